This is an optimization exercise on Yosys and OpenROAD, whose aim is small area and a short achievable clock period, not a production implementation.
Where RTL was checked, it was by simulation tests only, not by an equivalence proof against the original.
Order is by start time. A run may have started before the one above it ended, and the first run may already hold edits.
The series may have gaps, and a smaller design here may also do less where the tests do not look.
No functional check of the RTL was part of runs 1, 3 to 9 and 11 to 18.
Power is estimated from default activity; no workload was simulated.

`flow/config.mk`:
```
export PLATFORM = sky130hd
export DESIGN_NAME = decb_lane
export DESIGN_NICKNAME = decb_lane
export VERILOG_FILES = /design/flow/design.v
export SDC_FILE = /design/flow/constraint.sdc
export NUM_CORES = 4
export LEC_CHECK = 0
export CAP_MARGIN = 20
export CORE_MARGIN = 2
export CORE_UTILIZATION = 40
export SLEW_MARGIN = 20
```
`flow/constraint.sdc`:
```
create_clock -name core_clock -period 48.0 [get_ports {clk}]
set_input_delay 9.6000 -clock core_clock [delete_from_list [all_inputs] [get_ports {clk}]]
set_output_delay 9.6000 -clock core_clock [all_outputs]
set_load 0.01 [all_outputs]
```
`flow/design.v`:
```
module decb_halfband (
    input  wire [26:0] w0,
    input  wire [26:0] w1,
    input  wire [26:0] w2,
    input  wire [26:0] w3,
    input  wire [26:0] w4,
    input  wire [26:0] w5,
    input  wire [31:0] w6,
    output wire [31:0] y
);
    localparam signed [31:0] VMAX = 32'sd8388607;
    wire signed [31:0] v0 = {{8{w0[23]}}, w0[23:0]};
    wire signed [31:0] v2 = {{8{w2[23]}}, w2[23:0]};
    wire signed [31:0] v3 = {{8{w3[23]}}, w3[23:0]};
    wire signed [31:0] v4 = {{8{w4[23]}}, w4[23:0]};
    wire signed [31:0] v6 = {{8{w6[23]}}, w6[23:0]};
    wire signed [31:0] sum = -v0 + 9 * v2 + 16 * v3 + 9 * v4 - v6;
    wire signed [31:0] q   = sum >>> 5;
    wire        [4:0]  rem = sum[4:0];
    wire               up  = (rem > 5'd16) || (rem == 5'd16 && q[0]);
    wire signed [31:0] r   = q + {31'd0, up};
    wire signed [31:0] c = (r > VMAX) ? VMAX : (r < -VMAX) ? -VMAX : r;
    wire [2:0] fl = w0[26:24] | w1[26:24] | w2[26:24] | w3[26:24]
                  | w4[26:24] | w5[26:24] | w6[26:24];
    assign y = {w6[31:27], fl, c[23:0]};
endmodule
module decb_thresh (
    input  wire        clk,
    input  wire        rst,
    input  wire        en,           
    input  wire [31:0] word,
    input  wire [23:0] level,
    input  wire [7:0]  hys,
    input  wire        clr_seen,
    output reg         state,
    output reg  [7:0]  cnt,
    output reg         seen
);
    wire        u = word[24];
    wire        o = word[25];
    wire [24:0] mag = word[23] ? (25'd0 - {word[23], word[23:0]}) : {1'b0, word[23:0]};
    wire signed [33:0] lim = $signed({10'd0, level}) - $signed({14'd0, hys, 12'd0});
    wire               below = $signed({9'd0, mag}) < lim;
    wire               above = o || (mag >= {1'b0, level});
    wire rise = (level != 24'd0) && !u && !state && above;
    wire fall = (level != 24'd0) && !u && state && !o && below;
    always @(posedge clk) begin
        if (rst) begin
            state <= 1'b0;
            cnt   <= 8'd0;
            seen  <= 1'b0;
        end else if (en) begin
            if (level == 24'd0)
                state <= 1'b0;
            else if (rise)
                state <= 1'b1;
            else if (fall)
                state <= 1'b0;
            if (rise)
                cnt <= cnt + 8'd1;
            if (rise)
                seen <= 1'b1;
            else if (clr_seen)
                seen <= 1'b0;
        end
    end
endmodule
module decb_lane (
    input  wire        clk,
    input  wire        rst,
    input  wire        in_valid,
    input  wire [5:0]  in_frame,    
    input  wire [31:0] in_word,     
    input  wire [2:0]  bk,          
    input  wire [23:0] hi_level,
    input  wire [7:0]  hi_hys,
    input  wire [23:0] hh_level,
    input  wire [7:0]  hh_hys,
    input  wire [1:0]  clr_seen,    
    output reg         out_valid,
    output reg  [31:0] out_word,    
    output wire [1:0]  thr_state,   
    output wire [7:0]  hi_cnt,
    output wire [7:0]  hh_cnt,
    output wire [1:0]  seen         
);
    localparam [26:0] OFF27 = 27'h500_0000;
    localparam [31:0] OFF32 = 32'h0500_0000;
    reg  [26:0] hist [0:35];
    wire [31:0] p0 = in_word;
    wire [31:0] p1, p2, p3, p4, p5, p6;
    decb_halfband u_hb1 (
        .w0 (hist[0]), .w1 (hist[1]), .w2 (hist[2]),
        .w3 (hist[3]), .w4 (hist[4]), .w5 (hist[5]),
        .w6 (p0), .y (p1)
    );
    decb_halfband u_hb2 (
        .w0 (hist[6]), .w1 (hist[7]), .w2 (hist[8]),
        .w3 (hist[9]), .w4 (hist[10]), .w5 (hist[11]),
        .w6 (p1), .y (p2)
    );
    decb_halfband u_hb3 (
        .w0 (hist[12]), .w1 (hist[13]), .w2 (hist[14]),
        .w3 (hist[15]), .w4 (hist[16]), .w5 (hist[17]),
        .w6 (p2), .y (p3)
    );
    decb_halfband u_hb4 (
        .w0 (hist[18]), .w1 (hist[19]), .w2 (hist[20]),
        .w3 (hist[21]), .w4 (hist[22]), .w5 (hist[23]),
        .w6 (p3), .y (p4)
    );
    decb_halfband u_hb5 (
        .w0 (hist[24]), .w1 (hist[25]), .w2 (hist[26]),
        .w3 (hist[27]), .w4 (hist[28]), .w5 (hist[29]),
        .w6 (p4), .y (p5)
    );
    decb_halfband u_hb6 (
        .w0 (hist[30]), .w1 (hist[31]), .w2 (hist[32]),
        .w3 (hist[33]), .w4 (hist[34]), .w5 (hist[35]),
        .w6 (p5), .y (p6)
    );
    wire [6:0] fire;
    assign fire[0] = 1'b1;
    assign fire[1] = in_frame[0];
    assign fire[2] = &in_frame[1:0];
    assign fire[3] = &in_frame[2:0];
    assign fire[4] = &in_frame[3:0];
    assign fire[5] = &in_frame[4:0];
    assign fire[6] = &in_frame[5:0];
    reg  [2:0]  sel;
    wire [2:0]  bk_eff = (bk == 3'd7) ? 3'd6 : bk;
    wire [2:0]  prod_idx = (bk_eff != sel && fire[bk_eff]) ? bk_eff : sel;
    reg [31:0] prod_sel;
    always @(*) begin
        case (prod_idx)
            3'd0: prod_sel = p0;
            3'd1: prod_sel = p1;
            3'd2: prod_sel = p2;
            3'd3: prod_sel = p3;
            3'd4: prod_sel = p4;
            3'd5: prod_sel = p5;
            default: prod_sel = p6;
        endcase
    end
    wire [26:0] stage_in [0:5];
    assign stage_in[0] = p0[26:0];
    assign stage_in[1] = p1[26:0];
    assign stage_in[2] = p2[26:0];
    assign stage_in[3] = p3[26:0];
    assign stage_in[4] = p4[26:0];
    assign stage_in[5] = p5[26:0];
    integer i, s;
    always @(posedge clk) begin
        if (rst) begin
            for (i = 0; i < 36; i = i + 1)
                hist[i] <= OFF27;
            sel       <= 3'd0;
            out_word  <= OFF32;
            out_valid <= 1'b0;
        end else begin
            out_valid <= in_valid;
            if (in_valid) begin
                for (s = 0; s < 6; s = s + 1) begin
                    if (fire[s]) begin
                        for (i = 0; i < 5; i = i + 1)
                            hist[6*s + i] <= hist[6*s + i + 1];
                        hist[6*s + 5] <= stage_in[s];
                    end
                end
                if (bk_eff != sel && fire[bk_eff])
                    sel <= bk_eff;
                if (fire[prod_idx])
                    out_word <= prod_sel;
            end
        end
    end
    decb_thresh u_hi (
        .clk      (clk),
        .rst      (rst),
        .en       (in_valid),
        .word     (in_word),
        .level    (hi_level),
        .hys      (hi_hys),
        .clr_seen (clr_seen[0]),
        .state    (thr_state[0]),
        .cnt      (hi_cnt),
        .seen     (seen[0])
    );
    decb_thresh u_hh (
        .clk      (clk),
        .rst      (rst),
        .en       (in_valid),
        .word     (in_word),
        .level    (hh_level),
        .hys      (hh_hys),
        .clr_seen (clr_seen[1]),
        .state    (thr_state[1]),
        .cnt      (hh_cnt),
        .seen     (seen[1])
    );
endmodule
```
`flow/run.sh`:
```
#!/bin/bash
# synth_recipe.tcl (not shown) runs the flow's synth.tcl, then flattens the netlist and writes it again
# the make line also repeats each setting of config.mk as NAME=value (left out here)
make -C /OpenROAD-flow-scripts/flow DESIGN_CONFIG=/design/flow/config.mk WORK_HOME=/design/flow/orfs CLKGATE_MAP_FILE= SYNTH_SCRIPT=/design/flow/synth_recipe.tcl finish
```
==> results of run 1 <==
==> registers in the layout (all words and copies together), names as in the netlist <==
name        flops
hist          972
out_word       32
u_hh.cnt        8
u_hi.cnt        8
sel             3
out_valid       1
u_hh.seen       1
u_hh.state      1
u_hi.seen       1
u_hi.state      1
==> Yosys cell counts, types with 46 or more instances <==
library cell,instances
a211oi_1,81
a21boi_0,52
a21o_1,148
a21oi_1,1016
a31oi_1,57
and2_1,63
and3_1,84
clkbuf_1,414
dfxtp_1,1028
fa_1,512
ha_1,835
inv_1,933
mux2i_1,201
nand2_1,1895
nand2b_1,83
nand3_1,257
nand4_1,88
nor2_1,697
nor2b_1,81
nor3_1,237
nor4_1,76
o211ai_1,48
o21a_1,88
o21ai_0,393
o31ai_1,46
or2_2,58
or3_1,53
xnor2_1,306
xor2_1,206
==> per-stage QoR <==
step                util, %   TNS, ns
floorplan                 -         0
global placement      42.61    -6.550
detailed placement    42.61    -16.14
CTS                   44.63         0
global route          44.81  -0.01740
finish                44.81         0
==> worst reg2reg max path, delay by kind of cell (launching register included) <==
kind | cells | cell delay, ns
buffers and inverters | 17 | 2.31
adders and majority gates | 28 | 11.86
AOI/OAI and AO/OA | 47 | 12.03
xor gates and xnor gates | 3 | 0.58
DFF | 1 | 0.45
and+or+nand+nor | 45 | 12.40
==> final timing paths <==
check	start	end	slack, ns	cells past startpoint
worst min-delay path	hist[13][20]$_SDFFE_PP0P_	hist[12][20]$_SDFFE_PP0P_	0.40	2
worst max-delay path	in_word[7]	out_word[7]$_SDFFE_PP0P_	2.08	131
worst max register to register	hist[4][2]$_SDFFE_PP0P_	out_word[7]$_SDFFE_PP0P_	8.26	140
worst min register to register	hist[13][20]$_SDFFE_PP0P_	hist[12][20]$_SDFFE_PP0P_	0.40	2
==> cells by family (layout without fill, tap and decap cells) <==
kind of cell / count (synthesis) / in the layout / share of synthesized area (%)
other cells: 0 / 7 / 0
flops: 1028 / 1028 / 24.14
buf+inv: 1396 / 1552 / 6.218
compound gates: 2386 / 2386 / 17.56
xor+xnor: 514 / 514 / 5.298
simple gates: 3811 / 3811 / 20.06
fa+ha+maj: 1347 / 1347 / 24.28
mux: 208 / 208 / 2.452
==> final cells by class <==
type	instances	area, sq um	area share (%)
diodes	7	17.52	0.01843
clock buffers	167	3440	3.619
clock inverters	59	810.8	0.8530
inverters	935	3512	3.695
multi-input cells	8266	59760	62.88
flip-flops and latches	1028	20580	21.65
well taps	2821	3530	3.714
repair buffers	391	3393	3.570
==> what timing repair did <==
action                     in CTS  in global routing
setup endpoints to repair       6                 24
pin swaps                       0                  9
setup buffers                   0                 14
gates resized for setup         8                 81
==> routing by layer <==
layer  up-vias  track usage, %
met3       451           3.229
met4         4           10.06
li1      36792               -
met2      1923           39.59
met1     36682           33.50
met5         -               0
==> summary.md, run 1 <==
| Metric | Value |
|---|---|
| Mean Syn Cell Area | `7.976 sq um` |
| CTS Root Cell | `clkbuf_16` |
| Fin crit period | `45.92 ns` |
| FMAX | `21.78 MHz` |
| Run status | `timing/DRC/antenna clean` |
| H-tree depth | `3` |
| WP buf/inv | `23` |
| Core area | `212100 sq um` |
| Uppermost layer routed | `met5` |
| Hold Violations, Final | `0` |
| Worst relative slew slack | `19.80%` |
| Vias in the first global route | `73448` |
| Port bufs | `162` |
| Metal-1 WL | `123.6 mm` |
| Max Cap Viol | `0` |
| Nets | `12199` |
| Routed Antenna Nets | `0` |
| TritonCTS clock tree | `built` |
| # fillers | `21089` |
| CP max stage cell | `or4b_1` |
| Global Route Usage Sum | `24.70%` |
| Area leader, netlist | `dfxtp_1` |
| Setup slack after layout | `2.079 ns` |
| Yosys reg bits | `1028` |
| Top_reg_cell synth | `dfxtp_1` |
| Final setup fails | `0` |
| Synth unique cells | `103` |
| Num CTS Buffers | `120` |
| Most frequent cells in the layout | `nand2_1 (1890), dfxtp_1 (1028), a21oi_1 (1011), inv_1 (933), ha_1 (833)` |
| Inst Count DP | `13427` |
| Fin area | `95050 sq um` |
| Net Count, Synth | `12147` |
| Placer Congestion | `0.9849` |
| Post-synth ARST share | `0%` |
| Die ar. | `216900 sq um` |
| Crit end category | `register` |
| Synthesis warning total | `4` |
| Die Wd | `465.7 um` |
| Post-route insts no fill | `13674` |
| Commonest non-fill, non-tap cell in the layout | `nand2_1` |
| Overflow after GRT | `0` |
| First-pass GRT wire length | `425.1 mm` |
| Max incr delay on CP | `0.62 ns` |
| Sequential fraction of the synthesis area | `24.14%` |
| Met2 Wirelength | `123.0 mm` |
| Drt total wl | `273.0 mm` |
| CTS max path bufs | `3` |
| Required @ worst endpoint | `48.70 ns` |
| Clk slew on worst S/H paths | `0.06 ns` |
| Worst skew pair latency | `0.83 ns` |
| Arrival @ worst endpoint | `46.62 ns` |
| EDFF count, synth | `0` |
| Clock Sinks | `1028` |
| Met3 routed WL | `14.00 mm` |
| Share of cells above drive strength 1 | `5.716%` |
| Worst Clk Skew | `0.06781 ns` |
| CP max FO | `16` |
| CP startpoint kind | `input port` |
| Placed cell area | `90380 sq um` |
| DR iter-0 viols | `5804` |
| Min-delay worst type | `register to register` |
| Top cells by area, synth | `dfxtp_1 (24%), ha_1 (12%), fa_1 (12%)` |
| Most used cell, CP | `fa_1` |
| Mapped cell area | `85260 sq um` |
| Hold buffer count at CTS | `0` |
| Die Ht | `465.7 um` |
| Initial antenna violation count | `15` |
| Final Max Slew Viols | `0` |
| Area added between synthesis and finish | `11.48%` |
| WL/cell | `19.97 um` |
| Cell row count | `169` |
| Crit Path Class | `input port to register` |
| DRT Pass-1 Iters | `8` |
| # DRC | `0` |
| Synth top area share | `24.14%` |
| Period utilization | `95.67%` |
| Io pins | `163` |
| DPL Wire Length | `216.2 mm` |
| Post-synthesis cell count | `10690` |
| Worst Hold Slack | `0.4039 ns` |
| Initial core utilization | `40.20%` |
| Via count | `75852` |
| Vias per cell | `5.547` |
| Worst Tran Pin Value | `1.199 ns` |
| Pin count of the biggest net entering global routing | `181` |
| Pre-CTS setup slack | `-1.019 ns` |
| Worst path top cell family by delay | `adder cells` |
Power of run 1 is left out: the tool's default activity adds up to more than one toggle a clock period on the data nets, which glitch-free logic cannot reach.
==> run 2, diff against run 1 <==
==> flow/design.v (replaced) <==
module decb_halfband (
    input  wire [88:0] h,       
    input  wire [26:0] x,       
    input  wire        ev,      
    output wire [26:0] y,       
    output wire [88:0] nh       
);
    localparam signed [25:0] VMAX = 26'sd8388607;
    wire signed [29:0] r1 = h[88:59];
    wire signed [28:0] r2 = h[58:30];
    wire signed [23:0] e  = h[29:6];
    wire [1:0] ls = h[5:4];
    wire [1:0] lo = h[3:2];
    wire [1:0] lu = h[1:0];
    wire signed [23:0] xv = x[23:0];
    wire signed [30:0] n  = r1 - xv;
    wire signed [25:0] q  = n[30:5];
    wire               up = n[4] & ((|n[3:0]) | q[0]);
    wire signed [25:0] r  = q + {25'd0, up};
    wire signed [23:0] c  = (r > VMAX) ? 24'sh7FFFFF :
                            (r < -VMAX) ? 24'sh800001 : r[23:0];
    assign y = {(|ls) | x[26], (|lo) | x[25], (|lu) | x[24], c};
    wire signed [27:0] x9 = {{4{xv[23]}}, xv} + {xv[23], xv, 3'd0};
    wire signed [29:0] sa = r2 + $signed(ev ? {{2{x9[27]}}, x9} : {{2{xv[23]}}, xv, 4'd0});
    wire signed [28:0] sb = x9 - e;
    function [1:0] lvl_next(input [1:0] l, input f, input even);
        lvl_next = f ? 2'd3 : (even ? ((l == 2'd0) ? 2'd0 : l - 2'd1) : l);
    endfunction
    wire [1:0] nls = lvl_next(ls, x[26], ev);
    wire [1:0] nlo = lvl_next(lo, x[25], ev);
    wire [1:0] nlu = lvl_next(lu, x[24], ev);
    assign nh = ev ? {sa, sb, xv, nls, nlo, nlu}
                   : {r1, sa[28:0], e, nls, nlo, nlu};
endmodule
module decb_thresh (
    input  wire        clk,
    input  wire        rst,
    input  wire        en,           
    input  wire [25:0] word,         
    input  wire [23:0] level,
    input  wire [7:0]  hys,
    input  wire        clr_seen,
    output reg         state,
    output reg  [7:0]  cnt,
    output reg         seen
);
    wire        u = word[24];
    wire        o = word[25];
    wire [24:0] mag = word[23] ? (25'd0 - {word[23], word[23:0]}) : {1'b0, word[23:0]};
    wire signed [33:0] lim = $signed({10'd0, level}) - $signed({14'd0, hys, 12'd0});
    wire               below = $signed({9'd0, mag}) < lim;
    wire               above = o || (mag >= {1'b0, level});
    wire rise = (level != 24'd0) && !u && !state && above;
    wire fall = (level != 24'd0) && !u && state && !o && below;
    always @(posedge clk) begin
        if (rst) begin
            state <= 1'b0;
            cnt   <= 8'd0;
            seen  <= 1'b0;
        end else if (en) begin
            if (level == 24'd0)
                state <= 1'b0;
            else if (rise)
                state <= 1'b1;
            else if (fall)
                state <= 1'b0;
            if (rise)
                cnt <= cnt + 8'd1;
            if (rise)
                seen <= 1'b1;
            else if (clr_seen)
                seen <= 1'b0;
        end
    end
endmodule
module decb_lane (
    input  wire        clk,
    input  wire        rst,
    input  wire        in_valid,
    input  wire [5:0]  in_frame,    
    input  wire [31:0] in_word,     
    input  wire [2:0]  bk,          
    input  wire [23:0] hi_level,
    input  wire [7:0]  hi_hys,
    input  wire [23:0] hh_level,
    input  wire [7:0]  hh_hys,
    input  wire [1:0]  clr_seen,    
    output reg         out_valid,
    output reg  [31:0] out_word,    
    output wire [1:0]  thr_state,   
    output wire [7:0]  hi_cnt,
    output wire [7:0]  hh_cnt,
    output wire [1:0]  seen         
);
    localparam [31:0] OFF32 = 32'h0500_0000;
    localparam [88:0] CLEAN = {83'd0, 2'd3, 2'd0, 2'd3};
    reg  [88:0] ring0, ring1, ring2, ring3, ring4, ring5;
    reg  [2:0]  pc;           
    reg         clean_q;      
    wire        clean = rst | clean_q;
    reg  [26:0] x_q;          
    reg  [4:0]  srct_q;       
    reg  [5:0]  frame_q;
    reg  [2:0]  bk_q;
    reg  [2:0]  sel;          
    reg         pending;      
    reg         busy;         
    reg         fin;          
    wire        proc = (pending && pc == 3'd0) || busy;
    wire [5:0] ones;
    assign ones[0] = frame_q[0];
    assign ones[1] = ones[0] & frame_q[1];
    assign ones[2] = ones[1] & frame_q[2];
    assign ones[3] = ones[2] & frame_q[3];
    assign ones[4] = ones[3] & frame_q[4];
    assign ones[5] = ones[4] & frame_q[5];
    wire [6:0] fire = {ones, 1'b1};
    wire take = fire[pc];
    wire ev   = ones[pc];
    wire [26:0] y;
    wire [88:0] nh;
    decb_halfband u_hb (
        .h  (ring0),
        .x  (x_q),
        .ev (ev),
        .y  (y),
        .nh (nh)
    );
    always @(posedge clk) begin
        ring0 <= ring1;
        ring1 <= ring2;
        ring2 <= ring3;
        ring3 <= ring4;
        ring4 <= ring5;
        if (clean)
            ring5 <= CLEAN;
        else if (proc && take)
            ring5 <= nh;
        else
            ring5 <= ring0;
    end
    always @(posedge clk) begin
        if (rst) begin
            pc      <= 3'd1;
            clean_q <= 1'b1;
        end else begin
            pc      <= (pc == 3'd5) ? 3'd0 : pc + 3'd1;
            if (pc == 3'd5)
                clean_q <= 1'b0;
        end
    end
    wire [2:0] bk_eff = (bk_q == 3'd7) ? 3'd6 : bk_q;
    wire [2:0] nsel   = (bk_eff != sel && fire[bk_eff]) ? bk_eff : sel;
    wire       dlv    = fire[nsel];
    wire       we     = dlv && ((proc && pc == nsel) || (fin && nsel == 3'd6));
    always @(posedge clk) begin
        if (rst) begin
            pending   <= 1'b0;
            busy      <= 1'b0;
            fin       <= 1'b0;
            out_valid <= 1'b0;
            sel       <= 3'd0;
            out_word  <= OFF32;
        end else begin
            if (in_valid)
                pending <= 1'b1;
            else if (pc == 3'd0)
                pending <= 1'b0;
            if (pc == 3'd0)
                busy <= pending;
            else if (pc == 3'd5)
                busy <= 1'b0;
            fin       <= busy && pc == 3'd5;
            out_valid <= fin;
            if (fin)
                sel <= nsel;
            if (we)
                out_word <= {srct_q, x_q};
        end
    end
    always @(posedge clk) begin
        if (in_valid) begin
            x_q     <= in_word[26:0];
            srct_q  <= in_word[31:27];
            frame_q <= in_frame;
            bk_q    <= bk;
        end else if (proc) begin
            x_q     <= y;
        end
    end
    reg        v1;
    reg [23:0] hi_level_q, hh_level_q;
    reg [7:0]  hi_hys_q, hh_hys_q;
    reg [1:0]  clr_q;
    always @(posedge clk) begin
        v1         <= in_valid;
        hi_level_q <= hi_level;
        hh_level_q <= hh_level;
        hi_hys_q   <= hi_hys;
        hh_hys_q   <= hh_hys;
        clr_q      <= clr_seen;
    end
    decb_thresh u_hi (
        .clk      (clk),
        .rst      (rst),
        .en       (v1),
        .word     (x_q[25:0]),
        .level    (hi_level_q),
        .hys      (hi_hys_q),
        .clr_seen (clr_q[0]),
        .state    (thr_state[0]),
        .cnt      (hi_cnt),
        .seen     (seen[0])
    );
    decb_thresh u_hh (
        .clk      (clk),
        .rst      (rst),
        .en       (v1),
        .word     (x_q[25:0]),
        .level    (hh_level_q),
        .hys      (hh_hys_q),
        .clr_seen (clr_q[1]),
        .state    (thr_state[1]),
        .cnt      (hh_cnt),
        .seen     (seen[1])
    );
endmodule
==> summary.md, run 2 <==
| Metric | Value |
|---|---|
| Inst Count DP | `3811 (-72%)` |
| Worst Clk Skew | `0.03030 ns (-0.03752 ns)` |
| Worst-path cell chain | `clkdlybuf4s50_1` |
| Worst path top cell family by delay | `buffers and inverters` |
| Worst relative slew slack | `27.37% (+7.6 points)` |
| Crit Path Class | `register to output pin` |
| Origin of the critical flop-to-flop path | `x_q[5]$_DFFE_PP_` |
| Share of cells above drive strength 1 | `6.609% (+0.89 points)` |
| Io pins | `163 (unchanged)` |
| Hold Violations, Final | `0 (unchanged)` |
| Clock Sinks | `705 (-31%)` |
| Mapped cell area | `27920 sq um (-67%)` |
| Overflow after GRT | `0 (unchanged)` |
| Net Count, Synth | `3114 (-74%)` |
| Drt total wl | `78.84 mm (-71%)` |
| Num CTS Buffers | `72 (-40%)` |
| Commonest non-fill, non-tap cell in the layout | `dfxtp_1` |
| Placed cell area | `30500 sq um (-66%)` |
| CP max stage cell | `clkdlybuf4s50_1` |
| Run status | `timing/DRC/antenna clean` |
| Clk slew on worst S/H paths | `0.07 ns (about the same)` |
| Fin crit period | `11.26 ns (-34.66 ns)` |
| # DRC | `0 (unchanged)` |
| Die Wd | `268.2 um (-42%)` |
| Required @ worst endpoint | `38.40 ns (-10.30 ns)` |
| Hold buffer count at CTS | `0 (unchanged)` |
| Die ar. | `71940 sq um (-67%)` |
| Top cells by area, synth | `dfxtp_1 (48%), ha_1 (9.2%), edfxtp_1 (4.4%)` |
| FMAX | `88.78 MHz (+310%)` |
| Final Max Slew Viols | `0 (unchanged)` |
| Power Density | `46.16 nW/um^2` |
| Antenna Cells | `0 (-7)` |
| DRT Pass-1 Iters | `6 (-2)` |
| Most numerous cell in the Yosys netlist | `dfxtp_1` |
| Pre-CTS setup slack | `36.46 ns (+37.47 ns)` |
| Area leader, netlist | `dfxtp_1` |
| WP buf/inv | `1 (-96%)` |
| EDFF count, synth | `41 (+41)` |
| Synth unique cells | `99 (-3.9%)` |
| Max incr delay on CP | `0.60 ns (-0.02 ns)` |
| Vias per cell | `5.252 (-5.3%)` |
| Post-synthesis cell count | `2792 (-74%)` |
| DPL Wire Length | `57.25 mm (-74%)` |
| WL/cell | `20.00 um (+0.17%)` |
| Post-synth ARST share | `0% (unchanged)` |
| Sequential fraction of the synthesis area | `52.01% (+28 points)` |
| Final setup fails | `0 (unchanged)` |
| Post_cts resized | `0 (-8)` |
| Min-delay worst type | `register to register` |
| Critical Path Start | `u_hi.cnt[2]$_SDFFE_PP0P_` |
| Fin area | `32990 sq um (-65%)` |
| Cell row count | `96 (-43%)` |
| Synthesis warning total | `3 (-1)` |
| Port bufs | `162 (unchanged)` |
| Global Route Usage Sum | `21.85% (-2.8 points)` |
| DR iter-0 viols | `1386 (-76%)` |
| CTS max path bufs | `3 (unchanged)` |
| CTS Root Cell | `clkbuf_16` |
| Nets | `3276 (-73%)` |
| Mean Syn Cell Area | `10.00 sq um (+25%)` |
| CP max FO | `7 (-9)` |
| Worst Tran Pin Value | `1.082 ns (-0.1164 ns)` |
| Post-route insts no fill | `3942 (-71%)` |
| Die Ht | `268.2 um (-42%)` |
| Worst skew pair latency | `0.63 ns (-0.20 ns)` |
| Pin count of the biggest net entering global routing | `77 (-57%)` |
| Setup slack after layout | `36.74 ns (+34.66 ns)` |
| Synth top area share | `47.60% (+23 points)` |
| Initial antenna violation count | `0 (-15)` |
| Vias in the first global route | `20576 (-72%)` |
| Max Cap Viol | `0 (unchanged)` |
| Routed Antenna Nets | `0 (unchanged)` |
| Most frequent cells in the layout | `dfxtp_1 (664), nand2_1 (265), a21oi_1 (206), ha_1 (206), nor2_1 (174)` |
| Via count | `20704 (-73%)` |
| Area added between synthesis and finish | `18.12%` |
| Post-route setup TNS | `0 ns (unchanged)` |
| H-tree depth | `3 (unchanged)` |
| Post-CTS Repair Setup Buffers | `0 (unchanged)` |
| Top post-synthesis cells by count | `dfxtp_1 (664), nand2_1 (266), a21oi_1 (207)` |
| Core area | `68830 sq um (-68%)` |
| Yosys reg bits | `705 (-31%)` |
| First-pass GRT wire length | `120.3 mm (-72%)` |
| Maximum VDD drop | `0.02527 mV` |
| Crit end category | `output pin` |
| Arrival @ worst endpoint | `1.66 ns (-44.96 ns)` |
| CP startpoint kind | `register` |
| Hold path startpoint | `ring5[47]$_SDFF_PP0_` |
| Placer Congestion | `0.9079 (-7.8%)` |
| Initial core utilization | `40.57% (+0.37 points)` |
| LEAKAGE | `0.01329 uW` |
| Unrepaired setup endpoints after global routing | `no` |
| Top_reg_cell synth | `dfxtp_1` |
| Period utilization | `23.47% (-72 points)` |
| TritonCTS clock tree | `built` |
==> run 2: changes by cell type in the layout (fill, tap and decap cells not counted), moves of 212 or more <==
cell	before	now
a21oi_1	1011	206
dfxtp_1	1028	664
fa_1	512	6
ha_1	833	206
inv_1	933	169
nand2_1	1890	265
nor2_1	695	174
o21ai_0	362	150
==> run 2: per-layer routing <==
layer	global-route usage [%]	wire, um	share of wire (%)	up-vias
li1	-	-	-	10109
met1	29.33	36370	46	9837
met2	35.78	35850	45	599
met3	2.923	4048	5.1	159
met4	8.289	2577	3.3	0
met5	0	0	0	-
==> run 2: worst paths after layout <==
path | end | slack, ns | depth (start not counted)
worst max-delay path | hi_cnt[2] | 36.74 | 1
worst min-delay path | ring4[47]$_DFF_P_ | 0.31 | 0
worst max register to register | x_q[5]$_DFFE_PP_ | 41.60 | 15
worst min register to register | ring4[47]$_DFF_P_ | 0.31 | 0
==> run 2: logic make-up (layout without fill, tap and decap cells) <==
family                   count (synthesis)  count (layout)  share of synthesized area [%]
multiplexers                            44              44                          1.600
buffers and inverters                  266             485                          3.746
flip-flops                             705             705                          52.01
adder cells (fa/ha/maj)                212             212                          9.660
AO/OA/AOI/OAI                          680             680                          15.79
AND/OR/NAND/NOR                        735             735                          12.49
XOR/XNOR                               150             150                          4.705
==> run 2: area by class of cell <==
| cell class | instances | area (sq um) |
|---|---|---|
| clock buffers | 105 | 2100 |
| clock inverters | 26 | 381.6 |
| fillers | 6250 | 35840 |
| inverters | 170 | 638.1 |
| multi-input cells | 1821 | 12400 |
| flip-flops and latches | 705 | 14520 |
| well taps | 931 | 1165 |
| repair buffers | 184 | 1777 |
==> run 2: report_power, final <==
group	switching (uW)	internal, uW	leakage (uW)
combinational	192	130	0.00630
sequential	16.9	601	0.00578
clock	237	346	0.00121
total	446	1080	0.0133
==> run 2: per-stage QoR <==
stage	hold WS (ns)	total power, uW	util (%)
floorplan	0.3096	849.9	-
global placement	0.3096	940.2	44.32
detailed placement	0.3121	945.9	44.32
CTS	0.3078	1529	47.93
global route	0.3020	1592	47.93
finish	0.3072	1522	47.93
==> run 3, diff against run 2 <==
--- a/flow/design.v
+++ b/flow/design.v
@@ -6,5 +6,4 @@
     output wire [88:0] nh       
 );
-    localparam signed [25:0] VMAX = 26'sd8388607;
     wire signed [29:0] r1 = h[88:59];
     wire signed [28:0] r2 = h[58:30];
@@ -14,10 +13,12 @@
     wire [1:0] lu = h[1:0];
     wire signed [23:0] xv = x[23:0];
-    wire signed [30:0] n  = r1 - xv;
-    wire signed [25:0] q  = n[30:5];
-    wire               up = n[4] & ((|n[3:0]) | q[0]);
-    wire signed [25:0] r  = q + {25'd0, up};
-    wire signed [23:0] c  = (r > VMAX) ? 24'sh7FFFFF :
-                            (r < -VMAX) ? 24'sh800001 : r[23:0];
+    wire signed [30:0] n   = r1 - xv;
+    wire signed [25:0] ru  = n[30:5] + {25'd0, n[4]};
+    wire               tie = n[4] & ~|n[3:0];
+    wire        [25:0] r   = {ru[25:1], ru[0] & ~tie};
+    wire               ovp = ~r[25] & (r[24] | r[23]);
+    wire               ovn = r[25] & ~(r[24] & r[23] & |r[22:0]);
+    wire        [23:0] c   = ovp ? 24'h7FFFFF :
+                             ovn ? 24'h800001 : r[23:0];
     assign y = {(|ls) | x[26], (|lo) | x[25], (|lu) | x[24], c};
     wire signed [27:0] x9 = {{4{xv[23]}}, xv} + {xv[23], xv, 3'd0};
@@ -37,5 +38,7 @@
     input  wire        rst,
     input  wire        en,           
-    input  wire [25:0] word,         
+    input  wire        o,            
+    input  wire        u,            
+    input  wire [24:0] mag,          
     input  wire [23:0] level,
     input  wire [7:0]  hys,
@@ -45,9 +48,6 @@
     output reg         seen
 );
-    wire        u = word[24];
-    wire        o = word[25];
-    wire [24:0] mag = word[23] ? (25'd0 - {word[23], word[23:0]}) : {1'b0, word[23:0]};
-    wire signed [33:0] lim = $signed({10'd0, level}) - $signed({14'd0, hys, 12'd0});
-    wire               below = $signed({9'd0, mag}) < lim;
+    wire signed [25:0] lim = $signed({2'd0, level}) - $signed({6'd0, hys, 12'd0});
+    wire               below = $signed({1'b0, mag}) < lim;
     wire               above = o || (mag >= {1'b0, level});
     wire rise = (level != 24'd0) && !u && !state && above;
@@ -98,5 +98,5 @@
     reg  [2:0]  pc;           
     reg         clean_q;      
-    wire        clean = rst | clean_q;
+    reg         rst_q;        
     reg  [26:0] x_q;          
     reg  [4:0]  srct_q;       
@@ -133,5 +133,5 @@
         ring3 <= ring4;
         ring4 <= ring5;
-        if (clean)
+        if (clean_q)
             ring5 <= CLEAN;
         else if (proc && take)
@@ -141,6 +141,7 @@
     end
     always @(posedge clk) begin
+        rst_q <= rst;
         if (rst) begin
-            pc      <= 3'd1;
+            pc      <= 3'd0;
             clean_q <= 1'b1;
         end else begin
@@ -160,6 +161,4 @@
             fin       <= 1'b0;
             out_valid <= 1'b0;
-            sel       <= 3'd0;
-            out_word  <= OFF32;
         end else begin
             if (in_valid)
@@ -173,4 +172,11 @@
             fin       <= busy && pc == 3'd5;
             out_valid <= fin;
+        end
+    end
+    always @(posedge clk) begin
+        if (rst_q) begin
+            sel      <= 3'd0;
+            out_word <= OFF32;
+        end else begin
             if (fin)
                 sel <= nsel;
@@ -179,12 +185,14 @@
         end
     end
-    always @(posedge clk) begin
-        if (in_valid) begin
-            x_q     <= in_word[26:0];
+    wire hold_in = pending || busy || fin;
+    always @(posedge clk) begin
+        if (proc)
+            x_q <= y;
+        else if (!pending)
+            x_q <= in_word[26:0];
+        if (!hold_in) begin
             srct_q  <= in_word[31:27];
             frame_q <= in_frame;
             bk_q    <= bk;
-        end else if (proc) begin
-            x_q     <= y;
         end
     end
@@ -193,4 +201,5 @@
     reg [7:0]  hi_hys_q, hh_hys_q;
     reg [1:0]  clr_q;
+    wire [24:0] mag = x_q[23] ? (25'd0 - {x_q[23], x_q[23:0]}) : {1'b0, x_q[23:0]};
     always @(posedge clk) begin
         v1         <= in_valid;
@@ -203,7 +212,9 @@
     decb_thresh u_hi (
         .clk      (clk),
-        .rst      (rst),
+        .rst      (rst_q),
         .en       (v1),
-        .word     (x_q[25:0]),
+        .o        (x_q[25]),
+        .u        (x_q[24]),
+        .mag      (mag),
         .level    (hi_level_q),
         .hys      (hi_hys_q),
@@ -215,7 +226,9 @@
     decb_thresh u_hh (
         .clk      (clk),
-        .rst      (rst),
+        .rst      (rst_q),
         .en       (v1),
-        .word     (x_q[25:0]),
+        .o        (x_q[25]),
+        .u        (x_q[24]),
+        .mag      (mag),
         .level    (hh_level_q),
         .hys      (hh_hys_q),
==> flow/flow/run.sh (new file) <==
#!/bin/bash
# Layout: the standard flow (standard.sh: standard synthesis and ORFS
# steps, unchanged), with the port buffers that buffer_ports inserts made
# plain sky130_fd_sc_hd__buf_1 cells instead of its default delay buffers.
set -euo pipefail
bash standard.sh "BUFFER_PORTS_ARGS=-buffer_cell sky130_fd_sc_hd__buf_1" finish > standard_make.log 2>&1
==> flow/standard.sh (new file) <==
#!/bin/bash
# synth_recipe.tcl (not shown) runs the flow's synth.tcl, then flattens the netlist and writes it again
# the make line also repeats each setting of config.mk as NAME=value (left out here)
make -C /OpenROAD-flow-scripts/flow DESIGN_CONFIG=/design/flow/config.mk WORK_HOME=/design/flow/orfs CLKGATE_MAP_FILE= SYNTH_SCRIPT=/design/flow/synth_recipe.tcl "${@:-finish}"
removed: flow/run.sh
==> summary.md, run 3 <==
| Metric | Value |
|---|---|
| Clk slew on worst S/H paths | `0.06 ns (about the same)` |
| Met2 usage | `34.65% (-1.1 points)` |
| WHS Endpoint | `ring1[33]$_DFF_P_` |
| Crit end category | `output pin` |
| Area leader, netlist | `dfxtp_1` |
| GR Layer Usage met1 | `26.39% (-2.9 points)` |
| Top post-synthesis cells by count | `dfxtp_1 (665), nand2_1 (264), ha_1 (207)` |
| Fin area | `31500 sq um (-4.5%)` |
| CP startpoint kind | `register` |
| Top Usage Layer GRT | `met2` |
| Run status | `timing/DRC/antenna clean` |
| Port bufs | `162 (unchanged)` |
| Drt total wl | `73.78 mm (-6.4%)` |
| CTS max path bufs | `3 (unchanged)` |
| Setup slack after layout | `37.11 ns (+0.3750 ns)` |
| Hold path startpoint | `ring2[33]$_DFF_P_` |
| Die Wd | `266.7 um (-0.56%)` |
| Power Density | `54.92 nW/um^2 (+19%)` |
| Worst Tran Pin Value | `0.9531 ns (-0.1291 ns)` |
| CP max stage cell | `dfxtp_1` |
| Cell row count | `96 (unchanged)` |
| Crit Path Class | `register to output pin` |
| Min-delay worst type | `register to register` |
| Net Count, Synth | `3056 (-1.9%)` |
| Post-synth ARST share | `0% (unchanged)` |
| Placed cell area | `29110 sq um (-4.6%)` |
| FMAX | `91.83 MHz (+3.4%)` |
| R2r worst-path depth | `29 (+14)` |
| Yosys reg bits | `706 (+0.14%)` |
| Top_reg_cell synth | `dfxtp_1` |
| WL/cell | `19.23 um (-3.9%)` |
| R2R setup slack | `40.34 ns (-1.26 ns)` |
| Io pins | `163 (unchanged)` |
| Routed Antenna Nets | `0 (unchanged)` |
| Die ar. | `71140 sq um (-1.1%)` |
| CP max FO | `6 (-1)` |
| Area added between synthesis and finish | `14.09%` |
| DR iter-0 viols | `1233 (-11%)` |
| Initial antenna violation count | `0 (unchanged)` |
| Pre-CTS setup slack | `37.74 ns (+1.289 ns)` |
| Fin crit period | `10.89 ns (-0.3750 ns)` |
| Required @ worst endpoint | `38.40 ns (about the same)` |
| Synth unique cells | `82 (-17%)` |
| Post_cts resized | `0 (unchanged)` |
| Global Route Usage Sum | `20.44% (-1.4 points)` |
| First-pass GRT wire length | `112.6 mm (-6.4%)` |
| Met3 usage | `3.146% (+0.22 points)` |
| WP buf/inv | `1 (unchanged)` |
| Antenna Cells | `0 (unchanged)` |
| Post-CTS Repair Setup Buffers | `0 (unchanged)` |
| Synth top area share | `48.22% (+0.62 points)` |
| Overflow after GRT | `0 (unchanged)` |
| Sequential fraction of the synthesis area | `52.68% (+0.67 points)` |
| Pin count of the biggest net entering global routing | `66 (-14%)` |
| Hold buffer count at CTS | `0 (unchanged)` |
| TritonCTS clock tree | `built` |
| Final setup fails | `0 (unchanged)` |
| Vias per cell | `5.242 (-0.20%)` |
| Max Cap Viol | `0 (unchanged)` |
| LEAKAGE | `0.01298 uW (-2.4%)` |
| Max incr delay on CP | `0.48 ns (-0.12 ns)` |
| Period utilization | `22.69% (-0.78 points)` |
| Origin of the critical flop-to-flop path | `x_q[1]$_DFFE_PP_` |
| Share of cells above drive strength 1 | `5.922% (-0.69 points)` |
| Worst Clk Skew | `0.02978 ns (-0.0005143 ns)` |
| Die Ht | `266.7 um (-0.56%)` |
| Synthesis warning total | `3 (unchanged)` |
| Worst skew pair latency | `0.62 ns (about the same)` |
| CTS Root Cell | `clkbuf_16` |
| RR Endpoint | `ring5[58]$_SDFF_PP0_` |
| Post-synthesis cell count | `2733 (-2.1%)` |
| Placer Congestion | `0.9446 (+4.0%)` |
| Initial core utilization | `40.33% (-0.25 points)` |
| Worst-path cell chain | `buf_1` |
| DPL Wire Length | `54.26 mm (-5.2%)` |
| H-tree depth | `3 (unchanged)` |
| DRT Pass-1 Iters | `6 (unchanged)` |
| # DRC | `0 (unchanged)` |
| Unrepaired setup endpoints after global routing | `no` |
| Hold depth | `0 (unchanged)` |
| Nets | `3220 (-1.7%)` |
| Most numerous cell in the Yosys netlist | `dfxtp_1` |
| Most frequent cells in the layout | `dfxtp_1 (663), nand2_1 (263), ha_1 (207), a21oi_1 (190), nor2_1 (184)` |
| Mapped cell area | `27610 sq um (-1.1%)` |
| Mean Syn Cell Area | `10.10 sq um (+1.0%)` |
| Arrival @ worst endpoint | `1.29 ns (-0.37 ns)` |
| Hold Violations, Final | `0 (unchanged)` |
| # fillers | `6385 (+2.2%)` |
| Maximum VDD drop | `0.02647 mV (+4.8%)` |
| Num CTS Buffers | `72 (unchanged)` |
| Clock Sinks | `706 (+0.14%)` |
| Final Max Slew Viols | `0 (unchanged)` |
| Post-route setup TNS | `0 ns (unchanged)` |
| Via count | `20113 (-2.9%)` |
| EDFF count, synth | `41 (unchanged)` |
| Core area | `68470 sq um (-0.52%)` |
| Worst relative slew slack | `36.01% (+8.6 points)` |
| Vias in the first global route | `19804 (-3.8%)` |
| Commonest non-fill, non-tap cell in the layout | `dfxtp_1` |
| Top cells by area, synth | `dfxtp_1 (48%), ha_1 (9.4%), edfxtp_1 (4.5%)` |
| Worst path top cell family by delay | `flip-flops` |
run 3: cell types whose count changed in the layout (fill, tap and decap cells not counted), sizes merged, moves of 9 or more:
cell and delta:
a21oi -15, a31oi -11, buf +154, clkdlybuf4s50 -160, nand3 -13, nand4 +10
nor2 +9, nor2b +9, o21ai -39, o311ai +17
run 3: per-layer routing:
metal	part of all wire, %	vias to the layer above
met1	45	9598
met2	47	535
met5	0	-
met4	3.0	0
met3	5.0	131
li1	-	9849
run 3: cell type report:
cell class              instances  area [sq um]  share of cell area [%]
multi-input cells            1779         12140                   38.54
flip-flops and latches        706         14550                   46.19
clock buffers                  97          2007                   6.371
clock inverters                35         369.1                   1.172
inverters                     160         600.6                   1.907
repair buffers                178         728.2                   2.312
well taps                     882          1104                   3.503
run 3: cells by family (layout without fill, tap and decap cells):
kind of cell,count (synthesis),count (layout),synth area share [%]
buf+inv,248,470,3.571
simple gates,763,763,13.35
mux,49,49,1.808
compound gates,594,594,13.70
fa+ha+maj,213,213,9.816
flops,706,706,52.68
xor+xnor,160,160,5.076
run 3: per-stage QoR:
step	total power, uW	std cells	hold WS [ns]	util [%]
finish	1730	3837	0.3156	46.01
global route	1823	3837	0.3195	46.01
CTS	1736	3836	0.3114	45.99
detailed placement	1173	3704	0.3121	42.52
global placement	1165	3704	0.3095	42.52
floorplan	1028	2733	0.3096	-
run 3: how the worst max path moves through the flow:
stage	from	to	slack (ns)	cells after the start
2_1_floorplan	u_hi.state$_SDFFE_PP0P_	thr_state[0]	37.97	1
3_3_place_gp	u_hi.cnt[0]$_SDFFE_PP0P_	hi_cnt[0]	37.75	1
3_5_place_dp	u_hi.cnt[0]$_SDFFE_PP0P_	hi_cnt[0]	37.74	1
4_1_cts	u_hi.cnt[0]$_SDFFE_PP0P_	hi_cnt[0]	37.08	1
5_1_grt	u_hi.cnt[0]$_SDFFE_PP0P_	hi_cnt[0]	37.05	1
6_report	u_hi.cnt[0]$_SDFFE_PP0P_	hi_cnt[0]	37.11	1
run 3: worst register-to-register path, delay by kind of cell (launching register included):
family                     cells  cell delay, ns
AOI/OAI and AO/OA             16            3.85
xor gates and xnor gates       2            0.37
adders and majority gates      2            0.65
buffers and inverters          1            0.42
DFF                            1            0.63
and+or+nand+nor                8            1.61
run 3: power breakdown:
group / switching, uW / total, uW / internal [uW]
combinational: 319 / 532 / 213
clock: 238 / 558 / 320
sequential: 31.9 / 639 / 607
total: 589 / 1730 / 1140
==> run 4, diff against run 3 <==
--- a/flow/config.mk
+++ b/flow/config.mk
@@ -9,3 +9,5 @@
 export CORE_MARGIN = 2
 export CORE_UTILIZATION = 40
+export CTS_BUF_LIST = sky130_fd_sc_hd__clkbuf_8
+export CTS_CLUSTER_SIZE = 30
 export SLEW_MARGIN = 20
==> summary.md, run 4 <==
| Metric | Value |
|---|---|
| Arrival @ worst endpoint | `1.36 ns (+0.07 ns)` |
| Crit end category | `output pin` |
| Worst-path cell chain | `buf_1` |
| Mean Syn Cell Area | `10.10 sq um (unchanged)` |
| Initial antenna violation count | `4 (+4)` |
| Min-delay worst type | `register to register` |
| First-pass GRT wire length | `112.5 mm (-0.12%)` |
| FMAX | `91.24 MHz (-0.65%)` |
| Fin crit period | `10.96 ns (+0.07100 ns)` |
| WP buf/inv | `1 (unchanged)` |
| Hold Violations, Final | `0 (unchanged)` |
| Overflow after GRT | `0 (unchanged)` |
| Num CTS Buffers | `106 (+47%)` |
| H-tree depth | `3 (unchanged)` |
| Area added between synthesis and finish | `14.02% (about the same)` |
| Area leader, netlist | `dfxtp_1` |
| Routed Antenna Nets | `0 (unchanged)` |
| Port bufs | `162 (unchanged)` |
| Placer Congestion | `0.9446 (unchanged)` |
| Inst Count DP | `3704 (unchanged)` |
| Maximum VDD drop | `0.02549 mV (-3.7%)` |
| Global Route Usage Sum | `20.46% (about the same)` |
| Post-synth ARST share | `0% (unchanged)` |
| Worst relative slew slack | `35.34% (-0.66 points)` |
| Run status | `timing/DRC/antenna clean` |
| # DRC | `0 (unchanged)` |
| Top post-synthesis cells by count | `dfxtp_1 (665), nand2_1 (264), ha_1 (207)` |
| Pin count of the biggest net entering global routing | `66 (unchanged)` |
| Hold buffer count at CTS | `0 (unchanged)` |
| Met3 routed WL | `4.369 mm (+19%)` |
| Die Ht | `266.7 um (unchanged)` |
| CP max FO | `6 (unchanged)` |
| Met2 Wirelength | `34.11 mm (-1.4%)` |
| Initial core utilization | `40.33% (unchanged)` |
| Worst Tran Pin Value | `0.9610 ns (+0.007929 ns)` |
| Die Wd | `266.7 um (unchanged)` |
| Most frequent cells in the layout | `dfxtp_1 (663), nand2_1 (263), ha_1 (207), a21oi_1 (190)` |
| Io pins | `163 (unchanged)` |
| Power Density | `53.94 nW/um^2 (-1.8%)` |
| Post_cts resized | `0 (unchanged)` |
| Top cells by area, synth | `dfxtp_1 (48%), ha_1 (9.4%), edfxtp_1 (4.5%)` |
| Sequential fraction of the synthesis area | `52.68% (unchanged)` |
| Required @ worst endpoint | `38.40 ns (about the same)` |
| Worst skew pair latency | `0.71 ns (+0.09 ns)` |
| Nets | `3253 (+1.0%)` |
| Share of cells above drive strength 1 | `7.373% (+1.5 points)` |
| Final Max Slew Viols | `0 (unchanged)` |
| Worst Clk Skew | `0.05276 ns (+0.02297 ns)` |
| Synth unique cells | `82 (unchanged)` |
| Via count | `20279 (+0.83%)` |
| WL/cell | `18.97 um (-1.3%)` |
| Max Cap Viol | `0 (unchanged)` |
| Yosys reg bits | `706 (unchanged)` |
| CTS max path bufs | `3 (unchanged)` |
| DPL Wire Length | `54.26 mm (unchanged)` |
| TritonCTS clock tree | `built` |
| Post-route setup TNS | `0 ns (unchanged)` |
| LEAKAGE | `0.01312 uW (+1.1%)` |
| CTS Root Cell | `clkbuf_8` |
| Post-route insts no fill | `3895 (+1.5%)` |
| Worst path top cell family by delay | `flip-flops` |
| Post-synthesis cell count | `2733 (unchanged)` |
| Unrepaired setup endpoints after global routing | `no` |
| Drt total wl | `73.89 mm (+0.16%)` |
| DR iter-0 viols | `1226 (-0.57%)` |
| Cell row count | `96 (unchanged)` |
| Post-CTS Repair Setup Buffers | `0 (unchanged)` |
| Uppermost layer routed | `met5` |
| DRT Pass-1 Iters | `5 (-1)` |
| Clock Sinks | `706 (unchanged)` |
| Metal-1 WL | `32.70 mm (-1.9%)` |
| Vias in the first global route | `20048 (+1.2%)` |
| CP startpoint kind | `register` |
| Top_reg_cell synth | `dfxtp_1` |
| EDFF count, synth | `41 (unchanged)` |
| CP max stage cell | `dfxtp_1` |
| Vias per cell | `5.206 (-0.68%)` |
| Die ar. | `71140 sq um (unchanged)` |
| Final setup fails | `0 (unchanged)` |
| Core area | `68470 sq um (unchanged)` |
| Placed cell area | `29110 sq um (unchanged)` |
| Net Count, Synth | `3056 (unchanged)` |
| Commonest non-fill, non-tap cell in the layout | `dfxtp_1` |
| Mapped cell area | `27610 sq um (unchanged)` |
| Synthesis warning total | `3 (unchanged)` |
| Period utilization | `22.83% (+0.15 points)` |
| Most numerous cell in the Yosys netlist | `dfxtp_1` |
| Max incr delay on CP | `0.47 ns (about the same)` |
| Clk slew on worst S/H paths | `0.06 ns (about the same)` |
| Synth top area share | `48.22% (unchanged)` |
| Fin area | `31480 sq um (about the same)` |
| Total Power | `1698 uW (-1.8%)` |
| Crit Path Class | `register to output pin` |
run 4: final cells by class:
class	instances	area (sq um)
antenna	2	5.005
clock buffer	139	1913
clock inverter	50	437.9
fill	6430	36990
inverter	160	600.6
multi-input combinational	1779	12150
sequential	706	14550
tap	882	1104
timing repair buffer	177	720.7
run 4: where the power goes:
group / total, uW / internal [uW] / switching (uW)
clock network: 528 / 298 / 230
registers: 640 / 608 / 32.1
logic: 531 / 213 / 318
total: 1700 / 1120 / 579
run 4: stage by stage:
step / utilization (%) / hold slack [ns] / setup slack, ns
after floorplan: - / 0.3096 / 37.97
after global placement: 42.52 / 0.3095 / 37.75
after detailed placement: 42.52 / 0.3121 / 37.74
after CTS: 45.96 / 0.2895 / 36.98
after global routing: 45.98 / 0.2948 / 36.96
final: 45.98 / 0.2991 / 37.04
run 4: kinds of logic after synthesis:
| logic type | synth area share [%] |
|---|---|
| and+or+nand+nor | 13.35 |
| DFF | 52.68 |
| AOI/OAI and AO/OA | 13.70 |
| buffers and inverters | 3.571 |
| adders and majority gates | 9.816 |
| xor gates and xnor gates | 5.076 |
| muxes | 1.808 |
run 4: per-layer routing:
metal	global-route usage, %	vias to the layer above
met5	0	-
met4	8.624	6
met3	4.013	157
met2	34.16	589
met1	25.76	9600
li1	-	9927
run 4: path summary, 6_finish.rpt:
check / end / slack [ns] / from / depth (start not counted)
min: ring1[8]$_DFF_P_ / 0.30 / ring2[8]$_DFF_P_ / 0
min reg2reg: ring1[8]$_DFF_P_ / 0.30 / ring2[8]$_DFF_P_ / 0
max reg2reg: ring5[58]$_SDFF_PP0_ / 40.42 / x_q[1]$_DFFE_PP_ / 29
max: hi_cnt[0] / 37.04 / u_hi.cnt[0]$_SDFFE_PP0P_ / 1
==> run 5, diff against run 4 <==
==> flow/flow/run.sh (replaced) <==
#!/bin/bash
set -euo pipefail
bash standard.sh "BUFFER_PORTS_ARGS=-buffer_cell sky130_fd_sc_hd__buf_1" "CTS_ARGS=-sink_clustering_enable -repair_clock_nets -dont_use_dummy_load -buf_list sky130_fd_sc_hd__clkbuf_8" finish > standard_make.log 2>&1
--- a/flow/config.mk
+++ b/flow/config.mk
@@ -9,5 +9,3 @@
 export CORE_MARGIN = 2
 export CORE_UTILIZATION = 40
-export CTS_BUF_LIST = sky130_fd_sc_hd__clkbuf_8
-export CTS_CLUSTER_SIZE = 30
 export SLEW_MARGIN = 20
==> summary.md, run 5 <==
| Metric | Value |
|---|---|
| Yosys reg bits | `706 (unchanged)` |
| Run status | `timing/DRC/antenna clean` |
| Period utilization | `22.78% (-0.054 points)` |
| FMAX | `91.46 MHz (+0.24%)` |
| Hold buffer count at CTS | `0 (unchanged)` |
| Required @ worst endpoint | `38.40 ns (about the same)` |
| Total Power | `1562 uW (-8.0%)` |
| Synth top area share | `48.22% (unchanged)` |
| Clock Sinks | `706 (unchanged)` |
| Mean Syn Cell Area | `10.10 sq um (unchanged)` |
| Net Count, Synth | `3056 (unchanged)` |
| Final setup fails | `0 (unchanged)` |
| Io pins | `163 (unchanged)` |
| TritonCTS clock tree | `built` |
| DPL Wire Length | `54.26 mm (unchanged)` |
| Area share of fa/ha/maj cells after synthesis | `9.816% (unchanged)` |
| Core area | `68470 sq um (unchanged)` |
| Top_reg_cell synth | `dfxtp_1` |
| Initial antenna violation count | `1 (-3)` |
| Placed cell area | `29110 sq um (unchanged)` |
| Worst path top cell family by delay | `flip-flops` |
| Most frequent cells in the layout | `dfxtp_1 (663), nand2_1 (263), ha_1 (207), a21oi_1 (190), nor2_1 (184)` |
| Post-route setup TNS | `0 ns (unchanged)` |
| Worst Clk Skew | `0.1020 ns (+0.04928 ns)` |
| Initial core utilization | `40.33% (unchanged)` |
| Multiplexer area fraction after synthesis | `1.808% (unchanged)` |
| Routed Antenna Nets | `0 (unchanged)` |
| CP max stage cell | `dfxtp_1` |
| Maximum VDD drop | `0.02346 mV (-7.9%)` |
| Worst Tran Pin Value | `0.9533 ns (-0.007663 ns)` |
| Mapped cell area | `27610 sq um (unchanged)` |
| Overflow after GRT | `0 (unchanged)` |
| Power Density | `51.05 nW/um^2 (-5.3%)` |
| Num CTS Buffers | `106 (unchanged)` |
| Die ar. | `71140 sq um (unchanged)` |
| Worst relative slew slack | `35.99% (+0.64 points)` |
| Fin area | `30590 sq um (-2.8%)` |
| Most numerous cell in the Yosys netlist | `dfxtp_1` |
| Worst-path cell chain | `buf_1` |
| CP max FO | `6 (unchanged)` |
| Xor/xnor share of the synthesized area | `5.076% (unchanged)` |
| Synth unique cells | `82 (unchanged)` |
| Post-synthesis compound-gate area fraction | `13.70% (unchanged)` |
| CP startpoint kind | `register` |
| Area added between synthesis and finish | `10.80%` |
| Hold Violations, Final | `0 (unchanged)` |
| Area leader, netlist | `dfxtp_1` |
| First-pass GRT wire length | `112.3 mm (-0.14%)` |
| Die Wd | `266.7 um (unchanged)` |
| Drt total wl | `73.25 mm (-0.87%)` |
| Worst Hold Slack | `0.2378 ns (-0.06125 ns)` |
| Max incr delay on CP | `0.47 ns (about the same)` |
| Placer Congestion | `0.9446 (unchanged)` |
| Max Cap Viol | `0 (unchanged)` |
| Share of cells above drive strength 1 | `5.599% (-1.8 points)` |
| Clk slew on worst S/H paths | `0.05 ns (about the same)` |
| Top post-synthesis cells by count | `dfxtp_1 (665), nand2_1 (264), ha_1 (207)` |
| CTS Root Cell | `clkbuf_8` |
| Via count | `20084 (-0.96%)` |
| Post-synthesis cell count | `2733 (unchanged)` |
| # DRC | `0 (unchanged)` |
| Cell row count | `96 (unchanged)` |
| Unrepaired setup endpoints after global routing | `no` |
| DR iter-0 viols | `1197 (-2.4%)` |
| WL/cell | `19.21 um (+1.2%)` |
| Synthesis warning total | `3 (unchanged)` |
| WP buf/inv | `1 (unchanged)` |
| Util after Layout | `44.68% (-1.3 points)` |
| Final Max Slew Viols | `0 (unchanged)` |
| Sequential fraction of the synthesis area | `52.68% (unchanged)` |
| Post_cts resized | `0 (unchanged)` |
| DRT Pass-1 Iters | `5 (unchanged)` |
| Global Route Usage Sum | `20.34% (-0.12 points)` |
| Simple-gate share of the synthesized area | `13.35% (unchanged)` |
| Top cells by area, synth | `dfxtp_1 (48%), ha_1 (9.4%), edfxtp_1 (4.5%)` |
| Arrival @ worst endpoint | `1.33 ns (-0.03 ns)` |
| Port bufs | `162 (unchanged)` |
| EDFF count, synth | `41 (unchanged)` |
| Worst skew pair latency | `0.70 ns (about the same)` |
| Post-CTS Repair Setup Buffers | `0 (unchanged)` |
| Min-delay worst type | `register to register` |
| Die Ht | `266.7 um (unchanged)` |
| Fin crit period | `10.93 ns (-0.02590 ns)` |
| CTS max path bufs | `3 (unchanged)` |
| Crit Path Class | `register to output pin` |
| Nets | `3254 (+0.031%)` |
| Vias in the first global route | `20020 (-0.14%)` |
| Commonest non-fill, non-tap cell in the layout | `dfxtp_1` |
| Pin count of the biggest net entering global routing | `66 (unchanged)` |
| Main combinational cell family by area after synthesis | `compound AO/OA/AOI/OAI gates` |
| LEAKAGE | `0.01258 uW (-4.1%)` |
| Crit end category | `output pin` |
| Vias per cell | `5.266 (+1.1%)` |
| H-tree depth | `3 (unchanged)` |
| Post-synth ARST share | `0% (unchanged)` |
[run 5: path summary, 6_finish.rpt]
kind	start	end	slack, ns	cells past startpoint
setup / recovery	u_hi.cnt[0]$_SDFFE_PP0P_	hi_cnt[0]	37.07	1
hold / removal	ring1[67]$_DFF_P_	ring0[67]$_DFF_P_	0.24	0
hold reg to reg	ring1[67]$_DFF_P_	ring0[67]$_DFF_P_	0.24	0
setup reg to reg	x_q[1]$_DFFE_PP_	ring5[58]$_SDFF_PP0_	40.33	29
[run 5: logic make-up (layout without fill, tap and decap cells)]
kind of cell    after synthesis  in the layout
other cells                   0              3
buf+inv                     248            444
simple gates                763            763
mux                          49             49
xor+xnor                    160            160
flops                       706            706
fa+ha+maj                   213            213
compound gates              594            594
[run 5: power breakdown]
group / leakage, uW / internal (uW) / switching [uW]
logic: 0.00601 / 213 / 319
clock network: 0.000762 / 193 / 197
registers: 0.00581 / 608 / 31.4
total: 0.0126 / 1010 / 547
[run 5: routing by layer]
layer / routed length, um / GRT usage (%)
met1: 33040 / 26.04
met3: 3761 / 3.331
met4: 2299 / 7.759
met2: 34150 / 34.33
met5: 0 / 0
[run 5: layout make-up]
cell class                      instances  area, sq um
Clock buffer                          106         1459
Fill cell                            6496        37880
Sequential cell                       706        14550
Timing Repair Buffer                  178        728.2
Inverter                              160        600.6
Antenna cell                            3        7.507
Tap cell                              882         1104
Multi-Input combinational cell       1779        12140
[run 5: through the flow]
step                      cells  setup WS (ns)
after floorplan            2733          37.97
after global placement     3704          37.75
after detailed placement   3704          37.74
after CTS                  3810          36.99
after global routing       3813          36.98
final                      3814          37.07
==> run 6, diff against run 5 <==
==> flow/flow/run.sh (replaced) <==
#!/bin/bash
set -euo pipefail
bash standard.sh "BUFFER_PORTS_ARGS=-buffer_cell sky130_fd_sc_hd__buf_1" "CTS_ARGS=-sink_clustering_enable -repair_clock_nets -dont_use_dummy_load -buf_list sky130_fd_sc_hd__clkbuf_4" finish > standard_make.log 2>&1
==> summary.md, run 6 <==
| Metric | Value |
|---|---|
| Worst relative slew slack | `36.49% (+0.51 points)` |
| Hold Violations, Final | `0 (unchanged)` |
| Mean Syn Cell Area | `10.10 sq um (unchanged)` |
| LEAKAGE | `0.01261 uW (+0.27%)` |
| Most frequent cells in the layout | `dfxtp_1 (663), nand2_1 (263), ha_1 (207), a21oi_1 (190), nor2_1 (184)` |
| Power Density | `50.48 nW/um^2 (-1.1%)` |
| Synth unique cells | `82 (unchanged)` |
| Pin count of the biggest net entering global routing | `66 (unchanged)` |
| DRT Pass-1 Iters | `6 (+1)` |
| Sequential fraction of the synthesis area | `52.68% (unchanged)` |
| Overflow after GRT | `0 (unchanged)` |
| Commonest non-fill, non-tap cell in the layout | `dfxtp_1` |
| Net Count, Synth | `3056 (unchanged)` |
| Core area | `68470 sq um (unchanged)` |
| Share of cells above drive strength 1 | `7.710% (+2.1 points)` |
| Placer Congestion | `0.9446 (unchanged)` |
| Worst Clk Skew | `0.1519 ns (+0.04983 ns)` |
| Worst-path cell chain | `buf_1` |
| Post-synthesis compound-gate area fraction | `13.70% (unchanged)` |
| Max Cap Viol | `0 (unchanged)` |
| H-tree depth | `4 (+1)` |
| CP max FO | `6 (unchanged)` |
| Fin crit period | `11.20 ns (+0.2708 ns)` |
| DPL Wire Length | `54.26 mm (unchanged)` |
| Worst skew pair latency | `1.00 ns (+0.30 ns)` |
| Final Max Slew Viols | `0 (unchanged)` |
| Synth top area share | `48.22% (unchanged)` |
| Mapped cell area | `27610 sq um (unchanged)` |
| Main combinational cell family by area after synthesis | `compound AO/OA/AOI/OAI gates` |
| Area leader, netlist | `dfxtp_1` |
| CP startpoint kind | `register` |
| Maximum VDD drop | `0.02095 mV (-11%)` |
| Unrepaired setup endpoints after global routing | `no` |
| Xor/xnor share of the synthesized area | `5.076% (unchanged)` |
| Post_cts resized | `0 (unchanged)` |
| Synthesis warning total | `3 (unchanged)` |
| TritonCTS clock tree | `built` |
| Die ar. | `71140 sq um (unchanged)` |
| Num CTS Buffers | `173 (+63%)` |
| Multi-input logic area | `12140 sq um (unchanged)` |
| Post-synthesis cell count | `2733 (unchanged)` |
| # fillers | `6560 (+0.99%)` |
| Required @ worst endpoint | `38.40 ns (about the same)` |
| Yosys reg bits | `706 (unchanged)` |
| Setup slack after layout | `36.80 ns (-0.2708 ns)` |
| Top post-synthesis cells by count | `dfxtp_1 (665), nand2_1 (264), ha_1 (207)` |
| Placed cell area | `29110 sq um (unchanged)` |
| WL/cell | `19.11 um (-0.49%)` |
| CTS max path bufs | `3 (unchanged)` |
| Top_reg_cell synth | `dfxtp_1` |
| Most numerous cell in the Yosys netlist | `dfxtp_1` |
| Final setup fails | `0 (unchanged)` |
| Area share of fa/ha/maj cells after synthesis | `9.816% (unchanged)` |
| # DRC | `0 (unchanged)` |
| Initial core utilization | `40.33% (unchanged)` |
| Crit Path Class | `register to output pin` |
| Vias per cell | `5.284 (+0.34%)` |
| Arrival @ worst endpoint | `1.60 ns (+0.27 ns)` |
| EDFF count, synth | `41 (unchanged)` |
| Multiplexer area fraction after synthesis | `1.808% (unchanged)` |
| Post-CTS Repair Setup Buffers | `0 (unchanged)` |
| Fin area | `30430 sq um (-0.53%)` |
| Cell row count | `96 (unchanged)` |
| Reg area | `14550 sq um (unchanged)` |
| Pre-CTS setup slack | `37.74 ns (unchanged)` |
| Routed Antenna Nets | `0 (unchanged)` |
| Worst Tran Pin Value | `0.9439 ns (-0.009436 ns)` |
| Worst path top cell family by delay | `flip-flops` |
| Via count | `20501 (+2.1%)` |
| Global Route Usage Sum | `20.69% (+0.35 points)` |
| First-pass GRT wire length | `113.1 mm (+0.66%)` |
| Drt total wl | `74.15 mm (+1.2%)` |
| Post-synth ARST share | `0% (unchanged)` |
| Post-route setup TNS | `0 ns (unchanged)` |
| Die Ht | `266.7 um (unchanged)` |
| Crit end category | `output pin` |
| Port bufs | `162 (unchanged)` |
| Nets | `3321 (+2.1%)` |
| CP max stage cell | `dfxtp_1` |
| Max incr delay on CP | `0.47 ns (about the same)` |
| CTS Root Cell | `clkbuf_4` |
| Hold buffer count at CTS | `0 (unchanged)` |
| DR iter-0 viols | `1175 (-1.8%)` |
| Vias in the first global route | `20522 (+2.5%)` |
| Clock Sinks | `706 (unchanged)` |
| Period utilization | `23.34% (+0.56 points)` |
| Clk slew on worst S/H paths | `0.06 ns (about the same)` |
| Run status | `timing/DRC/antenna clean` |
| Initial antenna violation count | `4 (+3)` |
| WP buf/inv | `1 (unchanged)` |
| Top cells by area, synth | `dfxtp_1 (48%), ha_1 (9.4%), edfxtp_1 (4.5%)` |
| Die Wd | `266.7 um (unchanged)` |
| Simple-gate share of the synthesized area | `13.35% (unchanged)` |
| FMAX | `89.25 MHz (-2.4%)` |
| Io pins | `163 (unchanged)` |
| Min-delay worst type | `register to register` |
| Area added between synthesis and finish | `10.21%` |
## run 6: area by class of cell
class	count	area share (%)
Timing Repair Buffer	178	2.393
Multi-Input combinational cell	1779	39.90
Inverter	160	1.974
Sequential cell	706	47.82
Clock buffer	173	4.268
Tap cell	882	3.627
Antenna cell	2	0.01645
## run 6: power by group
group | internal, uW | total, uW | switching (uW)
sequential | 608 | 640 | 32.2
clock | 163 | 365 | 202
combinational | 213 | 532 | 318
## run 6: kinds of logic after synthesis
logic type               after synthesis
AO/OA/AOI/OAI                        594
XOR/XNOR                             160
adder cells (fa/ha/maj)              213
buffers and inverters                248
flip-flops                           706
multiplexers                          49
AND/OR/NAND/NOR                      763
## run 6: final timing paths
path | from | slack [ns] | endpoint | cells after the start
setup / recovery | u_hi.cnt[0]$_SDFFE_PP0P_ | 36.80 | hi_cnt[0] | 1
hold / removal | ring4[51]$_DFF_P_ | 0.25 | ring3[51]$_DFF_P_ | 0
setup reg to reg | x_q[1]$_DFFE_PP_ | 40.35 | ring5[58]$_SDFF_PP0_ | 29
hold reg to reg | ring4[51]$_DFF_P_ | 0.25 | ring3[51]$_DFF_P_ | 0
## run 6: routing by layer
layer,wire (um),part of all wire (%),vias up,track usage [%]
met4,2489,3.4,6,9.080
met3,4351,5.9,143,4.881
met2,34540,47,614,34.35
met1,32730,44,9704,25.56
li1,-,-,10034,-
met5,35,0.047,-,0
## run 6: stage by stage
| step | total power (uW) | hold slack [ns] | util (%) | instances |
|---|---|---|---|---|
| after detailed placement | 1173 | 0.3121 | 42.52 | 3704 |
| after floorplan | 1028 | 0.3096 | - | 2733 |
| final | 1536 | 0.2520 | 44.44 | 3880 |
| after global routing | 1635 | 0.2561 | 44.44 | 3880 |
| after global placement | 1165 | 0.3095 | 42.52 | 3704 |
| after CTS | 1545 | 0.2482 | 44.42 | 3877 |
==> run 7, diff against run 6 <==
==> flow/flow/run.sh (replaced) <==
#!/bin/bash
set -euo pipefail
bash standard.sh "BUFFER_PORTS_ARGS=-buffer_cell sky130_fd_sc_hd__buf_1" "CTS_ARGS=-sink_clustering_enable -repair_clock_nets -dont_use_dummy_load -buf_list sky130_fd_sc_hd__clkbuf_16 -sink_clustering_size 25 -sink_clustering_max_diameter 80" finish > standard_make.log 2>&1
==> summary.md, run 7 <==
| Metric | Value |
|---|---|
| Drt total wl | `72.52 mm (-2.2%)` |
| Final setup fails | `0 (unchanged)` |
| Worst path top cell family by delay | `flip-flops` |
| Origin of the critical flop-to-flop path | `x_q[1]$_DFFE_PP_` |
| Via count | `19707 (-3.9%)` |
| Synthesis warning total | `3 (unchanged)` |
| Die Ht | `266.7 um (unchanged)` |
| Period utilization | `22.65% (-0.70 points)` |
| Critical Path Start | `u_hi.cnt[0]$_SDFFE_PP0P_` |
| Fin crit period | `10.87 ns (-0.3350 ns)` |
| Sequential fraction of the synthesis area | `52.68% (unchanged)` |
| Initial antenna violation count | `3 (-1)` |
| Port bufs | `162 (unchanged)` |
| Maximum VDD drop | `0.03023 mV (+44%)` |
| Net Count, Synth | `3056 (unchanged)` |
| Area added between synthesis and finish | `9.032%` |
| Crit end category | `output pin` |
| Max Cap Viol | `0 (unchanged)` |
| WL/cell | `19.36 um (+1.3%)` |
| Unrepaired setup endpoints after global routing | `no` |
| Initial core utilization | `40.33% (unchanged)` |
| # fillers | `6498 (-0.95%)` |
| H-tree depth | `2 (-2)` |
| Area leader, netlist | `dfxtp_1` |
| EDFF count, synth | `41 (unchanged)` |
| Placer Congestion | `0.9446 (unchanged)` |
| FMAX | `92.00 MHz (+3.1%)` |
| Yosys reg bits | `706 (unchanged)` |
| Clock Sinks | `706 (unchanged)` |
| Core area | `68470 sq um (unchanged)` |
| Vias in the first global route | `19357 (-5.7%)` |
| Most numerous cell in the Yosys netlist | `dfxtp_1` |
| Top cells by area, synth | `dfxtp_1 (48%), ha_1 (9.4%), edfxtp_1 (4.5%)` |
| Post-synth ARST share | `0% (unchanged)` |
| Power Density | `49.66 nW/um^2 (-1.6%)` |
| Worst skew pair latency | `0.59 ns (-0.41 ns)` |
| Share of cells above drive strength 1 | `3.389% (-4.3 points)` |
| Max incr delay on CP | `0.49 ns (+0.02 ns)` |
| # DRC | `0 (unchanged)` |
| Hold Violations, Final | `0 (unchanged)` |
| DRT Pass-1 Iters | `5 (-1)` |
| Mapped cell area | `27610 sq um (unchanged)` |
| Hold path startpoint | `ring5[28]$_SDFF_PP0_` |
| Worst Hold Slack | `0.2726 ns (+0.02060 ns)` |
| Mean Syn Cell Area | `10.10 sq um (unchanged)` |
| Post-synthesis cell count | `2733 (unchanged)` |
| Top post-synthesis cells by count | `dfxtp_1 (665), nand2_1 (264), ha_1 (207)` |
| Run status | `timing/DRC/antenna clean` |
| Die Wd | `266.7 um (unchanged)` |
| CP startpoint kind | `register` |
| Hold buffer count at CTS | `0 (unchanged)` |
| Pin count of the biggest net entering global routing | `66 (unchanged)` |
| Die ar. | `71140 sq um (unchanged)` |
| Arrival @ worst endpoint | `1.27 ns (-0.33 ns)` |
| Cell row count | `96 (unchanged)` |
| Vias per cell | `5.262 (-0.41%)` |
| Synth top area share | `48.22% (unchanged)` |
| Num CTS Buffers | `39 (-77%)` |
| Worst relative slew slack | `36.54% (+0.052 points)` |
| Worst-path cell chain | `buf_1` |
| Synth unique cells | `82 (unchanged)` |
| Io pins | `163 (unchanged)` |
| Routed Antenna Nets | `0 (unchanged)` |
| TritonCTS clock tree | `built` |
| Post-route setup TNS | `0 ns (unchanged)` |
| Final Max Slew Viols | `0 (unchanged)` |
| CP max FO | `6 (unchanged)` |
| Required @ worst endpoint | `38.40 ns (about the same)` |
| Crit Path Class | `register to output pin` |
| DPL Wire Length | `54.26 mm (unchanged)` |
| Overflow after GRT | `0 (unchanged)` |
| Clk slew on worst S/H paths | `0.10 ns (+0.04 ns)` |
| Nets | `3187 (-4.0%)` |
| WP buf/inv | `1 (unchanged)` |
| Worst Tran Pin Value | `0.9450 ns (+0.001140 ns)` |
| Global Route Usage Sum | `20.02% (-0.66 points)` |
| Worst Clk Skew | `0.07302 ns (-0.07884 ns)` |
| Most frequent cells in the layout | `dfxtp_1 (663), nand2_1 (263), ha_1 (207), a21oi_1 (190), nor2_1 (184)` |
| CTS max path bufs | `3 (unchanged)` |
| CP max stage cell | `dfxtp_1` |
| Post-CTS Repair Setup Buffers | `0 (unchanged)` |
| LEAKAGE | `0.01229 uW (-2.5%)` |
| Commonest non-fill, non-tap cell in the layout | `dfxtp_1` |
| Min-delay worst type | `register to register` |
| Post_cts resized | `0 (unchanged)` |
| DR iter-0 viols | `1204 (+2.5%)` |
| Top_reg_cell synth | `dfxtp_1` |
| First-pass GRT wire length | `110.2 mm (-2.5%)` |
| CTS Root Cell | `clkbuf_16` |
==> run 7: cell types whose count changed in the layout (fill, tap and decap cells not counted), sizes merged <==
cell,previous run,this run
diode,2,1
clkbuf,173,39
==> run 7: power breakdown <==
| part | switching (uW) | total [uW] | leakage (uW) | internal (uW) |
|---|---|---|---|---|
| registers | 31.9 | 639 | 0.00581 | 607 |
| clock network | 180 | 325 | 0.000481 | 145 |
| logic | 318 | 532 | 0.00601 | 213 |
==> run 7: final timing paths <==
path / cells past startpoint / to / slack [ns]
max reg2reg: 29 / ring5[58]$_SDFF_PP0_ / 40.43
min reg2reg: 0 / ring4[28]$_DFF_P_ / 0.27
max: 1 / hi_cnt[0] / 37.13
min: 0 / ring4[28]$_DFF_P_ / 0.27
==> run 7: kinds of logic (layout without fill, tap and decap cells) <==
kind of cell,after synthesis,after routing,synth area share (%)
and+or+nand+nor,763,763,13.35
DFF,706,706,52.68
AOI/OAI and AO/OA,594,594,13.70
buffers and inverters,248,377,3.571
adders and majority gates,213,213,9.816
xor gates and xnor gates,160,160,5.076
muxes,49,49,1.808
other,0,1,0
==> run 7: metrics by stage <==
stage | cell area, sq um | instances | worst slack (ns) | total power, uW | util (%)
after global placement | 29110 | 3704 | 37.75 | 1165 | 42.52
after global routing | 30100 | 3744 | 37.05 | 1582 | 43.96
after detailed placement | 29110 | 3704 | 37.74 | 1173 | 42.52
after floorplan | 27610 | 2733 | 37.97 | 1028 | -
final | 30100 | 3745 | 37.13 | 1495 | 43.97
after CTS | 30090 | 3743 | 37.10 | 1497 | 43.95
==> run 7: area by class of cell <==
class	instances	area (sq um)	area share [%]
Antenna cell	1	2.502	0.008313
Clock buffer	39	975.9	3.242
Inverter	160	600.6	1.995
Multi-Input combinational cell	1779	12140	40.33
Sequential cell	706	14550	48.34
Tap cell	882	1104	3.666
Timing Repair Buffer	178	728.2	2.419
==> run 7: layer usage <==
layer	GRT usage, %	vias up	wire length, um
met1	25.78	9372	32310
met3	3.229	110	3987
li1	-	9719	-
met2	34.04	500	33790
met4	6.833	6	2407
met5	0	-	34
==> run 8, diff against run 7 <==
==> flow/flow/run.sh (replaced) <==
#!/bin/bash
set -euo pipefail
bash standard.sh "BUFFER_PORTS_ARGS=-buffer_cell sky130_fd_sc_hd__buf_1" "CTS_ARGS=-sink_clustering_enable -repair_clock_nets -dont_use_dummy_load -buf_list sky130_fd_sc_hd__clkbuf_8 -sink_clustering_size 20 -sink_clustering_max_diameter 60" finish > standard_make.log 2>&1
==> summary.md, run 8 <==
| Metric | Value |
|---|---|
| Vias in the first global route | `19400 (+0.22%)` |
| Maximum VDD drop | `0.01951 mV (-35%)` |
| Min-delay worst type | `register to register` |
| Top_reg_cell synth | `dfxtp_1` |
| Core area | `68470 sq um (unchanged)` |
| Cell row count | `96 (unchanged)` |
| Most frequent cells in the layout | `dfxtp_1 (663), nand2_1 (263), ha_1 (207), a21oi_1 (190), nor2_1 (184)` |
| FMAX | `91.45 MHz (-0.59%)` |
| Global Route Usage Sum | `20.09% (+0.064 points)` |
| DPL Wire Length | `54.26 mm (unchanged)` |
| Post-CTS Repair Setup Buffers | `0 (unchanged)` |
| Synthesis warning total | `3 (unchanged)` |
| Mapped cell area | `27610 sq um (unchanged)` |
| Worst Clk Skew | `0.09186 ns (+0.01884 ns)` |
| Die Wd | `266.7 um (unchanged)` |
| Nets | `3197 (+0.31%)` |
| Overflow after GRT | `0 (unchanged)` |
| Net Count, Synth | `3056 (unchanged)` |
| Clk slew on worst S/H paths | `0.11 ns (about the same)` |
| Yosys reg bits | `706 (unchanged)` |
| Top cells by area, synth | `dfxtp_1 (48%), ha_1 (9.4%), edfxtp_1 (4.5%)` |
| EDFF count, synth | `41 (unchanged)` |
| # fillers | `6543 (+0.69%)` |
| CTS Root Cell | `clkbuf_8` |
| Die ar. | `71140 sq um (unchanged)` |
| Met2 Wirelength | `33.58 mm (-0.60%)` |
| DRT Pass-1 Iters | `5 (unchanged)` |
| CP max stage cell | `dfxtp_1` |
| Power Density | `48.14 nW/um^2 (-3.1%)` |
| Multi-input logic area | `12140 sq um (unchanged)` |
| Post-synth ARST share | `0% (unchanged)` |
| Final Max Slew Viols | `0 (unchanged)` |
| LEAKAGE | `0.01217 uW (-1.0%)` |
| Synth top area share | `48.22% (unchanged)` |
| Clock Sinks | `706 (unchanged)` |
| Most numerous cell in the Yosys netlist | `dfxtp_1` |
| Met3 routed WL | `3.732 mm (-6.4%)` |
| CP startpoint kind | `register` |
| Max incr delay on CP | `0.47 ns (-0.02 ns)` |
| Final setup fails | `0 (unchanged)` |
| CP max FO | `6 (unchanged)` |
| Share of cells above drive strength 1 | `3.726% (+0.34 points)` |
| Area added between synthesis and finish | `7.940%` |
| Vias per cell | `5.277 (+0.28%)` |
| Via count | `19814 (+0.54%)` |
| Worst path top cell family by delay | `flip-flops` |
| Period utilization | `22.78% (+0.14 points)` |
| Unrepaired setup endpoints after global routing | `no` |
| DR iter-0 viols | `1264 (+5.0%)` |
| Reg area | `14550 sq um (unchanged)` |
| Hold buffer count at CTS | `0 (unchanged)` |
| Die Ht | `266.7 um (unchanged)` |
| H-tree depth | `2 (unchanged)` |
| First-pass GRT wire length | `110.6 mm (+0.31%)` |
| Commonest non-fill, non-tap cell in the layout | `dfxtp_1` |
| Required @ worst endpoint | `38.40 ns (about the same)` |
| Mean Syn Cell Area | `10.10 sq um (unchanged)` |
| Hold Violations, Final | `0 (unchanged)` |
| Sequential fraction of the synthesis area | `52.68% (unchanged)` |
| Worst Tran Pin Value | `0.9517 ns (+0.006686 ns)` |
| Run status | `timing/DRC/antenna clean` |
| Drt total wl | `72.63 mm (+0.15%)` |
| Metal-1 WL | `32.75 mm (+1.4%)` |
| Crit Path Class | `register to output pin` |
| Uppermost layer routed | `met5` |
| Util after Layout | `43.53% (-0.44 points)` |
| CTS max path bufs | `3 (unchanged)` |
| Worst relative slew slack | `35.97% (-0.58 points)` |
| Num CTS Buffers | `49 (+26%)` |
| Initial antenna violation count | `4 (+1)` |
| # DRC | `0 (unchanged)` |
| R2R setup slack | `40.35 ns (-0.08 ns)` |
| Total Power | `1435 uW (-4.0%)` |
| Post_cts resized | `0 (unchanged)` |
| Pin count of the biggest net entering global routing | `66 (unchanged)` |
| Worst-path cell chain | `buf_1` |
| Initial core utilization | `40.33% (unchanged)` |
| Worst skew pair latency | `0.69 ns (+0.10 ns)` |
| Routed Antenna Nets | `0 (unchanged)` |
| Synth unique cells | `82 (unchanged)` |
| Top post-synthesis cells by count | `dfxtp_1 (665), nand2_1 (264), ha_1 (207)` |
| TritonCTS clock tree | `built` |
| WP buf/inv | `1 (unchanged)` |
| Post-route setup TNS | `0 ns (unchanged)` |
| Arrival @ worst endpoint | `1.33 ns (+0.06 ns)` |
| Max Cap Viol | `0 (unchanged)` |
| Area leader, netlist | `dfxtp_1` |
| Placer Congestion | `0.9446 (unchanged)` |
| Post-synthesis cell count | `2733 (unchanged)` |
| Io pins | `163 (unchanged)` |
| Port bufs | `162 (unchanged)` |
| WL/cell | `19.34 um (-0.12%)` |
| Fin crit period | `10.94 ns (+0.06500 ns)` |
| Crit end category | `output pin` |
==> run 8: final timing paths <==
kind,start,to,cells after the start
setup reg to reg,x_q[1]$_DFFE_PP_,ring5[58]$_SDFF_PP0_,29
setup / recovery,u_hi.cnt[0]$_SDFFE_PP0P_,hi_cnt[0],1
hold / removal,ring1[4]$_DFF_P_,ring0[4]$_DFF_P_,0
hold reg to reg,ring1[4]$_DFF_P_,ring0[4]$_DFF_P_,0
==> run 8: stage by stage <==
step,instance area [sq um],instances,setup slack (ns),hold WS [ns]
floorplan,27610,2733,37.97,0.3096
global placement,29110,3704,37.75,0.3095
detailed placement,29110,3704,37.74,0.3121
CTS,29790,3753,37.00,0.2607
global route,29800,3755,36.97,0.2644
finish,29800,3755,37.07,0.2833
==> run 8: cell type report <==
type	count	area share, %
antenna	1	0.008397
clock buffer	49	2.263
inverter	160	2.015
multi-input combinational	1779	40.74
sequential	706	48.83
tap	882	3.703
timing repair buffer	178	2.444
==> run 8: kinds of logic after synthesis <==
| logic type | after synthesis | share of synthesized area (%) |
|---|---|---|
| adder cells (fa/ha/maj) | 213 | 9.816 |
| AND/OR/NAND/NOR | 763 | 13.35 |
| flip-flops | 706 | 52.68 |
| multiplexers | 49 | 1.808 |
| AO/OA/AOI/OAI | 594 | 13.70 |
| XOR/XNOR | 160 | 5.076 |
| buffers and inverters | 248 | 3.571 |
==> run 8: metal layers <==
metal  track usage, %  vias up
met5                0        -
met4            7.182        6
met3            3.441      133
met2            33.93      497
met1            25.79     9440
li1                 -     9738
==> run 8: where the power goes <==
group | switching [uW] | leakage (uW) | internal (uW)
sequential | 32.1 | 0.00581 | 607
clock | 173 | 0.000352 | 91.4
combinational | 318 | 0.00601 | 213
==> run 9, diff against run 8 <==
--- a/flow/design.v
+++ b/flow/design.v
@@ -13,6 +13,8 @@
     wire [1:0] lu = h[1:0];
     wire signed [23:0] xv = x[23:0];
-    wire signed [30:0] n   = r1 - xv;
-    wire signed [25:0] ru  = n[30:5] + {25'd0, n[4]};
+    wire        [30:0] n;
+    decb_add #(31) u_n (.a({r1[29], r1}), .b(~{{7{xv[23]}}, xv}), .ci(1'b1), .s(n), .co());
+    wire        [25:0] ru;
+    decb_add #(26) u_ru (.a(n[30:5]), .b(26'd0), .ci(n[4]), .s(ru), .co());
     wire               tie = n[4] & ~|n[3:0];
     wire        [25:0] r   = {ru[25:1], ru[0] & ~tie};
@@ -22,7 +24,12 @@
                              ovn ? 24'h800001 : r[23:0];
     assign y = {(|ls) | x[26], (|lo) | x[25], (|lu) | x[24], c};
-    wire signed [27:0] x9 = {{4{xv[23]}}, xv} + {xv[23], xv, 3'd0};
-    wire signed [29:0] sa = r2 + $signed(ev ? {{2{x9[27]}}, x9} : {{2{xv[23]}}, xv, 4'd0});
-    wire signed [28:0] sb = x9 - e;
+    wire        [24:0] x9h;
+    decb_add #(25) u_x9 (.a({{4{xv[23]}}, xv[23:3]}), .b({xv[23], xv}), .ci(1'b0), .s(x9h), .co());
+    wire signed [27:0] x9 = {x9h, xv[2:0]};
+    wire signed [29:0] sa;
+    decb_add #(30) u_sa (.a({r2[28], r2}), .b(ev ? {{2{x9[27]}}, x9} : {{2{xv[23]}}, xv, 4'd0}),
+                         .ci(1'b0), .s(sa), .co());
+    wire signed [28:0] sb;
+    decb_add #(29) u_sb (.a({x9[27], x9}), .b(~{{5{e[23]}}, e}), .ci(1'b1), .s(sb), .co());
     function [1:0] lvl_next(input [1:0] l, input f, input even);
         lvl_next = f ? 2'd3 : (even ? ((l == 2'd0) ? 2'd0 : l - 2'd1) : l);
@@ -33,4 +40,46 @@
     assign nh = ev ? {sa, sb, xv, nls, nlo, nlu}
                    : {r1, sa[28:0], e, nls, nlo, nlu};
+endmodule
+module decb_add #(
+    parameter integer W   = 8,
+    parameter integer CMP = 0
+) (
+    input  wire [W-1:0] a,
+    input  wire [W-1:0] b,
+    input  wire         ci,
+    output wire [W-1:0] s,
+    output wire         co
+);
+    localparam integer L = (W > 1) ? $clog2(W) : 1;
+    wire [W-1:0] p = a ^ b;
+    wire [W-1:0] gl [0:2*L];
+    wire [W-1:0] tl [0:2*L];
+    assign gl[0] = (a & b) | {{(W-1){1'b0}}, (CMP ? (a[0] | b[0]) : p[0]) & ci};
+    assign tl[0] = CMP ? (a | b) : p;
+    genvar k, i;
+    generate
+        for (k = 1; k <= 2 * L; k = k + 1) begin : lv
+            localparam integer D = (k <= L) ? (1 << (k - 1)) : (1 << (2 * L - k));
+            for (i = 0; i < W; i = i + 1) begin : bt
+                if ((k <= L && (i + 1) % (2 * D) == 0) ||
+                    (k > L && (i + 1) % (2 * D) == D && i + 1 >= 3 * D)) begin : nd
+                    assign gl[k][i] = gl[k-1][i] | (tl[k-1][i] & gl[k-1][i-D]);
+                    assign tl[k][i] = tl[k-1][i] & tl[k-1][i-D];
+                end else begin : ps
+                    assign gl[k][i] = gl[k-1][i];
+                    assign tl[k][i] = tl[k-1][i];
+                end
+            end
+        end
+    endgenerate
+    wire [W-1:0] c = gl[2*L];
+    generate
+        if (W > 1) begin : sm
+            assign s = p ^ {c[W-2:0], ci};
+        end else begin : s1
+            assign s = p ^ ci;
+        end
+    endgenerate
+    assign co = c[W-1];
 endmodule
 module decb_thresh (
@@ -48,7 +97,12 @@
     output reg         seen
 );
-    wire signed [25:0] lim = $signed({2'd0, level}) - $signed({6'd0, hys, 12'd0});
-    wire               below = $signed({1'b0, mag}) < lim;
-    wire               above = o || (mag >= {1'b0, level});
+    wire [11:0] lim_hi;
+    wire        lim_nn;
+    decb_add #(12) u_lim (.a(level[23:12]), .b(~{4'd0, hys}), .ci(1'b1), .s(lim_hi), .co(lim_nn));
+    wire ge_lim, ge_lvl;
+    decb_add #(25, 1) u_cl (.a(mag), .b(~{1'b0, lim_hi, level[11:0]}), .ci(1'b1), .s(), .co(ge_lim));
+    decb_add #(25, 1) u_cv (.a(mag), .b(~{1'b0, level}), .ci(1'b1), .s(), .co(ge_lvl));
+    wire below = lim_nn & ~ge_lim;
+    wire above = o || ge_lvl;
     wire rise = (level != 24'd0) && !u && !state && above;
     wire fall = (level != 24'd0) && !u && state && !o && below;
@@ -201,5 +255,7 @@
     reg [7:0]  hi_hys_q, hh_hys_q;
     reg [1:0]  clr_q;
-    wire [24:0] mag = x_q[23] ? (25'd0 - {x_q[23], x_q[23:0]}) : {1'b0, x_q[23:0]};
+    wire [24:0] mag;
+    decb_add #(25) u_mag (.a({1'b0, x_q[23:0] ^ {24{x_q[23]}}}), .b(25'd0), .ci(x_q[23]),
+                          .s(mag), .co());
     always @(posedge clk) begin
         v1         <= in_valid;
==> flow/flow/run.sh (replaced) <==
#!/bin/bash
set -euo pipefail
bash standard.sh "BUFFER_PORTS_ARGS=-buffer_cell sky130_fd_sc_hd__buf_1" "CTS_ARGS=-sink_clustering_enable -repair_clock_nets -dont_use_dummy_load -buf_list sky130_fd_sc_hd__clkbuf_8" finish > standard_make.log 2>&1
==> summary.md, run 9 <==
| Metric | Value |
|---|---|
| Run status | `timing/DRC/antenna clean` |
| Period utilization | `22.79% (about the same)` |
| Port bufs | `162 (unchanged)` |
| Top cells by area, synth | `dfxtp_1 (51%), ha_1 (7.4%), fa_1 (5.0%)` |
| Unrepaired setup endpoints after global routing | `no` |
| Area added between synthesis and finish | `11.42%` |
| Vias per cell | `5.125 (-2.9%)` |
| Die Ht | `259.3 um (-2.8%)` |
| EDFF count, synth | `41 (unchanged)` |
| Initial antenna violation count | `3 (-1)` |
| Util after Layout | `45.07% (+1.5 points)` |
| Placer Congestion | `0.9104 (-3.6%)` |
| Worst path top cell family by delay | `flip-flops` |
| Maximum VDD drop | `0.02779 mV (+42%)` |
| Post-CTS Repair Setup Buffers | `0 (unchanged)` |
| Num CTS Buffers | `104 (+110%)` |
| Area leader, netlist | `dfxtp_1` |
| Die Wd | `259.3 um (-2.8%)` |
| DR iter-0 viols | `1139 (-9.9%)` |
| Clock Sinks | `706 (unchanged)` |
| First-pass GRT wire length | `99.64 mm (-9.9%)` |
| Top post-synthesis cells by count | `dfxtp_1 (665), nand2_1 (267), ha_1 (155)` |
| FMAX | `91.41 MHz (about the same)` |
| TritonCTS clock tree | `built` |
| CP startpoint kind | `register` |
| CTS Root Cell | `clkbuf_8` |
| WP buf/inv | `1 (unchanged)` |
| DRT Pass-1 Iters | `5 (unchanged)` |
| CP max stage cell | `dfxtp_1` |
| CTS max path bufs | `3 (unchanged)` |
| Hold Violations, Final | `0 (unchanged)` |
| Mean Syn Cell Area | `11.06 sq um (+9.5%)` |
| Final Max Slew Viols | `0 (unchanged)` |
| Mapped cell area | `26080 sq um (-5.5%)` |
| CP max FO | `5 (-1)` |
| Max incr delay on CP | `0.40 ns (-0.07 ns)` |
| Top_reg_cell synth | `dfxtp_1` |
| H-tree depth | `3 (+1)` |
| Power Density | `50.37 nW/um^2 (+4.6%)` |
| Sequential fraction of the synthesis area | `55.77% (+3.1 points)` |
| Post-synth ARST share | `0% (unchanged)` |
| Crit end category | `output pin` |
| Global Route Usage Sum | `19.30% (-0.79 points)` |
| Nets | `2901 (-9.3%)` |
| # DRC | `0 (unchanged)` |
| R2R setup slack | `40.35 ns (about the same)` |
| Total Power | `1463 uW (+2.0%)` |
| LEAKAGE | `0.01183 uW (-2.7%)` |
| Synth unique cells | `81 (-1.2%)` |
| Worst Hold Slack | `0.2722 ns (-0.01102 ns)` |
| # fillers | `6100 (-6.8%)` |
| Yosys reg bits | `706 (unchanged)` |
| Min-delay worst type | `register to register` |
| Synthesis warning total | `10 (+7)` |
| Routed Antenna Nets | `0 (unchanged)` |
| Cell row count | `93 (-3.1%)` |
| Worst skew pair latency | `0.70 ns (about the same)` |
| Final setup fails | `0 (unchanged)` |
| Pin count of the biggest net entering global routing | `72 (+9.1%)` |
| Hold buffer count at CTS | `0 (unchanged)` |
| Worst relative slew slack | `15.25% (-21 points)` |
| Vias in the first global route | `17683 (-8.9%)` |
| Overflow after GRT | `0 (unchanged)` |
| Max Cap Viol | `0 (unchanged)` |
| Die ar. | `67250 sq um (-5.5%)` |
| WL/cell | `19.13 um (-1.1%)` |
| Initial core utilization | `40.45% (+0.13 points)` |
| Fin crit period | `10.94 ns (+0.004200 ns)` |
| Post-route setup TNS | `0 ns (unchanged)` |
| Io pins | `163 (unchanged)` |
| Post-synthesis cell count | `2358 (-14%)` |
| Core area | `64460 sq um (-5.8%)` |
| Commonest non-fill, non-tap cell in the layout | `dfxtp_1` |
| Worst Clk Skew | `0.06765 ns (-0.02421 ns)` |
| Most numerous cell in the Yosys netlist | `dfxtp_1` |
| Via count | `17558 (-11%)` |
| Drt total wl | `65.55 mm (-9.8%)` |
| Most frequent cells in the layout | `dfxtp_1 (663), nand2_1 (266), buf_1 (162), ha_1 (155), inv_1 (153)` |
| DPL Wire Length | `48.13 mm (-11%)` |
| Arrival @ worst endpoint | `1.34 ns (about the same)` |
| Crit Path Class | `register to output pin` |
| Required @ worst endpoint | `38.40 ns (about the same)` |
| Net Count, Synth | `2688 (-12%)` |
| Synth top area share | `51.05% (+2.8 points)` |
| Share of cells above drive strength 1 | `6.656% (+2.9 points)` |
| Worst-path cell chain | `buf_1` |
| Worst Tran Pin Value | `1.239 ns (+0.2875 ns)` |
| Post_cts resized | `0 (unchanged)` |
| Clk slew on worst S/H paths | `0.06 ns (-0.05 ns)` |
-- run 9: worst paths after layout --
path	start	to	cells past startpoint
worst max-delay path	u_hh.state$_SDFFE_PP0P_	thr_state[1]	1
worst min-delay path	ring4[27]$_DFF_P_	ring3[27]$_DFF_P_	0
worst max register to register	x_q[2]$_DFFE_PP_	x_q[4]$_DFFE_PP_	23
worst min register to register	ring4[27]$_DFF_P_	ring3[27]$_DFF_P_	0
-- run 9: metrics by stage --
stage | cells | cell area, sq um | setup slack, ns
final | 3426 | 29060 | 37.06
after global routing | 3425 | 29050 | 37.01
after CTS | 3424 | 29050 | 37.01
after detailed placement | 3320 | 27620 | 37.74
after global placement | 3320 | 27620 | 37.77
after floorplan | 2358 | 26080 | 37.86
-- run 9: logic make-up (layout without fill, tap and decap cells) --
group / after synthesis / in the layout / share of synthesized area (%)
muxes: 54 / 54 / 2.102
adders and majority gates: 235 / 235 / 13.03
DFF: 706 / 706 / 55.77
and+or+nand+nor: 573 / 573 / 10.09
xor gates and xnor gates: 107 / 107 / 3.915
other: 0 / 2 / 0
buffers and inverters: 226 / 437 / 3.411
AOI/OAI and AO/OA: 457 / 457 / 11.68
-- run 9: cell type report --
class	count	area (sq um)	area share [%]
Sequential cell	706	14550	50.07
Multi-Input combinational cell	1426	10690	36.79
Clock buffer	104	1431	4.926
Tap cell	855	1070	3.682
Timing Repair Buffer	178	728.2	2.506
Inverter	155	581.8	2.002
Antenna cell	2	5.005	0.01723
-- run 9: power by group --
part,switching (uW),internal [uW],leakage [uW]
sequential,29.3,608,0.00580
combinational,260,181,0.00528
clock,195,190,0.000748
total,484,980,0.0118
-- run 9: per-layer routing --
layer	wire length [um]	part of all wire, %	vias to the layer above	track usage [%]
met3	4328	6.6	122	3.866
li1	-	-	8474	-
met5	0	0	-	0
met2	29750	45	509	30.43
met1	29710	45	8453	26.32
met4	1763	2.7	0	6.817
==> run 10, diff against run 9 <==
--- a/flow/design.v
+++ b/flow/design.v
@@ -51,5 +51,5 @@
     output wire         co
 );
-    localparam integer L = (W > 1) ? $clog2(W) : 1;
+    localparam integer L = (W > 32) ? 6 : (W > 16) ? 5 : (W > 8) ? 4 : (W > 4) ? 3 : (W > 2) ? 2 : 1;
     wire [W-1:0] p = a ^ b;
     wire [W-1:0] gl [0:2*L];
==> flow/flow/run.sh (replaced) <==
#!/bin/bash
set -euo pipefail
bash standard.sh "BUFFER_PORTS_ARGS=-buffer_cell sky130_fd_sc_hd__buf_1" "CTS_ARGS=-sink_clustering_enable -repair_clock_nets -dont_use_dummy_load -buf_list sky130_fd_sc_hd__clkbuf_8 -sink_clustering_size 20 -sink_clustering_max_diameter 60" finish > standard_make.log 2>&1
==> summary.md, run 10 <==
| Metric | Value |
|---|---|
| DRT Pass-1 Iters | `5 (unchanged)` |
| Mean Syn Cell Area | `11.06 sq um (unchanged)` |
| Final Max Slew Viols | `0 (unchanged)` |
| Worst-path cell chain | `buf_1` |
| Initial core utilization | `40.45% (unchanged)` |
| Nets | `2842 (-2.0%)` |
| Post-synth ARST share | `0% (unchanged)` |
| Power Density | `47.16 nW/um^2 (-6.4%)` |
| CP startpoint kind | `register` |
| Most numerous cell in the Yosys netlist | `dfxtp_1` |
| CTS Root Cell | `clkbuf_8` |
| Placer Congestion | `0.9104 (unchanged)` |
| Mapped cell area | `26080 sq um (unchanged)` |
| Total Power | `1332 uW (-9.0%)` |
| Via count | `17325 (-1.3%)` |
| CTS max path bufs | `3 (unchanged)` |
| Core area | `64460 sq um (unchanged)` |
| DPL Wire Length | `48.13 mm (unchanged)` |
| Util after Layout | `43.81% (-1.3 points)` |
| Multi-input logic area | `10690 sq um (unchanged)` |
| Die ar. | `67250 sq um (unchanged)` |
| Unrepaired setup endpoints after global routing | `no` |
| Die Wd | `259.3 um (unchanged)` |
| WL/cell | `19.23 um (+0.51%)` |
| # DRC | `0 (unchanged)` |
| Yosys reg bits | `706 (unchanged)` |
| FMAX | `91.47 MHz (about the same)` |
| Synthesis warning total | `10 (unchanged)` |
| Overflow after GRT | `0 (unchanged)` |
| Vias in the first global route | `17167 (-2.9%)` |
| Worst Tran Pin Value | `1.262 ns (+0.02326 ns)` |
| Area leader, netlist | `dfxtp_1` |
| Area added between synthesis and finish | `8.305%` |
| CP max FO | `5 (unchanged)` |
| Post_cts resized | `0 (unchanged)` |
| Hold Violations, Final | `0 (unchanged)` |
| Clk slew on worst S/H paths | `0.11 ns (+0.05 ns)` |
| Run status | `timing/DRC/antenna clean` |
| Post-CTS Repair Setup Buffers | `0 (unchanged)` |
| Pre-CTS setup slack | `37.74 ns (unchanged)` |
| Crit Path Class | `register to output pin` |
| Min-delay worst type | `register to register` |
| Num CTS Buffers | `45 (-57%)` |
| Net Count, Synth | `2688 (unchanged)` |
| Top_reg_cell synth | `dfxtp_1` |
| Reg area | `14550 sq um (unchanged)` |
| # fillers | `6148 (+0.79%)` |
| Sequential fraction of the synthesis area | `55.77% (unchanged)` |
| Maximum VDD drop | `0.02350 mV (-15%)` |
| Arrival @ worst endpoint | `1.33 ns (about the same)` |
| Max incr delay on CP | `0.42 ns (+0.02 ns)` |
| Post-synthesis cell count | `2358 (unchanged)` |
| Worst relative slew slack | `15.38% (+0.13 points)` |
| Io pins | `163 (unchanged)` |
| CP max stage cell | `dfxtp_1` |
| Hold buffer count at CTS | `0 (unchanged)` |
| Share of cells above drive strength 1 | `4.462% (-2.2 points)` |
| TritonCTS clock tree | `built` |
| Vias per cell | `5.146 (+0.40%)` |
| Clock Sinks | `706 (unchanged)` |
| WP buf/inv | `1 (unchanged)` |
| H-tree depth | `2 (-1)` |
| LEAKAGE | `0.01141 uW (-3.6%)` |
| Routed Antenna Nets | `0 (unchanged)` |
| Most frequent cells in the layout | `dfxtp_1 (663), nand2_1 (266), buf_1 (162), ha_1 (155), inv_1 (153)` |
| Worst skew pair latency | `0.68 ns (-0.02 ns)` |
| First-pass GRT wire length | `98.25 mm (-1.4%)` |
| R2R setup slack | `40.29 ns (-0.06 ns)` |
| Max Cap Viol | `0 (unchanged)` |
| Setup slack after layout | `37.07 ns (+0.006700 ns)` |
| Synth unique cells | `81 (unchanged)` |
| Synth top area share | `51.05% (unchanged)` |
| Post-route setup TNS | `0 ns (unchanged)` |
| Cell row count | `93 (unchanged)` |
| Port bufs | `162 (unchanged)` |
| Initial antenna violation count | `5 (+2)` |
| Global Route Usage Sum | `18.97% (-0.33 points)` |
| Required @ worst endpoint | `38.40 ns (about the same)` |
| Crit end category | `output pin` |
| Worst Clk Skew | `0.07685 ns (+0.009206 ns)` |
| Top cells by area, synth | `dfxtp_1 (51%), ha_1 (7.4%), fa_1 (5.0%)` |
| Fin crit period | `10.93 ns (-0.006700 ns)` |
| Final setup fails | `0 (unchanged)` |
| Commonest non-fill, non-tap cell in the layout | `dfxtp_1` |
| Period utilization | `22.78% (about the same)` |
| EDFF count, synth | `41 (unchanged)` |
| Top post-synthesis cells by count | `dfxtp_1 (665), nand2_1 (267), ha_1 (155)` |
| Die Ht | `259.3 um (unchanged)` |
| Worst path top cell family by delay | `flip-flops` |
| DR iter-0 viols | `1076 (-5.5%)` |
| Drt total wl | `64.75 mm (-1.2%)` |
| Pin count of the biggest net entering global routing | `72 (unchanged)` |
[run 10: cell families (layout without fill, tap and decap cells)]
family / after synthesis / count (layout) / synth area share [%]
AND/OR/NAND/NOR: 573 / 573 / 10.09
buffers and inverters: 226 / 378 / 3.411
XOR/XNOR: 107 / 107 / 3.915
adder cells (fa/ha/maj): 235 / 235 / 13.03
AO/OA/AOI/OAI: 457 / 457 / 11.68
multiplexers: 54 / 54 / 2.102
flip-flops: 706 / 706 / 55.77
other: 0 / 2 / 0
[run 10: path summary, 6_finish.rpt]
kind,from,to,cells after the start
setup / recovery,u_hh.state$_SDFFE_PP0P_,thr_state[1],1
hold / removal,ring2[76]$_DFF_P_,ring1[76]$_DFF_P_,0
setup reg to reg,x_q[2]$_DFFE_PP_,x_q[4]$_DFFE_PP_,22
hold reg to reg,ring2[76]$_DFF_P_,ring1[76]$_DFF_P_,0
[run 10: layout make-up]
| cell class | count | share of cell area, % |
|---|---|---|
| Antenna cell | 2 | 0.01772 |
| Clock buffer | 45 | 2.193 |
| Inverter | 155 | 2.060 |
| Multi-Input combinational cell | 1426 | 37.85 |
| Sequential cell | 706 | 51.51 |
| Tap cell | 855 | 3.788 |
| Timing Repair Buffer | 178 | 2.578 |
[run 10: stage by stage]
step	cell area [sq um]	hold slack, ns	instances
3_5_place_dp	27620	0.3121	3320
5_1_grt	28240	0.2911	3367
2_1_floorplan	26080	0.3096	2358
3_3_place_gp	27620	0.3095	3320
4_1_cts	28240	0.2748	3365
6_report	28240	0.2699	3367
[run 10: power breakdown]
group	internal [uW]	total [uW]	leakage [uW]	switching, uW
Combinational	181	441	0.00528	259
Clock	84.4	255	0.000324	170
Sequential	607	637	0.00580	29.4
Total	873	1330	0.0114	459
[run 10: per-layer routing]
| metal | wire length, um | part of all wire, % | track usage, % |
|---|---|---|---|
| met1 | 29730 | 46 | 26.21 |
| met2 | 29160 | 45 | 30.13 |
| met3 | 4262 | 6.6 | 3.730 |
| met4 | 1599 | 2.5 | 5.508 |
| met5 | 0 | 0 | 0 |
==> run 11, diff against run 10 <==
--- a/flow/design.v
+++ b/flow/design.v
@@ -99,10 +99,10 @@
     wire [11:0] lim_hi;
     wire        lim_nn;
-    decb_add #(12) u_lim (.a(level[23:12]), .b(~{4'd0, hys}), .ci(1'b1), .s(lim_hi), .co(lim_nn));
-    wire ge_lim, ge_lvl;
-    decb_add #(25, 1) u_cl (.a(mag), .b(~{1'b0, lim_hi, level[11:0]}), .ci(1'b1), .s(), .co(ge_lim));
-    decb_add #(25, 1) u_cv (.a(mag), .b(~{1'b0, level}), .ci(1'b1), .s(), .co(ge_lvl));
-    wire below = lim_nn & ~ge_lim;
-    wire above = o || ge_lvl;
+    decb_add #(12) u_lim (.a(level[23:12]), .b(~{4'd0, hys & {8{state}}}), .ci(1'b1),
+                          .s(lim_hi), .co(lim_nn));
+    wire ge;
+    decb_add #(25, 1) u_ge (.a(mag), .b(~{1'b0, lim_hi, level[11:0]}), .ci(1'b1), .s(), .co(ge));
+    wire above = o || ge;
+    wire below = lim_nn & ~ge;
     wire rise = (level != 24'd0) && !u && !state && above;
     wire fall = (level != 24'd0) && !u && state && !o && below;
==> summary.md, run 11 <==
| Metric | Value |
|---|---|
| First-pass GRT wire length | `97.21 mm (-1.1%)` |
| Final Max Slew Viols | `0 (unchanged)` |
| Area added between synthesis and finish | `8.157%` |
| Max incr delay on CP | `0.69 ns (+0.27 ns)` |
| Crit end category | `output pin` |
| Post-CTS Repair Setup Buffers | `0 (unchanged)` |
| Die Wd | `258.0 um (-0.50%)` |
| Max Cap Viol | `0 (unchanged)` |
| Placer Congestion | `0.8749 (-3.9%)` |
| Io pins | `163 (unchanged)` |
| Hold depth | `0 (unchanged)` |
| Overflow after GRT | `0 (unchanged)` |
| Hold buffer count at CTS | `0 (unchanged)` |
| Placed cell area | `27300 sq um (-1.2%)` |
| Run status | `timing/DRC/antenna clean` |
| Nets | `2796 (-1.6%)` |
| LEAKAGE | `0.01117 uW (-2.1%)` |
| Core area | `64120 sq um (-0.54%)` |
| Area leader, netlist | `dfxtp_1` |
| Worst path top cell family by delay | `flip-flops` |
| # DRC | `0 (unchanged)` |
| WL/cell | `18.88 um (-1.8%)` |
| CTS max path bufs | `3 (unchanged)` |
| Share of cells above drive strength 1 | `4.260% (-0.20 points)` |
| FMAX | `89.28 MHz (-2.4%)` |
| Cell row count | `93 (unchanged)` |
| Most numerous cell in the Yosys netlist | `dfxtp_1` |
| Post-synthesis cell count | `2316 (-1.8%)` |
| Pin count of the biggest net entering global routing | `67 (-6.9%)` |
| Yosys reg bits | `706 (unchanged)` |
| Unrepaired setup endpoints after global routing | `no` |
| DRT Pass-1 Iters | `5 (unchanged)` |
| Clock Sinks | `706 (unchanged)` |
| WHS Endpoint | `ring4[29]$_DFF_P_` |
| CP startpoint kind | `register` |
| Most frequent cells in the layout | `dfxtp_1 (663), nand2_1 (232), nor2_1 (171), buf_1 (162), ha_1 (154)` |
| DR iter-0 viols | `1075 (-0.093%)` |
| Top cells by area, synth | `dfxtp_1 (52%), ha_1 (7.5%), fa_1 (5.0%)` |
| Worst skew pair latency | `0.66 ns (-0.02 ns)` |
| DPL Wire Length | `46.29 mm (-3.8%)` |
| R2r worst-path depth | `26 (+18%)` |
| Net Count, Synth | `2645 (-1.6%)` |
| Commonest non-fill, non-tap cell in the layout | `dfxtp_1` |
| CP max stage cell | `dfxtp_1` |
| Initial antenna violation count | `0 (-5)` |
| Worst Clk Skew | `0.05665 ns (-0.02020 ns)` |
| Fin crit period | `11.20 ns (+0.2682 ns)` |
| Num CTS Buffers | `45 (unchanged)` |
| Fin area | `27920 sq um (-1.1%)` |
| Crit Path Class | `register to output pin` |
| Die ar. | `66590 sq um (-0.99%)` |
| Synthesis warning total | `10 (unchanged)` |
| Min-delay worst type | `register to register` |
| CTS Root Cell | `clkbuf_8` |
| CP max FO | `12 (+7)` |
| Mean Syn Cell Area | `11.15 sq um (+0.79%)` |
| Drt total wl | `62.67 mm (-3.2%)` |
| Mapped cell area | `25820 sq um (-1.0%)` |
| Post_cts resized | `0 (unchanged)` |
| Top post-synthesis cells by count | `dfxtp_1 (665), nand2_1 (233), nor2_1 (172)` |
| Arrival @ worst endpoint | `1.60 ns (+0.27 ns)` |
| Required @ worst endpoint | `38.40 ns (about the same)` |
| Synth top area share | `51.57% (+0.52 points)` |
| Synth unique cells | `88 (+8.6%)` |
| Post-route setup TNS | `0 ns (unchanged)` |
| Routed Antenna Nets | `0 (unchanged)` |
| Power Density | `46.48 nW/um^2 (-1.5%)` |
| Vias in the first global route | `17181 (+0.082%)` |
| Worst Tran Pin Value | `1.148 ns (-0.1147 ns)` |
| EDFF count, synth | `41 (unchanged)` |
| Period utilization | `23.33% (+0.56 points)` |
| Hold path startpoint | `ring5[29]$_SDFF_PP0_` |
| H-tree depth | `2 (unchanged)` |
| Origin of the critical flop-to-flop path | `x_q[10]$_DFFE_PP_` |
| Die Ht | `258.0 um (-0.50%)` |
| Worst-path cell chain | `buf_1` |
| Antenna Cells | `0 (-2)` |
| Final setup fails | `0 (unchanged)` |
| WP buf/inv | `1 (unchanged)` |
| Initial core utilization | `40.27% (-0.19 points)` |
| TritonCTS clock tree | `built` |
| R2R setup slack | `40.35 ns (+0.06 ns)` |
| Global Route Usage Sum | `18.80% (-0.18 points)` |
| Post-synth ARST share | `0% (unchanged)` |
| Pre-CTS setup slack | `37.48 ns (-0.2555 ns)` |
| Clk slew on worst S/H paths | `0.11 ns (about the same)` |
| Sequential fraction of the synthesis area | `56.34% (+0.56 points)` |
| Top_reg_cell synth | `dfxtp_1` |
| Hold Violations, Final | `0 (unchanged)` |
| Via count | `16925 (-2.3%)` |
| Vias per cell | `5.098 (-0.93%)` |
| Port bufs | `162 (unchanged)` |
| Worst relative slew slack | `22.78% (+7.4 points)` |
| RR Endpoint | `x_q[10]$_DFFE_PP_` |
| Setup slack after layout | `36.80 ns (-0.2682 ns)` |
| Maximum VDD drop | `0.02586 mV (+10%)` |
run 11: report_power, final:
| group | switching, uW | total (uW) | internal, uW |
|---|---|---|---|
| logic | 244 | 410 | 165 |
| registers | 27.9 | 635 | 607 |
| clock network | 168 | 253 | 84.5 |
| total | 441 | 1300 | 857 |
run 11: cell type report:
cell class / instances / area [sq um]
fillers: 5966 / 36190
flip-flops and latches: 706 / 14550
well taps: 855 / 1070
inverters: 131 / 491.7
multi-input cells: 1402 / 10440
clock buffers: 45 / 619.3
repair buffers: 181 / 750.7
run 11: kinds of logic after synthesis:
kind of cell / after synthesis / synth area share (%)
AOI/OAI and AO/OA: 419 / 10.91
xor gates and xnor gates: 112 / 4.289
adders and majority gates: 228 / 12.86
buffers and inverters: 208 / 3.359
DFF: 706 / 56.34
muxes: 36 / 1.396
and+or+nand+nor: 607 / 10.84
run 11: worst max path at each step:
stage	endpoint	depth (start not counted)	startpoint	slack [ns]
detailed placement	thr_state[0]	1	u_hi.state$_SDFFE_PP0P_	37.48
floorplan	x_q[10]$_DFFE_PP_	1	in_word[10]	37.89
CTS	thr_state[0]	1	u_hi.state$_SDFFE_PP0P_	36.72
global placement	thr_state[0]	1	u_hi.state$_SDFFE_PP0P_	37.49
global route	thr_state[0]	1	u_hi.state$_SDFFE_PP0P_	36.72
finish	thr_state[0]	1	u_hi.state$_SDFFE_PP0P_	36.80
run 11: per-layer routing:
metal | GRT usage (%) | vias to the layer above | part of all wire [%]
li1 | - | 8164 | -
met1 | 25.20 | 8136 | 46
met2 | 29.80 | 505 | 44
met3 | 3.642 | 120 | 6.0
met4 | 7.755 | 0 | 4.2
met5 | 0 | - | 0
run 11: per-stage QoR:
step,utilization (%),std cells,hold slack [ns],power [uW]
5_1_grt,43.55,3320,0.2795,1378
6_report,43.55,3320,0.2835,1298
4_1_cts,43.54,3320,0.2760,1308
3_3_place_gp,42.57,3275,0.3096,1044
2_1_floorplan,-,2316,0.3096,934.6
3_5_place_dp,42.57,3275,0.3121,1056
==> run 12, diff against run 11 <==
==> flow/flow/run.sh (replaced) <==
#!/bin/bash
set -euo pipefail
bash standard.sh "BUFFER_PORTS_ARGS=-buffer_cell sky130_fd_sc_hd__buf_1" "CTS_ARGS=-sink_clustering_enable -repair_clock_nets -dont_use_dummy_load -buf_list sky130_fd_sc_hd__clkbuf_8 -sink_clustering_size 20 -sink_clustering_max_diameter 60" "SETUP_SLACK_MARGIN=37.4" finish > standard_make.log 2>&1
==> summary.md, run 12 <==
| Metric | Value |
|---|---|
| Crit Path Class | `register to output pin` |
| Mapped cell area | `25820 sq um (unchanged)` |
| Max incr delay on CP | `0.37 ns (-0.32 ns)` |
| Fin area | `28590 sq um (+2.4%)` |
| Worst Clk Skew | `0.06547 ns (+0.008817 ns)` |
| Min-delay worst type | `register to register` |
| Overflow after GRT | `0 (unchanged)` |
| Die Ht | `258.0 um (unchanged)` |
| R2R setup slack | `40.34 ns (about the same)` |
| CTS Root Cell | `clkbuf_8` |
| Met2 usage | `30.44% (+0.63 points)` |
| Num CTS Buffers | `45 (unchanged)` |
| Worst path top cell family by delay | `flip-flops` |
| Pin count of the biggest net entering global routing | `67 (unchanged)` |
| CP max FO | `2 (-10)` |
| Worst relative slew slack | `24.68% (+1.9 points)` |
| Nets | `2821 (+0.89%)` |
| Maximum VDD drop | `0.02691 mV (+4.1%)` |
| Core area | `64120 sq um (unchanged)` |
| DR iter-0 viols | `979 (-8.9%)` |
| Post-synth ARST share | `0% (unchanged)` |
| Cell row count | `93 (unchanged)` |
| WP buf/inv | `1 (unchanged)` |
| DRT Pass-1 Iters | `5 (unchanged)` |
| Multi-input logic area | `10440 sq um (unchanged)` |
| Hold buffer count at CTS | `0 (unchanged)` |
| Period utilization | `22.41% (-0.92 points)` |
| Synthesis warning total | `10 (unchanged)` |
| CTS max path bufs | `3 (unchanged)` |
| Clock Sinks | `706 (unchanged)` |
| H-tree depth | `2 (unchanged)` |
| Via count | `17024 (+0.58%)` |
| Max Cap Viol | `0 (unchanged)` |
| GR Layer Usage met1 | `25.36% (+0.17 points)` |
| Vias in the first global route | `17484 (+1.8%)` |
| Placed cell area | `27300 sq um (unchanged)` |
| Final setup fails | `0 (unchanged)` |
| Top cells by area, synth | `dfxtp_1 (52%), ha_1 (7.5%), fa_1 (5.0%)` |
| CP startpoint kind | `register` |
| Top post-synthesis cells by count | `dfxtp_1 (665), nand2_1 (233), nor2_1 (172)` |
| Worst-path cell chain | `buf_6` |
| Post-route setup TNS | `0 ns (unchanged)` |
| Run status | `timing/DRC/antenna clean` |
| TritonCTS clock tree | `built` |
| Crit end category | `output pin` |
| Clk slew on worst S/H paths | `0.12 ns (about the same)` |
| Top Usage Layer GRT | `met2` |
| Share of cells above drive strength 1 | `9.478% (+5.2 points)` |
| LEAKAGE | `0.01159 uW (+3.8%)` |
| FMAX | `92.95 MHz (+4.1%)` |
| # fillers | `5890 (-1.3%)` |
| Synth unique cells | `88 (unchanged)` |
| Vias per cell | `5.089 (-0.17%)` |
| Top_reg_cell synth | `dfxtp_1` |
| Util after Layout | `44.59% (+1.0 points)` |
| Worst skew pair latency | `0.67 ns (about the same)` |
| Arrival @ worst endpoint | `1.16 ns (-0.44 ns)` |
| DPL Wire Length | `46.29 mm (unchanged)` |
| Port bufs | `162 (unchanged)` |
| Net Count, Synth | `2645 (unchanged)` |
| Reg area | `14630 sq um (+0.54%)` |
| EDFF count, synth | `41 (unchanged)` |
| First-pass GRT wire length | `98.83 mm (+1.7%)` |
| Most numerous cell in the Yosys netlist | `dfxtp_1` |
| Unrepaired setup endpoints after global routing | `yes` |
| Synth top area share | `51.57% (unchanged)` |
| # DRC | `0 (unchanged)` |
| Final Max Slew Viols | `0 (unchanged)` |
| Worst Tran Pin Value | `1.119 ns (-0.02829 ns)` |
| Fin crit period | `10.76 ns (-0.4426 ns)` |
| Drt total wl | `63.52 mm (+1.4%)` |
| CP max stage cell | `dfxtp_4` |
| Sequential fraction of the synthesis area | `56.34% (unchanged)` |
| Io pins | `163 (unchanged)` |
| Antenna Cells | `0 (unchanged)` |
| Most frequent cells in the layout | `dfxtp_1 (610), nand2_1 (232), nor2_1 (171), ha_1 (154), a21oi_1 (139)` |
| Yosys reg bits | `706 (unchanged)` |
| Required @ worst endpoint | `38.40 ns (about the same)` |
| Initial antenna violation count | `0 (unchanged)` |
| Total Power | `1305 uW (+0.57%)` |
| Die Wd | `258.0 um (unchanged)` |
| Die ar. | `66590 sq um (unchanged)` |
| Hold Violations, Final | `0 (unchanged)` |
| Post-synthesis cell count | `2316 (unchanged)` |
| Placer Congestion | `0.8749 (unchanged)` |
| Commonest non-fill, non-tap cell in the layout | `dfxtp_1` |
| Global Route Usage Sum | `19.05% (+0.25 points)` |
| WL/cell | `18.99 um (+0.61%)` |
| Power Density | `45.66 nW/um^2 (-1.8%)` |
| Routed Antenna Nets | `0 (unchanged)` |
| Initial core utilization | `40.27% (unchanged)` |
| Met3 usage | `3.651% (+0.0098 points)` |
| Area leader, netlist | `dfxtp_1` |
| Mean Syn Cell Area | `11.15 sq um (unchanged)` |
| Area added between synthesis and finish | `10.73%` |
-- run 12: what timing repair did --
action	in CTS	in global routing
endpoints found under the hold margin	0	0
setup buffers	23	2
setup endpoints to repair	53	53
gates resized for setup	162	3
pin swaps	0	0
-- run 12: report_power, final --
group	switching [uW]	internal [uW]	total, uW
clock network	169	84.5	253
registers	27.0	608	635
logic	246	171	417
-- run 12: per-stage QoR --
| stage | worst slack (ns) | hold WS [ns] | std cells |
|---|---|---|---|
| final | 37.24 | 0.2742 | 3345 |
| after floorplan | 37.89 | 0.3096 | 2316 |
| after CTS | 37.19 | 0.2760 | 3343 |
| after global routing | 37.20 | 0.2795 | 3345 |
| after detailed placement | 37.48 | 0.3121 | 3275 |
| after global placement | 37.49 | 0.3096 | 3275 |
-- run 12: layer usage --
layer	vias up	wire, um
li1	8212	-
met1	8193	29110
met2	507	28060
met3	112	3774
met4	0	2569
met5	-	0
-- run 12: cell type report --
class	count	share of cell area (%)
clock buffer	45	2.167
inverter	131	1.720
multi-input combinational	1402	36.53
sequential	706	51.17
tap	855	3.742
timing repair buffer	206	4.675
-- run 12: final timing paths --
| check | start | end | cells past startpoint |
|---|---|---|---|
| setup / recovery | u_hi.state$_SDFFE_PP0P_ | thr_state[0] | 1 |
| hold / removal | ring5[29]$_SDFF_PP0_ | ring4[29]$_DFF_P_ | 0 |
| setup reg to reg | x_q[10]$_DFFE_PP_ | x_q[10]$_DFFE_PP_ | 26 |
| hold reg to reg | ring5[29]$_SDFF_PP0_ | ring4[29]$_DFF_P_ | 0 |
-- run 12: kinds of logic (layout without fill, tap and decap cells) --
logic type	count (synthesis)	count (layout)	synth area share, %
buf+inv	208	382	3.359
xor+xnor	112	112	4.289
flops	706	706	56.34
simple gates	607	607	10.84
compound gates	419	419	10.91
mux	36	36	1.396
fa+ha+maj	228	228	12.86
==> run 13, diff against run 12 <==
--- a/flow/design.v
+++ b/flow/design.v
@@ -85,5 +85,6 @@
 module decb_thresh (
     input  wire        clk,
-    input  wire        rst,
+    input  wire        rst,          
+    input  wire        rst_d,        
     input  wire        en,           
     input  wire        o,            
@@ -97,14 +98,23 @@
     output reg         seen
 );
+    wire        st = state & ~rst_d;
     wire [11:0] lim_hi;
     wire        lim_nn;
-    decb_add #(12) u_lim (.a(level[23:12]), .b(~{4'd0, hys & {8{state}}}), .ci(1'b1),
+    decb_add #(12) u_lim (.a(level[23:12]), .b(~{4'd0, hys & {8{st}}}), .ci(1'b1),
                           .s(lim_hi), .co(lim_nn));
+    reg  [23:0] lim_q;
+    reg         lim_nn_q;
+    reg         on_q;            
+    reg         clr_q;
+    always @(posedge clk) begin
+        lim_q    <= {lim_hi, level[11:0]};
+        lim_nn_q <= lim_nn;
+        on_q     <= |level;
+        clr_q    <= clr_seen;
+    end
     wire ge;
-    decb_add #(25, 1) u_ge (.a(mag), .b(~{1'b0, lim_hi, level[11:0]}), .ci(1'b1), .s(), .co(ge));
-    wire above = o || ge;
-    wire below = lim_nn & ~ge;
-    wire rise = (level != 24'd0) && !u && !state && above;
-    wire fall = (level != 24'd0) && !u && state && !o && below;
+    decb_add #(25, 1) u_ge (.a(mag), .b(~{1'b0, lim_q}), .ci(1'b1), .s(), .co(ge));
+    wire rise = on_q && !u && !state && (o || ge);
+    wire fall = on_q && !u && state && !o && lim_nn_q && !ge;
     always @(posedge clk) begin
         if (rst) begin
@@ -113,5 +123,5 @@
             seen  <= 1'b0;
         end else if (en) begin
-            if (level == 24'd0)
+            if (!on_q)
                 state <= 1'b0;
             else if (rise)
@@ -123,5 +133,5 @@
             if (rise)
                 seen <= 1'b1;
-            else if (clr_seen)
+            else if (clr_q)
                 seen <= 1'b0;
         end
@@ -155,6 +165,6 @@
     reg  [26:0] x_q;          
     reg  [4:0]  srct_q;       
-    reg  [5:0]  frame_q;
-    reg  [2:0]  bk_q;
+    reg  [2:0]  t_q;          
+    reg  [2:0]  bk_q;         
     reg  [2:0]  sel;          
     reg         pending;      
@@ -162,14 +172,6 @@
     reg         fin;          
     wire        proc = (pending && pc == 3'd0) || busy;
-    wire [5:0] ones;
-    assign ones[0] = frame_q[0];
-    assign ones[1] = ones[0] & frame_q[1];
-    assign ones[2] = ones[1] & frame_q[2];
-    assign ones[3] = ones[2] & frame_q[3];
-    assign ones[4] = ones[3] & frame_q[4];
-    assign ones[5] = ones[4] & frame_q[5];
-    wire [6:0] fire = {ones, 1'b1};
-    wire take = fire[pc];
-    wire ev   = ones[pc];
+    wire take = pc <= t_q;
+    wire ev   = pc < t_q;
     wire [26:0] y;
     wire [88:0] nh;
@@ -205,7 +207,6 @@
         end
     end
-    wire [2:0] bk_eff = (bk_q == 3'd7) ? 3'd6 : bk_q;
-    wire [2:0] nsel   = (bk_eff != sel && fire[bk_eff]) ? bk_eff : sel;
-    wire       dlv    = fire[nsel];
+    wire [2:0] nsel   = (bk_q != sel && bk_q <= t_q) ? bk_q : sel;
+    wire       dlv    = nsel <= t_q;
     wire       we     = dlv && ((proc && pc == nsel) || (fin && nsel == 3'd6));
     always @(posedge clk) begin
@@ -240,4 +241,7 @@
     end
     wire hold_in = pending || busy || fin;
+    wire [2:0] t_in = !in_frame[0] ? 3'd0 : !in_frame[1] ? 3'd1 :
+                      !in_frame[2] ? 3'd2 : !in_frame[3] ? 3'd3 :
+                      !in_frame[4] ? 3'd4 : !in_frame[5] ? 3'd5 : 3'd6;
     always @(posedge clk) begin
         if (proc)
@@ -247,23 +251,14 @@
         if (!hold_in) begin
             srct_q  <= in_word[31:27];
-            frame_q <= in_frame;
-            bk_q    <= bk;
-        end
-    end
-    reg        v1;
-    reg [23:0] hi_level_q, hh_level_q;
-    reg [7:0]  hi_hys_q, hh_hys_q;
-    reg [1:0]  clr_q;
+            t_q     <= t_in;
+            bk_q    <= {bk[2:1], bk[0] & ~(bk[2] & bk[1])};
+        end
+    end
+    reg        v1;           
+    always @(posedge clk)
+        v1 <= in_valid;
     wire [24:0] mag;
     decb_add #(25) u_mag (.a({1'b0, x_q[23:0] ^ {24{x_q[23]}}}), .b(25'd0), .ci(x_q[23]),
                           .s(mag), .co());
-    always @(posedge clk) begin
-        v1         <= in_valid;
-        hi_level_q <= hi_level;
-        hh_level_q <= hh_level;
-        hi_hys_q   <= hi_hys;
-        hh_hys_q   <= hh_hys;
-        clr_q      <= clr_seen;
-    end
     decb_thresh u_hi (
         .clk      (clk),
@@ -273,7 +268,8 @@
         .u        (x_q[24]),
         .mag      (mag),
-        .level    (hi_level_q),
-        .hys      (hi_hys_q),
-        .clr_seen (clr_q[0]),
+        .rst_d    (rst_q),
+        .level    (hi_level),
+        .hys      (hi_hys),
+        .clr_seen (clr_seen[0]),
         .state    (thr_state[0]),
         .cnt      (hi_cnt),
@@ -287,7 +283,8 @@
         .u        (x_q[24]),
         .mag      (mag),
-        .level    (hh_level_q),
-        .hys      (hh_hys_q),
-        .clr_seen (clr_q[1]),
+        .rst_d    (rst_q),
+        .level    (hh_level),
+        .hys      (hh_hys),
+        .clr_seen (clr_seen[1]),
         .state    (thr_state[1]),
         .cnt      (hh_cnt),
==> flow/flow/run.sh (replaced) <==
#!/bin/bash
set -euo pipefail
bash standard.sh "BUFFER_PORTS_ARGS=-buffer_cell sky130_fd_sc_hd__buf_1" "CTS_ARGS=-sink_clustering_enable -repair_clock_nets -dont_use_dummy_load -buf_list sky130_fd_sc_hd__clkbuf_8 -sink_clustering_size 20 -sink_clustering_max_diameter 60" finish > standard_make.log 2>&1
==> summary.md, run 13 <==
| Metric | Value |
|---|---|
| Mapped cell area | `25330 sq um (-1.9%)` |
| Sequential fraction of the synthesis area | `56.12% (-0.22 points)` |
| CTS Root Cell | `clkbuf_8` |
| Most numerous cell in the Yosys netlist | `dfxtp_1` |
| Port bufs | `162 (unchanged)` |
| Fin crit period | `11.54 ns (+0.7788 ns)` |
| Post-synth ARST share | `0% (unchanged)` |
| Top cells by area, synth | `dfxtp_1 (52%), ha_1 (8.1%), fa_1 (5.1%)` |
| Post-route setup TNS | `0 ns (unchanged)` |
| Synth top area share | `51.61% (about the same)` |
| Initial core utilization | `40.30% (about the same)` |
| Vias per cell | `4.926 (-3.2%)` |
| DRT Pass-1 Iters | `6 (+1)` |
| Arrival @ worst endpoint | `12.13 ns (+10.97 ns)` |
| Synth unique cells | `72 (-18%)` |
| Clock Sinks | `691 (-2.1%)` |
| Final setup fails | `0 (unchanged)` |
| WL/cell | `17.70 um (-6.8%)` |
| Maximum VDD drop | `0.03308 mV (+23%)` |
| DR iter-0 viols | `1016 (+3.8%)` |
| Io pins | `163 (unchanged)` |
| Switching pwr | `418.5 uW (-5.3%)` |
| Share of cells above drive strength 1 | `3.289% (-6.2 points)` |
| Most frequent cells in the layout | `dfxtp_1 (651), nand2_1 (253), inv_1 (182), ha_1 (164), buf_1 (162)` |
| Placer Congestion | `0.8815 (+0.75%)` |
| Die ar. | `65350 sq um (-1.9%)` |
| Power Density | `45.49 nW/um^2 (-0.37%)` |
| Min-delay worst type | `register to register` |
| Combinational Power Share | `30.1% (-1.8 points)` |
| Inst Count DP | `3292 (+0.52%)` |
| Nets | `2834 (+0.46%)` |
| FMAX | `86.68 MHz (-6.8%)` |
| Hold buffer count at CTS | `0 (unchanged)` |
| Area added between synthesis and finish | `8.605%` |
| Worst skew pair latency | `0.68 ns (about the same)` |
| Vias in the first global route | `16756 (-4.2%)` |
| Area leader, netlist | `dfxtp_1` |
| Routed Antenna Nets | `0 (unchanged)` |
| Worst path top cell family by delay | `compound AO/OA/AOI/OAI gates` |
| EDFF count, synth | `38 (-7.3%)` |
| Clock Power Share | `20.4% (+1.0 points)` |
| Post-route insts no fill | `3343 (-0.060%)` |
| Net Count, Synth | `2678 (+1.2%)` |
| LEAKAGE | `0.01137 uW (-1.9%)` |
| CP max stage cell | `a21oi_1` |
| TritonCTS clock tree | `built` |
| Drt total wl | `59.18 mm (-6.8%)` |
| # DRC | `0 (unchanged)` |
| Period utilization | `24.04% (+1.6 points)` |
| Crit Path Class | `input port to register` |
| Worst Tran Pin Value | `0.9267 ns (-0.1928 ns)` |
| Post-CTS Repair Setup Buffers | `0 (-100%)` |
| Pin count of the biggest net entering global routing | `70 (+4.5%)` |
| Yosys reg bits | `691 (-2.1%)` |
| Post_cts resized | `0 (-100%)` |
| Sw Share | `33.44% (-0.41 points)` |
| Unrepaired setup endpoints after global routing | `no` |
| Max Cap Viol | `0 (unchanged)` |
| H-tree depth | `2 (unchanged)` |
| P_int | `832.8 uW (-3.5%)` |
| Run status | `timing/DRC/antenna clean` |
| Crit end category | `register` |
| DPL Wire Length | `44.56 mm (-3.7%)` |
| First-pass GRT wire length | `92.33 mm (-6.6%)` |
| Top post-synthesis cells by count | `dfxtp_1 (653), nand2_1 (254), inv_1 (182)` |
| Worst relative slew slack | `37.65% (+13 points)` |
| Core area | `62850 sq um (-2.0%)` |
| Cell row count | `92 (-1.1%)` |
| Die Ht | `255.6 um (-0.93%)` |
| Most used cell, CP | `a21oi_1` |
| Required @ worst endpoint | `48.59 ns (+10.19 ns)` |
| Hold Violations, Final | `0 (unchanged)` |
| Flop pwr share | `49.5% (+0.9 points)` |
| Final Max Slew Viols | `0 (unchanged)` |
| Mean Syn Cell Area | `10.83 sq um (-2.9%)` |
| CTS max path bufs | `3 (unchanged)` |
| Via count | `16469 (-3.3%)` |
| Worst-path cell chain | `buf_1 -> and2_1 -> ha_1 -> fa_1 -> inv_1 -> a21o_1 -> a21oi_1 -> o21bai_1 -> a21oi_1 -> o21bai_1 -> a21oi_1 -> nor3b_1 -> ha_1 -> xor2_1` |
| Synthesis warning total | `10 (unchanged)` |
| CP max FO | `3 (+1)` |
| WP buf/inv | `2 (+1)` |
| Num CTS Buffers | `47 (+4.4%)` |
| Top_reg_cell synth | `dfxtp_1` |
| Max incr delay on CP | `0.36 ns (about the same)` |
| Die Wd | `255.6 um (-0.93%)` |
| Initial antenna violation count | `8 (+8)` |
| CP startpoint kind | `input port` |
| Overflow after GRT | `0 (unchanged)` |
| Worst Clk Skew | `0.08659 ns (+0.02113 ns)` |
| Post-synthesis cell count | `2339 (+0.99%)` |
| Commonest non-fill, non-tap cell in the layout | `dfxtp_1` |
| Global Route Usage Sum | `17.94% (-1.1 points)` |
| Clk slew on worst S/H paths | `0.12 ns (about the same)` |
-- run 13: cell count changes in the layout (fill, tap and decap cells not counted), sizes merged, moves of 7 or more --
cell	previous run	this run
ha	154	164
a211oi	23	16
o311ai	9	0
inv	131	182
o21ai	58	95
nor2	172	159
o221a	12	1
buf	206	176
nand4	22	12
nand2	233	254
dfxtp	665	653
-- run 13: power by group through the flow --
stage	Combinational [uW]	Sequential [uW]	Clock, uW
after floorplan	280	620	0
after global placement	366	632	0
after detailed placement	376	632	0
after CTS	378	619	267
after global routing	427	621	287
final	376	619	256
-- run 13: metrics by stage --
stage               cell area (sq um)  setup slack, ns  total power (uW)  hold slack (ns)  utilization (%)
finish                          27510            36.46              1251           0.2772            43.77
global route                    27500            36.26              1335           0.2864            43.76
CTS                             27500            36.52              1264           0.2904            43.75
detailed placement              26850            35.78              1008           0.3121            42.72
global placement                26850            35.83             998.2           0.3096            42.72
floorplan                       25330            36.46             900.4           0.3096                -
-- run 13: final timing paths --
check	from	end	slack, ns	depth (start not counted)
max	hh_hys[0]	u_hh.lim_q[23]$_DFF_P_	36.46	14
min	ring3[19]$_DFF_P_	ring2[19]$_DFF_P_	0.28	0
max reg2reg	x_q[1]$_DFFE_PP_	ring5[58]$_SDFF_PP0_	40.87	24
min reg2reg	ring3[19]$_DFF_P_	ring2[19]$_DFF_P_	0.28	0
-- run 13: area by class of cell --
type,instances,area (sq um)
fill,6054,35340
tap,846,1059
clock buffer,47,646.9
timing repair buffer,176,713.2
multi-input combinational,1397,10180
sequential,691,14220
inverter,182,683.2
antenna,4,10.01
-- run 13: logic make-up after synthesis --
kind of cell / synth area share [%]
adder cells (fa/ha/maj): 13.53
AND/OR/NAND/NOR: 10.75
AO/OA/AOI/OAI: 10.29
buffers and inverters: 3.833
XOR/XNOR: 4.011
flip-flops: 56.12
multiplexers: 1.467
-- run 13: metal layers --
metal | vias up | routed length, um | global-route usage [%]
met2 | 387 | 25820 | 28.28
met1 | 7828 | 27600 | 23.99
li1 | 8132 | - | -
met5 | - | 39 | 0
met4 | 8 | 2015 | 6.238
met3 | 114 | 3706 | 4.486
-- run 13: worst reg2reg max path: stages, from the launching register on --
cell and delay [ns]:
edfxtp_1 0.69, inv_1 0.22, fa_1 0.50, nor2b_1 0.13
o21ai_0 0.11, a21boi_0 0.40, o311a_1 0.27, o21ai_0 0.08
nor2b_1 0.16, fa_1 0.38, xnor2_1 0.31, nand2_1 0.08
o21ai_0 0.19, ha_1 0.33, a21o_1 0.16, a221o_1 0.33
a31oi_1 0.38, o31ai_1 0.29, a41oi_1 0.35, a21oi_1 0.16
o41a_1 0.42, fa_1 0.57, o221ai_1 0.13, a21oi_1 0.18
o31a_1 0.22
==> run 14, diff against run 13 <==
==> flow/flow/run.sh (replaced) <==
#!/bin/bash
set -euo pipefail
bash standard.sh "BUFFER_PORTS_ARGS=-buffer_cell sky130_fd_sc_hd__buf_1" "CTS_ARGS=-sink_clustering_enable -repair_clock_nets -dont_use_dummy_load -buf_list sky130_fd_sc_hd__clkbuf_8 -sink_clustering_size 20 -sink_clustering_max_diameter 60" "SETUP_SLACK_MARGIN=37.4" finish > standard_make.log 2>&1
==> summary.md, run 14 <==
| Metric | Value |
|---|---|
| Run status | `timing/DRC/antenna clean` |
| Final setup fails | `0 (unchanged)` |
| Synth top area share | `51.61% (unchanged)` |
| CP max FO | `2 (-1)` |
| Min-delay worst type | `register to register` |
| Die ar. | `65350 sq um (unchanged)` |
| RR Endpoint | `x_q[1]$_DFFE_PP_` |
| Hold Violations, Final | `0 (unchanged)` |
| Crit end category | `register` |
| Placer Congestion | `0.8820 (about the same)` |
| Area leader, netlist | `dfxtp_1` |
| FMAX | `90.64 MHz (+4.6%)` |
| Global Route Usage Sum | `18.10% (+0.16 points)` |
| Max incr delay on CP | `0.37 ns (about the same)` |
| EDFF count, synth | `38 (unchanged)` |
| Die Wd | `255.6 um (unchanged)` |
| Routed Antenna Nets | `0 (unchanged)` |
| Combinational Power Share | `30.5% (+0.4 points)` |
| Vias per cell | `4.943 (+0.34%)` |
| Power Density | `44.53 nW/um^2 (-2.1%)` |
| Switching pwr | `419.8 uW (+0.32%)` |
| Cell row count | `92 (unchanged)` |
| CTS Root Cell | `clkbuf_8` |
| DPL Wire Length | `43.90 mm (-1.5%)` |
| Sw Share | `33.31% (-0.14 points)` |
| Unrepaired setup endpoints after global routing | `yes` |
| Die Ht | `255.6 um (unchanged)` |
| Mean Syn Cell Area | `10.83 sq um (unchanged)` |
| Max Cap Viol | `0 (unchanged)` |
| Nets | `2862 (+0.99%)` |
| Initial antenna violation count | `3 (-5)` |
| Flop pwr share | `49.1% (-0.4 points)` |
| Worst Tran Pin Value | `1.011 ns (+0.08453 ns)` |
| Share of cells above drive strength 1 | `9.718% (+6.4 points)` |
| Overflow after GRT | `0 (unchanged)` |
| Worst-path cell chain | `buf_1 -> and2_4 -> ha_4 -> fa_2 -> inv_2 -> a21o_1 -> a21oi_2 -> o21bai_1 -> a21oi_2 -> o21bai_1 -> a21oi_2 -> nor3b_2 -> ha_1 -> xor2_1` |
| P_int | `840.6 uW (+0.94%)` |
| Clock Sinks | `691 (unchanged)` |
| Hold path startpoint | `ring3[70]$_DFF_P_` |
| TritonCTS clock tree | `built` |
| Worst skew pair latency | `0.68 ns (about the same)` |
| R2r worst-path depth | `25 (+4.2%)` |
| Yosys reg bits | `691 (unchanged)` |
| Mapped cell area | `25330 sq um (unchanged)` |
| Most used cell, CP | `a21oi_2` |
| # DRC | `0 (unchanged)` |
| Post-synthesis cell count | `2339 (unchanged)` |
| Synthesis warning total | `10 (unchanged)` |
| Commonest non-fill, non-tap cell in the layout | `dfxtp_1` |
| Worst path top cell family by delay | `adder cells` |
| DR iter-0 viols | `923 (-9.2%)` |
| Arrival @ worst endpoint | `11.58 ns (-0.55 ns)` |
| Io pins | `163 (unchanged)` |
| Initial core utilization | `40.30% (unchanged)` |
| Period utilization | `22.98% (-1.1 points)` |
| Origin of the critical flop-to-flop path | `x_q[2]$_DFFE_PP_` |
| Area added between synthesis and finish | `11.76%` |
| CTS max path bufs | `3 (unchanged)` |
| Num CTS Buffers | `48 (+2.1%)` |
| Clock Power Share | `20.4% (about the same)` |
| Total Power | `1260 uW (+0.73%)` |
| Pin count of the biggest net entering global routing | `62 (-11%)` |
| LEAKAGE | `0.01180 uW (+3.8%)` |
| Final Max Slew Viols | `0 (unchanged)` |
| R2R setup slack | `40.92 ns (+0.05 ns)` |
| Crit Path Class | `input port to register` |
| Drt total wl | `59.60 mm (+0.71%)` |
| WP buf/inv | `2 (unchanged)` |
| Post-route setup TNS | `0 ns (unchanged)` |
| Top_reg_cell synth | `dfxtp_1` |
| Fin crit period | `11.03 ns (-0.5047 ns)` |
| H-tree depth | `2 (unchanged)` |
| Most numerous cell in the Yosys netlist | `dfxtp_1` |
| Synth unique cells | `72 (unchanged)` |
| CP max stage cell | `fa_2` |
| DRT Pass-1 Iters | `7 (+1)` |
| Top cells by area, synth | `dfxtp_1 (52%), ha_1 (8.1%), fa_1 (5.1%)` |
| Required @ worst endpoint | `48.55 ns (-0.04 ns)` |
| Maximum VDD drop | `0.03089 mV (-6.6%)` |
| WHS Endpoint | `ring2[70]$_DFF_P_` |
| Hold buffer count at CTS | `0 (unchanged)` |
| Sequential fraction of the synthesis area | `56.12% (unchanged)` |
| CP startpoint kind | `input port` |
| Worst Clk Skew | `0.08428 ns (-0.002315 ns)` |
| Most frequent cells in the layout | `dfxtp_1 (598), nand2_1 (252), inv_1 (175), ha_1 (159), nor2_1 (158)` |
| Via count | `16648 (+1.1%)` |
| Worst relative slew slack | `31.88% (-5.8 points)` |
| Vias in the first global route | `16865 (+0.65%)` |
| WL/cell | `17.70 um (about the same)` |
| Net Count, Synth | `2678 (unchanged)` |
| Clk slew on worst S/H paths | `0.11 ns (about the same)` |
| Post-synth ARST share | `0% (unchanged)` |
| Top post-synthesis cells by count | `dfxtp_1 (653), nand2_1 (254), inv_1 (182)` |
| Hold depth | `0 (unchanged)` |
| Core area | `62850 sq um (unchanged)` |
| First-pass GRT wire length | `93.40 mm (+1.2%)` |
| Port bufs | `162 (unchanged)` |
## run 14: cell counts after synthesis
Identical to the previous run, type by type.
## run 14: stage by stage
stage	setup slack, ns	cells	utilization [%]	hold slack, ns	cell area, sq um
floorplan	36.55	2339	-	0.3096	25390
global placement	36.21	3292	42.82	0.3096	26910
detailed placement	36.13	3292	42.82	0.3121	26910
CTS	36.99	3363	44.98	0.2570	28270
global route	36.88	3367	45.04	0.2476	28300
finish	36.97	3368	45.04	0.2527	28310
## run 14: cell families after synthesis
group           count (synthesis)  synth area share [%]
compound gates                416                 10.29
xor+xnor                      105                 4.011
fa+ha+maj                     236                 13.53
buf+inv                       251                 3.833
flops                         691                 56.12
mux                            37                 1.467
simple gates                  603                 10.75
## run 14: area by class of cell
class                   instances  area [sq um]
flip-flops and latches        691         14300
inverters                     182         683.2
well taps                     846          1059
fillers                      5931         34540
repair buffers                203          1314
multi-input cells            1397         10290
diodes                          1         2.502
clock buffers                  48         660.6
## run 14: worst reg2reg max path: stages (launching register included)
cell and delay [ns]:
edfxtp_1 0.69, inv_1 0.32, ha_1 0.36, nor2b_1 0.15, o31a_1 0.28, o21ai_0 0.26
nand2_1 0.13, a21o_1 0.19, a21o_1 0.18, fa_1 0.37, xor2_1 0.27, nand2_1 0.13
nor4_1 0.35, and3_1 0.25, and3_1 0.19, and3_1 0.18, and3_1 0.18, and3_1 0.19
ha_1 0.26, nor4_1 0.15, and3_1 0.19, a31oi_1 0.13, a211oi_1 0.55, nor2_1 0.27
nand2_1 0.36, o21ai_0 0.17
## run 14: power by group through the flow
| stage | logic [uW] | clock network [uW] | registers (uW) |
|---|---|---|---|
| floorplan | 281 | 0 | 620 |
| detailed placement | 375 | 0 | 632 |
| CTS | 384 | 268 | 620 |
| global route | 434 | 288 | 621 |
| global placement | 366 | 0 | 632 |
| finish | 384 | 257 | 620 |
## run 14: how the worst max path moves through the flow
stage          startpoint  depth (start not counted)                     end  slack (ns)
2_1_floorplan   hh_hys[0]                         13  u_hh.lim_q[23]$_DFF_P_       36.55
3_3_place_gp    hh_hys[0]                         14  u_hh.lim_q[23]$_DFF_P_       36.21
3_5_place_dp    hh_hys[0]                         14  u_hh.lim_q[23]$_DFF_P_       36.13
4_1_cts         hh_hys[0]                         14  u_hh.lim_q[23]$_DFF_P_       36.99
5_1_grt         hh_hys[0]                         14  u_hh.lim_q[23]$_DFF_P_       36.88
6_report        hh_hys[0]                         14  u_hh.lim_q[23]$_DFF_P_       36.97
## run 14: what timing repair did
| action | CTS | global route |
|---|---|---|
| endpoints found under the setup margin | 67 | 71 |
| cloned | 0 | 0 |
| pin swaps | 3 | 2 |
| setup buffers | 23 | 4 |
| resized for setup | 191 | 8 |
## run 14: per-layer routing
metal / share of wire (%) / vias to the layer above / global-route usage [%]
li1: - / 8173 / -
met1: 45 / 7972 / 23.97
met2: 45 / 397 / 29.01
met3: 6.8 / 102 / 4.526
met4: 3.0 / 4 / 5.848
met5: 0.044 / - / 0
==> run 15, diff against run 14 <==
--- a/flow/design.v
+++ b/flow/design.v
@@ -85,6 +85,5 @@
 module decb_thresh (
     input  wire        clk,
-    input  wire        rst,          
-    input  wire        rst_d,        
+    input  wire        rst,
     input  wire        en,           
     input  wire        o,            
@@ -98,23 +97,14 @@
     output reg         seen
 );
-    wire        st = state & ~rst_d;
     wire [11:0] lim_hi;
     wire        lim_nn;
-    decb_add #(12) u_lim (.a(level[23:12]), .b(~{4'd0, hys & {8{st}}}), .ci(1'b1),
+    decb_add #(12) u_lim (.a(level[23:12]), .b(~{4'd0, hys & {8{state}}}), .ci(1'b1),
                           .s(lim_hi), .co(lim_nn));
-    reg  [23:0] lim_q;
-    reg         lim_nn_q;
-    reg         on_q;            
-    reg         clr_q;
-    always @(posedge clk) begin
-        lim_q    <= {lim_hi, level[11:0]};
-        lim_nn_q <= lim_nn;
-        on_q     <= |level;
-        clr_q    <= clr_seen;
-    end
     wire ge;
-    decb_add #(25, 1) u_ge (.a(mag), .b(~{1'b0, lim_q}), .ci(1'b1), .s(), .co(ge));
-    wire rise = on_q && !u && !state && (o || ge);
-    wire fall = on_q && !u && state && !o && lim_nn_q && !ge;
+    decb_add #(25, 1) u_ge (.a(mag), .b(~{1'b0, lim_hi, level[11:0]}), .ci(1'b1), .s(), .co(ge));
+    wire above = o || ge;
+    wire below = lim_nn & ~ge;
+    wire rise = (level != 24'd0) && !u && !state && above;
+    wire fall = (level != 24'd0) && !u && state && !o && below;
     always @(posedge clk) begin
         if (rst) begin
@@ -123,5 +113,5 @@
             seen  <= 1'b0;
         end else if (en) begin
-            if (!on_q)
+            if (level == 24'd0)
                 state <= 1'b0;
             else if (rise)
@@ -133,5 +123,5 @@
             if (rise)
                 seen <= 1'b1;
-            else if (clr_q)
+            else if (clr_seen)
                 seen <= 1'b0;
         end
@@ -256,6 +246,15 @@
     end
     reg        v1;           
-    always @(posedge clk)
-        v1 <= in_valid;
+    reg [23:0] hi_level_q, hh_level_q;
+    reg [7:0]  hi_hys_q, hh_hys_q;
+    reg [1:0]  clr_q;
+    always @(posedge clk) begin
+        v1         <= in_valid;
+        hi_level_q <= hi_level;
+        hh_level_q <= hh_level;
+        hi_hys_q   <= hi_hys;
+        hh_hys_q   <= hh_hys;
+        clr_q      <= clr_seen;
+    end
     wire [24:0] mag;
     decb_add #(25) u_mag (.a({1'b0, x_q[23:0] ^ {24{x_q[23]}}}), .b(25'd0), .ci(x_q[23]),
@@ -268,8 +267,7 @@
         .u        (x_q[24]),
         .mag      (mag),
-        .rst_d    (rst_q),
-        .level    (hi_level),
-        .hys      (hi_hys),
-        .clr_seen (clr_seen[0]),
+        .level    (hi_level_q),
+        .hys      (hi_hys_q),
+        .clr_seen (clr_q[0]),
         .state    (thr_state[0]),
         .cnt      (hi_cnt),
@@ -283,8 +281,7 @@
         .u        (x_q[24]),
         .mag      (mag),
-        .rst_d    (rst_q),
-        .level    (hh_level),
-        .hys      (hh_hys),
-        .clr_seen (clr_seen[1]),
+        .level    (hh_level_q),
+        .hys      (hh_hys_q),
+        .clr_seen (clr_q[1]),
         .state    (thr_state[1]),
         .cnt      (hh_cnt),
==> flow/flow/run.sh (replaced) <==
#!/bin/bash
set -euo pipefail
bash standard.sh "BUFFER_PORTS_ARGS=-buffer_cell sky130_fd_sc_hd__buf_1" "CTS_ARGS=-sink_clustering_enable -repair_clock_nets -dont_use_dummy_load -buf_list sky130_fd_sc_hd__clkbuf_8 -sink_clustering_size 20 -sink_clustering_max_diameter 60" finish > standard_make.log 2>&1
==> summary.md, run 15 <==
| Metric | Value |
|---|---|
| Via count | `16081 (-3.4%)` |
| Initial antenna violation count | `1 (-2)` |
| Io pins | `163 (unchanged)` |
| Area leader, netlist | `dfxtp_1` |
| Vias per cell | `4.934 (-0.18%)` |
| Commonest non-fill, non-tap cell in the layout | `dfxtp_1` |
| Xor/xnor share of the synthesized area | `4.208% (+0.20 points)` |
| Cell depth of the worst setup path | `1 (-13)` |
| Mapped cell area | `25330 sq um (about the same)` |
| Vias in the first global route | `16216 (-3.8%)` |
| Post-synth ARST share | `0% (unchanged)` |
| LEAKAGE | `0.01137 uW (-3.6%)` |
| Most frequent cells in the layout | `dfxtp_1 (663), nand2_1 (231), ha_1 (164), buf_1 (162), nor2_1 (149)` |
| Placer Congestion | `0.8569 (-2.8%)` |
| Simple-gate share of the synthesized area | `9.938% (-0.81 points)` |
| Worst skew pair latency | `0.67 ns (about the same)` |
| Unrepaired setup endpoints after global routing | `no` |
| Port bufs | `162 (unchanged)` |
| Pin count of the biggest net entering global routing | `58 (-6.5%)` |
| Top post-synthesis cells by count | `dfxtp_1 (665), nand2_1 (232), ha_1 (164)` |
| RR Endpoint | `x_q[7]$_DFFE_PP_` |
| CTS Root Cell | `clkbuf_8` |
| Antenna Cells | `0 (-1)` |
| Overflow after GRT | `0 (unchanged)` |
| Post_cts resized | `0 (-100%)` |
| Hold buffer count at CTS | `0 (unchanged)` |
| H-tree depth | `2 (unchanged)` |
| Worst path top cell family by delay | `flip-flops` |
| Crit end category | `output pin` |
| WP buf/inv | `1 (-1)` |
| Die Wd | `255.7 um (about the same)` |
| Run status | `timing/DRC/antenna clean` |
| Max Cap Viol | `0 (unchanged)` |
| Clk slew on worst S/H paths | `0.11 ns (about the same)` |
| Arrival @ worst endpoint | `1.50 ns (-10.08 ns)` |
| Worst-path cell chain | `buf_1` |
| Main combinational cell family by area after synthesis | `adder cells` |
| Origin of the critical flop-to-flop path | `x_q[2]$_DFFE_PP_` |
| Routed Antenna Nets | `0 (unchanged)` |
| WL/cell | `18.01 um (+1.8%)` |
| Top_reg_cell synth | `dfxtp_1` |
| Nets | `2754 (-3.8%)` |
| Final setup fails | `0 (unchanged)` |
| CP max FO | `12 (+10)` |
| Max incr delay on CP | `0.61 ns (+0.24 ns)` |
| First-pass GRT wire length | `91.31 mm (-2.2%)` |
| Power Density | `47.81 nW/um^2 (+7.4%)` |
| Top cells by area, synth | `dfxtp_1 (53%), ha_1 (8.1%), fa_1 (5.1%)` |
| TritonCTS clock tree | `built` |
| Post-synthesis compound-gate area fraction | `10.42% (+0.13 points)` |
| CTS max path bufs | `3 (unchanged)` |
| Clock Sinks | `703 (+1.7%)` |
| Cell row count | `92 (unchanged)` |
| Die ar. | `65360 sq um (about the same)` |
| EDFF count, synth | `38 (unchanged)` |
| CP startpoint kind | `register` |
| Area added between synthesis and finish | `8.471%` |
| Die Ht | `255.7 um (about the same)` |
| R2r worst-path depth | `23 (-8.0%)` |
| Num CTS Buffers | `44 (-8.3%)` |
| Net Count, Synth | `2601 (-2.9%)` |
| DRT Pass-1 Iters | `5 (-2)` |
| Crit Path Class | `register to output pin` |
| DPL Wire Length | `43.38 mm (-1.2%)` |
| Worst Clk Skew | `0.06905 ns (-0.01523 ns)` |
| Synth unique cells | `74 (+2.8%)` |
| Fin area | `27480 sq um (-2.9%)` |
| FMAX | `90.06 MHz (-0.64%)` |
| Global Route Usage Sum | `17.89% (-0.20 points)` |
| Post-route setup TNS | `0 ns (unchanged)` |
| Mean Syn Cell Area | `11.20 sq um (+3.4%)` |
| Critical Path Start | `u_hh.state$_SDFFE_PP0P_` |
| Synthesis warning total | `10 (unchanged)` |
| # fillers | `6006 (+1.3%)` |
| Initial core utilization | `40.30% (about the same)` |
| Multiplexer area fraction after synthesis | `1.462% (-0.0051 points)` |
| Setup slack after layout | `36.90 ns (-0.07100 ns)` |
| Required @ worst endpoint | `38.40 ns (-10.15 ns)` |
| Hold Violations, Final | `0 (unchanged)` |
| Final Max Slew Viols | `0 (unchanged)` |
| Min-delay worst type | `register to register` |
| Period utilization | `23.13% (+0.15 points)` |
| Fin crit period | `11.10 ns (+0.07100 ns)` |
| Maximum VDD drop | `0.02684 mV (-13%)` |
| Area share of fa/ha/maj cells after synthesis | `13.61% (+0.078 points)` |
| R2R setup slack | `40.02 ns (-0.90 ns)` |
| Worst relative slew slack | `27.64% (-4.2 points)` |
| CP max stage cell | `dfxtp_1` |
| Most numerous cell in the Yosys netlist | `dfxtp_1` |
| Hold depth | `0 (unchanged)` |
| Share of cells above drive strength 1 | `4.434% (-5.3 points)` |
| DR iter-0 viols | `1050 (+14%)` |
| Worst Tran Pin Value | `1.081 ns (+0.07010 ns)` |
| Core area | `62850 sq um (unchanged)` |
| Drt total wl | `58.71 mm (-1.5%)` |
| Sequential fraction of the synthesis area | `57.06% (+0.94 points)` |
| Post-CTS Repair Setup Buffers | `0 (-100%)` |
| Critical Path Sink | `thr_state[1]` |
| Post-synthesis cell count | `2262 (-3.3%)` |
| Yosys reg bits | `703 (+1.7%)` |
| Placed cell area | `26850 sq um (-0.24%)` |
| Pre-CTS setup slack | `37.59 ns (+1.458 ns)` |
| # DRC | `0 (unchanged)` |
| Synth top area share | `52.55% (+0.94 points)` |
run 15: changes by cell type after synthesis, moves of 7 or more:
cell,change
a21o_1,+9
a21oi_1,-10
dfxtp_1,+12
inv_1,-36
nand2_1,-22
nor2_1,-9
o21a_1,-7
o21ai_0,-22
o221a_2,+21
run 15: where the power goes:
part	switching, uW	leakage, uW	total [uW]	internal, uW
sequential	31.0	0.00577	635	604
combinational	257	0.00528	431	173
clock	165	0.000316	248	82.8
run 15: kinds of logic after synthesis:
kind of cell               count (synthesis)
AOI/OAI and AO/OA                        401
xor gates and xnor gates                 109
adders and majority gates                238
buffers and inverters                    216
DFF                                      703
muxes                                     37
and+or+nand+nor                          558
run 15: stage by stage:
stage / cells / utilization, % / power, uW / hold WS [ns]
final: 3259 / 43.72 / 1314 / 0.2933
after detailed placement: 3214 / 42.71 / 1077 / 0.3121
after global placement: 3214 / 42.71 / 1066 / 0.3099
after CTS: 3258 / 43.68 / 1326 / 0.2918
after global routing: 3259 / 43.72 / 1399 / 0.2959
after floorplan: 2262 / - / 941.6 / 0.3096
run 15: worst min path at each step:
stage                             start                 to  slack, ns
CTS                 ring5[8]$_SDFF_PP0_   ring4[8]$_DFF_P_       0.29
detailed placement    ring1[52]$_DFF_P_  ring0[52]$_DFF_P_       0.31
global placement      ring3[35]$_DFF_P_  ring2[35]$_DFF_P_       0.31
global route          ring3[84]$_DFF_P_  ring2[84]$_DFF_P_       0.30
finish                ring3[84]$_DFF_P_  ring2[84]$_DFF_P_       0.29
floorplan              ring1[0]$_DFF_P_   ring0[0]$_DFF_P_       0.31
run 15: final cells by class:
cell class                      count  area [sq um]  share of cell area, %
Sequential cell                   703         14460                  52.63
Multi-Input combinational cell   1343         10070                  36.65
Tap cell                          846          1059                  3.852
Timing Repair Buffer              177         733.2                  2.668
Clock buffer                       44         605.6                  2.204
Inverter                          146         548.0                  1.994
run 15: routing by layer:
metal | up-vias | global-route usage [%] | wire (um)
li1 | 7923 | - | -
met1 | 7676 | 24.50 | 26920
met2 | 383 | 28.19 | 26150
met3 | 97 | 4.070 | 4149
met4 | 2 | 5.458 | 1475
met5 | - | 0 | 13
==> run 16, diff against run 15 <==
--- a/flow/config.mk
+++ b/flow/config.mk
@@ -8,4 +8,4 @@
 export CAP_MARGIN = 20
 export CORE_MARGIN = 2
-export CORE_UTILIZATION = 40
+export CORE_UTILIZATION = 65
 export SLEW_MARGIN = 20
==> summary.md, run 16 <==
| Metric | Value |
|---|---|
| Cell depth of the worst setup path | `1 (unchanged)` |
| Area share of fa/ha/maj cells after synthesis | `13.61% (unchanged)` |
| Core area | `38560 sq um (-39%)` |
| Port bufs | `162 (unchanged)` |
| Util after Layout | `70.18% (+26 points)` |
| CP max stage cell | `dfxtp_1` |
| Crit end category | `output pin` |
| Post-synth ARST share | `0% (unchanged)` |
| Worst path top cell family by delay | `flip-flops` |
| Post-synthesis cell count | `2262 (unchanged)` |
| WL/cell | `19.32 um (+7.2%)` |
| Routed Antenna Nets | `0 (unchanged)` |
| Pin count of the biggest net entering global routing | `69 (+19%)` |
| Maximum VDD drop | `0.03309 mV (+23%)` |
| Die Ht | `201.4 um (-21%)` |
| Main combinational cell family by area after synthesis | `adder cells` |
| Synth unique cells | `74 (unchanged)` |
| Antenna Cells | `0 (unchanged)` |
| Hold buffer count at CTS | `0 (unchanged)` |
| TritonCTS clock tree | `built` |
| R2r worst-path depth | `26 (+13%)` |
| Clk slew on worst S/H paths | `0.11 ns (about the same)` |
| Die Wd | `201.4 um (-21%)` |
| Xor/xnor share of the synthesized area | `4.208% (unchanged)` |
| Period utilization | `22.99% (-0.15 points)` |
| Top_reg_cell synth | `dfxtp_1` |
| Final setup fails | `0 (unchanged)` |
| Unrepaired setup endpoints after global routing | `no` |
| Worst Clk Skew | `0.04880 ns (-0.02025 ns)` |
| Yosys reg bits | `703 (unchanged)` |
| Post-route setup TNS | `0 ns (unchanged)` |
| DR iter-0 viols | `1101 (+4.9%)` |
| Net Count, Synth | `2601 (unchanged)` |
| Min-delay worst type | `register to register` |
| Most frequent cells in the layout | `dfxtp_1 (663), nand2_1 (231), ha_1 (164), buf_1 (162), nor2_1 (149)` |
| Fin area | `27060 sq um (-1.5%)` |
| CP startpoint kind | `register` |
| Cell row count | `72 (-22%)` |
| Crit Path Class | `register to output pin` |
| Post-synthesis compound-gate area fraction | `10.42% (unchanged)` |
| Worst skew pair latency | `0.65 ns (-0.02 ns)` |
| Initial antenna violation count | `0 (-1)` |
| CP max FO | `12 (unchanged)` |
| Top post-synthesis cells by count | `dfxtp_1 (665), nand2_1 (232), ha_1 (164)` |
| Top cells by area, synth | `dfxtp_1 (53%), ha_1 (8.1%), fa_1 (5.1%)` |
| DPL Wire Length | `41.96 mm (-3.3%)` |
| CTS Root Cell | `clkbuf_8` |
| Nets | `2755 (+0.036%)` |
| Vias per cell | `5.587 (+13%)` |
| Worst relative slew slack | `24.39% (-3.2 points)` |
| Arrival @ worst endpoint | `1.43 ns (-0.07 ns)` |
| Share of cells above drive strength 1 | `4.432% (about the same)` |
| Post-CTS Repair Setup Buffers | `0 (unchanged)` |
| Placed cell area | `26420 sq um (-1.6%)` |
| Io pins | `163 (unchanged)` |
| Num CTS Buffers | `46 (+4.5%)` |
| Commonest non-fill, non-tap cell in the layout | `dfxtp_1` |
| Fin crit period | `11.03 ns (-0.07040 ns)` |
| Hold Violations, Final | `0 (unchanged)` |
| Synth top area share | `52.55% (unchanged)` |
| Post_cts resized | `0 (unchanged)` |
| Worst-path cell chain | `buf_1` |
| Initial core utilization | `65.70% (+25 points)` |
| Run status | `timing/DRC/antenna clean` |
| Vias in the first global route | `16290 (+0.46%)` |
| Drt total wl | `56.64 mm (-3.5%)` |
| DRT Pass-1 Iters | `6 (+1)` |
| EDFF count, synth | `38 (unchanged)` |
| Placer Congestion | `0.9290 (+8.4%)` |
| Max Cap Viol | `0 (unchanged)` |
| WP buf/inv | `1 (unchanged)` |
| H-tree depth | `2 (unchanged)` |
| Area added between synthesis and finish | `6.826%` |
| Hold depth | `0 (unchanged)` |
| CTS max path bufs | `3 (unchanged)` |
| Via count | `16382 (+1.9%)` |
| Power Density | `48.42 nW/um^2 (+1.3%)` |
| Multiplexer area fraction after synthesis | `1.462% (unchanged)` |
| First-pass GRT wire length | `88.64 mm (-2.9%)` |
| Simple-gate share of the synthesized area | `9.938% (unchanged)` |
| LEAKAGE | `0.01137 uW (about the same)` |
| Synthesis warning total | `10 (unchanged)` |
| Most numerous cell in the Yosys netlist | `dfxtp_1` |
| Max incr delay on CP | `0.59 ns (-0.02 ns)` |
| Mean Syn Cell Area | `11.20 sq um (unchanged)` |
| Worst Tran Pin Value | `1.122 ns (+0.04097 ns)` |
| # DRC | `0 (unchanged)` |
| Final Max Slew Viols | `0 (unchanged)` |
| Mapped cell area | `25330 sq um (unchanged)` |
| Global Route Usage Sum | `28.14% (+10 points)` |
| Area leader, netlist | `dfxtp_1` |
| Die ar. | `40570 sq um (-38%)` |
| Required @ worst endpoint | `38.40 ns (about the same)` |
| Clock Sinks | `703 (unchanged)` |
| Overflow after GRT | `0 (unchanged)` |
| FMAX | `90.64 MHz (+0.64%)` |
| Sequential fraction of the synthesis area | `57.06% (unchanged)` |
## run 16: layout make-up
cell class	instances	area, sq um
flip-flops and latches	703	14460
fillers	2964	11500
multi-input cells	1343	10060
repair buffers	176	713.2
well taps	518	648.1
clock buffers	46	633.1
inverters	146	548.0
## run 16: worst paths after layout
path                                 from               end  slack [ns]
hold / removal           ring3[0]$_DFF_P_  ring2[0]$_DFF_P_        0.27
hold reg to reg          ring3[0]$_DFF_P_  ring2[0]$_DFF_P_        0.27
setup reg to reg         x_q[2]$_DFFE_PP_  x_q[3]$_DFFE_PP_       40.10
setup / recovery  u_hh.state$_SDFFE_PP0P_      thr_state[1]       36.97
## run 16: cell families (layout without fill, tap and decap cells)
family,after synthesis,in the layout
flops,703,703
simple gates,558,558
compound gates,401,401
fa+ha+maj,238,238
buf+inv,216,368
xor+xnor,109,109
mux,37,37
## run 16: report_power, final
part	internal [uW]	leakage [uW]	switching (uW)	total (uW)
Sequential	604	0.00577	30.5	635
Clock	86.4	0.000331	165	252
Combinational	171	0.00527	253	424
## run 16: layer usage
metal	share of wire, %	vias up	GRT usage, %
met3	6.5	116	5.151
met1	45	7867	38.43
met5	0	-	0
met4	3.0	0	9.270
met2	46	484	45.58
li1	-	7915	-
## run 16: metrics by stage
stage / cells / worst slack (ns) / hold slack [ns] / total power [uW]
floorplan: 2262 / 37.89 / 0.3096 / 941.6
global placement: 2885 / 37.65 / 0.3095 / 1058
detailed placement: 2885 / 37.63 / 0.3121 / 1067
CTS: 2931 / 36.91 / 0.2740 / 1316
global route: 2932 / 36.86 / 0.2686 / 1388
finish: 2932 / 36.97 / 0.2722 / 1310
==> run 17, diff against run 16 <==
--- a/flow/design.v
+++ b/flow/design.v
@@ -86,4 +86,5 @@
     input  wire        clk,
     input  wire        rst,
+    input  wire        rst_d,        
     input  wire        en,           
     input  wire        o,            
@@ -97,7 +98,10 @@
     output reg         seen
 );
+    reg         st;
+    always @(posedge clk)
+        st <= state & ~rst_d;
     wire [11:0] lim_hi;
     wire        lim_nn;
-    decb_add #(12) u_lim (.a(level[23:12]), .b(~{4'd0, hys & {8{state}}}), .ci(1'b1),
+    decb_add #(12) u_lim (.a(level[23:12]), .b(~{4'd0, hys & {8{st}}}), .ci(1'b1),
                           .s(lim_hi), .co(lim_nn));
     wire ge;
@@ -263,4 +267,5 @@
         .clk      (clk),
         .rst      (rst_q),
+        .rst_d    (rst_q),
         .en       (v1),
         .o        (x_q[25]),
@@ -277,4 +282,5 @@
         .clk      (clk),
         .rst      (rst_q),
+        .rst_d    (rst_q),
         .en       (v1),
         .o        (x_q[25]),
--- a/flow/config.mk
+++ b/flow/config.mk
@@ -8,4 +8,4 @@
 export CAP_MARGIN = 20
 export CORE_MARGIN = 2
-export CORE_UTILIZATION = 65
+export CORE_UTILIZATION = 40
 export SLEW_MARGIN = 20
==> summary.md, run 17 <==
| Metric | Value |
|---|---|
| Run status | `timing/DRC/antenna clean` |
| Clock Power Share | `19.5% (+0.3 points)` |
| Fin area | `27650 sq um (+2.2%)` |
| DRT Pass-1 Iters | `5 (-1)` |
| Flop pwr share | `48.3% (-0.2 points)` |
| Die Wd | `256.4 um (+27%)` |
| Max incr delay on CP | `0.48 ns (-0.11 ns)` |
| CP startpoint kind | `register` |
| Worst Tran Pin Value | `1.265 ns (+0.1430 ns)` |
| FMAX | `91.37 MHz (+0.80%)` |
| Top_reg_cell synth | `dfxtp_1` |
| Fin crit period | `10.95 ns (-0.08780 ns)` |
| H-tree depth | `2 (unchanged)` |
| Initial antenna violation count | `1 (+1)` |
| Top post-synthesis cells by count | `dfxtp_1 (667), nand2_1 (217), ha_1 (164), nor2_1 (164), inv_1 (138)` |
| Worst skew pair latency | `0.68 ns (+0.03 ns)` |
| Routed Antenna Nets | `0 (unchanged)` |
| Placer Congestion | `0.9078 (-2.3%)` |
| Area leader, netlist | `dfxtp_1` |
| Post-synthesis cell count | `2266 (+0.18%)` |
| Clk slew on worst S/H paths | `0.12 ns (about the same)` |
| Worst-path cell chain | `buf_1` |
| Final Max Slew Viols | `0 (unchanged)` |
| Min-delay worst type | `register to register` |
| Hold Violations, Final | `0 (unchanged)` |
| Nets | `2761 (+0.22%)` |
| Commonest non-fill, non-tap cell in the layout | `dfxtp_1` |
| Antenna Cells | `0 (unchanged)` |
| CTS max path bufs | `3 (unchanged)` |
| Most numerous cell in the Yosys netlist | `dfxtp_1` |
| Post-synth ARST share | `0% (unchanged)` |
| Num CTS Buffers | `46 (unchanged)` |
| Worst Clk Skew | `0.1059 ns (+0.05710 ns)` |
| Mapped cell area | `25480 sq um (+0.58%)` |
| DR iter-0 viols | `1170 (+6.3%)` |
| Crit end category | `output pin` |
| CP max FO | `6 (-6)` |
| Pre-CTS setup slack | `37.69 ns (+0.05800 ns)` |
| Power Density | `47.46 nW/um^2 (-2.0%)` |
| Vias in the first global route | `16303 (+0.080%)` |
| Worst path top cell family by delay | `flip-flops` |
| Cell row count | `92 (+28%)` |
| Post-CTS Repair Setup Buffers | `0 (unchanged)` |
| Sw Share | `34.48% (+0.25 points)` |
| Sequential fraction of the synthesis area | `56.88% (-0.17 points)` |
| WP buf/inv | `1 (unchanged)` |
| EDFF count, synth | `38 (unchanged)` |
| Crit Path Class | `register to output pin` |
| Setup slack after layout | `37.06 ns (+0.08780 ns)` |
| LEAKAGE | `0.01139 uW (+0.16%)` |
| Synthesis warning total | `10 (unchanged)` |
| Worst Hold Slack | `0.2779 ns (+0.005654 ns)` |
| Share of cells above drive strength 1 | `4.711% (+0.28 points)` |
| Net Count, Synth | `2605 (+0.15%)` |
| Area added between synthesis and finish | `8.505%` |
| Period utilization | `22.80% (-0.18 points)` |
| Pin count of the biggest net entering global routing | `65 (-5.8%)` |
| Hold buffer count at CTS | `0 (unchanged)` |
| Mean Syn Cell Area | `11.24 sq um (+0.41%)` |
| Global Route Usage Sum | `17.98% (-10 points)` |
| Synth top area share | `52.41% (-0.15 points)` |
| Worst relative slew slack | `14.87% (-9.5 points)` |
| Overflow after GRT | `0 (unchanged)` |
| CP max stage cell | `dfxtp_1` |
| Unrepaired setup endpoints after global routing | `no` |
| Most frequent cells in the layout | `dfxtp_1 (665), nand2_1 (216), ha_1 (164), nor2_1 (163), buf_1 (162)` |
| Post_cts resized | `0 (unchanged)` |
| Top cells by area, synth | `dfxtp_1 (52%), ha_1 (8.1%), fa_1 (5.1%)` |
| Die Ht | `256.4 um (+27%)` |
| Placed cell area | `27010 sq um (+2.2%)` |
| Post-route setup TNS | `0 ns (unchanged)` |
| Maximum VDD drop | `0.02568 mV (-22%)` |
| # DRC | `0 (unchanged)` |
| First-pass GRT wire length | `92.49 mm (+4.3%)` |
| Required @ worst endpoint | `38.40 ns (about the same)` |
| DPL Wire Length | `43.89 mm (+4.6%)` |
| Max Cap Viol | `0 (unchanged)` |
| Via count | `16337 (-0.27%)` |
| Switching pwr | `452.4 uW (+0.89%)` |
| CTS Root Cell | `clkbuf_8` |
| P_int | `859.8 uW (-0.25%)` |
| Vias per cell | `5.002 (-10%)` |
| Synth unique cells | `88 (+19%)` |
| Port bufs | `162 (unchanged)` |
| Arrival @ worst endpoint | `1.34 ns (-0.09 ns)` |
| Io pins | `163 (unchanged)` |
| Final setup fails | `0 (unchanged)` |
| Clock Sinks | `705 (+0.28%)` |
| WL/cell | `18.21 um (-5.7%)` |
| TritonCTS clock tree | `built` |
| Core area | `63080 sq um (+64%)` |
| Combinational Power Share | `32.1% (-0.3 points)` |
| Drt total wl | `59.49 mm (+5.0%)` |
| Die ar. | `65730 sq um (+62%)` |
| Initial core utilization | `40.39% (-25 points)` |
| Yosys reg bits | `705 (+0.28%)` |
run 17: cell type report:
type	count	area, sq um
flip-flops and latches	705	14500
repair buffers	178	728.2
multi-input cells	1353	10210
well taps	846	1059
clock buffers	46	633.1
fillers	6041	35430
inverters	138	518.0
run 17: worst paths after layout:
check / from / to / slack (ns) / cells past startpoint
setup reg to reg: x_q[2]$_DFFE_PP_ / x_q[8]$_DFFE_PP_ / 40.55 / 24
hold reg to reg: ring3[71]$_DFF_P_ / ring2[71]$_DFF_P_ / 0.28 / 0
setup / recovery: u_hh.cnt[0]$_SDFFE_PP0P_ / hh_cnt[0] / 37.06 / 1
hold / removal: ring3[71]$_DFF_P_ / ring2[71]$_DFF_P_ / 0.28 / 0
run 17: layer usage:
metal / track usage [%] / up-vias / routed length [um]
met5: 0 / - / 0
met4: 5.168 / 0 / 1418
met3: 2.649 / 102 / 2811
met2: 29.29 / 326 / 27470
met1: 24.86 / 7936 / 27790
li1: - / 7973 / -
run 17: cell families (layout without fill, tap and decap cells):
family,after synthesis,count (layout),synth area share (%)
AOI/OAI and AO/OA,416,416,11.04
xor gates and xnor gates,107,107,4.007
adders and majority gates,239,239,13.56
buffers and inverters,208,362,3.212
DFF,705,705,56.88
muxes,39,39,1.562
and+or+nand+nor,552,552,9.733
run 17: through the flow:
stage	power (uW)	utilization (%)	instances
6_report	1312	43.83	3266
5_1_grt	1396	43.83	3266
4_1_cts	1323	43.82	3266
3_5_place_dp	1065	42.81	3220
3_3_place_gp	1055	42.81	3220
2_1_floorplan	938.7	-	2266
run 17: power by group through the flow:
| stage | Combinational, uW | Sequential [uW] | Clock, uW |
|---|---|---|---|
| 2_1_floorplan | 307 | 632 | 0 |
| 3_3_place_gp | 408 | 647 | 0 |
| 3_5_place_dp | 418 | 647 | 0 |
| 4_1_cts | 421 | 634 | 267 |
| 5_1_grt | 473 | 636 | 288 |
| 6_report | 422 | 634 | 256 |
==> run 18, diff against run 17 <==
--- a/flow/config.mk
+++ b/flow/config.mk
@@ -8,4 +8,4 @@
 export CAP_MARGIN = 20
 export CORE_MARGIN = 2
-export CORE_UTILIZATION = 40
+export CORE_UTILIZATION = 65
 export SLEW_MARGIN = 20
==> summary.md, run 18 <==
| Metric | Value |
|---|---|
| Run status | `timing/DRC/antenna clean` |
| Worst path top cell family by delay | `flip-flops` |
| Crit end category | `output pin` |
| Share of cells above drive strength 1 | `4.591% (-0.12 points)` |
| Area leader, netlist | `dfxtp_1` |
| Arrival @ worst endpoint | `1.28 ns (-0.06 ns)` |
| Post-synth ARST share | `0% (unchanged)` |
| # fillers | `2926 (-52%)` |
| Io pins | `163 (unchanged)` |
| Worst Tran Pin Value | `1.150 ns (-0.1157 ns)` |
| Worst relative slew slack | `22.66% (+7.8 points)` |
| Routed Antenna Nets | `0 (unchanged)` |
| Num CTS Buffers | `46 (unchanged)` |
| H-tree depth | `2 (unchanged)` |
| Hold buffer count at CTS | `0 (unchanged)` |
| Reg area | `14500 sq um (unchanged)` |
| Pin count of the biggest net entering global routing | `63 (-3.1%)` |
| Xor/xnor share of the synthesized area | `4.007% (unchanged)` |
| Die Wd | `202.0 um (-21%)` |
| Synth top area share | `52.41% (unchanged)` |
| FMAX | `91.89 MHz (+0.57%)` |
| Sequential fraction of the synthesis area | `56.88% (unchanged)` |
| Post_cts resized | `0 (unchanged)` |
| Commonest non-fill, non-tap cell in the layout | `dfxtp_1` |
| Area added between synthesis and finish | `6.801%` |
| Unrepaired setup endpoints after global routing | `no` |
| Max incr delay on CP | `0.43 ns (-0.05 ns)` |
| Final setup fails | `0 (unchanged)` |
| Overflow after GRT | `0 (unchanged)` |
| Mean Syn Cell Area | `11.24 sq um (unchanged)` |
| First-pass GRT wire length | `87.84 mm (-5.0%)` |
| EDFF count, synth | `38 (unchanged)` |
| Placed cell area | `26580 sq um (-1.6%)` |
| Area share of fa/ha/maj cells after synthesis | `13.56% (unchanged)` |
| Drt total wl | `55.50 mm (-6.7%)` |
| CP max stage cell | `dfxtp_1` |
| Most numerous cell in the Yosys netlist | `dfxtp_1` |
| Vias per cell | `5.546 (+11%)` |
| Max Cap Viol | `0 (unchanged)` |
| Placer Congestion | `0.8505 (-6.3%)` |
| Vias in the first global route | `16590 (+1.8%)` |
| Die Ht | `202.0 um (-21%)` |
| Post-CTS Repair Setup Buffers | `0 (unchanged)` |
| Cell row count | `72 (-22%)` |
| Nets | `2759 (-0.072%)` |
| CP max FO | `5 (-1)` |
| Port bufs | `162 (unchanged)` |
| WL/cell | `18.90 um (+3.8%)` |
| Via count | `16284 (-0.32%)` |
| WHS Endpoint | `ring4[18]$_DFF_P_` |
| Min-delay worst type | `register to register` |
| DRT Pass-1 Iters | `5 (unchanged)` |
| Fin area | `27210 sq um (-1.6%)` |
| CP startpoint kind | `register` |
| Synth unique cells | `88 (unchanged)` |
| Clk slew on worst S/H paths | `0.12 ns (about the same)` |
| Multi-input logic area | `10200 sq um (about the same)` |
| Final Max Slew Viols | `0 (unchanged)` |
| Core area | `38650 sq um (-39%)` |
| Most frequent cells in the layout | `dfxtp_1 (665), nand2_1 (216), ha_1 (164), nor2_1 (163), buf_1 (162)` |
| Post-route setup TNS | `0 ns (unchanged)` |
| Inst Count DP | `2890 (-10%)` |
| CTS Root Cell | `clkbuf_8` |
| CTS max path bufs | `3 (unchanged)` |
| Power Density | `47.79 nW/um^2 (+0.69%)` |
| Multiplexer area fraction after synthesis | `1.562% (unchanged)` |
| Worst Clk Skew | `0.06524 ns (-0.04066 ns)` |
| Required @ worst endpoint | `38.40 ns (about the same)` |
| Net Count, Synth | `2605 (unchanged)` |
| Post-synthesis cell count | `2266 (unchanged)` |
| Post-synthesis compound-gate area fraction | `11.04% (unchanged)` |
| Simple-gate share of the synthesized area | `9.733% (unchanged)` |
| Fin crit period | `10.88 ns (-0.06240 ns)` |
| Initial core utilization | `65.93% (+26 points)` |
| Pre-CTS setup slack | `37.69 ns (+0.004800 ns)` |
| Origin of the critical flop-to-flop path | `x_q[0]$_DFFE_PP_` |
| WP buf/inv | `1 (unchanged)` |
| Hold depth | `0 (unchanged)` |
| Setup slack after layout | `37.12 ns (+0.06240 ns)` |
| Initial antenna violation count | `1 (unchanged)` |
| R2r worst-path depth | `25 (+4.2%)` |
| Hold Violations, Final | `0 (unchanged)` |
| Antenna Cells | `0 (unchanged)` |
| Worst skew pair latency | `0.66 ns (-0.02 ns)` |
| DPL Wire Length | `40.52 mm (-7.7%)` |
| Crit Path Class | `register to output pin` |
| # DRC | `0 (unchanged)` |
| RR Endpoint | `ring5[58]$_SDFF_PP0_` |
| Post-route insts no fill | `2936 (-10%)` |
| Yosys reg bits | `705 (unchanged)` |
| Period utilization | `22.67% (-0.13 points)` |
| Top post-synthesis cells by count | `dfxtp_1 (667), nand2_1 (217), ha_1 (164), nor2_1 (164), inv_1 (138)` |
| LEAKAGE | `0.01138 uW (-0.13%)` |
| Worst Hold Slack | `0.2803 ns (+0.002404 ns)` |
| Top_reg_cell synth | `dfxtp_1` |
| R2R setup slack | `40.69 ns (+0.14 ns)` |
| Clock Sinks | `705 (unchanged)` |
| Worst-path cell chain | `buf_1` |
| Global Route Usage Sum | `27.68% (+9.7 points)` |
| TritonCTS clock tree | `built` |
| DR iter-0 viols | `828 (-29%)` |
| Die ar. | `40800 sq um (-38%)` |
| Maximum VDD drop | `0.03266 mV (+27%)` |
| Mapped cell area | `25480 sq um (unchanged)` |
| Synthesis warning total | `10 (unchanged)` |
| Hold path startpoint | `ring5[18]$_SDFF_PP0_` |
| Top cells by area, synth | `dfxtp_1 (52%), ha_1 (8.1%), fa_1 (5.1%)` |
| Main combinational cell family by area after synthesis | `adder cells` |
==> run 18: cell counts after synthesis <==
Identical to the previous run, type by type.
==> run 18: layout make-up <==
cell class | instances | share of cell area, %
flip-flops and latches | 705 | 53.28
multi-input cells | 1353 | 37.49
repair buffers | 176 | 2.621
well taps | 518 | 2.382
clock buffers | 46 | 2.327
inverters | 138 | 1.904
==> run 18: how the worst max path moves through the flow <==
stage	depth (start not counted)	to	slack, ns	start
5_1_grt	1	hi_cnt[1]	37.05	u_hi.cnt[1]$_SDFFE_PP0P_
4_1_cts	1	hi_cnt[1]	37.08	u_hi.cnt[1]$_SDFFE_PP0P_
3_5_place_dp	5	t_q[0]$_SDFFCE_PN0N_	37.69	in_frame[4]
6_report	1	hi_cnt[1]	37.12	u_hi.cnt[1]$_SDFFE_PP0P_
3_3_place_gp	5	t_q[0]$_SDFFCE_PN0N_	37.71	in_frame[4]
2_1_floorplan	1	x_q[10]$_DFFE_PP_	37.89	in_word[10]
==> run 18: cell families (layout without fill, tap and decap cells) <==
family,Yosys count,in the layout
mux,39,39
fa+ha+maj,239,239
flops,705,705
xor+xnor,107,107
compound gates,416,416
simple gates,552,552
buf+inv,208,360
==> run 18: per-stage QoR <==
step,util (%),total power (uW)
global route,70.41,1379
CTS,70.41,1305
global placement,68.77,1041
floorplan,-,938.7
finish,70.41,1300
detailed placement,68.77,1054
==> run 18: report_power, final <==
part / internal [uW] / switching [uW]
combinational: 166 / 247
clock: 86.3 / 168
sequential: 606 / 28.0
==> run 18: routing by layer <==
layer / up-vias / track usage, % / part of all wire, %
met5: - / 0 / 0.014
met4: 2 / 9.533 / 3.2
met3: 114 / 5.015 / 5.3
met2: 378 / 45.19 / 46
met1: 7837 / 37.32 / 45
li1: 7953 / - / -
==> run 19, diff against run 18 <==
--- a/flow/design.v
+++ b/flow/design.v
@@ -111,8 +111,24 @@
     wire rise = (level != 24'd0) && !u && !state && above;
     wire fall = (level != 24'd0) && !u && state && !o && below;
+    wire       inc = en && rise;
+    wire [8:0] cc;
+    wire [7:0] cnt_nx;
+    assign cc[0] = inc;
+    genvar b;
+    generate
+        for (b = 0; b < 8; b = b + 1) begin : ic
+            assign cnt_nx[b]  = cnt[b] ^ cc[b];
+            assign cc[b + 1] = cnt[b] & cc[b];
+        end
+    endgenerate
+    always @(posedge clk) begin
+        if (rst)
+            cnt <= 8'd0;
+        else
+            cnt <= cnt_nx;
+    end
     always @(posedge clk) begin
         if (rst) begin
             state <= 1'b0;
-            cnt   <= 8'd0;
             seen  <= 1'b0;
         end else if (en) begin
@@ -124,6 +140,4 @@
                 state <= 1'b0;
             if (rise)
-                cnt <= cnt + 8'd1;
-            if (rise)
                 seen <= 1'b1;
             else if (clr_seen)
--- a/flow/config.mk
+++ b/flow/config.mk
@@ -8,4 +8,4 @@
 export CAP_MARGIN = 20
 export CORE_MARGIN = 2
-export CORE_UTILIZATION = 65
+export CORE_UTILIZATION = 40
 export SLEW_MARGIN = 20
==> summary.md, run 19 <==
| Metric | Value |
|---|---|
| Fin crit period | `10.87 ns (-0.01380 ns)` |
| Top cells by area, synth | `dfxtp_1 (52%), ha_1 (8.6%), fa_1 (5.1%)` |
| Initial core utilization | `40.44% (-25 points)` |
| Top_reg_cell synth | `dfxtp_1` |
| Synth top area share | `52.44% (about the same)` |
| Met2 usage | `27.54% (-18 points)` |
| DRT Pass-1 Iters | `5 (unchanged)` |
| Global Route Usage Sum | `17.65% (-10 points)` |
| CP startpoint kind | `register` |
| EDFF count, synth | `38 (unchanged)` |
| Worst skew pair latency | `0.66 ns (about the same)` |
| Vias in the first global route | `16204 (-2.3%)` |
| Nets | `2751 (-0.29%)` |
| Clk slew on worst S/H paths | `0.12 ns (about the same)` |
| First-pass GRT wire length | `90.40 mm (+2.9%)` |
| Required @ worst endpoint | `38.40 ns (about the same)` |
| Cell row count | `92 (+28%)` |
| H-tree depth | `2 (unchanged)` |
| DPL Wire Length | `43.33 mm (+6.9%)` |
| Net Count, Synth | `2597 (-0.31%)` |
| Setup slack after layout | `37.13 ns (+0.01380 ns)` |
| Worst Tran Pin Value | `1.027 ns (-0.1222 ns)` |
| Core area | `62970 sq um (+63%)` |
| Initial antenna violation count | `1 (unchanged)` |
| CP max stage cell | `dfxtp_1` |
| DR iter-0 viols | `1065 (+29%)` |
| Most frequent cells in the layout | `dfxtp_1 (665), nand2_1 (212), ha_1 (176), buf_1 (162), nor2_1 (154)` |
| Mapped cell area | `25460 sq um (about the same)` |
| # DRC | `0 (unchanged)` |
| R2R setup slack | `40.03 ns (-0.66 ns)` |
| Pin count of the biggest net entering global routing | `89 (+41%)` |
| Hold Violations, Final | `0 (unchanged)` |
| Met3 usage | `4.162% (-0.85 points)` |
| Post-synthesis cell count | `2246 (-0.88%)` |
| CTS Root Cell | `clkbuf_8` |
| Mean Syn Cell Area | `11.34 sq um (+0.82%)` |
| CP max FO | `4 (-1)` |
| Clock Sinks | `705 (unchanged)` |
| RR Endpoint | `ring5[58]$_SDFF_PP0_` |
| Pre-CTS setup slack | `37.71 ns (+0.01130 ns)` |
| Num CTS Buffers | `45 (-2.2%)` |
| Worst Clk Skew | `0.07484 ns (+0.009593 ns)` |
| Vias per cell | `4.957 (-11%)` |
| Unrepaired setup endpoints after global routing | `no` |
| Origin of the critical flop-to-flop path | `x_q[0]$_DFFE_PP_` |
| WP buf/inv | `1 (unchanged)` |
| Placer Congestion | `0.9222 (+8.4%)` |
| Max Cap Viol | `0 (unchanged)` |
| CTS max path bufs | `3 (unchanged)` |
| Io pins | `163 (unchanged)` |
| Maximum VDD drop | `0.02804 mV (-14%)` |
| GR Layer Usage met1 | `24.04% (-13 points)` |
| Synthesis warning total | `10 (unchanged)` |
| Sequential fraction of the synthesis area | `56.93% (about the same)` |
| # fillers | `5934 (+100%)` |
| Die Ht | `256.3 um (+27%)` |
| Hold depth | `0 (unchanged)` |
| Most numerous cell in the Yosys netlist | `dfxtp_1` |
| Die ar. | `65680 sq um (+61%)` |
| Area added between synthesis and finish | `8.340%` |
| Port bufs | `162 (unchanged)` |
| Post-CTS Repair Setup Buffers | `0 (unchanged)` |
| Via count | `16085 (-1.2%)` |
| Max incr delay on CP | `0.39 ns (-0.04 ns)` |
| Hold buffer count at CTS | `0 (unchanged)` |
| Share of cells above drive strength 1 | `4.671% (+0.080 points)` |
| Min-delay worst type | `register to register` |
| Area leader, netlist | `dfxtp_1` |
| Post-route setup TNS | `0 ns (unchanged)` |
| Worst relative slew slack | `31.28% (+8.6 points)` |
| Top post-synthesis cells by count | `dfxtp_1 (667), nand2_1 (213), ha_1 (176)` |
| Worst path top cell family by delay | `flip-flops` |
| Synth unique cells | `81 (-8.0%)` |
| WHS Endpoint | `ring3[17]$_DFF_P_` |
| Multi-input logic area | `10170 sq um (-0.29%)` |
| Commonest non-fill, non-tap cell in the layout | `dfxtp_1` |
| Post-synth ARST share | `0% (unchanged)` |
| Overflow after GRT | `0 (unchanged)` |
| Routed Antenna Nets | `0 (unchanged)` |
| Period utilization | `22.64% (-0.029 points)` |
| Hold path startpoint | `ring4[17]$_DFF_P_` |
| Worst-path cell chain | `buf_1` |
| Power Density | `47.99 nW/um^2 (+0.41%)` |
| Drt total wl | `58.74 mm (+5.8%)` |
| FMAX | `92.01 MHz (+0.13%)` |
| Die Wd | `256.3 um (+27%)` |
| LEAKAGE | `0.01139 uW (about the same)` |
| Crit Path Class | `register to output pin` |
| WL/cell | `18.10 um (-4.2%)` |
| Reg area | `14500 sq um (about the same)` |
| Post_cts resized | `0 (unchanged)` |
| R2r worst-path depth | `27 (+8.0%)` |
| Run status | `timing/DRC/antenna clean` |
| Crit end category | `output pin` |
| Final setup fails | `0 (unchanged)` |
| Final Max Slew Viols | `0 (unchanged)` |
| Arrival @ worst endpoint | `1.27 ns (about the same)` |
| Yosys reg bits | `705 (unchanged)` |
| Top Usage Layer GRT | `met2` |
| TritonCTS clock tree | `built` |
==> run 19: cells by family after synthesis <==
logic type | share of synthesized area (%)
muxes | 1.297
DFF | 56.93
buffers and inverters | 3.268
adders and majority gates | 14.24
AOI/OAI and AO/OA | 10.39
xor gates and xnor gates | 3.833
and+or+nand+nor | 10.04
==> run 19: metrics by stage <==
step	cells	utilization (%)	total power, uW	hold slack (ns)	area, sq um
floorplan	2246	-	947.1	0.3096	25460
global placement	3199	42.80	1069	0.3099	26950
detailed placement	3199	42.81	1078	0.3121	26960
CTS	3244	43.79	1331	0.2583	27580
global route	3245	43.81	1407	0.2479	27580
finish	3245	43.81	1324	0.2564	27580
==> run 19: final cells by class <==
class	instances	area share, %
flip-flops and latches	705	52.57
multi-input cells	1335	36.87
well taps	846	3.837
repair buffers	176	2.599
clock buffers	45	2.245
inverters	137	1.864
diodes	1	0.009072
==> run 19: worst max path at each step <==
stage / end / startpoint / slack (ns) / cells after the start
floorplan: x_q[10]$_DFFE_PP_ / in_word[10] / 37.89 / 1
global placement: t_q[0]$_SDFFCE_PN0N_ / in_frame[4] / 37.68 / 5
detailed placement: t_q[0]$_SDFFCE_PN0N_ / in_frame[4] / 37.71 / 5
CTS: thr_state[1] / u_hh.state$_SDFFE_PP0P_ / 37.08 / 1
global route: thr_state[1] / u_hh.state$_SDFFE_PP0P_ / 37.06 / 1
finish: thr_state[1] / u_hh.state$_SDFFE_PP0P_ / 37.13 / 1
==> run 19: metal layers <==
layer	part of all wire (%)	routed length, um	vias up
li1	-	-	7890
met1	47	27470	7736
met2	44	25920	353
met3	6.1	3587	104
met4	2.8	1651	2
met5	0.20	115	-
==> run 19: power breakdown <==
group	total (uW)	switching (uW)	leakage, uW	internal, uW
combinational	435	260	0.00527	175
sequential	636	27.3	0.00579	609
clock	253	168	0.000324	84.6
total	1320	455	0.0114	868
==> run 20, diff against run 19 <==
--- a/flow/config.mk
+++ b/flow/config.mk
@@ -8,4 +8,4 @@
 export CAP_MARGIN = 20
 export CORE_MARGIN = 2
-export CORE_UTILIZATION = 40
+export CORE_UTILIZATION = 65
 export SLEW_MARGIN = 20
==> summary.md, run 20 <==
| Metric | Value |
|---|---|
| Run status | `timing/DRC/antenna clean` |
| Antenna Cells | `0 (-1)` |
| Final Max Slew Viols | `0 (unchanged)` |
| Routed Antenna Nets | `0 (unchanged)` |
| LEAKAGE | `0.01138 uW (about the same)` |
| Global Route Usage Sum | `27.28% (+9.6 points)` |
| Unrepaired setup endpoints after global routing | `no` |
| Sw Share | `33.92% (-0.49 points)` |
| R2r worst-path depth | `27 (unchanged)` |
| Top_reg_cell synth | `dfxtp_1` |
| Area leader, netlist | `dfxtp_1` |
| Share of cells above drive strength 1 | `4.591% (-0.080 points)` |
| Commonest non-fill, non-tap cell in the layout | `dfxtp_1` |
| Pre-CTS setup slack | `37.72 ns (+0.01900 ns)` |
| Yosys reg bits | `705 (unchanged)` |
| Switching pwr | `445.5 uW (-2.2%)` |
| Mapped cell area | `25460 sq um (unchanged)` |
| Power Density | `48.37 nW/um^2 (+0.80%)` |
| Die Wd | `201.9 um (-21%)` |
| Post_cts resized | `0 (unchanged)` |
| Synth unique cells | `81 (unchanged)` |
| P_int | `868.0 uW (about the same)` |
| RR Endpoint | `ring5[58]$_SDFF_PP0_` |
| Util after Layout | `70.27% (+26 points)` |
| Fin crit period | `10.80 ns (-0.06980 ns)` |
| Via count | `16084 (-0.0062%)` |
| Worst path top cell family by delay | `flip-flops` |
| Multi-input logic area | `10170 sq um (about the same)` |
| Hold Violations, Final | `0 (unchanged)` |
| Post-CTS Repair Setup Buffers | `0 (unchanged)` |
| First-pass GRT wire length | `85.93 mm (-4.9%)` |
| Top cells by area, synth | `dfxtp_1 (52%), ha_1 (8.6%), fa_1 (5.1%)` |
| WL/cell | `18.93 um (+4.6%)` |
| Sequential fraction of the synthesis area | `56.93% (unchanged)` |
| Top post-synthesis cells by count | `dfxtp_1 (667), nand2_1 (213), ha_1 (176)` |
| # fillers | `2917 (-51%)` |
| Worst Tran Pin Value | `1.101 ns (+0.07387 ns)` |
| Synthesis warning total | `10 (unchanged)` |
| Pin count of the biggest net entering global routing | `64 (-28%)` |
| WHS Endpoint | `ring2[13]$_DFF_P_` |
| EDFF count, synth | `38 (unchanged)` |
| DPL Wire Length | `40.20 mm (-7.2%)` |
| # DRC | `0 (unchanged)` |
| Clock Sinks | `705 (unchanged)` |
| Max Cap Viol | `0 (unchanged)` |
| TritonCTS clock tree | `built` |
| R2R setup slack | `40.65 ns (+0.62 ns)` |
| Initial core utilization | `65.88% (+25 points)` |
| Area added between synthesis and finish | `6.664%` |
| Vias in the first global route | `16094 (-0.68%)` |
| CP max stage cell | `dfxtp_1` |
| Net Count, Synth | `2597 (unchanged)` |
| Origin of the critical flop-to-flop path | `x_q[0]$_DFFE_PP_` |
| Die Ht | `201.9 um (-21%)` |
| Nets | `2749 (-0.073%)` |
| Worst-path cell chain | `buf_1` |
| Post-route setup TNS | `0 ns (unchanged)` |
| Period utilization | `22.50% (-0.15 points)` |
| Core area | `38650 sq um (-39%)` |
| Hold buffer count at CTS | `0 (unchanged)` |
| Drt total wl | `55.17 mm (-6.1%)` |
| Maximum VDD drop | `0.03225 mV (+15%)` |
| Synth top area share | `52.44% (unchanged)` |
| Max incr delay on CP | `0.37 ns (-0.02 ns)` |
| Flop pwr share | `48.3% (+0.3 points)` |
| Io pins | `163 (unchanged)` |
| Hold depth | `0 (unchanged)` |
| Setup slack after layout | `37.20 ns (+0.06980 ns)` |
| CP max FO | `4 (unchanged)` |
| Cell row count | `72 (-22%)` |
| Num CTS Buffers | `46 (+2.2%)` |
| DR iter-0 viols | `902 (-15%)` |
| Mean Syn Cell Area | `11.34 sq um (unchanged)` |
| Worst skew pair latency | `0.66 ns (about the same)` |
| Placer Congestion | `0.8872 (-3.8%)` |
| CTS Root Cell | `clkbuf_8` |
| Worst relative slew slack | `25.81% (-5.5 points)` |
| Most frequent cells in the layout | `dfxtp_1 (665), nand2_1 (211), ha_1 (176), buf_1 (162), nor2_1 (154)` |
| Port bufs | `162 (unchanged)` |
| Vias per cell | `5.520 (+11%)` |
| Worst Clk Skew | `0.06701 ns (-0.007830 ns)` |
| Post-synthesis cell count | `2246 (unchanged)` |
| Worst Hold Slack | `0.2710 ns (+0.01453 ns)` |
| Required @ worst endpoint | `38.40 ns (about the same)` |
| Crit end category | `output pin` |
| Initial antenna violation count | `0 (-1)` |
| H-tree depth | `2 (unchanged)` |
| Min-delay worst type | `register to register` |
| Hold path startpoint | `ring3[13]$_DFF_P_` |
| Crit Path Class | `register to output pin` |
| CP startpoint kind | `register` |
| Post-synth ARST share | `0% (unchanged)` |
| Most numerous cell in the Yosys netlist | `dfxtp_1` |
| Die ar. | `40770 sq um (-38%)` |
| Combinational Power Share | `32.3% (-0.6 points)` |
| Arrival @ worst endpoint | `1.20 ns (-0.07 ns)` |
| DRT Pass-1 Iters | `7 (+2)` |
| Overflow after GRT | `0 (unchanged)` |
| Reg area | `14500 sq um (unchanged)` |
| Clock Power Share | `19.4% (+0.3 points)` |
| FMAX | `92.60 MHz (+0.65%)` |
| CTS max path bufs | `3 (unchanged)` |
| Cell depth of the worst setup path | `1 (unchanged)` |
| Final setup fails | `0 (unchanged)` |
| Clk slew on worst S/H paths | `0.11 ns (about the same)` |
| Total Power | `1314 uW (-0.76%)` |
| WP buf/inv | `1 (unchanged)` |
[run 20: cell counts after synthesis]
No cell type changed its count.
[run 20: power groups by stage]
stage | Clock, uW | Combinational (uW) | Sequential (uW)
CTS | 261 | 424 | 635
floorplan | 0 | 311 | 636
finish | 254 | 424 | 635
detailed placement | 0 | 421 | 648
global placement | 0 | 411 | 647
global route | 282 | 475 | 637
[run 20: logic make-up (layout without fill, tap and decap cells)]
| family | after synthesis | in the layout | share of synthesized area (%) |
|---|---|---|---|
| mux | 33 | 33 | 1.297 |
| xor+xnor | 105 | 105 | 3.833 |
| compound gates | 392 | 392 | 10.39 |
| simple gates | 552 | 552 | 10.04 |
| buf+inv | 206 | 356 | 3.268 |
| flops | 705 | 705 | 56.93 |
| fa+ha+maj | 253 | 253 | 14.24 |
[run 20: final cells by class]
class / instances / share of cell area, %
Tap cell: 518 / 2.387
Inverter: 137 / 1.894
Sequential cell: 705 / 53.40
Multi-Input combinational cell: 1335 / 37.45
Timing Repair Buffer: 173 / 2.543
Clock buffer: 46 / 2.331
[run 20: worst reg2reg max path, cell delays in order (launching register included)]
cell and delay [ns]:
edfxtp_1 0.76, ha_1 0.26, inv_1 0.05, fa_1 0.43, nor2b_1 0.13, o21ai_0 0.10, a21boi_1 0.18, o311a_1 0.30
o21a_1 0.14, nor2_1 0.06, fa_1 0.37, xnor2_1 0.38, nand2_1 0.10, o21ai_0 0.18, ha_1 0.32, and4_1 0.22
nand4_1 0.10, nor2_1 0.05, nor4_1 0.27, o31ai_1 0.24, a211oi_1 0.52, o21ai_0 0.26, o221a_2 0.32, o41a_1 0.38
fa_1 0.55, nor3_1 0.06, a2111oi_0 0.39, o21a_1 0.19
[run 20: layer usage]
metal	global-route usage, %	part of all wire, %	vias to the layer above	routed length (um)
met5	1.190	0.11	-	62
met2	44.16	46	433	25270
met1	36.53	44	7671	24520
met4	9.690	3.2	2	1761
li1	-	-	7873	-
met3	5.466	6.4	105	3545
[run 20: worst max-delay path by stage]
stage / from / end / slack (ns)
floorplan: in_word[10] / x_q[10]$_DFFE_PP_ / 37.89
global placement: in_word[12] / x_q[12]$_DFFE_PP_ / 37.73
detailed placement: in_word[12] / x_q[12]$_DFFE_PP_ / 37.72
CTS: u_hh.state$_SDFFE_PP0P_ / thr_state[1] / 37.15
global route: u_hh.state$_SDFFE_PP0P_ / thr_state[1] / 37.13
finish: u_hh.state$_SDFFE_PP0P_ / thr_state[1] / 37.20
[run 20: per-stage QoR]
step | cells | instance area (sq um)
3_5_place_dp | 2868 | 26520
3_3_place_gp | 2868 | 26520
4_1_cts | 2914 | 27150
2_1_floorplan | 2246 | 25460
5_1_grt | 2914 | 27160
6_report | 2914 | 27160
==> run 21, diff against run 20 <==
==> flow/flow/run.sh (replaced) <==
#!/bin/bash
set -euo pipefail
bash standard.sh "BUFFER_PORTS_ARGS=-buffer_cell sky130_fd_sc_hd__buf_1" "CTS_ARGS=-sink_clustering_enable -repair_clock_nets -dont_use_dummy_load -buf_list sky130_fd_sc_hd__clkbuf_8 -sink_clustering_size 16 -sink_clustering_max_diameter 60" finish > standard_make.log 2>&1
==> summary.md, run 21 <==
| Metric | Value |
|---|---|
| Die Ht | `201.9 um (unchanged)` |
| Fin crit period | `10.81 ns (+0.01470 ns)` |
| Sequential fraction of the synthesis area | `56.93% (unchanged)` |
| Mean Syn Cell Area | `11.34 sq um (unchanged)` |
| CP max FO | `3 (-1)` |
| Pin count of the biggest net entering global routing | `64 (unchanged)` |
| Antenna Cells | `0 (unchanged)` |
| Unrepaired setup endpoints after global routing | `no` |
| Max Cap Viol | `0 (unchanged)` |
| DR iter-0 viols | `786 (-13%)` |
| DPL Wire Length | `40.20 mm (unchanged)` |
| Synth top area share | `52.44% (unchanged)` |
| Placed cell area | `26520 sq um (unchanged)` |
| Nets | `2756 (+0.25%)` |
| Worst path top cell family by delay | `flip-flops` |
| Hold Violations, Final | `0 (unchanged)` |
| Maximum VDD drop | `0.03000 mV (-7.0%)` |
| WL/cell | `18.95 um (about the same)` |
| Drt total wl | `55.34 mm (+0.32%)` |
| Placer Congestion | `0.8872 (unchanged)` |
| Min-delay worst type | `register to register` |
| TritonCTS clock tree | `built` |
| Synth unique cells | `81 (unchanged)` |
| Vias per cell | `5.532 (+0.22%)` |
| Die ar. | `40770 sq um (unchanged)` |
| FMAX | `92.48 MHz (-0.14%)` |
| Worst Tran Pin Value | `1.137 ns (+0.03608 ns)` |
| Routed Antenna Nets | `0 (unchanged)` |
| Post-CTS Repair Setup Buffers | `0 (unchanged)` |
| Vias in the first global route | `16190 (+0.60%)` |
| Net Count, Synth | `2597 (unchanged)` |
| Period utilization | `22.53% (+0.031 points)` |
| Clock Sinks | `705 (unchanged)` |
| Mapped cell area | `25460 sq um (unchanged)` |
| Arrival @ worst endpoint | `1.21 ns (about the same)` |
| Util after Layout | `70.52% (+0.25 points)` |
| Crit end category | `output pin` |
| H-tree depth | `2 (unchanged)` |
| Area added between synthesis and finish | `7.042%` |
| CTS max path bufs | `3 (unchanged)` |
| Top post-synthesis cells by count | `dfxtp_1 (667), nand2_1 (213), ha_1 (176)` |
| Required @ worst endpoint | `38.40 ns (about the same)` |
| Clk slew on worst S/H paths | `0.10 ns (about the same)` |
| CP startpoint kind | `register` |
| Top_reg_cell synth | `dfxtp_1` |
| Crit Path Class | `register to output pin` |
| Num CTS Buffers | `53 (+15%)` |
| Worst relative slew slack | `23.38% (-2.4 points)` |
| Most frequent cells in the layout | `dfxtp_1 (665), nand2_1 (211), ha_1 (176), buf_1 (162), nor2_1 (154)` |
| Top cells by area, synth | `dfxtp_1 (52%), ha_1 (8.6%), fa_1 (5.1%)` |
| Final setup fails | `0 (unchanged)` |
| Post-synthesis cell count | `2246 (unchanged)` |
| Post-route setup TNS | `0 ns (unchanged)` |
| Worst-path cell chain | `buf_1` |
| # DRC | `0 (unchanged)` |
| Commonest non-fill, non-tap cell in the layout | `dfxtp_1` |
| Yosys reg bits | `705 (unchanged)` |
| Cell row count | `72 (unchanged)` |
| Worst skew pair latency | `0.68 ns (+0.02 ns)` |
| Port bufs | `162 (unchanged)` |
| Post-synth ARST share | `0% (unchanged)` |
| EDFF count, synth | `38 (unchanged)` |
| Overflow after GRT | `0 (unchanged)` |
| Run status | `timing/DRC/antenna clean` |
| LEAKAGE | `0.01143 uW (+0.44%)` |
| Die Wd | `201.9 um (unchanged)` |
| Hold buffer count at CTS | `0 (unchanged)` |
| Initial antenna violation count | `0 (unchanged)` |
| Most numerous cell in the Yosys netlist | `dfxtp_1` |
| Initial core utilization | `65.88% (unchanged)` |
| DRT Pass-1 Iters | `5 (-2)` |
| Global Route Usage Sum | `27.40% (+0.13 points)` |
| Synthesis warning total | `10 (unchanged)` |
| WP buf/inv | `1 (unchanged)` |
| First-pass GRT wire length | `86.24 mm (+0.36%)` |
| Via count | `16158 (+0.46%)` |
| CP max stage cell | `dfxtp_1` |
| Share of cells above drive strength 1 | `4.869% (+0.28 points)` |
| Power Density | `48.74 nW/um^2 (+0.76%)` |
| Final Max Slew Viols | `0 (unchanged)` |
| CTS Root Cell | `clkbuf_8` |
| Core area | `38650 sq um (unchanged)` |
| Fin area | `27250 sq um (+0.35%)` |
| Max incr delay on CP | `0.37 ns (about the same)` |
| R2R setup slack | `40.62 ns (-0.03 ns)` |
| Area leader, netlist | `dfxtp_1` |
| Post_cts resized | `0 (unchanged)` |
| Worst Clk Skew | `0.05405 ns (-0.01295 ns)` |
| Io pins | `163 (unchanged)` |
[run 21: cell types whose count changed in the layout (fill, tap and decap cells not counted)]
cell      change
clkbuf_8      +7
[run 21: power by group]
group,switching [uW],leakage (uW),internal (uW)
logic,251,0.00526,173
registers,26.2,0.00579,608
clock network,171,0.000381,98.7
[run 21: layer usage]
metal  vias to the layer above  global-route usage [%]  share of wire, %
li1                       7891                       -                 -
met1                      7745                   36.47                44
met2                       418                   44.44                46
met3                       102                   5.321               6.6
met4                         2                   10.43               3.1
met5                         -                   1.190              0.11
[run 21: cell families after synthesis]
logic type / after synthesis / synth area share [%]
adders and majority gates: 253 / 14.24
buffers and inverters: 206 / 3.268
xor gates and xnor gates: 105 / 3.833
DFF: 705 / 56.93
AOI/OAI and AO/OA: 392 / 10.39
muxes: 33 / 1.297
and+or+nand+nor: 552 / 10.04
[run 21: final cells by class]
| class | instances | area (sq um) |
|---|---|---|
| fillers | 2906 | 11390 |
| multi-input cells | 1335 | 10170 |
| flip-flops and latches | 705 | 14500 |
| inverters | 137 | 514.2 |
| clock buffers | 53 | 729.5 |
| well taps | 518 | 648.1 |
| repair buffers | 173 | 690.7 |
[run 21: path summary, 6_finish.rpt]
| path | depth (start not counted) | startpoint | end |
|---|---|---|---|
| min reg2reg | 0 | ring3[13]$_DFF_P_ | ring2[13]$_DFF_P_ |
| max | 1 | u_hi.state$_SDFFE_PP0P_ | thr_state[0] |
| min | 0 | ring3[13]$_DFF_P_ | ring2[13]$_DFF_P_ |
| max reg2reg | 27 | x_q[0]$_DFFE_PP_ | ring5[58]$_SDFF_PP0_ |
[run 21: through the flow]
step | power (uW) | setup slack [ns] | instances | hold slack [ns]
after detailed placement | 1069 | 37.72 | 2868 | 0.3121
final | 1328 | 37.19 | 2921 | 0.2839
after global placement | 1058 | 37.73 | 2868 | 0.3097
after floorplan | 947.1 | 37.89 | 2246 | 0.3096
after CTS | 1335 | 37.13 | 2921 | 0.2873
after global routing | 1409 | 37.13 | 2921 | 0.2829
==> run 22, diff against run 21 <==
--- a/flow/design.v
+++ b/flow/design.v
@@ -86,5 +86,4 @@
     input  wire        clk,
     input  wire        rst,
-    input  wire        rst_d,        
     input  wire        en,           
     input  wire        o,            
@@ -94,11 +93,15 @@
     input  wire [7:0]  hys,
     input  wire        clr_seen,
-    output reg         state,
+    output reg         state,        
     output reg  [7:0]  cnt,
     output reg         seen
 );
     reg         st;
-    always @(posedge clk)
-        st <= state & ~rst_d;
+    always @(posedge clk) begin
+        if (rst)
+            state <= 1'b0;
+        else
+            state <= st;
+    end
     wire [11:0] lim_hi;
     wire        lim_nn;
@@ -109,6 +112,6 @@
     wire above = o || ge;
     wire below = lim_nn & ~ge;
-    wire rise = (level != 24'd0) && !u && !state && above;
-    wire fall = (level != 24'd0) && !u && state && !o && below;
+    wire rise = (level != 24'd0) && !u && !st && above;
+    wire fall = (level != 24'd0) && !u && st && !o && below;
     wire       inc = en && rise;
     wire [8:0] cc;
@@ -130,13 +133,13 @@
     always @(posedge clk) begin
         if (rst) begin
-            state <= 1'b0;
+            st    <= 1'b0;
             seen  <= 1'b0;
         end else if (en) begin
             if (level == 24'd0)
-                state <= 1'b0;
+                st <= 1'b0;
             else if (rise)
-                state <= 1'b1;
+                st <= 1'b1;
             else if (fall)
-                state <= 1'b0;
+                st <= 1'b0;
             if (rise)
                 seen <= 1'b1;
@@ -281,5 +284,4 @@
         .clk      (clk),
         .rst      (rst_q),
-        .rst_d    (rst_q),
         .en       (v1),
         .o        (x_q[25]),
@@ -296,5 +298,4 @@
         .clk      (clk),
         .rst      (rst_q),
-        .rst_d    (rst_q),
         .en       (v1),
         .o        (x_q[25]),
==> summary.md, run 22 <==
| Metric | Value |
|---|---|
| Multiplexer area fraction after synthesis | `1.476% (+0.18 points)` |
| Multi-input logic area | `10000 sq um (-1.7%)` |
| Num CTS Buffers | `52 (-1.9%)` |
| CTS max path bufs | `3 (unchanged)` |
| Crit Path Class | `register to output pin` |
| Most numerous cell in the Yosys netlist | `dfxtp_1` |
| Required @ worst endpoint | `38.40 ns (about the same)` |
| CTS Root Cell | `clkbuf_8` |
| Max Cap Viol | `0 (unchanged)` |
| Global Route Usage Sum | `27.82% (+0.42 points)` |
| Origin of the critical flop-to-flop path | `x_q[3]$_DFFE_PP_` |
| RR Endpoint | `ring5[58]$_SDFF_PP0_` |
| Main combinational cell family by area after synthesis | `adder cells` |
| WL/cell | `19.16 um (+1.1%)` |
| Vias per cell | `5.512 (-0.35%)` |
| DRT Pass-1 Iters | `7 (+2)` |
| Hold path startpoint | `ring1[69]$_DFF_P_` |
| H-tree depth | `2 (unchanged)` |
| Run status | `timing/DRC/antenna clean` |
| CP max stage cell | `dfxtp_1` |
| Top_reg_cell synth | `dfxtp_1` |
| Area leader, netlist | `dfxtp_1` |
| Commonest non-fill, non-tap cell in the layout | `dfxtp_1` |
| Post_cts resized | `0 (unchanged)` |
| Maximum VDD drop | `0.03622 mV (+21%)` |
| FMAX | `92.46 MHz (about the same)` |
| R2R setup slack | `40.51 ns (-0.11 ns)` |
| Net Count, Synth | `2584 (-0.50%)` |
| Most frequent cells in the layout | `dfxtp_1 (665), nand2_1 (232), ha_1 (176), buf_1 (162), inv_1 (141)` |
| Power Density | `48.40 nW/um^2 (-0.69%)` |
| Die Wd | `201.1 um (-0.38%)` |
| Max incr delay on CP | `0.34 ns (-0.03 ns)` |
| Crit end category | `output pin` |
| Xor/xnor share of the synthesized area | `3.972% (+0.14 points)` |
| Post-synthesis cell count | `2233 (-0.58%)` |
| Drt total wl | `55.74 mm (+0.72%)` |
| Pre-CTS setup slack | `37.73 ns (+0.002600 ns)` |
| Vias in the first global route | `15922 (-1.7%)` |
| WHS Endpoint | `ring0[69]$_DFF_P_` |
| Area added between synthesis and finish | `7.226%` |
| Synth top area share | `52.86% (+0.41 points)` |
| Worst Hold Slack | `0.2861 ns (+0.002171 ns)` |
| Reg area | `14500 sq um (about the same)` |
| Area share of fa/ha/maj cells after synthesis | `14.36% (+0.12 points)` |
| Placer Congestion | `0.8831 (-0.46%)` |
| Post-route setup TNS | `0 ns (unchanged)` |
| Nets | `2744 (-0.44%)` |
| Post-synth ARST share | `0% (unchanged)` |
| Min-delay worst type | `register to register` |
| CP max FO | `2 (-1)` |
| Fin area | `27090 sq um (-0.61%)` |
| Top post-synthesis cells by count | `dfxtp_1 (667), nand2_1 (233), ha_1 (176)` |
| Core area | `38470 sq um (-0.47%)` |
| Worst Tran Pin Value | `1.055 ns (-0.08268 ns)` |
| Clk slew on worst S/H paths | `0.10 ns (about the same)` |
| Pin count of the biggest net entering global routing | `85 (+33%)` |
| Die Ht | `201.1 um (-0.38%)` |
| Clock Sinks | `705 (unchanged)` |
| Fin crit period | `10.82 ns (+0.001800 ns)` |
| Post-synthesis compound-gate area fraction | `9.896% (-0.50 points)` |
| TritonCTS clock tree | `built` |
| Setup slack after layout | `37.18 ns (-0.001800 ns)` |
| EDFF count, synth | `38 (unchanged)` |
| Worst Clk Skew | `0.05444 ns (+0.0003911 ns)` |
| Placed cell area | `26360 sq um (-0.59%)` |
| Worst path top cell family by delay | `flip-flops` |
| Simple-gate share of the synthesized area | `9.698% (-0.34 points)` |
| Hold depth | `0 (unchanged)` |
| First-pass GRT wire length | `87.05 mm (+0.94%)` |
| Mapped cell area | `25260 sq um (-0.78%)` |
| CP startpoint kind | `register` |
| Synthesis warning total | `10 (unchanged)` |
| Overflow after GRT | `0 (unchanged)` |
| Io pins | `163 (unchanged)` |
| Worst skew pair latency | `0.68 ns (about the same)` |
| Via count | `16035 (-0.76%)` |
| DR iter-0 viols | `917 (+17%)` |
| Arrival @ worst endpoint | `1.22 ns (about the same)` |
| Port bufs | `162 (unchanged)` |
| Antenna Cells | `0 (unchanged)` |
| LEAKAGE | `0.01115 uW (-2.4%)` |
| Final Max Slew Viols | `0 (unchanged)` |
| Share of cells above drive strength 1 | `4.224% (-0.64 points)` |
| WP buf/inv | `1 (unchanged)` |
| Initial antenna violation count | `0 (unchanged)` |
| Hold Violations, Final | `0 (unchanged)` |
| Routed Antenna Nets | `0 (unchanged)` |
| Worst-path cell chain | `buf_1` |
| Final setup fails | `0 (unchanged)` |
| Mean Syn Cell Area | `11.31 sq um (-0.20%)` |
| # fillers | `2878 (-0.96%)` |
| Cell row count | `72 (unchanged)` |
| Top cells by area, synth | `dfxtp_1 (53%), ha_1 (8.7%), fa_1 (5.2%)` |
| DPL Wire Length | `41.36 mm (+2.9%)` |
| Initial core utilization | `65.67% (-0.21 points)` |
| Die ar. | `40460 sq um (-0.77%)` |
| Worst relative slew slack | `29.69% (+6.3 points)` |
| Util after Layout | `70.42% (-0.10 points)` |
| # DRC | `0 (unchanged)` |
| Yosys reg bits | `705 (unchanged)` |
| Synth unique cells | `72 (-11%)` |
| Sequential fraction of the synthesis area | `57.37% (+0.45 points)` |
| Post-CTS Repair Setup Buffers | `0 (unchanged)` |
| Period utilization | `22.53% (about the same)` |
| Unrepaired setup endpoints after global routing | `no` |
| Hold buffer count at CTS | `0 (unchanged)` |
| R2r worst-path depth | `22 (-19%)` |
run 22: changes by cell type in the layout (fill, tap and decap cells not counted), sizes merged, moves of 6 or more:
cell,previous run,this run
nand2,214,233
a221o,2,15
nor2,155,142
a211oi,29,18
o221a,24,13
a21o,42,33
o211ai,17,24
a2111oi,7,1
a21oi,120,126
run 22: worst max-delay path by stage:
stage	from	to	slack (ns)	cells after the start
5_1_grt	out_word[31]$_SDFFE_PP0P_	out_word[31]	37.12	1
4_1_cts	out_word[31]$_SDFFE_PP0P_	out_word[31]	37.15	1
3_5_place_dp	in_frame[4]	t_q[0]$_SDFFCE_PN0N_	37.73	5
2_1_floorplan	in_word[11]	x_q[11]$_DFFE_PP_	37.86	1
6_report	out_word[31]$_SDFFE_PP0P_	out_word[31]	37.18	1
3_3_place_gp	in_frame[4]	t_q[0]$_SDFFCE_PN0N_	37.71	5
run 22: layout make-up:
class / count / area share (%)
Sequential cell: 705 / 53.52
Multi-Input combinational cell: 1319 / 36.92
Clock buffer: 52 / 2.642
Timing Repair Buffer: 174 / 2.577
Tap cell: 518 / 2.393
Inverter: 141 / 1.954
run 22: power breakdown:
group / switching [uW] / internal, uW
logic: 244 / 166
clock network: 170 / 96.9
registers: 28.9 / 606
total: 443 / 868
run 22: logic make-up after synthesis:
group / count (synthesis)
buf+inv: 209
xor+xnor: 105
mux: 37
flops: 705
compound gates: 382
fa+ha+maj: 253
simple gates: 542
run 22: metal layers:
layer | GRT usage (%) | share of wire (%) | wire length, um
met5 | 0 | 0 | 0
met3 | 6.365 | 7.3 | 4076
met2 | 42.35 | 43 | 23960
met4 | 9.577 | 3.0 | 1693
met1 | 39.36 | 47 | 26010
run 22: stage by stage:
step / total power [uW] / cells
final: 1311 / 2909
after global routing: 1393 / 2909
after CTS: 1315 / 2909
after detailed placement: 1052 / 2857
after global placement: 1038 / 2857
after floorplan: 935.8 / 2233
==> run 23, diff against run 22 <==
--- a/flow/design.v
+++ b/flow/design.v
@@ -15,8 +15,6 @@
     wire        [30:0] n;
     decb_add #(31) u_n (.a({r1[29], r1}), .b(~{{7{xv[23]}}, xv}), .ci(1'b1), .s(n), .co());
-    wire        [25:0] ru;
-    decb_add #(26) u_ru (.a(n[30:5]), .b(26'd0), .ci(n[4]), .s(ru), .co());
-    wire               tie = n[4] & ~|n[3:0];
-    wire        [25:0] r   = {ru[25:1], ru[0] & ~tie};
+    wire               tie = ~|n[4:0];
+    wire        [25:0] r   = {n[30:6], n[5] & ~tie};
     wire               ovp = ~r[25] & (r[24] | r[23]);
     wire               ovn = r[25] & ~(r[24] & r[23] & |r[22:0]);
@@ -25,5 +23,5 @@
     assign y = {(|ls) | x[26], (|lo) | x[25], (|lu) | x[24], c};
     wire        [24:0] x9h;
-    decb_add #(25) u_x9 (.a({{4{xv[23]}}, xv[23:3]}), .b({xv[23], xv}), .ci(1'b0), .s(x9h), .co());
+    decb_add #(25) u_x9 (.a({{4{xv[23]}}, xv[23:3]}), .b({xv[23], xv}), .ci(1'b1), .s(x9h), .co());
     wire signed [27:0] x9 = {x9h, xv[2:0]};
     wire signed [29:0] sa;
@@ -169,5 +167,5 @@
 );
     localparam [31:0] OFF32 = 32'h0500_0000;
-    localparam [88:0] CLEAN = {83'd0, 2'd3, 2'd0, 2'd3};
+    localparam [88:0] CLEAN = {30'd16, 29'd8, 24'd0, 2'd3, 2'd0, 2'd3};
     reg  [88:0] ring0, ring1, ring2, ring3, ring4, ring5;
     reg  [2:0]  pc;           
@@ -281,4 +279,5 @@
     decb_add #(25) u_mag (.a({1'b0, x_q[23:0] ^ {24{x_q[23]}}}), .b(25'd0), .ci(x_q[23]),
                           .s(mag), .co());
+    wire [24:0] mag_n = ~mag;
     decb_thresh u_hi (
         .clk      (clk),
==> summary.md, run 23 <==
| Metric | Value |
|---|---|
| WP buf/inv | `1 (unchanged)` |
| Synth top area share | `53.28% (+0.42 points)` |
| Crit end category | `output pin` |
| Port bufs | `162 (unchanged)` |
| Initial antenna violation count | `0 (unchanged)` |
| Multi-input logic area | `9703 sq um (-3.0%)` |
| Vias in the first global route | `16061 (+0.87%)` |
| H-tree depth | `2 (unchanged)` |
| First-pass GRT wire length | `87.37 mm (+0.36%)` |
| Worst skew pair latency | `0.67 ns (about the same)` |
| DPL Wire Length | `41.47 mm (+0.27%)` |
| Top cells by area, synth | `dfxtp_1 (53%), ha_1 (8.1%), fa_1 (5.2%)` |
| Run status | `timing/DRC/antenna clean` |
| Commonest non-fill, non-tap cell in the layout | `dfxtp_1` |
| Final Max Slew Viols | `0 (unchanged)` |
| Overflow after GRT | `0 (unchanged)` |
| Worst relative slew slack | `26.14% (-3.6 points)` |
| Crit Path Class | `register to output pin` |
| Worst Clk Skew | `0.05762 ns (+0.003175 ns)` |
| Die Ht | `200.4 um (-0.39%)` |
| DRT Pass-1 Iters | `6 (-1)` |
| DR iter-0 viols | `818 (-11%)` |
| Sw Share | `33.94% (+0.19 points)` |
| Hold buffer count at CTS | `0 (unchanged)` |
| Fin crit period | `10.78 ns (-0.03510 ns)` |
| EDFF count, synth | `38 (unchanged)` |
| Arrival @ worst endpoint | `1.18 ns (-0.04 ns)` |
| Sequential fraction of the synthesis area | `57.83% (+0.46 points)` |
| Maximum VDD drop | `0.03774 mV (+4.2%)` |
| Global Route Usage Sum | `28.21% (+0.39 points)` |
| Most frequent cells in the layout | `dfxtp_1 (665), nand2_1 (204), ha_1 (162), buf_1 (162), inv_1 (148)` |
| Via count | `16026 (-0.056%)` |
| P_int | `874.8 uW (+0.73%)` |
| TritonCTS clock tree | `built` |
| Switching pwr | `449.5 uW (+1.6%)` |
| Reg area | `14500 sq um (about the same)` |
| Total Power | `1324 uW (+1.0%)` |
| Core area | `37840 sq um (-1.6%)` |
| Post_cts resized | `0 (unchanged)` |
| Hold Violations, Final | `0 (unchanged)` |
| Period utilization | `22.46% (-0.073 points)` |
| Max Cap Viol | `0 (unchanged)` |
| Die ar. | `40140 sq um (-0.77%)` |
| Mean Syn Cell Area | `11.37 sq um (+0.52%)` |
| Unrepaired setup endpoints after global routing | `no` |
| Fin area | `26820 sq um (-0.98%)` |
| Clk slew on worst S/H paths | `0.09 ns (about the same)` |
| Most numerous cell in the Yosys netlist | `dfxtp_1` |
| Die Wd | `200.4 um (-0.39%)` |
| Min-delay worst type | `register to register` |
| Net Count, Synth | `2541 (-1.7%)` |
| Io pins | `163 (unchanged)` |
| Yosys reg bits | `705 (unchanged)` |
| Cell row count | `71 (-1.4%)` |
| Worst Hold Slack | `0.3030 ns (+0.01698 ns)` |
| Worst-path cell chain | `buf_1` |
| Area leader, netlist | `dfxtp_1` |
| Vias per cell | `5.584 (+1.3%)` |
| Synth unique cells | `73 (+1.4%)` |
| Power Density | `49.38 nW/um^2 (+2.0%)` |
| Placed cell area | `26100 sq um (-0.99%)` |
| Mapped cell area | `25060 sq um (-0.79%)` |
| CP max FO | `2 (unchanged)` |
| Synthesis warning total | `9 (-1)` |
| Share of cells above drive strength 1 | `4.070% (-0.15 points)` |
| Flop pwr share | `48.1% (-0.3 points)` |
| Nets | `2698 (-1.7%)` |
| Worst path top cell family by delay | `flip-flops` |
| CP startpoint kind | `register` |
| CP max stage cell | `dfxtp_1` |
| CTS max path bufs | `3 (unchanged)` |
| # DRC | `0 (unchanged)` |
| Post-CTS Repair Setup Buffers | `0 (unchanged)` |
| Max incr delay on CP | `0.36 ns (+0.02 ns)` |
| Initial core utilization | `66.23% (+0.56 points)` |
| CTS Root Cell | `clkbuf_8` |
| Top_reg_cell synth | `dfxtp_1` |
| Worst Tran Pin Value | `1.108 ns (+0.05331 ns)` |
| Pin count of the biggest net entering global routing | `66 (-22%)` |
| Placer Congestion | `0.8932 (+1.1%)` |
| LEAKAGE | `0.01081 uW (-3.1%)` |
| Drt total wl | `56.15 mm (+0.74%)` |
| Num CTS Buffers | `52 (unchanged)` |
| Clock Sinks | `705 (unchanged)` |
| Top post-synthesis cells by count | `dfxtp_1 (667), nand2_1 (205), ha_1 (162)` |
| Final setup fails | `0 (unchanged)` |
| WL/cell | `19.57 um (+2.1%)` |
| Clock Power Share | `20.2% (-0.2 points)` |
| Post-synth ARST share | `0% (unchanged)` |
| Required @ worst endpoint | `38.40 ns (about the same)` |
| Combinational Power Share | `31.8% (+0.6 points)` |
| Routed Antenna Nets | `0 (unchanged)` |
| Area added between synthesis and finish | `7.014%` |
| Post-synthesis cell count | `2204 (-1.3%)` |
| FMAX | `92.76 MHz (+0.33%)` |
| # fillers | `2880 (+0.069%)` |
| Post-route setup TNS | `0 ns (unchanged)` |
| Antenna Cells | `0 (unchanged)` |
run 23: cell types whose count changed in the layout (fill, tap and decap cells not counted), moves of 7 or more:
cell      change
maj3_1        -7
nand2_1      -28
and2_1        -8
ha_1         -14
o21bai_1      +7
inv_1         +7
a211oi_1     +17
xor2_1       -18
o221a_2      -13
o21a_1        +8
o21ai_0       -9
run 23: path summary, 6_finish.rpt:
kind	slack, ns	cells after the start	to	from
hold reg to reg	0.30	0	ring2[35]$_DFF_P_	ring3[35]$_DFF_P_
setup / recovery	37.22	1	hh_cnt[7]	u_hh.cnt[7]$_SDFF_PP0_
setup reg to reg	40.82	24	ring5[58]$_SDFF_PP0_	x_q[4]$_DFFE_PP_
hold / removal	0.30	0	ring2[35]$_DFF_P_	ring3[35]$_DFF_P_
run 23: logic make-up after synthesis:
kind of cell	Yosys count	synth area share, %
flip-flops	705	57.83
XOR/XNOR	94	3.679
buffers and inverters	220	3.579
adder cells (fa/ha/maj)	229	13.36
multiplexers	35	1.398
AND/OR/NAND/NOR	517	9.510
AO/OA/AOI/OAI	404	10.64
run 23: per-stage QoR:
step	utilization, %	instances	setup slack (ns)
finish	70.87	2870	37.22
global route	70.87	2870	37.15
CTS	70.87	2870	37.17
detailed placement	68.97	2818	37.68
global placement	68.97	2818	37.71
floorplan	-	2204	37.86
run 23: power groups by stage:
stage	Sequential [uW]	Combinational [uW]	Clock (uW)
floorplan	633	314	0
global placement	650	404	0
detailed placement	650	417	0
CTS	636	420	273
global route	638	473	294
finish	636	421	267
run 23: area by class of cell:
type | instances | share of cell area, %
clock buffers | 52 | 2.668
inverters | 148 | 2.071
multi-input cells | 1279 | 36.18
flip-flops and latches | 705 | 54.07
well taps | 511 | 2.384
repair buffers | 175 | 2.631
run 23: layer usage:
layer | vias to the layer above | global-route usage, % | share of wire (%)
met5 | - | 0 | 0
met4 | 0 | 10.85 | 3.3
met3 | 104 | 6.704 | 7.1
met2 | 460 | 46.30 | 47
met1 | 7730 | 36.38 | 43
li1 | 7732 | - | -
==> run 24, diff against run 23 <==
==> flow/flow/run.sh (replaced) <==
#!/bin/bash
set -euo pipefail
bash standard.sh "BUFFER_PORTS_ARGS=-buffer_cell sky130_fd_sc_hd__buf_1" "CTS_ARGS=-sink_clustering_enable -repair_clock_nets -dont_use_dummy_load -buf_list sky130_fd_sc_hd__clkbuf_8 -root_buf sky130_fd_sc_hd__clkbuf_16 -sink_clustering_size 16 -sink_clustering_max_diameter 60" finish > standard_make.log 2>&1
==> summary.md, run 24 <==
| Metric | Value |
|---|---|
| Global Route Usage Sum | `28.28% (+0.064 points)` |
| CTS max path bufs | `3 (unchanged)` |
| Reg area | `14500 sq um (unchanged)` |
| Core area | `37840 sq um (unchanged)` |
| Hold path startpoint | `ring3[35]$_DFF_P_` |
| Top post-synthesis cells by count | `dfxtp_1 (667), nand2_1 (205), ha_1 (162)` |
| Sequential fraction of the synthesis area | `57.83% (unchanged)` |
| DRT Pass-1 Iters | `5 (-1)` |
| Multiplexer area fraction after synthesis | `1.398% (unchanged)` |
| Drt total wl | `56.16 mm (about the same)` |
| CTS Root Cell | `clkbuf_16` |
| Run status | `timing/DRC/antenna clean` |
| Clk slew on worst S/H paths | `0.09 ns (about the same)` |
| Top cells by area, synth | `dfxtp_1 (53%), ha_1 (8.1%), fa_1 (5.2%)` |
| Vias in the first global route | `16095 (+0.21%)` |
| Worst relative slew slack | `27.40% (+1.3 points)` |
| Synth unique cells | `73 (unchanged)` |
| Power Density | `49.67 nW/um^2 (+0.60%)` |
| Crit Path Class | `register to output pin` |
| Clock Sinks | `705 (unchanged)` |
| Num CTS Buffers | `52 (unchanged)` |
| Area leader, netlist | `dfxtp_1` |
| Most frequent cells in the layout | `dfxtp_1 (665), nand2_1 (204), ha_1 (162), buf_1 (162), inv_1 (148)` |
| Routed Antenna Nets | `0 (unchanged)` |
| Die ar. | `40140 sq um (unchanged)` |
| Synth top area share | `53.28% (unchanged)` |
| Placer Congestion | `0.8932 (unchanged)` |
| Area added between synthesis and finish | `7.239%` |
| Synthesis warning total | `9 (unchanged)` |
| CP startpoint kind | `register` |
| Min-delay worst type | `register to register` |
| Nets | `2698 (unchanged)` |
| Mapped cell area | `25060 sq um (unchanged)` |
| Yosys reg bits | `705 (unchanged)` |
| Unrepaired setup endpoints after global routing | `no` |
| Die Wd | `200.4 um (unchanged)` |
| R2R setup slack | `40.75 ns (-0.07 ns)` |
| Overflow after GRT | `0 (unchanged)` |
| Initial antenna violation count | `0 (unchanged)` |
| Multi-input logic area | `9703 sq um (unchanged)` |
| Most numerous cell in the Yosys netlist | `dfxtp_1` |
| Hold buffer count at CTS | `0 (unchanged)` |
| Required @ worst endpoint | `38.40 ns (about the same)` |
| Antenna Cells | `0 (unchanged)` |
| First-pass GRT wire length | `87.49 mm (+0.14%)` |
| Critical Path Start | `u_hh.cnt[7]$_SDFF_PP0_` |
| Worst Tran Pin Value | `1.089 ns (-0.01885 ns)` |
| H-tree depth | `2 (unchanged)` |
| Post-synth ARST share | `0% (unchanged)` |
| Io pins | `163 (unchanged)` |
| TritonCTS clock tree | `built` |
| WP buf/inv | `1 (unchanged)` |
| WL/cell | `19.57 um (about the same)` |
| Xor/xnor share of the synthesized area | `3.679% (unchanged)` |
| Max incr delay on CP | `0.37 ns (about the same)` |
| DPL Wire Length | `41.47 mm (unchanged)` |
| Post-route setup TNS | `0 ns (unchanged)` |
| Origin of the critical flop-to-flop path | `x_q[4]$_DFFE_PP_` |
| LEAKAGE | `0.01083 uW (+0.24%)` |
| Worst skew pair latency | `0.57 ns (-0.10 ns)` |
| CP max FO | `2 (unchanged)` |
| Maximum VDD drop | `0.03781 mV (+0.19%)` |
| Port bufs | `162 (unchanged)` |
| # DRC | `0 (unchanged)` |
| Post-synthesis cell count | `2204 (unchanged)` |
| Period utilization | `22.28% (-0.18 points)` |
| Commonest non-fill, non-tap cell in the layout | `dfxtp_1` |
| Cell row count | `71 (unchanged)` |
| EDFF count, synth | `38 (unchanged)` |
| Top_reg_cell synth | `dfxtp_1` |
| Area share of fa/ha/maj cells after synthesis | `13.36% (unchanged)` |
| Pin count of the biggest net entering global routing | `66 (unchanged)` |
| Worst-path cell chain | `buf_1` |
| Simple-gate share of the synthesized area | `9.510% (unchanged)` |
| Fin crit period | `10.69 ns (-0.08820 ns)` |
| Vias per cell | `5.554 (-0.54%)` |
| DR iter-0 viols | `800 (-2.2%)` |
| CP max stage cell | `dfxtp_1` |
| # fillers | `2871 (-0.31%)` |
| Worst Clk Skew | `0.04144 ns (-0.01618 ns)` |
| Share of cells above drive strength 1 | `4.070% (unchanged)` |
| Crit end category | `output pin` |
| Via count | `15940 (-0.54%)` |
| Final setup fails | `0 (unchanged)` |
| Worst path top cell family by delay | `flip-flops` |
| FMAX | `93.53 MHz (+0.82%)` |
| Hold Violations, Final | `0 (unchanged)` |
| Arrival @ worst endpoint | `1.09 ns (-0.09 ns)` |
| Net Count, Synth | `2541 (unchanged)` |
| Post-synthesis compound-gate area fraction | `10.64% (unchanged)` |
| Util after Layout | `71.02% (+0.15 points)` |
| Final Max Slew Viols | `0 (unchanged)` |
| Max Cap Viol | `0 (unchanged)` |
| Mean Syn Cell Area | `11.37 sq um (unchanged)` |
| Post-CTS Repair Setup Buffers | `0 (unchanged)` |
| Main combinational cell family by area after synthesis | `adder cells` |
| Post_cts resized | `0 (unchanged)` |
| Die Ht | `200.4 um (unchanged)` |
| Initial core utilization | `66.23% (unchanged)` |
## run 24: cell counts after synthesis
Identical to the previous run, type by type.
## run 24: kinds of logic after synthesis
family,after synthesis
mux,35
compound gates,404
xor+xnor,94
flops,705
fa+ha+maj,229
buf+inv,220
simple gates,517
## run 24: report_power, final
group	switching, uW	internal (uW)
clock network	171	107
registers	30.5	606
logic	249	172
total	450	885
## run 24: final cells by class
cell class	instances	share of cell area, %
flip-flops and latches	705	53.95
multi-input cells	1279	36.10
clock buffers	52	2.872
repair buffers	175	2.626
well taps	511	2.379
inverters	148	2.067
## run 24: routing by layer
layer / part of all wire (%) / global-route usage, % / up-vias
met5: 0.25 / 2.500 / -
met4: 3.5 / 11.19 / 2
met3: 6.3 / 5.760 / 112
met2: 46 / 46.37 / 410
met1: 44 / 36.78 / 7678
li1: - / - / 7738
## run 24: path summary, 6_finish.rpt
check / endpoint / cells after the start
min: ring2[35]$_DFF_P_ / 0
min reg2reg: ring2[35]$_DFF_P_ / 0
max: hh_cnt[7] / 1
max reg2reg: ring5[58]$_SDFF_PP0_ / 24
## run 24: per-stage QoR
step / power (uW) / instances / setup WS [ns] / instance area [sq um] / hold WS (ns)
floorplan: 946.6 / 2204 / 37.86 / 25060 / 0.3096
global placement: 1054 / 2818 / 37.71 / 26100 / 0.3095
detailed placement: 1066 / 2818 / 37.68 / 26100 / 0.3121
CTS: 1340 / 2870 / 37.28 / 26870 / 0.3042
global route: 1416 / 2870 / 37.25 / 26880 / 0.3076
finish: 1335 / 2870 / 37.31 / 26880 / 0.3025
==> run 25, diff against run 24 <==
==> flow/flow/run.sh (replaced) <==
#!/bin/bash
set -euo pipefail
bash standard.sh "BUFFER_PORTS_ARGS=-buffer_cell sky130_fd_sc_hd__buf_1" "CTS_ARGS=-sink_clustering_enable -repair_clock_nets -dont_use_dummy_load -buf_list sky130_fd_sc_hd__clkbuf_8 -root_buf sky130_fd_sc_hd__clkbuf_16 -tree_buf sky130_fd_sc_hd__clkbuf_16 -sink_clustering_size 16 -sink_clustering_max_diameter 60" finish > standard_make.log 2>&1
==> summary.md, run 25 <==
| Metric | Value |
|---|---|
| Run status | `timing/DRC/antenna clean` |
| Post-CTS Repair Setup Buffers | `0 (unchanged)` |
| Post-synthesis cell count | `2204 (unchanged)` |
| Area leader, netlist | `dfxtp_1` |
| Via count | `15940 (unchanged)` |
| TritonCTS clock tree | `built` |
| Die Wd | `200.4 um (unchanged)` |
| Die ar. | `40140 sq um (unchanged)` |
| Worst path top cell family by delay | `flip-flops` |
| Top post-synthesis cells by count | `dfxtp_1 (667), nand2_1 (205), ha_1 (162)` |
| Top cells by area, synth | `dfxtp_1 (53%), ha_1 (8.1%), fa_1 (5.2%)` |
| Pin count of the biggest net entering global routing | `66 (unchanged)` |
| Yosys reg bits | `705 (unchanged)` |
| Hold Violations, Final | `0 (unchanged)` |
| Mean Syn Cell Area | `11.37 sq um (unchanged)` |
| First-pass GRT wire length | `87.49 mm (unchanged)` |
| Multiplexer area fraction after synthesis | `1.398% (unchanged)` |
| H-tree depth | `2 (unchanged)` |
| Simple-gate share of the synthesized area | `9.510% (unchanged)` |
| Multi-input logic area | `9703 sq um (unchanged)` |
| CP max stage cell | `dfxtp_1` |
| Routed Antenna Nets | `0 (unchanged)` |
| Mapped cell area | `25060 sq um (unchanged)` |
| Nets | `2698 (unchanged)` |
| Port bufs | `162 (unchanged)` |
| FMAX | `93.53 MHz (unchanged)` |
| Fin crit period | `10.69 ns (unchanged)` |
| Setup slack after layout | `37.31 ns (unchanged)` |
| CP max FO | `2 (unchanged)` |
| Post-synth ARST share | `0% (unchanged)` |
| EDFF count, synth | `38 (unchanged)` |
| Hold buffer count at CTS | `0 (unchanged)` |
| Synthesis warning total | `9 (unchanged)` |
| R2R setup slack | `40.75 ns (about the same)` |
| Initial core utilization | `66.23% (unchanged)` |
| Worst-path cell chain | `buf_1` |
| Vias in the first global route | `16095 (unchanged)` |
| Util after Layout | `71.02% (unchanged)` |
| Max Cap Viol | `0 (unchanged)` |
| Reg area | `14500 sq um (unchanged)` |
| Max incr delay on CP | `0.37 ns (about the same)` |
| Share of cells above drive strength 1 | `4.070% (unchanged)` |
| Post_cts resized | `0 (unchanged)` |
| Final setup fails | `0 (unchanged)` |
| Global Route Usage Sum | `28.28% (unchanged)` |
| Xor/xnor share of the synthesized area | `3.679% (unchanged)` |
| Post-route setup TNS | `0 ns (unchanged)` |
| Io pins | `163 (unchanged)` |
| Unrepaired setup endpoints after global routing | `no` |
| # fillers | `2871 (unchanged)` |
| Sequential fraction of the synthesis area | `57.83% (unchanged)` |
| DR iter-0 viols | `800 (unchanged)` |
| Overflow after GRT | `0 (unchanged)` |
| Maximum VDD drop | `0.03781 mV (unchanged)` |
| Synth top area share | `53.28% (unchanged)` |
| Antenna Cells | `0 (unchanged)` |
| Commonest non-fill, non-tap cell in the layout | `dfxtp_1` |
| Num CTS Buffers | `52 (unchanged)` |
| CP startpoint kind | `register` |
| Top_reg_cell synth | `dfxtp_1` |
| DRT Pass-1 Iters | `5 (unchanged)` |
| Area added between synthesis and finish | `7.239% (unchanged)` |
| Worst Clk Skew | `0.04144 ns (unchanged)` |
| Clk slew on worst S/H paths | `0.09 ns (about the same)` |
| Net Count, Synth | `2541 (unchanged)` |
| Synth unique cells | `73 (unchanged)` |
| Period utilization | `22.28% (unchanged)` |
| Crit Path Class | `register to output pin` |
| Placer Congestion | `0.8932 (unchanged)` |
| Min-delay worst type | `register to register` |
| LEAKAGE | `0.01083 uW (unchanged)` |
| Pre-CTS setup slack | `37.68 ns (unchanged)` |
| Worst skew pair latency | `0.57 ns (about the same)` |
| Most numerous cell in the Yosys netlist | `dfxtp_1` |
| Drt total wl | `56.16 mm (unchanged)` |
| CTS max path bufs | `3 (unchanged)` |
| WP buf/inv | `1 (unchanged)` |
| Worst relative slew slack | `27.40% (unchanged)` |
| Core area | `37840 sq um (unchanged)` |
| CTS Root Cell | `clkbuf_16` |
| Worst Tran Pin Value | `1.089 ns (unchanged)` |
| Crit end category | `output pin` |
| WL/cell | `19.57 um (unchanged)` |
| Post-synthesis compound-gate area fraction | `10.64% (unchanged)` |
| Power Density | `49.67 nW/um^2 (unchanged)` |
| DPL Wire Length | `41.47 mm (unchanged)` |
| Die Ht | `200.4 um (unchanged)` |
| Most frequent cells in the layout | `dfxtp_1 (665), nand2_1 (204), ha_1 (162), buf_1 (162), inv_1 (148)` |
| Initial antenna violation count | `0 (unchanged)` |
| # DRC | `0 (unchanged)` |
| Arrival @ worst endpoint | `1.09 ns (about the same)` |
| Area share of fa/ha/maj cells after synthesis | `13.36% (unchanged)` |
| Clock Sinks | `705 (unchanged)` |
| Total Power | `1335 uW (unchanged)` |
| Cell row count | `71 (unchanged)` |
| Main combinational cell family by area after synthesis | `adder cells` |
| Vias per cell | `5.554 (unchanged)` |
| Final Max Slew Viols | `0 (unchanged)` |
| Required @ worst endpoint | `38.40 ns (about the same)` |
## run 25: cell counts after synthesis
No cell type changed its count.
## run 25: area by class of cell
| class | instances | area share [%] |
|---|---|---|
| well taps | 511 | 2.379 |
| flip-flops and latches | 705 | 53.95 |
| repair buffers | 175 | 2.626 |
| clock buffers | 52 | 2.872 |
| multi-input cells | 1279 | 36.10 |
| inverters | 148 | 2.067 |
## run 25: per-stage QoR
step / hold slack [ns] / cell area [sq um] / instances
2_1_floorplan: 0.3096 / 25060 / 2204
3_3_place_gp: 0.3095 / 26100 / 2818
3_5_place_dp: 0.3121 / 26100 / 2818
4_1_cts: 0.3042 / 26870 / 2870
5_1_grt: 0.3076 / 26880 / 2870
6_report: 0.3025 / 26880 / 2870
## run 25: logic make-up (layout without fill, tap and decap cells)
kind of cell               after synthesis  after routing
and+or+nand+nor                        517            517
xor gates and xnor gates                94             94
adders and majority gates              229            229
buffers and inverters                  220            375
AOI/OAI and AO/OA                      404            404
DFF                                    705            705
muxes                                   35             35
## run 25: layer usage
metal | routed length [um] | track usage (%)
met5 | 138 | 2.500
met4 | 1972 | 11.19
met3 | 3516 | 5.760
met2 | 26090 | 46.37
met1 | 24450 | 36.78
## run 25: final timing paths
check,start,endpoint,cells past startpoint
min,ring3[35]$_DFF_P_,ring2[35]$_DFF_P_,0
max reg2reg,x_q[4]$_DFFE_PP_,ring5[58]$_SDFF_PP0_,24
max,u_hh.cnt[7]$_SDFF_PP0_,hh_cnt[7],1
min reg2reg,ring3[35]$_DFF_P_,ring2[35]$_DFF_P_,0
## run 25: power by group
part,switching (uW),internal [uW],leakage (uW)
Clock,171,107,0.000400
Sequential,30.5,606,0.00579
Combinational,249,172,0.00464
Total,450,885,0.0108
==> run 26, diff against run 25 <==
==> flow/flow/run.sh (replaced) <==
#!/bin/bash
set -euo pipefail
bash standard.sh "BUFFER_PORTS_ARGS=-buffer_cell sky130_fd_sc_hd__buf_1" "CTS_ARGS=-sink_clustering_enable -repair_clock_nets -dont_use_dummy_load -buf_list {sky130_fd_sc_hd__clkbuf_8 sky130_fd_sc_hd__clkbuf_16} -root_buf sky130_fd_sc_hd__clkbuf_16 -sink_clustering_size 16 -sink_clustering_max_diameter 60" finish > standard_make.log 2>&1
==> summary.md, run 26 <==
| Metric | Value |
|---|---|
| Worst Tran Pin Value | `1.022 ns (-0.06751 ns)` |
| Port bufs | `162 (unchanged)` |
| Hold depth | `0 (unchanged)` |
| Core area | `37840 sq um (unchanged)` |
| Cell row count | `71 (unchanged)` |
| Placer Congestion | `0.8932 (unchanged)` |
| Net Count, Synth | `2541 (unchanged)` |
| R2R setup slack | `40.76 ns (about the same)` |
| CP startpoint kind | `register` |
| # DRC | `0 (unchanged)` |
| Period utilization | `22.31% (+0.036 points)` |
| Required @ worst endpoint | `38.40 ns (about the same)` |
| WP buf/inv | `1 (unchanged)` |
| Most frequent cells in the layout | `dfxtp_1 (665), nand2_1 (204), ha_1 (162), buf_1 (162), inv_1 (148)` |
| Worst relative slew slack | `31.90% (+4.5 points)` |
| TritonCTS clock tree | `built` |
| Maximum VDD drop | `0.03526 mV (-6.7%)` |
| Mean Syn Cell Area | `11.37 sq um (unchanged)` |
| Power Density | `52.26 nW/um^2 (+5.2%)` |
| DRT Pass-1 Iters | `5 (unchanged)` |
| Cell depth of the worst setup path | `1 (unchanged)` |
| Yosys reg bits | `705 (unchanged)` |
| R2r worst-path depth | `24 (unchanged)` |
| RR Endpoint | `ring5[58]$_SDFF_PP0_` |
| Hold Violations, Final | `0 (unchanged)` |
| Area added between synthesis and finish | `9.351%` |
| FMAX | `93.37 MHz (-0.16%)` |
| Area leader, netlist | `dfxtp_1` |
| Io pins | `163 (unchanged)` |
| Clk slew on worst S/H paths | `0.07 ns (-0.02 ns)` |
| DR iter-0 viols | `803 (+0.38%)` |
| WL/cell | `19.93 um (+1.8%)` |
| Post-synthesis cell count | `2204 (unchanged)` |
| Hold buffer count at CTS | `0 (unchanged)` |
| Min-delay worst type | `register to register` |
| Die Wd | `200.4 um (unchanged)` |
| WHS Endpoint | `ring0[21]$_DFF_P_` |
| Fin crit period | `10.71 ns (+0.01740 ns)` |
| Reg area | `14500 sq um (unchanged)` |
| Top_reg_cell synth | `dfxtp_1` |
| # fillers | `2764 (-3.7%)` |
| Routed Antenna Nets | `0 (unchanged)` |
| Origin of the critical flop-to-flop path | `x_q[4]$_DFFE_PP_` |
| Worst-path cell chain | `buf_1` |
| Arrival @ worst endpoint | `1.11 ns (+0.02 ns)` |
| Global Route Usage Sum | `28.73% (+0.45 points)` |
| Final Max Slew Viols | `0 (unchanged)` |
| Drt total wl | `57.20 mm (+1.8%)` |
| Top cells by area, synth | `dfxtp_1 (53%), ha_1 (8.1%), fa_1 (5.2%)` |
| Final setup fails | `0 (unchanged)` |
| Via count | `15980 (+0.25%)` |
| CP max stage cell | `dfxtp_1` |
| Vias per cell | `5.568 (+0.25%)` |
| Worst path top cell family by delay | `flip-flops` |
| DPL Wire Length | `41.47 mm (unchanged)` |
| Unrepaired setup endpoints after global routing | `no` |
| Worst Clk Skew | `0.04142 ns (-0.00001500 ns)` |
| Max incr delay on CP | `0.34 ns (-0.03 ns)` |
| Post-CTS Repair Setup Buffers | `0 (unchanged)` |
| Mapped cell area | `25060 sq um (unchanged)` |
| Pin count of the biggest net entering global routing | `66 (unchanged)` |
| Num CTS Buffers | `52 (unchanged)` |
| Initial core utilization | `66.23% (unchanged)` |
| Synthesis warning total | `9 (unchanged)` |
| Run status | `timing/DRC/antenna clean` |
| Antenna Cells | `0 (unchanged)` |
| Top post-synthesis cells by count | `dfxtp_1 (667), nand2_1 (205), ha_1 (162)` |
| Most numerous cell in the Yosys netlist | `dfxtp_1` |
| Crit end category | `output pin` |
| LEAKAGE | `0.01107 uW (+2.2%)` |
| Clock Sinks | `705 (unchanged)` |
| Post-synth ARST share | `0% (unchanged)` |
| Post_cts resized | `0 (unchanged)` |
| Hold path startpoint | `ring1[21]$_DFF_P_` |
| Sequential fraction of the synthesis area | `57.83% (unchanged)` |
| Die ar. | `40140 sq um (unchanged)` |
| Initial antenna violation count | `0 (unchanged)` |
| CTS max path bufs | `3 (unchanged)` |
| Overflow after GRT | `0 (unchanged)` |
| CP max FO | `2 (unchanged)` |
| H-tree depth | `2 (unchanged)` |
| Crit Path Class | `register to output pin` |
| CTS Root Cell | `clkbuf_16` |
| Synth unique cells | `73 (unchanged)` |
| Synth top area share | `53.28% (unchanged)` |
| Setup slack after layout | `37.29 ns (-0.01740 ns)` |
| Die Ht | `200.4 um (unchanged)` |
| Worst skew pair latency | `0.60 ns (+0.03 ns)` |
| Nets | `2698 (unchanged)` |
| First-pass GRT wire length | `88.98 mm (+1.7%)` |
| Util after Layout | `72.42% (+1.4 points)` |
| Commonest non-fill, non-tap cell in the layout | `dfxtp_1` |
| EDFF count, synth | `38 (unchanged)` |
| Pre-CTS setup slack | `37.68 ns (unchanged)` |
| Vias in the first global route | `16302 (+1.3%)` |
| Share of cells above drive strength 1 | `4.070% (unchanged)` |
| Post-route setup TNS | `0 ns (unchanged)` |
| Multi-input logic area | `9703 sq um (unchanged)` |
| Max Cap Viol | `0 (unchanged)` |
run 26: cell types whose count changed in the layout (fill, tap and decap cells not counted):
cell / previous run / this run
clkbuf_8: 47 / 0
clkbuf_16: 5 / 52
run 26: power by group:
group / internal [uW] / switching (uW)
logic: 172 / 249
clock network: 190 / 184
registers: 607 / 30.6
run 26: layout make-up:
class                   count  area share [%]
flip-flops and latches    705           52.91
multi-input cells        1279           35.40
clock buffers              52           4.748
inverters                 148           2.027
repair buffers            175           2.575
well taps                 511           2.333
run 26: cell families (layout without fill, tap and decap cells):
family	after synthesis	count (layout)	share of synthesized area (%)
AND/OR/NAND/NOR	517	517	9.510
flip-flops	705	705	57.83
multiplexers	35	35	1.398
AO/OA/AOI/OAI	404	404	10.64
buffers and inverters	220	375	3.579
XOR/XNOR	94	94	3.679
adder cells (fa/ha/maj)	229	229	13.36
run 26: worst max-delay path by stage:
stage               slack (ns)                   end                      from
finish                   37.29           out_word[7]  out_word[7]$_SDFFE_PP0P_
global route             37.24             hh_cnt[6]    u_hh.cnt[6]$_SDFF_PP0_
CTS                      37.24           out_word[7]  out_word[7]$_SDFFE_PP0P_
detailed placement       37.68  t_q[0]$_SDFFCE_PN0N_               in_frame[4]
global placement         37.71  t_q[0]$_SDFFCE_PN0N_               in_frame[4]
floorplan                37.86     x_q[10]$_DFFE_PP_               in_word[10]
run 26: routing by layer:
| metal | GRT usage [%] | share of wire (%) |
|---|---|---|
| met1 | 36.51 | 42 |
| met4 | 10.79 | 3.3 |
| met3 | 7.013 | 7.0 |
| met2 | 47.74 | 47 |
| met5 | 0 | 0 |
run 26: per-stage QoR:
| stage | hold WS [ns] | area [sq um] | cells | total power (uW) |
|---|---|---|---|---|
| 2_1_floorplan | 0.3096 | 25060 | 2204 | 946.6 |
| 3_3_place_gp | 0.3095 | 26100 | 2818 | 1054 |
| 3_5_place_dp | 0.3121 | 26100 | 2818 | 1066 |
| 4_1_cts | 0.3014 | 27400 | 2870 | 1438 |
| 5_1_grt | 0.3077 | 27410 | 2870 | 1513 |
| 6_report | 0.3046 | 27410 | 2870 | 1432 |
==> run 27, diff against run 26 <==
==> flow/flow/run.sh (replaced) <==
#!/bin/bash
set -euo pipefail
bash standard.sh "BUFFER_PORTS_ARGS=-buffer_cell sky130_fd_sc_hd__buf_1" "CTS_ARGS=-sink_clustering_enable -repair_clock_nets -dont_use_dummy_load -buf_list sky130_fd_sc_hd__clkbuf_8 -root_buf sky130_fd_sc_hd__clkbuf_16 -sink_clustering_size 16 -sink_clustering_max_diameter 60" finish > standard_make.log 2>&1
--- a/flow/config.mk
+++ b/flow/config.mk
@@ -8,4 +8,4 @@
 export CAP_MARGIN = 20
 export CORE_MARGIN = 2
-export CORE_UTILIZATION = 65
+export CORE_UTILIZATION = 75
 export SLEW_MARGIN = 20
==> summary.md, run 27 <==
| Metric | Value |
|---|---|
| WP buf/inv | `1 (unchanged)` |
| Worst Clk Skew | `0.03706 ns (-0.004365 ns)` |
| Antenna Cells | `0 (unchanged)` |
| Hold path startpoint | `ring5[29]$_SDFF_PP0_` |
| Post-route setup TNS | `0 ns (unchanged)` |
| Inst Count DP | `2751 (-2.4%)` |
| Most frequent cells in the layout | `dfxtp_1 (665), nand2_1 (204), ha_1 (162), buf_1 (162), inv_1 (148)` |
| DR iter-0 viols | `1178 (+47%)` |
| TritonCTS clock tree | `built` |
| R2R setup slack | `40.90 ns (+0.14 ns)` |
| Port bufs | `162 (unchanged)` |
| Vias in the first global route | `17226 (+5.7%)` |
| Worst path top cell family by delay | `flip-flops` |
| RR Endpoint | `ring5[58]$_SDFF_PP0_` |
| Post-synth ARST share | `0% (unchanged)` |
| Drt total wl | `59.16 mm (+3.4%)` |
| Combinational Power Share | `32.5% (+3.1 points)` |
| CTS Root Cell | `clkbuf_16` |
| Mean Syn Cell Area | `11.37 sq um (unchanged)` |
| Post_cts resized | `0 (unchanged)` |
| Reg area | `14500 sq um (about the same)` |
| WHS Endpoint | `ring4[29]$_DFF_P_` |
| Worst skew pair latency | `0.55 ns (-0.05 ns)` |
| CP max FO | `2 (unchanged)` |
| Fin crit period | `10.68 ns (-0.02980 ns)` |
| Hold buffer count at CTS | `0 (unchanged)` |
| Placer Congestion | `0.9118 (+2.1%)` |
| Worst Tran Pin Value | `0.9006 ns (-0.1209 ns)` |
| Worst-path cell chain | `buf_1` |
| Cell row count | `66 (-7.0%)` |
| Synthesis warning total | `9 (unchanged)` |
| FMAX | `93.63 MHz (+0.28%)` |
| Area added between synthesis and finish | `6.854%` |
| Period utilization | `22.25% (-0.062 points)` |
| Share of cells above drive strength 1 | `4.068% (about the same)` |
| Post-synthesis cell count | `2204 (unchanged)` |
| Multi-input logic area | `9694 sq um (about the same)` |
| Top post-synthesis cells by count | `dfxtp_1 (667), nand2_1 (205), ha_1 (162)` |
| Pin count of the biggest net entering global routing | `67 (+1.5%)` |
| Arrival @ worst endpoint | `1.08 ns (-0.03 ns)` |
| Sw Share | `34.46% (+2.1 points)` |
| Max Cap Viol | `0 (unchanged)` |
| # DRC | `0 (unchanged)` |
| CP max stage cell | `dfxtp_1` |
| Power Density | `50.49 nW/um^2 (-3.4%)` |
| Area leader, netlist | `dfxtp_1` |
| Clock Power Share | `20.5% (-5.6 points)` |
| Sequential fraction of the synthesis area | `57.83% (unchanged)` |
| Core area | `32700 sq um (-14%)` |
| EDFF count, synth | `38 (unchanged)` |
| CP startpoint kind | `register` |
| Min-delay worst type | `register to register` |
| Maximum VDD drop | `0.03695 mV (+4.8%)` |
| Crit end category | `output pin` |
| Max incr delay on CP | `0.37 ns (+0.03 ns)` |
| Num CTS Buffers | `51 (-1.9%)` |
| Top_reg_cell synth | `dfxtp_1` |
| Synth top area share | `53.28% (unchanged)` |
| Most numerous cell in the Yosys netlist | `dfxtp_1` |
| Final Max Slew Viols | `0 (unchanged)` |
| Final setup fails | `0 (unchanged)` |
| R2r worst-path depth | `24 (unchanged)` |
| Routed Antenna Nets | `0 (unchanged)` |
| CTS max path bufs | `3 (unchanged)` |
| Hold Violations, Final | `0 (unchanged)` |
| DPL Wire Length | `42.45 mm (+2.4%)` |
| Mapped cell area | `25060 sq um (unchanged)` |
| Flop pwr share | `47.0% (+2.5 points)` |
| Commonest non-fill, non-tap cell in the layout | `dfxtp_1` |
| WL/cell | `21.11 um (+5.9%)` |
| Unrepaired setup endpoints after global routing | `no` |
| Via count | `16780 (+5.0%)` |
| Global Route Usage Sum | `34.07% (+5.3 points)` |
| First-pass GRT wire length | `92.20 mm (+3.6%)` |
| # fillers | `1991 (-28%)` |
| Hold depth | `0 (unchanged)` |
| Die Ht | `186.8 um (-6.8%)` |
| Origin of the critical flop-to-flop path | `x_q[1]$_DFFE_PP_` |
| Die ar. | `34900 sq um (-13%)` |
| Run status | `timing/DRC/antenna clean` |
| Crit Path Class | `register to output pin` |
| Switching pwr | `465.9 uW (+0.54%)` |
| Yosys reg bits | `705 (unchanged)` |
| LEAKAGE | `0.01083 uW (-2.2%)` |
| Clock Sinks | `705 (unchanged)` |
| Clk slew on worst S/H paths | `0.09 ns (+0.02 ns)` |
| DRT Pass-1 Iters | `7 (+2)` |
| Overflow after GRT | `0 (unchanged)` |
| Worst relative slew slack | `39.96% (+8.1 points)` |
| H-tree depth | `2 (unchanged)` |
| Net Count, Synth | `2541 (unchanged)` |
| Vias per cell | `5.989 (+7.6%)` |
| Post-route insts no fill | `2802 (-2.4%)` |
| Post-CTS Repair Setup Buffers | `0 (unchanged)` |
| Io pins | `163 (unchanged)` |
| P_int | `886.2 uW (-8.5%)` |
| Nets | `2699 (+0.037%)` |
| Top cells by area, synth | `dfxtp_1 (53%), ha_1 (8.1%), fa_1 (5.2%)` |
| Initial antenna violation count | `0 (unchanged)` |
| Initial core utilization | `76.64% (+10 points)` |
| Util after Layout | `81.89% (+9.5 points)` |
| Required @ worst endpoint | `38.40 ns (about the same)` |
| Die Wd | `186.8 um (-6.8%)` |
| Synth unique cells | `73 (unchanged)` |
[run 27: cell counts after synthesis]
Identical to the previous run, type by type.
[run 27: power groups by stage]
stage	Clock [uW]	Combinational, uW	Sequential [uW]
floorplan	0	314	633
global placement	0	404	647
detailed placement	0	425	648
CTS	280	431	634
global route	301	481	636
finish	278	439	635
[run 27: layout make-up]
type | instances | share of cell area, %
clock buffer | 51 | 2.831
multi-input combinational | 1279 | 36.20
tap | 442 | 2.065
timing repair buffer | 177 | 2.691
inverter | 148 | 2.074
sequential | 705 | 54.14
[run 27: worst max path at each step]
stage                             start                   end  slack [ns]  cells after the start
2_1_floorplan               in_word[10]     x_q[10]$_DFFE_PP_       37.86                      1
3_3_place_gp                in_frame[4]  t_q[0]$_SDFFCE_PN0N_       37.73                      5
3_5_place_dp                in_frame[4]  t_q[0]$_SDFFCE_PN0N_       37.70                      5
4_1_cts          u_hh.cnt[7]$_SDFF_PP0_             hh_cnt[7]       37.31                      1
5_1_grt          u_hh.cnt[7]$_SDFF_PP0_             hh_cnt[7]       37.25                      1
6_report       out_word[8]$_SDFFE_PP0P_           out_word[8]       37.32                      1
[run 27: per-stage QoR]
stage	setup WS [ns]	hold slack [ns]	area, sq um	total power [uW]
floorplan	37.86	0.3096	25060	946.6
global placement	37.73	0.3096	26020	1051
detailed placement	37.70	0.3121	26020	1072
CTS	37.31	0.3047	26780	1346
global route	37.25	0.3005	26780	1418
finish	37.32	0.2982	26780	1352
[run 27: routing by layer]
layer  vias up  share of wire [%]  global-route usage [%]
li1       7742                  -                       -
met1      8015                 39                   43.95
met2       825                 47                   56.23
met3       198                8.4                   5.379
met4         0                5.1                   17.09
met5         -                  0                       0
[run 27: cells by family (layout without fill, tap and decap cells)]
| group | count (synthesis) | after routing | share of synthesized area [%] |
|---|---|---|---|
| AO/OA/AOI/OAI | 404 | 404 | 10.64 |
| XOR/XNOR | 94 | 94 | 3.679 |
| adder cells (fa/ha/maj) | 229 | 229 | 13.36 |
| buffers and inverters | 220 | 376 | 3.579 |
| flip-flops | 705 | 705 | 57.83 |
| multiplexers | 35 | 35 | 1.398 |
| AND/OR/NAND/NOR | 517 | 517 | 9.510 |
==> run 28, diff against run 27 <==
--- a/flow/config.mk
+++ b/flow/config.mk
@@ -8,4 +8,6 @@
 export CAP_MARGIN = 20
 export CORE_MARGIN = 2
-export CORE_UTILIZATION = 75
+export CORE_UTILIZATION = 65
+export GPL_ROUTABILITY_DRIVEN = 0
+export GPL_TIMING_DRIVEN = 0
 export SLEW_MARGIN = 20
==> summary.md, run 28 <==
| Metric | Value |
|---|---|
| Run status | `timing/DRC/antenna clean` |
| Post-CTS Repair Setup Buffers | `0 (unchanged)` |
| Drt total wl | `59.48 mm (+0.54%)` |
| Overflow after GRT | `0 (unchanged)` |
| Top post-synthesis cells by count | `dfxtp_1 (667), nand2_1 (205), ha_1 (162)` |
| EDFF count, synth | `38 (unchanged)` |
| Num CTS Buffers | `53 (+3.9%)` |
| Mean Syn Cell Area | `11.37 sq um (unchanged)` |
| Synth top area share | `53.28% (unchanged)` |
| DRT Pass-1 Iters | `5 (-2)` |
| Crit Path Class | `register to output pin` |
| # fillers | `2873 (+44%)` |
| First-pass GRT wire length | `91.23 mm (-1.1%)` |
| Switching pwr | `458.7 uW (-1.5%)` |
| Hold buffer count at CTS | `0 (unchanged)` |
| CP max FO | `2 (unchanged)` |
| # DRC | `0 (unchanged)` |
| TritonCTS clock tree | `built` |
| Net Count, Synth | `2541 (unchanged)` |
| CP max stage cell | `dfxtp_1` |
| Io pins | `163 (unchanged)` |
| Commonest non-fill, non-tap cell in the layout | `dfxtp_1` |
| Yosys reg bits | `705 (unchanged)` |
| Worst skew pair latency | `0.58 ns (+0.03 ns)` |
| WL/cell | `20.29 um (-3.9%)` |
| Maximum VDD drop | `0.03930 mV (+6.4%)` |
| Max Cap Viol | `0 (unchanged)` |
| Most numerous cell in the Yosys netlist | `dfxtp_1` |
| Fin crit period | `10.76 ns (+0.08060 ns)` |
| Share of cells above drive strength 1 | `4.007% (-0.061 points)` |
| Most frequent cells in the layout | `dfxtp_1 (667), nand2_1 (205), buf_1 (168), ha_1 (162), inv_1 (148)` |
| Core area | `37840 sq um (+16%)` |
| Min-delay worst type | `register to register` |
| Mapped cell area | `25060 sq um (unchanged)` |
| Max incr delay on CP | `0.36 ns (about the same)` |
| Top_reg_cell synth | `dfxtp_1` |
| Pin count of the biggest net entering global routing | `17 (-75%)` |
| LEAKAGE | `0.01094 uW (+1.0%)` |
| DR iter-0 viols | `1101 (-6.5%)` |
| Worst-path cell chain | `buf_4 -> buf_1` |
| Arrival @ worst endpoint | `1.16 ns (+0.08 ns)` |
| Post-synthesis cell count | `2204 (unchanged)` |
| Post-route setup TNS | `0 ns (unchanged)` |
| Vias in the first global route | `16463 (-4.4%)` |
| Cell row count | `71 (+7.6%)` |
| Worst relative slew slack | `20.18% (-20 points)` |
| Power Density | `49.79 nW/um^2 (-1.4%)` |
| Total Power | `1350 uW (-0.13%)` |
| Routed Antenna Nets | `0 (unchanged)` |
| Vias per cell | `5.674 (-5.3%)` |
| CTS max path bufs | `3 (unchanged)` |
| Combinational Power Share | `32.8% (+0.3 points)` |
| Initial antenna violation count | `0 (unchanged)` |
| Clk slew on worst S/H paths | `0.09 ns (about the same)` |
| Initial core utilization | `66.23% (-10 points)` |
| Antenna Cells | `0 (unchanged)` |
| Die ar. | `40140 sq um (+15%)` |
| Post-route insts no fill | `2932 (+4.6%)` |
| H-tree depth | `2 (unchanged)` |
| Worst Clk Skew | `0.05009 ns (+0.01303 ns)` |
| Worst Tran Pin Value | `1.193 ns (+0.2922 ns)` |
| Period utilization | `22.42% (+0.17 points)` |
| Die Ht | `200.4 um (+7.3%)` |
| Post_cts resized | `0 (unchanged)` |
| Global Route Usage Sum | `29.68% (-4.4 points)` |
| Top cells by area, synth | `dfxtp_1 (53%), ha_1 (8.1%), fa_1 (5.2%)` |
| Area leader, netlist | `dfxtp_1` |
| Crit end category | `output pin` |
| Final setup fails | `0 (unchanged)` |
| Area added between synthesis and finish | `8.207%` |
| Sequential fraction of the synthesis area | `57.83% (unchanged)` |
| Via count | `16636 (-0.86%)` |
| Pre-CTS setup slack | `37.62 ns (-0.08490 ns)` |
| WP buf/inv | `2 (+1)` |
| Worst path top cell family by delay | `flip-flops` |
| Clock Sinks | `705 (unchanged)` |
| Hold Violations, Final | `0 (unchanged)` |
| Clock Power Share | `20.7% (+0.2 points)` |
| Unrepaired setup endpoints after global routing | `no` |
| Inst Count DP | `2879 (+4.7%)` |
| Final Max Slew Viols | `0 (unchanged)` |
| Nets | `2760 (+2.3%)` |
| P_int | `891.6 uW (+0.61%)` |
| Post-synth ARST share | `0% (unchanged)` |
| Synth unique cells | `73 (unchanged)` |
| Flop pwr share | `46.6% (-0.4 points)` |
| Die Wd | `200.4 um (+7.3%)` |
| FMAX | `92.93 MHz (-0.75%)` |
| Sw Share | `33.97% (-0.49 points)` |
| CTS Root Cell | `clkbuf_16` |
| Port bufs | `162 (unchanged)` |
| CP startpoint kind | `register` |
| Required @ worst endpoint | `38.40 ns (about the same)` |
| Setup slack after layout | `37.24 ns (-0.08060 ns)` |
| Synthesis warning total | `9 (unchanged)` |
| DPL Wire Length | `46.02 mm (+8.4%)` |
==> run 28: final cells by class <==
cell class / count / area, sq um / area share [%]
buffer: 72 / 341.6 / 1.260
sequential: 705 / 14490 / 53.44
multi-input combinational: 1279 / 9677 / 35.68
tap: 511 / 639.4 / 2.358
clock buffer: 53 / 785.8 / 2.897
timing repair buffer: 164 / 626.9 / 2.311
inverter: 148 / 555.5 / 2.048
==> run 28: power groups by stage <==
| stage | combinational, uW | clock [uW] | sequential (uW) |
|---|---|---|---|
| floorplan | 314 | 0 | 633 |
| global placement | 419 | 0 | 642 |
| detailed placement | 432 | 0 | 642 |
| CTS | 435 | 286 | 628 |
| global route | 488 | 306 | 631 |
| finish | 442 | 279 | 629 |
==> run 28: per-layer routing <==
| layer | vias to the layer above | wire length [um] | GRT usage [%] |
|---|---|---|---|
| met5 | - | 0 | 0 |
| met4 | 0 | 2455 | 12.70 |
| met3 | 141 | 3838 | 4.572 |
| met2 | 596 | 27220 | 47.64 |
| met1 | 8032 | 25970 | 40.32 |
| li1 | 7867 | - | - |
==> run 28: metrics by stage <==
step	cell area [sq um]	utilization (%)	hold slack [ns]
6_report	27120	71.66	0.2975
5_1_grt	27120	71.66	0.2936
4_1_cts	27120	71.66	0.2972
3_5_place_dp	26330	69.59	0.3121
3_3_place_gp	26310	69.52	0.3096
2_1_floorplan	25060	-	0.3096
==> run 28: final timing paths <==
kind                               start                     end  slack [ns]  cells after the start
setup / recovery  u_hi.seen$_SDFFE_PP0P_                 seen[0]       37.24                      2
hold / removal         ring2[56]$_DFF_P_       ring1[56]$_DFF_P_        0.30                      0
setup reg to reg       x_q[23]$_DFFE_PP_  u_hh.cnt[6]$_SDFF_PP0_       40.65                     27
hold reg to reg        ring2[56]$_DFF_P_       ring1[56]$_DFF_P_        0.30                      0
==> run 28: worst register-to-register path, delay by kind of cell (launching register included) <==
kind,cells,cell delay (ns)
xor gates and xnor gates,1,0.18
and+or+nand+nor,7,1.80
adders and majority gates,9,1.90
AOI/OAI and AO/OA,4,1.06
DFF,1,0.93
buffers and inverters,6,1.38
==> run 28: kinds of logic after synthesis <==
logic type,synth area share [%]
buffers and inverters,3.579
and+or+nand+nor,9.510
adders and majority gates,13.36
xor gates and xnor gates,3.679
muxes,1.398
DFF,57.83
AOI/OAI and AO/OA,10.64
==> run 29, diff against run 28 <==
==> flow/flow/run.sh (replaced) <==
#!/bin/bash
set -euo pipefail
bash standard.sh "BUFFER_PORTS_ARGS=-buffer_cell sky130_fd_sc_hd__buf_1" "CTS_ARGS=-sink_clustering_enable -repair_clock_nets -dont_use_dummy_load -buf_list sky130_fd_sc_hd__clkbuf_8 -root_buf sky130_fd_sc_hd__clkbuf_16 -sink_clustering_size 16 -sink_clustering_max_diameter 60" "SETUP_SLACK_MARGIN=37.4" finish > standard_make.log 2>&1
--- a/flow/config.mk
+++ b/flow/config.mk
@@ -9,5 +9,3 @@
 export CORE_MARGIN = 2
 export CORE_UTILIZATION = 65
-export GPL_ROUTABILITY_DRIVEN = 0
-export GPL_TIMING_DRIVEN = 0
 export SLEW_MARGIN = 20
==> summary.md, run 29 <==
| Metric | Value |
|---|---|
| Run status | `timing/DRC/antenna clean` |
| # DRC | `0 (unchanged)` |
| Maximum VDD drop | `0.03785 mV (-3.7%)` |
| Overflow after GRT | `0 (unchanged)` |
| Net Count, Synth | `2541 (unchanged)` |
| Global Route Usage Sum | `28.65% (-1.0 points)` |
| Cell row count | `71 (unchanged)` |
| Vias in the first global route | `16304 (-0.97%)` |
| Commonest non-fill, non-tap cell in the layout | `dfxtp_1` |
| Most numerous cell in the Yosys netlist | `dfxtp_1` |
| DR iter-0 viols | `791 (-28%)` |
| Worst Hold Slack | `0.3023 ns (+0.004825 ns)` |
| Num CTS Buffers | `52 (-1.9%)` |
| P_int | `889.5 uW (-0.24%)` |
| Fin crit period | `10.63 ns (-0.1353 ns)` |
| First-pass GRT wire length | `88.64 mm (-2.8%)` |
| Core area | `37840 sq um (unchanged)` |
| Hold Violations, Final | `0 (unchanged)` |
| Max Cap Viol | `0 (unchanged)` |
| Hold buffer count at CTS | `0 (unchanged)` |
| CTS Root Cell | `clkbuf_16` |
| Final setup fails | `0 (unchanged)` |
| Area added between synthesis and finish | `9.450%` |
| Sequential fraction of the synthesis area | `57.83% (unchanged)` |
| Post-route insts no fill | `2883 (-1.7%)` |
| Post-synthesis cell count | `2204 (unchanged)` |
| Worst Clk Skew | `0.03910 ns (-0.01099 ns)` |
| Area share of fa/ha/maj cells after synthesis | `13.36% (unchanged)` |
| Total Power | `1341 uW (-0.67%)` |
| Xor/xnor share of the synthesized area | `3.679% (unchanged)` |
| Synth unique cells | `73 (unchanged)` |
| Flop pwr share | `47.5% (+0.9 points)` |
| Worst skew pair latency | `0.57 ns (about the same)` |
| DRT Pass-1 Iters | `6 (+1)` |
| Placed cell area | `26100 sq um (-0.88%)` |
| Drt total wl | `57.15 mm (-3.9%)` |
| Via count | `16135 (-3.0%)` |
| Clock Sinks | `705 (unchanged)` |
| Sw Share | `33.69% (-0.29 points)` |
| Main combinational cell family by area after synthesis | `adder cells` |
| CTS max path bufs | `3 (unchanged)` |
| Initial antenna violation count | `0 (unchanged)` |
| R2R setup slack | `40.78 ns (+0.13 ns)` |
| Top post-synthesis cells by count | `dfxtp_1 (667), nand2_1 (205), ha_1 (162)` |
| Worst relative slew slack | `26.38% (+6.2 points)` |
| Synth top area share | `53.28% (unchanged)` |
| Routed Antenna Nets | `0 (unchanged)` |
| Power Density | `48.90 nW/um^2 (-1.8%)` |
| Yosys reg bits | `705 (unchanged)` |
| CP max FO | `2 (unchanged)` |
| Fin area | `27430 sq um (+1.1%)` |
| Vias per cell | `5.597 (-1.4%)` |
| Die ar. | `40140 sq um (unchanged)` |
| Arrival @ worst endpoint | `1.03 ns (-0.13 ns)` |
| Post-synth ARST share | `0% (unchanged)` |
| Required @ worst endpoint | `38.40 ns (about the same)` |
| Share of cells above drive strength 1 | `9.022% (+5.0 points)` |
| Final Max Slew Viols | `0 (unchanged)` |
| Initial core utilization | `66.23% (unchanged)` |
| Worst Tran Pin Value | `1.104 ns (-0.08846 ns)` |
| Pin count of the biggest net entering global routing | `66 (+49)` |
| Mean Syn Cell Area | `11.37 sq um (unchanged)` |
| Clock Power Share | `20.7% (about the same)` |
| Combinational Power Share | `31.7% (-1.1 points)` |
| Post-synthesis compound-gate area fraction | `10.64% (unchanged)` |
| Post-route setup TNS | `0 ns (unchanged)` |
| Area leader, netlist | `dfxtp_1` |
| Inst Count DP | `2818 (-2.1%)` |
| WL/cell | `19.82 um (-2.3%)` |
| Top_reg_cell synth | `dfxtp_1` |
| Synthesis warning total | `9 (unchanged)` |
| EDFF count, synth | `38 (unchanged)` |
| Switching pwr | `451.8 uW (-1.5%)` |
| Worst path top cell family by delay | `flip-flops` |
| Max incr delay on CP | `0.36 ns (about the same)` |
| Crit end category | `output pin` |
| WP buf/inv | `1 (-1)` |
| Crit Path Class | `register to output pin` |
| DPL Wire Length | `41.47 mm (-9.9%)` |
| Simple-gate share of the synthesized area | `9.510% (unchanged)` |
| Worst-path cell chain | `buf_6` |
| Unrepaired setup endpoints after global routing | `yes` |
| Io pins | `163 (unchanged)` |
| Nets | `2711 (-1.8%)` |
| Period utilization | `22.14% (-0.28 points)` |
| Multiplexer area fraction after synthesis | `1.398% (unchanged)` |
| Most frequent cells in the layout | `dfxtp_1 (613), nand2_1 (204), ha_1 (162), inv_1 (148), nor2_1 (139)` |
| Placer Congestion | `0.8932` |
| Min-delay worst type | `register to register` |
| CP startpoint kind | `register` |
| H-tree depth | `2 (unchanged)` |
| TritonCTS clock tree | `built` |
| Port bufs | `162 (unchanged)` |
| Top cells by area, synth | `dfxtp_1 (53%), ha_1 (8.1%), fa_1 (5.2%)` |
| Die Ht | `200.4 um (unchanged)` |
| CP max stage cell | `dfxtp_2` |
| Mapped cell area | `25060 sq um (unchanged)` |
| LEAKAGE | `0.01119 uW (+2.3%)` |
| Antenna Cells | `0 (unchanged)` |
| Die Wd | `200.4 um (unchanged)` |
| FMAX | `94.12 MHz (+1.3%)` |
| Clk slew on worst S/H paths | `0.09 ns (about the same)` |
run 29: cell counts after synthesis:
No cell type changed its count.
run 29: path summary, 6_finish.rpt:
check / end / startpoint / cells past startpoint
setup / recovery: hh_cnt[4] / u_hh.cnt[4]$_SDFF_PP0_ / 1
hold / removal: ring2[35]$_DFF_P_ / ring3[35]$_DFF_P_ / 0
setup reg to reg: ring5[58]$_SDFF_PP0_ / x_q[4]$_DFFE_PP_ / 24
hold reg to reg: ring2[35]$_DFF_P_ / ring3[35]$_DFF_P_ / 0
run 29: what timing repair did:
item / in CTS / in global routing
endpoints found under the setup margin: 53 / 53
gates resized for setup: 155 / 2
gates cloned: 0 / 0
endpoints found under the hold margin: 0 / 0
setup buffers: 7 / 6
run 29: area by class of cell:
class	count	area, sq um
clock buffers	52	772.0
inverters	148	555.5
fillers	2771	10410
well taps	511	639.4
multi-input cells	1279	9703
repair buffers	188	1195
flip-flops and latches	705	14570
run 29: power by group through the flow:
| stage | sequential, uW | combinational (uW) | clock, uW |
|---|---|---|---|
| final | 638 | 425 | 278 |
| after global routing | 639 | 476 | 305 |
| after CTS | 637 | 423 | 284 |
| after detailed placement | 650 | 417 | 0 |
| after global placement | 650 | 404 | 0 |
| after floorplan | 633 | 314 | 0 |
run 29: cell families after synthesis:
family | after synthesis
AO/OA/AOI/OAI | 404
XOR/XNOR | 94
adder cells (fa/ha/maj) | 229
buffers and inverters | 220
flip-flops | 705
multiplexers | 35
AND/OR/NAND/NOR | 517
run 29: through the flow:
step / worst slack, ns / util [%]
global route: 37.33 / 72.49
floorplan: 37.86 / -
CTS: 37.35 / 72.34
finish: 37.37 / 72.49
detailed placement: 37.68 / 68.97
global placement: 37.71 / 68.97
run 29: routing by layer:
| layer | GRT usage [%] | part of all wire [%] |
|---|---|---|
| met5 | 2.500 | 0.24 |
| met4 | 11.40 | 3.6 |
| met3 | 5.955 | 6.3 |
| met2 | 47.17 | 47 |
| met1 | 36.99 | 43 |
==> run 30, diff against run 29 <==
--- a/flow/design.v
+++ b/flow/design.v
@@ -96,10 +96,6 @@
 );
     reg         st;
-    always @(posedge clk) begin
-        if (rst)
-            state <= 1'b0;
-        else
-            state <= st;
-    end
+    always @(posedge clk)
+        state <= st;
     wire [11:0] lim_hi;
     wire        lim_nn;
@@ -166,5 +162,4 @@
     output wire [1:0]  seen         
 );
-    localparam [31:0] OFF32 = 32'h0500_0000;
     localparam [88:0] CLEAN = {30'd16, 29'd8, 24'd0, 2'd3, 2'd0, 2'd3};
     reg  [88:0] ring0, ring1, ring2, ring3, ring4, ring5;
@@ -239,13 +234,12 @@
     end
     always @(posedge clk) begin
-        if (rst_q) begin
-            sel      <= 3'd0;
-            out_word <= OFF32;
-        end else begin
-            if (fin)
-                sel <= nsel;
-            if (we)
-                out_word <= {srct_q, x_q};
-        end
+        if (rst_q)
+            sel <= 3'd0;
+        else if (fin)
+            sel <= nsel;
+    end
+    always @(posedge clk) begin
+        if (we)
+            out_word <= {srct_q, x_q};
     end
     wire hold_in = pending || busy || fin;
==> flow/flow/run.sh (replaced) <==
#!/bin/bash
set -euo pipefail
bash standard.sh "BUFFER_PORTS_ARGS=-buffer_cell sky130_fd_sc_hd__buf_1" "CTS_ARGS=-sink_clustering_enable -repair_clock_nets -dont_use_dummy_load -buf_list sky130_fd_sc_hd__clkbuf_8 -root_buf sky130_fd_sc_hd__clkbuf_16 -sink_clustering_size 16 -sink_clustering_max_diameter 60" finish > standard_make.log 2>&1
==> summary.md, run 30 <==
| Metric | Value |
|---|---|
| Run status | `timing/DRC/antenna clean` |
| Required @ worst endpoint | `38.40 ns (about the same)` |
| # DRC | `0 (unchanged)` |
| Post-route setup TNS | `0 ns (unchanged)` |
| CP max FO | `1 (-1)` |
| Die ar. | `39330 sq um (-2.0%)` |
| FMAX | `93.43 MHz (-0.73%)` |
| Post-CTS Repair Setup Buffers | `0 (-7)` |
| Arrival @ worst endpoint | `1.10 ns (+0.07 ns)` |
| Area leader, netlist | `dfxtp_1` |
| Post_cts resized | `0 (-100%)` |
| Hold path startpoint | `ring2[25]$_DFF_P_` |
| Hold buffer count at CTS | `0 (unchanged)` |
| Routed Antenna Nets | `0 (unchanged)` |
| WP buf/inv | `1 (unchanged)` |
| Worst skew pair latency | `0.58 ns (about the same)` |
| Share of cells above drive strength 1 | `3.479% (-5.5 points)` |
| Post-synthesis cell count | `2104 (-4.5%)` |
| Final Max Slew Viols | `0 (unchanged)` |
| Synth unique cells | `71 (-2.7%)` |
| WL/cell | `19.33 um (-2.5%)` |
| Crit end category | `output pin` |
| Most numerous cell in the Yosys netlist | `dfxtp_1` |
| Min-delay worst type | `register to register` |
| Core area | `37400 sq um (-1.2%)` |
| Maximum VDD drop | `0.03477 mV (-8.1%)` |
| Area added between synthesis and finish | `7.773%` |
| Global Route Usage Sum | `27.79% (-0.86 points)` |
| Mean Syn Cell Area | `11.67 sq um (+2.6%)` |
| CTS Root Cell | `clkbuf_16` |
| Worst-path cell chain | `buf_1` |
| Drt total wl | `53.79 mm (-5.9%)` |
| Commonest non-fill, non-tap cell in the layout | `dfxtp_1` |
| EDFF count, synth | `70 (+84%)` |
| Nets | `2610 (-3.7%)` |
| CTS max path bufs | `3 (unchanged)` |
| Cell row count | `71 (unchanged)` |
| Hold Violations, Final | `0 (unchanged)` |
| Worst path top cell family by delay | `flip-flops` |
| Post-synth ARST share | `0% (unchanged)` |
| Top_reg_cell synth | `dfxtp_1` |
| Worst Clk Skew | `0.06177 ns (+0.02267 ns)` |
| First-pass GRT wire length | `82.81 mm (-6.6%)` |
| Io pins | `163 (unchanged)` |
| Synth top area share | `51.79% (-1.5 points)` |
| H-tree depth | `2 (unchanged)` |
| Vias per cell | `5.506 (-1.6%)` |
| Initial antenna violation count | `0 (unchanged)` |
| Worst Tran Pin Value | `1.100 ns (-0.004170 ns)` |
| R2R setup slack | `40.51 ns (-0.27 ns)` |
| Worst relative slew slack | `25.88% (-0.50 points)` |
| Overflow after GRT | `0 (unchanged)` |
| Die Ht | `198.3 um (-1.0%)` |
| Synthesis warning total | `9 (unchanged)` |
| Placer Congestion | `0.8846 (-0.96%)` |
| Fin crit period | `10.70 ns (+0.07870 ns)` |
| Origin of the critical flop-to-flop path | `x_q[23]$_DFFE_PP_` |
| Vias in the first global route | `15312 (-6.1%)` |
| Top post-synthesis cells by count | `dfxtp_1 (635), nand2_1 (215), ha_1 (162)` |
| Period utilization | `22.30% (+0.16 points)` |
| Crit Path Class | `register to output pin` |
| Via count | `15324 (-5.0%)` |
| Pre-CTS setup slack | `37.73 ns (+0.05380 ns)` |
| Critical Path Start | `out_word[14]$_DFFE_PP_` |
| Initial core utilization | `65.63% (-0.60 points)` |
| Die Wd | `198.3 um (-1.0%)` |
| Num CTS Buffers | `51 (-1.9%)` |
| Final setup fails | `0 (unchanged)` |
| Clk slew on worst S/H paths | `0.10 ns (about the same)` |
| CP max stage cell | `edfxtp_1` |
| Total Power | `1329 uW (-0.88%)` |
| Clock Sinks | `705 (unchanged)` |
| Power Density | `50.26 nW/um^2 (+2.8%)` |
| Pin count of the biggest net entering global routing | `66 (unchanged)` |
| Port bufs | `162 (unchanged)` |
| CP startpoint kind | `register` |
| DRT Pass-1 Iters | `6 (unchanged)` |
| Unrepaired setup endpoints after global routing | `no` |
| Yosys reg bits | `705 (unchanged)` |
| Mapped cell area | `24550 sq um (-2.1%)` |
| DR iter-0 viols | `841 (+6.3%)` |
| DPL Wire Length | `39.89 mm (-3.8%)` |
| Sequential fraction of the synthesis area | `60.35% (+2.5 points)` |
| Setup slack after layout | `37.30 ns (-0.07870 ns)` |
| LEAKAGE | `0.01061 uW (-5.2%)` |
| Max Cap Viol | `0 (unchanged)` |
| Most frequent cells in the layout | `dfxtp_1 (634), nand2_1 (214), ha_1 (162), buf_1 (162), inv_1 (141)` |
| Max incr delay on CP | `0.40 ns (+0.04 ns)` |
| Net Count, Synth | `2441 (-3.9%)` |
| TritonCTS clock tree | `built` |
| Top cells by area, synth | `dfxtp_1 (52%), edfxtp_1 (8.6%), ha_1 (8.3%)` |
-- run 30: cell count changes in the layout (fill, tap and decap cells not counted), moves of 10 or more --
| cell | change |
|---|---|
| nor2_1 | -25 |
| dfxtp_1 | +21 |
| buf_1 | +53 |
| edfxtp_1 | +32 |
| dfxtp_2 | -52 |
| mux2i_1 | -30 |
| buf_6 | -52 |
| nand2_1 | +10 |
| buf_4 | -13 |
-- run 30: path summary, 6_finish.rpt --
path                            endpoint  cells after the start
setup reg to reg  u_hi.cnt[7]$_SDFF_PP0_                     28
hold reg to reg        ring1[25]$_DFF_P_                      0
hold / removal         ring1[25]$_DFF_P_                      0
setup / recovery            out_word[14]                      1
-- run 30: through the flow --
step / utilization [%] / cells / cell area (sq um) / hold WS [ns]
after global placement: 68.68 / 2731 / 25690 / 0.3097
after floorplan: - / 2104 / 24550 / 0.3096
after global routing: 70.73 / 2782 / 26450 / 0.3085
final: 70.73 / 2783 / 26450 / 0.2921
after CTS: 70.71 / 2782 / 26450 / 0.2980
after detailed placement: 68.68 / 2731 / 25690 / 0.3121
-- run 30: area by class of cell --
class | instances | area [sq um]
repair buffers | 175 | 705.7
multi-input cells | 1199 | 9001
inverters | 141 | 529.3
clock buffers | 51 | 758.2
diodes | 1 | 2.502
flip-flops and latches | 705 | 14820
well taps | 511 | 639.4
fillers | 2788 | 10950
-- run 30: kinds of logic after synthesis --
logic type	synth area share, %
xor+xnor	3.487
simple gates	8.839
flops	60.35
mux	0.2039
buf+inv	3.160
fa+ha+maj	13.84
compound gates	10.11
-- run 30: layer usage --
layer / share of wire [%] / wire (um) / vias up / global-route usage (%)
li1: - / - / 7443 / -
met1: 43 / 23200 / 7380 / 36.00
met2: 48 / 25740 / 379 / 46.34
met3: 5.0 / 2672 / 122 / 4.190
met4: 4.0 / 2177 / 0 / 12.39
met5: 0 / 0 / - / 0
-- run 30: where the power goes --
group	internal, uW	switching, uW
sequential	617	29.2
clock	105	169
combinational	160	249
total	882	447
==> run 31, diff against run 30 <==
--- a/flow/config.mk
+++ b/flow/config.mk
@@ -8,4 +8,4 @@
 export CAP_MARGIN = 20
 export CORE_MARGIN = 2
-export CORE_UTILIZATION = 65
+export CORE_UTILIZATION = 75
 export SLEW_MARGIN = 20
==> summary.md, run 31 <==
| Metric | Value |
|---|---|
| Global Route Usage Sum | `32.08% (+4.3 points)` |
| Maximum VDD drop | `0.04131 mV (+19%)` |
| Post_cts resized | `0 (unchanged)` |
| R2r worst-path depth | `28 (unchanged)` |
| DRT Pass-1 Iters | `6 (unchanged)` |
| Die Wd | `184.9 um (-6.8%)` |
| Initial core utilization | `75.83% (+10 points)` |
| Run status | `timing/DRC/antenna clean` |
| Worst Clk Skew | `0.03323 ns (-0.02855 ns)` |
| Mean Syn Cell Area | `11.67 sq um (unchanged)` |
| Unrepaired setup endpoints after global routing | `no` |
| Worst skew pair latency | `0.56 ns (-0.02 ns)` |
| WP buf/inv | `1 (unchanged)` |
| Worst-path cell chain | `buf_1` |
| Worst Hold Slack | `0.3204 ns (+0.02824 ns)` |
| CTS max path bufs | `3 (unchanged)` |
| Post-route setup TNS | `0 ns (unchanged)` |
| Inst Count DP | `2663 (-2.5%)` |
| Net Count, Synth | `2441 (unchanged)` |
| Port bufs | `162 (unchanged)` |
| Hold Violations, Final | `0 (unchanged)` |
| LEAKAGE | `0.01060 uW (-0.17%)` |
| Worst Tran Pin Value | `1.122 ns (+0.02210 ns)` |
| Clk slew on worst S/H paths | `0.11 ns (about the same)` |
| Share of cells above drive strength 1 | `3.479% (unchanged)` |
| Num CTS Buffers | `50 (-2.0%)` |
| Most numerous cell in the Yosys netlist | `dfxtp_1` |
| TritonCTS clock tree | `built` |
| Mapped cell area | `24550 sq um (unchanged)` |
| Clock Sinks | `705 (unchanged)` |
| EDFF count, synth | `70 (unchanged)` |
| Drt total wl | `54.65 mm (+1.6%)` |
| Worst relative slew slack | `24.77% (-1.1 points)` |
| CP max FO | `1 (unchanged)` |
| Final Max Slew Viols | `0 (unchanged)` |
| DR iter-0 viols | `1229 (+46%)` |
| Area leader, netlist | `dfxtp_1` |
| Vias per cell | `5.833 (+5.9%)` |
| Most frequent cells in the layout | `dfxtp_1 (634), nand2_1 (214), ha_1 (162), buf_1 (162), inv_1 (141)` |
| Synth top area share | `51.79% (unchanged)` |
| WHS Endpoint | `ring2[63]$_DFF_P_` |
| CTS Root Cell | `clkbuf_16` |
| Overflow after GRT | `0 (unchanged)` |
| Vias in the first global route | `15800 (+3.2%)` |
| Max Cap Viol | `0 (unchanged)` |
| Pin count of the biggest net entering global routing | `65 (-1.5%)` |
| Synthesis warning total | `9 (unchanged)` |
| Power Density | `50.87 nW/um^2 (+1.2%)` |
| Required @ worst endpoint | `38.40 ns (about the same)` |
| Synth unique cells | `71 (unchanged)` |
| Top post-synthesis cells by count | `dfxtp_1 (635), nand2_1 (215), ha_1 (162)` |
| CP max stage cell | `edfxtp_1` |
| Post-route insts no fill | `2714 (-2.5%)` |
| Nets | `2610 (unchanged)` |
| Hold path startpoint | `ring3[63]$_DFF_P_` |
| Via count | `15831 (+3.3%)` |
| Post-synthesis cell count | `2104 (unchanged)` |
| Arrival @ worst endpoint | `1.12 ns (+0.02 ns)` |
| Hold buffer count at CTS | `0 (unchanged)` |
| RR Endpoint | `u_hi.cnt[7]$_SDFF_PP0_` |
| R2R setup slack | `40.53 ns (+0.02 ns)` |
| Period utilization | `22.32% (+0.024 points)` |
| Initial antenna violation count | `1 (+1)` |
| WL/cell | `20.14 um (+4.2%)` |
| Crit end category | `output pin` |
| Io pins | `163 (unchanged)` |
| # DRC | `0 (unchanged)` |
| Top_reg_cell synth | `dfxtp_1` |
| Min-delay worst type | `register to register` |
| Placer Congestion | `0.9091 (+2.8%)` |
| Final setup fails | `0 (unchanged)` |
| Sequential fraction of the synthesis area | `60.35% (unchanged)` |
| Crit Path Class | `register to output pin` |
| FMAX | `93.32 MHz (-0.11%)` |
| Top cells by area, synth | `dfxtp_1 (52%), edfxtp_1 (8.6%), ha_1 (8.3%)` |
| Yosys reg bits | `705 (unchanged)` |
| Worst path top cell family by delay | `flip-flops` |
| H-tree depth | `2 (unchanged)` |
| DPL Wire Length | `39.97 mm (+0.18%)` |
| Die ar. | `34190 sq um (-13%)` |
| Area added between synthesis and finish | `7.320%` |
| CP startpoint kind | `register` |
| Post-synth ARST share | `0% (unchanged)` |
| Fin crit period | `10.72 ns (+0.01150 ns)` |
| Routed Antenna Nets | `0 (unchanged)` |
| First-pass GRT wire length | `83.75 mm (+1.1%)` |
| Origin of the critical flop-to-flop path | `x_q[23]$_DFFE_PP_` |
| Util after Layout | `81.38% (+11 points)` |
| Cell row count | `66 (-7.0%)` |
| Core area | `32370 sq um (-13%)` |
| Hold depth | `0 (unchanged)` |
| Max incr delay on CP | `0.42 ns (+0.02 ns)` |
| Post-CTS Repair Setup Buffers | `0 (unchanged)` |
| Commonest non-fill, non-tap cell in the layout | `dfxtp_1` |
| Die Ht | `184.9 um (-6.8%)` |
==> run 31: cell counts after synthesis <==
No cell type changed its count.
==> run 31: worst max-delay path by stage <==
stage | startpoint | to | slack, ns | depth (start not counted)
after floorplan | in_word[10] | x_q[10]$_DFFE_PP_ | 37.86 | 1
after global placement | in_frame[4] | t_q[0]$_SDFFCE_PN0N_ | 37.72 | 5
after detailed placement | in_frame[4] | t_q[0]$_SDFFCE_PN0N_ | 37.71 | 5
after CTS | out_word[1]$_DFFE_PP_ | out_word[1] | 37.29 | 1
after global routing | out_word[1]$_DFFE_PP_ | out_word[1] | 37.27 | 1
final | out_word[17]$_DFFE_PP_ | out_word[17] | 37.28 | 1
==> run 31: cell type report <==
class,count,area (sq um)
tap,442,553.0
inverter,141,529.3
timing repair buffer,176,713.2
multi-input combinational,1199,8985
sequential,705,14820
antenna,1,2.502
fill,1942,6028
clock buffer,50,744.5
==> run 31: cells by family after synthesis <==
kind of cell	after synthesis	synth area share, %
xor+xnor	93	3.487
simple gates	479	8.839
fa+ha+maj	234	13.84
mux	5	0.2039
compound gates	388	10.11
flops	705	60.35
buf+inv	200	3.160
==> run 31: per-stage QoR <==
stage / power (uW) / area, sq um / setup WS (ns)
after floorplan: 943.5 / 24550 / 37.86
after global placement: 1048 / 25600 / 37.72
after detailed placement: 1068 / 25600 / 37.71
after CTS: 1337 / 26340 / 37.29
after global routing: 1411 / 26340 / 37.27
final: 1340 / 26340 / 37.28
==> run 31: routing by layer <==
metal / vias up / global-route usage [%] / part of all wire [%]
met4: 0 / 16.16 / 5.0
met1: 7645 / 41.17 / 40
met2: 582 / 53.57 / 49
met3: 174 / 4.522 / 6.2
met5: - / 0 / 0
li1: 7430 / - / -
==> run 31: where the power goes <==
part / switching [uW] / internal (uW)
clock: 170 / 104
combinational: 259 / 163
sequential: 28.7 / 617
==> run 32, diff against run 31 <==
--- a/flow/config.mk
+++ b/flow/config.mk
@@ -8,4 +8,5 @@
 export CAP_MARGIN = 20
 export CORE_MARGIN = 2
-export CORE_UTILIZATION = 75
+export CORE_UTILIZATION = 65
+export PLACE_DENSITY = 0.8
 export SLEW_MARGIN = 20
==> summary.md, run 32 <==
| Metric | Value |
|---|---|
| Origin of the critical flop-to-flop path | `x_q[0]$_DFFE_PP_` |
| CTS Root Cell | `clkbuf_16` |
| H-tree depth | `2 (unchanged)` |
| Area added between synthesis and finish | `7.814%` |
| Die Ht | `198.3 um (+7.3%)` |
| CTS max path bufs | `3 (unchanged)` |
| Port bufs | `162 (unchanged)` |
| Post-CTS Repair Setup Buffers | `0 (unchanged)` |
| CP startpoint kind | `register` |
| Mapped cell area | `24550 sq um (unchanged)` |
| FMAX | `92.96 MHz (-0.39%)` |
| Final setup fails | `0 (unchanged)` |
| Max incr delay on CP | `0.43 ns (about the same)` |
| Top post-synthesis cells by count | `dfxtp_1 (635), nand2_1 (215), ha_1 (162)` |
| Synth unique cells | `71 (unchanged)` |
| Synth top area share | `51.79% (unchanged)` |
| Mean Syn Cell Area | `11.67 sq um (unchanged)` |
| Clock Sinks | `705 (unchanged)` |
| Num CTS Buffers | `51 (+2.0%)` |
| Yosys reg bits | `705 (unchanged)` |
| Die ar. | `39330 sq um (+15%)` |
| Worst path top cell family by delay | `flip-flops` |
| Die Wd | `198.3 um (+7.3%)` |
| Worst Clk Skew | `0.04791 ns (+0.01468 ns)` |
| Fin crit period | `10.76 ns (+0.04220 ns)` |
| RR Endpoint | `ring5[58]$_SDFF_PP0_` |
| Crit end category | `output pin` |
| Required @ worst endpoint | `38.40 ns (about the same)` |
| CP max stage cell | `edfxtp_1` |
| Most frequent cells in the layout | `dfxtp_1 (634), nand2_1 (214), ha_1 (162), buf_1 (162), inv_1 (141)` |
| Nets | `2612 (+0.077%)` |
| # DRC | `0 (unchanged)` |
| Pin count of the biggest net entering global routing | `64 (-1.5%)` |
| Worst-path cell chain | `buf_1` |
| Top cells by area, synth | `dfxtp_1 (52%), edfxtp_1 (8.6%), ha_1 (8.3%)` |
| WL/cell | `19.69 um (-2.2%)` |
| Synthesis warning total | `9 (unchanged)` |
| Worst skew pair latency | `0.58 ns (+0.02 ns)` |
| Arrival @ worst endpoint | `1.16 ns (+0.04 ns)` |
| DRT Pass-1 Iters | `5 (-1)` |
| Io pins | `163 (unchanged)` |
| Post-synthesis cell count | `2104 (unchanged)` |
| Min-delay worst type | `register to register` |
| Core area | `37400 sq um (+16%)` |
| Maximum VDD drop | `0.03275 mV (-21%)` |
| Critical Path Start | `out_word[2]$_DFFE_PP_` |
| Worst Tran Pin Value | `1.086 ns (-0.03630 ns)` |
| Run status | `timing/DRC/antenna clean` |
| Initial core utilization | `65.63% (-10 points)` |
| Initial antenna violation count | `0 (-1)` |
| R2R setup slack | `40.89 ns (+0.36 ns)` |
| Post-synth ARST share | `0% (unchanged)` |
| WP buf/inv | `1 (unchanged)` |
| Cell row count | `71 (+7.6%)` |
| Net Count, Synth | `2441 (unchanged)` |
| Top_reg_cell synth | `dfxtp_1` |
| EDFF count, synth | `70 (unchanged)` |
| CP max FO | `1 (unchanged)` |
| First-pass GRT wire length | `84.37 mm (+0.73%)` |
| Routed Antenna Nets | `0 (unchanged)` |
| Global Route Usage Sum | `28.23% (-3.8 points)` |
| Placer Congestion | `0.9000 (-1.0%)` |
| Hold Violations, Final | `0 (unchanged)` |
| Crit Path Class | `register to output pin` |
| Worst relative slew slack | `26.84% (+2.1 points)` |
| Total Power | `1338 uW (-0.12%)` |
| Unrepaired setup endpoints after global routing | `no` |
| Power Density | `50.58 nW/um^2 (-0.58%)` |
| Most numerous cell in the Yosys netlist | `dfxtp_1` |
| Share of cells above drive strength 1 | `3.564% (+0.085 points)` |
| DR iter-0 viols | `1018 (-17%)` |
| Post_cts resized | `0 (unchanged)` |
| Vias in the first global route | `16062 (+1.7%)` |
| Via count | `15760 (-0.45%)` |
| Inst Count DP | `2733 (+2.6%)` |
| Clk slew on worst S/H paths | `0.09 ns (-0.02 ns)` |
| Hold buffer count at CTS | `0 (unchanged)` |
| Critical Path Sink | `out_word[2]` |
| Sequential fraction of the synthesis area | `60.35% (unchanged)` |
| Final Max Slew Viols | `0 (unchanged)` |
| DPL Wire Length | `40.07 mm (+0.26%)` |
| Period utilization | `22.41% (+0.088 points)` |
| LEAKAGE | `0.01061 uW (+0.15%)` |
| Overflow after GRT | `0 (unchanged)` |
| TritonCTS clock tree | `built` |
| Cell depth of the worst setup path | `1 (unchanged)` |
| Area leader, netlist | `dfxtp_1` |
| Post-route setup TNS | `0 ns (unchanged)` |
| Commonest non-fill, non-tap cell in the layout | `dfxtp_1` |
| Drt total wl | `54.85 mm (+0.37%)` |
| Post-route insts no fill | `2785 (+2.6%)` |
| Max Cap Viol | `0 (unchanged)` |
| R2r worst-path depth | `27 (-3.6%)` |
| Vias per cell | `5.659 (-3.0%)` |
## run 32: cell type report
class                           count  area, sq um
Clock buffer                       51        758.2
Sequential cell                   705        14820
Fill cell                        2646        10940
Antenna cell                        1        2.502
Timing Repair Buffer              177        720.7
Tap cell                          511        639.4
Multi-Input combinational cell   1199         8999
Inverter                          141        529.3
## run 32: cell families (layout without fill, tap and decap cells)
group	Yosys count	in the layout	share of synthesized area [%]
AND/OR/NAND/NOR	479	479	8.839
multiplexers	5	5	0.2039
AO/OA/AOI/OAI	388	388	10.11
XOR/XNOR	93	93	3.487
other	0	1	0
buffers and inverters	200	369	3.160
adder cells (fa/ha/maj)	234	234	13.84
flip-flops	705	705	60.35
## run 32: worst min path at each step
stage / cells after the start / from / to / slack (ns)
final: 0 / ring3[17]$_DFF_P_ / ring2[17]$_DFF_P_ / 0.29
after global routing: 0 / ring3[17]$_DFF_P_ / ring2[17]$_DFF_P_ / 0.29
after CTS: 0 / ring5[17]$_SDFF_PP0_ / ring4[17]$_DFF_P_ / 0.28
after detailed placement: 0 / ring1[8]$_DFF_P_ / ring0[8]$_DFF_P_ / 0.31
after global placement: 0 / ring4[9]$_DFF_P_ / ring3[9]$_DFF_P_ / 0.31
after floorplan: 0 / ring1[0]$_DFF_P_ / ring0[0]$_DFF_P_ / 0.31
## run 32: power breakdown
group	total [uW]	leakage [uW]	internal, uW	switching (uW)
Sequential	644	0.00583	617	27.4
Combinational	419	0.00439	162	257
Clock	276	0.000392	105	170
Total	1340	0.0106	884	455
## run 32: stage by stage
| stage | util (%) | hold WS, ns | setup slack [ns] | area (sq um) |
|---|---|---|---|---|
| detailed placement | 68.71 | 0.3121 | 37.70 | 25700 |
| floorplan | - | 0.3096 | 37.86 | 24550 |
| CTS | 70.74 | 0.2797 | 37.21 | 26460 |
| global route | 70.75 | 0.2861 | 37.19 | 26460 |
| finish | 70.76 | 0.2861 | 37.24 | 26460 |
| global placement | 68.71 | 0.3097 | 37.72 | 25700 |
## run 32: routing by layer
layer | wire length, um | part of all wire (%) | GRT usage [%]
met1 | 22720 | 41 | 36.02
met2 | 26260 | 48 | 47.08
met3 | 3657 | 6.7 | 5.178
met4 | 2218 | 4.0 | 12.56
met5 | 0 | 0 | 0

static timing again, ports no longer ideal:
Ports are ideal in the flow. The routed layouts listed here were re-timed in OpenROAD. Step 1 (the two cells are an assumption about what drives the block):
set clk [get_ports {clk}]
set_driving_cell -lib_cell sky130_fd_sc_hd__clkbuf_16 $clk
set_driving_cell -lib_cell sky130_fd_sc_hd__buf_2 [delete_from_list [all_inputs] $clk]
Step 2 adds t to the input delays and takes it off the output delays; t is the mean of the earliest and latest rising clock arrival at the registers after step 1. Input paths then give back, and output paths get back, about the clock's delay inside the block. Three values: ideal ports, drivers, drivers and shift; two values: the first two.
run	shift t [ns]	setup slack, ns	latest minus earliest clock arrival (ns)	worst data-port slew with drivers (ns)	cell pins on the clock port's net
run 1	0.894	2.079 / 2.146 / 1.252	0.069 / 0.068	0.17	1
run 2	0.682	36.736 / 36.670 / 36.399	0.035 / 0.035	0.09	1
run 3	0.671	37.111 / 37.044 / 37.714	0.033 / 0.033	0.08	1
run 4	0.746	37.040 / 36.984 / 37.730	0.068 / 0.068	0.08	1
run 5	0.703	37.066 / 37.010 / 37.713	0.109 / 0.109	0.08	1
run 6	0.978	36.795 / 36.739 / 37.717	0.152 / 0.152	0.08	1
run 7	0.623	37.130 / 37.064 / 37.688	0.086 / 0.085	0.10	1
run 8	0.702	37.065 / 37.007 / 37.709	0.094 / 0.094	0.08	1
run 9	0.720	37.061 / 37.004 / 37.712	0.080 / 0.080	0.09	1
run 10	0.689	37.067 / 37.013 / 37.701	0.090 / 0.089	0.09	1
run 11	0.690	36.799 / 36.745 / 37.435	0.057 / 0.056	0.07	1
run 12	0.690	37.242 / 37.187 / 37.748	0.065 / 0.066	0.07	1
run 13	0.700	36.463 / 36.496 / 35.796	0.087 / 0.087	0.11	1
run 14	0.700	36.968 / 36.999 / 36.299	0.085 / 0.084	0.10	1
run 15	0.698	36.897 / 36.835 / 37.532	0.075 / 0.075	0.06	1
run 16	0.678	36.967 / 36.916 / 37.594	0.053 / 0.054	0.06	1
run 17	0.680	37.055 / 36.999 / 37.679	0.106 / 0.106	0.07	1
run 18	0.679	37.117 / 37.063 / 37.677	0.068 / 0.067	0.07	1
run 19	0.685	37.131 / 37.074 / 37.689	0.089 / 0.088	0.06	1
run 20	0.680	37.201 / 37.148 / 37.707	0.070 / 0.070	0.08	1
run 21	0.704	37.186 / 37.133 / 37.696	0.063 / 0.063	0.07	1
run 22	0.706	37.184 / 37.129 / 37.693	0.057 / 0.057	0.06	1
run 23	0.696	37.220 / 37.166 / 37.643	0.058 / 0.057	0.07	1
run 24	0.612	37.308 / 37.247 / 37.647	0.042 / 0.042	0.07	1
run 25	0.612	37.308 / 37.247 / 37.647	0.042 / 0.042	0.07	1
run 26	0.636	37.290 / 37.232 / 37.636	0.045 / 0.044	0.07	1
run 27	0.589	37.320 / 37.265 / 37.679	0.041 / 0.041	0.06	1
run 28	0.606	37.240 / 37.184 / 37.531	0.053 / 0.052	0.06	1
run 29	0.611	37.375 / 37.314 / 37.613	0.040 / 0.041	0.06	1
run 30	0.609	37.296 / 37.237 / 37.720	0.062 / 0.062	0.07	1
run 31	0.599	37.285 / 37.227 / 37.700	0.035 / 0.035	0.09	1
run 32	0.616	37.242 / 37.184 / 37.682	0.048 / 0.048	0.08	1
After both steps setup and hold are still met in every run listed. For run 1, which loses most, drivers alone change the setup slack by +0.067 ns; drivers and shift together by -0.827 ns.
